Context: an optimization exercise on an open-source flow, tuned for small area, a short achievable clock period and few clock cycles per item. The choices shown serve that exercise and are no tape-out recipe.
Where RTL was checked, it was by simulation tests only, not by an equivalence proof against the original.
Runs are listed by start time; runs that overlapped did not see each other's results, and the first one shown may already differ from the original design.
The series may have gaps, and a smaller design here may also do less where the tests do not look.
No functional check of the RTL was part of runs 4 to 6, 8, 10 and 11.

==> flow/design.v <==
module wz_fxu (
    input  wire        clk,
    input  wire        rst,
    input  wire        in_valid,
    output wire        in_ready,
    input  wire [4:0]  in_op,
    input  wire        in_q,       
    input  wire [1:0]  in_t,       
    input  wire [3:0]  in_x,       
    input  wire [63:0] in_a,
    input  wire [63:0] in_b,
    output reg         out_valid,
    output reg  [63:0] out_data,
    output reg         out_ill
);
    localparam OP_TCLR = 5'h00, OP_TMAC = 5'h01, OP_TMSU = 5'h02, OP_TRD  = 5'h03,
               OP_TSHL = 5'h04, OP_TSHR = 5'h05, OP_TMOV = 5'h06, OP_TLD  = 5'h07,
               OP_QMUL = 5'h08, OP_QADD = 5'h09, OP_QSUB = 5'h0A, OP_QNEG = 5'h0B,
               OP_QABS = 5'h0C, OP_QRND = 5'h0D,
               OP_CRD  = 5'h10, OP_CWR  = 5'h11, OP_TSVL = 5'h12, OP_TSVH = 5'h13,
               OP_TRST = 5'h14;
    reg [79:0] till0, till1, till2, till3;
    reg [1:0]  rm;
    reg        sat;
    reg        sov;
    reg  rdy;
    assign in_ready = rdy;
    wire fire = in_valid & rdy;
    wire        i_raw = in_q | (in_op == OP_TRST) | (in_op == OP_CWR);
    wire [31:0] i_a   = i_raw ? in_a[31:0] : {in_a[15:0], 16'd0};
    wire [31:0] i_b   = i_raw ? in_b[31:0] : {in_b[15:0], 16'd0};
    wire        i_msu = (in_op == OP_TMSU);
    wire [32:0] i_bx  = {i_b, 1'b0};
    reg  [15:0] i_neg, i_one, i_two;
    integer j;
    always @* begin
        for (j = 0; j < 16; j = j + 1) begin
            i_one[j] = i_bx[2*j+1] ^ i_bx[2*j];
            i_two[j] = (i_bx[2*j+2] & ~i_bx[2*j+1] & ~i_bx[2*j]) |
                       (~i_bx[2*j+2] & i_bx[2*j+1] & i_bx[2*j]);
            i_neg[j] = i_bx[2*j+2] ^ i_msu;
        end
    end
    reg        v1;
    reg [4:0]  op1;
    reg        q1;
    reg [1:0]  t1;
    reg [3:0]  x1;
    reg [31:0] a1;       
    reg [31:0] ah1;      
    reg [15:0] neg1, one1, two1;
    reg        msu1;
    always @(posedge clk) begin
        if (rst) begin
            v1  <= 1'b0;
            rdy <= 1'b1;
        end else begin
            v1  <= fire;
            rdy <= ~(fire & ((in_op == OP_TSHL) | (in_op == OP_TSHR)));
        end
        if (fire) begin
            op1  <= in_op;
            q1   <= in_q;
            t1   <= in_t;
            x1   <= in_x;
            a1   <= i_a;
            ah1  <= in_a[63:32];
            neg1 <= i_neg;
            one1 <= i_one;
            two1 <= i_two;
            msu1 <= i_msu;
        end
    end
    reg [31:0] b1;
    always @* begin
        for (j = 0; j < 16; j = j + 1) begin
            b1[2*j+1] = neg1[j] ^ msu1;
            if (j == 0) b1[0] = one1[0];
            else        b1[2*j] = one1[j] ^ neg1[j-1] ^ msu1;
        end
    end
    localparam [71:0] KROW = 72'hff_5555_5556_0000_0000;
    reg [71:0] pp [0:16];
    reg [33:0] psel;
    reg [71:0] nrow;
    always @* begin
        nrow = KROW;
        for (j = 0; j < 16; j = j + 1) begin
            psel = ({34{one1[j]}} & {{2{a1[31]}}, a1}) |
                   ({34{two1[j]}} & {a1[31], a1, 1'b0});
            psel = psel ^ {34{neg1[j]}};
            pp[j] = {38'd0, ~psel[33], psel[32:0]} << (2*j);
            nrow[2*j] = neg1[j];
        end
        pp[16] = nrow;
    end
    wire [71:0] l1 [0:11];
    wire [71:0] l2 [0:7];
    wire [71:0] l3 [0:5];
    wire [71:0] l4 [0:3];
    wire [71:0] l5 [0:2];
    wire [71:0] ms, mc;
    genvar g;
    generate
        for (g = 0; g < 5; g = g + 1) begin : g_l1
            assign l1[2*g]   = pp[3*g] ^ pp[3*g+1] ^ pp[3*g+2];
            assign l1[2*g+1] = {((pp[3*g] & pp[3*g+1]) | (pp[3*g] & pp[3*g+2]) |
                                 (pp[3*g+1] & pp[3*g+2])), 1'b0};
        end
        assign l1[10] = pp[15];
        assign l1[11] = pp[16];
        for (g = 0; g < 4; g = g + 1) begin : g_l2
            assign l2[2*g]   = l1[3*g] ^ l1[3*g+1] ^ l1[3*g+2];
            assign l2[2*g+1] = {((l1[3*g] & l1[3*g+1]) | (l1[3*g] & l1[3*g+2]) |
                                 (l1[3*g+1] & l1[3*g+2])), 1'b0};
        end
        for (g = 0; g < 2; g = g + 1) begin : g_l3
            assign l3[2*g]   = l2[3*g] ^ l2[3*g+1] ^ l2[3*g+2];
            assign l3[2*g+1] = {((l2[3*g] & l2[3*g+1]) | (l2[3*g] & l2[3*g+2]) |
                                 (l2[3*g+1] & l2[3*g+2])), 1'b0};
        end
        assign l3[4] = l2[6];
        assign l3[5] = l2[7];
        for (g = 0; g < 2; g = g + 1) begin : g_l4
            assign l4[2*g]   = l3[3*g] ^ l3[3*g+1] ^ l3[3*g+2];
            assign l4[2*g+1] = {((l3[3*g] & l3[3*g+1]) | (l3[3*g] & l3[3*g+2]) |
                                 (l3[3*g+1] & l3[3*g+2])), 1'b0};
        end
        assign l5[0] = l4[0] ^ l4[1] ^ l4[2];
        assign l5[1] = {((l4[0] & l4[1]) | (l4[0] & l4[2]) | (l4[1] & l4[2])), 1'b0};
        assign l5[2] = l4[3];
        assign ms = l5[0] ^ l5[1] ^ l5[2];
        assign mc = {((l5[0] & l5[1]) | (l5[0] & l5[2]) | (l5[1] & l5[2])), 1'b0};
    endgenerate
    wire d_tclr = v1 & (op1 == OP_TCLR);
    wire d_tmac = v1 & (op1 == OP_TMAC);
    wire d_tmsu = v1 & (op1 == OP_TMSU);
    wire d_trd  = v1 & (op1 == OP_TRD);
    wire d_tshl = v1 & (op1 == OP_TSHL);
    wire d_tshr = v1 & (op1 == OP_TSHR);
    wire d_tmov = v1 & (op1 == OP_TMOV);
    wire d_tld  = v1 & (op1 == OP_TLD);
    wire d_qmul = v1 & (op1 == OP_QMUL);
    wire d_qadd = v1 & (op1 == OP_QADD);
    wire d_qsub = v1 & (op1 == OP_QSUB);
    wire d_qneg = v1 & (op1 == OP_QNEG);
    wire d_qabs = v1 & (op1 == OP_QABS);
    wire d_qrnd = v1 & (op1 == OP_QRND);
    wire d_crd  = v1 & (op1 == OP_CRD);
    wire d_cwr  = v1 & (op1 == OP_CWR);
    wire d_tsvl = v1 & (op1 == OP_TSVL);
    wire d_tsvh = v1 & (op1 == OP_TSVH);
    wire d_trst = v1 & (op1 == OP_TRST);
    wire d_legal = d_tclr | d_tmac | d_tmsu | d_trd | d_tshl | d_tshr | d_tmov | d_tld |
                   d_qmul | d_qadd | d_qsub | d_qneg | d_qabs | d_qrnd |
                   d_crd | d_cwr | d_tsvl | d_tsvh | d_trst;
    wire d_mul  = d_tmac | d_tmsu | d_qmul;
    wire [5:0]  rn  = q1 ? b1[5:0] : b1[21:16];
    wire [4:0]  rk  = q1 ? ((rn > 6'd31) ? 5'd31 : rn[4:0])
                         : (((rn > 6'd15) ? 5'd15 : rn[4:0]) + 5'd16);
    wire [31:0] rlm = ~(32'hFFFF_FFFF << rk);           
    wire [31:0] rhm = rlm & ~(rlm >> 1);                
    wire [31:0] rbm = rlm >> 1;                         
    wire        r_half  = |(a1 & rhm);
    wire        r_below = |(a1 & rbm);
    wire        r_odd   = |(a1 & (rlm + 32'd1));        
    reg         r_inc;
    always @* begin
        case (rm)
            2'd0:    r_inc = 1'b0;
            2'd1:    r_inc = r_half;
            2'd2:    r_inc = r_half & (r_below | r_odd);
            default: r_inc = a1[31] & (r_half | r_below);
        endcase
    end
    wire [32:0] r_val = {a1[31], a1 & ~rlm} + ({33{r_inc}} & {1'b0, rlm + 32'd1});
    reg [5:0] tza, tzb;
    always @* begin
        tza = 6'd32;
        tzb = 6'd32;
        for (j = 31; j >= 0; j = j - 1) begin
            if (a1[j]) tza = j;
            if (b1[j]) tzb = j;
        end
    end
    wire [6:0] tzs = tza + tzb;
    wire       m_tie = (tza != 6'd32) & (tzb != 6'd32) & (tzs == (q1 ? 7'd30 : 7'd46));
    wire       m_neg = a1[31] ^ b1[31];
    wire [80:0] al_a = {{9{a1[31]}}, a1, 40'd0};
    wire [80:0] al_b = {{9{b1[31]}}, b1, 40'd0};
    wire [80:0] al_r = {{8{r_val[32]}}, r_val, 40'd0};
    wire [80:0] rc_trd = (rm == 2'd0) ? 81'd0 :
                         (rm == 2'd3) ? (q1 ? {41'd0, {40{1'b1}}} : {25'd0, {56{1'b1}}}) :
                                        (q1 ? (81'd1 << 39) : (81'd1 << 55));
    reg [80:0] w_s, w_c;
    reg        w_cin;
    always @* begin
        w_s = 81'd0;
        w_c = 81'd0;
        w_cin = 1'b0;
        if (d_tld)  w_s = al_a;
        if (d_trst) w_s = {b1[15], b1[15:0], ah1, a1};
        if (d_qadd) begin w_s = al_a; w_c = al_b; end
        if (d_qsub) begin w_s = al_a; w_c = ~al_b; w_cin = 1'b1; end
        if (d_qneg) begin w_c = ~al_a; w_cin = 1'b1; end
        if (d_qabs) begin w_c = a1[31] ? ~al_a : al_a; w_cin = a1[31]; end
        if (d_qrnd) w_s = al_r;
        if (d_trd)  w_s = rc_trd;
    end
    wire [80:0] s_next = d_mul ? {ms, 9'd0} : w_s;
    wire [80:0] c_next = d_mul ? {mc, 9'd0} : w_c;
    wire [1:0] rsel_t = d_tmov ? x1[1:0] : t1;
    wire       rd_any = d_tmac | d_tmsu | d_trd | d_tshl | d_tshr | d_tmov | d_tsvl | d_tsvh;
    wire       wr_any = d_tclr | d_tmac | d_tmsu | d_tshl | d_tshr | d_tmov | d_tld | d_trst;
    reg        v2;
    reg [3:0]  sel2, we2;
    reg [80:0] s2, c2;
    reg        cin2;
    reg        mac2, ph1_2, ph2_2, shl2;
    reg [3:0]  x2;
    reg        q2, qop2, trd2, trd3_2, fix2, tie2, rch2, rco2;
    reg        tsvl2, tsvh2, crd2, cwr2, cwsov2, ill2, ovf2, sgn2;
    wire        e_inc, e_ovf, e_sgn;
    always @(posedge clk) begin
        if (rst) begin
            v2    <= 1'b0;
            ph2_2 <= 1'b0;
            rm    <= 2'd0;
            sat   <= 1'b1;
        end else begin
            if (v2 & ph1_2) begin
                v2    <= 1'b1;
                ph2_2 <= 1'b1;
                ph1_2 <= 1'b0;
                we2   <= we2;
                sel2  <= sel2;
                cin2  <= e_inc;
                ovf2  <= e_ovf;
                sgn2  <= e_sgn;
            end else begin
                v2    <= v1;
                ph2_2 <= 1'b0;
                ph1_2 <= d_tshl | d_tshr;
                we2   <= {4{wr_any}} & (4'd1 << t1);
                sel2  <= {4{rd_any}} & (4'd1 << rsel_t);
                cin2  <= w_cin;
                ovf2  <= 1'b0;
                sgn2  <= 1'b0;
            end
            if (d_cwr) begin
                rm  <= a1[1:0];
                sat <= a1[2];
            end
        end
        s2     <= s_next;
        c2     <= c_next;
        mac2   <= d_tmac | d_tmsu;
        shl2   <= d_tshl;
        x2     <= x1;
        q2     <= q1;
        qop2   <= d_trd | d_qmul | d_qadd | d_qsub | d_qneg | d_qabs | d_qrnd;
        trd2   <= d_trd;
        trd3_2 <= d_trd & (rm == 2'd3);
        fix2   <= (d_trd | d_qmul) & (rm == 2'd2);
        tie2   <= m_tie;
        rch2   <= d_qmul & ((rm == 2'd1) | (rm == 2'd2));
        rco2   <= d_qmul & (rm == 2'd3) & m_neg;
        tsvl2  <= d_tsvl;
        tsvh2  <= d_tsvh;
        crd2   <= d_crd;
        cwr2   <= d_cwr;
        cwsov2 <= a1[3];
        ill2   <= v1 & ~d_legal;
    end
    wire [80:0] rc_mul = q2 ? ({81{rco2}} & {41'd0, {40{1'b1}}}) | ({81{rch2}} & (81'd1 << 39))
                            : ({81{rco2}} & {25'd0, {56{1'b1}}}) | ({81{rch2}} & (81'd1 << 55));
    wire [79:0] ta = ({80{sel2[0]}} & till0) | ({80{sel2[1]}} & till1) |
                     ({80{sel2[2]}} & till2) | ({80{sel2[3]}} & till3);
    wire [80:0] ea = {ta[79], ta} | rc_mul;
    wire [80:0] es = s2 & ~{81{trd3_2 & ~ta[79]}};
    wire [80:0] x_s = ea ^ es ^ c2;
    wire [80:0] x_c = {((ea[79:0] & es[79:0]) | (ea[79:0] & c2[79:0]) | (es[79:0] & c2[79:0])), cin2};
    wire [80:0] sum = x_s + x_c;
    wire        t_ovf = (mac2 & (sum[80] ^ sum[79])) | (ph2_2 & ovf2);
    wire        t_sgn = mac2 ? sum[80] : sgn2;
    wire        t_clamp = t_ovf & sat;
    wire [79:0] t_fit = t_clamp ? {t_sgn, {79{~t_sgn}}} : sum[79:0];
    wire [95:0] sh_x = shl2 ? {ta, 16'd0} : {{17{ta[79]}}, ta[79:1]};
    wire [3:0]  sh_m = shl2 ? ~x2 : x2;
    wire [95:0] sh_y = sh_x >> sh_m;
    wire [79:0] sh_v = sh_y[79:0];
    wire [15:0] oh_x  = 16'd1 << x2;             
    wire [15:0] lt_x  = oh_x - 16'd1;            
    wire [16:0] oh_x1 = {oh_x, 1'b0};            
    wire        sh_half  = |(ta[15:0] & oh_x);
    wire        sh_below = |(ta[15:0] & lt_x);
    wire        sh_odd   = |(ta[16:0] & oh_x1);
    reg         sh_inc;
    always @* begin
        case (rm)
            2'd0:    sh_inc = 1'b0;
            2'd1:    sh_inc = sh_half;
            2'd2:    sh_inc = sh_half & (sh_below | sh_odd);
            default: sh_inc = ta[79] & (sh_half | sh_below);
        endcase
    end
    wire [15:0] sh_neq;
    generate
        for (g = 0; g < 16; g = g + 1) begin : g_neq
            assign sh_neq[g] = ta[78-g] ^ ta[79];
        end
    endgenerate
    wire sh_ovf = |(sh_neq & (oh_x | lt_x));
    assign e_inc = ~shl2 & sh_inc;
    assign e_ovf = shl2 & sh_ovf;
    assign e_sgn = ta[79];
    wire [79:0] t_new = ph1_2 ? sh_v : t_fit;
    wire        tie_a = q2 ? (ta[39] & ~|ta[38:0]) : (ta[55] & ~|ta[54:0]);
    wire        q_fix = fix2 & (trd2 ? tie_a : tie2);
    wire [31:0] q_w   = q2 ? {sum[71:41], sum[40] & ~q_fix}
                           : {sum[71:57], sum[56] & ~q_fix, 16'd0};
    wire        q_in  = (sum[80:71] == 10'd0) | (sum[80:71] == 10'h3FF);
    wire        q_clamp = ~q_in & sat;
    wire [31:0] q_c   = q_clamp ? {sum[80], {31{~sum[80]}}} : q_w;
    wire [63:0] q_out = q2 ? {{32{q_c[31]}}, q_c} : {{48{q_c[31]}}, q_c[31:16]};
    wire [63:0] res = qop2  ? q_out :
                      tsvl2 ? ta[63:0] :
                      tsvh2 ? {48'd0, ta[79:64]} :
                      crd2  ? {60'd0, sov, sat, rm} : 64'd0;
    always @(posedge clk) begin
        if (rst) begin
            till0     <= 80'd0;
            till1     <= 80'd0;
            till2     <= 80'd0;
            till3     <= 80'd0;
            sov       <= 1'b0;
            out_valid <= 1'b0;
            out_data  <= 64'd0;
            out_ill   <= 1'b0;
        end else begin
            out_valid <= v2 & ~ph1_2;
            if (v2) begin
                if (we2[0]) till0 <= t_new;
                if (we2[1]) till1 <= t_new;
                if (we2[2]) till2 <= t_new;
                if (we2[3]) till3 <= t_new;
                if (cwr2)
                    sov <= cwsov2;
                else if ((qop2 & q_clamp) | (t_clamp & ~ph1_2))
                    sov <= 1'b1;
            end
            out_data <= res;
            out_ill  <= ill2;
        end
    end
endmodule
==> flow/run.sh <==
#!/bin/bash
# synth_recipe.tcl (not shown) runs the flow's synth.tcl, then flattens the netlist and writes it again
# the make line also repeats each setting of config.mk as NAME=value (left out here)
make -C /OpenROAD-flow-scripts/flow DESIGN_CONFIG=/design/flow/config.mk WORK_HOME=/design/flow/orfs CLKGATE_MAP_FILE= SYNTH_SCRIPT=/design/flow/synth_recipe.tcl finish
==> flow/config.mk <==
export PLATFORM = sky130hd
export DESIGN_NAME = wz_fxu
export DESIGN_NICKNAME = wz_fxu
export VERILOG_FILES = /design/flow/design.v
export SDC_FILE = /design/flow/constraint.sdc
export NUM_CORES = 4
export LEC_CHECK = 0
export CAP_MARGIN = 30
export CORE_MARGIN = 2
export CORE_UTILIZATION = 40
export PLACE_DENSITY = 0.6
export SLEW_MARGIN = 30
==> flow/constraint.sdc <==
create_clock -name core_clock -period 17.0 [get_ports {clk}]
set_input_delay 3.4000 -clock core_clock [delete_from_list [all_inputs] [get_ports {clk}]]
set_output_delay 3.4000 -clock core_clock [all_outputs]
set_load 0.01 [all_outputs]
==> results of run 1 <==
cells by family (layout without fill, tap and decap cells):
kind of cell / after synthesis / in the layout / synth area share [%]
AO/OA/AOI/OAI: 2386 / 2386 / 22.40
AND/OR/NAND/NOR: 2370 / 2370 / 14.74
buffers and inverters: 1536 / 1297 / 8.406
adder cells (fa/ha/maj): 815 / 815 / 20.37
XOR/XNOR: 727 / 727 / 9.214
flip-flops: 692 / 692 / 22.01
multiplexers: 142 / 142 / 2.861
other: 0 / 7 / 0
layout by cell type, fill, tap and decap left out, types with 44 or more instances in the layout:
cell / synthesis / layout
nand2_1: 1338 / 1332
a21oi_1: 788 / 788
inv_1: 779 / 779
a22oi_1: 634 / 634
dfxtp_1: 555 / 552
fa_1: 519 / 519
nor2_1: 492 / 488
xnor2_1: 469 / 466
o21ai_0: 307 / 306
ha_1: 296 / 296
xor2_1: 257 / 254
buf_4: 6 / 180
clkdlybuf4s50_1: 0 / 176
edfxtp_1: 137 / 137
mux2i_1: 92 / 92
and2_1: 88 / 83
clkbuf_16: 0 / 82
nor3_1: 82 / 80
a31oi_1: 66 / 65
nand3_1: 61 / 61
a221oi_1: 58 / 58
a21o_1: 48 / 48
nand4_1: 47 / 47
a211oi_1: 46 / 46
mux4_2: 44 / 44
routing by layer:
layer	vias to the layer above	global-route usage [%]	routed length [µm]
met2	4051	53.17	135800
li1	28930	-	-
met5	-	0	89
met4	14	19.27	20720
met1	32350	42.54	118200
met3	1054	7.443	30300
worst max-delay path, delay by kind of cell (launching register included):
family	cells	cell delay [ns]
AO/OA/AOI/OAI	13	4.75
XOR/XNOR	4	1.57
adder cells (fa/ha/maj)	2	0.64
buffers and inverters	2	0.76
flip-flops	1	0.32
AND/OR/NAND/NOR	10	2.29
per-stage QoR:
| step | instances | hold WS (ns) | utilization, % | setup WS, ns |
|---|---|---|---|---|
| after global placement | 10590 | 0.3317 | 42.30 | 6.821 |
| after floorplan | 8668 | 0.3233 | - | 9.262 |
| final | 10750 | 0.3414 | 43.98 | 6.562 |
| after detailed placement | 10590 | 0.3296 | 42.30 | 6.866 |
| after CTS | 10740 | 0.3431 | 43.96 | 6.820 |
| after global routing | 10740 | 0.3528 | 43.97 | 6.022 |
final cells by class:
class | count | area share, %
multi-input combinational | 6440 | 64.02
sequential | 692 | 20.17
clock inverter | 40 | 0.7091
clock buffer | 109 | 3.050
timing repair buffer | 365 | 4.307
inverter | 783 | 3.892
tap | 2310 | 3.827
antenna | 7 | 0.02319
flip-flops by register name, summed over array words and instances (netlist names), 5 cells and up:
signal    flops
till1        80
till0        80
c2           61
two1         16
neg1         16
till2        80
till3        80
out_data     64
ah1          32
one1         16
op1           5
s2           80
a1           32
worst paths after layout:
check / endpoint / startpoint
setup / recovery: s2[71]$_DFF_P_ / msu1$_DFFE_PP_
hold reg to reg: x2[3]$_DFF_P_ / x1[3]$_DFFE_PP_
setup reg to reg: s2[71]$_DFF_P_ / msu1$_DFFE_PP_
hold / removal: x2[3]$_DFF_P_ / x1[3]$_DFFE_PP_
==> results.cfg, run 1 <==
[global_route]
grt_max_degree = 105
grt_use_total_pct = 33.74
grt_antenna_before_repair = 15
grt_pass1_vias = 64140
grt_pass1_wl_um = 439800
overflow = 0

[clock_network]
cts_tree = done
cts_buffers = 81
cts_root_buf = clkbuf_16
cts_hold_buf = 0
clock-sinks = 692
clockBufferDepth = 3
cts_repair_resize_count = 0
h-tree-depth = 3
postCtsSetupRepairBufs = 0
insertion_delay_ns = 0.79
clkTransAtPathRegs_ns = 0.06

[timing]
hold_violations = 0
worst_slew_pin_slew_ns = 1.085
setup_violations = 0
relSlewSlack_pct = 27.65
period_share_pct = 61.40
max_freq_ghz = 0.09581
drv_slew = 0
rsz0062_at_grt = false
fin_worst_skew_ns = 0.08947
fin_tns_setup_ns = 0
finalCriticalPeriod_ns = 10.44

[run]
maxCapViolCount = 0

[setup_path]
required_ns = 17.66
crit_arrival_ns = 11.09
path_max_fanout = 54
r2r_cells = 31
startpoint_type = flop
cp-end-kind = flop
path_class = reg -> reg
r2r_slack_ns = 6.56
cpPeakStageDelay_ns = 0.70
cp_slowest_cell = a22o_1

[logic_synthesis]
yosys.area.top_type = dfxtp_1
seq_area_frac_synth_pct = 22.01
netlist_instances = 8668
synth.most_common_cell = nand2_1
syn_avg_cell_area_um2 = 7.982
ys_ff_latch = 692
yosys_warnings = 2
async_flop_share_pct = 0
synth_edf_count = 137
synth_cell_type_count = 96
syn_area_um2 = 69190
yosys-top-cells-count = nand2_1, a21oi_1, inv_1, a22oi_1, dfxtp_1
synth_flop_cell = dfxtp_1
synthTopCellsByArea = dfxtp_1, fa_1, nand2_1
synth_top_area_share_pct = 16.06

[route]
drtIter0Drc = 8496
vias = 66410
drt.antenna.violating_nets = 0
viasPerCell = 6.180
firstDrtPassIters = 9
wl_um = 305100
drcViolationCount = 0
wl_per_cell_um = 28.39

[floorplanning]
die_y_um = 419.9
rows = 152
die_x_um = 419.9
core_um2 = 171700
io_pins = 210
die_area_um2 = 176300
initial_core_util_pct = 40.29

[place]
hpwlAfterDp_um = 210400
gp_congestion = 1.010
io_buffer_count = 177
placed_cell_area_um2 = 72650

[hold_path]
hold_class = reg -> reg
hold_path_depth = 0

[final_layout]
drive_above_1_share_pct = 5.184
regArea_um2 = 15230
multi_input_area_um2 = 48350
final_cell_area_um2 = 75520
nets = 9321
n_fill_cell = 17180
synthToLayoutAreaGrowth_pct = 9.160

[outcome]
status = complete, no violations
Testbench counts, summed over its fixed seeds: cycles 12,131, items 12,000.
Power of run 1 is not shown: the default activity estimate is doubtful for this run.
==> run 2, diff against run 1 <==
--- a/flow/config.mk
+++ b/flow/config.mk
@@ -7,3 +7,4 @@
 export LEC_CHECK = 0
-export CAP_MARGIN = 30
+export ABC_CLOCK_PERIOD_IN_PS = 4000
+export CAP_MARGIN = 70
 export CORE_MARGIN = 2
@@ -11,2 +12,3 @@
 export PLACE_DENSITY = 0.6
-export SLEW_MARGIN = 30
+export SETUP_SLACK_MARGIN = 5
+export SLEW_MARGIN = 70
==> results.cfg, run 2 <==
[setup_path]
cp-end-kind = flop
path_max_fanout = 31
path_class = reg -> reg
timing.rr.start = msu1$_DFFE_PP_
rr_endpoint = s2[71]$_DFF_P_
r2r_slack_ns = 8.06
cp_slowest_cell = or4_1
crit_arrival_ns = 9.59
startpoint_type = flop
endpoint = s2[71]$_DFF_P_
required_ns = 17.65
r2r_cells = 34
cpPeakStageDelay_ns = 0.56
startpoint = msu1$_DFFE_PP_

[timing]
drv_slew = 0
relSlewSlack_pct = 64.78
period_share_pct = 52.58
setup_violations = 0
worst_slew_pin_slew_ns = 0.5251
finalCriticalPeriod_ns = 8.939
fin_tns_setup_ns = 0
fin_ws_ns = 8.061
rsz0062_at_grt = false
fin_worst_skew_ns = 0.07566
max_freq_ghz = 0.1119
hold_violations = 0

[place]
dp_slack_ns = 8.199
hpwlAfterDp_um = 222300
io_buffer_count = 177
gp_congestion = 1.010
placed_cells = 10730

[logic_synthesis]
yosys_warnings = 2
syn_avg_cell_area_um2 = 7.982
async_flop_share_pct = 0
ys_ff_latch = 692
synth_top_area_share_pct = 16.06
synthTopCellsByArea = dfxtp_1, fa_1, nand2_1
syn_area_um2 = 69190
seq_area_frac_synth_pct = 22.01
yosys.area.top_type = dfxtp_1
netlist_instances = 8668
synth_edf_count = 137
synth_flop_cell = dfxtp_1
synth_cell_type_count = 96
yosys-top-cells-count = nand2_1, a21oi_1, inv_1, a22oi_1, dfxtp_1
synth.most_common_cell = nand2_1

[floorplanning]
core_um2 = 171700
initial_core_util_pct = 40.29
die_area_um2 = 176300
rows = 152
io_pins = 210
die_x_um = 419.9
die_y_um = 419.9

[route]
viasPerCell = 6.150
vias = 66970
firstDrtPassIters = 7
drt.antenna.violating_nets = 0
drtIter0Drc = 7898
wl_um = 305500
wl_per_cell_um = 28.06
drcViolationCount = 0

[clock_network]
clock-sinks = 692
cts_tree = done
cts_hold_buf = 0
h-tree-depth = 3
cts_buffers = 80
cts_repair_resize_count = 0
clkTransAtPathRegs_ns = 0.06
clockBufferDepth = 3
insertion_delay_ns = 0.76
cts_root_buf = clkbuf_16
postCtsSetupRepairBufs = 0

[global_route]
grt_max_degree = 60
grt_pass1_vias = 65510
grt_pass1_wl_um = 444000
grt_antenna_before_repair = 13
grt_use_total_pct = 33.95
overflow = 0

[final_layout]
final_cell_mix = nand2_1, inv_1, a21oi_1
nets = 9478
layout.cells.non_filler = 10890
drive_above_1_share_pct = 9.292
synthToLayoutAreaGrowth_pct = 15.26
n_fill_cell = 16780
final_common_cell = nand2_1
postLayoutCoreUtil_pct = 46.43

[hold_path]
hold_class = reg -> reg
min-delay-start = x1[3]$_DFFE_PP_

[run]
maxCapViolCount = 0

[outcome]
status = complete, no violations
[run 2: cell counts after synthesis]
Identical to the previous run, type by type.
[run 2: per-layer routing]
metal  track usage [%]  vias up  part of all wire (%)
met4             22.84        8                   7.7
met5                 0        -                 0.012
met3             7.928     1054                   9.9
met2             52.52     4044                    44
met1             42.01    32590                    38
li1                  -    29280                     -
[run 2: how the worst min path moves through the flow]
stage / to / slack, ns / depth (start not counted)
floorplan: x2[2]$_DFF_P_ / 0.32 / 0
global placement: x2[3]$_DFF_P_ / 0.33 / 0
detailed placement: x2[3]$_DFF_P_ / 0.34 / 0
CTS: x2[3]$_DFF_P_ / 0.35 / 0
global route: x2[2]$_DFF_P_ / 0.37 / 0
finish: x2[3]$_DFF_P_ / 0.35 / 0
[run 2: logic make-up (layout without fill, tap and decap cells)]
group | after synthesis | after routing | synth area share [%]
AOI/OAI and AO/OA | 2386 | 2386 | 22.40
and+or+nand+nor | 2370 | 2370 | 14.74
buffers and inverters | 1536 | 1445 | 8.406
adders and majority gates | 815 | 815 | 20.37
xor gates and xnor gates | 727 | 727 | 9.214
DFF | 692 | 692 | 22.01
muxes | 142 | 142 | 2.861
other | 0 | 3 | 0
[run 2: layout make-up]
class                      count  area, µm²  share of cell area [%]
antenna                        3      7.507                0.009415
clock buffer                 100       2158                   2.707
clock inverter                39      444.2                  0.5570
inverter                     783       2944                   3.692
multi-input combinational   6440      49770                   62.41
sequential                   692      15240                   19.11
tap                         2310       2890                   3.625
timing repair buffer         523       6291                   7.889
[run 2: worst max-delay path: cells and delay by family (launching register included)]
| kind | cells | cell delay (ns) |
|---|---|---|
| compound gates | 14 | 3.98 |
| simple gates | 10 | 2.12 |
| buf+inv | 5 | 1.05 |
| xor+xnor | 3 | 0.70 |
| fa+ha+maj | 2 | 0.60 |
| flops | 1 | 0.36 |
[run 2: metrics by stage]
stage	area, µm²	hold WS (ns)
after floorplan	69190	0.3233
after global placement	72640	0.3317
after detailed placement	76510	0.3360
after CTS	79110	0.3518
after global routing	79730	0.3727
final	79740	0.3464
Power of run 2 is not shown: the default activity estimate is doubtful for this run.
==> run 3, diff against run 2 <==
--- a/flow/config.mk
+++ b/flow/config.mk
@@ -8,3 +8,3 @@
 export ABC_CLOCK_PERIOD_IN_PS = 4000
-export CAP_MARGIN = 70
+export CAP_MARGIN = 30
 export CORE_MARGIN = 2
@@ -13,2 +13,2 @@
 export SETUP_SLACK_MARGIN = 5
-export SLEW_MARGIN = 70
+export SLEW_MARGIN = 30
==> results.cfg, run 3 <==
[clock_network]
insertion_delay_ns = 0.79
cts_buffers = 81
postCtsSetupRepairBufs = 0
clock-sinks = 692
cts_repair_resize_count = 0
clockBufferDepth = 3
cts_root_buf = clkbuf_16
h-tree-depth = 3
cts_hold_buf = 0
cts_tree = done
clkTransAtPathRegs_ns = 0.06

[route]
firstDrtPassIters = 9
drt.antenna.violating_nets = 0
drcViolationCount = 0
wl_um = 305100
vias = 66410
wl_per_cell_um = 28.39
drtIter0Drc = 8496
viasPerCell = 6.180

[run]
maxCapViolCount = 0

[global_route]
grt_pass1_vias = 64140
grt_pass1_wl_um = 439800
grt_antenna_before_repair = 15
grt_use_total_pct = 33.74
grt_max_degree = 105
overflow = 0

[final_layout]
synthToLayoutAreaGrowth_pct = 9.160
final_cell_area_um2 = 75520
n_fill_cell = 17180
final_common_cell = nand2_1
nets = 9321
postLayoutCoreUtil_pct = 43.98
drive_above_1_share_pct = 5.184
final_cell_mix = nand2_1, a21oi_1, inv_1

[outcome]
status = complete, no violations

[logic_synthesis]
ys_ff_latch = 692
yosys-top-cells-count = nand2_1, a21oi_1, inv_1, a22oi_1, dfxtp_1
syn_area_um2 = 69190
syn_avg_cell_area_um2 = 7.982
synth.most_common_cell = nand2_1
synthTopCellsByArea = dfxtp_1, fa_1, nand2_1
async_flop_share_pct = 0
yosys_warnings = 2
yosys.area.top_type = dfxtp_1
seq_area_frac_synth_pct = 22.01
synth_cell_type_count = 96
synth_edf_count = 137
netlist_instances = 8668
synth_top_area_share_pct = 16.06
synth_flop_cell = dfxtp_1

[floorplanning]
die_area_um2 = 176300
die_y_um = 419.9
rows = 152
initial_core_util_pct = 40.29
io_pins = 210
die_x_um = 419.9
core_um2 = 171700

[hold_path]
hold_path_depth = 0
min-delay-start = x1[3]$_DFFE_PP_
hold_end = x2[3]$_DFF_P_
hold_class = reg -> reg

[timing]
hold_slack_ns = 0.3414
max_freq_ghz = 0.09581
finalCriticalPeriod_ns = 10.44
worst_slew_pin_slew_ns = 1.085
fin_tns_setup_ns = 0
setup_violations = 0
drv_slew = 0
fin_worst_skew_ns = 0.08947
hold_violations = 0
relSlewSlack_pct = 27.65
period_share_pct = 61.40
rsz0062_at_grt = false

[setup_path]
cp_num_cells = 31
rr_endpoint = s2[71]$_DFF_P_
required_ns = 17.66
r2r_slack_ns = 6.56
startpoint_type = flop
critPathBufInv = 2
cp_slowest_cell = a22o_1
path_class = reg -> reg
cpPeakStageDelay_ns = 0.70
crit_arrival_ns = 11.09
crit_family = compound AO/OA/AOI/OAI gates
r2r_cells = 31
cp-end-kind = flop
path_max_fanout = 54
timing.rr.start = msu1$_DFFE_PP_

[place]
gp_congestion = 1.010
io_buffer_count = 177
placed_cell_area_um2 = 72650
hpwlAfterDp_um = 210400
-- run 3: cell types whose count changed in the layout (fill, tap and decap cells not counted), moves of 19 or more --
cell / previous run / this run
xnor2_1: 447 / 466
buf_6: 40 / 4
buf_12: 76 / 4
a31oi_2: 27 / 0
a31oi_1: 34 / 65
buf_4: 77 / 180
buf_8: 79 / 1
o21ai_0: 285 / 306
nand2_1: 1296 / 1332
buf_2: 32 / 0
nand2_2: 29 / 2
-- run 3: metal layers --
metal	part of all wire (%)	global-route usage (%)
met4	6.8	19.27
met1	39	42.54
met3	9.9	7.443
met5	0.029	0
met2	45	53.17
-- run 3: cells by family (layout without fill, tap and decap cells) --
group                      after synthesis  count (layout)  share of synthesized area [%]
adders and majority gates              815             815                          20.37
xor gates and xnor gates               727             727                          9.214
other                                    0               7                              0
DFF                                    692             692                          22.01
AOI/OAI and AO/OA                     2386            2386                          22.40
muxes                                  142             142                          2.861
buffers and inverters                 1536            1297                          8.406
and+or+nand+nor                       2370            2370                          14.74
-- run 3: worst max path at each step --
stage / endpoint / startpoint / slack (ns)
2_1_floorplan: s2[71]$_DFF_P_ / neg1[9]$_DFFE_PP_ / 9.26
3_3_place_gp: s2[71]$_DFF_P_ / msu1$_DFFE_PP_ / 6.82
3_5_place_dp: s2[71]$_DFF_P_ / msu1$_DFFE_PP_ / 6.87
4_1_cts: s2[71]$_DFF_P_ / msu1$_DFFE_PP_ / 6.82
5_1_grt: s2[71]$_DFF_P_ / msu1$_DFFE_PP_ / 6.02
6_report: s2[71]$_DFF_P_ / msu1$_DFFE_PP_ / 6.56
-- run 3: through the flow --
| step | worst slack [ns] | instances |
|---|---|---|
| finish | 6.562 | 10750 |
| global route | 6.022 | 10740 |
| CTS | 6.820 | 10740 |
| detailed placement | 6.866 | 10590 |
| global placement | 6.821 | 10590 |
| floorplan | 9.262 | 8668 |
-- run 3: cell type report --
class | count | area (µm²) | share of cell area [%]
timing repair buffer | 365 | 3253 | 4.307
inverter | 783 | 2939 | 3.892
clock buffer | 109 | 2303 | 3.050
sequential | 692 | 15230 | 20.17
tap | 2310 | 2890 | 3.827
multi-input combinational | 6440 | 48350 | 64.02
clock inverter | 40 | 535.5 | 0.7091
antenna | 7 | 17.52 | 0.02319
Power of run 3 is not shown: the default activity estimate is doubtful for this run.
==> run 4, diff against run 3 <==
--- a/flow/design.v
+++ b/flow/design.v
@@ -22,2 +22,3 @@
     reg [79:0] till0, till1, till2, till3;
+    reg [3:0]  tz;       
     reg [1:0]  rm;
@@ -51,3 +52,3 @@
     reg [15:0] neg1, one1, two1;
-    reg        msu1;
+    reg        msu1, mul1;
     always @(posedge clk) begin
@@ -60,3 +61,3 @@
         end
-        if (fire) begin
+        begin
             op1  <= in_op;
@@ -71,2 +72,3 @@
             msu1 <= i_msu;
+            mul1 <= fire & ((in_op == OP_TMAC) | i_msu | (in_op == OP_QMUL));
         end
@@ -76,5 +78,5 @@
         for (j = 0; j < 16; j = j + 1) begin
-            b1[2*j+1] = neg1[j] ^ msu1;
+            b1[2*j+1] = neg1[j];
             if (j == 0) b1[0] = one1[0];
-            else        b1[2*j] = one1[j] ^ neg1[j-1] ^ msu1;
+            else        b1[2*j] = one1[j] ^ neg1[j-1];
         end
@@ -86,9 +88,9 @@
     always @* begin
-        nrow = KROW;
+        nrow = KROW & {72{mul1}};
         for (j = 0; j < 16; j = j + 1) begin
-            psel = ({34{one1[j]}} & {{2{a1[31]}}, a1}) |
-                   ({34{two1[j]}} & {a1[31], a1, 1'b0});
-            psel = psel ^ {34{neg1[j]}};
-            pp[j] = {38'd0, ~psel[33], psel[32:0]} << (2*j);
-            nrow[2*j] = neg1[j];
+            psel = ({34{one1[j] & mul1}} & {{2{a1[31]}}, a1}) |
+                   ({34{two1[j] & mul1}} & {a1[31], a1, 1'b0});
+            psel = psel ^ {34{neg1[j] & mul1}};
+            pp[j] = {38'd0, ~psel[33] & mul1, psel[32:0]} << (2*j);
+            nrow[2*j] = neg1[j] & mul1;
         end
@@ -209,4 +211,4 @@
     end
-    wire [80:0] s_next = d_mul ? {ms, 9'd0} : w_s;
-    wire [80:0] c_next = d_mul ? {mc, 9'd0} : w_c;
+    wire [80:0] s_next = {ms, 9'd0} | w_s;
+    wire [80:0] c_next = {mc, 9'd0} | w_c;
     wire [1:0] rsel_t = d_tmov ? x1[1:0] : t1;
@@ -276,4 +278,5 @@
                             : ({81{rco2}} & {25'd0, {56{1'b1}}}) | ({81{rch2}} & (81'd1 << 55));
-    wire [79:0] ta = ({80{sel2[0]}} & till0) | ({80{sel2[1]}} & till1) |
-                     ({80{sel2[2]}} & till2) | ({80{sel2[3]}} & till3);
+    wire [3:0]  rs2 = sel2 & ~tz;
+    wire [79:0] ta = ({80{rs2[0]}} & till0) | ({80{rs2[1]}} & till1) |
+                     ({80{rs2[2]}} & till2) | ({80{rs2[3]}} & till3);
     wire [80:0] ea = {ta[79], ta} | rc_mul;
@@ -331,10 +334,5 @@
         if (rst) begin
-            till0     <= 80'd0;
-            till1     <= 80'd0;
-            till2     <= 80'd0;
-            till3     <= 80'd0;
+            tz        <= 4'hF;
             sov       <= 1'b0;
             out_valid <= 1'b0;
-            out_data  <= 64'd0;
-            out_ill   <= 1'b0;
         end else begin
@@ -342,6 +340,3 @@
             if (v2) begin
-                if (we2[0]) till0 <= t_new;
-                if (we2[1]) till1 <= t_new;
-                if (we2[2]) till2 <= t_new;
-                if (we2[3]) till3 <= t_new;
+                tz <= tz & ~we2;
                 if (cwr2)
@@ -351,6 +346,12 @@
             end
-            out_data <= res;
-            out_ill  <= ill2;
         end
     end
+    always @(posedge clk) begin
+        if (v2 & we2[0]) till0 <= t_new;
+        if (v2 & we2[1]) till1 <= t_new;
+        if (v2 & we2[2]) till2 <= t_new;
+        if (v2 & we2[3]) till3 <= t_new;
+        out_data <= res;
+        out_ill  <= ill2;
+    end
 endmodule
--- a/flow/config.mk
+++ b/flow/config.mk
@@ -8,3 +8,3 @@
 export ABC_CLOCK_PERIOD_IN_PS = 4000
-export CAP_MARGIN = 30
+export CAP_MARGIN = 70
 export CORE_MARGIN = 2
@@ -13,2 +13,2 @@
 export SETUP_SLACK_MARGIN = 5
-export SLEW_MARGIN = 30
+export SLEW_MARGIN = 70
==> results.cfg, run 4 <==
[clock_network]
clkTransAtPathRegs_ns = 0.06
cts_repair_resize_count = 0
insertion_delay_ns = 0.73
postCtsSetupRepairBufs = 0
cts_root_buf = clkbuf_16
clock-sinks = 697
clockBufferDepth = 3
h-tree-depth = 3
cts_buffers = 80
cts_tree = done
cts_hold_buf = 0

[place]
io_buffer_count = 177
hpwlAfterDp_um = 203100
gp_congestion = 0.9857
placed_cell_area_um2 = 73420
placed_cells = 9405

[timing]
hold_slack_ns = 0.3252
relSlewSlack_pct = 64.89
setup_violations = 0
period_share_pct = 51.22
fin_worst_skew_ns = 0.05310
max_freq_ghz = 0.1149
worst_slew_pin_slew_ns = 0.5267
fin_tns_setup_ns = 0
hold_violations = 0
finalCriticalPeriod_ns = 8.707
rsz0062_at_grt = false
drv_slew = 0

[logic_synthesis]
syn_avg_cell_area_um2 = 8.990
synthTopCellsByArea = fa_1, edfxtp_1, dfxtp_1
synth_top_area_share_pct = 16.11
synth_edf_count = 332
synth_flop_cell = dfxtp_1
yosys.area.top_type = fa_1
syn_area_um2 = 66370
yosys-top-cells-count = inv_1, nand2_1, a22oi_1, xnor2_1, fa_1
synth.most_common_cell = inv_1
async_flop_share_pct = 0
netlist_instances = 7383
synth_cell_type_count = 111
seq_area_frac_synth_pct = 26.03
ys_ff_latch = 697
yosys_warnings = 2

[final_layout]
final_cell_mix = inv_1, nand2_1, a22oi_1
nets = 8294
final_common_cell = inv_1
multi_input_area_um2 = 45270
final_cell_area_um2 = 76830
regArea_um2 = 17380
drive_above_1_share_pct = 12.05
n_fill_cell = 15730
layout.cells.non_filler = 9589
synthToLayoutAreaGrowth_pct = 15.76

[setup_path]
cp_slowest_cell = fa_1
crit_arrival_ns = 9.19
path_max_fanout = 48
cp-end-kind = flop
r2r_slack_ns = 8.29
startpoint_type = flop
path_class = reg -> reg
required_ns = 17.48
cpPeakStageDelay_ns = 0.55

[route]
wl_met2_um = 121400
wl_um = 277400
top_layer = met5
firstDrtPassIters = 6
drtIter0Drc = 7833
vias = 59380
wl_per_cell_um = 28.92
wl_met3_um = 29060
drt.antenna.violating_nets = 0
viasPerCell = 6.193
drcViolationCount = 0
wirelength_met1_um = 109800

[floorplanning]
rows = 149
die_y_um = 411.3
core_um2 = 164800
die_x_um = 411.3
die_area_um2 = 169200
initial_core_util_pct = 40.27
io_pins = 210

[outcome]
status = complete, no violations

[global_route]
grt_use_total_pct = 32.07
grt_antenna_before_repair = 11
grt_pass1_wl_um = 400600
overflow = 0
grt_pass1_vias = 58020
grt_max_degree = 69

[run]
maxCapViolCount = 0

[hold_path]
hold_class = reg -> reg
-- run 4: cell count changes in the layout (fill, tap and decap cells not counted), sizes merged, moves of 50 or more --
cell,change
buf,+96
a21oi,-468
xnor2,+95
dfxtp,-190
nand2,-552
a32oi,+53
xor2,-91
nor2,-90
a211o,+50
o21ai,-92
mux2i,+57
edfxtp,+195
-- run 4: stage by stage --
| step | setup WS, ns | util, % |
|---|---|---|
| finish | 8.293 | 46.62 |
| global route | 8.017 | 46.61 |
| CTS | 8.286 | 46.21 |
| detailed placement | 8.308 | 44.55 |
| global placement | 7.179 | 42.38 |
| floorplan | 9.780 | - |
-- run 4: cell type report --
class	instances	share of cell area [%]
antenna	6	0.01954
clock buffer	101	2.914
clock inverter	43	0.6433
inverter	772	3.809
multi-input combinational	5294	58.93
sequential	697	22.63
tap	2189	3.565
timing repair buffer	487	7.493
-- run 4: logic make-up after synthesis --
logic type	count (synthesis)	synth area share, %
buffers and inverters	1392	8.191
XOR/XNOR	731	9.669
AND/OR/NAND/NOR	1732	11.85
multiplexers	184	3.403
adder cells (fa/ha/maj)	819	21.48
AO/OA/AOI/OAI	1828	19.38
flip-flops	697	26.03
-- run 4: per-layer routing --
metal / track usage (%) / up-vias
met3: 7.496 / 951
met1: 42.01 / 29200
met4: 16.40 / 14
li1: - / 25370
met5: 0 / -
met2: 49.39 / 3851
-- run 4: path summary, 6_finish.rpt --
check        depth (start not counted)              start                  end
max                                 28  sel2[3]$_DFFE_PP_  till2[34]$_DFFE_PP_
min reg2reg                          0       ill2$_DFF_P_      out_ill$_DFF_P_
min                                  0       ill2$_DFF_P_      out_ill$_DFF_P_
max reg2reg                         28  sel2[3]$_DFFE_PP_  till2[34]$_DFFE_PP_
-- run 4: worst max-delay path: cells and delay by family (launching register included) --
family	cells	cell delay (ns)
flops	1	0.32
buf+inv	8	1.67
xor+xnor	1	0.29
fa+ha+maj	3	1.31
compound gates	6	1.93
simple gates	10	2.84
Power of run 4 is not shown: the default activity estimate is doubtful for this run.
==> run 5, diff against run 4 <==
--- a/flow/design.v
+++ b/flow/design.v
@@ -23,2 +23,3 @@
     reg [3:0]  tz;       
+    reg [3:0]  cl, sg;   
     reg [1:0]  rm;
@@ -34,2 +35,5 @@
     wire [32:0] i_bx  = {i_b, 1'b0};
+    wire [5:0]  i_n   = in_b[5:0];
+    wire [4:0]  i_rk  = in_q ? ((i_n > 6'd31) ? 5'd31 : i_n[4:0])
+                             : (((i_n > 6'd15) ? 5'd15 : i_n[4:0]) + 5'd16);
     reg  [15:0] i_neg, i_one, i_two;
@@ -53,2 +57,3 @@
     reg        msu1, mul1;
+    reg [4:0]  rk1;      
     always @(posedge clk) begin
@@ -72,2 +77,3 @@
             msu1 <= i_msu;
+            rk1  <= i_rk;
             mul1 <= fire & ((in_op == OP_TMAC) | i_msu | (in_op == OP_QMUL));
@@ -159,6 +165,3 @@
     wire d_mul  = d_tmac | d_tmsu | d_qmul;
-    wire [5:0]  rn  = q1 ? b1[5:0] : b1[21:16];
-    wire [4:0]  rk  = q1 ? ((rn > 6'd31) ? 5'd31 : rn[4:0])
-                         : (((rn > 6'd15) ? 5'd15 : rn[4:0]) + 5'd16);
-    wire [31:0] rlm = ~(32'hFFFF_FFFF << rk);           
+    wire [31:0] rlm = ~(32'hFFFF_FFFF << rk1);          
     wire [31:0] rhm = rlm & ~(rlm >> 1);                
@@ -177,3 +180,4 @@
     end
-    wire [32:0] r_val = {a1[31], a1 & ~rlm} + ({33{r_inc}} & {1'b0, rlm + 32'd1});
+    wire [32:0] r_up  = {a1[31], a1 | rlm} + 33'd1;
+    wire [32:0] r_val = r_inc ? r_up : {a1[31], a1 & ~rlm};
     reg [5:0] tza, tzb;
@@ -194,3 +198,3 @@
     wire [80:0] rc_trd = (rm == 2'd0) ? 81'd0 :
-                         (rm == 2'd3) ? (q1 ? {41'd0, {40{1'b1}}} : {25'd0, {56{1'b1}}}) :
+                         (rm == 2'd3) ? 81'd0 :
                                         (q1 ? (81'd1 << 39) : (81'd1 << 55));
@@ -276,11 +280,18 @@
     end
+    wire [3:0]  rs2 = sel2 & ~tz;
+    wire [3:0]  rn2 = rs2 & ~cl;
+    wire [3:0]  rc2 = rs2 & cl;
+    wire        c_hi = |(rc2 & sg);
+    wire        c_lo = |(rc2 & ~sg);
+    wire [79:0] ta = ({80{rn2[0]}} & till0) | ({80{rn2[1]}} & till1) |
+                     ({80{rn2[2]}} & till2) | ({80{rn2[3]}} & till3) |
+                     {c_hi, {79{c_lo}}};
     wire [80:0] rc_mul = q2 ? ({81{rco2}} & {41'd0, {40{1'b1}}}) | ({81{rch2}} & (81'd1 << 39))
                             : ({81{rco2}} & {25'd0, {56{1'b1}}}) | ({81{rch2}} & (81'd1 << 55));
-    wire [3:0]  rs2 = sel2 & ~tz;
-    wire [79:0] ta = ({80{rs2[0]}} & till0) | ({80{rs2[1]}} & till1) |
-                     ({80{rs2[2]}} & till2) | ({80{rs2[3]}} & till3);
     wire [80:0] ea = {ta[79], ta} | rc_mul;
-    wire [80:0] es = s2 & ~{81{trd3_2 & ~ta[79]}};
-    wire [80:0] x_s = ea ^ es ^ c2;
-    wire [80:0] x_c = {((ea[79:0] & es[79:0]) | (ea[79:0] & c2[79:0]) | (es[79:0] & c2[79:0])), cin2};
+    wire [80:0] x_s = ea ^ s2 ^ c2;
+    wire [80:0] x_m = (ea & s2) | (ea & c2) | (s2 & c2);
+    wire        inj40 = trd3_2 & q2 & ta[79] & (|ta[39:0]);
+    wire        inj56 = trd3_2 & ~q2 & ta[79] & (|ta[55:0]);
+    wire [80:0] x_c = {x_m[79:56], x_m[55] | inj56, x_m[54:40], x_m[39] | inj40, x_m[38:0], cin2};
     wire [80:0] sum = x_s + x_c;
@@ -289,3 +300,2 @@
     wire        t_clamp = t_ovf & sat;
-    wire [79:0] t_fit = t_clamp ? {t_sgn, {79{~t_sgn}}} : sum[79:0];
     wire [95:0] sh_x = shl2 ? {ta, 16'd0} : {{17{ta[79]}}, ta[79:1]};
@@ -319,18 +329,50 @@
     assign e_sgn = ta[79];
-    wire [79:0] t_new = ph1_2 ? sh_v : t_fit;
+    wire [79:0] t_new = ph1_2 ? sh_v : sum[79:0];
     wire        tie_a = q2 ? (ta[39] & ~|ta[38:0]) : (ta[55] & ~|ta[54:0]);
     wire        q_fix = fix2 & (trd2 ? tie_a : tie2);
-    wire [31:0] q_w   = q2 ? {sum[71:41], sum[40] & ~q_fix}
-                           : {sum[71:57], sum[56] & ~q_fix, 16'd0};
-    wire        q_in  = (sum[80:71] == 10'd0) | (sum[80:71] == 10'h3FF);
-    wire        q_clamp = ~q_in & sat;
-    wire [31:0] q_c   = q_clamp ? {sum[80], {31{~sum[80]}}} : q_w;
-    wire [63:0] q_out = q2 ? {{32{q_c[31]}}, q_c} : {{48{q_c[31]}}, q_c[31:16]};
-    wire [63:0] res = qop2  ? q_out :
-                      tsvl2 ? ta[63:0] :
-                      tsvh2 ? {48'd0, ta[79:64]} :
-                      crd2  ? {60'd0, sov, sat, rm} : 64'd0;
     always @(posedge clk) begin
         if (rst) begin
-            tz        <= 4'hF;
+            tz <= 4'hF;
+        end else if (v2) begin
+            tz <= tz & ~we2;
+        end
+    end
+    always @(posedge clk) begin
+        if (v2 & we2[0]) begin till0 <= t_new; cl[0] <= t_clamp & ~ph1_2; sg[0] <= t_sgn; end
+        if (v2 & we2[1]) begin till1 <= t_new; cl[1] <= t_clamp & ~ph1_2; sg[1] <= t_sgn; end
+        if (v2 & we2[2]) begin till2 <= t_new; cl[2] <= t_clamp & ~ph1_2; sg[2] <= t_sgn; end
+        if (v2 & we2[3]) begin till3 <= t_new; cl[3] <= t_clamp & ~ph1_2; sg[3] <= t_sgn; end
+    end
+    reg        v3, qop3, q3, fix3, sat3, tsvl3, tsvh3, crd3, cwr3, cwsov3, ill3, tcl3;
+    reg [1:0]  rm3;
+    reg [80:0] f3;
+    always @(posedge clk) begin
+        if (rst) v3 <= 1'b0;
+        else     v3 <= v2 & ~ph1_2;
+        f3     <= sum;
+        qop3   <= qop2;
+        q3     <= q2;
+        fix3   <= q_fix;
+        sat3   <= sat;
+        rm3    <= rm;
+        tsvl3  <= tsvl2;
+        tsvh3  <= tsvh2;
+        crd3   <= crd2;
+        cwr3   <= cwr2;
+        cwsov3 <= cwsov2;
+        ill3   <= ill2;
+        tcl3   <= t_clamp & ~ph1_2;
+    end
+    wire [31:0] q_w   = q3 ? {f3[71:41], f3[40] & ~fix3}
+                           : {f3[71:57], f3[56] & ~fix3, 16'd0};
+    wire        q_in  = (f3[80:71] == 10'd0) | (f3[80:71] == 10'h3FF);
+    wire        q_clamp = ~q_in & sat3;
+    wire [31:0] q_c   = q_clamp ? {f3[80], {31{~f3[80]}}} : q_w;
+    wire [63:0] q_out = q3 ? {{32{q_c[31]}}, q_c} : {{48{q_c[31]}}, q_c[31:16]};
+    wire [63:0] res = qop3  ? q_out :
+                      tsvl3 ? f3[63:0] :
+                      tsvh3 ? {48'd0, f3[79:64]} :
+                      crd3  ? {60'd0, sov, sat3, rm3} : 64'd0;
+    always @(posedge clk) begin
+        if (rst) begin
             sov       <= 1'b0;
@@ -338,8 +380,7 @@
         end else begin
-            out_valid <= v2 & ~ph1_2;
-            if (v2) begin
-                tz <= tz & ~we2;
-                if (cwr2)
-                    sov <= cwsov2;
-                else if ((qop2 & q_clamp) | (t_clamp & ~ph1_2))
+            out_valid <= v3;
+            if (v3) begin
+                if (cwr3)
+                    sov <= cwsov3;
+                else if ((qop3 & q_clamp) | tcl3)
                     sov <= 1'b1;
@@ -347,10 +388,4 @@
         end
-    end
-    always @(posedge clk) begin
-        if (v2 & we2[0]) till0 <= t_new;
-        if (v2 & we2[1]) till1 <= t_new;
-        if (v2 & we2[2]) till2 <= t_new;
-        if (v2 & we2[3]) till3 <= t_new;
         out_data <= res;
-        out_ill  <= ill2;
+        out_ill  <= ill3;
     end
==> results.cfg, run 5 <==
[clock_network]
cts_repair_resize_count = 0
cts_buffers = 92
postCtsSetupRepairBufs = 0
h-tree-depth = 3
insertion_delay_ns = 0.77
clock-sinks = 805
clkTransAtPathRegs_ns = 0.06
clockBufferDepth = 3
cts_hold_buf = 0
cts_tree = done
cts_root_buf = clkbuf_16

[timing]
fin_worst_skew_ns = 0.05590
drv_slew = 0
hold_violations = 0
finalCriticalPeriod_ns = 7.388
fin_tns_setup_ns = 0
fin_ws_ns = 9.612
period_share_pct = 43.46
max_freq_ghz = 0.1354
setup_violations = 0
rsz0062_at_grt = false
relSlewSlack_pct = 66.29
worst_slew_pin_slew_ns = 0.4928

[setup_path]
crit_arrival_ns = 7.96
cp-end-kind = flop
path_class = reg -> reg
required_ns = 17.57
path_max_fanout = 46
startpoint_type = flop

[logic_synthesis]
syn_area_um2 = 68400
synthTopCellsByArea = fa_1, edfxtp_1, dfxtp_1
synth.most_common_cell = inv_1
seq_area_frac_synth_pct = 28.54
synth_top_area_share_pct = 15.60
netlist_instances = 7487
syn_avg_cell_area_um2 = 9.136
synth_flop_cell = dfxtp_1
ys_ff_latch = 805
synth_edf_count = 340
synth_cell_type_count = 98
async_flop_share_pct = 0
yosys-top-cells-count = inv_1, a22oi_1, nand2_1, clkbuf_1, xnor2_1
yosys.area.top_type = fa_1
yosys_warnings = 2

[final_layout]
n_fill_cell = 15920
drive_above_1_share_pct = 12.29
final_common_cell = inv_1
nets = 8295
postLayoutCoreUtil_pct = 47.01
layout.cells.non_filler = 9667
largest_reg_flops = 81
synthToLayoutAreaGrowth_pct = 16.60
top_register = f3
final_cell_mix = inv_1, a22oi_1, fa_1

[route]
wl_um = 288300
drt.antenna.violating_nets = 0
drcViolationCount = 0
vias = 59850
drtIter0Drc = 8011
viasPerCell = 6.191
firstDrtPassIters = 6
wl_per_cell_um = 29.82

[place]
placed_cells = 9476
io_buffer_count = 177
dp_slack_ns = 9.961
hpwlAfterDp_um = 213500
gp_congestion = 0.9806

[floorplanning]
core_um2 = 169700
io_pins = 210
die_y_um = 417.5
die_x_um = 417.5
initial_core_util_pct = 40.32
die_area_um2 = 174300
rows = 151

[outcome]
status = complete, no violations

[global_route]
grt_max_degree = 65
grt_use_total_pct = 32.30
grt_pass1_vias = 58840
grt_antenna_before_repair = 13
grt_pass1_wl_um = 412800
overflow = 0

[hold_path]
hold_class = reg -> reg

[run]
maxCapViolCount = 0
==> run 5: cell types whose count changed after synthesis, sizes merged, moves of 61 or more <==
cell,delta
nand2,-236
dfxtp,+100
inv,+98
a21oi,+68
clkbuf,+61
==> run 5: logic make-up after synthesis <==
kind of cell / count (synthesis) / share of synthesized area (%)
mux: 226 / 4.370
buf+inv: 1519 / 8.438
xor+xnor: 718 / 9.194
fa+ha+maj: 786 / 20.22
compound gates: 1817 / 17.94
simple gates: 1616 / 11.30
flops: 805 / 28.54
==> run 5: worst max-delay path, stage by stage, from the launching register on <==
cell,delay (ns)
edfxtp_1,0.51
nor3b_2,0.23
buf_12,0.19
buf_16,0.20
a22o_1,0.29
a221oi_1,0.22
clkdlybuf4s50_1,0.59
and3_1,0.20
and4b_1,0.20
nand4_1,0.13
nor3_1,0.21
nand4_1,0.23
buf_2,0.25
o2111ai_2,0.29
nand2_1,0.10
ha_1,0.22
a21oi_1,0.26
o21bai_1,0.15
a221oi_1,0.33
o31a_1,0.22
and3b_1,0.23
o21ai_0,0.34
nand2_1,0.31
a41oi_1,0.42
o21ai_0,0.19
xnor2_1,0.37
o22a_1,0.27
==> run 5: cell type report <==
class	instances	area, µm²	area share (%)
Multi-Input combinational cell	5163	45000	56.43
Tap cell	2218	2775	3.480
Inverter	870	3298	4.135
Clock buffer	118	2604	3.265
Clock inverter	56	703.2	0.8817
Timing Repair Buffer	435	5752	7.212
Sequential cell	805	19620	24.59
Antenna cell	2	5.005	0.006275
==> run 5: routing by layer <==
| layer | GRT usage (%) | up-vias | routed length, µm |
|---|---|---|---|
| li1 | - | 25370 | - |
| met1 | 41.45 | 29260 | 110000 |
| met2 | 48.95 | 4087 | 123900 |
| met3 | 7.268 | 1124 | 31700 |
| met4 | 21.01 | 8 | 22690 |
| met5 | 0 | - | 53 |
==> run 5: final timing paths <==
kind                startpoint             endpoint  slack (ns)  depth (start not counted)
max          sel2[1]$_DFFE_PP_  till2[76]$_DFFE_PP_        9.61                         26
min             cwsov2$_DFF_P_       cwsov3$_DFF_P_        0.33                          0
max reg2reg  sel2[1]$_DFFE_PP_  till2[76]$_DFFE_PP_        9.61                         26
min reg2reg     cwsov2$_DFF_P_       cwsov3$_DFF_P_        0.33                          0
==> run 5: metrics by stage <==
| stage | hold WS [ns] | cell area [µm²] |
|---|---|---|
| after floorplan | 0.3096 | 68400 |
| after global placement | 0.3132 | 71820 |
| after detailed placement | 0.3128 | 75700 |
| after CTS | 0.3276 | 79000 |
| after global routing | 0.3348 | 79750 |
| final | 0.3267 | 79760 |
Power of run 5 is not shown: the default activity estimate is doubtful for this run.
==> run 6, diff against run 5 <==
==> flow/flow/run.sh (new file) <==
#!/bin/bash
set -euo pipefail
bash standard.sh SETUP_SLACK_MARGIN=12 finish > make.log 2>&1
==> flow/standard.sh (new file) <==
#!/bin/bash
# synth_recipe.tcl (not shown) runs the flow's synth.tcl, then flattens the netlist and writes it again
# the make line also repeats each setting of config.mk as NAME=value (left out here)
make -C /OpenROAD-flow-scripts/flow DESIGN_CONFIG=/design/flow/config.mk WORK_HOME=/design/flow/orfs CLKGATE_MAP_FILE= SYNTH_SCRIPT=/design/flow/synth_recipe.tcl "${@:-finish}"
--- a/flow/config.mk
+++ b/flow/config.mk
@@ -7,3 +7,2 @@
 export LEC_CHECK = 0
-export ABC_CLOCK_PERIOD_IN_PS = 4000
 export CAP_MARGIN = 70
@@ -12,3 +11,2 @@
 export PLACE_DENSITY = 0.6
-export SETUP_SLACK_MARGIN = 5
 export SLEW_MARGIN = 70
removed: flow/run.sh
==> results.cfg, run 6 <==
[outcome]
status = complete, no violations

[clock_network]
h-tree-depth = 3
cts_tree = done
clkTransAtPathRegs_ns = 0.06
clockBufferDepth = 3
insertion_delay_ns = 0.78
cts_hold_buf = 0
cts_root_buf = clkbuf_16
clock-sinks = 805
cts_buffers = 93

[setup_path]
required_ns = 17.45
r2r_cells = 24
rr_endpoint = till0[78]$_DFFE_PP_
startpoint_type = flop
crit_arrival_ns = 6.22
path_class = reg -> reg
path_max_fanout = 5
cp-end-kind = flop
timing.rr.start = sel2[2]$_DFFE_PP_
r2r_slack_ns = 11.23
startpoint = sel2[2]$_DFFE_PP_

[route]
vias = 63240
drt.antenna.violating_nets = 0
drtIter0Drc = 8128
viasPerCell = 6.266
wl_per_cell_um = 31.02
firstDrtPassIters = 6
drcViolationCount = 0
wl_um = 313100

[logic_synthesis]
synth_cell_type_count = 98
syn_avg_cell_area_um2 = 9.136
seq_area_frac_synth_pct = 28.54
async_flop_share_pct = 0
synth_flop_cell = dfxtp_1
netlist_instances = 7487
yosys_warnings = 2
ys_ff_latch = 805
synth_edf_count = 340
syn_area_um2 = 68400
yosys.area.top_type = fa_1
synth.most_common_cell = inv_1
synthTopCellsByArea = fa_1, edfxtp_1, dfxtp_1
synth_top_area_share_pct = 15.60
yosys-top-cells-count = inv_1, a22oi_1, nand2_1, clkbuf_1, xnor2_1

[final_layout]
top_register = f3
drive_above_1_share_pct = 27.62
final_common_cell = inv_1
synthToLayoutAreaGrowth_pct = 31.29
final_cell_mix = inv_1, nand2_1, a22oi_1
nets = 8719
largest_reg_flops = 81

[floorplanning]
die_area_um2 = 174300
die_y_um = 417.5
rows = 151
initial_core_util_pct = 40.32
die_x_um = 417.5
core_um2 = 169700
io_pins = 210

[hold_path]
min-delay-start = x1[3]$_DFF_P_
hold_end = x2[3]$_DFF_P_
hold_class = reg -> reg
hold_path_depth = 0

[global_route]
grt_max_degree = 65
grt_pass1_wl_um = 437900
grt_use_total_pct = 34.49
overflow = 0
grt_antenna_before_repair = 13
grt_pass1_vias = 61600

[timing]
max_freq_ghz = 0.1733
worst_slew_pin_slew_ns = 0.5814
finalCriticalPeriod_ns = 5.770
rsz0062_at_grt = true
fin_tns_setup_ns = 0
fin_ws_ns = 11.23
period_share_pct = 33.94
drv_slew = 0
relSlewSlack_pct = 61.24
fin_worst_skew_ns = 0.07425
hold_slack_ns = 0.3252
hold_violations = 0
setup_violations = 0

[place]
dp_slack_ns = 9.979
io_buffer_count = 177
gp_congestion = 0.9998
hpwlAfterDp_um = 212300

[run]
maxCapViolCount = 0
run 6: changes by cell type in the layout (fill, tap and decap cells not counted), sizes merged:
cell and change:
clkdlybuf4s18 -1, dlygate4sd2 +67, clkbuf +22, bufinv -7
bufbuf +13, inv -4, clkinvlp -4, buf +399
clkdlybuf4s50 -67, clkinv +7
run 6: how the worst max path moves through the flow:
stage                               end  slack [ns]  cells after the start
floorplan                s2[55]$_DFF_P_       11.95                     16
global placement        cl[1]$_DFFE_PP_        9.18                     20
detailed placement  till0[76]$_DFFE_PP_        9.98                     22
CTS                     cl[3]$_DFFE_PP_       11.27                     24
global route        till2[77]$_DFFE_PP_       11.13                     23
finish              till0[78]$_DFFE_PP_       11.23                     24
run 6: routing by layer:
layer	share of wire (%)	routed length (µm)	track usage (%)	vias to the layer above
li1	-	-	-	26290
met1	36	112700	42.51	30890
met2	43	134700	52.01	4628
met3	12	36010	8.775	1426
met4	9.5	29650	25.86	8
met5	0.018	57	0	-
run 6: kinds of logic after synthesis:
kind of cell             count (synthesis)  share of synthesized area, %
AO/OA/AOI/OAI                         1817                         17.94
AND/OR/NAND/NOR                       1616                         11.30
buffers and inverters                 1519                         8.438
flip-flops                             805                         28.54
adder cells (fa/ha/maj)                786                         20.22
XOR/XNOR                               718                         9.194
multiplexers                           226                         4.370
run 6: stage by stage:
| stage | area (µm²) | instances | util, % |
|---|---|---|---|
| floorplan | 68720 | 7487 | - |
| global placement | 71920 | 9370 | 42.39 |
| detailed placement | 75750 | 9473 | 44.65 |
| CTS | 85480 | 9938 | 50.38 |
| global route | 89800 | 10090 | 52.93 |
| finish | 89800 | 10090 | 52.93 |
run 6: worst max-delay path, stage by stage (launching register included):
cell       delay (ns)
edfxtp_1         0.50
buf_4            0.19
buf_6            0.11
and4bb_4         0.20
nor4_4           0.15
buf_6            0.19
buf_12           0.18
buf_8            0.12
nand3_4          0.09
nor2_4           0.13
fa_1             0.44
buf_4            0.16
buf_6            0.10
fa_2             0.39
nor2b_4          0.17
o2111ai_4        0.14
a31oi_4          0.27
o311ai_4         0.14
a2111oi_4        0.47
o21a_2           0.30
o21ai_4          0.12
o31ai_4          0.29
a221oi_2         0.12
xnor2_2          0.19
mux2_4           0.31
run 6: area by class of cell:
cell class / instances / area [µm²]
Multi-Input combinational cell: 5163 / 50150
Sequential cell: 805 / 19640
Clock buffer: 128 / 2566
Fill cell: 14700 / 79860
Antenna cell: 2 / 5.005
Clock inverter: 48 / 460.4
Inverter: 870 / 3318
Timing Repair Buffer: 858 / 10880
Tap cell: 2218 / 2775
run 6: what timing repair did:
action	in CTS	in global routing
hold endpoints to repair	0	0
endpoints found under the setup margin	510	406
setup buffers	255	126
gates resized for setup	921	559
gates cloned	34	9
pin swaps	384	367
Power of run 6 is not shown: the default activity estimate is doubtful for this run.
==> run 7, diff against run 6 <==
--- a/flow/design.v
+++ b/flow/design.v
@@ -24,2 +24,4 @@
     reg [3:0]  cl, sg;   
+    reg [3:0]  rn2;      
+    reg        c_hi, c_lo;   
     reg [1:0]  rm;
@@ -94,9 +96,9 @@
     always @* begin
-        nrow = KROW & {72{mul1}};
+        nrow = KROW;
         for (j = 0; j < 16; j = j + 1) begin
-            psel = ({34{one1[j] & mul1}} & {{2{a1[31]}}, a1}) |
-                   ({34{two1[j] & mul1}} & {a1[31], a1, 1'b0});
-            psel = psel ^ {34{neg1[j] & mul1}};
-            pp[j] = {38'd0, ~psel[33] & mul1, psel[32:0]} << (2*j);
-            nrow[2*j] = neg1[j] & mul1;
+            psel = ({34{one1[j]}} & {{2{a1[31]}}, a1}) |
+                   ({34{two1[j]}} & {a1[31], a1, 1'b0});
+            psel = psel ^ {34{neg1[j]}};
+            pp[j] = {38'd0, ~psel[33], psel[32:0]} << (2*j);
+            nrow[2*j] = neg1[j];
         end
@@ -215,4 +217,4 @@
     end
-    wire [80:0] s_next = {ms, 9'd0} | w_s;
-    wire [80:0] c_next = {mc, 9'd0} | w_c;
+    wire [80:0] s_next = ({ms, 9'd0} & {81{mul1}}) | w_s;
+    wire [80:0] c_next = ({mc, 9'd0} & {81{mul1}}) | w_c;
     wire [1:0] rsel_t = d_tmov ? x1[1:0] : t1;
@@ -280,7 +282,2 @@
     end
-    wire [3:0]  rs2 = sel2 & ~tz;
-    wire [3:0]  rn2 = rs2 & ~cl;
-    wire [3:0]  rc2 = rs2 & cl;
-    wire        c_hi = |(rc2 & sg);
-    wire        c_lo = |(rc2 & ~sg);
     wire [79:0] ta = ({80{rn2[0]}} & till0) | ({80{rn2[1]}} & till1) |
@@ -293,5 +290,4 @@
     wire [80:0] x_m = (ea & s2) | (ea & c2) | (s2 & c2);
-    wire        inj40 = trd3_2 & q2 & ta[79] & (|ta[39:0]);
-    wire        inj56 = trd3_2 & ~q2 & ta[79] & (|ta[55:0]);
-    wire [80:0] x_c = {x_m[79:56], x_m[55] | inj56, x_m[54:40], x_m[39] | inj40, x_m[38:0], cin2};
+    wire        inj = trd3_2 & ta[79] & (q2 ? |ta[39:0] : |ta[55:0]);
+    wire [80:0] x_c = {x_m[79:0], cin2};
     wire [80:0] sum = x_s + x_c;
@@ -332,15 +328,21 @@
     wire        q_fix = fix2 & (trd2 ? tie_a : tie2);
+    wire [3:0]  e_we  = {4{v2}} & we2;
+    wire [3:0]  tz_n  = rst ? 4'hF : (tz & ~e_we);
+    wire [3:0]  cl_n  = (e_we & {4{t_clamp & ~ph1_2}}) | (~e_we & cl);
+    wire [3:0]  sg_n  = (e_we & {4{t_sgn}}) | (~e_we & sg);
+    wire [3:0]  sel_n = (v2 & ph1_2) ? sel2 : ({4{rd_any}} & (4'd1 << rsel_t));
+    wire [3:0]  rc_n  = sel_n & ~tz_n & cl_n;
     always @(posedge clk) begin
-        if (rst) begin
-            tz <= 4'hF;
-        end else if (v2) begin
-            tz <= tz & ~we2;
-        end
-    end
-    always @(posedge clk) begin
-        if (v2 & we2[0]) begin till0 <= t_new; cl[0] <= t_clamp & ~ph1_2; sg[0] <= t_sgn; end
-        if (v2 & we2[1]) begin till1 <= t_new; cl[1] <= t_clamp & ~ph1_2; sg[1] <= t_sgn; end
-        if (v2 & we2[2]) begin till2 <= t_new; cl[2] <= t_clamp & ~ph1_2; sg[2] <= t_sgn; end
-        if (v2 & we2[3]) begin till3 <= t_new; cl[3] <= t_clamp & ~ph1_2; sg[3] <= t_sgn; end
+        tz   <= tz_n;
+        cl   <= cl_n;
+        sg   <= sg_n;
+        rn2  <= sel_n & ~tz_n & ~cl_n;
+        c_hi <= |(rc_n & sg_n);
+        c_lo <= |(rc_n & ~sg_n);
+        if (e_we[0]) till0 <= t_new;
+        if (e_we[1]) till1 <= t_new;
+        if (e_we[2]) till2 <= t_new;
+        if (e_we[3]) till3 <= t_new;
     end
+    reg        inj3;
     reg        v3, qop3, q3, fix3, sat3, tsvl3, tsvh3, crd3, cwr3, cwsov3, ill3, tcl3;
@@ -355,2 +357,3 @@
         fix3   <= q_fix;
+        inj3   <= inj;
         sat3   <= sat;
@@ -365,7 +368,10 @@
     end
-    wire [31:0] q_w   = q3 ? {f3[71:41], f3[40] & ~fix3}
-                           : {f3[71:57], f3[56] & ~fix3, 16'd0};
-    wire        q_in  = (f3[80:71] == 10'd0) | (f3[80:71] == 10'h3FF);
+    wire [40:0] q_v0  = {f3[80:56], q3 ? f3[55:40] : 16'd0};
+    wire [40:0] q_lsb = q3 ? 41'd1 : 41'h10000;
+    wire [40:0] q_v1  = q_v0 + ({41{inj3}} & q_lsb);
+    wire [40:0] q_v   = q_v1 & ~({41{fix3}} & q_lsb);
+    wire [31:0] q_w   = q3 ? q_v[31:0] : {q_v[31:16], 16'd0};
+    wire        q_in  = (q_v[40:31] == 10'd0) | (q_v[40:31] == 10'h3FF);
     wire        q_clamp = ~q_in & sat3;
-    wire [31:0] q_c   = q_clamp ? {f3[80], {31{~f3[80]}}} : q_w;
+    wire [31:0] q_c   = q_clamp ? {q_v[40], {31{~q_v[40]}}} : q_w;
     wire [63:0] q_out = q3 ? {{32{q_c[31]}}, q_c} : {{48{q_c[31]}}, q_c[31:16]};
==> flow/run.sh (new file) <==
#!/bin/bash
# synth_recipe.tcl (not shown) runs the flow's synth.tcl, then flattens the netlist and writes it again
# the make line also repeats each setting of config.mk as NAME=value (left out here)
make -C /OpenROAD-flow-scripts/flow DESIGN_CONFIG=/design/flow/config.mk WORK_HOME=/design/flow/orfs CLKGATE_MAP_FILE= SYNTH_SCRIPT=/design/flow/synth_recipe.tcl finish
--- a/flow/config.mk
+++ b/flow/config.mk
@@ -7,2 +7,3 @@
 export LEC_CHECK = 0
+export ABC_CLOCK_PERIOD_IN_PS = 4000
 export CAP_MARGIN = 70
@@ -11,2 +12,3 @@
 export PLACE_DENSITY = 0.6
+export SETUP_SLACK_MARGIN = 5
 export SLEW_MARGIN = 70
removed: flow/flow/run.sh
removed: flow/standard.sh
==> results.cfg, run 7 <==
[outcome]
status = complete, no violations

[final_layout]
drive_above_1_share_pct = 11.85
nets = 8486
final_cell_mix = inv_1, nand2_1, a22oi_1
final_common_cell = inv_1
largest_reg_flops = 81
layout.cells.non_filler = 9971
synthToLayoutAreaGrowth_pct = 15.13
final_cell_area_um2 = 80370
top_register = f3

[logic_synthesis]
async_flop_share_pct = 0
synthTopCellsByArea = fa_1, edfxtp_1, dfxtp_1
yosys-top-cells-count = inv_1, nand2_1, a22oi_1, fa_1, xnor2_1
syn_area_um2 = 69810
netlist_instances = 7684
yosys.area.top_type = fa_1
synth_flop_cell = dfxtp_1
synth.most_common_cell = inv_1
synth_top_area_share_pct = 14.85
syn_avg_cell_area_um2 = 9.085
synth_edf_count = 332
yosys_warnings = 2
synth_cell_type_count = 118
ys_ff_latch = 811
seq_area_frac_synth_pct = 28.02

[global_route]
grt_use_total_pct = 31.76
grt_max_degree = 71
grt_pass1_vias = 60680
grt_antenna_before_repair = 13
overflow = 0
grt_pass1_wl_um = 420700

[route]
vias = 60690
wl_um = 288900
viasPerCell = 6.086
drtIter0Drc = 7387
drt.antenna.violating_nets = 0
firstDrtPassIters = 9
drcViolationCount = 0
wl_per_cell_um = 28.97

[setup_path]
path_max_fanout = 37
path_class = reg -> reg
cpPeakStageDelay_ns = 0.50
crit_family = compound AO/OA/AOI/OAI gates
crit_chain = buf_16, buf_16, buf_6, a222oi_1, nand2_1, nor2_1, fa_1, inv_1, ha_1, a21oi_1, a21boi_0, o31a_1, o2111a_1, o211ai_1, buf_1, buf_1, o211ai_1, a21oi_2, o21ai_2, a2111oi_2, a221oi_2, clkbuf_2
required_ns = 17.50
cp-end-kind = flop
cp_slowest_cell = fa_1
critPathBufInv = 7
startpoint_type = flop
crit_arrival_ns = 6.88

[hold_path]
hold_class = reg -> reg

[clock_network]
postCtsSetupRepairBufs = 0
cts_repair_resize_count = 0
insertion_delay_ns = 0.78
clockBufferDepth = 3
cts_hold_buf = 0
clock-sinks = 811
h-tree-depth = 3
cts_root_buf = clkbuf_16
cts_tree = done
clkTransAtPathRegs_ns = 0.06
cts_buffers = 95

[floorplanning]
die_y_um = 421.8
rows = 153
die_area_um2 = 177900
initial_core_util_pct = 40.21
io_pins = 210
die_x_um = 421.8
core_um2 = 173600

[timing]
period_share_pct = 37.54
finalCriticalPeriod_ns = 6.381
fin_worst_skew_ns = 0.07195
worst_slew_pin_slew_ns = 0.4772
rsz0062_at_grt = false
fin_tns_setup_ns = 0
hold_violations = 0
setup_violations = 0
drv_slew = 0
max_freq_ghz = 0.1567
hold_slack_ns = 0.3270
relSlewSlack_pct = 67.56

[place]
io_buffer_count = 177
gp_congestion = 0.9884
hpwlAfterDp_um = 213900
placed_cell_area_um2 = 76410
placed_cells = 9766

[run]
maxCapViolCount = 0
run 7: worst register-to-register path: cells and delay by family (launching register included):
family	cells	cell delay (ns)
buf+inv	7	1.45
fa+ha+maj	2	0.86
flops	1	0.47
compound gates	11	2.89
simple gates	2	0.45
run 7: area by class of cell:
class                   count  area (µm²)
inverters                 872        3339
multi-input cells        5346       45860
repair buffers            432        5314
flip-flops and latches    811       19710
fillers                 16500       93260
clock buffers             124        2619
well taps                2325        2909
clock inverters            55       606.8
diodes                      6       15.01
run 7: routing by layer:
metal | share of wire, % | routed length (µm) | GRT usage [%] | vias up
met3 | 9.4 | 27120 | 5.953 | 883
met2 | 46 | 132800 | 51.10 | 3552
met1 | 38 | 110800 | 40.08 | 30020
li1 | - | - | - | 26220
met5 | 0.036 | 104 | 0 | -
met4 | 6.3 | 18140 | 17.86 | 16
run 7: cell families (layout without fill, tap and decap cells):
| family | after synthesis | after routing | share of synthesized area (%) |
|---|---|---|---|
| flops | 811 | 811 | 28.02 |
| compound gates | 1920 | 1920 | 18.95 |
| buf+inv | 1527 | 1483 | 8.599 |
| other cells | 0 | 6 | 0 |
| xor+xnor | 748 | 748 | 9.395 |
| simple gates | 1654 | 1654 | 10.95 |
| fa+ha+maj | 786 | 786 | 19.65 |
| mux | 238 | 238 | 4.434 |
run 7: path summary, 6_finish.rpt:
path | cells after the start | startpoint | end | slack, ns
max reg2reg | 22 | rn2[0]$_DFF_P_ | till1[71]$_DFFE_PP_ | 10.62
max | 22 | rn2[0]$_DFF_P_ | till1[71]$_DFFE_PP_ | 10.62
min reg2reg | 0 | x1[3]$_DFF_P_ | x2[3]$_DFF_P_ | 0.33
min | 0 | x1[3]$_DFF_P_ | x2[3]$_DFF_P_ | 0.33
run 7: per-stage QoR:
step / worst slack (ns) / util, %
5_1_grt: 10.43 / 46.28
6_report: 10.62 / 46.29
4_1_cts: 10.65 / 45.87
3_3_place_gp: 9.692 / 42.10
2_1_floorplan: 11.75 / -
3_5_place_dp: 10.67 / 44.01
Testbench counts for the RTL of run 7, summed over its fixed seeds: cycles 12,139, items 12,000.
Power of run 7 is not shown: the default activity estimate is doubtful for this run.
==> run 8, diff against run 7 <==
--- a/flow/design.v
+++ b/flow/design.v
@@ -1 +1,9 @@
+module wz_fxu_fa (input wire a, input wire b, input wire c, output wire s, output wire co);
+    assign s  = a ^ b ^ c;
+    assign co = (a & b) | (a & c) | (b & c);
+endmodule
+module wz_fxu_ha (input wire a, input wire b, output wire s, output wire co);
+    assign s  = a ^ b;
+    assign co = a & b;
+endmodule
 module wz_fxu (
@@ -91,55 +99,693 @@
     end
-    localparam [71:0] KROW = 72'hff_5555_5556_0000_0000;
-    reg [71:0] pp [0:16];
-    reg [33:0] psel;
-    reg [71:0] nrow;
-    always @* begin
-        nrow = KROW;
-        for (j = 0; j < 16; j = j + 1) begin
-            psel = ({34{one1[j]}} & {{2{a1[31]}}, a1}) |
-                   ({34{two1[j]}} & {a1[31], a1, 1'b0});
-            psel = psel ^ {34{neg1[j]}};
-            pp[j] = {38'd0, ~psel[33], psel[32:0]} << (2*j);
-            nrow[2*j] = neg1[j];
-        end
-        pp[16] = nrow;
-    end
-    wire [71:0] l1 [0:11];
-    wire [71:0] l2 [0:7];
-    wire [71:0] l3 [0:5];
-    wire [71:0] l4 [0:3];
-    wire [71:0] l5 [0:2];
+    wire [33:0] bx1 = {{2{a1[31]}}, a1};           
+    wire [33:0] bx2 = {a1[31], a1, 1'b0};           
+    wire [33:0] ps0 = (({34{one1[0]}} & bx1) | ({34{two1[0]}} & bx2)) ^ {34{neg1[0]}};
+    wire [33:0] pq0 = {~ps0[33], ps0[32:0]};
+    wire [33:0] ps1 = (({34{one1[1]}} & bx1) | ({34{two1[1]}} & bx2)) ^ {34{neg1[1]}};
+    wire [33:0] pq1 = {~ps1[33], ps1[32:0]};
+    wire [33:0] ps2 = (({34{one1[2]}} & bx1) | ({34{two1[2]}} & bx2)) ^ {34{neg1[2]}};
+    wire [33:0] pq2 = {~ps2[33], ps2[32:0]};
+    wire [33:0] ps3 = (({34{one1[3]}} & bx1) | ({34{two1[3]}} & bx2)) ^ {34{neg1[3]}};
+    wire [33:0] pq3 = {~ps3[33], ps3[32:0]};
+    wire [33:0] ps4 = (({34{one1[4]}} & bx1) | ({34{two1[4]}} & bx2)) ^ {34{neg1[4]}};
+    wire [33:0] pq4 = {~ps4[33], ps4[32:0]};
+    wire [33:0] ps5 = (({34{one1[5]}} & bx1) | ({34{two1[5]}} & bx2)) ^ {34{neg1[5]}};
+    wire [33:0] pq5 = {~ps5[33], ps5[32:0]};
+    wire [33:0] ps6 = (({34{one1[6]}} & bx1) | ({34{two1[6]}} & bx2)) ^ {34{neg1[6]}};
+    wire [33:0] pq6 = {~ps6[33], ps6[32:0]};
+    wire [33:0] ps7 = (({34{one1[7]}} & bx1) | ({34{two1[7]}} & bx2)) ^ {34{neg1[7]}};
+    wire [33:0] pq7 = {~ps7[33], ps7[32:0]};
+    wire [33:0] ps8 = (({34{one1[8]}} & bx1) | ({34{two1[8]}} & bx2)) ^ {34{neg1[8]}};
+    wire [33:0] pq8 = {~ps8[33], ps8[32:0]};
+    wire [33:0] ps9 = (({34{one1[9]}} & bx1) | ({34{two1[9]}} & bx2)) ^ {34{neg1[9]}};
+    wire [33:0] pq9 = {~ps9[33], ps9[32:0]};
+    wire [33:0] ps10 = (({34{one1[10]}} & bx1) | ({34{two1[10]}} & bx2)) ^ {34{neg1[10]}};
+    wire [33:0] pq10 = {~ps10[33], ps10[32:0]};
+    wire [33:0] ps11 = (({34{one1[11]}} & bx1) | ({34{two1[11]}} & bx2)) ^ {34{neg1[11]}};
+    wire [33:0] pq11 = {~ps11[33], ps11[32:0]};
+    wire [33:0] ps12 = (({34{one1[12]}} & bx1) | ({34{two1[12]}} & bx2)) ^ {34{neg1[12]}};
+    wire [33:0] pq12 = {~ps12[33], ps12[32:0]};
+    wire [33:0] ps13 = (({34{one1[13]}} & bx1) | ({34{two1[13]}} & bx2)) ^ {34{neg1[13]}};
+    wire [33:0] pq13 = {~ps13[33], ps13[32:0]};
+    wire [33:0] ps14 = (({34{one1[14]}} & bx1) | ({34{two1[14]}} & bx2)) ^ {34{neg1[14]}};
+    wire [33:0] pq14 = {~ps14[33], ps14[32:0]};
+    wire [33:0] ps15 = (({34{one1[15]}} & bx1) | ({34{two1[15]}} & bx2)) ^ {34{neg1[15]}};
+    wire [33:0] pq15 = {~ps15[33], ps15[32:0]};
     wire [71:0] ms, mc;
-    genvar g;
-    generate
-        for (g = 0; g < 5; g = g + 1) begin : g_l1
-            assign l1[2*g]   = pp[3*g] ^ pp[3*g+1] ^ pp[3*g+2];
-            assign l1[2*g+1] = {((pp[3*g] & pp[3*g+1]) | (pp[3*g] & pp[3*g+2]) |
-                                 (pp[3*g+1] & pp[3*g+2])), 1'b0};
-        end
-        assign l1[10] = pp[15];
-        assign l1[11] = pp[16];
-        for (g = 0; g < 4; g = g + 1) begin : g_l2
-            assign l2[2*g]   = l1[3*g] ^ l1[3*g+1] ^ l1[3*g+2];
-            assign l2[2*g+1] = {((l1[3*g] & l1[3*g+1]) | (l1[3*g] & l1[3*g+2]) |
-                                 (l1[3*g+1] & l1[3*g+2])), 1'b0};
-        end
-        for (g = 0; g < 2; g = g + 1) begin : g_l3
-            assign l3[2*g]   = l2[3*g] ^ l2[3*g+1] ^ l2[3*g+2];
-            assign l3[2*g+1] = {((l2[3*g] & l2[3*g+1]) | (l2[3*g] & l2[3*g+2]) |
-                                 (l2[3*g+1] & l2[3*g+2])), 1'b0};
-        end
-        assign l3[4] = l2[6];
-        assign l3[5] = l2[7];
-        for (g = 0; g < 2; g = g + 1) begin : g_l4
-            assign l4[2*g]   = l3[3*g] ^ l3[3*g+1] ^ l3[3*g+2];
-            assign l4[2*g+1] = {((l3[3*g] & l3[3*g+1]) | (l3[3*g] & l3[3*g+2]) |
-                                 (l3[3*g+1] & l3[3*g+2])), 1'b0};
-        end
-        assign l5[0] = l4[0] ^ l4[1] ^ l4[2];
-        assign l5[1] = {((l4[0] & l4[1]) | (l4[0] & l4[2]) | (l4[1] & l4[2])), 1'b0};
-        assign l5[2] = l4[3];
-        assign ms = l5[0] ^ l5[1] ^ l5[2];
-        assign mc = {((l5[0] & l5[1]) | (l5[0] & l5[2]) | (l5[1] & l5[2])), 1'b0};
-    endgenerate
+    wire dd_0, dd_1, dd_2, dd_3, dd_4, dd_5, dd_6, dd_7, dd_8, dd_9, dd_10, dd_11, dd_12, dd_13, dd_14, dd_15, dd_16, dd_17, dd_18, dd_19, dd_20, dd_21, dd_22, dd_23, dd_24, dd_25, dd_26, dd_27, dd_28, dd_29, dd_30, dd_31, dd_32, dd_33, dd_34, dd_35, dd_36, dd_37, dd_38, dd_39, dd_40, dd_41, dd_42, dd_43, dd_44, dd_45, dd_46, dd_47, dd_48, dd_49, dd_50, dd_51, dd_52, dd_53, dd_54, dd_55, dd_56, dd_57, dd_58, dd_59, dd_60, dd_61, dd_62, dd_63, dd_64, dd_65, dd_66, dd_67, dd_68, dd_69, dd_70, dd_71, dd_72, dd_73, dd_74, dd_75, dd_76, dd_77, dd_78, dd_79, dd_80, dd_81, dd_82, dd_83, dd_84, dd_85, dd_86, dd_87, dd_88, dd_89, dd_90, dd_91, dd_92, dd_93, dd_94, dd_95, dd_96, dd_97, dd_98, dd_99, dd_100, dd_101, dd_102, dd_103, dd_104, dd_105, dd_106, dd_107, dd_108, dd_109, dd_110, dd_111, dd_112, dd_113, dd_114, dd_115, dd_116, dd_117, dd_118, dd_119, dd_120, dd_121, dd_122, dd_123, dd_124, dd_125, dd_126, dd_127, dd_128, dd_129, dd_130, dd_131, dd_132, dd_133, dd_134, dd_135, dd_136, dd_137, dd_138, dd_139, dd_140, dd_141, dd_142, dd_143, dd_144, dd_145, dd_146, dd_147, dd_148, dd_149, dd_150, dd_151, dd_152, dd_153, dd_154, dd_155, dd_156, dd_157, dd_158, dd_159, dd_160, dd_161, dd_162, dd_163, dd_164, dd_165, dd_166, dd_167, dd_168, dd_169, dd_170, dd_171, dd_172, dd_173, dd_174, dd_175, dd_176, dd_177, dd_178, dd_179, dd_180, dd_181, dd_182, dd_183, dd_184, dd_185, dd_186, dd_187, dd_188, dd_189, dd_190, dd_191, dd_192, dd_193, dd_194, dd_195, dd_196, dd_197, dd_198, dd_199, dd_200, dd_201, dd_202, dd_203, dd_204, dd_205, dd_206, dd_207, dd_208, dd_209, dd_210, dd_211, dd_212, dd_213, dd_214, dd_215, dd_216, dd_217, dd_218, dd_219, dd_220, dd_221, dd_222, dd_223, dd_224, dd_225, dd_226, dd_227, dd_228, dd_229, dd_230, dd_231, dd_232, dd_233, dd_234, dd_235, dd_236, dd_237, dd_238, dd_239, dd_240, dd_241, dd_242, dd_243, dd_244, dd_245, dd_246, dd_247, dd_248, dd_249, dd_250, dd_251, dd_252, dd_253, dd_254, dd_255, dd_256, dd_257, dd_258, dd_259, dd_260, dd_261, dd_262, dd_263, dd_264, dd_265, dd_266, dd_267, dd_268, dd_269, dd_270, dd_271, dd_272, dd_273, dd_274, dd_275, dd_276, dd_277, dd_278, dd_279, dd_280, dd_281, dd_282, dd_283, dd_284, dd_285, dd_286, dd_287, dd_288, dd_289, dd_290, dd_291, dd_292, dd_293, dd_294, dd_295, dd_296, dd_297, dd_298, dd_299, dd_300, dd_301, dd_302, dd_303, dd_304, dd_305, dd_306, dd_307, dd_308, dd_309, dd_310, dd_311, dd_312, dd_313, dd_314, dd_315, dd_316, dd_317, dd_318, dd_319, dd_320, dd_321, dd_322, dd_323, dd_324, dd_325, dd_326, dd_327, dd_328, dd_329, dd_330, dd_331, dd_332, dd_333, dd_334, dd_335, dd_336, dd_337, dd_338, dd_339, dd_340, dd_341, dd_342, dd_343, dd_344, dd_345, dd_346, dd_347, dd_348, dd_349, dd_350, dd_351, dd_352, dd_353, dd_354, dd_355, dd_356, dd_357, dd_358, dd_359, dd_360, dd_361, dd_362, dd_363, dd_364, dd_365, dd_366, dd_367, dd_368, dd_369, dd_370, dd_371, dd_372, dd_373, dd_374, dd_375, dd_376, dd_377, dd_378, dd_379, dd_380, dd_381, dd_382, dd_383, dd_384, dd_385, dd_386, dd_387, dd_388, dd_389, dd_390, dd_391, dd_392, dd_393, dd_394, dd_395, dd_396, dd_397, dd_398, dd_399, dd_400, dd_401, dd_402, dd_403, dd_404, dd_405, dd_406, dd_407, dd_408, dd_409, dd_410, dd_411, dd_412, dd_413, dd_414, dd_415, dd_416, dd_417, dd_418, dd_419, dd_420, dd_421, dd_422, dd_423, dd_424, dd_425, dd_426, dd_427, dd_428, dd_429, dd_430, dd_431, dd_432, dd_433, dd_434, dd_435, dd_436, dd_437, dd_438, dd_439, dd_440, dd_441, dd_442, dd_443, dd_444, dd_445, dd_446, dd_447, dd_448, dd_449, dd_450, dd_451, dd_452, dd_453, dd_454, dd_455, dd_456, dd_457, dd_458, dd_459, dd_460, dd_461, dd_462, dd_463, dd_464, dd_465, dd_466, dd_467, dd_468, dd_469, dd_470, dd_471, dd_472, dd_473, dd_474, dd_475, dd_476, dd_477, dd_478, dd_479, dd_480, dd_481, dd_482, dd_483, dd_484, dd_485, dd_486, dd_487, dd_488, dd_489, dd_490, dd_491, dd_492, dd_493, dd_494, dd_495, dd_496, dd_497, dd_498, dd_499, dd_500, dd_501, dd_502, dd_503, dd_504, dd_505, dd_506, dd_507, dd_508, dd_509, dd_510, dd_511, dd_512, dd_513, dd_514, dd_515, dd_516, dd_517, dd_518, dd_519, dd_520, dd_521, dd_522, dd_523, dd_524, dd_525, dd_526, dd_527, dd_528, dd_529, dd_530, dd_531, dd_532, dd_533, dd_534, dd_535, dd_536, dd_537, dd_538, dd_539, dd_540, dd_541, dd_542, dd_543, dd_544, dd_545, dd_546, dd_547, dd_548, dd_549, dd_550, dd_551, dd_552, dd_553, dd_554, dd_555, dd_556, dd_557, dd_558, dd_559, dd_560, dd_561, dd_562, dd_563, dd_564, dd_565, dd_566, dd_567, dd_568, dd_569, dd_570, dd_571, dd_572, dd_573, dd_574, dd_575, dd_576, dd_577, dd_578, dd_579, dd_580, dd_581, dd_582, dd_583, dd_584, dd_585, dd_586, dd_587, dd_588, dd_589, dd_590, dd_591, dd_592, dd_593, dd_594, dd_595, dd_596, dd_597, dd_598, dd_599, dd_600, dd_601, dd_602, dd_603, dd_604, dd_605, dd_606, dd_607, dd_608, dd_609, dd_610, dd_611, dd_612, dd_613, dd_614, dd_615, dd_616, dd_617, dd_618, dd_619, dd_620, dd_621, dd_622, dd_623, dd_624, dd_625, dd_626, dd_627, dd_628, dd_629, dd_630, dd_631, dd_632, dd_633, dd_634, dd_635, dd_636, dd_637, dd_638, dd_639, dd_640, dd_641, dd_642, dd_643, dd_644, dd_645, dd_646, dd_647, dd_648, dd_649, dd_650, dd_651, dd_652, dd_653, dd_654, dd_655, dd_656, dd_657, dd_658, dd_659, dd_660, dd_661, dd_662, dd_663, dd_664, dd_665, dd_666, dd_667, dd_668, dd_669, dd_670, dd_671, dd_672, dd_673, dd_674, dd_675, dd_676, dd_677, dd_678, dd_679, dd_680, dd_681, dd_682, dd_683, dd_684, dd_685, dd_686, dd_687, dd_688, dd_689, dd_690, dd_691, dd_692, dd_693, dd_694, dd_695, dd_696, dd_697, dd_698, dd_699, dd_700, dd_701, dd_702, dd_703, dd_704, dd_705, dd_706, dd_707, dd_708, dd_709, dd_710, dd_711, dd_712, dd_713, dd_714, dd_715, dd_716, dd_717, dd_718, dd_719, dd_720, dd_721, dd_722, dd_723, dd_724, dd_725, dd_726, dd_727, dd_728, dd_729, dd_730, dd_731, dd_732, dd_733, dd_734, dd_735, dd_736, dd_737, dd_738, dd_739, dd_740, dd_741, dd_742, dd_743, dd_744, dd_745, dd_746, dd_747, dd_748, dd_749, dd_750, dd_751, dd_752, dd_753, dd_754, dd_755, dd_756, dd_757, dd_758, dd_759, dd_760, dd_761, dd_762, dd_763, dd_764, dd_765, dd_766, dd_767, dd_768, dd_769, dd_770, dd_771, dd_772, dd_773, dd_774, dd_775, dd_776, dd_777, dd_778, dd_779, dd_780, dd_781, dd_782, dd_783, dd_784, dd_785, dd_786, dd_787, dd_788, dd_789, dd_790, dd_791, dd_792, dd_793, dd_794, dd_795, dd_796, dd_797, dd_798, dd_799, dd_800, dd_801, dd_802, dd_803, dd_804, dd_805, dd_806, dd_807, dd_808, dd_809, dd_810, dd_811, dd_812, dd_813, dd_814, dd_815, dd_816, dd_817, dd_818, dd_819, dd_820, dd_821, dd_822, dd_823, dd_824, dd_825, dd_826, dd_827, dd_828, dd_829, dd_830, dd_831, dd_832, dd_833, dd_834, dd_835, dd_836, dd_837, dd_838, dd_839, dd_840, dd_841, dd_842, dd_843, dd_844, dd_845, dd_846, dd_847, dd_848, dd_849, dd_850, dd_851, dd_852, dd_853, dd_854, dd_855, dd_856, dd_857, dd_858, dd_859, dd_860, dd_861, dd_862, dd_863, dd_864, dd_865, dd_866, dd_867, dd_868, dd_869, dd_870, dd_871, dd_872, dd_873, dd_874, dd_875, dd_876, dd_877, dd_878, dd_879, dd_880, dd_881, dd_882, dd_883, dd_884, dd_885, dd_886, dd_887, dd_888, dd_889, dd_890, dd_891, dd_892, dd_893, dd_894, dd_895, dd_896, dd_897, dd_898, dd_899, dd_900, dd_901, dd_902, dd_903, dd_904, dd_905, dd_906, dd_907, dd_908, dd_909, dd_910, dd_911, dd_912, dd_913, dd_914, dd_915, dd_916, dd_917, dd_918, dd_919, dd_920, dd_921, dd_922, dd_923, dd_924, dd_925, dd_926, dd_927, dd_928, dd_929, dd_930, dd_931, dd_932, dd_933, dd_934, dd_935, dd_936, dd_937, dd_938, dd_939, dd_940, dd_941, dd_942, dd_943, dd_944, dd_945, dd_946, dd_947, dd_948, dd_949, dd_950, dd_951, dd_952, dd_953, dd_954, dd_955, dd_956, dd_957, dd_958, dd_959, dd_960, dd_961, dd_962, dd_963, dd_964, dd_965, dd_966, dd_967, dd_968, dd_969, dd_970, dd_971, dd_972, dd_973, dd_974, dd_975, dd_976, dd_977, dd_978, dd_979, dd_980, dd_981, dd_982, dd_983, dd_984, dd_985, dd_986, dd_987, dd_988, dd_989;
+    wz_fxu_ha u_ha1 (.a(pq0[24]), .b(pq1[22]), .s(dd_0), .co(dd_1));
+    wz_fxu_ha u_ha2 (.a(pq0[25]), .b(pq1[23]), .s(dd_2), .co(dd_3));
+    wz_fxu_fa u_fa1 (.a(pq0[26]), .b(pq1[24]), .c(pq2[22]), .s(dd_4), .co(dd_5));
+    wz_fxu_ha u_ha3 (.a(pq3[20]), .b(pq4[18]), .s(dd_6), .co(dd_7));
+    wz_fxu_fa u_fa2 (.a(pq0[27]), .b(pq1[25]), .c(pq2[23]), .s(dd_8), .co(dd_9));
+    wz_fxu_ha u_ha4 (.a(pq3[21]), .b(pq4[19]), .s(dd_10), .co(dd_11));
+    wz_fxu_fa u_fa3 (.a(pq0[28]), .b(pq1[26]), .c(pq2[24]), .s(dd_12), .co(dd_13));
+    wz_fxu_fa u_fa4 (.a(pq3[22]), .b(pq4[20]), .c(pq5[18]), .s(dd_14), .co(dd_15));
+    wz_fxu_ha u_ha5 (.a(pq6[16]), .b(pq7[14]), .s(dd_16), .co(dd_17));
+    wz_fxu_fa u_fa5 (.a(pq0[29]), .b(pq1[27]), .c(pq2[25]), .s(dd_18), .co(dd_19));
+    wz_fxu_fa u_fa6 (.a(pq3[23]), .b(pq4[21]), .c(pq5[19]), .s(dd_20), .co(dd_21));
+    wz_fxu_ha u_ha6 (.a(pq6[17]), .b(pq7[15]), .s(dd_22), .co(dd_23));
+    wz_fxu_fa u_fa7 (.a(pq0[30]), .b(pq1[28]), .c(pq2[26]), .s(dd_24), .co(dd_25));
+    wz_fxu_fa u_fa8 (.a(pq3[24]), .b(pq4[22]), .c(pq5[20]), .s(dd_26), .co(dd_27));
+    wz_fxu_fa u_fa9 (.a(pq6[18]), .b(pq7[16]), .c(pq8[14]), .s(dd_28), .co(dd_29));
+    wz_fxu_ha u_ha7 (.a(pq9[12]), .b(pq10[10]), .s(dd_30), .co(dd_31));
+    wz_fxu_fa u_fa10 (.a(pq0[31]), .b(pq1[29]), .c(pq2[27]), .s(dd_32), .co(dd_33));
+    wz_fxu_fa u_fa11 (.a(pq3[25]), .b(pq4[23]), .c(pq5[21]), .s(dd_34), .co(dd_35));
+    wz_fxu_fa u_fa12 (.a(pq6[19]), .b(pq7[17]), .c(pq8[15]), .s(dd_36), .co(dd_37));
+    wz_fxu_ha u_ha8 (.a(pq9[13]), .b(pq10[11]), .s(dd_38), .co(dd_39));
+    wz_fxu_fa u_fa13 (.a(pq0[32]), .b(pq1[30]), .c(pq2[28]), .s(dd_40), .co(dd_41));
+    wz_fxu_fa u_fa14 (.a(pq3[26]), .b(pq4[24]), .c(pq5[22]), .s(dd_42), .co(dd_43));
+    wz_fxu_fa u_fa15 (.a(pq6[20]), .b(pq7[18]), .c(pq8[16]), .s(dd_44), .co(dd_45));
+    wz_fxu_ha u_ha9 (.a(pq9[14]), .b(pq10[12]), .s(dd_46), .co(dd_47));
+    wz_fxu_fa u_fa16 (.a(pq0[33]), .b(pq1[31]), .c(pq2[29]), .s(dd_48), .co(dd_49));
+    wz_fxu_fa u_fa17 (.a(pq3[27]), .b(pq4[25]), .c(pq5[23]), .s(dd_50), .co(dd_51));
+    wz_fxu_fa u_fa18 (.a(pq6[21]), .b(pq7[19]), .c(pq8[17]), .s(dd_52), .co(dd_53));
+    wz_fxu_fa u_fa19 (.a(pq9[15]), .b(pq10[13]), .c(pq11[11]), .s(dd_54), .co(dd_55));
+    wz_fxu_fa u_fa20 (.a(pq1[32]), .b(pq2[30]), .c(pq3[28]), .s(dd_56), .co(dd_57));
+    wz_fxu_fa u_fa21 (.a(pq4[26]), .b(pq5[24]), .c(pq6[22]), .s(dd_58), .co(dd_59));
+    wz_fxu_fa u_fa22 (.a(pq7[20]), .b(pq8[18]), .c(pq9[16]), .s(dd_60), .co(dd_61));
+    wz_fxu_ha u_ha10 (.a(pq10[14]), .b(pq11[12]), .s(dd_62), .co(dd_63));
+    wz_fxu_fa u_fa23 (.a(pq1[33]), .b(pq2[31]), .c(pq3[29]), .s(dd_64), .co(dd_65));
+    wz_fxu_fa u_fa24 (.a(pq4[27]), .b(pq5[25]), .c(pq6[23]), .s(dd_66), .co(dd_67));
+    wz_fxu_fa u_fa25 (.a(pq7[21]), .b(pq8[19]), .c(pq9[17]), .s(dd_68), .co(dd_69));
+    wz_fxu_fa u_fa26 (.a(pq2[32]), .b(pq3[30]), .c(pq4[28]), .s(dd_70), .co(dd_71));
+    wz_fxu_fa u_fa27 (.a(pq5[26]), .b(pq6[24]), .c(pq7[22]), .s(dd_72), .co(dd_73));
+    wz_fxu_ha u_ha11 (.a(pq8[20]), .b(pq9[18]), .s(dd_74), .co(dd_75));
+    wz_fxu_fa u_fa28 (.a(pq2[33]), .b(pq3[31]), .c(pq4[29]), .s(dd_76), .co(dd_77));
+    wz_fxu_fa u_fa29 (.a(pq5[27]), .b(pq6[25]), .c(pq7[23]), .s(dd_78), .co(dd_79));
+    wz_fxu_fa u_fa30 (.a(pq3[32]), .b(pq4[30]), .c(pq5[28]), .s(dd_80), .co(dd_81));
+    wz_fxu_ha u_ha12 (.a(pq6[26]), .b(pq7[24]), .s(dd_82), .co(dd_83));
+    wz_fxu_fa u_fa31 (.a(pq3[33]), .b(pq4[31]), .c(pq5[29]), .s(dd_84), .co(dd_85));
+    wz_fxu_ha u_ha13 (.a(pq4[32]), .b(pq5[30]), .s(dd_86), .co(dd_87));
+    wz_fxu_ha u_ha14 (.a(pq0[16]), .b(pq1[14]), .s(dd_88), .co(dd_89));
+    wz_fxu_ha u_ha15 (.a(pq0[17]), .b(pq1[15]), .s(dd_90), .co(dd_91));
+    wz_fxu_fa u_fa32 (.a(pq0[18]), .b(pq1[16]), .c(pq2[14]), .s(dd_92), .co(dd_93));
+    wz_fxu_ha u_ha16 (.a(pq3[12]), .b(pq4[10]), .s(dd_94), .co(dd_95));
+    wz_fxu_fa u_fa33 (.a(pq0[19]), .b(pq1[17]), .c(pq2[15]), .s(dd_96), .co(dd_97));
+    wz_fxu_ha u_ha17 (.a(pq3[13]), .b(pq4[11]), .s(dd_98), .co(dd_99));
+    wz_fxu_fa u_fa34 (.a(pq0[20]), .b(pq1[18]), .c(pq2[16]), .s(dd_100), .co(dd_101));
+    wz_fxu_fa u_fa35 (.a(pq3[14]), .b(pq4[12]), .c(pq5[10]), .s(dd_102), .co(dd_103));
+    wz_fxu_ha u_ha18 (.a(pq6[8]), .b(pq7[6]), .s(dd_104), .co(dd_105));
+    wz_fxu_fa u_fa36 (.a(pq0[21]), .b(pq1[19]), .c(pq2[17]), .s(dd_106), .co(dd_107));
+    wz_fxu_fa u_fa37 (.a(pq3[15]), .b(pq4[13]), .c(pq5[11]), .s(dd_108), .co(dd_109));
+    wz_fxu_ha u_ha19 (.a(pq6[9]), .b(pq7[7]), .s(dd_110), .co(dd_111));
+    wz_fxu_fa u_fa38 (.a(pq0[22]), .b(pq1[20]), .c(pq2[18]), .s(dd_112), .co(dd_113));
+    wz_fxu_fa u_fa39 (.a(pq3[16]), .b(pq4[14]), .c(pq5[12]), .s(dd_114), .co(dd_115));
+    wz_fxu_fa u_fa40 (.a(pq6[10]), .b(pq7[8]), .c(pq8[6]), .s(dd_116), .co(dd_117));
+    wz_fxu_ha u_ha20 (.a(pq9[4]), .b(pq10[2]), .s(dd_118), .co(dd_119));
+    wz_fxu_fa u_fa41 (.a(pq0[23]), .b(pq1[21]), .c(pq2[19]), .s(dd_120), .co(dd_121));
+    wz_fxu_fa u_fa42 (.a(pq3[17]), .b(pq4[15]), .c(pq5[13]), .s(dd_122), .co(dd_123));
+    wz_fxu_fa u_fa43 (.a(pq6[11]), .b(pq7[9]), .c(pq8[7]), .s(dd_124), .co(dd_125));
+    wz_fxu_ha u_ha21 (.a(pq9[5]), .b(pq10[3]), .s(dd_126), .co(dd_127));
+    wz_fxu_fa u_fa44 (.a(pq2[20]), .b(pq3[18]), .c(pq4[16]), .s(dd_128), .co(dd_129));
+    wz_fxu_fa u_fa45 (.a(pq5[14]), .b(pq6[12]), .c(pq7[10]), .s(dd_130), .co(dd_131));
+    wz_fxu_fa u_fa46 (.a(pq8[8]), .b(pq9[6]), .c(pq10[4]), .s(dd_132), .co(dd_133));
+    wz_fxu_fa u_fa47 (.a(pq11[2]), .b(pq12[0]), .c(neg1[12]), .s(dd_134), .co(dd_135));
+    wz_fxu_fa u_fa48 (.a(pq2[21]), .b(pq3[19]), .c(pq4[17]), .s(dd_136), .co(dd_137));
+    wz_fxu_fa u_fa49 (.a(pq5[15]), .b(pq6[13]), .c(pq7[11]), .s(dd_138), .co(dd_139));
+    wz_fxu_fa u_fa50 (.a(pq8[9]), .b(pq9[7]), .c(pq10[5]), .s(dd_140), .co(dd_141));
+    wz_fxu_fa u_fa51 (.a(pq11[3]), .b(pq12[1]), .c(dd_1), .s(dd_142), .co(dd_143));
+    wz_fxu_fa u_fa52 (.a(pq5[16]), .b(pq6[14]), .c(pq7[12]), .s(dd_144), .co(dd_145));
+    wz_fxu_fa u_fa53 (.a(pq8[10]), .b(pq9[8]), .c(pq10[6]), .s(dd_146), .co(dd_147));
+    wz_fxu_fa u_fa54 (.a(pq11[4]), .b(pq12[2]), .c(pq13[0]), .s(dd_148), .co(dd_149));
+    wz_fxu_fa u_fa55 (.a(neg1[13]), .b(dd_3), .c(dd_4), .s(dd_150), .co(dd_151));
+    wz_fxu_fa u_fa56 (.a(pq5[17]), .b(pq6[15]), .c(pq7[13]), .s(dd_152), .co(dd_153));
+    wz_fxu_fa u_fa57 (.a(pq8[11]), .b(pq9[9]), .c(pq10[7]), .s(dd_154), .co(dd_155));
+    wz_fxu_fa u_fa58 (.a(pq11[5]), .b(pq12[3]), .c(pq13[1]), .s(dd_156), .co(dd_157));
+    wz_fxu_fa u_fa59 (.a(dd_5), .b(dd_7), .c(dd_8), .s(dd_158), .co(dd_159));
+    wz_fxu_fa u_fa60 (.a(pq8[12]), .b(pq9[10]), .c(pq10[8]), .s(dd_160), .co(dd_161));
+    wz_fxu_fa u_fa61 (.a(pq11[6]), .b(pq12[4]), .c(pq13[2]), .s(dd_162), .co(dd_163));
+    wz_fxu_fa u_fa62 (.a(pq14[0]), .b(neg1[14]), .c(dd_9), .s(dd_164), .co(dd_165));
+    wz_fxu_fa u_fa63 (.a(dd_11), .b(dd_12), .c(dd_14), .s(dd_166), .co(dd_167));
+    wz_fxu_fa u_fa64 (.a(pq8[13]), .b(pq9[11]), .c(pq10[9]), .s(dd_168), .co(dd_169));
+    wz_fxu_fa u_fa65 (.a(pq11[7]), .b(pq12[5]), .c(pq13[3]), .s(dd_170), .co(dd_171));
+    wz_fxu_fa u_fa66 (.a(pq14[1]), .b(dd_13), .c(dd_15), .s(dd_172), .co(dd_173));
+    wz_fxu_fa u_fa67 (.a(dd_17), .b(dd_18), .c(dd_20), .s(dd_174), .co(dd_175));
+    wz_fxu_fa u_fa68 (.a(pq11[8]), .b(pq12[6]), .c(pq13[4]), .s(dd_176), .co(dd_177));
+    wz_fxu_fa u_fa69 (.a(pq14[2]), .b(pq15[0]), .c(neg1[15]), .s(dd_178), .co(dd_179));
+    wz_fxu_fa u_fa70 (.a(dd_19), .b(dd_21), .c(dd_23), .s(dd_180), .co(dd_181));
+    wz_fxu_fa u_fa71 (.a(dd_24), .b(dd_26), .c(dd_28), .s(dd_182), .co(dd_183));
+    wz_fxu_fa u_fa72 (.a(pq11[9]), .b(pq12[7]), .c(pq13[5]), .s(dd_184), .co(dd_185));
+    wz_fxu_fa u_fa73 (.a(pq14[3]), .b(pq15[1]), .c(dd_25), .s(dd_186), .co(dd_187));
+    wz_fxu_fa u_fa74 (.a(dd_27), .b(dd_29), .c(dd_31), .s(dd_188), .co(dd_189));
+    wz_fxu_fa u_fa75 (.a(dd_32), .b(dd_34), .c(dd_36), .s(dd_190), .co(dd_191));
+    wz_fxu_fa u_fa76 (.a(pq11[10]), .b(pq12[8]), .c(pq13[6]), .s(dd_192), .co(dd_193));
+    wz_fxu_fa u_fa77 (.a(pq14[4]), .b(pq15[2]), .c(dd_33), .s(dd_194), .co(dd_195));
+    wz_fxu_fa u_fa78 (.a(dd_35), .b(dd_37), .c(dd_39), .s(dd_196), .co(dd_197));
+    wz_fxu_fa u_fa79 (.a(dd_40), .b(dd_42), .c(dd_44), .s(dd_198), .co(dd_199));
+    wz_fxu_fa u_fa80 (.a(pq12[9]), .b(pq13[7]), .c(pq14[5]), .s(dd_200), .co(dd_201));
+    wz_fxu_fa u_fa81 (.a(pq15[3]), .b(dd_41), .c(dd_43), .s(dd_202), .co(dd_203));
+    wz_fxu_fa u_fa82 (.a(dd_45), .b(dd_47), .c(dd_48), .s(dd_204), .co(dd_205));
+    wz_fxu_fa u_fa83 (.a(dd_50), .b(dd_52), .c(dd_54), .s(dd_206), .co(dd_207));
+    wz_fxu_fa u_fa84 (.a(pq12[10]), .b(pq13[8]), .c(pq14[6]), .s(dd_208), .co(dd_209));
+    wz_fxu_fa u_fa85 (.a(pq15[4]), .b(dd_49), .c(dd_51), .s(dd_210), .co(dd_211));
+    wz_fxu_fa u_fa86 (.a(dd_53), .b(dd_55), .c(dd_56), .s(dd_212), .co(dd_213));
+    wz_fxu_fa u_fa87 (.a(dd_58), .b(dd_60), .c(dd_62), .s(dd_214), .co(dd_215));
+    wz_fxu_fa u_fa88 (.a(pq10[15]), .b(pq11[13]), .c(pq12[11]), .s(dd_216), .co(dd_217));
+    wz_fxu_fa u_fa89 (.a(pq13[9]), .b(pq14[7]), .c(pq15[5]), .s(dd_218), .co(dd_219));
+    wz_fxu_fa u_fa90 (.a(dd_57), .b(dd_59), .c(dd_61), .s(dd_220), .co(dd_221));
+    wz_fxu_fa u_fa91 (.a(dd_63), .b(dd_64), .c(dd_66), .s(dd_222), .co(dd_223));
+    wz_fxu_fa u_fa92 (.a(pq10[16]), .b(pq11[14]), .c(pq12[12]), .s(dd_224), .co(dd_225));
+    wz_fxu_fa u_fa93 (.a(pq13[10]), .b(pq14[8]), .c(pq15[6]), .s(dd_226), .co(dd_227));
+    wz_fxu_fa u_fa94 (.a(dd_65), .b(dd_67), .c(dd_69), .s(dd_228), .co(dd_229));
+    wz_fxu_fa u_fa95 (.a(dd_70), .b(dd_72), .c(dd_74), .s(dd_230), .co(dd_231));
+    wz_fxu_fa u_fa96 (.a(pq8[21]), .b(pq9[19]), .c(pq10[17]), .s(dd_232), .co(dd_233));
+    wz_fxu_fa u_fa97 (.a(pq11[15]), .b(pq12[13]), .c(pq13[11]), .s(dd_234), .co(dd_235));
+    wz_fxu_fa u_fa98 (.a(pq14[9]), .b(pq15[7]), .c(dd_71), .s(dd_236), .co(dd_237));
+    wz_fxu_fa u_fa99 (.a(dd_73), .b(dd_75), .c(dd_76), .s(dd_238), .co(dd_239));
+    wz_fxu_fa u_fa100 (.a(pq8[22]), .b(pq9[20]), .c(pq10[18]), .s(dd_240), .co(dd_241));
+    wz_fxu_fa u_fa101 (.a(pq11[16]), .b(pq12[14]), .c(pq13[12]), .s(dd_242), .co(dd_243));
+    wz_fxu_fa u_fa102 (.a(pq14[10]), .b(pq15[8]), .c(dd_77), .s(dd_244), .co(dd_245));
+    wz_fxu_fa u_fa103 (.a(dd_79), .b(dd_80), .c(dd_82), .s(dd_246), .co(dd_247));
+    wz_fxu_fa u_fa104 (.a(pq6[27]), .b(pq7[25]), .c(pq8[23]), .s(dd_248), .co(dd_249));
+    wz_fxu_fa u_fa105 (.a(pq9[21]), .b(pq10[19]), .c(pq11[17]), .s(dd_250), .co(dd_251));
+    wz_fxu_fa u_fa106 (.a(pq12[15]), .b(pq13[13]), .c(pq14[11]), .s(dd_252), .co(dd_253));
+    wz_fxu_fa u_fa107 (.a(pq15[9]), .b(dd_81), .c(dd_83), .s(dd_254), .co(dd_255));
+    wz_fxu_fa u_fa108 (.a(pq6[28]), .b(pq7[26]), .c(pq8[24]), .s(dd_256), .co(dd_257));
+    wz_fxu_fa u_fa109 (.a(pq9[22]), .b(pq10[20]), .c(pq11[18]), .s(dd_258), .co(dd_259));
+    wz_fxu_fa u_fa110 (.a(pq12[16]), .b(pq13[14]), .c(pq14[12]), .s(dd_260), .co(dd_261));
+    wz_fxu_fa u_fa111 (.a(pq15[10]), .b(dd_85), .c(dd_86), .s(dd_262), .co(dd_263));
+    wz_fxu_fa u_fa112 (.a(pq4[33]), .b(pq5[31]), .c(pq6[29]), .s(dd_264), .co(dd_265));
+    wz_fxu_fa u_fa113 (.a(pq7[27]), .b(pq8[25]), .c(pq9[23]), .s(dd_266), .co(dd_267));
+    wz_fxu_fa u_fa114 (.a(pq10[21]), .b(pq11[19]), .c(pq12[17]), .s(dd_268), .co(dd_269));
+    wz_fxu_fa u_fa115 (.a(pq13[15]), .b(pq14[13]), .c(pq15[11]), .s(dd_270), .co(dd_271));
+    wz_fxu_fa u_fa116 (.a(pq5[32]), .b(pq6[30]), .c(pq7[28]), .s(dd_272), .co(dd_273));
+    wz_fxu_fa u_fa117 (.a(pq8[26]), .b(pq9[24]), .c(pq10[22]), .s(dd_274), .co(dd_275));
+    wz_fxu_fa u_fa118 (.a(pq11[20]), .b(pq12[18]), .c(pq13[16]), .s(dd_276), .co(dd_277));
+    wz_fxu_ha u_ha22 (.a(pq14[14]), .b(pq15[12]), .s(dd_278), .co(dd_279));
+    wz_fxu_fa u_fa119 (.a(pq5[33]), .b(pq6[31]), .c(pq7[29]), .s(dd_280), .co(dd_281));
+    wz_fxu_fa u_fa120 (.a(pq8[27]), .b(pq9[25]), .c(pq10[23]), .s(dd_282), .co(dd_283));
+    wz_fxu_fa u_fa121 (.a(pq11[21]), .b(pq12[19]), .c(pq13[17]), .s(dd_284), .co(dd_285));
+    wz_fxu_fa u_fa122 (.a(pq6[32]), .b(pq7[30]), .c(pq8[28]), .s(dd_286), .co(dd_287));
+    wz_fxu_fa u_fa123 (.a(pq9[26]), .b(pq10[24]), .c(pq11[22]), .s(dd_288), .co(dd_289));
+    wz_fxu_ha u_ha23 (.a(pq12[20]), .b(pq13[18]), .s(dd_290), .co(dd_291));
+    wz_fxu_fa u_fa124 (.a(pq6[33]), .b(pq7[31]), .c(pq8[29]), .s(dd_292), .co(dd_293));
+    wz_fxu_fa u_fa125 (.a(pq9[27]), .b(pq10[25]), .c(pq11[23]), .s(dd_294), .co(dd_295));
+    wz_fxu_fa u_fa126 (.a(pq7[32]), .b(pq8[30]), .c(pq9[28]), .s(dd_296), .co(dd_297));
+    wz_fxu_ha u_ha24 (.a(pq10[26]), .b(pq11[24]), .s(dd_298), .co(dd_299));
+    wz_fxu_fa u_fa127 (.a(pq7[33]), .b(pq8[31]), .c(pq9[29]), .s(dd_300), .co(dd_301));
+    wz_fxu_ha u_ha25 (.a(pq8[32]), .b(pq9[30]), .s(dd_302), .co(dd_303));
+    wz_fxu_ha u_ha26 (.a(pq0[10]), .b(pq1[8]), .s(dd_304), .co(dd_305));
+    wz_fxu_ha u_ha27 (.a(pq0[11]), .b(pq1[9]), .s(dd_306), .co(dd_307));
+    wz_fxu_fa u_fa128 (.a(pq0[12]), .b(pq1[10]), .c(pq2[8]), .s(dd_308), .co(dd_309));
+    wz_fxu_ha u_ha28 (.a(pq3[6]), .b(pq4[4]), .s(dd_310), .co(dd_311));
+    wz_fxu_fa u_fa129 (.a(pq0[13]), .b(pq1[11]), .c(pq2[9]), .s(dd_312), .co(dd_313));
+    wz_fxu_ha u_ha29 (.a(pq3[7]), .b(pq4[5]), .s(dd_314), .co(dd_315));
+    wz_fxu_fa u_fa130 (.a(pq0[14]), .b(pq1[12]), .c(pq2[10]), .s(dd_316), .co(dd_317));
+    wz_fxu_fa u_fa131 (.a(pq3[8]), .b(pq4[6]), .c(pq5[4]), .s(dd_318), .co(dd_319));
+    wz_fxu_ha u_ha30 (.a(pq6[2]), .b(pq7[0]), .s(dd_320), .co(dd_321));
+    wz_fxu_fa u_fa132 (.a(pq0[15]), .b(pq1[13]), .c(pq2[11]), .s(dd_322), .co(dd_323));
+    wz_fxu_fa u_fa133 (.a(pq3[9]), .b(pq4[7]), .c(pq5[5]), .s(dd_324), .co(dd_325));
+    wz_fxu_ha u_ha31 (.a(pq6[3]), .b(pq7[1]), .s(dd_326), .co(dd_327));
+    wz_fxu_fa u_fa134 (.a(pq2[12]), .b(pq3[10]), .c(pq4[8]), .s(dd_328), .co(dd_329));
+    wz_fxu_fa u_fa135 (.a(pq5[6]), .b(pq6[4]), .c(pq7[2]), .s(dd_330), .co(dd_331));
+    wz_fxu_fa u_fa136 (.a(pq8[0]), .b(neg1[8]), .c(dd_88), .s(dd_332), .co(dd_333));
+    wz_fxu_fa u_fa137 (.a(pq2[13]), .b(pq3[11]), .c(pq4[9]), .s(dd_334), .co(dd_335));
+    wz_fxu_fa u_fa138 (.a(pq5[7]), .b(pq6[5]), .c(pq7[3]), .s(dd_336), .co(dd_337));
+    wz_fxu_fa u_fa139 (.a(pq8[1]), .b(dd_89), .c(dd_90), .s(dd_338), .co(dd_339));
+    wz_fxu_fa u_fa140 (.a(pq5[8]), .b(pq6[6]), .c(pq7[4]), .s(dd_340), .co(dd_341));
+    wz_fxu_fa u_fa141 (.a(pq8[2]), .b(pq9[0]), .c(neg1[9]), .s(dd_342), .co(dd_343));
+    wz_fxu_fa u_fa142 (.a(dd_91), .b(dd_92), .c(dd_94), .s(dd_344), .co(dd_345));
+    wz_fxu_fa u_fa143 (.a(pq5[9]), .b(pq6[7]), .c(pq7[5]), .s(dd_346), .co(dd_347));
+    wz_fxu_fa u_fa144 (.a(pq8[3]), .b(pq9[1]), .c(dd_93), .s(dd_348), .co(dd_349));
+    wz_fxu_fa u_fa145 (.a(dd_95), .b(dd_96), .c(dd_98), .s(dd_350), .co(dd_351));
+    wz_fxu_fa u_fa146 (.a(pq8[4]), .b(pq9[2]), .c(pq10[0]), .s(dd_352), .co(dd_353));
+    wz_fxu_fa u_fa147 (.a(neg1[10]), .b(dd_97), .c(dd_99), .s(dd_354), .co(dd_355));
+    wz_fxu_fa u_fa148 (.a(dd_100), .b(dd_102), .c(dd_104), .s(dd_356), .co(dd_357));
+    wz_fxu_fa u_fa149 (.a(pq8[5]), .b(pq9[3]), .c(pq10[1]), .s(dd_358), .co(dd_359));
+    wz_fxu_fa u_fa150 (.a(dd_101), .b(dd_103), .c(dd_105), .s(dd_360), .co(dd_361));
+    wz_fxu_fa u_fa151 (.a(dd_106), .b(dd_108), .c(dd_110), .s(dd_362), .co(dd_363));
+    wz_fxu_fa u_fa152 (.a(pq11[0]), .b(neg1[11]), .c(dd_107), .s(dd_364), .co(dd_365));
+    wz_fxu_fa u_fa153 (.a(dd_109), .b(dd_111), .c(dd_112), .s(dd_366), .co(dd_367));
+    wz_fxu_fa u_fa154 (.a(dd_114), .b(dd_116), .c(dd_118), .s(dd_368), .co(dd_369));
+    wz_fxu_fa u_fa155 (.a(pq11[1]), .b(dd_113), .c(dd_115), .s(dd_370), .co(dd_371));
+    wz_fxu_fa u_fa156 (.a(dd_117), .b(dd_119), .c(dd_120), .s(dd_372), .co(dd_373));
+    wz_fxu_fa u_fa157 (.a(dd_122), .b(dd_124), .c(dd_126), .s(dd_374), .co(dd_375));
+    wz_fxu_fa u_fa158 (.a(dd_0), .b(dd_121), .c(dd_123), .s(dd_376), .co(dd_377));
+    wz_fxu_fa u_fa159 (.a(dd_125), .b(dd_127), .c(dd_128), .s(dd_378), .co(dd_379));
+    wz_fxu_fa u_fa160 (.a(dd_130), .b(dd_132), .c(dd_134), .s(dd_380), .co(dd_381));
+    wz_fxu_fa u_fa161 (.a(dd_2), .b(dd_129), .c(dd_131), .s(dd_382), .co(dd_383));
+    wz_fxu_fa u_fa162 (.a(dd_133), .b(dd_135), .c(dd_136), .s(dd_384), .co(dd_385));
+    wz_fxu_fa u_fa163 (.a(dd_138), .b(dd_140), .c(dd_142), .s(dd_386), .co(dd_387));
+    wz_fxu_fa u_fa164 (.a(dd_6), .b(dd_137), .c(dd_139), .s(dd_388), .co(dd_389));
+    wz_fxu_fa u_fa165 (.a(dd_141), .b(dd_143), .c(dd_144), .s(dd_390), .co(dd_391));
+    wz_fxu_fa u_fa166 (.a(dd_146), .b(dd_148), .c(dd_150), .s(dd_392), .co(dd_393));
+    wz_fxu_fa u_fa167 (.a(dd_10), .b(dd_145), .c(dd_147), .s(dd_394), .co(dd_395));
+    wz_fxu_fa u_fa168 (.a(dd_149), .b(dd_151), .c(dd_152), .s(dd_396), .co(dd_397));
+    wz_fxu_fa u_fa169 (.a(dd_154), .b(dd_156), .c(dd_158), .s(dd_398), .co(dd_399));
+    wz_fxu_fa u_fa170 (.a(dd_16), .b(dd_153), .c(dd_155), .s(dd_400), .co(dd_401));
+    wz_fxu_fa u_fa171 (.a(dd_157), .b(dd_159), .c(dd_160), .s(dd_402), .co(dd_403));
+    wz_fxu_fa u_fa172 (.a(dd_162), .b(dd_164), .c(dd_166), .s(dd_404), .co(dd_405));
+    wz_fxu_fa u_fa173 (.a(dd_22), .b(dd_161), .c(dd_163), .s(dd_406), .co(dd_407));
+    wz_fxu_fa u_fa174 (.a(dd_165), .b(dd_167), .c(dd_168), .s(dd_408), .co(dd_409));
+    wz_fxu_fa u_fa175 (.a(dd_170), .b(dd_172), .c(dd_174), .s(dd_410), .co(dd_411));
+    wz_fxu_fa u_fa176 (.a(dd_30), .b(dd_169), .c(dd_171), .s(dd_412), .co(dd_413));
+    wz_fxu_fa u_fa177 (.a(dd_173), .b(dd_175), .c(dd_176), .s(dd_414), .co(dd_415));
+    wz_fxu_fa u_fa178 (.a(dd_178), .b(dd_180), .c(dd_182), .s(dd_416), .co(dd_417));
+    wz_fxu_fa u_fa179 (.a(dd_38), .b(dd_177), .c(dd_179), .s(dd_418), .co(dd_419));
+    wz_fxu_fa u_fa180 (.a(dd_181), .b(dd_183), .c(dd_184), .s(dd_420), .co(dd_421));
+    wz_fxu_fa u_fa181 (.a(dd_186), .b(dd_188), .c(dd_190), .s(dd_422), .co(dd_423));
+    wz_fxu_fa u_fa182 (.a(dd_46), .b(dd_185), .c(dd_187), .s(dd_424), .co(dd_425));
+    wz_fxu_fa u_fa183 (.a(dd_189), .b(dd_191), .c(dd_192), .s(dd_426), .co(dd_427));
+    wz_fxu_fa u_fa184 (.a(dd_194), .b(dd_196), .c(dd_198), .s(dd_428), .co(dd_429));
+    wz_fxu_fa u_fa185 (.a(dd_193), .b(dd_195), .c(dd_197), .s(dd_430), .co(dd_431));
+    wz_fxu_fa u_fa186 (.a(dd_199), .b(dd_200), .c(dd_202), .s(dd_432), .co(dd_433));
+    assign dd_434 = ~(dd_204 ^ dd_206);
+    assign dd_435 = dd_204 | dd_206;
+    wz_fxu_fa u_fa187 (.a(dd_201), .b(dd_203), .c(dd_205), .s(dd_436), .co(dd_437));
+    wz_fxu_fa u_fa188 (.a(dd_207), .b(dd_208), .c(dd_210), .s(dd_438), .co(dd_439));
+    assign dd_440 = ~(dd_212 ^ dd_214);
+    assign dd_441 = dd_212 | dd_214;
+    wz_fxu_fa u_fa189 (.a(dd_68), .b(dd_209), .c(dd_211), .s(dd_442), .co(dd_443));
+    wz_fxu_fa u_fa190 (.a(dd_213), .b(dd_215), .c(dd_216), .s(dd_444), .co(dd_445));
+    wz_fxu_fa u_fa191 (.a(dd_218), .b(dd_220), .c(dd_222), .s(dd_446), .co(dd_447));
+    wz_fxu_fa u_fa192 (.a(dd_217), .b(dd_219), .c(dd_221), .s(dd_448), .co(dd_449));
+    wz_fxu_fa u_fa193 (.a(dd_223), .b(dd_224), .c(dd_226), .s(dd_450), .co(dd_451));
+    assign dd_452 = ~(dd_228 ^ dd_230);
+    assign dd_453 = dd_228 | dd_230;
+    wz_fxu_fa u_fa194 (.a(dd_78), .b(dd_225), .c(dd_227), .s(dd_454), .co(dd_455));
+    wz_fxu_fa u_fa195 (.a(dd_229), .b(dd_231), .c(dd_232), .s(dd_456), .co(dd_457));
+    wz_fxu_fa u_fa196 (.a(dd_234), .b(dd_236), .c(dd_238), .s(dd_458), .co(dd_459));
+    wz_fxu_fa u_fa197 (.a(dd_233), .b(dd_235), .c(dd_237), .s(dd_460), .co(dd_461));
+    wz_fxu_fa u_fa198 (.a(dd_239), .b(dd_240), .c(dd_242), .s(dd_462), .co(dd_463));
+    assign dd_464 = ~(dd_244 ^ dd_246);
+    assign dd_465 = dd_244 | dd_246;
+    wz_fxu_fa u_fa199 (.a(dd_84), .b(dd_241), .c(dd_243), .s(dd_466), .co(dd_467));
+    wz_fxu_fa u_fa200 (.a(dd_245), .b(dd_247), .c(dd_248), .s(dd_468), .co(dd_469));
+    wz_fxu_fa u_fa201 (.a(dd_250), .b(dd_252), .c(dd_254), .s(dd_470), .co(dd_471));
+    wz_fxu_fa u_fa202 (.a(dd_249), .b(dd_251), .c(dd_253), .s(dd_472), .co(dd_473));
+    wz_fxu_fa u_fa203 (.a(dd_255), .b(dd_256), .c(dd_258), .s(dd_474), .co(dd_475));
+    assign dd_476 = ~(dd_260 ^ dd_262);
+    assign dd_477 = dd_260 | dd_262;
+    wz_fxu_fa u_fa204 (.a(dd_87), .b(dd_257), .c(dd_259), .s(dd_478), .co(dd_479));
+    wz_fxu_fa u_fa205 (.a(dd_261), .b(dd_263), .c(dd_264), .s(dd_480), .co(dd_481));
+    wz_fxu_fa u_fa206 (.a(dd_266), .b(dd_268), .c(dd_270), .s(dd_482), .co(dd_483));
+    wz_fxu_fa u_fa207 (.a(dd_265), .b(dd_267), .c(dd_269), .s(dd_484), .co(dd_485));
+    wz_fxu_fa u_fa208 (.a(dd_271), .b(dd_272), .c(dd_274), .s(dd_486), .co(dd_487));
+    assign dd_488 = ~(dd_276 ^ dd_278);
+    assign dd_489 = dd_276 | dd_278;
+    wz_fxu_fa u_fa209 (.a(pq14[15]), .b(pq15[13]), .c(dd_273), .s(dd_490), .co(dd_491));
+    wz_fxu_fa u_fa210 (.a(dd_275), .b(dd_277), .c(dd_279), .s(dd_492), .co(dd_493));
+    wz_fxu_fa u_fa211 (.a(dd_280), .b(dd_282), .c(dd_284), .s(dd_494), .co(dd_495));
+    wz_fxu_fa u_fa212 (.a(pq14[16]), .b(pq15[14]), .c(dd_281), .s(dd_496), .co(dd_497));
+    wz_fxu_fa u_fa213 (.a(dd_283), .b(dd_285), .c(dd_286), .s(dd_498), .co(dd_499));
+    assign dd_500 = ~(dd_288 ^ dd_290);
+    assign dd_501 = dd_288 | dd_290;
+    wz_fxu_fa u_fa214 (.a(pq12[21]), .b(pq13[19]), .c(pq14[17]), .s(dd_502), .co(dd_503));
+    wz_fxu_fa u_fa215 (.a(pq15[15]), .b(dd_287), .c(dd_289), .s(dd_504), .co(dd_505));
+    wz_fxu_fa u_fa216 (.a(dd_291), .b(dd_292), .c(dd_294), .s(dd_506), .co(dd_507));
+    wz_fxu_fa u_fa217 (.a(pq12[22]), .b(pq13[20]), .c(pq14[18]), .s(dd_508), .co(dd_509));
+    wz_fxu_fa u_fa218 (.a(pq15[16]), .b(dd_293), .c(dd_295), .s(dd_510), .co(dd_511));
+    assign dd_512 = ~(dd_296 ^ dd_298);
+    assign dd_513 = dd_296 | dd_298;
+    wz_fxu_fa u_fa219 (.a(pq10[27]), .b(pq11[25]), .c(pq12[23]), .s(dd_514), .co(dd_515));
+    wz_fxu_fa u_fa220 (.a(pq13[21]), .b(pq14[19]), .c(pq15[17]), .s(dd_516), .co(dd_517));
+    wz_fxu_fa u_fa221 (.a(dd_297), .b(dd_299), .c(dd_300), .s(dd_518), .co(dd_519));
+    wz_fxu_fa u_fa222 (.a(pq10[28]), .b(pq11[26]), .c(pq12[24]), .s(dd_520), .co(dd_521));
+    wz_fxu_fa u_fa223 (.a(pq13[22]), .b(pq14[20]), .c(pq15[18]), .s(dd_522), .co(dd_523));
+    assign dd_524 = ~(dd_301 ^ dd_302);
+    assign dd_525 = dd_301 | dd_302;
+    wz_fxu_fa u_fa224 (.a(pq8[33]), .b(pq9[31]), .c(pq10[29]), .s(dd_526), .co(dd_527));
+    wz_fxu_fa u_fa225 (.a(pq11[27]), .b(pq12[25]), .c(pq13[23]), .s(dd_528), .co(dd_529));
+    wz_fxu_fa u_fa226 (.a(pq14[21]), .b(pq15[19]), .c(dd_303), .s(dd_530), .co(dd_531));
+    wz_fxu_fa u_fa227 (.a(pq9[32]), .b(pq10[30]), .c(pq11[28]), .s(dd_532), .co(dd_533));
+    wz_fxu_fa u_fa228 (.a(pq12[26]), .b(pq13[24]), .c(pq14[22]), .s(dd_534), .co(dd_535));
+    assign dd_536 = ~pq15[20];
+    assign dd_537 = pq15[20];
+    wz_fxu_fa u_fa229 (.a(pq9[33]), .b(pq10[31]), .c(pq11[29]), .s(dd_538), .co(dd_539));
+    wz_fxu_fa u_fa230 (.a(pq12[27]), .b(pq13[25]), .c(pq14[23]), .s(dd_540), .co(dd_541));
+    wz_fxu_fa u_fa231 (.a(pq10[32]), .b(pq11[30]), .c(pq12[28]), .s(dd_542), .co(dd_543));
+    wz_fxu_ha u_ha32 (.a(pq13[26]), .b(pq14[24]), .s(dd_544), .co(dd_545));
+    wz_fxu_fa u_fa232 (.a(pq10[33]), .b(pq11[31]), .c(pq12[29]), .s(dd_546), .co(dd_547));
+    wz_fxu_ha u_ha33 (.a(pq11[32]), .b(pq12[30]), .s(dd_548), .co(dd_549));
+    wz_fxu_ha u_ha34 (.a(pq0[6]), .b(pq1[4]), .s(dd_550), .co(dd_551));
+    wz_fxu_ha u_ha35 (.a(pq0[7]), .b(pq1[5]), .s(dd_552), .co(dd_553));
+    wz_fxu_fa u_fa233 (.a(pq0[8]), .b(pq1[6]), .c(pq2[4]), .s(dd_554), .co(dd_555));
+    wz_fxu_ha u_ha36 (.a(pq3[2]), .b(pq4[0]), .s(dd_556), .co(dd_557));
+    wz_fxu_fa u_fa234 (.a(pq0[9]), .b(pq1[7]), .c(pq2[5]), .s(dd_558), .co(dd_559));
+    wz_fxu_ha u_ha37 (.a(pq3[3]), .b(pq4[1]), .s(dd_560), .co(dd_561));
+    wz_fxu_fa u_fa235 (.a(pq2[6]), .b(pq3[4]), .c(pq4[2]), .s(dd_562), .co(dd_563));
+    wz_fxu_fa u_fa236 (.a(pq5[0]), .b(neg1[5]), .c(dd_304), .s(dd_564), .co(dd_565));
+    wz_fxu_fa u_fa237 (.a(pq2[7]), .b(pq3[5]), .c(pq4[3]), .s(dd_566), .co(dd_567));
+    wz_fxu_fa u_fa238 (.a(pq5[1]), .b(dd_305), .c(dd_306), .s(dd_568), .co(dd_569));
+    wz_fxu_fa u_fa239 (.a(pq5[2]), .b(pq6[0]), .c(neg1[6]), .s(dd_570), .co(dd_571));
+    wz_fxu_fa u_fa240 (.a(dd_307), .b(dd_308), .c(dd_310), .s(dd_572), .co(dd_573));
+    wz_fxu_fa u_fa241 (.a(pq5[3]), .b(pq6[1]), .c(dd_309), .s(dd_574), .co(dd_575));
+    wz_fxu_fa u_fa242 (.a(dd_311), .b(dd_312), .c(dd_314), .s(dd_576), .co(dd_577));
+    wz_fxu_fa u_fa243 (.a(neg1[7]), .b(dd_313), .c(dd_315), .s(dd_578), .co(dd_579));
+    wz_fxu_fa u_fa244 (.a(dd_316), .b(dd_318), .c(dd_320), .s(dd_580), .co(dd_581));
+    wz_fxu_fa u_fa245 (.a(dd_317), .b(dd_319), .c(dd_321), .s(dd_582), .co(dd_583));
+    wz_fxu_fa u_fa246 (.a(dd_322), .b(dd_324), .c(dd_326), .s(dd_584), .co(dd_585));
+    wz_fxu_fa u_fa247 (.a(dd_323), .b(dd_325), .c(dd_327), .s(dd_586), .co(dd_587));
+    wz_fxu_fa u_fa248 (.a(dd_328), .b(dd_330), .c(dd_332), .s(dd_588), .co(dd_589));
+    wz_fxu_fa u_fa249 (.a(dd_329), .b(dd_331), .c(dd_333), .s(dd_590), .co(dd_591));
+    wz_fxu_fa u_fa250 (.a(dd_334), .b(dd_336), .c(dd_338), .s(dd_592), .co(dd_593));
+    wz_fxu_fa u_fa251 (.a(dd_335), .b(dd_337), .c(dd_339), .s(dd_594), .co(dd_595));
+    wz_fxu_fa u_fa252 (.a(dd_340), .b(dd_342), .c(dd_344), .s(dd_596), .co(dd_597));
+    wz_fxu_fa u_fa253 (.a(dd_341), .b(dd_343), .c(dd_345), .s(dd_598), .co(dd_599));
+    wz_fxu_fa u_fa254 (.a(dd_346), .b(dd_348), .c(dd_350), .s(dd_600), .co(dd_601));
+    wz_fxu_fa u_fa255 (.a(dd_347), .b(dd_349), .c(dd_351), .s(dd_602), .co(dd_603));
+    wz_fxu_fa u_fa256 (.a(dd_352), .b(dd_354), .c(dd_356), .s(dd_604), .co(dd_605));
+    wz_fxu_fa u_fa257 (.a(dd_353), .b(dd_355), .c(dd_357), .s(dd_606), .co(dd_607));
+    wz_fxu_fa u_fa258 (.a(dd_358), .b(dd_360), .c(dd_362), .s(dd_608), .co(dd_609));
+    wz_fxu_fa u_fa259 (.a(dd_359), .b(dd_361), .c(dd_363), .s(dd_610), .co(dd_611));
+    wz_fxu_fa u_fa260 (.a(dd_364), .b(dd_366), .c(dd_368), .s(dd_612), .co(dd_613));
+    wz_fxu_fa u_fa261 (.a(dd_365), .b(dd_367), .c(dd_369), .s(dd_614), .co(dd_615));
+    wz_fxu_fa u_fa262 (.a(dd_370), .b(dd_372), .c(dd_374), .s(dd_616), .co(dd_617));
+    wz_fxu_fa u_fa263 (.a(dd_371), .b(dd_373), .c(dd_375), .s(dd_618), .co(dd_619));
+    wz_fxu_fa u_fa264 (.a(dd_376), .b(dd_378), .c(dd_380), .s(dd_620), .co(dd_621));
+    wz_fxu_fa u_fa265 (.a(dd_377), .b(dd_379), .c(dd_381), .s(dd_622), .co(dd_623));
+    wz_fxu_fa u_fa266 (.a(dd_382), .b(dd_384), .c(dd_386), .s(dd_624), .co(dd_625));
+    wz_fxu_fa u_fa267 (.a(dd_383), .b(dd_385), .c(dd_387), .s(dd_626), .co(dd_627));
+    wz_fxu_fa u_fa268 (.a(dd_388), .b(dd_390), .c(dd_392), .s(dd_628), .co(dd_629));
+    wz_fxu_fa u_fa269 (.a(dd_389), .b(dd_391), .c(dd_393), .s(dd_630), .co(dd_631));
+    wz_fxu_fa u_fa270 (.a(dd_394), .b(dd_396), .c(dd_398), .s(dd_632), .co(dd_633));
+    wz_fxu_fa u_fa271 (.a(dd_395), .b(dd_397), .c(dd_399), .s(dd_634), .co(dd_635));
+    wz_fxu_fa u_fa272 (.a(dd_400), .b(dd_402), .c(dd_404), .s(dd_636), .co(dd_637));
+    wz_fxu_fa u_fa273 (.a(dd_401), .b(dd_403), .c(dd_405), .s(dd_638), .co(dd_639));
+    wz_fxu_fa u_fa274 (.a(dd_406), .b(dd_408), .c(dd_410), .s(dd_640), .co(dd_641));
+    wz_fxu_fa u_fa275 (.a(dd_407), .b(dd_409), .c(dd_411), .s(dd_642), .co(dd_643));
+    wz_fxu_fa u_fa276 (.a(dd_412), .b(dd_414), .c(dd_416), .s(dd_644), .co(dd_645));
+    wz_fxu_fa u_fa277 (.a(dd_413), .b(dd_415), .c(dd_417), .s(dd_646), .co(dd_647));
+    wz_fxu_fa u_fa278 (.a(dd_418), .b(dd_420), .c(dd_422), .s(dd_648), .co(dd_649));
+    wz_fxu_fa u_fa279 (.a(dd_419), .b(dd_421), .c(dd_423), .s(dd_650), .co(dd_651));
+    wz_fxu_fa u_fa280 (.a(dd_424), .b(dd_426), .c(dd_428), .s(dd_652), .co(dd_653));
+    wz_fxu_fa u_fa281 (.a(dd_425), .b(dd_427), .c(dd_429), .s(dd_654), .co(dd_655));
+    wz_fxu_fa u_fa282 (.a(dd_430), .b(dd_432), .c(dd_434), .s(dd_656), .co(dd_657));
+    wz_fxu_fa u_fa283 (.a(dd_431), .b(dd_433), .c(dd_435), .s(dd_658), .co(dd_659));
+    wz_fxu_fa u_fa284 (.a(dd_436), .b(dd_438), .c(dd_440), .s(dd_660), .co(dd_661));
+    wz_fxu_fa u_fa285 (.a(dd_437), .b(dd_439), .c(dd_441), .s(dd_662), .co(dd_663));
+    wz_fxu_fa u_fa286 (.a(dd_442), .b(dd_444), .c(dd_446), .s(dd_664), .co(dd_665));
+    wz_fxu_fa u_fa287 (.a(dd_443), .b(dd_445), .c(dd_447), .s(dd_666), .co(dd_667));
+    wz_fxu_fa u_fa288 (.a(dd_448), .b(dd_450), .c(dd_452), .s(dd_668), .co(dd_669));
+    wz_fxu_fa u_fa289 (.a(dd_449), .b(dd_451), .c(dd_453), .s(dd_670), .co(dd_671));
+    wz_fxu_fa u_fa290 (.a(dd_454), .b(dd_456), .c(dd_458), .s(dd_672), .co(dd_673));
+    wz_fxu_fa u_fa291 (.a(dd_455), .b(dd_457), .c(dd_459), .s(dd_674), .co(dd_675));
+    wz_fxu_fa u_fa292 (.a(dd_460), .b(dd_462), .c(dd_464), .s(dd_676), .co(dd_677));
+    wz_fxu_fa u_fa293 (.a(dd_461), .b(dd_463), .c(dd_465), .s(dd_678), .co(dd_679));
+    wz_fxu_fa u_fa294 (.a(dd_466), .b(dd_468), .c(dd_470), .s(dd_680), .co(dd_681));
+    wz_fxu_fa u_fa295 (.a(dd_467), .b(dd_469), .c(dd_471), .s(dd_682), .co(dd_683));
+    wz_fxu_fa u_fa296 (.a(dd_472), .b(dd_474), .c(dd_476), .s(dd_684), .co(dd_685));
+    wz_fxu_fa u_fa297 (.a(dd_473), .b(dd_475), .c(dd_477), .s(dd_686), .co(dd_687));
+    wz_fxu_fa u_fa298 (.a(dd_478), .b(dd_480), .c(dd_482), .s(dd_688), .co(dd_689));
+    wz_fxu_fa u_fa299 (.a(dd_479), .b(dd_481), .c(dd_483), .s(dd_690), .co(dd_691));
+    wz_fxu_fa u_fa300 (.a(dd_484), .b(dd_486), .c(dd_488), .s(dd_692), .co(dd_693));
+    wz_fxu_fa u_fa301 (.a(dd_485), .b(dd_487), .c(dd_489), .s(dd_694), .co(dd_695));
+    wz_fxu_fa u_fa302 (.a(dd_490), .b(dd_492), .c(dd_494), .s(dd_696), .co(dd_697));
+    wz_fxu_fa u_fa303 (.a(dd_491), .b(dd_493), .c(dd_495), .s(dd_698), .co(dd_699));
+    wz_fxu_fa u_fa304 (.a(dd_496), .b(dd_498), .c(dd_500), .s(dd_700), .co(dd_701));
+    wz_fxu_fa u_fa305 (.a(dd_497), .b(dd_499), .c(dd_501), .s(dd_702), .co(dd_703));
+    wz_fxu_fa u_fa306 (.a(dd_502), .b(dd_504), .c(dd_506), .s(dd_704), .co(dd_705));
+    wz_fxu_fa u_fa307 (.a(dd_503), .b(dd_505), .c(dd_507), .s(dd_706), .co(dd_707));
+    wz_fxu_fa u_fa308 (.a(dd_508), .b(dd_510), .c(dd_512), .s(dd_708), .co(dd_709));
+    wz_fxu_fa u_fa309 (.a(dd_509), .b(dd_511), .c(dd_513), .s(dd_710), .co(dd_711));
+    wz_fxu_fa u_fa310 (.a(dd_514), .b(dd_516), .c(dd_518), .s(dd_712), .co(dd_713));
+    wz_fxu_fa u_fa311 (.a(dd_515), .b(dd_517), .c(dd_519), .s(dd_714), .co(dd_715));
+    wz_fxu_fa u_fa312 (.a(dd_520), .b(dd_522), .c(dd_524), .s(dd_716), .co(dd_717));
+    wz_fxu_fa u_fa313 (.a(dd_521), .b(dd_523), .c(dd_525), .s(dd_718), .co(dd_719));
+    wz_fxu_fa u_fa314 (.a(dd_526), .b(dd_528), .c(dd_530), .s(dd_720), .co(dd_721));
+    wz_fxu_fa u_fa315 (.a(dd_527), .b(dd_529), .c(dd_531), .s(dd_722), .co(dd_723));
+    wz_fxu_fa u_fa316 (.a(dd_532), .b(dd_534), .c(dd_536), .s(dd_724), .co(dd_725));
+    wz_fxu_fa u_fa317 (.a(pq15[21]), .b(dd_533), .c(dd_535), .s(dd_726), .co(dd_727));
+    wz_fxu_fa u_fa318 (.a(dd_537), .b(dd_538), .c(dd_540), .s(dd_728), .co(dd_729));
+    wz_fxu_fa u_fa319 (.a(pq15[22]), .b(dd_539), .c(dd_541), .s(dd_730), .co(dd_731));
+    assign dd_732 = ~(dd_542 ^ dd_544);
+    assign dd_733 = dd_542 | dd_544;
+    wz_fxu_fa u_fa320 (.a(pq13[27]), .b(pq14[25]), .c(pq15[23]), .s(dd_734), .co(dd_735));
+    wz_fxu_fa u_fa321 (.a(dd_543), .b(dd_545), .c(dd_546), .s(dd_736), .co(dd_737));
+    wz_fxu_fa u_fa322 (.a(pq13[28]), .b(pq14[26]), .c(pq15[24]), .s(dd_738), .co(dd_739));
+    assign dd_740 = ~(dd_547 ^ dd_548);
+    assign dd_741 = dd_547 | dd_548;
+    wz_fxu_fa u_fa323 (.a(pq11[33]), .b(pq12[31]), .c(pq13[29]), .s(dd_742), .co(dd_743));
+    wz_fxu_fa u_fa324 (.a(pq14[27]), .b(pq15[25]), .c(dd_549), .s(dd_744), .co(dd_745));
+    wz_fxu_fa u_fa325 (.a(pq12[32]), .b(pq13[30]), .c(pq14[28]), .s(dd_746), .co(dd_747));
+    assign dd_748 = ~pq15[26];
+    assign dd_749 = pq15[26];
+    wz_fxu_fa u_fa326 (.a(pq12[33]), .b(pq13[31]), .c(pq14[29]), .s(dd_750), .co(dd_751));
+    wz_fxu_ha u_ha38 (.a(pq13[32]), .b(pq14[30]), .s(dd_752), .co(dd_753));
+    wz_fxu_ha u_ha39 (.a(pq0[4]), .b(pq1[2]), .s(dd_754), .co(dd_755));
+    wz_fxu_ha u_ha40 (.a(pq0[5]), .b(pq1[3]), .s(dd_756), .co(dd_757));
+    wz_fxu_fa u_fa327 (.a(pq2[2]), .b(pq3[0]), .c(neg1[3]), .s(dd_758), .co(dd_759));
+    wz_fxu_fa u_fa328 (.a(pq2[3]), .b(pq3[1]), .c(dd_551), .s(dd_760), .co(dd_761));
+    wz_fxu_fa u_fa329 (.a(neg1[4]), .b(dd_553), .c(dd_554), .s(dd_762), .co(dd_763));
+    wz_fxu_fa u_fa330 (.a(dd_555), .b(dd_557), .c(dd_558), .s(dd_764), .co(dd_765));
+    wz_fxu_fa u_fa331 (.a(dd_559), .b(dd_561), .c(dd_562), .s(dd_766), .co(dd_767));
+    wz_fxu_fa u_fa332 (.a(dd_563), .b(dd_565), .c(dd_566), .s(dd_768), .co(dd_769));
+    wz_fxu_fa u_fa333 (.a(dd_567), .b(dd_569), .c(dd_570), .s(dd_770), .co(dd_771));
+    wz_fxu_fa u_fa334 (.a(dd_571), .b(dd_573), .c(dd_574), .s(dd_772), .co(dd_773));
+    wz_fxu_fa u_fa335 (.a(dd_575), .b(dd_577), .c(dd_578), .s(dd_774), .co(dd_775));
+    wz_fxu_fa u_fa336 (.a(dd_579), .b(dd_581), .c(dd_582), .s(dd_776), .co(dd_777));
+    wz_fxu_fa u_fa337 (.a(dd_583), .b(dd_585), .c(dd_586), .s(dd_778), .co(dd_779));
+    wz_fxu_fa u_fa338 (.a(dd_587), .b(dd_589), .c(dd_590), .s(dd_780), .co(dd_781));
+    wz_fxu_fa u_fa339 (.a(dd_591), .b(dd_593), .c(dd_594), .s(dd_782), .co(dd_783));
+    wz_fxu_fa u_fa340 (.a(dd_595), .b(dd_597), .c(dd_598), .s(dd_784), .co(dd_785));
+    wz_fxu_fa u_fa341 (.a(dd_599), .b(dd_601), .c(dd_602), .s(dd_786), .co(dd_787));
+    wz_fxu_fa u_fa342 (.a(dd_603), .b(dd_605), .c(dd_606), .s(dd_788), .co(dd_789));
+    wz_fxu_fa u_fa343 (.a(dd_607), .b(dd_609), .c(dd_610), .s(dd_790), .co(dd_791));
+    wz_fxu_fa u_fa344 (.a(dd_611), .b(dd_613), .c(dd_614), .s(dd_792), .co(dd_793));
+    wz_fxu_fa u_fa345 (.a(dd_615), .b(dd_617), .c(dd_618), .s(dd_794), .co(dd_795));
+    wz_fxu_fa u_fa346 (.a(dd_619), .b(dd_621), .c(dd_622), .s(dd_796), .co(dd_797));
+    wz_fxu_fa u_fa347 (.a(dd_623), .b(dd_625), .c(dd_626), .s(dd_798), .co(dd_799));
+    wz_fxu_fa u_fa348 (.a(dd_627), .b(dd_629), .c(dd_630), .s(dd_800), .co(dd_801));
+    wz_fxu_fa u_fa349 (.a(dd_631), .b(dd_633), .c(dd_634), .s(dd_802), .co(dd_803));
+    wz_fxu_fa u_fa350 (.a(dd_635), .b(dd_637), .c(dd_638), .s(dd_804), .co(dd_805));
+    wz_fxu_fa u_fa351 (.a(dd_639), .b(dd_641), .c(dd_642), .s(dd_806), .co(dd_807));
+    wz_fxu_fa u_fa352 (.a(dd_643), .b(dd_645), .c(dd_646), .s(dd_808), .co(dd_809));
+    wz_fxu_fa u_fa353 (.a(dd_647), .b(dd_649), .c(dd_650), .s(dd_810), .co(dd_811));
+    wz_fxu_fa u_fa354 (.a(dd_651), .b(dd_653), .c(dd_654), .s(dd_812), .co(dd_813));
+    wz_fxu_fa u_fa355 (.a(dd_655), .b(dd_657), .c(dd_658), .s(dd_814), .co(dd_815));
+    wz_fxu_fa u_fa356 (.a(dd_659), .b(dd_661), .c(dd_662), .s(dd_816), .co(dd_817));
+    wz_fxu_fa u_fa357 (.a(dd_663), .b(dd_665), .c(dd_666), .s(dd_818), .co(dd_819));
+    wz_fxu_fa u_fa358 (.a(dd_667), .b(dd_669), .c(dd_670), .s(dd_820), .co(dd_821));
+    wz_fxu_fa u_fa359 (.a(dd_671), .b(dd_673), .c(dd_674), .s(dd_822), .co(dd_823));
+    wz_fxu_fa u_fa360 (.a(dd_675), .b(dd_677), .c(dd_678), .s(dd_824), .co(dd_825));
+    wz_fxu_fa u_fa361 (.a(dd_679), .b(dd_681), .c(dd_682), .s(dd_826), .co(dd_827));
+    wz_fxu_fa u_fa362 (.a(dd_683), .b(dd_685), .c(dd_686), .s(dd_828), .co(dd_829));
+    wz_fxu_fa u_fa363 (.a(dd_687), .b(dd_689), .c(dd_690), .s(dd_830), .co(dd_831));
+    wz_fxu_fa u_fa364 (.a(dd_691), .b(dd_693), .c(dd_694), .s(dd_832), .co(dd_833));
+    wz_fxu_fa u_fa365 (.a(dd_695), .b(dd_697), .c(dd_698), .s(dd_834), .co(dd_835));
+    wz_fxu_fa u_fa366 (.a(dd_699), .b(dd_701), .c(dd_702), .s(dd_836), .co(dd_837));
+    wz_fxu_fa u_fa367 (.a(dd_703), .b(dd_705), .c(dd_706), .s(dd_838), .co(dd_839));
+    wz_fxu_fa u_fa368 (.a(dd_707), .b(dd_709), .c(dd_710), .s(dd_840), .co(dd_841));
+    wz_fxu_fa u_fa369 (.a(dd_711), .b(dd_713), .c(dd_714), .s(dd_842), .co(dd_843));
+    wz_fxu_fa u_fa370 (.a(dd_715), .b(dd_717), .c(dd_718), .s(dd_844), .co(dd_845));
+    wz_fxu_fa u_fa371 (.a(dd_719), .b(dd_721), .c(dd_722), .s(dd_846), .co(dd_847));
+    wz_fxu_fa u_fa372 (.a(dd_723), .b(dd_725), .c(dd_726), .s(dd_848), .co(dd_849));
+    wz_fxu_fa u_fa373 (.a(dd_727), .b(dd_729), .c(dd_730), .s(dd_850), .co(dd_851));
+    wz_fxu_fa u_fa374 (.a(dd_731), .b(dd_733), .c(dd_734), .s(dd_852), .co(dd_853));
+    wz_fxu_fa u_fa375 (.a(dd_735), .b(dd_737), .c(dd_738), .s(dd_854), .co(dd_855));
+    wz_fxu_fa u_fa376 (.a(dd_739), .b(dd_741), .c(dd_742), .s(dd_856), .co(dd_857));
+    wz_fxu_fa u_fa377 (.a(dd_743), .b(dd_745), .c(dd_746), .s(dd_858), .co(dd_859));
+    wz_fxu_fa u_fa378 (.a(pq15[27]), .b(dd_747), .c(dd_749), .s(dd_860), .co(dd_861));
+    wz_fxu_fa u_fa379 (.a(pq15[28]), .b(dd_751), .c(dd_752), .s(dd_862), .co(dd_863));
+    wz_fxu_fa u_fa380 (.a(pq13[33]), .b(pq14[31]), .c(pq15[29]), .s(dd_864), .co(dd_865));
+    wz_fxu_ha u_ha41 (.a(pq14[32]), .b(pq15[30]), .s(dd_866), .co(dd_867));
+    wz_fxu_ha u_ha42 (.a(pq0[2]), .b(pq1[0]), .s(dd_868), .co(dd_869));
+    wz_fxu_ha u_ha43 (.a(pq0[3]), .b(pq1[1]), .s(dd_870), .co(dd_871));
+    wz_fxu_fa u_fa381 (.a(pq2[0]), .b(neg1[2]), .c(dd_754), .s(dd_872), .co(dd_873));
+    wz_fxu_fa u_fa382 (.a(pq2[1]), .b(dd_755), .c(dd_756), .s(dd_874), .co(dd_875));
+    wz_fxu_fa u_fa383 (.a(dd_550), .b(dd_757), .c(dd_758), .s(dd_876), .co(dd_877));
+    wz_fxu_fa u_fa384 (.a(dd_552), .b(dd_759), .c(dd_760), .s(dd_878), .co(dd_879));
+    wz_fxu_fa u_fa385 (.a(dd_556), .b(dd_761), .c(dd_762), .s(dd_880), .co(dd_881));
+    wz_fxu_fa u_fa386 (.a(dd_560), .b(dd_763), .c(dd_764), .s(dd_882), .co(dd_883));
+    wz_fxu_fa u_fa387 (.a(dd_564), .b(dd_765), .c(dd_766), .s(dd_884), .co(dd_885));
+    wz_fxu_fa u_fa388 (.a(dd_568), .b(dd_767), .c(dd_768), .s(dd_886), .co(dd_887));
+    wz_fxu_fa u_fa389 (.a(dd_572), .b(dd_769), .c(dd_770), .s(dd_888), .co(dd_889));
+    wz_fxu_fa u_fa390 (.a(dd_576), .b(dd_771), .c(dd_772), .s(dd_890), .co(dd_891));
+    wz_fxu_fa u_fa391 (.a(dd_580), .b(dd_773), .c(dd_774), .s(dd_892), .co(dd_893));
+    wz_fxu_fa u_fa392 (.a(dd_584), .b(dd_775), .c(dd_776), .s(dd_894), .co(dd_895));
+    wz_fxu_fa u_fa393 (.a(dd_588), .b(dd_777), .c(dd_778), .s(dd_896), .co(dd_897));
+    wz_fxu_fa u_fa394 (.a(dd_592), .b(dd_779), .c(dd_780), .s(dd_898), .co(dd_899));
+    wz_fxu_fa u_fa395 (.a(dd_596), .b(dd_781), .c(dd_782), .s(dd_900), .co(dd_901));
+    wz_fxu_fa u_fa396 (.a(dd_600), .b(dd_783), .c(dd_784), .s(dd_902), .co(dd_903));
+    wz_fxu_fa u_fa397 (.a(dd_604), .b(dd_785), .c(dd_786), .s(dd_904), .co(dd_905));
+    wz_fxu_fa u_fa398 (.a(dd_608), .b(dd_787), .c(dd_788), .s(dd_906), .co(dd_907));
+    wz_fxu_fa u_fa399 (.a(dd_612), .b(dd_789), .c(dd_790), .s(dd_908), .co(dd_909));
+    wz_fxu_fa u_fa400 (.a(dd_616), .b(dd_791), .c(dd_792), .s(dd_910), .co(dd_911));
+    wz_fxu_fa u_fa401 (.a(dd_620), .b(dd_793), .c(dd_794), .s(dd_912), .co(dd_913));
+    wz_fxu_fa u_fa402 (.a(dd_624), .b(dd_795), .c(dd_796), .s(dd_914), .co(dd_915));
+    wz_fxu_fa u_fa403 (.a(dd_628), .b(dd_797), .c(dd_798), .s(dd_916), .co(dd_917));
+    wz_fxu_fa u_fa404 (.a(dd_632), .b(dd_799), .c(dd_800), .s(dd_918), .co(dd_919));
+    wz_fxu_fa u_fa405 (.a(dd_636), .b(dd_801), .c(dd_802), .s(dd_920), .co(dd_921));
+    wz_fxu_fa u_fa406 (.a(dd_640), .b(dd_803), .c(dd_804), .s(dd_922), .co(dd_923));
+    wz_fxu_fa u_fa407 (.a(dd_644), .b(dd_805), .c(dd_806), .s(dd_924), .co(dd_925));
+    wz_fxu_fa u_fa408 (.a(dd_648), .b(dd_807), .c(dd_808), .s(dd_926), .co(dd_927));
+    wz_fxu_fa u_fa409 (.a(dd_652), .b(dd_809), .c(dd_810), .s(dd_928), .co(dd_929));
+    wz_fxu_fa u_fa410 (.a(dd_656), .b(dd_811), .c(dd_812), .s(dd_930), .co(dd_931));
+    wz_fxu_fa u_fa411 (.a(dd_660), .b(dd_813), .c(dd_814), .s(dd_932), .co(dd_933));
+    wz_fxu_fa u_fa412 (.a(dd_664), .b(dd_815), .c(dd_816), .s(dd_934), .co(dd_935));
+    wz_fxu_fa u_fa413 (.a(dd_668), .b(dd_817), .c(dd_818), .s(dd_936), .co(dd_937));
+    wz_fxu_fa u_fa414 (.a(dd_672), .b(dd_819), .c(dd_820), .s(dd_938), .co(dd_939));
+    wz_fxu_fa u_fa415 (.a(dd_676), .b(dd_821), .c(dd_822), .s(dd_940), .co(dd_941));
+    wz_fxu_fa u_fa416 (.a(dd_680), .b(dd_823), .c(dd_824), .s(dd_942), .co(dd_943));
+    wz_fxu_fa u_fa417 (.a(dd_684), .b(dd_825), .c(dd_826), .s(dd_944), .co(dd_945));
+    wz_fxu_fa u_fa418 (.a(dd_688), .b(dd_827), .c(dd_828), .s(dd_946), .co(dd_947));
+    wz_fxu_fa u_fa419 (.a(dd_692), .b(dd_829), .c(dd_830), .s(dd_948), .co(dd_949));
+    wz_fxu_fa u_fa420 (.a(dd_696), .b(dd_831), .c(dd_832), .s(dd_950), .co(dd_951));
+    wz_fxu_fa u_fa421 (.a(dd_700), .b(dd_833), .c(dd_834), .s(dd_952), .co(dd_953));
+    wz_fxu_fa u_fa422 (.a(dd_704), .b(dd_835), .c(dd_836), .s(dd_954), .co(dd_955));
+    wz_fxu_fa u_fa423 (.a(dd_708), .b(dd_837), .c(dd_838), .s(dd_956), .co(dd_957));
+    wz_fxu_fa u_fa424 (.a(dd_712), .b(dd_839), .c(dd_840), .s(dd_958), .co(dd_959));
+    wz_fxu_fa u_fa425 (.a(dd_716), .b(dd_841), .c(dd_842), .s(dd_960), .co(dd_961));
+    wz_fxu_fa u_fa426 (.a(dd_720), .b(dd_843), .c(dd_844), .s(dd_962), .co(dd_963));
+    wz_fxu_fa u_fa427 (.a(dd_724), .b(dd_845), .c(dd_846), .s(dd_964), .co(dd_965));
+    wz_fxu_fa u_fa428 (.a(dd_728), .b(dd_847), .c(dd_848), .s(dd_966), .co(dd_967));
+    wz_fxu_fa u_fa429 (.a(dd_732), .b(dd_849), .c(dd_850), .s(dd_968), .co(dd_969));
+    wz_fxu_fa u_fa430 (.a(dd_736), .b(dd_851), .c(dd_852), .s(dd_970), .co(dd_971));
+    wz_fxu_fa u_fa431 (.a(dd_740), .b(dd_853), .c(dd_854), .s(dd_972), .co(dd_973));
+    wz_fxu_fa u_fa432 (.a(dd_744), .b(dd_855), .c(dd_856), .s(dd_974), .co(dd_975));
+    wz_fxu_fa u_fa433 (.a(dd_748), .b(dd_857), .c(dd_858), .s(dd_976), .co(dd_977));
+    wz_fxu_fa u_fa434 (.a(dd_750), .b(dd_859), .c(dd_860), .s(dd_978), .co(dd_979));
+    assign dd_980 = ~(dd_861 ^ dd_862);
+    assign dd_981 = dd_861 | dd_862;
+    wz_fxu_fa u_fa435 (.a(dd_753), .b(dd_863), .c(dd_864), .s(dd_982), .co(dd_983));
+    assign dd_984 = ~(dd_865 ^ dd_866);
+    assign dd_985 = dd_865 | dd_866;
+    wz_fxu_fa u_fa436 (.a(pq14[33]), .b(pq15[31]), .c(dd_867), .s(dd_986), .co(dd_987));
+    assign dd_988 = ~pq15[32];
+    assign dd_989 = pq15[32];
+    assign ms[0] = pq0[0];
+    assign mc[0] = neg1[0];
+    assign ms[1] = pq0[1];
+    assign mc[1] = 1'b0;
+    assign ms[2] = neg1[1];
+    assign mc[2] = dd_868;
+    assign ms[3] = dd_869;
+    assign mc[3] = dd_870;
+    assign ms[4] = dd_871;
+    assign mc[4] = dd_872;
+    assign ms[5] = dd_873;
+    assign mc[5] = dd_874;
+    assign ms[6] = dd_875;
+    assign mc[6] = dd_876;
+    assign ms[7] = dd_877;
+    assign mc[7] = dd_878;
+    assign ms[8] = dd_879;
+    assign mc[8] = dd_880;
+    assign ms[9] = dd_881;
+    assign mc[9] = dd_882;
+    assign ms[10] = dd_883;
+    assign mc[10] = dd_884;
+    assign ms[11] = dd_885;
+    assign mc[11] = dd_886;
+    assign ms[12] = dd_887;
+    assign mc[12] = dd_888;
+    assign ms[13] = dd_889;
+    assign mc[13] = dd_890;
+    assign ms[14] = dd_891;
+    assign mc[14] = dd_892;
+    assign ms[15] = dd_893;
+    assign mc[15] = dd_894;
+    assign ms[16] = dd_895;
+    assign mc[16] = dd_896;
+    assign ms[17] = dd_897;
+    assign mc[17] = dd_898;
+    assign ms[18] = dd_899;
+    assign mc[18] = dd_900;
+    assign ms[19] = dd_901;
+    assign mc[19] = dd_902;
+    assign ms[20] = dd_903;
+    assign mc[20] = dd_904;
+    assign ms[21] = dd_905;
+    assign mc[21] = dd_906;
+    assign ms[22] = dd_907;
+    assign mc[22] = dd_908;
+    assign ms[23] = dd_909;
+    assign mc[23] = dd_910;
+    assign ms[24] = dd_911;
+    assign mc[24] = dd_912;
+    assign ms[25] = dd_913;
+    assign mc[25] = dd_914;
+    assign ms[26] = dd_915;
+    assign mc[26] = dd_916;
+    assign ms[27] = dd_917;
+    assign mc[27] = dd_918;
+    assign ms[28] = dd_919;
+    assign mc[28] = dd_920;
+    assign ms[29] = dd_921;
+    assign mc[29] = dd_922;
+    assign ms[30] = dd_923;
+    assign mc[30] = dd_924;
+    assign ms[31] = dd_925;
+    assign mc[31] = dd_926;
+    assign ms[32] = dd_927;
+    assign mc[32] = dd_928;
+    assign ms[33] = dd_929;
+    assign mc[33] = dd_930;
+    assign ms[34] = dd_931;
+    assign mc[34] = dd_932;
+    assign ms[35] = dd_933;
+    assign mc[35] = dd_934;
+    assign ms[36] = dd_935;
+    assign mc[36] = dd_936;
+    assign ms[37] = dd_937;
+    assign mc[37] = dd_938;
+    assign ms[38] = dd_939;
+    assign mc[38] = dd_940;
+    assign ms[39] = dd_941;
+    assign mc[39] = dd_942;
+    assign ms[40] = dd_943;
+    assign mc[40] = dd_944;
+    assign ms[41] = dd_945;
+    assign mc[41] = dd_946;
+    assign ms[42] = dd_947;
+    assign mc[42] = dd_948;
+    assign ms[43] = dd_949;
+    assign mc[43] = dd_950;
+    assign ms[44] = dd_951;
+    assign mc[44] = dd_952;
+    assign ms[45] = dd_953;
+    assign mc[45] = dd_954;
+    assign ms[46] = dd_955;
+    assign mc[46] = dd_956;
+    assign ms[47] = dd_957;
+    assign mc[47] = dd_958;
+    assign ms[48] = dd_959;
+    assign mc[48] = dd_960;
+    assign ms[49] = dd_961;
+    assign mc[49] = dd_962;
+    assign ms[50] = dd_963;
+    assign mc[50] = dd_964;
+    assign ms[51] = dd_965;
+    assign mc[51] = dd_966;
+    assign ms[52] = dd_967;
+    assign mc[52] = dd_968;
+    assign ms[53] = dd_969;
+    assign mc[53] = dd_970;
+    assign ms[54] = dd_971;
+    assign mc[54] = dd_972;
+    assign ms[55] = dd_973;
+    assign mc[55] = dd_974;
+    assign ms[56] = dd_975;
+    assign mc[56] = dd_976;
+    assign ms[57] = dd_977;
+    assign mc[57] = dd_978;
+    assign ms[58] = dd_979;
+    assign mc[58] = dd_980;
+    assign ms[59] = dd_981;
+    assign mc[59] = dd_982;
+    assign ms[60] = dd_983;
+    assign mc[60] = dd_984;
+    assign ms[61] = dd_985;
+    assign mc[61] = dd_986;
+    assign ms[62] = dd_987;
+    assign mc[62] = dd_988;
+    assign ms[63] = pq15[33];
+    assign mc[63] = dd_989;
+    assign ms[64] = 1'b1;
+    assign mc[64] = 1'b0;
+    assign ms[65] = 1'b1;
+    assign mc[65] = 1'b0;
+    assign ms[66] = 1'b1;
+    assign mc[66] = 1'b0;
+    assign ms[67] = 1'b1;
+    assign mc[67] = 1'b0;
+    assign ms[68] = 1'b1;
+    assign mc[68] = 1'b0;
+    assign ms[69] = 1'b1;
+    assign mc[69] = 1'b0;
+    assign ms[70] = 1'b1;
+    assign mc[70] = 1'b0;
+    assign ms[71] = 1'b1;
+    assign mc[71] = 1'b0;
     wire d_tclr = v1 & (op1 == OP_TCLR);
@@ -288,4 +934,9 @@
     wire [80:0] ea = {ta[79], ta} | rc_mul;
-    wire [80:0] x_s = ea ^ s2 ^ c2;
-    wire [80:0] x_m = (ea & s2) | (ea & c2) | (s2 & c2);
+    wire [80:0] x_s, x_m;
+    genvar g;
+    generate
+        for (g = 0; g < 81; g = g + 1) begin : g_csa
+            wz_fxu_fa u_fa (.a(ea[g]), .b(s2[g]), .c(c2[g]), .s(x_s[g]), .co(x_m[g]));
+        end
+    endgenerate
     wire        inj = trd3_2 & ta[79] & (q2 ? |ta[39:0] : |ta[55:0]);
--- a/flow/config.mk
+++ b/flow/config.mk
@@ -7,3 +7,2 @@
 export LEC_CHECK = 0
-export ABC_CLOCK_PERIOD_IN_PS = 4000
 export CAP_MARGIN = 70
@@ -12,3 +11,3 @@
 export PLACE_DENSITY = 0.6
-export SETUP_SLACK_MARGIN = 5
 export SLEW_MARGIN = 70
+export SYNTH_HIERARCHICAL = 1
==> results.cfg, run 8 <==
[global_route]
grt_use_total_pct = 32.98
grt_antenna_before_repair = 16
grt_pass1_wl_um = 405000
grt_max_degree = 61
overflow = 0
grt_pass1_vias = 56820

[logic_synthesis]
syn_avg_cell_area_um2 = 9.676
netlist_instances = 6762
synthSimpleGateAreaFrac_pct = 11.63
synth_flop_cell = dfxtp_1
seq_area_frac_synth_pct = 30.02
synth_cell_type_count = 102
synth_comb_area_leader = compound AO/OA/AOI/OAI gates
synth_top_area_share_pct = 15.88
synth_compound_area_share_pct = 19.78
ys_ff_latch = 815
synth_edf_count = 332
syn_area_um2 = 65430
yosys_warnings = 7
async_flop_share_pct = 0
synth-adder-area-share_pct = 19.13
synth_xor_area_share_pct = 10.03
yosys.area.top_type = fa_1
yosys-top-cells-count = xnor2_1, nand2_1, a22oi_1, fa_1, dfxtp_1
synth.most_common_cell = xnor2_1
synthMuxAreaShare_pct = 4.691
synthTopCellsByArea = fa_1, edfxtp_1, dfxtp_1

[timing]
worst_slew_pin_slew_ns = 0.5239
hold_violations = 0
period_share_pct = 37.26
finalCriticalPeriod_ns = 6.335
fin_worst_skew_ns = 0.04684
rsz0062_at_grt = false
fin_tns_setup_ns = 0
max_freq_ghz = 0.1579
drv_slew = 0
setup_violations = 0
relSlewSlack_pct = 64.86

[floorplanning]
die_y_um = 408.4
die_area_um2 = 166800
io_pins = 210
initial_core_util_pct = 40.24
die_x_um = 408.4
rows = 148
core_um2 = 162600

[route]
firstDrtPassIters = 10
vias = 57480
wl_um = 282700
drtIter0Drc = 8261
drt.antenna.violating_nets = 0
wl_per_cell_um = 31.74
viasPerCell = 6.455
drcViolationCount = 0

[final_layout]
regArea_um2 = 19830
drive_above_1_share_pct = 12.92
top_register = f3
multi_input_area_um2 = 44210
final_common_cell = xnor2_1
n_fill_cell = 15390
largest_reg_flops = 81
nets = 7483
synthToLayoutAreaGrowth_pct = 15.70
final_cell_mix = xnor2_1, nand2_1, a22oi_1

[hold_path]
hold_class = reg -> reg

[setup_path]
critPathBufInv = 2
crit_family = compound AO/OA/AOI/OAI gates
cpPeakStageDelay_ns = 0.56
required_ns = 17.46
crit_arrival_ns = 6.80
crit_chain = buf_16, buf_4, a222oi_1, nand2_1, or2_2, fa_1, ha_1, a21oi_1, o21ai_0, a21oi_1, o221ai_1, a22o_1, or3b_2, a21oi_1, o31ai_1, xor2_2, mux2_2
startpoint_type = flop
crit_path_frequent_cell = a21oi_1
cp_slowest_cell = or3b_2
path_max_fanout = 27
cp-end-kind = flop
r2r_slack_ns = 10.67
path_class = reg -> reg

[clock_network]
clockBufferDepth = 3
insertion_delay_ns = 0.76
cts_hold_buf = 0
postCtsSetupRepairBufs = 0
clkTransAtPathRegs_ns = 0.07
cts_root_buf = clkbuf_16
h-tree-depth = 3
cts_repair_resize_count = 0
cts_buffers = 91
cts_tree = done
clock-sinks = 815

[place]
io_buffer_count = 177
gp_congestion = 1.004
hpwlAfterDp_um = 203000

[run]
maxCapViolCount = 0

[outcome]
status = complete, no violations
## run 8: per-stage QoR
stage / instance area [µm²] / hold WS [ns] / setup slack (ns) / util, % / std cells
final: 75700 / 0.3233 / 10.67 / 46.56 / 8906
after floorplan: 65430 / 0.3096 / 11.91 / - / 6762
after global routing: 75690 / 0.3235 / 10.45 / 46.55 / 8904
after global placement: 68790 / 0.3119 / 10.20 / 42.31 / 8621
after CTS: 75000 / 0.3246 / 10.62 / 46.13 / 8886
after detailed placement: 71890 / 0.3139 / 10.64 / 44.22 / 8716
## run 8: metal layers
| layer | part of all wire, % | GRT usage (%) | up-vias |
|---|---|---|---|
| met5 | 0.020 | 0 | - |
| met1 | 37 | 41.61 | 28290 |
| met2 | 44 | 50.90 | 4044 |
| met4 | 7.0 | 19.34 | 8 |
| li1 | - | - | 24120 |
| met3 | 11 | 8.611 | 1028 |
## run 8: logic make-up (layout without fill, tap and decap cells)
| kind of cell | after synthesis | count (layout) |
|---|---|---|
| xor gates and xnor gates | 749 | 749 |
| DFF | 815 | 815 |
| buffers and inverters | 805 | 771 |
| adders and majority gates | 689 | 689 |
| AOI/OAI and AO/OA | 1867 | 1867 |
| and+or+nand+nor | 1609 | 1609 |
| muxes | 228 | 228 |
| other | 0 | 3 |
## run 8: layout make-up
cell class	instances	area share, %
multi-input combinational	5142	58.41
sequential	815	26.20
tap	2175	3.595
inverter	168	0.8777
antenna	3	0.009918
timing repair buffer	433	6.803
clock inverter	51	0.6562
clock buffer	119	3.450
## run 8: path summary, 6_finish.rpt
path / start / to / depth (start not counted)
hold reg to reg: crd2$_DFF_P_ / crd3$_DFF_P_ / 0
setup / recovery: rn2[1]$_DFF_P_ / till2[59]$_DFFE_PP_ / 17
hold / removal: crd2$_DFF_P_ / crd3$_DFF_P_ / 0
setup reg to reg: rn2[1]$_DFF_P_ / till2[59]$_DFFE_PP_ / 17
## run 8: per-module statistics from Yosys, one instance, submodules excluded
module | cells inside | area, µm²
wz_fxu | 6202 | 54540
wz_fxu_fa | 1 | 20.02
wz_fxu_ha | 1 | 12.51
Power of run 8 is not shown: the default activity estimate is doubtful for this run.
==> run 9, diff against run 8 <==
==> flow/design.v: back to that of run 7 <==
==> flow/flow/run.sh (new file) <==
#!/bin/bash
set -euo pipefail
bash standard.sh SETUP_SLACK_MARGIN=12 finish > make.log 2>&1
==> flow/standard.sh (new file) <==
#!/bin/bash
# synth_recipe.tcl (not shown) runs the flow's synth.tcl, then flattens the netlist and writes it again
# the make line also repeats each setting of config.mk as NAME=value (left out here)
make -C /OpenROAD-flow-scripts/flow DESIGN_CONFIG=/design/flow/config.mk WORK_HOME=/design/flow/orfs CLKGATE_MAP_FILE= SYNTH_SCRIPT=/design/flow/synth_recipe.tcl "${@:-finish}"
--- a/flow/config.mk
+++ b/flow/config.mk
@@ -12,2 +12 @@
 export SLEW_MARGIN = 70
-export SYNTH_HIERARCHICAL = 1
removed: flow/run.sh
==> results.cfg, run 9 <==
[outcome]
status = complete, no violations

[floorplanning]
die_x_um = 421.8
io_pins = 210
core_um2 = 173600
initial_core_util_pct = 40.21
die_y_um = 421.8
die_area_um2 = 177900
rows = 153

[setup_path]
required_ns = 17.69
path_max_fanout = 10
r2r_slack_ns = 11.69
rr_endpoint = c_hi$_DFF_P_
cp-end-kind = flop
path_class = reg -> reg
crit_arrival_ns = 5.99
r2r_cells = 20
startpoint_type = flop
timing.rr.start = rn2[2]$_DFF_P_

[clock_network]
cts_buffers = 94
cts_tree = done
insertion_delay_ns = 0.76
cts_root_buf = clkbuf_16
clockBufferDepth = 3
clock-sinks = 811
clkTransAtPathRegs_ns = 0.06
h-tree-depth = 3
cts_hold_buf = 0

[logic_synthesis]
syn_avg_cell_area_um2 = 9.085
synth_comb_area_leader = adder cells
synth_edf_count = 332
yosys-top-cells-count = inv_1, nand2_1, a22oi_1, fa_1, xnor2_1
syn_area_um2 = 69810
synthMuxAreaShare_pct = 4.434
seq_area_frac_synth_pct = 28.02
synthSimpleGateAreaFrac_pct = 10.95
synth_cell_type_count = 118
ys_ff_latch = 811
synth_flop_cell = dfxtp_1
synth_top_area_share_pct = 14.85
async_flop_share_pct = 0
synth.most_common_cell = inv_1
synth_xor_area_share_pct = 9.395
synthTopCellsByArea = fa_1, edfxtp_1, dfxtp_1
synth-adder-area-share_pct = 19.65
yosys_warnings = 2
synth_compound_area_share_pct = 18.95
netlist_instances = 7684
yosys.area.top_type = fa_1

[route]
wl_um = 307200
vias = 63320
viasPerCell = 6.191
drcViolationCount = 0
wl_per_cell_um = 30.04
firstDrtPassIters = 10
drtIter0Drc = 8294
drt.antenna.violating_nets = 0

[place]
gp_congestion = 1.019
hpwlAfterDp_um = 216000
io_buffer_count = 177

[hold_path]
hold_class = reg -> reg
hold_path_depth = 0
hold_end = cwr3$_DFF_P_
min-delay-start = cwr2$_DFF_P_

[global_route]
grt_pass1_wl_um = 429300
overflow = 0
grt_use_total_pct = 32.64
gr-usage-met3_pct = 7.495
met1_usage_pct = 40.39
grt_antenna_before_repair = 23
grt_pass1_vias = 60790
use_met2_pct = 50.39
top_usage_layer = met2
grt_max_degree = 63

[timing]
period_share_pct = 31.21
finalCriticalPeriod_ns = 5.306
hold_violations = 0
max_freq_ghz = 0.1885
worst_slew_pin_slew_ns = 0.6176
fin_tns_setup_ns = 0
drv_slew = 0
setup_violations = 0
fin_worst_skew_ns = 0.03990
relSlewSlack_pct = 58.39
rsz0062_at_grt = true

[run]
maxCapViolCount = 0

[final_layout]
largest_reg_flops = 81
final_common_cell = inv_1
final_cell_mix = inv_1, nand2_1, fa_1
n_fill_cell = 16050
synthToLayoutAreaGrowth_pct = 22.68
drive_above_1_share_pct = 19.12
top_register = f3
nets = 8727
==> run 9: cell count changes after synthesis, sizes merged, moves of 15 or more <==
cell    change
buf        +19
o221ai     +20
nor3       +15
xnor2     -143
xor2      +142
a21oi      +51
ha         +97
and2       -23
a222oi     -26
nand2b     -45
nand4      -26
nor2       +83
nand2      +44
inv       +703
==> run 9: metrics by stage <==
stage	hold slack (ns)	instance area, µm²	utilization, %	worst slack [ns]	cells
3_3_place_gp	0.3113	72990	42.04	10.42	9662
5_1_grt	0.3421	85610	49.31	11.63	10210
4_1_cts	0.3337	81600	47.00	11.86	10040
6_report	0.3270	85640	49.33	11.69	10230
3_5_place_dp	0.3175	76360	43.98	10.76	9756
2_1_floorplan	0.3096	69820	-	12.00	7684
==> run 9: cell families after synthesis <==
logic type	Yosys count
muxes	238
buffers and inverters	1527
AOI/OAI and AO/OA	1920
xor gates and xnor gates	748
adders and majority gates	786
DFF	811
and+or+nand+nor	1654
==> run 9: what timing repair did <==
item	4_1_cts	5_1_grt
gates cloned	4	27
gates resized for setup	372	371
endpoints found under the setup margin	368	300
setup buffers	103	117
pin swaps	145	201
==> run 9: worst max path at each step <==
stage / startpoint / end / depth (start not counted)
final: rn2[2]$_DFF_P_ / c_hi$_DFF_P_ / 20
after global routing: rn2[2]$_DFF_P_ / till1[52]$_DFFE_PP_ / 20
after CTS: rn2[2]$_DFF_P_ / till1[78]$_DFFE_PP_ / 19
after detailed placement: rn2[2]$_DFF_P_ / till1[71]$_DFFE_PP_ / 19
after global placement: rn2[2]$_DFF_P_ / rn2[2]$_DFF_P_ / 17
after floorplan: neg1[8]$_DFF_P_ / s2[48]$_DFF_P_ / 15
==> run 9: layout make-up <==
cell class	count	area [µm²]	share of cell area, %
Clock inverter	52	561.8	0.6560
Sequential cell	811	19740	23.05
Inverter	872	3323	3.880
Timing Repair Buffer	673	8397	9.804
Tap cell	2325	2909	3.397
Antenna cell	23	57.56	0.06720
Multi-Input combinational cell	5347	48010	56.06
Clock buffer	125	2643	3.086
==> run 9: critical path: stages, from the launching register on <==
cell	delay (ns)
dfxtp_4	0.37
buf_16	0.16
bufbuf_16	0.28
a222oi_1	0.35
and2_4	0.24
nor2b_4	0.15
fa_1	0.43
inv_2	0.09
ha_4	0.23
a21o_1	0.20
a31o_1	0.19
a211o_1	0.35
a31oi_4	0.19
buf_12	0.16
and3_4	0.21
nor4_4	0.05
buf_2	0.15
o31a_1	0.38
or4_4	0.63
o211ai_4	0.20
a31o_2	0.21
==> run 9: layer usage <==
metal	share of wire (%)	up-vias	wire length [µm]
met4	9.1	18	28090
met2	44	4200	135000
met5	0.034	-	103
met1	36	31180	111600
met3	11	1191	32480
li1	-	26730	-
Testbench counts for the RTL of run 9, summed over its fixed seeds: cycles 12,139, items 12,000.
Power of run 9 is not shown: the default activity estimate is doubtful for this run.
==> run 10, diff against run 9 <==
--- a/flow/design.v
+++ b/flow/design.v
@@ -1 +1,9 @@
+module wz_fxu_fa (input wire a, input wire b, input wire c, output wire s, output wire co);
+    assign s  = a ^ b ^ c;
+    assign co = (a & b) | (a & c) | (b & c);
+endmodule
+module wz_fxu_ha (input wire a, input wire b, output wire s, output wire co);
+    assign s  = a ^ b;
+    assign co = a & b;
+endmodule
 module wz_fxu (
@@ -25,3 +33,3 @@
     reg [3:0]  rn2;      
-    reg        c_hi, c_lo;   
+    reg        k_a, k_b, k_c, k_d, k_e, k_f;   
     reg [1:0]  rm;
@@ -91,55 +99,693 @@
     end
-    localparam [71:0] KROW = 72'hff_5555_5556_0000_0000;
-    reg [71:0] pp [0:16];
-    reg [33:0] psel;
-    reg [71:0] nrow;
-    always @* begin
-        nrow = KROW;
-        for (j = 0; j < 16; j = j + 1) begin
-            psel = ({34{one1[j]}} & {{2{a1[31]}}, a1}) |
-                   ({34{two1[j]}} & {a1[31], a1, 1'b0});
-            psel = psel ^ {34{neg1[j]}};
-            pp[j] = {38'd0, ~psel[33], psel[32:0]} << (2*j);
-            nrow[2*j] = neg1[j];
-        end
-        pp[16] = nrow;
-    end
-    wire [71:0] l1 [0:11];
-    wire [71:0] l2 [0:7];
-    wire [71:0] l3 [0:5];
-    wire [71:0] l4 [0:3];
-    wire [71:0] l5 [0:2];
+    wire [33:0] bx1 = {{2{a1[31]}}, a1};           
+    wire [33:0] bx2 = {a1[31], a1, 1'b0};           
+    wire [33:0] ps0 = (({34{one1[0]}} & bx1) | ({34{two1[0]}} & bx2)) ^ {34{neg1[0]}};
+    wire [33:0] pq0 = {~ps0[33], ps0[32:0]};
+    wire [33:0] ps1 = (({34{one1[1]}} & bx1) | ({34{two1[1]}} & bx2)) ^ {34{neg1[1]}};
+    wire [33:0] pq1 = {~ps1[33], ps1[32:0]};
+    wire [33:0] ps2 = (({34{one1[2]}} & bx1) | ({34{two1[2]}} & bx2)) ^ {34{neg1[2]}};
+    wire [33:0] pq2 = {~ps2[33], ps2[32:0]};
+    wire [33:0] ps3 = (({34{one1[3]}} & bx1) | ({34{two1[3]}} & bx2)) ^ {34{neg1[3]}};
+    wire [33:0] pq3 = {~ps3[33], ps3[32:0]};
+    wire [33:0] ps4 = (({34{one1[4]}} & bx1) | ({34{two1[4]}} & bx2)) ^ {34{neg1[4]}};
+    wire [33:0] pq4 = {~ps4[33], ps4[32:0]};
+    wire [33:0] ps5 = (({34{one1[5]}} & bx1) | ({34{two1[5]}} & bx2)) ^ {34{neg1[5]}};
+    wire [33:0] pq5 = {~ps5[33], ps5[32:0]};
+    wire [33:0] ps6 = (({34{one1[6]}} & bx1) | ({34{two1[6]}} & bx2)) ^ {34{neg1[6]}};
+    wire [33:0] pq6 = {~ps6[33], ps6[32:0]};
+    wire [33:0] ps7 = (({34{one1[7]}} & bx1) | ({34{two1[7]}} & bx2)) ^ {34{neg1[7]}};
+    wire [33:0] pq7 = {~ps7[33], ps7[32:0]};
+    wire [33:0] ps8 = (({34{one1[8]}} & bx1) | ({34{two1[8]}} & bx2)) ^ {34{neg1[8]}};
+    wire [33:0] pq8 = {~ps8[33], ps8[32:0]};
+    wire [33:0] ps9 = (({34{one1[9]}} & bx1) | ({34{two1[9]}} & bx2)) ^ {34{neg1[9]}};
+    wire [33:0] pq9 = {~ps9[33], ps9[32:0]};
+    wire [33:0] ps10 = (({34{one1[10]}} & bx1) | ({34{two1[10]}} & bx2)) ^ {34{neg1[10]}};
+    wire [33:0] pq10 = {~ps10[33], ps10[32:0]};
+    wire [33:0] ps11 = (({34{one1[11]}} & bx1) | ({34{two1[11]}} & bx2)) ^ {34{neg1[11]}};
+    wire [33:0] pq11 = {~ps11[33], ps11[32:0]};
+    wire [33:0] ps12 = (({34{one1[12]}} & bx1) | ({34{two1[12]}} & bx2)) ^ {34{neg1[12]}};
+    wire [33:0] pq12 = {~ps12[33], ps12[32:0]};
+    wire [33:0] ps13 = (({34{one1[13]}} & bx1) | ({34{two1[13]}} & bx2)) ^ {34{neg1[13]}};
+    wire [33:0] pq13 = {~ps13[33], ps13[32:0]};
+    wire [33:0] ps14 = (({34{one1[14]}} & bx1) | ({34{two1[14]}} & bx2)) ^ {34{neg1[14]}};
+    wire [33:0] pq14 = {~ps14[33], ps14[32:0]};
+    wire [33:0] ps15 = (({34{one1[15]}} & bx1) | ({34{two1[15]}} & bx2)) ^ {34{neg1[15]}};
+    wire [33:0] pq15 = {~ps15[33], ps15[32:0]};
     wire [71:0] ms, mc;
-    genvar g;
-    generate
-        for (g = 0; g < 5; g = g + 1) begin : g_l1
-            assign l1[2*g]   = pp[3*g] ^ pp[3*g+1] ^ pp[3*g+2];
-            assign l1[2*g+1] = {((pp[3*g] & pp[3*g+1]) | (pp[3*g] & pp[3*g+2]) |
-                                 (pp[3*g+1] & pp[3*g+2])), 1'b0};
-        end
-        assign l1[10] = pp[15];
-        assign l1[11] = pp[16];
-        for (g = 0; g < 4; g = g + 1) begin : g_l2
-            assign l2[2*g]   = l1[3*g] ^ l1[3*g+1] ^ l1[3*g+2];
-            assign l2[2*g+1] = {((l1[3*g] & l1[3*g+1]) | (l1[3*g] & l1[3*g+2]) |
-                                 (l1[3*g+1] & l1[3*g+2])), 1'b0};
-        end
-        for (g = 0; g < 2; g = g + 1) begin : g_l3
-            assign l3[2*g]   = l2[3*g] ^ l2[3*g+1] ^ l2[3*g+2];
-            assign l3[2*g+1] = {((l2[3*g] & l2[3*g+1]) | (l2[3*g] & l2[3*g+2]) |
-                                 (l2[3*g+1] & l2[3*g+2])), 1'b0};
-        end
-        assign l3[4] = l2[6];
-        assign l3[5] = l2[7];
-        for (g = 0; g < 2; g = g + 1) begin : g_l4
-            assign l4[2*g]   = l3[3*g] ^ l3[3*g+1] ^ l3[3*g+2];
-            assign l4[2*g+1] = {((l3[3*g] & l3[3*g+1]) | (l3[3*g] & l3[3*g+2]) |
-                                 (l3[3*g+1] & l3[3*g+2])), 1'b0};
-        end
-        assign l5[0] = l4[0] ^ l4[1] ^ l4[2];
-        assign l5[1] = {((l4[0] & l4[1]) | (l4[0] & l4[2]) | (l4[1] & l4[2])), 1'b0};
-        assign l5[2] = l4[3];
-        assign ms = l5[0] ^ l5[1] ^ l5[2];
-        assign mc = {((l5[0] & l5[1]) | (l5[0] & l5[2]) | (l5[1] & l5[2])), 1'b0};
-    endgenerate
+    wire dd_0, dd_1, dd_2, dd_3, dd_4, dd_5, dd_6, dd_7, dd_8, dd_9, dd_10, dd_11, dd_12, dd_13, dd_14, dd_15, dd_16, dd_17, dd_18, dd_19, dd_20, dd_21, dd_22, dd_23, dd_24, dd_25, dd_26, dd_27, dd_28, dd_29, dd_30, dd_31, dd_32, dd_33, dd_34, dd_35, dd_36, dd_37, dd_38, dd_39, dd_40, dd_41, dd_42, dd_43, dd_44, dd_45, dd_46, dd_47, dd_48, dd_49, dd_50, dd_51, dd_52, dd_53, dd_54, dd_55, dd_56, dd_57, dd_58, dd_59, dd_60, dd_61, dd_62, dd_63, dd_64, dd_65, dd_66, dd_67, dd_68, dd_69, dd_70, dd_71, dd_72, dd_73, dd_74, dd_75, dd_76, dd_77, dd_78, dd_79, dd_80, dd_81, dd_82, dd_83, dd_84, dd_85, dd_86, dd_87, dd_88, dd_89, dd_90, dd_91, dd_92, dd_93, dd_94, dd_95, dd_96, dd_97, dd_98, dd_99, dd_100, dd_101, dd_102, dd_103, dd_104, dd_105, dd_106, dd_107, dd_108, dd_109, dd_110, dd_111, dd_112, dd_113, dd_114, dd_115, dd_116, dd_117, dd_118, dd_119, dd_120, dd_121, dd_122, dd_123, dd_124, dd_125, dd_126, dd_127, dd_128, dd_129, dd_130, dd_131, dd_132, dd_133, dd_134, dd_135, dd_136, dd_137, dd_138, dd_139, dd_140, dd_141, dd_142, dd_143, dd_144, dd_145, dd_146, dd_147, dd_148, dd_149, dd_150, dd_151, dd_152, dd_153, dd_154, dd_155, dd_156, dd_157, dd_158, dd_159, dd_160, dd_161, dd_162, dd_163, dd_164, dd_165, dd_166, dd_167, dd_168, dd_169, dd_170, dd_171, dd_172, dd_173, dd_174, dd_175, dd_176, dd_177, dd_178, dd_179, dd_180, dd_181, dd_182, dd_183, dd_184, dd_185, dd_186, dd_187, dd_188, dd_189, dd_190, dd_191, dd_192, dd_193, dd_194, dd_195, dd_196, dd_197, dd_198, dd_199, dd_200, dd_201, dd_202, dd_203, dd_204, dd_205, dd_206, dd_207, dd_208, dd_209, dd_210, dd_211, dd_212, dd_213, dd_214, dd_215, dd_216, dd_217, dd_218, dd_219, dd_220, dd_221, dd_222, dd_223, dd_224, dd_225, dd_226, dd_227, dd_228, dd_229, dd_230, dd_231, dd_232, dd_233, dd_234, dd_235, dd_236, dd_237, dd_238, dd_239, dd_240, dd_241, dd_242, dd_243, dd_244, dd_245, dd_246, dd_247, dd_248, dd_249, dd_250, dd_251, dd_252, dd_253, dd_254, dd_255, dd_256, dd_257, dd_258, dd_259, dd_260, dd_261, dd_262, dd_263, dd_264, dd_265, dd_266, dd_267, dd_268, dd_269, dd_270, dd_271, dd_272, dd_273, dd_274, dd_275, dd_276, dd_277, dd_278, dd_279, dd_280, dd_281, dd_282, dd_283, dd_284, dd_285, dd_286, dd_287, dd_288, dd_289, dd_290, dd_291, dd_292, dd_293, dd_294, dd_295, dd_296, dd_297, dd_298, dd_299, dd_300, dd_301, dd_302, dd_303, dd_304, dd_305, dd_306, dd_307, dd_308, dd_309, dd_310, dd_311, dd_312, dd_313, dd_314, dd_315, dd_316, dd_317, dd_318, dd_319, dd_320, dd_321, dd_322, dd_323, dd_324, dd_325, dd_326, dd_327, dd_328, dd_329, dd_330, dd_331, dd_332, dd_333, dd_334, dd_335, dd_336, dd_337, dd_338, dd_339, dd_340, dd_341, dd_342, dd_343, dd_344, dd_345, dd_346, dd_347, dd_348, dd_349, dd_350, dd_351, dd_352, dd_353, dd_354, dd_355, dd_356, dd_357, dd_358, dd_359, dd_360, dd_361, dd_362, dd_363, dd_364, dd_365, dd_366, dd_367, dd_368, dd_369, dd_370, dd_371, dd_372, dd_373, dd_374, dd_375, dd_376, dd_377, dd_378, dd_379, dd_380, dd_381, dd_382, dd_383, dd_384, dd_385, dd_386, dd_387, dd_388, dd_389, dd_390, dd_391, dd_392, dd_393, dd_394, dd_395, dd_396, dd_397, dd_398, dd_399, dd_400, dd_401, dd_402, dd_403, dd_404, dd_405, dd_406, dd_407, dd_408, dd_409, dd_410, dd_411, dd_412, dd_413, dd_414, dd_415, dd_416, dd_417, dd_418, dd_419, dd_420, dd_421, dd_422, dd_423, dd_424, dd_425, dd_426, dd_427, dd_428, dd_429, dd_430, dd_431, dd_432, dd_433, dd_434, dd_435, dd_436, dd_437, dd_438, dd_439, dd_440, dd_441, dd_442, dd_443, dd_444, dd_445, dd_446, dd_447, dd_448, dd_449, dd_450, dd_451, dd_452, dd_453, dd_454, dd_455, dd_456, dd_457, dd_458, dd_459, dd_460, dd_461, dd_462, dd_463, dd_464, dd_465, dd_466, dd_467, dd_468, dd_469, dd_470, dd_471, dd_472, dd_473, dd_474, dd_475, dd_476, dd_477, dd_478, dd_479, dd_480, dd_481, dd_482, dd_483, dd_484, dd_485, dd_486, dd_487, dd_488, dd_489, dd_490, dd_491, dd_492, dd_493, dd_494, dd_495, dd_496, dd_497, dd_498, dd_499, dd_500, dd_501, dd_502, dd_503, dd_504, dd_505, dd_506, dd_507, dd_508, dd_509, dd_510, dd_511, dd_512, dd_513, dd_514, dd_515, dd_516, dd_517, dd_518, dd_519, dd_520, dd_521, dd_522, dd_523, dd_524, dd_525, dd_526, dd_527, dd_528, dd_529, dd_530, dd_531, dd_532, dd_533, dd_534, dd_535, dd_536, dd_537, dd_538, dd_539, dd_540, dd_541, dd_542, dd_543, dd_544, dd_545, dd_546, dd_547, dd_548, dd_549, dd_550, dd_551, dd_552, dd_553, dd_554, dd_555, dd_556, dd_557, dd_558, dd_559, dd_560, dd_561, dd_562, dd_563, dd_564, dd_565, dd_566, dd_567, dd_568, dd_569, dd_570, dd_571, dd_572, dd_573, dd_574, dd_575, dd_576, dd_577, dd_578, dd_579, dd_580, dd_581, dd_582, dd_583, dd_584, dd_585, dd_586, dd_587, dd_588, dd_589, dd_590, dd_591, dd_592, dd_593, dd_594, dd_595, dd_596, dd_597, dd_598, dd_599, dd_600, dd_601, dd_602, dd_603, dd_604, dd_605, dd_606, dd_607, dd_608, dd_609, dd_610, dd_611, dd_612, dd_613, dd_614, dd_615, dd_616, dd_617, dd_618, dd_619, dd_620, dd_621, dd_622, dd_623, dd_624, dd_625, dd_626, dd_627, dd_628, dd_629, dd_630, dd_631, dd_632, dd_633, dd_634, dd_635, dd_636, dd_637, dd_638, dd_639, dd_640, dd_641, dd_642, dd_643, dd_644, dd_645, dd_646, dd_647, dd_648, dd_649, dd_650, dd_651, dd_652, dd_653, dd_654, dd_655, dd_656, dd_657, dd_658, dd_659, dd_660, dd_661, dd_662, dd_663, dd_664, dd_665, dd_666, dd_667, dd_668, dd_669, dd_670, dd_671, dd_672, dd_673, dd_674, dd_675, dd_676, dd_677, dd_678, dd_679, dd_680, dd_681, dd_682, dd_683, dd_684, dd_685, dd_686, dd_687, dd_688, dd_689, dd_690, dd_691, dd_692, dd_693, dd_694, dd_695, dd_696, dd_697, dd_698, dd_699, dd_700, dd_701, dd_702, dd_703, dd_704, dd_705, dd_706, dd_707, dd_708, dd_709, dd_710, dd_711, dd_712, dd_713, dd_714, dd_715, dd_716, dd_717, dd_718, dd_719, dd_720, dd_721, dd_722, dd_723, dd_724, dd_725, dd_726, dd_727, dd_728, dd_729, dd_730, dd_731, dd_732, dd_733, dd_734, dd_735, dd_736, dd_737, dd_738, dd_739, dd_740, dd_741, dd_742, dd_743, dd_744, dd_745, dd_746, dd_747, dd_748, dd_749, dd_750, dd_751, dd_752, dd_753, dd_754, dd_755, dd_756, dd_757, dd_758, dd_759, dd_760, dd_761, dd_762, dd_763, dd_764, dd_765, dd_766, dd_767, dd_768, dd_769, dd_770, dd_771, dd_772, dd_773, dd_774, dd_775, dd_776, dd_777, dd_778, dd_779, dd_780, dd_781, dd_782, dd_783, dd_784, dd_785, dd_786, dd_787, dd_788, dd_789, dd_790, dd_791, dd_792, dd_793, dd_794, dd_795, dd_796, dd_797, dd_798, dd_799, dd_800, dd_801, dd_802, dd_803, dd_804, dd_805, dd_806, dd_807, dd_808, dd_809, dd_810, dd_811, dd_812, dd_813, dd_814, dd_815, dd_816, dd_817, dd_818, dd_819, dd_820, dd_821, dd_822, dd_823, dd_824, dd_825, dd_826, dd_827, dd_828, dd_829, dd_830, dd_831, dd_832, dd_833, dd_834, dd_835, dd_836, dd_837, dd_838, dd_839, dd_840, dd_841, dd_842, dd_843, dd_844, dd_845, dd_846, dd_847, dd_848, dd_849, dd_850, dd_851, dd_852, dd_853, dd_854, dd_855, dd_856, dd_857, dd_858, dd_859, dd_860, dd_861, dd_862, dd_863, dd_864, dd_865, dd_866, dd_867, dd_868, dd_869, dd_870, dd_871, dd_872, dd_873, dd_874, dd_875, dd_876, dd_877, dd_878, dd_879, dd_880, dd_881, dd_882, dd_883, dd_884, dd_885, dd_886, dd_887, dd_888, dd_889, dd_890, dd_891, dd_892, dd_893, dd_894, dd_895, dd_896, dd_897, dd_898, dd_899, dd_900, dd_901, dd_902, dd_903, dd_904, dd_905, dd_906, dd_907, dd_908, dd_909, dd_910, dd_911, dd_912, dd_913, dd_914, dd_915, dd_916, dd_917, dd_918, dd_919, dd_920, dd_921, dd_922, dd_923, dd_924, dd_925, dd_926, dd_927, dd_928, dd_929, dd_930, dd_931, dd_932, dd_933, dd_934, dd_935, dd_936, dd_937, dd_938, dd_939, dd_940, dd_941, dd_942, dd_943, dd_944, dd_945, dd_946, dd_947, dd_948, dd_949, dd_950, dd_951, dd_952, dd_953, dd_954, dd_955, dd_956, dd_957, dd_958, dd_959, dd_960, dd_961, dd_962, dd_963, dd_964, dd_965, dd_966, dd_967, dd_968, dd_969, dd_970, dd_971, dd_972, dd_973, dd_974, dd_975, dd_976, dd_977, dd_978, dd_979, dd_980, dd_981, dd_982, dd_983, dd_984, dd_985, dd_986, dd_987, dd_988, dd_989;
+    wz_fxu_ha u_ha1 (.a(pq0[24]), .b(pq1[22]), .s(dd_0), .co(dd_1));
+    wz_fxu_ha u_ha2 (.a(pq0[25]), .b(pq1[23]), .s(dd_2), .co(dd_3));
+    wz_fxu_fa u_fa1 (.a(pq0[26]), .b(pq1[24]), .c(pq2[22]), .s(dd_4), .co(dd_5));
+    wz_fxu_ha u_ha3 (.a(pq3[20]), .b(pq4[18]), .s(dd_6), .co(dd_7));
+    wz_fxu_fa u_fa2 (.a(pq0[27]), .b(pq1[25]), .c(pq2[23]), .s(dd_8), .co(dd_9));
+    wz_fxu_ha u_ha4 (.a(pq3[21]), .b(pq4[19]), .s(dd_10), .co(dd_11));
+    wz_fxu_fa u_fa3 (.a(pq0[28]), .b(pq1[26]), .c(pq2[24]), .s(dd_12), .co(dd_13));
+    wz_fxu_fa u_fa4 (.a(pq3[22]), .b(pq4[20]), .c(pq5[18]), .s(dd_14), .co(dd_15));
+    wz_fxu_ha u_ha5 (.a(pq6[16]), .b(pq7[14]), .s(dd_16), .co(dd_17));
+    wz_fxu_fa u_fa5 (.a(pq0[29]), .b(pq1[27]), .c(pq2[25]), .s(dd_18), .co(dd_19));
+    wz_fxu_fa u_fa6 (.a(pq3[23]), .b(pq4[21]), .c(pq5[19]), .s(dd_20), .co(dd_21));
+    wz_fxu_ha u_ha6 (.a(pq6[17]), .b(pq7[15]), .s(dd_22), .co(dd_23));
+    wz_fxu_fa u_fa7 (.a(pq0[30]), .b(pq1[28]), .c(pq2[26]), .s(dd_24), .co(dd_25));
+    wz_fxu_fa u_fa8 (.a(pq3[24]), .b(pq4[22]), .c(pq5[20]), .s(dd_26), .co(dd_27));
+    wz_fxu_fa u_fa9 (.a(pq6[18]), .b(pq7[16]), .c(pq8[14]), .s(dd_28), .co(dd_29));
+    wz_fxu_ha u_ha7 (.a(pq9[12]), .b(pq10[10]), .s(dd_30), .co(dd_31));
+    wz_fxu_fa u_fa10 (.a(pq0[31]), .b(pq1[29]), .c(pq2[27]), .s(dd_32), .co(dd_33));
+    wz_fxu_fa u_fa11 (.a(pq3[25]), .b(pq4[23]), .c(pq5[21]), .s(dd_34), .co(dd_35));
+    wz_fxu_fa u_fa12 (.a(pq6[19]), .b(pq7[17]), .c(pq8[15]), .s(dd_36), .co(dd_37));
+    wz_fxu_ha u_ha8 (.a(pq9[13]), .b(pq10[11]), .s(dd_38), .co(dd_39));
+    wz_fxu_fa u_fa13 (.a(pq0[32]), .b(pq1[30]), .c(pq2[28]), .s(dd_40), .co(dd_41));
+    wz_fxu_fa u_fa14 (.a(pq3[26]), .b(pq4[24]), .c(pq5[22]), .s(dd_42), .co(dd_43));
+    wz_fxu_fa u_fa15 (.a(pq6[20]), .b(pq7[18]), .c(pq8[16]), .s(dd_44), .co(dd_45));
+    wz_fxu_ha u_ha9 (.a(pq9[14]), .b(pq10[12]), .s(dd_46), .co(dd_47));
+    wz_fxu_fa u_fa16 (.a(pq0[33]), .b(pq1[31]), .c(pq2[29]), .s(dd_48), .co(dd_49));
+    wz_fxu_fa u_fa17 (.a(pq3[27]), .b(pq4[25]), .c(pq5[23]), .s(dd_50), .co(dd_51));
+    wz_fxu_fa u_fa18 (.a(pq6[21]), .b(pq7[19]), .c(pq8[17]), .s(dd_52), .co(dd_53));
+    wz_fxu_fa u_fa19 (.a(pq9[15]), .b(pq10[13]), .c(pq11[11]), .s(dd_54), .co(dd_55));
+    wz_fxu_fa u_fa20 (.a(pq1[32]), .b(pq2[30]), .c(pq3[28]), .s(dd_56), .co(dd_57));
+    wz_fxu_fa u_fa21 (.a(pq4[26]), .b(pq5[24]), .c(pq6[22]), .s(dd_58), .co(dd_59));
+    wz_fxu_fa u_fa22 (.a(pq7[20]), .b(pq8[18]), .c(pq9[16]), .s(dd_60), .co(dd_61));
+    wz_fxu_ha u_ha10 (.a(pq10[14]), .b(pq11[12]), .s(dd_62), .co(dd_63));
+    wz_fxu_fa u_fa23 (.a(pq1[33]), .b(pq2[31]), .c(pq3[29]), .s(dd_64), .co(dd_65));
+    wz_fxu_fa u_fa24 (.a(pq4[27]), .b(pq5[25]), .c(pq6[23]), .s(dd_66), .co(dd_67));
+    wz_fxu_fa u_fa25 (.a(pq7[21]), .b(pq8[19]), .c(pq9[17]), .s(dd_68), .co(dd_69));
+    wz_fxu_fa u_fa26 (.a(pq2[32]), .b(pq3[30]), .c(pq4[28]), .s(dd_70), .co(dd_71));
+    wz_fxu_fa u_fa27 (.a(pq5[26]), .b(pq6[24]), .c(pq7[22]), .s(dd_72), .co(dd_73));
+    wz_fxu_ha u_ha11 (.a(pq8[20]), .b(pq9[18]), .s(dd_74), .co(dd_75));
+    wz_fxu_fa u_fa28 (.a(pq2[33]), .b(pq3[31]), .c(pq4[29]), .s(dd_76), .co(dd_77));
+    wz_fxu_fa u_fa29 (.a(pq5[27]), .b(pq6[25]), .c(pq7[23]), .s(dd_78), .co(dd_79));
+    wz_fxu_fa u_fa30 (.a(pq3[32]), .b(pq4[30]), .c(pq5[28]), .s(dd_80), .co(dd_81));
+    wz_fxu_ha u_ha12 (.a(pq6[26]), .b(pq7[24]), .s(dd_82), .co(dd_83));
+    wz_fxu_fa u_fa31 (.a(pq3[33]), .b(pq4[31]), .c(pq5[29]), .s(dd_84), .co(dd_85));
+    wz_fxu_ha u_ha13 (.a(pq4[32]), .b(pq5[30]), .s(dd_86), .co(dd_87));
+    wz_fxu_ha u_ha14 (.a(pq0[16]), .b(pq1[14]), .s(dd_88), .co(dd_89));
+    wz_fxu_ha u_ha15 (.a(pq0[17]), .b(pq1[15]), .s(dd_90), .co(dd_91));
+    wz_fxu_fa u_fa32 (.a(pq0[18]), .b(pq1[16]), .c(pq2[14]), .s(dd_92), .co(dd_93));
+    wz_fxu_ha u_ha16 (.a(pq3[12]), .b(pq4[10]), .s(dd_94), .co(dd_95));
+    wz_fxu_fa u_fa33 (.a(pq0[19]), .b(pq1[17]), .c(pq2[15]), .s(dd_96), .co(dd_97));
+    wz_fxu_ha u_ha17 (.a(pq3[13]), .b(pq4[11]), .s(dd_98), .co(dd_99));
+    wz_fxu_fa u_fa34 (.a(pq0[20]), .b(pq1[18]), .c(pq2[16]), .s(dd_100), .co(dd_101));
+    wz_fxu_fa u_fa35 (.a(pq3[14]), .b(pq4[12]), .c(pq5[10]), .s(dd_102), .co(dd_103));
+    wz_fxu_ha u_ha18 (.a(pq6[8]), .b(pq7[6]), .s(dd_104), .co(dd_105));
+    wz_fxu_fa u_fa36 (.a(pq0[21]), .b(pq1[19]), .c(pq2[17]), .s(dd_106), .co(dd_107));
+    wz_fxu_fa u_fa37 (.a(pq3[15]), .b(pq4[13]), .c(pq5[11]), .s(dd_108), .co(dd_109));
+    wz_fxu_ha u_ha19 (.a(pq6[9]), .b(pq7[7]), .s(dd_110), .co(dd_111));
+    wz_fxu_fa u_fa38 (.a(pq0[22]), .b(pq1[20]), .c(pq2[18]), .s(dd_112), .co(dd_113));
+    wz_fxu_fa u_fa39 (.a(pq3[16]), .b(pq4[14]), .c(pq5[12]), .s(dd_114), .co(dd_115));
+    wz_fxu_fa u_fa40 (.a(pq6[10]), .b(pq7[8]), .c(pq8[6]), .s(dd_116), .co(dd_117));
+    wz_fxu_ha u_ha20 (.a(pq9[4]), .b(pq10[2]), .s(dd_118), .co(dd_119));
+    wz_fxu_fa u_fa41 (.a(pq0[23]), .b(pq1[21]), .c(pq2[19]), .s(dd_120), .co(dd_121));
+    wz_fxu_fa u_fa42 (.a(pq3[17]), .b(pq4[15]), .c(pq5[13]), .s(dd_122), .co(dd_123));
+    wz_fxu_fa u_fa43 (.a(pq6[11]), .b(pq7[9]), .c(pq8[7]), .s(dd_124), .co(dd_125));
+    wz_fxu_ha u_ha21 (.a(pq9[5]), .b(pq10[3]), .s(dd_126), .co(dd_127));
+    wz_fxu_fa u_fa44 (.a(pq2[20]), .b(pq3[18]), .c(pq4[16]), .s(dd_128), .co(dd_129));
+    wz_fxu_fa u_fa45 (.a(pq5[14]), .b(pq6[12]), .c(pq7[10]), .s(dd_130), .co(dd_131));
+    wz_fxu_fa u_fa46 (.a(pq8[8]), .b(pq9[6]), .c(pq10[4]), .s(dd_132), .co(dd_133));
+    wz_fxu_fa u_fa47 (.a(pq11[2]), .b(pq12[0]), .c(neg1[12]), .s(dd_134), .co(dd_135));
+    wz_fxu_fa u_fa48 (.a(pq2[21]), .b(pq3[19]), .c(pq4[17]), .s(dd_136), .co(dd_137));
+    wz_fxu_fa u_fa49 (.a(pq5[15]), .b(pq6[13]), .c(pq7[11]), .s(dd_138), .co(dd_139));
+    wz_fxu_fa u_fa50 (.a(pq8[9]), .b(pq9[7]), .c(pq10[5]), .s(dd_140), .co(dd_141));
+    wz_fxu_fa u_fa51 (.a(pq11[3]), .b(pq12[1]), .c(dd_1), .s(dd_142), .co(dd_143));
+    wz_fxu_fa u_fa52 (.a(pq5[16]), .b(pq6[14]), .c(pq7[12]), .s(dd_144), .co(dd_145));
+    wz_fxu_fa u_fa53 (.a(pq8[10]), .b(pq9[8]), .c(pq10[6]), .s(dd_146), .co(dd_147));
+    wz_fxu_fa u_fa54 (.a(pq11[4]), .b(pq12[2]), .c(pq13[0]), .s(dd_148), .co(dd_149));
+    wz_fxu_fa u_fa55 (.a(neg1[13]), .b(dd_3), .c(dd_4), .s(dd_150), .co(dd_151));
+    wz_fxu_fa u_fa56 (.a(pq5[17]), .b(pq6[15]), .c(pq7[13]), .s(dd_152), .co(dd_153));
+    wz_fxu_fa u_fa57 (.a(pq8[11]), .b(pq9[9]), .c(pq10[7]), .s(dd_154), .co(dd_155));
+    wz_fxu_fa u_fa58 (.a(pq11[5]), .b(pq12[3]), .c(pq13[1]), .s(dd_156), .co(dd_157));
+    wz_fxu_fa u_fa59 (.a(dd_5), .b(dd_7), .c(dd_8), .s(dd_158), .co(dd_159));
+    wz_fxu_fa u_fa60 (.a(pq8[12]), .b(pq9[10]), .c(pq10[8]), .s(dd_160), .co(dd_161));
+    wz_fxu_fa u_fa61 (.a(pq11[6]), .b(pq12[4]), .c(pq13[2]), .s(dd_162), .co(dd_163));
+    wz_fxu_fa u_fa62 (.a(pq14[0]), .b(neg1[14]), .c(dd_9), .s(dd_164), .co(dd_165));
+    wz_fxu_fa u_fa63 (.a(dd_11), .b(dd_12), .c(dd_14), .s(dd_166), .co(dd_167));
+    wz_fxu_fa u_fa64 (.a(pq8[13]), .b(pq9[11]), .c(pq10[9]), .s(dd_168), .co(dd_169));
+    wz_fxu_fa u_fa65 (.a(pq11[7]), .b(pq12[5]), .c(pq13[3]), .s(dd_170), .co(dd_171));
+    wz_fxu_fa u_fa66 (.a(pq14[1]), .b(dd_13), .c(dd_15), .s(dd_172), .co(dd_173));
+    wz_fxu_fa u_fa67 (.a(dd_17), .b(dd_18), .c(dd_20), .s(dd_174), .co(dd_175));
+    wz_fxu_fa u_fa68 (.a(pq11[8]), .b(pq12[6]), .c(pq13[4]), .s(dd_176), .co(dd_177));
+    wz_fxu_fa u_fa69 (.a(pq14[2]), .b(pq15[0]), .c(neg1[15]), .s(dd_178), .co(dd_179));
+    wz_fxu_fa u_fa70 (.a(dd_19), .b(dd_21), .c(dd_23), .s(dd_180), .co(dd_181));
+    wz_fxu_fa u_fa71 (.a(dd_24), .b(dd_26), .c(dd_28), .s(dd_182), .co(dd_183));
+    wz_fxu_fa u_fa72 (.a(pq11[9]), .b(pq12[7]), .c(pq13[5]), .s(dd_184), .co(dd_185));
+    wz_fxu_fa u_fa73 (.a(pq14[3]), .b(pq15[1]), .c(dd_25), .s(dd_186), .co(dd_187));
+    wz_fxu_fa u_fa74 (.a(dd_27), .b(dd_29), .c(dd_31), .s(dd_188), .co(dd_189));
+    wz_fxu_fa u_fa75 (.a(dd_32), .b(dd_34), .c(dd_36), .s(dd_190), .co(dd_191));
+    wz_fxu_fa u_fa76 (.a(pq11[10]), .b(pq12[8]), .c(pq13[6]), .s(dd_192), .co(dd_193));
+    wz_fxu_fa u_fa77 (.a(pq14[4]), .b(pq15[2]), .c(dd_33), .s(dd_194), .co(dd_195));
+    wz_fxu_fa u_fa78 (.a(dd_35), .b(dd_37), .c(dd_39), .s(dd_196), .co(dd_197));
+    wz_fxu_fa u_fa79 (.a(dd_40), .b(dd_42), .c(dd_44), .s(dd_198), .co(dd_199));
+    wz_fxu_fa u_fa80 (.a(pq12[9]), .b(pq13[7]), .c(pq14[5]), .s(dd_200), .co(dd_201));
+    wz_fxu_fa u_fa81 (.a(pq15[3]), .b(dd_41), .c(dd_43), .s(dd_202), .co(dd_203));
+    wz_fxu_fa u_fa82 (.a(dd_45), .b(dd_47), .c(dd_48), .s(dd_204), .co(dd_205));
+    wz_fxu_fa u_fa83 (.a(dd_50), .b(dd_52), .c(dd_54), .s(dd_206), .co(dd_207));
+    wz_fxu_fa u_fa84 (.a(pq12[10]), .b(pq13[8]), .c(pq14[6]), .s(dd_208), .co(dd_209));
+    wz_fxu_fa u_fa85 (.a(pq15[4]), .b(dd_49), .c(dd_51), .s(dd_210), .co(dd_211));
+    wz_fxu_fa u_fa86 (.a(dd_53), .b(dd_55), .c(dd_56), .s(dd_212), .co(dd_213));
+    wz_fxu_fa u_fa87 (.a(dd_58), .b(dd_60), .c(dd_62), .s(dd_214), .co(dd_215));
+    wz_fxu_fa u_fa88 (.a(pq10[15]), .b(pq11[13]), .c(pq12[11]), .s(dd_216), .co(dd_217));
+    wz_fxu_fa u_fa89 (.a(pq13[9]), .b(pq14[7]), .c(pq15[5]), .s(dd_218), .co(dd_219));
+    wz_fxu_fa u_fa90 (.a(dd_57), .b(dd_59), .c(dd_61), .s(dd_220), .co(dd_221));
+    wz_fxu_fa u_fa91 (.a(dd_63), .b(dd_64), .c(dd_66), .s(dd_222), .co(dd_223));
+    wz_fxu_fa u_fa92 (.a(pq10[16]), .b(pq11[14]), .c(pq12[12]), .s(dd_224), .co(dd_225));
+    wz_fxu_fa u_fa93 (.a(pq13[10]), .b(pq14[8]), .c(pq15[6]), .s(dd_226), .co(dd_227));
+    wz_fxu_fa u_fa94 (.a(dd_65), .b(dd_67), .c(dd_69), .s(dd_228), .co(dd_229));
+    wz_fxu_fa u_fa95 (.a(dd_70), .b(dd_72), .c(dd_74), .s(dd_230), .co(dd_231));
+    wz_fxu_fa u_fa96 (.a(pq8[21]), .b(pq9[19]), .c(pq10[17]), .s(dd_232), .co(dd_233));
+    wz_fxu_fa u_fa97 (.a(pq11[15]), .b(pq12[13]), .c(pq13[11]), .s(dd_234), .co(dd_235));
+    wz_fxu_fa u_fa98 (.a(pq14[9]), .b(pq15[7]), .c(dd_71), .s(dd_236), .co(dd_237));
+    wz_fxu_fa u_fa99 (.a(dd_73), .b(dd_75), .c(dd_76), .s(dd_238), .co(dd_239));
+    wz_fxu_fa u_fa100 (.a(pq8[22]), .b(pq9[20]), .c(pq10[18]), .s(dd_240), .co(dd_241));
+    wz_fxu_fa u_fa101 (.a(pq11[16]), .b(pq12[14]), .c(pq13[12]), .s(dd_242), .co(dd_243));
+    wz_fxu_fa u_fa102 (.a(pq14[10]), .b(pq15[8]), .c(dd_77), .s(dd_244), .co(dd_245));
+    wz_fxu_fa u_fa103 (.a(dd_79), .b(dd_80), .c(dd_82), .s(dd_246), .co(dd_247));
+    wz_fxu_fa u_fa104 (.a(pq6[27]), .b(pq7[25]), .c(pq8[23]), .s(dd_248), .co(dd_249));
+    wz_fxu_fa u_fa105 (.a(pq9[21]), .b(pq10[19]), .c(pq11[17]), .s(dd_250), .co(dd_251));
+    wz_fxu_fa u_fa106 (.a(pq12[15]), .b(pq13[13]), .c(pq14[11]), .s(dd_252), .co(dd_253));
+    wz_fxu_fa u_fa107 (.a(pq15[9]), .b(dd_81), .c(dd_83), .s(dd_254), .co(dd_255));
+    wz_fxu_fa u_fa108 (.a(pq6[28]), .b(pq7[26]), .c(pq8[24]), .s(dd_256), .co(dd_257));
+    wz_fxu_fa u_fa109 (.a(pq9[22]), .b(pq10[20]), .c(pq11[18]), .s(dd_258), .co(dd_259));
+    wz_fxu_fa u_fa110 (.a(pq12[16]), .b(pq13[14]), .c(pq14[12]), .s(dd_260), .co(dd_261));
+    wz_fxu_fa u_fa111 (.a(pq15[10]), .b(dd_85), .c(dd_86), .s(dd_262), .co(dd_263));
+    wz_fxu_fa u_fa112 (.a(pq4[33]), .b(pq5[31]), .c(pq6[29]), .s(dd_264), .co(dd_265));
+    wz_fxu_fa u_fa113 (.a(pq7[27]), .b(pq8[25]), .c(pq9[23]), .s(dd_266), .co(dd_267));
+    wz_fxu_fa u_fa114 (.a(pq10[21]), .b(pq11[19]), .c(pq12[17]), .s(dd_268), .co(dd_269));
+    wz_fxu_fa u_fa115 (.a(pq13[15]), .b(pq14[13]), .c(pq15[11]), .s(dd_270), .co(dd_271));
+    wz_fxu_fa u_fa116 (.a(pq5[32]), .b(pq6[30]), .c(pq7[28]), .s(dd_272), .co(dd_273));
+    wz_fxu_fa u_fa117 (.a(pq8[26]), .b(pq9[24]), .c(pq10[22]), .s(dd_274), .co(dd_275));
+    wz_fxu_fa u_fa118 (.a(pq11[20]), .b(pq12[18]), .c(pq13[16]), .s(dd_276), .co(dd_277));
+    wz_fxu_ha u_ha22 (.a(pq14[14]), .b(pq15[12]), .s(dd_278), .co(dd_279));
+    wz_fxu_fa u_fa119 (.a(pq5[33]), .b(pq6[31]), .c(pq7[29]), .s(dd_280), .co(dd_281));
+    wz_fxu_fa u_fa120 (.a(pq8[27]), .b(pq9[25]), .c(pq10[23]), .s(dd_282), .co(dd_283));
+    wz_fxu_fa u_fa121 (.a(pq11[21]), .b(pq12[19]), .c(pq13[17]), .s(dd_284), .co(dd_285));
+    wz_fxu_fa u_fa122 (.a(pq6[32]), .b(pq7[30]), .c(pq8[28]), .s(dd_286), .co(dd_287));
+    wz_fxu_fa u_fa123 (.a(pq9[26]), .b(pq10[24]), .c(pq11[22]), .s(dd_288), .co(dd_289));
+    wz_fxu_ha u_ha23 (.a(pq12[20]), .b(pq13[18]), .s(dd_290), .co(dd_291));
+    wz_fxu_fa u_fa124 (.a(pq6[33]), .b(pq7[31]), .c(pq8[29]), .s(dd_292), .co(dd_293));
+    wz_fxu_fa u_fa125 (.a(pq9[27]), .b(pq10[25]), .c(pq11[23]), .s(dd_294), .co(dd_295));
+    wz_fxu_fa u_fa126 (.a(pq7[32]), .b(pq8[30]), .c(pq9[28]), .s(dd_296), .co(dd_297));
+    wz_fxu_ha u_ha24 (.a(pq10[26]), .b(pq11[24]), .s(dd_298), .co(dd_299));
+    wz_fxu_fa u_fa127 (.a(pq7[33]), .b(pq8[31]), .c(pq9[29]), .s(dd_300), .co(dd_301));
+    wz_fxu_ha u_ha25 (.a(pq8[32]), .b(pq9[30]), .s(dd_302), .co(dd_303));
+    wz_fxu_ha u_ha26 (.a(pq0[10]), .b(pq1[8]), .s(dd_304), .co(dd_305));
+    wz_fxu_ha u_ha27 (.a(pq0[11]), .b(pq1[9]), .s(dd_306), .co(dd_307));
+    wz_fxu_fa u_fa128 (.a(pq0[12]), .b(pq1[10]), .c(pq2[8]), .s(dd_308), .co(dd_309));
+    wz_fxu_ha u_ha28 (.a(pq3[6]), .b(pq4[4]), .s(dd_310), .co(dd_311));
+    wz_fxu_fa u_fa129 (.a(pq0[13]), .b(pq1[11]), .c(pq2[9]), .s(dd_312), .co(dd_313));
+    wz_fxu_ha u_ha29 (.a(pq3[7]), .b(pq4[5]), .s(dd_314), .co(dd_315));
+    wz_fxu_fa u_fa130 (.a(pq0[14]), .b(pq1[12]), .c(pq2[10]), .s(dd_316), .co(dd_317));
+    wz_fxu_fa u_fa131 (.a(pq3[8]), .b(pq4[6]), .c(pq5[4]), .s(dd_318), .co(dd_319));
+    wz_fxu_ha u_ha30 (.a(pq6[2]), .b(pq7[0]), .s(dd_320), .co(dd_321));
+    wz_fxu_fa u_fa132 (.a(pq0[15]), .b(pq1[13]), .c(pq2[11]), .s(dd_322), .co(dd_323));
+    wz_fxu_fa u_fa133 (.a(pq3[9]), .b(pq4[7]), .c(pq5[5]), .s(dd_324), .co(dd_325));
+    wz_fxu_ha u_ha31 (.a(pq6[3]), .b(pq7[1]), .s(dd_326), .co(dd_327));
+    wz_fxu_fa u_fa134 (.a(pq2[12]), .b(pq3[10]), .c(pq4[8]), .s(dd_328), .co(dd_329));
+    wz_fxu_fa u_fa135 (.a(pq5[6]), .b(pq6[4]), .c(pq7[2]), .s(dd_330), .co(dd_331));
+    wz_fxu_fa u_fa136 (.a(pq8[0]), .b(neg1[8]), .c(dd_88), .s(dd_332), .co(dd_333));
+    wz_fxu_fa u_fa137 (.a(pq2[13]), .b(pq3[11]), .c(pq4[9]), .s(dd_334), .co(dd_335));
+    wz_fxu_fa u_fa138 (.a(pq5[7]), .b(pq6[5]), .c(pq7[3]), .s(dd_336), .co(dd_337));
+    wz_fxu_fa u_fa139 (.a(pq8[1]), .b(dd_89), .c(dd_90), .s(dd_338), .co(dd_339));
+    wz_fxu_fa u_fa140 (.a(pq5[8]), .b(pq6[6]), .c(pq7[4]), .s(dd_340), .co(dd_341));
+    wz_fxu_fa u_fa141 (.a(pq8[2]), .b(pq9[0]), .c(neg1[9]), .s(dd_342), .co(dd_343));
+    wz_fxu_fa u_fa142 (.a(dd_91), .b(dd_92), .c(dd_94), .s(dd_344), .co(dd_345));
+    wz_fxu_fa u_fa143 (.a(pq5[9]), .b(pq6[7]), .c(pq7[5]), .s(dd_346), .co(dd_347));
+    wz_fxu_fa u_fa144 (.a(pq8[3]), .b(pq9[1]), .c(dd_93), .s(dd_348), .co(dd_349));
+    wz_fxu_fa u_fa145 (.a(dd_95), .b(dd_96), .c(dd_98), .s(dd_350), .co(dd_351));
+    wz_fxu_fa u_fa146 (.a(pq8[4]), .b(pq9[2]), .c(pq10[0]), .s(dd_352), .co(dd_353));
+    wz_fxu_fa u_fa147 (.a(neg1[10]), .b(dd_97), .c(dd_99), .s(dd_354), .co(dd_355));
+    wz_fxu_fa u_fa148 (.a(dd_100), .b(dd_102), .c(dd_104), .s(dd_356), .co(dd_357));
+    wz_fxu_fa u_fa149 (.a(pq8[5]), .b(pq9[3]), .c(pq10[1]), .s(dd_358), .co(dd_359));
+    wz_fxu_fa u_fa150 (.a(dd_101), .b(dd_103), .c(dd_105), .s(dd_360), .co(dd_361));
+    wz_fxu_fa u_fa151 (.a(dd_106), .b(dd_108), .c(dd_110), .s(dd_362), .co(dd_363));
+    wz_fxu_fa u_fa152 (.a(pq11[0]), .b(neg1[11]), .c(dd_107), .s(dd_364), .co(dd_365));
+    wz_fxu_fa u_fa153 (.a(dd_109), .b(dd_111), .c(dd_112), .s(dd_366), .co(dd_367));
+    wz_fxu_fa u_fa154 (.a(dd_114), .b(dd_116), .c(dd_118), .s(dd_368), .co(dd_369));
+    wz_fxu_fa u_fa155 (.a(pq11[1]), .b(dd_113), .c(dd_115), .s(dd_370), .co(dd_371));
+    wz_fxu_fa u_fa156 (.a(dd_117), .b(dd_119), .c(dd_120), .s(dd_372), .co(dd_373));
+    wz_fxu_fa u_fa157 (.a(dd_122), .b(dd_124), .c(dd_126), .s(dd_374), .co(dd_375));
+    wz_fxu_fa u_fa158 (.a(dd_0), .b(dd_121), .c(dd_123), .s(dd_376), .co(dd_377));
+    wz_fxu_fa u_fa159 (.a(dd_125), .b(dd_127), .c(dd_128), .s(dd_378), .co(dd_379));
+    wz_fxu_fa u_fa160 (.a(dd_130), .b(dd_132), .c(dd_134), .s(dd_380), .co(dd_381));
+    wz_fxu_fa u_fa161 (.a(dd_2), .b(dd_129), .c(dd_131), .s(dd_382), .co(dd_383));
+    wz_fxu_fa u_fa162 (.a(dd_133), .b(dd_135), .c(dd_136), .s(dd_384), .co(dd_385));
+    wz_fxu_fa u_fa163 (.a(dd_138), .b(dd_140), .c(dd_142), .s(dd_386), .co(dd_387));
+    wz_fxu_fa u_fa164 (.a(dd_6), .b(dd_137), .c(dd_139), .s(dd_388), .co(dd_389));
+    wz_fxu_fa u_fa165 (.a(dd_141), .b(dd_143), .c(dd_144), .s(dd_390), .co(dd_391));
+    wz_fxu_fa u_fa166 (.a(dd_146), .b(dd_148), .c(dd_150), .s(dd_392), .co(dd_393));
+    wz_fxu_fa u_fa167 (.a(dd_10), .b(dd_145), .c(dd_147), .s(dd_394), .co(dd_395));
+    wz_fxu_fa u_fa168 (.a(dd_149), .b(dd_151), .c(dd_152), .s(dd_396), .co(dd_397));
+    wz_fxu_fa u_fa169 (.a(dd_154), .b(dd_156), .c(dd_158), .s(dd_398), .co(dd_399));
+    wz_fxu_fa u_fa170 (.a(dd_16), .b(dd_153), .c(dd_155), .s(dd_400), .co(dd_401));
+    wz_fxu_fa u_fa171 (.a(dd_157), .b(dd_159), .c(dd_160), .s(dd_402), .co(dd_403));
+    wz_fxu_fa u_fa172 (.a(dd_162), .b(dd_164), .c(dd_166), .s(dd_404), .co(dd_405));
+    wz_fxu_fa u_fa173 (.a(dd_22), .b(dd_161), .c(dd_163), .s(dd_406), .co(dd_407));
+    wz_fxu_fa u_fa174 (.a(dd_165), .b(dd_167), .c(dd_168), .s(dd_408), .co(dd_409));
+    wz_fxu_fa u_fa175 (.a(dd_170), .b(dd_172), .c(dd_174), .s(dd_410), .co(dd_411));
+    wz_fxu_fa u_fa176 (.a(dd_30), .b(dd_169), .c(dd_171), .s(dd_412), .co(dd_413));
+    wz_fxu_fa u_fa177 (.a(dd_173), .b(dd_175), .c(dd_176), .s(dd_414), .co(dd_415));
+    wz_fxu_fa u_fa178 (.a(dd_178), .b(dd_180), .c(dd_182), .s(dd_416), .co(dd_417));
+    wz_fxu_fa u_fa179 (.a(dd_38), .b(dd_177), .c(dd_179), .s(dd_418), .co(dd_419));
+    wz_fxu_fa u_fa180 (.a(dd_181), .b(dd_183), .c(dd_184), .s(dd_420), .co(dd_421));
+    wz_fxu_fa u_fa181 (.a(dd_186), .b(dd_188), .c(dd_190), .s(dd_422), .co(dd_423));
+    wz_fxu_fa u_fa182 (.a(dd_46), .b(dd_185), .c(dd_187), .s(dd_424), .co(dd_425));
+    wz_fxu_fa u_fa183 (.a(dd_189), .b(dd_191), .c(dd_192), .s(dd_426), .co(dd_427));
+    wz_fxu_fa u_fa184 (.a(dd_194), .b(dd_196), .c(dd_198), .s(dd_428), .co(dd_429));
+    wz_fxu_fa u_fa185 (.a(dd_193), .b(dd_195), .c(dd_197), .s(dd_430), .co(dd_431));
+    wz_fxu_fa u_fa186 (.a(dd_199), .b(dd_200), .c(dd_202), .s(dd_432), .co(dd_433));
+    assign dd_434 = ~(dd_204 ^ dd_206);
+    assign dd_435 = dd_204 | dd_206;
+    wz_fxu_fa u_fa187 (.a(dd_201), .b(dd_203), .c(dd_205), .s(dd_436), .co(dd_437));
+    wz_fxu_fa u_fa188 (.a(dd_207), .b(dd_208), .c(dd_210), .s(dd_438), .co(dd_439));
+    assign dd_440 = ~(dd_212 ^ dd_214);
+    assign dd_441 = dd_212 | dd_214;
+    wz_fxu_fa u_fa189 (.a(dd_68), .b(dd_209), .c(dd_211), .s(dd_442), .co(dd_443));
+    wz_fxu_fa u_fa190 (.a(dd_213), .b(dd_215), .c(dd_216), .s(dd_444), .co(dd_445));
+    wz_fxu_fa u_fa191 (.a(dd_218), .b(dd_220), .c(dd_222), .s(dd_446), .co(dd_447));
+    wz_fxu_fa u_fa192 (.a(dd_217), .b(dd_219), .c(dd_221), .s(dd_448), .co(dd_449));
+    wz_fxu_fa u_fa193 (.a(dd_223), .b(dd_224), .c(dd_226), .s(dd_450), .co(dd_451));
+    assign dd_452 = ~(dd_228 ^ dd_230);
+    assign dd_453 = dd_228 | dd_230;
+    wz_fxu_fa u_fa194 (.a(dd_78), .b(dd_225), .c(dd_227), .s(dd_454), .co(dd_455));
+    wz_fxu_fa u_fa195 (.a(dd_229), .b(dd_231), .c(dd_232), .s(dd_456), .co(dd_457));
+    wz_fxu_fa u_fa196 (.a(dd_234), .b(dd_236), .c(dd_238), .s(dd_458), .co(dd_459));
+    wz_fxu_fa u_fa197 (.a(dd_233), .b(dd_235), .c(dd_237), .s(dd_460), .co(dd_461));
+    wz_fxu_fa u_fa198 (.a(dd_239), .b(dd_240), .c(dd_242), .s(dd_462), .co(dd_463));
+    assign dd_464 = ~(dd_244 ^ dd_246);
+    assign dd_465 = dd_244 | dd_246;
+    wz_fxu_fa u_fa199 (.a(dd_84), .b(dd_241), .c(dd_243), .s(dd_466), .co(dd_467));
+    wz_fxu_fa u_fa200 (.a(dd_245), .b(dd_247), .c(dd_248), .s(dd_468), .co(dd_469));
+    wz_fxu_fa u_fa201 (.a(dd_250), .b(dd_252), .c(dd_254), .s(dd_470), .co(dd_471));
+    wz_fxu_fa u_fa202 (.a(dd_249), .b(dd_251), .c(dd_253), .s(dd_472), .co(dd_473));
+    wz_fxu_fa u_fa203 (.a(dd_255), .b(dd_256), .c(dd_258), .s(dd_474), .co(dd_475));
+    assign dd_476 = ~(dd_260 ^ dd_262);
+    assign dd_477 = dd_260 | dd_262;
+    wz_fxu_fa u_fa204 (.a(dd_87), .b(dd_257), .c(dd_259), .s(dd_478), .co(dd_479));
+    wz_fxu_fa u_fa205 (.a(dd_261), .b(dd_263), .c(dd_264), .s(dd_480), .co(dd_481));
+    wz_fxu_fa u_fa206 (.a(dd_266), .b(dd_268), .c(dd_270), .s(dd_482), .co(dd_483));
+    wz_fxu_fa u_fa207 (.a(dd_265), .b(dd_267), .c(dd_269), .s(dd_484), .co(dd_485));
+    wz_fxu_fa u_fa208 (.a(dd_271), .b(dd_272), .c(dd_274), .s(dd_486), .co(dd_487));
+    assign dd_488 = ~(dd_276 ^ dd_278);
+    assign dd_489 = dd_276 | dd_278;
+    wz_fxu_fa u_fa209 (.a(pq14[15]), .b(pq15[13]), .c(dd_273), .s(dd_490), .co(dd_491));
+    wz_fxu_fa u_fa210 (.a(dd_275), .b(dd_277), .c(dd_279), .s(dd_492), .co(dd_493));
+    wz_fxu_fa u_fa211 (.a(dd_280), .b(dd_282), .c(dd_284), .s(dd_494), .co(dd_495));
+    wz_fxu_fa u_fa212 (.a(pq14[16]), .b(pq15[14]), .c(dd_281), .s(dd_496), .co(dd_497));
+    wz_fxu_fa u_fa213 (.a(dd_283), .b(dd_285), .c(dd_286), .s(dd_498), .co(dd_499));
+    assign dd_500 = ~(dd_288 ^ dd_290);
+    assign dd_501 = dd_288 | dd_290;
+    wz_fxu_fa u_fa214 (.a(pq12[21]), .b(pq13[19]), .c(pq14[17]), .s(dd_502), .co(dd_503));
+    wz_fxu_fa u_fa215 (.a(pq15[15]), .b(dd_287), .c(dd_289), .s(dd_504), .co(dd_505));
+    wz_fxu_fa u_fa216 (.a(dd_291), .b(dd_292), .c(dd_294), .s(dd_506), .co(dd_507));
+    wz_fxu_fa u_fa217 (.a(pq12[22]), .b(pq13[20]), .c(pq14[18]), .s(dd_508), .co(dd_509));
+    wz_fxu_fa u_fa218 (.a(pq15[16]), .b(dd_293), .c(dd_295), .s(dd_510), .co(dd_511));
+    assign dd_512 = ~(dd_296 ^ dd_298);
+    assign dd_513 = dd_296 | dd_298;
+    wz_fxu_fa u_fa219 (.a(pq10[27]), .b(pq11[25]), .c(pq12[23]), .s(dd_514), .co(dd_515));
+    wz_fxu_fa u_fa220 (.a(pq13[21]), .b(pq14[19]), .c(pq15[17]), .s(dd_516), .co(dd_517));
+    wz_fxu_fa u_fa221 (.a(dd_297), .b(dd_299), .c(dd_300), .s(dd_518), .co(dd_519));
+    wz_fxu_fa u_fa222 (.a(pq10[28]), .b(pq11[26]), .c(pq12[24]), .s(dd_520), .co(dd_521));
+    wz_fxu_fa u_fa223 (.a(pq13[22]), .b(pq14[20]), .c(pq15[18]), .s(dd_522), .co(dd_523));
+    assign dd_524 = ~(dd_301 ^ dd_302);
+    assign dd_525 = dd_301 | dd_302;
+    wz_fxu_fa u_fa224 (.a(pq8[33]), .b(pq9[31]), .c(pq10[29]), .s(dd_526), .co(dd_527));
+    wz_fxu_fa u_fa225 (.a(pq11[27]), .b(pq12[25]), .c(pq13[23]), .s(dd_528), .co(dd_529));
+    wz_fxu_fa u_fa226 (.a(pq14[21]), .b(pq15[19]), .c(dd_303), .s(dd_530), .co(dd_531));
+    wz_fxu_fa u_fa227 (.a(pq9[32]), .b(pq10[30]), .c(pq11[28]), .s(dd_532), .co(dd_533));
+    wz_fxu_fa u_fa228 (.a(pq12[26]), .b(pq13[24]), .c(pq14[22]), .s(dd_534), .co(dd_535));
+    assign dd_536 = ~pq15[20];
+    assign dd_537 = pq15[20];
+    wz_fxu_fa u_fa229 (.a(pq9[33]), .b(pq10[31]), .c(pq11[29]), .s(dd_538), .co(dd_539));
+    wz_fxu_fa u_fa230 (.a(pq12[27]), .b(pq13[25]), .c(pq14[23]), .s(dd_540), .co(dd_541));
+    wz_fxu_fa u_fa231 (.a(pq10[32]), .b(pq11[30]), .c(pq12[28]), .s(dd_542), .co(dd_543));
+    wz_fxu_ha u_ha32 (.a(pq13[26]), .b(pq14[24]), .s(dd_544), .co(dd_545));
+    wz_fxu_fa u_fa232 (.a(pq10[33]), .b(pq11[31]), .c(pq12[29]), .s(dd_546), .co(dd_547));
+    wz_fxu_ha u_ha33 (.a(pq11[32]), .b(pq12[30]), .s(dd_548), .co(dd_549));
+    wz_fxu_ha u_ha34 (.a(pq0[6]), .b(pq1[4]), .s(dd_550), .co(dd_551));
+    wz_fxu_ha u_ha35 (.a(pq0[7]), .b(pq1[5]), .s(dd_552), .co(dd_553));
+    wz_fxu_fa u_fa233 (.a(pq0[8]), .b(pq1[6]), .c(pq2[4]), .s(dd_554), .co(dd_555));
+    wz_fxu_ha u_ha36 (.a(pq3[2]), .b(pq4[0]), .s(dd_556), .co(dd_557));
+    wz_fxu_fa u_fa234 (.a(pq0[9]), .b(pq1[7]), .c(pq2[5]), .s(dd_558), .co(dd_559));
+    wz_fxu_ha u_ha37 (.a(pq3[3]), .b(pq4[1]), .s(dd_560), .co(dd_561));
+    wz_fxu_fa u_fa235 (.a(pq2[6]), .b(pq3[4]), .c(pq4[2]), .s(dd_562), .co(dd_563));
+    wz_fxu_fa u_fa236 (.a(pq5[0]), .b(neg1[5]), .c(dd_304), .s(dd_564), .co(dd_565));
+    wz_fxu_fa u_fa237 (.a(pq2[7]), .b(pq3[5]), .c(pq4[3]), .s(dd_566), .co(dd_567));
+    wz_fxu_fa u_fa238 (.a(pq5[1]), .b(dd_305), .c(dd_306), .s(dd_568), .co(dd_569));
+    wz_fxu_fa u_fa239 (.a(pq5[2]), .b(pq6[0]), .c(neg1[6]), .s(dd_570), .co(dd_571));
+    wz_fxu_fa u_fa240 (.a(dd_307), .b(dd_308), .c(dd_310), .s(dd_572), .co(dd_573));
+    wz_fxu_fa u_fa241 (.a(pq5[3]), .b(pq6[1]), .c(dd_309), .s(dd_574), .co(dd_575));
+    wz_fxu_fa u_fa242 (.a(dd_311), .b(dd_312), .c(dd_314), .s(dd_576), .co(dd_577));
+    wz_fxu_fa u_fa243 (.a(neg1[7]), .b(dd_313), .c(dd_315), .s(dd_578), .co(dd_579));
+    wz_fxu_fa u_fa244 (.a(dd_316), .b(dd_318), .c(dd_320), .s(dd_580), .co(dd_581));
+    wz_fxu_fa u_fa245 (.a(dd_317), .b(dd_319), .c(dd_321), .s(dd_582), .co(dd_583));
+    wz_fxu_fa u_fa246 (.a(dd_322), .b(dd_324), .c(dd_326), .s(dd_584), .co(dd_585));
+    wz_fxu_fa u_fa247 (.a(dd_323), .b(dd_325), .c(dd_327), .s(dd_586), .co(dd_587));
+    wz_fxu_fa u_fa248 (.a(dd_328), .b(dd_330), .c(dd_332), .s(dd_588), .co(dd_589));
+    wz_fxu_fa u_fa249 (.a(dd_329), .b(dd_331), .c(dd_333), .s(dd_590), .co(dd_591));
+    wz_fxu_fa u_fa250 (.a(dd_334), .b(dd_336), .c(dd_338), .s(dd_592), .co(dd_593));
+    wz_fxu_fa u_fa251 (.a(dd_335), .b(dd_337), .c(dd_339), .s(dd_594), .co(dd_595));
+    wz_fxu_fa u_fa252 (.a(dd_340), .b(dd_342), .c(dd_344), .s(dd_596), .co(dd_597));
+    wz_fxu_fa u_fa253 (.a(dd_341), .b(dd_343), .c(dd_345), .s(dd_598), .co(dd_599));
+    wz_fxu_fa u_fa254 (.a(dd_346), .b(dd_348), .c(dd_350), .s(dd_600), .co(dd_601));
+    wz_fxu_fa u_fa255 (.a(dd_347), .b(dd_349), .c(dd_351), .s(dd_602), .co(dd_603));
+    wz_fxu_fa u_fa256 (.a(dd_352), .b(dd_354), .c(dd_356), .s(dd_604), .co(dd_605));
+    wz_fxu_fa u_fa257 (.a(dd_353), .b(dd_355), .c(dd_357), .s(dd_606), .co(dd_607));
+    wz_fxu_fa u_fa258 (.a(dd_358), .b(dd_360), .c(dd_362), .s(dd_608), .co(dd_609));
+    wz_fxu_fa u_fa259 (.a(dd_359), .b(dd_361), .c(dd_363), .s(dd_610), .co(dd_611));
+    wz_fxu_fa u_fa260 (.a(dd_364), .b(dd_366), .c(dd_368), .s(dd_612), .co(dd_613));
+    wz_fxu_fa u_fa261 (.a(dd_365), .b(dd_367), .c(dd_369), .s(dd_614), .co(dd_615));
+    wz_fxu_fa u_fa262 (.a(dd_370), .b(dd_372), .c(dd_374), .s(dd_616), .co(dd_617));
+    wz_fxu_fa u_fa263 (.a(dd_371), .b(dd_373), .c(dd_375), .s(dd_618), .co(dd_619));
+    wz_fxu_fa u_fa264 (.a(dd_376), .b(dd_378), .c(dd_380), .s(dd_620), .co(dd_621));
+    wz_fxu_fa u_fa265 (.a(dd_377), .b(dd_379), .c(dd_381), .s(dd_622), .co(dd_623));
+    wz_fxu_fa u_fa266 (.a(dd_382), .b(dd_384), .c(dd_386), .s(dd_624), .co(dd_625));
+    wz_fxu_fa u_fa267 (.a(dd_383), .b(dd_385), .c(dd_387), .s(dd_626), .co(dd_627));
+    wz_fxu_fa u_fa268 (.a(dd_388), .b(dd_390), .c(dd_392), .s(dd_628), .co(dd_629));
+    wz_fxu_fa u_fa269 (.a(dd_389), .b(dd_391), .c(dd_393), .s(dd_630), .co(dd_631));
+    wz_fxu_fa u_fa270 (.a(dd_394), .b(dd_396), .c(dd_398), .s(dd_632), .co(dd_633));
+    wz_fxu_fa u_fa271 (.a(dd_395), .b(dd_397), .c(dd_399), .s(dd_634), .co(dd_635));
+    wz_fxu_fa u_fa272 (.a(dd_400), .b(dd_402), .c(dd_404), .s(dd_636), .co(dd_637));
+    wz_fxu_fa u_fa273 (.a(dd_401), .b(dd_403), .c(dd_405), .s(dd_638), .co(dd_639));
+    wz_fxu_fa u_fa274 (.a(dd_406), .b(dd_408), .c(dd_410), .s(dd_640), .co(dd_641));
+    wz_fxu_fa u_fa275 (.a(dd_407), .b(dd_409), .c(dd_411), .s(dd_642), .co(dd_643));
+    wz_fxu_fa u_fa276 (.a(dd_412), .b(dd_414), .c(dd_416), .s(dd_644), .co(dd_645));
+    wz_fxu_fa u_fa277 (.a(dd_413), .b(dd_415), .c(dd_417), .s(dd_646), .co(dd_647));
+    wz_fxu_fa u_fa278 (.a(dd_418), .b(dd_420), .c(dd_422), .s(dd_648), .co(dd_649));
+    wz_fxu_fa u_fa279 (.a(dd_419), .b(dd_421), .c(dd_423), .s(dd_650), .co(dd_651));
+    wz_fxu_fa u_fa280 (.a(dd_424), .b(dd_426), .c(dd_428), .s(dd_652), .co(dd_653));
+    wz_fxu_fa u_fa281 (.a(dd_425), .b(dd_427), .c(dd_429), .s(dd_654), .co(dd_655));
+    wz_fxu_fa u_fa282 (.a(dd_430), .b(dd_432), .c(dd_434), .s(dd_656), .co(dd_657));
+    wz_fxu_fa u_fa283 (.a(dd_431), .b(dd_433), .c(dd_435), .s(dd_658), .co(dd_659));
+    wz_fxu_fa u_fa284 (.a(dd_436), .b(dd_438), .c(dd_440), .s(dd_660), .co(dd_661));
+    wz_fxu_fa u_fa285 (.a(dd_437), .b(dd_439), .c(dd_441), .s(dd_662), .co(dd_663));
+    wz_fxu_fa u_fa286 (.a(dd_442), .b(dd_444), .c(dd_446), .s(dd_664), .co(dd_665));
+    wz_fxu_fa u_fa287 (.a(dd_443), .b(dd_445), .c(dd_447), .s(dd_666), .co(dd_667));
+    wz_fxu_fa u_fa288 (.a(dd_448), .b(dd_450), .c(dd_452), .s(dd_668), .co(dd_669));
+    wz_fxu_fa u_fa289 (.a(dd_449), .b(dd_451), .c(dd_453), .s(dd_670), .co(dd_671));
+    wz_fxu_fa u_fa290 (.a(dd_454), .b(dd_456), .c(dd_458), .s(dd_672), .co(dd_673));
+    wz_fxu_fa u_fa291 (.a(dd_455), .b(dd_457), .c(dd_459), .s(dd_674), .co(dd_675));
+    wz_fxu_fa u_fa292 (.a(dd_460), .b(dd_462), .c(dd_464), .s(dd_676), .co(dd_677));
+    wz_fxu_fa u_fa293 (.a(dd_461), .b(dd_463), .c(dd_465), .s(dd_678), .co(dd_679));
+    wz_fxu_fa u_fa294 (.a(dd_466), .b(dd_468), .c(dd_470), .s(dd_680), .co(dd_681));
+    wz_fxu_fa u_fa295 (.a(dd_467), .b(dd_469), .c(dd_471), .s(dd_682), .co(dd_683));
+    wz_fxu_fa u_fa296 (.a(dd_472), .b(dd_474), .c(dd_476), .s(dd_684), .co(dd_685));
+    wz_fxu_fa u_fa297 (.a(dd_473), .b(dd_475), .c(dd_477), .s(dd_686), .co(dd_687));
+    wz_fxu_fa u_fa298 (.a(dd_478), .b(dd_480), .c(dd_482), .s(dd_688), .co(dd_689));
+    wz_fxu_fa u_fa299 (.a(dd_479), .b(dd_481), .c(dd_483), .s(dd_690), .co(dd_691));
+    wz_fxu_fa u_fa300 (.a(dd_484), .b(dd_486), .c(dd_488), .s(dd_692), .co(dd_693));
+    wz_fxu_fa u_fa301 (.a(dd_485), .b(dd_487), .c(dd_489), .s(dd_694), .co(dd_695));
+    wz_fxu_fa u_fa302 (.a(dd_490), .b(dd_492), .c(dd_494), .s(dd_696), .co(dd_697));
+    wz_fxu_fa u_fa303 (.a(dd_491), .b(dd_493), .c(dd_495), .s(dd_698), .co(dd_699));
+    wz_fxu_fa u_fa304 (.a(dd_496), .b(dd_498), .c(dd_500), .s(dd_700), .co(dd_701));
+    wz_fxu_fa u_fa305 (.a(dd_497), .b(dd_499), .c(dd_501), .s(dd_702), .co(dd_703));
+    wz_fxu_fa u_fa306 (.a(dd_502), .b(dd_504), .c(dd_506), .s(dd_704), .co(dd_705));
+    wz_fxu_fa u_fa307 (.a(dd_503), .b(dd_505), .c(dd_507), .s(dd_706), .co(dd_707));
+    wz_fxu_fa u_fa308 (.a(dd_508), .b(dd_510), .c(dd_512), .s(dd_708), .co(dd_709));
+    wz_fxu_fa u_fa309 (.a(dd_509), .b(dd_511), .c(dd_513), .s(dd_710), .co(dd_711));
+    wz_fxu_fa u_fa310 (.a(dd_514), .b(dd_516), .c(dd_518), .s(dd_712), .co(dd_713));
+    wz_fxu_fa u_fa311 (.a(dd_515), .b(dd_517), .c(dd_519), .s(dd_714), .co(dd_715));
+    wz_fxu_fa u_fa312 (.a(dd_520), .b(dd_522), .c(dd_524), .s(dd_716), .co(dd_717));
+    wz_fxu_fa u_fa313 (.a(dd_521), .b(dd_523), .c(dd_525), .s(dd_718), .co(dd_719));
+    wz_fxu_fa u_fa314 (.a(dd_526), .b(dd_528), .c(dd_530), .s(dd_720), .co(dd_721));
+    wz_fxu_fa u_fa315 (.a(dd_527), .b(dd_529), .c(dd_531), .s(dd_722), .co(dd_723));
+    wz_fxu_fa u_fa316 (.a(dd_532), .b(dd_534), .c(dd_536), .s(dd_724), .co(dd_725));
+    wz_fxu_fa u_fa317 (.a(pq15[21]), .b(dd_533), .c(dd_535), .s(dd_726), .co(dd_727));
+    wz_fxu_fa u_fa318 (.a(dd_537), .b(dd_538), .c(dd_540), .s(dd_728), .co(dd_729));
+    wz_fxu_fa u_fa319 (.a(pq15[22]), .b(dd_539), .c(dd_541), .s(dd_730), .co(dd_731));
+    assign dd_732 = ~(dd_542 ^ dd_544);
+    assign dd_733 = dd_542 | dd_544;
+    wz_fxu_fa u_fa320 (.a(pq13[27]), .b(pq14[25]), .c(pq15[23]), .s(dd_734), .co(dd_735));
+    wz_fxu_fa u_fa321 (.a(dd_543), .b(dd_545), .c(dd_546), .s(dd_736), .co(dd_737));
+    wz_fxu_fa u_fa322 (.a(pq13[28]), .b(pq14[26]), .c(pq15[24]), .s(dd_738), .co(dd_739));
+    assign dd_740 = ~(dd_547 ^ dd_548);
+    assign dd_741 = dd_547 | dd_548;
+    wz_fxu_fa u_fa323 (.a(pq11[33]), .b(pq12[31]), .c(pq13[29]), .s(dd_742), .co(dd_743));
+    wz_fxu_fa u_fa324 (.a(pq14[27]), .b(pq15[25]), .c(dd_549), .s(dd_744), .co(dd_745));
+    wz_fxu_fa u_fa325 (.a(pq12[32]), .b(pq13[30]), .c(pq14[28]), .s(dd_746), .co(dd_747));
+    assign dd_748 = ~pq15[26];
+    assign dd_749 = pq15[26];
+    wz_fxu_fa u_fa326 (.a(pq12[33]), .b(pq13[31]), .c(pq14[29]), .s(dd_750), .co(dd_751));
+    wz_fxu_ha u_ha38 (.a(pq13[32]), .b(pq14[30]), .s(dd_752), .co(dd_753));
+    wz_fxu_ha u_ha39 (.a(pq0[4]), .b(pq1[2]), .s(dd_754), .co(dd_755));
+    wz_fxu_ha u_ha40 (.a(pq0[5]), .b(pq1[3]), .s(dd_756), .co(dd_757));
+    wz_fxu_fa u_fa327 (.a(pq2[2]), .b(pq3[0]), .c(neg1[3]), .s(dd_758), .co(dd_759));
+    wz_fxu_fa u_fa328 (.a(pq2[3]), .b(pq3[1]), .c(dd_551), .s(dd_760), .co(dd_761));
+    wz_fxu_fa u_fa329 (.a(neg1[4]), .b(dd_553), .c(dd_554), .s(dd_762), .co(dd_763));
+    wz_fxu_fa u_fa330 (.a(dd_555), .b(dd_557), .c(dd_558), .s(dd_764), .co(dd_765));
+    wz_fxu_fa u_fa331 (.a(dd_559), .b(dd_561), .c(dd_562), .s(dd_766), .co(dd_767));
+    wz_fxu_fa u_fa332 (.a(dd_563), .b(dd_565), .c(dd_566), .s(dd_768), .co(dd_769));
+    wz_fxu_fa u_fa333 (.a(dd_567), .b(dd_569), .c(dd_570), .s(dd_770), .co(dd_771));
+    wz_fxu_fa u_fa334 (.a(dd_571), .b(dd_573), .c(dd_574), .s(dd_772), .co(dd_773));
+    wz_fxu_fa u_fa335 (.a(dd_575), .b(dd_577), .c(dd_578), .s(dd_774), .co(dd_775));
+    wz_fxu_fa u_fa336 (.a(dd_579), .b(dd_581), .c(dd_582), .s(dd_776), .co(dd_777));
+    wz_fxu_fa u_fa337 (.a(dd_583), .b(dd_585), .c(dd_586), .s(dd_778), .co(dd_779));
+    wz_fxu_fa u_fa338 (.a(dd_587), .b(dd_589), .c(dd_590), .s(dd_780), .co(dd_781));
+    wz_fxu_fa u_fa339 (.a(dd_591), .b(dd_593), .c(dd_594), .s(dd_782), .co(dd_783));
+    wz_fxu_fa u_fa340 (.a(dd_595), .b(dd_597), .c(dd_598), .s(dd_784), .co(dd_785));
+    wz_fxu_fa u_fa341 (.a(dd_599), .b(dd_601), .c(dd_602), .s(dd_786), .co(dd_787));
+    wz_fxu_fa u_fa342 (.a(dd_603), .b(dd_605), .c(dd_606), .s(dd_788), .co(dd_789));
+    wz_fxu_fa u_fa343 (.a(dd_607), .b(dd_609), .c(dd_610), .s(dd_790), .co(dd_791));
+    wz_fxu_fa u_fa344 (.a(dd_611), .b(dd_613), .c(dd_614), .s(dd_792), .co(dd_793));
+    wz_fxu_fa u_fa345 (.a(dd_615), .b(dd_617), .c(dd_618), .s(dd_794), .co(dd_795));
+    wz_fxu_fa u_fa346 (.a(dd_619), .b(dd_621), .c(dd_622), .s(dd_796), .co(dd_797));
+    wz_fxu_fa u_fa347 (.a(dd_623), .b(dd_625), .c(dd_626), .s(dd_798), .co(dd_799));
+    wz_fxu_fa u_fa348 (.a(dd_627), .b(dd_629), .c(dd_630), .s(dd_800), .co(dd_801));
+    wz_fxu_fa u_fa349 (.a(dd_631), .b(dd_633), .c(dd_634), .s(dd_802), .co(dd_803));
+    wz_fxu_fa u_fa350 (.a(dd_635), .b(dd_637), .c(dd_638), .s(dd_804), .co(dd_805));
+    wz_fxu_fa u_fa351 (.a(dd_639), .b(dd_641), .c(dd_642), .s(dd_806), .co(dd_807));
+    wz_fxu_fa u_fa352 (.a(dd_643), .b(dd_645), .c(dd_646), .s(dd_808), .co(dd_809));
+    wz_fxu_fa u_fa353 (.a(dd_647), .b(dd_649), .c(dd_650), .s(dd_810), .co(dd_811));
+    wz_fxu_fa u_fa354 (.a(dd_651), .b(dd_653), .c(dd_654), .s(dd_812), .co(dd_813));
+    wz_fxu_fa u_fa355 (.a(dd_655), .b(dd_657), .c(dd_658), .s(dd_814), .co(dd_815));
+    wz_fxu_fa u_fa356 (.a(dd_659), .b(dd_661), .c(dd_662), .s(dd_816), .co(dd_817));
+    wz_fxu_fa u_fa357 (.a(dd_663), .b(dd_665), .c(dd_666), .s(dd_818), .co(dd_819));
+    wz_fxu_fa u_fa358 (.a(dd_667), .b(dd_669), .c(dd_670), .s(dd_820), .co(dd_821));
+    wz_fxu_fa u_fa359 (.a(dd_671), .b(dd_673), .c(dd_674), .s(dd_822), .co(dd_823));
+    wz_fxu_fa u_fa360 (.a(dd_675), .b(dd_677), .c(dd_678), .s(dd_824), .co(dd_825));
+    wz_fxu_fa u_fa361 (.a(dd_679), .b(dd_681), .c(dd_682), .s(dd_826), .co(dd_827));
+    wz_fxu_fa u_fa362 (.a(dd_683), .b(dd_685), .c(dd_686), .s(dd_828), .co(dd_829));
+    wz_fxu_fa u_fa363 (.a(dd_687), .b(dd_689), .c(dd_690), .s(dd_830), .co(dd_831));
+    wz_fxu_fa u_fa364 (.a(dd_691), .b(dd_693), .c(dd_694), .s(dd_832), .co(dd_833));
+    wz_fxu_fa u_fa365 (.a(dd_695), .b(dd_697), .c(dd_698), .s(dd_834), .co(dd_835));
+    wz_fxu_fa u_fa366 (.a(dd_699), .b(dd_701), .c(dd_702), .s(dd_836), .co(dd_837));
+    wz_fxu_fa u_fa367 (.a(dd_703), .b(dd_705), .c(dd_706), .s(dd_838), .co(dd_839));
+    wz_fxu_fa u_fa368 (.a(dd_707), .b(dd_709), .c(dd_710), .s(dd_840), .co(dd_841));
+    wz_fxu_fa u_fa369 (.a(dd_711), .b(dd_713), .c(dd_714), .s(dd_842), .co(dd_843));
+    wz_fxu_fa u_fa370 (.a(dd_715), .b(dd_717), .c(dd_718), .s(dd_844), .co(dd_845));
+    wz_fxu_fa u_fa371 (.a(dd_719), .b(dd_721), .c(dd_722), .s(dd_846), .co(dd_847));
+    wz_fxu_fa u_fa372 (.a(dd_723), .b(dd_725), .c(dd_726), .s(dd_848), .co(dd_849));
+    wz_fxu_fa u_fa373 (.a(dd_727), .b(dd_729), .c(dd_730), .s(dd_850), .co(dd_851));
+    wz_fxu_fa u_fa374 (.a(dd_731), .b(dd_733), .c(dd_734), .s(dd_852), .co(dd_853));
+    wz_fxu_fa u_fa375 (.a(dd_735), .b(dd_737), .c(dd_738), .s(dd_854), .co(dd_855));
+    wz_fxu_fa u_fa376 (.a(dd_739), .b(dd_741), .c(dd_742), .s(dd_856), .co(dd_857));
+    wz_fxu_fa u_fa377 (.a(dd_743), .b(dd_745), .c(dd_746), .s(dd_858), .co(dd_859));
+    wz_fxu_fa u_fa378 (.a(pq15[27]), .b(dd_747), .c(dd_749), .s(dd_860), .co(dd_861));
+    wz_fxu_fa u_fa379 (.a(pq15[28]), .b(dd_751), .c(dd_752), .s(dd_862), .co(dd_863));
+    wz_fxu_fa u_fa380 (.a(pq13[33]), .b(pq14[31]), .c(pq15[29]), .s(dd_864), .co(dd_865));
+    wz_fxu_ha u_ha41 (.a(pq14[32]), .b(pq15[30]), .s(dd_866), .co(dd_867));
+    wz_fxu_ha u_ha42 (.a(pq0[2]), .b(pq1[0]), .s(dd_868), .co(dd_869));
+    wz_fxu_ha u_ha43 (.a(pq0[3]), .b(pq1[1]), .s(dd_870), .co(dd_871));
+    wz_fxu_fa u_fa381 (.a(pq2[0]), .b(neg1[2]), .c(dd_754), .s(dd_872), .co(dd_873));
+    wz_fxu_fa u_fa382 (.a(pq2[1]), .b(dd_755), .c(dd_756), .s(dd_874), .co(dd_875));
+    wz_fxu_fa u_fa383 (.a(dd_550), .b(dd_757), .c(dd_758), .s(dd_876), .co(dd_877));
+    wz_fxu_fa u_fa384 (.a(dd_552), .b(dd_759), .c(dd_760), .s(dd_878), .co(dd_879));
+    wz_fxu_fa u_fa385 (.a(dd_556), .b(dd_761), .c(dd_762), .s(dd_880), .co(dd_881));
+    wz_fxu_fa u_fa386 (.a(dd_560), .b(dd_763), .c(dd_764), .s(dd_882), .co(dd_883));
+    wz_fxu_fa u_fa387 (.a(dd_564), .b(dd_765), .c(dd_766), .s(dd_884), .co(dd_885));
+    wz_fxu_fa u_fa388 (.a(dd_568), .b(dd_767), .c(dd_768), .s(dd_886), .co(dd_887));
+    wz_fxu_fa u_fa389 (.a(dd_572), .b(dd_769), .c(dd_770), .s(dd_888), .co(dd_889));
+    wz_fxu_fa u_fa390 (.a(dd_576), .b(dd_771), .c(dd_772), .s(dd_890), .co(dd_891));
+    wz_fxu_fa u_fa391 (.a(dd_580), .b(dd_773), .c(dd_774), .s(dd_892), .co(dd_893));
+    wz_fxu_fa u_fa392 (.a(dd_584), .b(dd_775), .c(dd_776), .s(dd_894), .co(dd_895));
+    wz_fxu_fa u_fa393 (.a(dd_588), .b(dd_777), .c(dd_778), .s(dd_896), .co(dd_897));
+    wz_fxu_fa u_fa394 (.a(dd_592), .b(dd_779), .c(dd_780), .s(dd_898), .co(dd_899));
+    wz_fxu_fa u_fa395 (.a(dd_596), .b(dd_781), .c(dd_782), .s(dd_900), .co(dd_901));
+    wz_fxu_fa u_fa396 (.a(dd_600), .b(dd_783), .c(dd_784), .s(dd_902), .co(dd_903));
+    wz_fxu_fa u_fa397 (.a(dd_604), .b(dd_785), .c(dd_786), .s(dd_904), .co(dd_905));
+    wz_fxu_fa u_fa398 (.a(dd_608), .b(dd_787), .c(dd_788), .s(dd_906), .co(dd_907));
+    wz_fxu_fa u_fa399 (.a(dd_612), .b(dd_789), .c(dd_790), .s(dd_908), .co(dd_909));
+    wz_fxu_fa u_fa400 (.a(dd_616), .b(dd_791), .c(dd_792), .s(dd_910), .co(dd_911));
+    wz_fxu_fa u_fa401 (.a(dd_620), .b(dd_793), .c(dd_794), .s(dd_912), .co(dd_913));
+    wz_fxu_fa u_fa402 (.a(dd_624), .b(dd_795), .c(dd_796), .s(dd_914), .co(dd_915));
+    wz_fxu_fa u_fa403 (.a(dd_628), .b(dd_797), .c(dd_798), .s(dd_916), .co(dd_917));
+    wz_fxu_fa u_fa404 (.a(dd_632), .b(dd_799), .c(dd_800), .s(dd_918), .co(dd_919));
+    wz_fxu_fa u_fa405 (.a(dd_636), .b(dd_801), .c(dd_802), .s(dd_920), .co(dd_921));
+    wz_fxu_fa u_fa406 (.a(dd_640), .b(dd_803), .c(dd_804), .s(dd_922), .co(dd_923));
+    wz_fxu_fa u_fa407 (.a(dd_644), .b(dd_805), .c(dd_806), .s(dd_924), .co(dd_925));
+    wz_fxu_fa u_fa408 (.a(dd_648), .b(dd_807), .c(dd_808), .s(dd_926), .co(dd_927));
+    wz_fxu_fa u_fa409 (.a(dd_652), .b(dd_809), .c(dd_810), .s(dd_928), .co(dd_929));
+    wz_fxu_fa u_fa410 (.a(dd_656), .b(dd_811), .c(dd_812), .s(dd_930), .co(dd_931));
+    wz_fxu_fa u_fa411 (.a(dd_660), .b(dd_813), .c(dd_814), .s(dd_932), .co(dd_933));
+    wz_fxu_fa u_fa412 (.a(dd_664), .b(dd_815), .c(dd_816), .s(dd_934), .co(dd_935));
+    wz_fxu_fa u_fa413 (.a(dd_668), .b(dd_817), .c(dd_818), .s(dd_936), .co(dd_937));
+    wz_fxu_fa u_fa414 (.a(dd_672), .b(dd_819), .c(dd_820), .s(dd_938), .co(dd_939));
+    wz_fxu_fa u_fa415 (.a(dd_676), .b(dd_821), .c(dd_822), .s(dd_940), .co(dd_941));
+    wz_fxu_fa u_fa416 (.a(dd_680), .b(dd_823), .c(dd_824), .s(dd_942), .co(dd_943));
+    wz_fxu_fa u_fa417 (.a(dd_684), .b(dd_825), .c(dd_826), .s(dd_944), .co(dd_945));
+    wz_fxu_fa u_fa418 (.a(dd_688), .b(dd_827), .c(dd_828), .s(dd_946), .co(dd_947));
+    wz_fxu_fa u_fa419 (.a(dd_692), .b(dd_829), .c(dd_830), .s(dd_948), .co(dd_949));
+    wz_fxu_fa u_fa420 (.a(dd_696), .b(dd_831), .c(dd_832), .s(dd_950), .co(dd_951));
+    wz_fxu_fa u_fa421 (.a(dd_700), .b(dd_833), .c(dd_834), .s(dd_952), .co(dd_953));
+    wz_fxu_fa u_fa422 (.a(dd_704), .b(dd_835), .c(dd_836), .s(dd_954), .co(dd_955));
+    wz_fxu_fa u_fa423 (.a(dd_708), .b(dd_837), .c(dd_838), .s(dd_956), .co(dd_957));
+    wz_fxu_fa u_fa424 (.a(dd_712), .b(dd_839), .c(dd_840), .s(dd_958), .co(dd_959));
+    wz_fxu_fa u_fa425 (.a(dd_716), .b(dd_841), .c(dd_842), .s(dd_960), .co(dd_961));
+    wz_fxu_fa u_fa426 (.a(dd_720), .b(dd_843), .c(dd_844), .s(dd_962), .co(dd_963));
+    wz_fxu_fa u_fa427 (.a(dd_724), .b(dd_845), .c(dd_846), .s(dd_964), .co(dd_965));
+    wz_fxu_fa u_fa428 (.a(dd_728), .b(dd_847), .c(dd_848), .s(dd_966), .co(dd_967));
+    wz_fxu_fa u_fa429 (.a(dd_732), .b(dd_849), .c(dd_850), .s(dd_968), .co(dd_969));
+    wz_fxu_fa u_fa430 (.a(dd_736), .b(dd_851), .c(dd_852), .s(dd_970), .co(dd_971));
+    wz_fxu_fa u_fa431 (.a(dd_740), .b(dd_853), .c(dd_854), .s(dd_972), .co(dd_973));
+    wz_fxu_fa u_fa432 (.a(dd_744), .b(dd_855), .c(dd_856), .s(dd_974), .co(dd_975));
+    wz_fxu_fa u_fa433 (.a(dd_748), .b(dd_857), .c(dd_858), .s(dd_976), .co(dd_977));
+    wz_fxu_fa u_fa434 (.a(dd_750), .b(dd_859), .c(dd_860), .s(dd_978), .co(dd_979));
+    assign dd_980 = ~(dd_861 ^ dd_862);
+    assign dd_981 = dd_861 | dd_862;
+    wz_fxu_fa u_fa435 (.a(dd_753), .b(dd_863), .c(dd_864), .s(dd_982), .co(dd_983));
+    assign dd_984 = ~(dd_865 ^ dd_866);
+    assign dd_985 = dd_865 | dd_866;
+    wz_fxu_fa u_fa436 (.a(pq14[33]), .b(pq15[31]), .c(dd_867), .s(dd_986), .co(dd_987));
+    assign dd_988 = ~pq15[32];
+    assign dd_989 = pq15[32];
+    assign ms[0] = pq0[0];
+    assign mc[0] = neg1[0];
+    assign ms[1] = pq0[1];
+    assign mc[1] = 1'b0;
+    assign ms[2] = neg1[1];
+    assign mc[2] = dd_868;
+    assign ms[3] = dd_869;
+    assign mc[3] = dd_870;
+    assign ms[4] = dd_871;
+    assign mc[4] = dd_872;
+    assign ms[5] = dd_873;
+    assign mc[5] = dd_874;
+    assign ms[6] = dd_875;
+    assign mc[6] = dd_876;
+    assign ms[7] = dd_877;
+    assign mc[7] = dd_878;
+    assign ms[8] = dd_879;
+    assign mc[8] = dd_880;
+    assign ms[9] = dd_881;
+    assign mc[9] = dd_882;
+    assign ms[10] = dd_883;
+    assign mc[10] = dd_884;
+    assign ms[11] = dd_885;
+    assign mc[11] = dd_886;
+    assign ms[12] = dd_887;
+    assign mc[12] = dd_888;
+    assign ms[13] = dd_889;
+    assign mc[13] = dd_890;
+    assign ms[14] = dd_891;
+    assign mc[14] = dd_892;
+    assign ms[15] = dd_893;
+    assign mc[15] = dd_894;
+    assign ms[16] = dd_895;
+    assign mc[16] = dd_896;
+    assign ms[17] = dd_897;
+    assign mc[17] = dd_898;
+    assign ms[18] = dd_899;
+    assign mc[18] = dd_900;
+    assign ms[19] = dd_901;
+    assign mc[19] = dd_902;
+    assign ms[20] = dd_903;
+    assign mc[20] = dd_904;
+    assign ms[21] = dd_905;
+    assign mc[21] = dd_906;
+    assign ms[22] = dd_907;
+    assign mc[22] = dd_908;
+    assign ms[23] = dd_909;
+    assign mc[23] = dd_910;
+    assign ms[24] = dd_911;
+    assign mc[24] = dd_912;
+    assign ms[25] = dd_913;
+    assign mc[25] = dd_914;
+    assign ms[26] = dd_915;
+    assign mc[26] = dd_916;
+    assign ms[27] = dd_917;
+    assign mc[27] = dd_918;
+    assign ms[28] = dd_919;
+    assign mc[28] = dd_920;
+    assign ms[29] = dd_921;
+    assign mc[29] = dd_922;
+    assign ms[30] = dd_923;
+    assign mc[30] = dd_924;
+    assign ms[31] = dd_925;
+    assign mc[31] = dd_926;
+    assign ms[32] = dd_927;
+    assign mc[32] = dd_928;
+    assign ms[33] = dd_929;
+    assign mc[33] = dd_930;
+    assign ms[34] = dd_931;
+    assign mc[34] = dd_932;
+    assign ms[35] = dd_933;
+    assign mc[35] = dd_934;
+    assign ms[36] = dd_935;
+    assign mc[36] = dd_936;
+    assign ms[37] = dd_937;
+    assign mc[37] = dd_938;
+    assign ms[38] = dd_939;
+    assign mc[38] = dd_940;
+    assign ms[39] = dd_941;
+    assign mc[39] = dd_942;
+    assign ms[40] = dd_943;
+    assign mc[40] = dd_944;
+    assign ms[41] = dd_945;
+    assign mc[41] = dd_946;
+    assign ms[42] = dd_947;
+    assign mc[42] = dd_948;
+    assign ms[43] = dd_949;
+    assign mc[43] = dd_950;
+    assign ms[44] = dd_951;
+    assign mc[44] = dd_952;
+    assign ms[45] = dd_953;
+    assign mc[45] = dd_954;
+    assign ms[46] = dd_955;
+    assign mc[46] = dd_956;
+    assign ms[47] = dd_957;
+    assign mc[47] = dd_958;
+    assign ms[48] = dd_959;
+    assign mc[48] = dd_960;
+    assign ms[49] = dd_961;
+    assign mc[49] = dd_962;
+    assign ms[50] = dd_963;
+    assign mc[50] = dd_964;
+    assign ms[51] = dd_965;
+    assign mc[51] = dd_966;
+    assign ms[52] = dd_967;
+    assign mc[52] = dd_968;
+    assign ms[53] = dd_969;
+    assign mc[53] = dd_970;
+    assign ms[54] = dd_971;
+    assign mc[54] = dd_972;
+    assign ms[55] = dd_973;
+    assign mc[55] = dd_974;
+    assign ms[56] = dd_975;
+    assign mc[56] = dd_976;
+    assign ms[57] = dd_977;
+    assign mc[57] = dd_978;
+    assign ms[58] = dd_979;
+    assign mc[58] = dd_980;
+    assign ms[59] = dd_981;
+    assign mc[59] = dd_982;
+    assign ms[60] = dd_983;
+    assign mc[60] = dd_984;
+    assign ms[61] = dd_985;
+    assign mc[61] = dd_986;
+    assign ms[62] = dd_987;
+    assign mc[62] = dd_988;
+    assign ms[63] = pq15[33];
+    assign mc[63] = dd_989;
+    assign ms[64] = 1'b1;
+    assign mc[64] = 1'b0;
+    assign ms[65] = 1'b1;
+    assign mc[65] = 1'b0;
+    assign ms[66] = 1'b1;
+    assign mc[66] = 1'b0;
+    assign ms[67] = 1'b1;
+    assign mc[67] = 1'b0;
+    assign ms[68] = 1'b1;
+    assign mc[68] = 1'b0;
+    assign ms[69] = 1'b1;
+    assign mc[69] = 1'b0;
+    assign ms[70] = 1'b1;
+    assign mc[70] = 1'b0;
+    assign ms[71] = 1'b1;
+    assign mc[71] = 1'b0;
     wire d_tclr = v1 & (op1 == OP_TCLR);
@@ -228,3 +874,3 @@
     reg [3:0]  x2;
-    reg        q2, qop2, trd2, trd3_2, fix2, tie2, rch2, rco2;
+    reg        q2, qop2, trd2, trd3_2, fix2, tie2;
     reg        tsvl2, tsvh2, crd2, cwr2, cwsov2, ill2, ovf2, sgn2;
@@ -273,4 +919,2 @@
         tie2   <= m_tie;
-        rch2   <= d_qmul & ((rm == 2'd1) | (rm == 2'd2));
-        rco2   <= d_qmul & (rm == 2'd3) & m_neg;
         tsvl2  <= d_tsvl;
@@ -284,8 +928,11 @@
                      ({80{rn2[2]}} & till2) | ({80{rn2[3]}} & till3) |
-                     {c_hi, {79{c_lo}}};
-    wire [80:0] rc_mul = q2 ? ({81{rco2}} & {41'd0, {40{1'b1}}}) | ({81{rch2}} & (81'd1 << 39))
-                            : ({81{rco2}} & {25'd0, {56{1'b1}}}) | ({81{rch2}} & (81'd1 << 55));
-    wire [80:0] ea = {ta[79], ta} | rc_mul;
-    wire [80:0] x_s = ea ^ s2 ^ c2;
-    wire [80:0] x_m = (ea & s2) | (ea & c2) | (s2 & c2);
+                     {k_f, {23{k_e}}, k_d, {15{k_c}}, k_b, {39{k_a}}};
+    wire [80:0] ea = {ta[79], ta};
+    wire [80:0] x_s, x_m;
+    genvar g;
+    generate
+        for (g = 0; g < 81; g = g + 1) begin : g_csa
+            wz_fxu_fa u_fa (.a(ea[g]), .b(s2[g]), .c(c2[g]), .s(x_s[g]), .co(x_m[g]));
+        end
+    endgenerate
     wire        inj = trd3_2 & ta[79] & (q2 ? |ta[39:0] : |ta[55:0]);
@@ -334,2 +981,6 @@
     wire [3:0]  rc_n  = sel_n & ~tz_n & cl_n;
+    wire        c_lo_n = |(rc_n & ~sg_n);
+    wire        rco_n = ~(v2 & ph1_2) & d_qmul & (rm == 2'd3) & m_neg;
+    wire        rch_n = ~(v2 & ph1_2) & d_qmul & ((rm == 2'd1) | (rm == 2'd2));
+    wire        q_n   = q1;
     always @(posedge clk) begin
@@ -339,4 +990,8 @@
         rn2  <= sel_n & ~tz_n & ~cl_n;
-        c_hi <= |(rc_n & sg_n);
-        c_lo <= |(rc_n & ~sg_n);
+        k_a  <= c_lo_n | rco_n;
+        k_b  <= c_lo_n | rco_n | (q_n & rch_n);
+        k_c  <= c_lo_n | (~q_n & rco_n);
+        k_d  <= c_lo_n | (~q_n & (rco_n | rch_n));
+        k_e  <= c_lo_n;
+        k_f  <= |(rc_n & sg_n);
         if (e_we[0]) till0 <= t_new;
--- a/flow/config.mk
+++ b/flow/config.mk
@@ -12 +12,2 @@
 export SLEW_MARGIN = 70
+export SYNTH_HIERARCHICAL = 1
==> results.cfg, run 10 <==
[logic_synthesis]
synth_flop_cell = dfxtp_1
syn_avg_cell_area_um2 = 9.627
synthTopCellsByArea = fa_1, edfxtp_1, dfxtp_1
yosys.area.top_type = fa_1
ys_ff_latch = 817
syn_area_um2 = 64490
yosys_warnings = 7
synth.most_common_cell = xnor2_1
synth_top_area_share_pct = 16.11
seq_area_frac_synth_pct = 30.51
synth_cell_type_count = 95
yosys-top-cells-count = xnor2_1, nand2_1, fa_1, a22oi_1, dfxtp_1
netlist_instances = 6699
async_flop_share_pct = 0
synth_edf_count = 332

[place]
gp_congestion = 0.9924
placed_cell_area_um2 = 71110
io_buffer_count = 177
hpwlAfterDp_um = 193200

[global_route]
grt_antenna_before_repair = 17
overflow = 0
grt_max_degree = 69
grt_use_total_pct = 34.80
grt_pass1_vias = 58190
grt_pass1_wl_um = 414900

[floorplanning]
die_x_um = 405.5
die_y_um = 405.5
initial_core_util_pct = 40.21
die_area_um2 = 164500
rows = 147
core_um2 = 160400
io_pins = 210

[final_layout]
final_cell_mix = xnor2_1, nand2_1, a22oi_1
synthToLayoutAreaGrowth_pct = 25.46
n_fill_cell = 14480
regArea_um2 = 19900
top_register = f3
final_common_cell = xnor2_1
nets = 7747
drive_above_1_share_pct = 20.51
largest_reg_flops = 81
multi_input_area_um2 = 45550
final_cell_area_um2 = 80920

[setup_path]
cp-end-kind = flop
startpoint_type = flop
path_class = reg -> reg
required_ns = 17.51
path_max_fanout = 7
crit_arrival_ns = 5.99

[clock_network]
cts_tree = done
clkTransAtPathRegs_ns = 0.06
cts_buffers = 89
h-tree-depth = 3
clock-sinks = 817
insertion_delay_ns = 0.78
cts_root_buf = clkbuf_16
clockBufferDepth = 3

[route]
vias = 59870
drtIter0Drc = 9489
viasPerCell = 6.535
firstDrtPassIters = 15
drcViolationCount = 0
wl_um = 297000
wl_per_cell_um = 32.42
drt.antenna.violating_nets = 0

[timing]
fin_tns_setup_ns = 0
drv_slew = 0
hold_violations = 0
setup_violations = 0
finalCriticalPeriod_ns = 5.480
rsz0062_at_grt = true
max_freq_ghz = 0.1825
period_share_pct = 32.23
fin_worst_skew_ns = 0.06467
worst_slew_pin_slew_ns = 0.5207
relSlewSlack_pct = 65.20

[outcome]
status = complete, no violations

[run]
maxCapViolCount = 0

[hold_path]
hold_class = reg -> reg
## run 10: repair_timing
| item | in CTS | in global routing |
|---|---|---|
| gates resized for setup | 501 | 210 |
| setup endpoints to repair | 410 | 241 |
| gates cloned | 25 | 12 |
| pin swaps | 156 | 184 |
| hold buffers | 0 | 0 |
| setup buffers | 200 | 81 |
## run 10: worst paths after layout
check	from	to	slack, ns	cells after the start
max	rn2[1]$_DFF_P_	till2[74]$_DFFE_PP_	11.52	21
min	x1[2]$_DFF_P_	x2[2]$_DFF_P_	0.31	0
max reg2reg	rn2[1]$_DFF_P_	till2[74]$_DFFE_PP_	11.52	21
min reg2reg	x1[2]$_DFF_P_	x2[2]$_DFF_P_	0.31	0
## run 10: critical path, stage by stage, from the launching register on
cell and delay (ns):
dfxtp_4 0.46, buf_16 0.21, a222oi_1 0.47, buf_4 0.23, nand2_4 0.09, fa_1 0.55
ha_4 0.23, a21oi_4 0.16, o211ai_1 0.16, a21oi_2 0.25, nor4_2 0.05, buf_2 0.15
buf_6 0.12, a311oi_4 0.43, o2111ai_4 0.25, a2111oi_4 0.37, buf_2 0.19, o31ai_4 0.08
buf_4 0.16, a41oi_2 0.18, xnor2_2 0.16, a21o_1 0.25
## run 10: logic make-up after synthesis
| group | Yosys count | share of synthesized area, % |
|---|---|---|
| xor gates and xnor gates | 758 | 10.29 |
| adders and majority gates | 689 | 19.41 |
| DFF | 817 | 30.51 |
| AOI/OAI and AO/OA | 1889 | 20.19 |
| and+or+nand+nor | 1547 | 10.96 |
| buffers and inverters | 803 | 4.776 |
| muxes | 196 | 3.861 |
## run 10: through the flow
| step | std cells | setup WS (ns) | hold slack [ns] | utilization, % |
|---|---|---|---|---|
| 6_report | 9161 | 11.52 | 0.3094 | 50.45 |
| 5_1_grt | 9154 | 11.42 | 0.3295 | 50.44 |
| 4_1_cts | 9037 | 11.62 | 0.3087 | 48.82 |
| 3_5_place_dp | 8645 | 10.25 | 0.3121 | 44.33 |
| 3_3_place_gp | 8553 | 9.649 | 0.3138 | 42.35 |
| 2_1_floorplan | 6699 | 12.02 | 0.3096 | - |
## run 10: layer usage
metal  GRT usage, %  wire length (µm)
met1          42.40            105000
met2          52.51            126700
met3          11.51             39430
met4          22.79             25530
met5         0.7136               316
## run 10: per-module statistics from Yosys, one instance, submodules excluded
module,area (µm²),cells,flip-flops and latches,times used
wz_fxu,53610,6139,817,1
wz_fxu_ha,12.51,1,0,43
wz_fxu_fa,20.02,1,0,517
## run 10: layout make-up
| type | count | area share, % |
|---|---|---|
| Multi-Input combinational cell | 5079 | 56.29 |
| Sequential cell | 817 | 24.59 |
| Timing Repair Buffer | 770 | 11.16 |
| Tap cell | 2160 | 3.340 |
| Clock buffer | 116 | 3.038 |
| Inverter | 158 | 0.8010 |
| Clock inverter | 51 | 0.7499 |
| Antenna cell | 10 | 0.03093 |
Power of run 10 is not shown: the default activity estimate is doubtful for this run.
==> run 11, diff against run 10 <==
==> flow/flow/run.sh (replaced) <==
#!/bin/bash
set -euo pipefail
bash standard.sh SETUP_SLACK_MARGIN=11 finish > make.log 2>&1
==> results.cfg, run 11 <==
[outcome]
status = complete, no violations

[setup_path]
startpoint_type = flop
rr_endpoint = till0[74]$_DFFE_PP_
path_class = reg -> reg
r2r_slack_ns = 11.07
r2r_cells = 21
cp-end-kind = flop
path_max_fanout = 44
timing.rr.start = rn2[2]$_DFF_P_
crit_arrival_ns = 6.42
required_ns = 17.49

[timing]
fin_worst_skew_ns = 0.06490
hold_violations = 0
max_freq_ghz = 0.1685
drv_slew = 0
fin_ws_ns = 11.07
fin_tns_setup_ns = 0
finalCriticalPeriod_ns = 5.935
setup_violations = 0
rsz0062_at_grt = false
worst_slew_pin_slew_ns = 0.4972
relSlewSlack_pct = 66.82
period_share_pct = 34.91

[logic_synthesis]
yosys.area.top_type = fa_1
synth_flop_cell = dfxtp_1
synth_cell_type_count = 95
netlist_instances = 6699
synthTopCellsByArea = fa_1, edfxtp_1, dfxtp_1
synth_top_area_share_pct = 16.11
synth.most_common_cell = xnor2_1
yosys_warnings = 7
async_flop_share_pct = 0
synth_edf_count = 332
syn_area_um2 = 64490
seq_area_frac_synth_pct = 30.51
ys_ff_latch = 817
yosys-top-cells-count = xnor2_1, nand2_1, fa_1, a22oi_1, dfxtp_1
syn_avg_cell_area_um2 = 9.627

[final_layout]
drive_above_1_share_pct = 13.74
n_fill_cell = 15040
largest_reg_flops = 81
nets = 7469
final_cell_mix = xnor2_1, nand2_1, fa_1
postLayoutCoreUtil_pct = 47.19
final_common_cell = xnor2_1
top_register = f3
synthToLayoutAreaGrowth_pct = 17.35

[clock_network]
cts_hold_buf = 0
insertion_delay_ns = 0.76
clockBufferDepth = 3
clkTransAtPathRegs_ns = 0.06
cts_buffers = 90
h-tree-depth = 3
cts_tree = done
clock-sinks = 817
cts_root_buf = clkbuf_16

[place]
io_buffer_count = 177
hpwlAfterDp_um = 191100
dp_slack_ns = 10.32
gp_congestion = 0.9807

[floorplanning]
rows = 147
initial_core_util_pct = 40.21
io_pins = 210
die_x_um = 405.5
core_um2 = 160400
die_y_um = 405.5
die_area_um2 = 164500

[route]
wl_um = 276300
firstDrtPassIters = 12
vias = 57680
drtIter0Drc = 8707
drt.antenna.violating_nets = 0
drcViolationCount = 0
viasPerCell = 6.496
wl_per_cell_um = 31.12

[global_route]
grt_antenna_before_repair = 16
grt_pass1_vias = 56380
grt_pass1_wl_um = 394700
grt_max_degree = 68
grt_use_total_pct = 32.79
overflow = 0

[hold_path]
hold_path_depth = 0
min-delay-start = ill2$_DFF_P_
hold_class = reg -> reg
hold_end = ill3$_DFF_P_

[run]
maxCapViolCount = 0
==> run 11: metal layers <==
layer / global-route usage, % / up-vias / share of wire [%]
met4: 19.38 / 14 / 7.1
li1: - / 23990 / -
met5: 0 / - / 0.066
met3: 8.960 / 1073 / 13
met1: 41.95 / 28170 / 37
met2: 49.58 / 4431 / 43
==> run 11: layout make-up <==
cell class	instances	area, µm²	area share [%]
clock inverters	38	479.2	0.6332
flip-flops and latches	817	19860	26.24
well taps	2160	2703	3.571
clock buffers	129	2675	3.535
diodes	7	17.52	0.02314
repair buffers	491	5497	7.262
inverters	158	628.1	0.8299
multi-input cells	5079	43830	57.91
==> run 11: worst max-delay path by stage <==
| stage | start | end | slack (ns) | depth (start not counted) |
|---|---|---|---|---|
| after floorplan | rst | k_b$_DFF_P_ | 11.79 | 7 |
| after global placement | rn2[2]$_DFF_P_ | till1[78]$_DFFE_PP_ | 9.63 | 15 |
| after detailed placement | rn2[2]$_DFF_P_ | till1[45]$_DFFE_PP_ | 10.32 | 21 |
| after CTS | rn2[2]$_DFF_P_ | till1[72]$_DFFE_PP_ | 11.01 | 21 |
| after global routing | rn2[2]$_DFF_P_ | till0[74]$_DFFE_PP_ | 10.99 | 21 |
| final | rn2[2]$_DFF_P_ | till0[74]$_DFFE_PP_ | 11.07 | 21 |
==> run 11: logic make-up after synthesis <==
logic type | Yosys count | synth area share, %
muxes | 196 | 3.861
buffers and inverters | 803 | 4.776
DFF | 817 | 30.51
xor gates and xnor gates | 758 | 10.29
adders and majority gates | 689 | 19.41
AOI/OAI and AO/OA | 1889 | 20.19
and+or+nand+nor | 1547 | 10.96
==> run 11: stage by stage <==
step           instance area (µm²)  cells  hold WS, ns
2_1_floorplan                64490   6699       0.3096
3_3_place_gp                 67880   8547       0.3123
3_5_place_dp                 71130   8644       0.3121
4_1_cts                      74530   8825       0.3267
5_1_grt                      75670   8874       0.3337
6_report                     75680   8879       0.3262
==> run 11: repair_timing <==
item / 4_1_cts / 5_1_grt
setup buffers: 14 / 17
pin swaps: 15 / 21
resized for setup: 37 / 45
endpoints found under the setup margin: 71 / 135
==> run 11: critical path: stages, from the launching register on <==
cell       delay [ns]
dfxtp_4          0.35
buf_16           0.16
buf_16           0.17
buf_8            0.22
a222oi_1         0.45
nand2_2          0.35
fa_1             0.53
ha_1             0.37
a21oi_1          0.16
o21ai_0          0.17
nor2_1           0.20
o211ai_1         0.12
buf_1            0.16
buf_1            0.14
a311oi_4         0.41
o2111ai_4        0.24
a2111oi_4        0.37
buf_1            0.18
o31ai_4          0.12
a41oi_2          0.28
xnor2_2          0.16
a21o_1           0.26
==> run 11: per-module statistics from Yosys (local to each module, per instance) <==
module     area [µm²]  cells
wz_fxu_fa       20.02      1
wz_fxu          53610   6139
wz_fxu_ha       12.51      1
Power of run 11 is not shown: the default activity estimate is doubtful for this run.
==> run 12, diff against run 11 <==
--- a/flow/design.v
+++ b/flow/design.v
@@ -32,2 +32,3 @@
     reg [3:0]  cl, sg;   
+    reg [3:0]  pd;       
     reg [3:0]  rn2;      
@@ -40,2 +41,7 @@
     wire fire = in_valid & rdy;
+    reg  [3:0] ip;
+    wire i_sh  = (in_op == OP_TSHL) | (in_op == OP_TSHR);
+    wire i_wr  = (in_op == OP_TCLR) | (in_op == OP_TMAC) | (in_op == OP_TMSU) | i_sh |
+                 (in_op == OP_TMOV) | (in_op == OP_TLD) | (in_op == OP_TRST);
+    wire i_mat = i_sh & ip[in_t];
     wire        i_raw = in_q | (in_op == OP_TRST) | (in_op == OP_CWR);
@@ -68,2 +74,3 @@
     reg [4:0]  rk1;      
+    reg        mat1;     
     always @(posedge clk) begin
@@ -72,5 +79,7 @@
             rdy <= 1'b1;
+            ip  <= 4'd0;
         end else begin
             v1  <= fire;
-            rdy <= ~(fire & ((in_op == OP_TSHL) | (in_op == OP_TSHR)));
+            rdy <= ~(fire & i_mat);
+            if (fire & i_wr) ip[in_t] <= (in_op == OP_TSHR);
         end
@@ -88,2 +97,3 @@
             rk1  <= i_rk;
+            mat1 <= i_mat;
             mul1 <= fire & ((in_op == OP_TMAC) | i_msu | (in_op == OP_QMUL));
@@ -872,7 +882,7 @@
     reg        cin2;
-    reg        mac2, ph1_2, ph2_2, shl2;
+    reg        mac2, mat2, sh2, shl2, shr2, pend2;
     reg [3:0]  x2;
     reg        q2, qop2, trd2, trd3_2, fix2, tie2;
-    reg        tsvl2, tsvh2, crd2, cwr2, cwsov2, ill2, ovf2, sgn2;
-    wire        e_inc, e_ovf, e_sgn;
+    reg        tsvl2, tsvh2, crd2, cwr2, cwsov2, ill2;
+    wire        sh_ovf;
     always @(posedge clk) begin
@@ -880,3 +890,3 @@
             v2    <= 1'b0;
-            ph2_2 <= 1'b0;
+            mat2  <= 1'b0;
             rm    <= 2'd0;
@@ -884,20 +894,13 @@
         end else begin
-            if (v2 & ph1_2) begin
-                v2    <= 1'b1;
-                ph2_2 <= 1'b1;
-                ph1_2 <= 1'b0;
-                we2   <= we2;
-                sel2  <= sel2;
-                cin2  <= e_inc;
-                ovf2  <= e_ovf;
-                sgn2  <= e_sgn;
+            if (v2 & mat2) begin
+                mat2  <= 1'b0;
             end else begin
                 v2    <= v1;
-                ph2_2 <= 1'b0;
-                ph1_2 <= d_tshl | d_tshr;
+                mat2  <= v1 & mat1;
                 we2   <= {4{wr_any}} & (4'd1 << t1);
                 sel2  <= {4{rd_any}} & (4'd1 << rsel_t);
-                cin2  <= w_cin;
-                ovf2  <= 1'b0;
-                sgn2  <= 1'b0;
+                sh2   <= d_tshl | d_tshr;
+                shl2  <= d_tshl;
+                shr2  <= d_tshr;
+                x2    <= x1;
             end
@@ -910,5 +913,4 @@
         c2     <= c_next;
+        cin2   <= w_cin;
         mac2   <= d_tmac | d_tmsu;
-        shl2   <= d_tshl;
-        x2     <= x1;
         q2     <= q1;
@@ -937,7 +939,8 @@
     endgenerate
-    wire        inj = trd3_2 & ta[79] & (q2 ? |ta[39:0] : |ta[55:0]);
-    wire [80:0] x_c = {x_m[79:0], cin2};
+    wire        inj = trd3_2 & ta[79] & (pend2 ? ~(q2 ? &ta[39:0] : &ta[55:0])
+                                                :  (q2 ? |ta[39:0] : |ta[55:0]));
+    wire [80:0] x_c = {x_m[79:0], cin2 | pend2};
     wire [80:0] sum = x_s + x_c;
-    wire        t_ovf = (mac2 & (sum[80] ^ sum[79])) | (ph2_2 & ovf2);
-    wire        t_sgn = mac2 ? sum[80] : sgn2;
+    wire        t_ovf = (mac2 & (sum[80] ^ sum[79])) | (shl2 & ~mat2 & sh_ovf);
+    wire        t_sgn = mac2 ? sum[80] : ta[79];
     wire        t_clamp = t_ovf & sat;
@@ -968,8 +971,6 @@
     endgenerate
-    wire sh_ovf = |(sh_neq & (oh_x | lt_x));
-    assign e_inc = ~shl2 & sh_inc;
-    assign e_ovf = shl2 & sh_ovf;
-    assign e_sgn = ta[79];
-    wire [79:0] t_new = ph1_2 ? sh_v : sum[79:0];
-    wire        tie_a = q2 ? (ta[39] & ~|ta[38:0]) : (ta[55] & ~|ta[54:0]);
+    assign sh_ovf = |(sh_neq & (oh_x | lt_x));
+    wire [79:0] t_new = (sh2 & ~mat2) ? sh_v : sum[79:0];
+    wire        tie_a = pend2 ? (q2 ? (~ta[39] & &ta[38:0]) : (~ta[55] & &ta[54:0]))
+                              : (q2 ? (ta[39] & ~|ta[38:0]) : (ta[55] & ~|ta[54:0]));
     wire        q_fix = fix2 & (trd2 ? tie_a : tie2);
@@ -977,9 +978,10 @@
     wire [3:0]  tz_n  = rst ? 4'hF : (tz & ~e_we);
-    wire [3:0]  cl_n  = (e_we & {4{t_clamp & ~ph1_2}}) | (~e_we & cl);
+    wire [3:0]  cl_n  = (e_we & {4{t_clamp}}) | (~e_we & cl);
+    wire [3:0]  pd_n  = (e_we & {4{shr2 & ~mat2 & sh_inc}}) | (~e_we & pd);
     wire [3:0]  sg_n  = (e_we & {4{t_sgn}}) | (~e_we & sg);
-    wire [3:0]  sel_n = (v2 & ph1_2) ? sel2 : ({4{rd_any}} & (4'd1 << rsel_t));
+    wire [3:0]  sel_n = (v2 & mat2) ? sel2 : ({4{rd_any}} & (4'd1 << rsel_t));
     wire [3:0]  rc_n  = sel_n & ~tz_n & cl_n;
     wire        c_lo_n = |(rc_n & ~sg_n);
-    wire        rco_n = ~(v2 & ph1_2) & d_qmul & (rm == 2'd3) & m_neg;
-    wire        rch_n = ~(v2 & ph1_2) & d_qmul & ((rm == 2'd1) | (rm == 2'd2));
+    wire        rco_n = d_qmul & (rm == 2'd3) & m_neg;
+    wire        rch_n = d_qmul & ((rm == 2'd1) | (rm == 2'd2));
     wire        q_n   = q1;
@@ -989,3 +991,5 @@
         sg   <= sg_n;
+        pd   <= pd_n;
         rn2  <= sel_n & ~tz_n & ~cl_n;
+        pend2 <= |(sel_n & ~tz_n & ~cl_n & pd_n);
         k_a  <= c_lo_n | rco_n;
@@ -1007,3 +1011,3 @@
         if (rst) v3 <= 1'b0;
-        else     v3 <= v2 & ~ph1_2;
+        else     v3 <= v2 & ~mat2;
         f3     <= sum;
@@ -1021,3 +1025,3 @@
         ill3   <= ill2;
-        tcl3   <= t_clamp & ~ph1_2;
+        tcl3   <= t_clamp;
     end
==> flow/flow/run.sh (replaced) <==
#!/bin/bash
set -euo pipefail
bash standard.sh SETUP_SLACK_MARGIN=12 finish > make.log 2>&1
--- a/flow/config.mk
+++ b/flow/config.mk
@@ -9,4 +9,4 @@
 export CORE_MARGIN = 2
-export CORE_UTILIZATION = 40
-export PLACE_DENSITY = 0.6
+export CORE_UTILIZATION = 55
+export PLACE_DENSITY = 0.75
 export SLEW_MARGIN = 70
==> results.cfg, run 12 <==
[setup_path]
timing.rr.start = rn2[1]$_DFF_P_
required_ns = 17.44
path_class = reg -> reg
path_max_fanout = 7
cp-end-kind = flop
startpoint_type = flop
crit_arrival_ns = 6.15
startpoint = rn2[1]$_DFF_P_
r2r_cells = 23

[logic_synthesis]
synth_top_area_share_pct = 16.02
synth_edf_count = 335
netlist_instances = 6923
synth_cell_type_count = 90
syn_avg_cell_area_um2 = 9.368
synthTopCellsByArea = fa_1, edfxtp_1, dfxtp_1
synth_flop_cell = dfxtp_1
seq_area_frac_synth_pct = 30.64
yosys.area.top_type = fa_1
synth.most_common_cell = nand2_1
syn_area_um2 = 64850
async_flop_share_pct = 0
yosys-top-cells-count = nand2_1, xnor2_1, fa_1, a22oi_1, dfxtp_1
yosys_warnings = 7
ys_ff_latch = 825

[route]
drt.antenna.violating_nets = 0
firstDrtPassIters = 22
wl_um = 267700
vias = 60920
drtIter0Drc = 11330
drcViolationCount = 0
wl_per_cell_um = 31.11
viasPerCell = 7.081

[clock_network]
cts_tree = done
clockBufferDepth = 3
cts_root_buf = clkbuf_16
h-tree-depth = 3
insertion_delay_ns = 0.73
cts_buffers = 84
clock-sinks = 825
clkTransAtPathRegs_ns = 0.06

[final_layout]
largest_reg_flops = 81
drive_above_1_share_pct = 17.10
n_fill_cell = 8738
final_common_cell = nand2_1
regArea_um2 = 20030
synthToLayoutAreaGrowth_pct = 20.39
multi_input_area_um2 = 44870
final_cell_area_um2 = 78080
nets = 7842
top_register = f3
final_cell_mix = nand2_1, xnor2_1, fa_1

[floorplanning]
die_y_um = 347.4
die_area_um2 = 120700
io_pins = 210
die_x_um = 347.4
core_um2 = 116500
initial_core_util_pct = 55.66
rows = 125

[global_route]
overflow = 0
grt_pass1_vias = 59230
grt_antenna_before_repair = 10
grt_use_total_pct = 42.93
grt_pass1_wl_um = 386300
grt_max_degree = 78

[timing]
hold_violations = 0
fin_worst_skew_ns = 0.03963
worst_slew_pin_slew_ns = 0.5562
fin_ws_ns = 11.29
period_share_pct = 33.59
fin_tns_setup_ns = 0
rsz0062_at_grt = true
setup_violations = 0
relSlewSlack_pct = 62.92
finalCriticalPeriod_ns = 5.710
drv_slew = 0
max_freq_ghz = 0.1751

[outcome]
status = complete, no violations

[hold_path]
hold_path_depth = 0
hold_class = reg -> reg
min-delay-start = ill3$_DFF_P_

[place]
hpwlAfterDp_um = 177100
dp_slack_ns = 10.07
placed_cell_area_um2 = 70400
io_buffer_count = 177
gp_congestion = 1.054

[run]
maxCapViolCount = 0
==> run 12: cell types whose count changed after synthesis, sizes merged, moves of 25 or more <==
cell / previous run / this run
mux2i: 134 / 96
a21o: 102 / 77
inv: 154 / 199
o21ai: 245 / 349
and2: 32 / 75
nand2: 623 / 765
==> run 12: per-stage QoR <==
step,utilization (%),std cells,hold slack [ns]
floorplan,-,6923,0.3096
global placement,57.94,8106,0.3123
detailed placement,60.42,8209,0.3143
CTS,65.17,8510,0.3352
global route,67.00,8602,0.3423
finish,67.01,8604,0.3323
==> run 12: final timing paths <==
check / end / slack, ns
setup / recovery: till2[74]$_DFFE_PP_ / 11.29
hold reg to reg: out_ill$_DFF_P_ / 0.33
hold / removal: out_ill$_DFF_P_ / 0.33
setup reg to reg: till2[74]$_DFFE_PP_ / 11.29
==> run 12: area by class of cell <==
type	count	area share [%]
Tap cell	1524	2.442
Multi-Input combinational cell	5255	57.47
Timing Repair Buffer	640	9.551
Sequential cell	825	25.66
Clock buffer	117	3.183
Antenna cell	2	0.006410
Inverter	200	1.069
Clock inverter	41	0.6250
==> run 12: critical path, stage by stage, from the launching register on <==
cell	delay (ns)
dfxtp_4	0.41
buf_12	0.19
buf_12	0.13
a222oi_1	0.37
and2_4	0.27
clkinvlp_4	0.21
fa_2	0.61
ha_4	0.22
buf_6	0.12
a211oi_2	0.22
nor2_2	0.08
o31ai_4	0.27
a31oi_4	0.19
buf_6	0.18
o21ai_4	0.22
a31oi_4	0.14
a221oi_4	0.36
o21ai_2	0.11
a221oi_2	0.37
or3_4	0.22
buf_6	0.10
nand2b_4	0.06
xor2_4	0.18
a21o_1	0.21
==> run 12: what timing repair did <==
action,in CTS,in global routing
setup buffers,137,63
pin swaps,149,99
cloned,6,2
endpoints found under the hold margin,0,0
endpoints found under the setup margin,332,250
resized for setup,306,182
hold buffers,0,0
==> run 12: cells by family (layout without fill, tap and decap cells) <==
logic type	count (synthesis)	in the layout	share of synthesized area, %
adder cells (fa/ha/maj)	693	693	19.38
flip-flops	825	825	30.64
AO/OA/AOI/OAI	1962	1962	20.27
XOR/XNOR	755	755	10.20
multiplexers	141	141	2.755
other	0	2	0
buffers and inverters	843	998	4.912
AND/OR/NAND/NOR	1704	1704	11.86
==> run 12: Yosys stat by module (local to each module, per instance) <==
module	area, µm²	copies in the design	flip-flops and latches	cells
wz_fxu	53970	1	825	6363
wz_fxu_fa	20.02	517	0	1
wz_fxu_ha	12.51	43	0	1
==> run 12: per-layer routing <==
layer / track usage, % / part of all wire (%)
met3: 14.62 / 15
met2: 63.80 / 42
met1: 52.53 / 34
met4: 29.56 / 9.1
met5: 1.240 / 0.16
Testbench counts for the RTL of run 12, summed over its fixed seeds: cycles 12,032, items 12,000.
Power of run 12 is not shown: the default activity estimate is doubtful for this run.
==> run 13, diff against run 12 <==
--- a/flow/config.mk
+++ b/flow/config.mk
@@ -9,4 +9,4 @@
 export CORE_MARGIN = 2
-export CORE_UTILIZATION = 55
-export PLACE_DENSITY = 0.75
+export CORE_UTILIZATION = 40
+export PLACE_DENSITY = 0.6
 export SLEW_MARGIN = 70
==> results.cfg, run 13 <==
[outcome]
status = complete, no violations

[final_layout]
final_common_cell = nand2_1
largest_reg_flops = 81
drive_above_1_share_pct = 17.47
nets = 7854
final_cell_mix = nand2_1, xnor2_1, fa_1
synthToLayoutAreaGrowth_pct = 22.52
top_register = f3

[setup_path]
rr_endpoint = k_d$_DFF_P_
r2r_slack_ns = 11.36
required_ns = 17.60
crit_arrival_ns = 6.24
path_max_fanout = 6
r2r_cells = 21
cp-end-kind = flop
path_class = reg -> reg
timing.rr.start = rn2[1]$_DFF_P_
startpoint_type = flop

[logic_synthesis]
synth_flop_cell = dfxtp_1
netlist_instances = 6923
yosys-top-cells-count = nand2_1, xnor2_1, fa_1, a22oi_1, dfxtp_1
yosys.area.top_type = fa_1
synth_top_area_share_pct = 16.02
syn_area_um2 = 64850
synth.most_common_cell = nand2_1
synth_cell_type_count = 90
seq_area_frac_synth_pct = 30.64
async_flop_share_pct = 0
synth_edf_count = 335
yosys_warnings = 7
ys_ff_latch = 825
synthTopCellsByArea = fa_1, edfxtp_1, dfxtp_1
syn_avg_cell_area_um2 = 9.368

[global_route]
grt_use_total_pct = 32.69
grt_max_degree = 78
grt_antenna_before_repair = 14
grt_pass1_wl_um = 396600
grt_pass1_vias = 57750
overflow = 0

[route]
drt.antenna.violating_nets = 0
wl_um = 280000
firstDrtPassIters = 8
viasPerCell = 6.408
drcViolationCount = 0
wl_per_cell_um = 30.23
drtIter0Drc = 8306
vias = 59340

[place]
io_buffer_count = 177
hpwlAfterDp_um = 194200
gp_congestion = 1.012

[timing]
setup_violations = 0
rsz0062_at_grt = true
fin_worst_skew_ns = 0.06596
max_freq_ghz = 0.1773
worst_slew_pin_slew_ns = 0.5755
relSlewSlack_pct = 61.56
fin_tns_setup_ns = 0
drv_slew = 0
finalCriticalPeriod_ns = 5.641
period_share_pct = 33.18
hold_violations = 0

[run]
maxCapViolCount = 0

[hold_path]
hold_path_depth = 0
min-delay-start = crd2$_DFF_P_
hold_class = reg -> reg
hold_end = crd3$_DFF_P_

[clock_network]
h-tree-depth = 3
cts_hold_buf = 0
cts_tree = done
clock-sinks = 825
cts_root_buf = clkbuf_16
clkTransAtPathRegs_ns = 0.06
cts_buffers = 91
clockBufferDepth = 3
insertion_delay_ns = 0.75

[floorplanning]
initial_core_util_pct = 40.34
core_um2 = 160800
io_pins = 210
die_y_um = 406.7
die_area_um2 = 165400
rows = 147
die_x_um = 406.7
==> run 13: cell types whose count changed in the layout (fill, tap and decap cells not counted), moves of 9 or more <==
cell,previous run,this run
buf_16,33,48
buf_6,76,57
clkbuf_16,90,106
clkdlybuf4s50_1,149,107
dfxtp_4,27,37
dlygate4sd2_1,16,65
dlymetal6s2s_1,14,5
nor2_1,354,363
xnor2_1,602,591
xnor2_2,34,44
==> run 13: cells by family after synthesis <==
kind of cell / Yosys count / share of synthesized area [%]
adder cells (fa/ha/maj): 693 / 19.38
buffers and inverters: 843 / 4.912
AO/OA/AOI/OAI: 1962 / 20.27
multiplexers: 141 / 2.755
XOR/XNOR: 755 / 10.20
flip-flops: 825 / 30.64
AND/OR/NAND/NOR: 1704 / 11.86
==> run 13: worst max path at each step <==
stage | from | endpoint | slack [ns] | cells past startpoint
after floorplan | rn2[1]$_DFF_P_ | till0[76]$_DFFE_PP_ | 11.60 | 23
after global placement | rn2[3]$_DFF_P_ | k_d$_DFF_P_ | 9.67 | 19
after detailed placement | rn2[3]$_DFF_P_ | till2[73]$_DFFE_PP_ | 10.43 | 20
after CTS | rn2[1]$_DFF_P_ | till2[73]$_DFFE_PP_ | 11.42 | 20
after global routing | rn2[3]$_DFF_P_ | k_d$_DFF_P_ | 11.31 | 21
final | rn2[1]$_DFF_P_ | k_d$_DFF_P_ | 11.36 | 21
==> run 13: Yosys stat by module, one instance, submodules excluded <==
module,times used,cell area [µm²],cells inside
wz_fxu,1,53970,6363
wz_fxu_ha,43,12.51,1
wz_fxu_fa,517,20.02,1
==> run 13: worst max-delay path: stages, from the launching register on <==
cell	delay (ns)
dfxtp_4	0.45
buf_6	0.17
clkbuf_16	0.15
a21oi_1	0.11
and4_2	0.37
inv_2	0.16
fa_1	0.50
ha_1	0.38
a21oi_1	0.22
o21ai_2	0.12
o2111ai_4	0.30
a21oi_4	0.13
buf_6	0.13
a221oi_4	0.39
a31oi_4	0.22
a31oi_4	0.27
mux2_4	0.36
xnor2_4	0.24
o21bai_4	0.11
a211o_1	0.31
a31oi_4	0.29
o21ai_1	0.10
==> run 13: metal layers <==
layer	GRT usage, %	wire length, µm
met1	41.70	103800
met2	49.10	120500
met3	9.030	34810
met4	20.01	20700
met5	0.2081	148
==> run 13: repair_timing <==
item | CTS | global route
hold endpoints to repair | 0 | 0
endpoints found under the setup margin | 358 | 249
cloned | 4 | 8
pin swaps | 84 | 107
setup buffers | 92 | 91
gates resized for setup | 259 | 208
==> run 13: cell type report <==
cell class              instances  area [µm²]
diodes                          3       7.507
clock buffers                 126        2711
clock inverters                46       510.5
fillers                     14850       81290
inverters                     200       834.6
multi-input cells            5255       44910
flip-flops and latches        825       20070
well taps                    2160        2703
repair buffers                645        7717
==> run 13: metrics by stage <==
| stage | utilization, % | hold slack, ns | instance area (µm²) | cells | setup slack, ns |
|---|---|---|---|---|---|
| 6_report | 49.43 | 0.3252 | 79460 | 9260 | 11.36 |
| 2_1_floorplan | - | 0.3096 | 65250 | 6923 | 11.60 |
| 3_3_place_gp | 42.48 | 0.3137 | 68290 | 8742 | 9.671 |
| 4_1_cts | 47.90 | 0.3312 | 77010 | 9139 | 11.42 |
| 5_1_grt | 49.43 | 0.3334 | 79450 | 9257 | 11.31 |
| 3_5_place_dp | 44.88 | 0.3182 | 72150 | 8871 | 10.43 |
Power of run 13 is not shown: the default activity estimate is doubtful for this run.
==> run 14, diff against run 13 <==
==> flow/flow/run.sh (replaced) <==
#!/bin/bash
set -euo pipefail
bash standard.sh SETUP_SLACK_MARGIN=12 REMOVE_ABC_BUFFERS=1 finish > make.log 2>&1
==> results.cfg, run 14 <==
[setup_path]
path_class = reg -> reg
required_ns = 17.48
crit_arrival_ns = 6.11
crit_chain = buf_16, buf_16, buf_16, a222oi_1, and2_4, clkinvlp_4, fa_1, ha_4, nand4_1, nor2_2, a32oi_1, buf_4, a21oi_4, o2111ai_4, o31ai_4, a21oi_4, o31a_1, and2_4, o31a_1, or3_1, and3_4
startpoint_type = flop
cp_slowest_cell = fa_1
r2r_slack_ns = 11.38
path_max_fanout = 8
critPathBufInv = 5
crit_family = compound AO/OA/AOI/OAI gates
cpPeakStageDelay_ns = 0.50
crit_path_frequent_cell = buf_16
cp-end-kind = flop

[global_route]
grt_pass1_vias = 58260
overflow = 0
grt_max_degree = 78
grt_antenna_before_repair = 10
grt_pass1_wl_um = 402400
grt_use_total_pct = 33.12

[timing]
max_freq_ghz = 0.1778
worst_slew_pin_slew_ns = 0.4973
fin_tns_setup_ns = 0
hold_violations = 0
period_share_pct = 33.09
relSlewSlack_pct = 66.68
finalCriticalPeriod_ns = 5.624
fin_worst_skew_ns = 0.04345
drv_slew = 0
rsz0062_at_grt = true
setup_violations = 0

[clock_network]
cts_root_buf = clkbuf_16
cts_tree = done
clkTransAtPathRegs_ns = 0.06
h-tree-depth = 3
cts_buffers = 88
insertion_delay_ns = 0.75
clock-sinks = 825
clockBufferDepth = 3
cts_hold_buf = 0

[place]
io_buffer_count = 177
hpwlAfterDp_um = 190200
gp_congestion = 0.9810

[logic_synthesis]
yosys-top-cells-count = nand2_1, xnor2_1, fa_1, a22oi_1, dfxtp_1
seq_area_frac_synth_pct = 30.64
netlist_instances = 6923
synth_edf_count = 335
synth_flop_cell = dfxtp_1
syn_avg_cell_area_um2 = 9.368
synthTopCellsByArea = fa_1, edfxtp_1, dfxtp_1
yosys.area.top_type = fa_1
syn_area_um2 = 64850
synth_cell_type_count = 90
async_flop_share_pct = 0
synth_top_area_share_pct = 16.02
yosys_warnings = 7
ys_ff_latch = 825
synth.most_common_cell = nand2_1

[hold_path]
hold_class = reg -> reg

[final_layout]
synthToLayoutAreaGrowth_pct = 23.33
final_cell_mix = nand2_1, xnor2_1, a22oi_1, fa_1, dfxtp_1
drive_above_1_share_pct = 17.92
nets = 7891
n_fill_cell = 14740
final_common_cell = nand2_1
largest_reg_flops = 81
top_register = f3

[outcome]
status = complete, no violations

[route]
viasPerCell = 6.406
wl_per_cell_um = 30.21
drcViolationCount = 0
vias = 59520
wl_um = 280700
drtIter0Drc = 8907
drt.antenna.violating_nets = 0
firstDrtPassIters = 12

[floorplanning]
die_area_um2 = 165400
die_y_um = 406.7
core_um2 = 160800
rows = 147
initial_core_util_pct = 40.34
die_x_um = 406.7
io_pins = 210

[run]
maxCapViolCount = 0
run 14: per-layer routing:
layer | GRT usage [%] | wire, µm | up-vias
met2 | 50.04 | 120400 | 4502
met3 | 9.171 | 35330 | 1155
met1 | 42.51 | 105500 | 28950
met4 | 18.94 | 19470 | 10
met5 | 0 | 59 | -
li1 | - | - | 24910
run 14: metrics by stage:
step | hold slack (ns) | setup WS (ns) | util (%) | instance area (µm²) | instances
4_1_cts | 0.3267 | 11.39 | 48.60 | 78120 | 9213
6_report | 0.3206 | 11.38 | 49.76 | 79990 | 9292
3_3_place_gp | 0.3146 | 9.104 | 42.36 | 68100 | 8740
5_1_grt | 0.3266 | 11.26 | 49.76 | 79980 | 9291
2_1_floorplan | 0.3096 | 9.309 | - | 62420 | 6280
3_5_place_dp | 0.3132 | 10.03 | 44.90 | 72180 | 8878
run 14: final timing paths:
kind,cells past startpoint,end,from
max,21,till1[73]$_DFFE_PP_,rn2[2]$_DFF_P_
min,0,out_ill$_DFF_P_,ill3$_DFF_P_
max reg2reg,21,till1[73]$_DFFE_PP_,rn2[2]$_DFF_P_
min reg2reg,0,out_ill$_DFF_P_,ill3$_DFF_P_
run 14: logic make-up (layout without fill, tap and decap cells):
family,count (synthesis),after routing,synth area share (%)
DFF,825,825,30.64
xor gates and xnor gates,755,755,10.20
adders and majority gates,693,693,19.38
other,0,1,0
and+or+nand+nor,1704,1704,11.86
muxes,141,141,2.755
AOI/OAI and AO/OA,1962,1962,20.27
buffers and inverters,843,1051,4.912
run 14: what timing repair did:
item,in CTS,in global routing
setup buffers,158,58
gates cloned,11,1
endpoints found under the setup margin,380,282
pin swaps,188,95
resized for setup,407,187
run 14: cell type report:
class	count	area, µm²	area share, %
Multi-Input combinational cell	5255	45130	56.42
Sequential cell	825	20040	25.05
Timing Repair Buffer	685	8308	10.39
Tap cell	2160	2703	3.379
Clock buffer	119	2455	3.069
Inverter	200	863.3	1.079
Clock inverter	47	488.0	0.6101
Antenna cell	1	2.502	0.003129
run 14: modules after synthesis, one instance, submodules excluded:
module     times used  flops+latches  area (µm²)  cells inside
wz_fxu_fa         517              0       20.02             1
wz_fxu_ha          43              0       12.51             1
wz_fxu              1            825       53970          6363
Power of run 14 is not shown: the default activity estimate is doubtful for this run.
==> run 15, diff against run 14 <==
--- a/flow/design.v
+++ b/flow/design.v
@@ -32,3 +32,2 @@
     reg [3:0]  cl, sg;   
-    reg [3:0]  pd;       
     reg [3:0]  rn2;      
@@ -41,7 +40,2 @@
     wire fire = in_valid & rdy;
-    reg  [3:0] ip;
-    wire i_sh  = (in_op == OP_TSHL) | (in_op == OP_TSHR);
-    wire i_wr  = (in_op == OP_TCLR) | (in_op == OP_TMAC) | (in_op == OP_TMSU) | i_sh |
-                 (in_op == OP_TMOV) | (in_op == OP_TLD) | (in_op == OP_TRST);
-    wire i_mat = i_sh & ip[in_t];
     wire        i_raw = in_q | (in_op == OP_TRST) | (in_op == OP_CWR);
@@ -74,3 +68,2 @@
     reg [4:0]  rk1;      
-    reg        mat1;     
     always @(posedge clk) begin
@@ -79,7 +72,5 @@
             rdy <= 1'b1;
-            ip  <= 4'd0;
         end else begin
             v1  <= fire;
-            rdy <= ~(fire & i_mat);
-            if (fire & i_wr) ip[in_t] <= (in_op == OP_TSHR);
+            rdy <= ~(fire & (in_op == OP_TSHR));
         end
@@ -97,3 +88,2 @@
             rk1  <= i_rk;
-            mat1 <= i_mat;
             mul1 <= fire & ((in_op == OP_TMAC) | i_msu | (in_op == OP_QMUL));
@@ -882,3 +872,3 @@
     reg        cin2;
-    reg        mac2, mat2, sh2, shl2, shr2, pend2;
+    reg        mac2, ph1_2, ph2_2, shl2;
     reg [3:0]  x2;
@@ -886,3 +876,3 @@
     reg        tsvl2, tsvh2, crd2, cwr2, cwsov2, ill2;
-    wire        sh_ovf;
+    wire        e_inc, sh_ovf;
     always @(posedge clk) begin
@@ -890,3 +880,3 @@
             v2    <= 1'b0;
-            mat2  <= 1'b0;
+            ph2_2 <= 1'b0;
             rm    <= 2'd0;
@@ -894,13 +884,16 @@
         end else begin
-            if (v2 & mat2) begin
-                mat2  <= 1'b0;
+            if (v2 & ph1_2) begin
+                v2    <= 1'b1;
+                ph2_2 <= 1'b1;
+                ph1_2 <= 1'b0;
+                we2   <= we2;
+                sel2  <= sel2;
+                cin2  <= e_inc;
             end else begin
                 v2    <= v1;
-                mat2  <= v1 & mat1;
+                ph2_2 <= 1'b0;
+                ph1_2 <= d_tshr;
                 we2   <= {4{wr_any}} & (4'd1 << t1);
                 sel2  <= {4{rd_any}} & (4'd1 << rsel_t);
-                sh2   <= d_tshl | d_tshr;
-                shl2  <= d_tshl;
-                shr2  <= d_tshr;
-                x2    <= x1;
+                cin2  <= w_cin;
             end
@@ -913,4 +906,5 @@
         c2     <= c_next;
-        cin2   <= w_cin;
         mac2   <= d_tmac | d_tmsu;
+        shl2   <= d_tshl;
+        x2     <= x1;
         q2     <= q1;
@@ -939,7 +933,6 @@
     endgenerate
-    wire        inj = trd3_2 & ta[79] & (pend2 ? ~(q2 ? &ta[39:0] : &ta[55:0])
-                                                :  (q2 ? |ta[39:0] : |ta[55:0]));
-    wire [80:0] x_c = {x_m[79:0], cin2 | pend2};
+    wire        inj = trd3_2 & ta[79] & (q2 ? |ta[39:0] : |ta[55:0]);
+    wire [80:0] x_c = {x_m[79:0], cin2};
     wire [80:0] sum = x_s + x_c;
-    wire        t_ovf = (mac2 & (sum[80] ^ sum[79])) | (shl2 & ~mat2 & sh_ovf);
+    wire        t_ovf = (mac2 & (sum[80] ^ sum[79])) | (shl2 & sh_ovf);
     wire        t_sgn = mac2 ? sum[80] : ta[79];
@@ -972,5 +965,5 @@
     assign sh_ovf = |(sh_neq & (oh_x | lt_x));
-    wire [79:0] t_new = (sh2 & ~mat2) ? sh_v : sum[79:0];
-    wire        tie_a = pend2 ? (q2 ? (~ta[39] & &ta[38:0]) : (~ta[55] & &ta[54:0]))
-                              : (q2 ? (ta[39] & ~|ta[38:0]) : (ta[55] & ~|ta[54:0]));
+    assign e_inc = ~shl2 & sh_inc;
+    wire [79:0] t_new = (ph1_2 | shl2) ? sh_v : sum[79:0];
+    wire        tie_a = q2 ? (ta[39] & ~|ta[38:0]) : (ta[55] & ~|ta[54:0]);
     wire        q_fix = fix2 & (trd2 ? tie_a : tie2);
@@ -978,10 +971,9 @@
     wire [3:0]  tz_n  = rst ? 4'hF : (tz & ~e_we);
-    wire [3:0]  cl_n  = (e_we & {4{t_clamp}}) | (~e_we & cl);
-    wire [3:0]  pd_n  = (e_we & {4{shr2 & ~mat2 & sh_inc}}) | (~e_we & pd);
+    wire [3:0]  cl_n  = (e_we & {4{t_clamp & ~ph1_2}}) | (~e_we & cl);
     wire [3:0]  sg_n  = (e_we & {4{t_sgn}}) | (~e_we & sg);
-    wire [3:0]  sel_n = (v2 & mat2) ? sel2 : ({4{rd_any}} & (4'd1 << rsel_t));
+    wire [3:0]  sel_n = (v2 & ph1_2) ? sel2 : ({4{rd_any}} & (4'd1 << rsel_t));
     wire [3:0]  rc_n  = sel_n & ~tz_n & cl_n;
     wire        c_lo_n = |(rc_n & ~sg_n);
-    wire        rco_n = d_qmul & (rm == 2'd3) & m_neg;
-    wire        rch_n = d_qmul & ((rm == 2'd1) | (rm == 2'd2));
+    wire        rco_n = ~(v2 & ph1_2) & d_qmul & (rm == 2'd3) & m_neg;
+    wire        rch_n = ~(v2 & ph1_2) & d_qmul & ((rm == 2'd1) | (rm == 2'd2));
     wire        q_n   = q1;
@@ -991,5 +983,3 @@
         sg   <= sg_n;
-        pd   <= pd_n;
         rn2  <= sel_n & ~tz_n & ~cl_n;
-        pend2 <= |(sel_n & ~tz_n & ~cl_n & pd_n);
         k_a  <= c_lo_n | rco_n;
@@ -1011,3 +1001,3 @@
         if (rst) v3 <= 1'b0;
-        else     v3 <= v2 & ~mat2;
+        else     v3 <= v2 & ~ph1_2;
         f3     <= sum;
@@ -1025,3 +1015,3 @@
         ill3   <= ill2;
-        tcl3   <= t_clamp;
+        tcl3   <= t_clamp & ~ph1_2;
     end
==> flow/flow/run.sh (replaced) <==
#!/bin/bash
set -euo pipefail
bash standard.sh SETUP_SLACK_MARGIN=12 finish > make.log 2>&1
==> results.cfg, run 15 <==
[route]
drcViolationCount = 0
drtIter0Drc = 8386
vias = 59460
viasPerCell = 6.502
wl_met3_um = 38190
wl_per_cell_um = 31.41
drt.antenna.violating_nets = 0
firstDrtPassIters = 12
wirelength_met1_um = 105000
wl_met2_um = 121000
top_layer = met5
wl_um = 287200

[final_layout]
postLayoutCoreUtil_pct = 49.40
top_register = f3
n_fill_cell = 14620
largest_reg_flops = 81
layout.cells.non_filler = 9144
multi_input_area_um2 = 45070
nets = 7733
synthToLayoutAreaGrowth_pct = 22.67
drive_above_1_share_pct = 18.35
final_common_cell = xnor2_1
regArea_um2 = 19790
final_cell_mix = xnor2_1, nand2_1, a22oi_1

[setup_path]
path_class = reg -> reg
startpoint_type = flop
timing.rr.start = rn2[2]$_DFF_P_
startpoint = rn2[2]$_DFF_P_
path_max_fanout = 8
required_ns = 17.58
cp-end-kind = flop
crit_arrival_ns = 5.74

[logic_synthesis]
yosys-top-cells-count = xnor2_1, nand2_1, fa_1, a22oi_1, dfxtp_1
yosys.area.top_type = fa_1
syn_avg_cell_area_um2 = 9.532
syn_area_um2 = 64660
ys_ff_latch = 814
async_flop_share_pct = 0
synth_cell_type_count = 94
synthTopCellsByArea = fa_1, edfxtp_1, dfxtp_1
synth_flop_cell = dfxtp_1
synth.most_common_cell = xnor2_1
yosys_warnings = 7
seq_area_frac_synth_pct = 30.31
synth_edf_count = 330
netlist_instances = 6784
synth_top_area_share_pct = 16.07

[clock_network]
cts_root_buf = clkbuf_16
clkTransAtPathRegs_ns = 0.06
clockBufferDepth = 3
insertion_delay_ns = 0.74
cts_buffers = 88
clock-sinks = 814
cts_tree = done
h-tree-depth = 3

[timing]
finalCriticalPeriod_ns = 5.159
max_freq_ghz = 0.1938
relSlewSlack_pct = 59.27
fin_worst_skew_ns = 0.04670
setup_violations = 0
hold_violations = 0
fin_tns_setup_ns = 0
worst_slew_pin_slew_ns = 0.6057
drv_slew = 0
period_share_pct = 30.35
rsz0062_at_grt = true

[global_route]
grt_pass1_vias = 57860
overflow = 0
grt_antenna_before_repair = 14
grt_use_total_pct = 33.56
grt_pass1_wl_um = 404800
grt_max_degree = 68

[floorplanning]
die_x_um = 406.1
rows = 147
initial_core_util_pct = 40.27
io_pins = 210
die_y_um = 406.1
core_um2 = 160600
die_area_um2 = 164900

[place]
gp_congestion = 0.9910
io_buffer_count = 177
hpwlAfterDp_um = 196500
placed_cells = 8742

[hold_path]
min-delay-start = cwsov2$_DFF_P_
hold_class = reg -> reg

[run]
maxCapViolCount = 0

[outcome]
status = complete, no violations
-- run 15: cell count changes in the layout (fill, tap and decap cells not counted), moves of 17 or more --
| cell | before | now |
|---|---|---|
| buf_8 | 71 | 48 |
| nand2_1 | 702 | 574 |
| o22ai_1 | 37 | 20 |
| o21ai_0 | 269 | 204 |
| xor2_1 | 74 | 94 |
| nor2_1 | 354 | 385 |
| a21oi_1 | 406 | 388 |
| o211ai_1 | 31 | 48 |
| buf_6 | 76 | 53 |
| a222oi_1 | 78 | 102 |
| mux2i_1 | 93 | 124 |
| buf_4 | 193 | 237 |
| and2_1 | 53 | 24 |
-- run 15: critical path: stages, from the launching register on --
cell,delay [ns]
dfxtp_4,0.43
buf_12,0.19
clkbuf_16,0.18
a222oi_1,0.39
nand2_2,0.27
fa_1,0.61
ha_4,0.22
and3_4,0.15
nand4_1,0.12
or2_4,0.16
nor4_2,0.04
buf_2,0.16
buf_6,0.12
a2111oi_4,0.32
buf_4,0.21
a21oi_4,0.09
or3_4,0.43
a31o_4,0.26
o21a_4,0.21
a311oi_4,0.22
buf_6,0.17
o21ai_1,0.06
-- run 15: final timing paths --
| kind | endpoint | slack (ns) | cells past startpoint |
|---|---|---|---|
| worst min register to register | cwsov3$_DFF_P_ | 0.32 | 0 |
| worst max register to register | k_c$_DFF_P_ | 11.84 | 21 |
| worst min-delay path | cwsov3$_DFF_P_ | 0.32 | 0 |
| worst max-delay path | k_c$_DFF_P_ | 11.84 | 21 |
-- run 15: Yosys stat by module (local to each module, per instance) --
| module | cell area [µm²] | cells inside |
|---|---|---|
| wz_fxu | 53780 | 6224 |
| wz_fxu_fa | 20.02 | 1 |
| wz_fxu_ha | 12.51 | 1 |
-- run 15: area by class of cell --
type	instances	share of cell area (%)
Clock buffer	123	3.243
Inverter	185	0.9700
Antenna cell	8	0.02524
Multi-Input combinational cell	5131	56.81
Tap cell	2160	3.407
Timing Repair Buffer	681	10.01
Clock inverter	42	0.5773
Sequential cell	814	24.95
-- run 15: cell families (layout without fill, tap and decap cells) --
| group | count (synthesis) | count (layout) | synth area share [%] |
|---|---|---|---|
| AOI/OAI and AO/OA | 1911 | 1911 | 20.21 |
| muxes | 188 | 188 | 3.775 |
| other | 0 | 8 | 0 |
| xor gates and xnor gates | 757 | 757 | 10.25 |
| DFF | 814 | 814 | 30.31 |
| and+or+nand+nor | 1586 | 1586 | 11.16 |
| buffers and inverters | 839 | 1031 | 4.938 |
| adders and majority gates | 689 | 689 | 19.36 |
-- run 15: through the flow --
step / setup WS [ns] / area [µm²] / hold slack [ns]
after floorplan: 12.00 / 64700 / 0.3096
after global placement: 10.06 / 67940 / 0.3143
after detailed placement: 10.83 / 71900 / 0.3144
after CTS: 11.94 / 76980 / 0.3210
after global routing: 11.78 / 79300 / 0.3256
final: 11.84 / 79320 / 0.3214
-- run 15: repair_timing --
action,CTS,global route
setup buffers,122,77
gates cloned,3,9
pin swaps,164,143
gates resized for setup,312,193
setup endpoints to repair,339,295
hold buffers,0,0
endpoints found under the hold margin,0,0
-- run 15: routing by layer --
layer	GRT usage (%)	vias up
met5	0	-
met3	10.89	1246
met1	41.94	29040
met4	21.35	14
li1	-	24580
met2	49.86	4580
Testbench counts for the RTL of run 15, summed over its fixed seeds: cycles 12,084, items 12,000.
Power of run 15 is not shown: the default activity estimate is doubtful for this run.
==> run 16, diff against run 15 <==
==> flow/design.v: back to that of run 12 <==
--- a/flow/config.mk
+++ b/flow/config.mk
@@ -7,3 +7,3 @@
 export LEC_CHECK = 0
-export CAP_MARGIN = 70
+export CAP_MARGIN = 40
 export CORE_MARGIN = 2
@@ -11,3 +11,3 @@
 export PLACE_DENSITY = 0.6
-export SLEW_MARGIN = 70
+export SLEW_MARGIN = 40
 export SYNTH_HIERARCHICAL = 1
==> results.cfg, run 16 <==
[timing]
finalCriticalPeriod_ns = 5.581
relSlewSlack_pct = 35.34
rsz0062_at_grt = true
worst_slew_pin_slew_ns = 0.9700
fin_worst_skew_ns = 0.05769
drv_slew = 0
max_freq_ghz = 0.1792
hold_violations = 0
setup_violations = 0
period_share_pct = 32.83
fin_tns_setup_ns = 0

[final_layout]
largest_reg_flops = 81
synthToLayoutAreaGrowth_pct = 17.86
nets = 7770
top_register = f3
final_cell_mix = nand2_1, xnor2_1, fa_1
drive_above_1_share_pct = 14.99
final_common_cell = nand2_1

[logic_synthesis]
async_flop_share_pct = 0
syn_avg_cell_area_um2 = 9.368
synth.most_common_cell = nand2_1
synth_flop_cell = dfxtp_1
synth_top_area_share_pct = 16.02
yosys-top-cells-count = nand2_1, xnor2_1, fa_1, a22oi_1, dfxtp_1
syn_area_um2 = 64850
synth_edf_count = 335
yosys_warnings = 7
yosys.area.top_type = fa_1
synthTopCellsByArea = fa_1, edfxtp_1, dfxtp_1
ys_ff_latch = 825
seq_area_frac_synth_pct = 30.64
netlist_instances = 6923
synth_cell_type_count = 90

[floorplanning]
rows = 147
die_area_um2 = 165400
initial_core_util_pct = 40.34
die_y_um = 406.7
core_um2 = 160800
die_x_um = 406.7
io_pins = 210

[route]
drt.antenna.violating_nets = 0
wl_per_cell_um = 30.62
wl_um = 280800
firstDrtPassIters = 11
drcViolationCount = 0
viasPerCell = 6.405
drtIter0Drc = 8397
vias = 58740

[setup_path]
rr_endpoint = k_d$_DFF_P_
r2r_slack_ns = 11.42
timing.rr.start = rn2[2]$_DFF_P_
r2r_cells = 19
crit_arrival_ns = 6.14
path_class = reg -> reg
required_ns = 17.56
startpoint_type = flop
cp-end-kind = flop
path_max_fanout = 48

[global_route]
grt_antenna_before_repair = 9
grt_max_degree = 87
grt_pass1_wl_um = 396500
grt_use_total_pct = 32.78
overflow = 0
grt_pass1_vias = 57250

[hold_path]
hold_class = reg -> reg
hold_path_depth = 0
min-delay-start = ill2$_DFF_P_
hold_end = ill3$_DFF_P_

[place]
hpwlAfterDp_um = 182000
gp_congestion = 1.012
io_buffer_count = 177

[clock_network]
h-tree-depth = 3
cts_tree = done
cts_buffers = 90
clkTransAtPathRegs_ns = 0.06
clock-sinks = 825
clockBufferDepth = 3
cts_root_buf = clkbuf_16
insertion_delay_ns = 0.73
cts_hold_buf = 0

[run]
maxCapViolCount = 0

[outcome]
status = complete, no violations
run 16: cell count changes after synthesis, moves of 15 or more:
cell      delta
nand2_1    +127
o21ai_0     +61
and2_1      +33
mux2i_1     -32
a222oi_1    -24
nor2_1      -23
o211ai_1    -17
clkbuf_1    -16
inv_1       +15
mux4_2      -15
o22ai_1     +15
run 16: cell type report:
type                       instances  area (µm²)
multi-input combinational       5255       44400
antenna                            4       10.01
inverter                         200       835.8
timing repair buffer             562        5517
tap                             2160        2703
fill                           15140       84310
clock inverter                    40       406.6
sequential                       825       20030
clock buffer                     125        2534
run 16: kinds of logic after synthesis:
logic type / synth area share [%]
flops: 30.64
fa+ha+maj: 19.38
mux: 2.755
compound gates: 20.27
xor+xnor: 10.20
buf+inv: 4.912
simple gates: 11.86
run 16: repair_timing:
item / CTS / global route
gates resized for setup: 380 / 297
pin swaps: 108 / 151
setup buffers: 142 / 106
setup endpoints to repair: 478 / 362
gates cloned: 1 / 5
run 16: critical path: stages (launching register included):
cell and delay, ns:
dfxtp_4 0.39, buf_12 0.21, a222oi_1 0.42, and2_4 0.24, clkinvlp_4 0.13, fa_1 0.50, ha_4 0.31, nand3_4 0.07
or4_4 0.49, a311o_1 0.34, a31oi_4 0.25, o31ai_4 0.12, or4_4 0.52, o211ai_4 0.23, buf_12 0.15, mux2_4 0.20
nor2_2 0.04, a211o_1 0.33, a31oi_4 0.31, o21ai_1 0.11
run 16: metal layers:
metal  GRT usage (%)  wire length (µm)  up-vias
met5               0                63        -
met2           49.64            121500     4382
li1                -                 -    24650
met3           9.351             35300     1041
met4           19.22             19610       10
met1           41.62            104300    28650
run 16: modules after synthesis, one instance, submodules excluded:
| module | copies in the design | flops+latches |
|---|---|---|
| wz_fxu | 1 | 825 |
| wz_fxu_fa | 517 | 0 |
| wz_fxu_ha | 43 | 0 |
run 16: through the flow:
step | cells | hold slack (ns) | cell area [µm²] | util [%] | setup WS, ns
detailed placement | 8746 | 0.3128 | 68440 | 42.57 | 9.770
global route | 9167 | 0.3303 | 76430 | 47.54 | 11.33
global placement | 8742 | 0.3137 | 68290 | 42.48 | 9.671
finish | 9171 | 0.3250 | 76440 | 47.55 | 11.42
CTS | 9054 | 0.3178 | 74120 | 46.11 | 11.47
floorplan | 6923 | 0.3096 | 65250 | - | 11.60
run 16: worst max path at each step:
stage	from	to	slack, ns	depth (start not counted)
3_5_place_dp	rn2[3]$_DFF_P_	k_d$_DFF_P_	9.77	19
3_3_place_gp	rn2[3]$_DFF_P_	k_d$_DFF_P_	9.67	19
6_report	rn2[2]$_DFF_P_	k_d$_DFF_P_	11.42	19
5_1_grt	rn2[1]$_DFF_P_	pend2$_DFF_P_	11.33	21
4_1_cts	rn2[1]$_DFF_P_	k_d$_DFF_P_	11.47	19
2_1_floorplan	rn2[1]$_DFF_P_	till0[76]$_DFFE_PP_	11.60	23
Testbench counts for the RTL of run 16, summed over its fixed seeds: cycles 12,032, items 12,000.
Power of run 16 is not shown: the default activity estimate is doubtful for this run.
==> run 17, diff against run 16 <==
--- a/flow/design.v
+++ b/flow/design.v
@@ -939,4 +939,2 @@
     endgenerate
-    wire        inj = trd3_2 & ta[79] & (pend2 ? ~(q2 ? &ta[39:0] : &ta[55:0])
-                                                :  (q2 ? |ta[39:0] : |ta[55:0]));
     wire [80:0] x_c = {x_m[79:0], cin2 | pend2};
@@ -973,5 +971,2 @@
     wire [79:0] t_new = (sh2 & ~mat2) ? sh_v : sum[79:0];
-    wire        tie_a = pend2 ? (q2 ? (~ta[39] & &ta[38:0]) : (~ta[55] & &ta[54:0]))
-                              : (q2 ? (ta[39] & ~|ta[38:0]) : (ta[55] & ~|ta[54:0]));
-    wire        q_fix = fix2 & (trd2 ? tie_a : tie2);
     wire [3:0]  e_we  = {4{v2}} & we2;
@@ -1005,3 +1000,3 @@
     end
-    reg        inj3;
+    reg        trd3_3, trd2_3, tie3;
     reg        v3, qop3, q3, fix3, sat3, tsvl3, tsvh3, crd3, cwr3, cwsov3, ill3, tcl3;
@@ -1015,4 +1010,6 @@
         q3     <= q2;
-        fix3   <= q_fix;
-        inj3   <= inj;
+        fix3   <= fix2;
+        trd2_3 <= trd2;
+        trd3_3 <= trd3_2;
+        tie3   <= tie2;
         sat3   <= sat;
@@ -1029,4 +1026,8 @@
     wire [40:0] q_lsb = q3 ? 41'd1 : 41'h10000;
-    wire [40:0] q_v1  = q_v0 + ({41{inj3}} & q_lsb);
-    wire [40:0] q_v   = q_v1 & ~({41{fix3}} & q_lsb);
+    wire        r_nz  = q3 ? |f3[39:0] : |f3[55:0];
+    wire        inj3  = trd3_3 & f3[80] & r_nz;
+    wire        q_fix = fix3 & (trd2_3 ? ~r_nz : tie3);
+    wire [40:0] q_up  = q_v0 + q_lsb;
+    wire [40:0] q_v1  = inj3 ? q_up : q_v0;
+    wire [40:0] q_v   = q_v1 & ~({41{q_fix}} & q_lsb);
     wire [31:0] q_w   = q3 ? q_v[31:0] : {q_v[31:16], 16'd0};
--- a/flow/config.mk
+++ b/flow/config.mk
@@ -7,3 +7,3 @@
 export LEC_CHECK = 0
-export CAP_MARGIN = 40
+export CAP_MARGIN = 70
 export CORE_MARGIN = 2
@@ -11,3 +11,3 @@
 export PLACE_DENSITY = 0.6
-export SLEW_MARGIN = 40
+export SLEW_MARGIN = 70
 export SYNTH_HIERARCHICAL = 1
==> results.cfg, run 17 <==
[outcome]
status = complete, no violations

[logic_synthesis]
netlist_instances = 6809
synth_flop_cell = dfxtp_1
synth_edf_count = 335
synth.most_common_cell = nand2_1
synth_top_area_share_pct = 15.88
yosys-top-cells-count = nand2_1, xnor2_1, a22oi_1, fa_1, dfxtp_1
synth_cell_type_count = 104
syn_avg_cell_area_um2 = 9.611
yosys_warnings = 7
async_flop_share_pct = 0
yosys.area.top_type = fa_1
syn_area_um2 = 65440
seq_area_frac_synth_pct = 30.42
ys_ff_latch = 827
synthTopCellsByArea = fa_1, edfxtp_1, dfxtp_1

[clock_network]
cts_buffers = 91
cts_hold_buf = 0
cts_tree = done
clkTransAtPathRegs_ns = 0.07
h-tree-depth = 3
clockBufferDepth = 3
insertion_delay_ns = 0.76
clock-sinks = 827
cts_root_buf = clkbuf_16

[setup_path]
path_class = reg -> reg
crit_path_frequent_cell = buf_16
cp-end-kind = flop
crit_arrival_ns = 6.11
path_max_fanout = 5
cpPeakStageDelay_ns = 0.62
required_ns = 17.47
r2r_slack_ns = 11.36
startpoint_type = flop
cp_slowest_cell = fa_2
crit_chain = buf_16, buf_16, buf_12, buf_16, a222oi_1, buf_2, nand2_4, fa_2, ha_4, o211ai_1, a21oi_4, a2111oi_4, buf_4, o311ai_4, a21boi_4, o31ai_4, buf_12, a31o_4, a221o_1, a211o_1, a311o_1, a21o_1

[final_layout]
final_cell_mix = xnor2_1, nand2_1, a22oi_1
synthToLayoutAreaGrowth_pct = 25.05
layout.cells.non_filler = 9297
nets = 7867
largest_reg_flops = 81
final_common_cell = xnor2_1
drive_above_1_share_pct = 20.75
top_register = f3

[route]
wl_um = 297600
wl_per_cell_um = 32.01
drtIter0Drc = 8751
viasPerCell = 6.491
firstDrtPassIters = 9
drt.antenna.violating_nets = 0
vias = 60350
drcViolationCount = 0

[global_route]
grt_pass1_wl_um = 416500
grt_use_total_pct = 33.94
grt_max_degree = 78
overflow = 0
grt_antenna_before_repair = 21
grt_pass1_vias = 58150

[floorplanning]
die_x_um = 408.5
initial_core_util_pct = 40.25
rows = 148
io_pins = 210
core_um2 = 162600
die_y_um = 408.5
die_area_um2 = 166900

[timing]
fin_worst_skew_ns = 0.09202
relSlewSlack_pct = 57.94
worst_slew_pin_slew_ns = 0.6243
fin_tns_setup_ns = 0
hold_violations = 0
period_share_pct = 33.17
drv_slew = 0
rsz0062_at_grt = true
setup_violations = 0
max_freq_ghz = 0.1774
finalCriticalPeriod_ns = 5.638

[place]
hpwlAfterDp_um = 202700
placed_cells = 8782
io_buffer_count = 177
gp_congestion = 0.9729

[hold_path]
hold_class = reg -> reg

[run]
maxCapViolCount = 0
==> run 17: what timing repair did <==
action                     4_1_cts  5_1_grt
gates resized for setup        379      288
gates cloned                     9        7
setup buffers                  146      147
pin swaps                      154      189
setup endpoints to repair      408      334
==> run 17: stage by stage <==
step / cell area [µm²] / util (%) / hold WS (ns) / setup slack (ns)
3_5_place_dp: 72460 / 44.57 / 0.3125 / 10.60
3_3_place_gp: 68790 / 42.31 / 0.3134 / 9.781
5_1_grt: 81800 / 50.31 / 0.3045 / 11.31
4_1_cts: 78400 / 48.22 / 0.2988 / 11.62
6_report: 81830 / 50.33 / 0.2913 / 11.36
2_1_floorplan: 65510 / - / 0.3096 / 12.01
==> run 17: final timing paths <==
| check | start | to | depth (start not counted) |
|---|---|---|---|
| setup / recovery | rn2[3]$_DFF_P_ | till0[74]$_DFFE_PP_ | 22 |
| hold / removal | fix2$_DFF_P_ | fix3$_DFF_P_ | 0 |
| setup reg to reg | rn2[3]$_DFF_P_ | till0[74]$_DFFE_PP_ | 22 |
| hold reg to reg | fix2$_DFF_P_ | fix3$_DFF_P_ | 0 |
==> run 17: cell type report <==
cell class | count | area, µm²
fill | 14690 | 80750
timing repair buffer | 765 | 8641
inverter | 172 | 688.2
antenna | 12 | 30.03
multi-input combinational | 5175 | 46410
clock inverter | 46 | 584.3
tap | 2175 | 2721
sequential | 827 | 20140
clock buffer | 125 | 2614
==> run 17: critical path, delay by kind of cell (launching register included) <==
| family | cells | cell delay [ns] |
|---|---|---|
| adders and majority gates | 2 | 0.83 |
| AOI/OAI and AO/OA | 12 | 2.93 |
| and+or+nand+nor | 1 | 0.08 |
| DFF | 1 | 0.36 |
| buffers and inverters | 7 | 1.17 |
==> run 17: per-layer routing <==
metal | global-route usage, % | vias up | wire length, µm
met5 | 0 | - | 94
met4 | 21.45 | 12 | 25090
met3 | 9.120 | 1284 | 35590
met2 | 51.41 | 4704 | 128600
met1 | 42.86 | 29430 | 108300
li1 | - | 24920 | -
==> run 17: modules after synthesis (local to each module, per instance) <==
module / times used / cells inside / area (µm²) / flops+latches
wz_fxu: 1 / 6249 / 54550 / 827
wz_fxu_fa: 517 / 1 / 20.02 / 0
wz_fxu_ha: 43 / 1 / 12.51 / 0
==> run 17: kinds of logic after synthesis <==
| family | synth area share [%] |
|---|---|
| AOI/OAI and AO/OA | 20.03 |
| and+or+nand+nor | 11.26 |
| DFF | 30.42 |
| buffers and inverters | 4.774 |
| xor gates and xnor gates | 10.14 |
| adders and majority gates | 19.18 |
| muxes | 4.193 |
Testbench counts for the RTL of run 17, summed over its fixed seeds: cycles 12,032, items 12,000.
Power of run 17 is not shown: the default activity estimate is doubtful for this run.
==> run 18, diff against run 17 <==
==> flow/design.v: back to that of run 15 <==
--- a/flow/config.mk
+++ b/flow/config.mk
@@ -7,3 +7,3 @@
 export LEC_CHECK = 0
-export CAP_MARGIN = 70
+export CAP_MARGIN = 40
 export CORE_MARGIN = 2
@@ -11,3 +11,3 @@
 export PLACE_DENSITY = 0.6
-export SLEW_MARGIN = 70
+export SLEW_MARGIN = 40
 export SYNTH_HIERARCHICAL = 1
==> results.cfg, run 18 <==
[run]
maxCapViolCount = 0

[clock_network]
cts_tree = done
clockBufferDepth = 3
h-tree-depth = 3
cts_hold_buf = 0
cts_buffers = 87
clock-sinks = 814
clkTransAtPathRegs_ns = 0.06
cts_root_buf = clkbuf_16
insertion_delay_ns = 0.74

[final_layout]
nets = 7673
drive_above_1_share_pct = 15.94
top_register = f3
final_common_cell = xnor2_1
synthToLayoutAreaGrowth_pct = 19.53
largest_reg_flops = 81
final_cell_mix = xnor2_1, nand2_1, a22oi_1

[timing]
setup_violations = 0
worst_slew_pin_slew_ns = 0.9467
finalCriticalPeriod_ns = 5.154
hold_violations = 0
drv_slew = 0
fin_worst_skew_ns = 0.04440
relSlewSlack_pct = 36.88
period_share_pct = 30.32
rsz0062_at_grt = true
fin_tns_setup_ns = 0
max_freq_ghz = 0.1940

[logic_synthesis]
synth_top_area_share_pct = 16.07
seq_area_frac_synth_pct = 30.31
synth-adder-area-share_pct = 19.36
synthSimpleGateAreaFrac_pct = 11.16
yosys.area.top_type = fa_1
synth_cell_type_count = 94
synth_flop_cell = dfxtp_1
syn_avg_cell_area_um2 = 9.532
synth_xor_area_share_pct = 10.25
synth_compound_area_share_pct = 20.21
yosys_warnings = 7
synthTopCellsByArea = fa_1, edfxtp_1, dfxtp_1
syn_area_um2 = 64660
synth.most_common_cell = xnor2_1
netlist_instances = 6784
async_flop_share_pct = 0
ys_ff_latch = 814
synth_comb_area_leader = compound AO/OA/AOI/OAI gates
synth_edf_count = 330
synthMuxAreaShare_pct = 3.775
yosys-top-cells-count = xnor2_1, nand2_1, fa_1, a22oi_1, dfxtp_1

[outcome]
status = complete, no violations

[route]
drcViolationCount = 0
wl_per_cell_um = 32.73
drt.antenna.violating_nets = 0
vias = 59610
viasPerCell = 6.561
wl_um = 297400
firstDrtPassIters = 9
drtIter0Drc = 8602

[hold_path]
hold_class = reg -> reg
hold_path_depth = 0

[global_route]
grt_use_total_pct = 33.89
grt_max_degree = 77
grt_pass1_wl_um = 405500
overflow = 0
grt_antenna_before_repair = 15
grt_pass1_vias = 57150

[place]
gp_congestion = 0.9910
io_buffer_count = 177
hpwlAfterDp_um = 185500

[setup_path]
crit_path_frequent_cell = a21oi_4
r2r_cells = 19
path_max_fanout = 31
crit_arrival_ns = 5.74
cp_slowest_cell = fa_1
required_ns = 17.58
cpPeakStageDelay_ns = 0.58
cp-end-kind = flop
startpoint_type = flop
crit_chain = buf_12, a222oi_1, nand2_2, fa_1, ha_2, inv_1, fa_1, nand2b_4, a21oi_4, o21ai_4, nand3_4, a21oi_4, o21ai_2, a221o_2, buf_4, a21oi_4, o31ai_4, xor2_2, a21o_1
path_class = reg -> reg

[floorplanning]
core_um2 = 160600
die_area_um2 = 164900
die_x_um = 406.1
die_y_um = 406.1
initial_core_util_pct = 40.27
rows = 147
io_pins = 210
-- run 18: cell types whose count changed in the layout (fill, tap and decap cells not counted), moves of 23 or more --
cell      delta
dfxtp_2     -27
a222oi_1    +23
buf_8       -45
buf_16      -30
buf_6       -57
nor2_1      +81
a211oi_1    +37
-- run 18: routing by layer --
| metal | global-route usage, % | part of all wire [%] |
|---|---|---|
| met5 | 0.2974 | 0.082 |
| met2 | 50.08 | 42 |
| met1 | 42.23 | 35 |
| met4 | 21.39 | 8.8 |
| met3 | 11.60 | 14 |
-- run 18: worst max-delay path, delay by kind of cell (launching register included) --
family | cells | cell delay, ns
and+or+nand+nor | 3 | 0.50
DFF | 1 | 0.44
xor gates and xnor gates | 1 | 0.37
AOI/OAI and AO/OA | 9 | 2.01
adders and majority gates | 3 | 1.21
buffers and inverters | 3 | 0.44
-- run 18: cells by family after synthesis --
group,Yosys count
multiplexers,188
flip-flops,814
adder cells (fa/ha/maj),689
AND/OR/NAND/NOR,1586
buffers and inverters,839
AO/OA/AOI/OAI,1911
XOR/XNOR,757
-- run 18: final cells by class --
cell class                      instances  area, µm²
Antenna cell                           11      27.53
Clock buffer                          121       2530
Clock inverter                         42      483.0
Fill cell                           14920      83270
Inverter                              185      737.0
Multi-Input combinational cell       5131      44060
Sequential cell                       814      19830
Tap cell                             2160       2703
Timing Repair Buffer                  622       6932
-- run 18: per-stage QoR --
stage	cell area, µm²	util, %	std cells	hold WS, ns	worst slack, ns
after global routing	77270	48.12	9075	0.2912	11.73
after detailed placement	68100	42.41	8611	0.3144	10.01
after CTS	74300	46.27	8931	0.2961	11.89
final	77300	48.14	9086	0.2903	11.85
after floorplan	64700	-	6784	0.3096	12.00
after global placement	67940	42.31	8606	0.3143	10.06
-- run 18: worst paths after layout --
kind | to | startpoint | slack [ns]
setup / recovery | till1[62]$_DFFE_PP_ | rn2[1]$_DFF_P_ | 11.85
hold / removal | crd3$_DFF_P_ | crd2$_DFF_P_ | 0.29
setup reg to reg | till1[62]$_DFFE_PP_ | rn2[1]$_DFF_P_ | 11.85
hold reg to reg | crd3$_DFF_P_ | crd2$_DFF_P_ | 0.29
-- run 18: repair_timing --
| item | in CTS | in global routing |
|---|---|---|
| endpoints found under the setup margin | 452 | 307 |
| setup buffers | 145 | 115 |
| cloned | 12 | 25 |
| pin swaps | 115 | 150 |
| gates resized for setup | 447 | 283 |
-- run 18: per-module statistics from Yosys (local to each module, per instance) --
module     times used  flops+latches  cells  cell area (µm²)
wz_fxu_fa         517              0      1            20.02
wz_fxu_ha          43              0      1            12.51
wz_fxu              1            814   6224            53780
Testbench counts for the RTL of run 18, summed over its fixed seeds: cycles 12,084, items 12,000.
Power of run 18 is not shown: the default activity estimate is doubtful for this run.
==> run 19, diff against run 18 <==
==> flow/design.v: back to that of run 17 <==
==> results.cfg, run 19 <==
[logic_synthesis]
synthTopCellsByArea = fa_1, edfxtp_1, dfxtp_1
syn_avg_cell_area_um2 = 9.611
synth.most_common_cell = nand2_1
syn_area_um2 = 65440
yosys-top-cells-count = nand2_1, xnor2_1, a22oi_1, fa_1, dfxtp_1
async_flop_share_pct = 0
synth_cell_type_count = 104
yosys.area.top_type = fa_1
yosys_warnings = 7
seq_area_frac_synth_pct = 30.42
synth_flop_cell = dfxtp_1
ys_ff_latch = 827
synth_edf_count = 335
netlist_instances = 6809
synth_top_area_share_pct = 15.88

[timing]
worst_slew_pin_slew_ns = 0.9701
finalCriticalPeriod_ns = 5.351
period_share_pct = 31.48
relSlewSlack_pct = 34.86
hold_slack_ns = 0.2837
rsz0062_at_grt = true
hold_violations = 0
fin_tns_setup_ns = 0
setup_violations = 0
fin_worst_skew_ns = 0.06200
fin_ws_ns = 11.65
max_freq_ghz = 0.1869
drv_slew = 0

[setup_path]
crit_arrival_ns = 5.82
path_class = reg -> reg
required_ns = 17.47
path_max_fanout = 10
critPathBufInv = 3
r2r_cells = 18
cp_slowest_cell = fa_1
crit_chain = buf_16, a222oi_1, and2_4, inv_4, fa_1, ha_4, o211ai_1, a21oi_4, a2111oi_4, o311ai_4, a21boi_2, o31ai_4, buf_12, a31o_4, a221o_1, a211o_1, a311o_2, a21o_1
rr_endpoint = till1[74]$_DFFE_PP_
cpPeakStageDelay_ns = 0.54
startpoint_type = flop
crit_family = compound AO/OA/AOI/OAI gates
r2r_slack_ns = 11.65
timing.rr.start = rn2[3]$_DFF_P_
cp-end-kind = flop

[final_layout]
drive_above_1_share_pct = 16.95
synthToLayoutAreaGrowth_pct = 19.18
final_cell_mix = xnor2_1, nand2_1, a22oi_1
final_common_cell = xnor2_1
nets = 7727
largest_reg_flops = 81
top_register = f3

[place]
hpwlAfterDp_um = 193700
io_buffer_count = 177
dp_slack_ns = 9.763
gp_congestion = 0.9729

[clock_network]
cts_buffers = 90
clock-sinks = 827
h-tree-depth = 3
insertion_delay_ns = 0.74
clkTransAtPathRegs_ns = 0.06
clockBufferDepth = 3
cts_root_buf = clkbuf_16
cts_tree = done

[run]
maxCapViolCount = 0

[global_route]
grt_max_degree = 134
grt_use_total_pct = 34.00
overflow = 0
grt_antenna_before_repair = 21
grt_pass1_vias = 57760
grt_pass1_wl_um = 415500

[floorplanning]
initial_core_util_pct = 40.25
core_um2 = 162600
rows = 148
io_pins = 210
die_area_um2 = 166900
die_y_um = 408.5
die_x_um = 408.5

[hold_path]
hold_class = reg -> reg
min-delay-start = tie2$_DFF_P_
hold_end = tie3$_DFF_P_
hold_path_depth = 0

[route]
vias = 59330
viasPerCell = 6.483
firstDrtPassIters = 7
wl_um = 297300
drcViolationCount = 0
wl_per_cell_um = 32.49
drt.antenna.violating_nets = 0
drtIter0Drc = 8753

[outcome]
status = complete, no violations
==> run 19: cell count changes after synthesis, moves of 21 or more <==
cell      before  now
clkbuf_1     459  418
nand2_1      638  683
o21ai_0      261  282
a222oi_1     102   79
a211oi_1      82   48
nor2_1       416  352
==> run 19: logic make-up (layout without fill, tap and decap cells) <==
group,count (synthesis),after routing,synth area share (%)
compound gates,1924,1924,20.03
xor+xnor,756,756,10.14
fa+ha+maj,692,692,19.18
buf+inv,807,967,4.774
flops,827,827,30.42
mux,214,214,4.193
other cells,0,7,0
simple gates,1589,1589,11.26
==> run 19: layer usage <==
layer / vias to the layer above / global-route usage, % / wire [µm]
met4: 28 / 21.95 / 25490
met1: 28790 / 42.46 / 107200
met5: - / 0.05747 / 189
met2: 4597 / 51.23 / 126500
met3: 1301 / 9.960 / 37850
li1: 24610 / - / -
==> run 19: stage by stage <==
step	instance area (µm²)	util (%)	cells
after CTS	75940	46.70	9042
after global placement	68790	42.31	8664
after floorplan	65510	-	6809
after detailed placement	69050	42.47	8672
after global routing	77980	47.96	9144
final	78000	47.97	9151
==> run 19: repair_timing <==
| action | CTS | global route |
|---|---|---|
| hold buffers | 0 | 0 |
| endpoints found under the setup margin | 468 | 283 |
| setup buffers | 192 | 95 |
| gates resized for setup | 497 | 255 |
| pin swaps | 169 | 132 |
| gates cloned | 9 | 7 |
==> run 19: modules after synthesis (local to each module, per instance) <==
module	cells inside	copies in the design	flip-flops and latches	area (µm²)
wz_fxu	6249	1	827	54550
wz_fxu_ha	1	43	0	12.51
wz_fxu_fa	1	517	0	20.02
==> run 19: worst max-delay path by stage <==
stage               slack [ns]      startpoint  cells past startpoint                   to
floorplan                12.01  rn2[2]$_DFF_P_                     20  till0[74]$_DFFE_PP_
global placement          9.78  rn2[3]$_DFF_P_                     14       f3[77]$_DFF_P_
detailed placement        9.76  rn2[1]$_DFF_P_                     17  till1[78]$_DFFE_PP_
CTS                      11.72  rn2[2]$_DFF_P_                     17  till2[74]$_DFFE_PP_
global route             11.54  rn2[1]$_DFF_P_                     31        pend2$_DFF_P_
finish                   11.65  rn2[3]$_DFF_P_                     18  till1[74]$_DFFE_PP_
==> run 19: cell type report <==
| cell class | count | area (µm²) |
|---|---|---|
| diodes | 7 | 17.52 |
| clock buffers | 123 | 2582 |
| clock inverters | 46 | 574.3 |
| fillers | 15090 | 84590 |
| inverters | 172 | 674.4 |
| multi-input cells | 5175 | 44990 |
| flip-flops and latches | 827 | 20090 |
| well taps | 2175 | 2721 |
| repair buffers | 626 | 6346 |
==> run 19: worst register-to-register path, stage by stage, from the launching register on <==
cell       delay (ns)
dfxtp_4          0.44
buf_16           0.23
a222oi_1         0.31
and2_4           0.28
inv_4            0.05
fa_1             0.54
ha_4             0.21
o211ai_1         0.27
a21oi_4          0.07
a2111oi_4        0.39
o311ai_4         0.20
a21boi_2         0.26
o31ai_4          0.09
buf_12           0.16
a31o_4           0.23
a221o_1          0.37
a211o_1          0.28
a311o_2          0.46
a21o_1           0.24
Testbench counts for the RTL of run 19, summed over its fixed seeds: cycles 12,032, items 12,000.
Power of run 19 is not shown: the default activity estimate is doubtful for this run.
==> run 20, diff against run 19 <==
==> flow/design.v: back to that of run 15 <==
--- a/flow/config.mk
+++ b/flow/config.mk
@@ -7,3 +7,3 @@
 export LEC_CHECK = 0
-export CAP_MARGIN = 40
+export CAP_MARGIN = 20
 export CORE_MARGIN = 2
@@ -11,3 +11,3 @@
 export PLACE_DENSITY = 0.6
-export SLEW_MARGIN = 40
+export SLEW_MARGIN = 20
 export SYNTH_HIERARCHICAL = 1
==> results.cfg, run 20 <==
[logic_synthesis]
seq_area_frac_synth_pct = 30.31
syn_area_um2 = 64660
synth.most_common_cell = xnor2_1
synthSimpleGateAreaFrac_pct = 11.16
yosys_warnings = 7
synth_xor_area_share_pct = 10.25
synth_top_area_share_pct = 16.07
synthMuxAreaShare_pct = 3.775
synth_compound_area_share_pct = 20.21
synth_edf_count = 330
async_flop_share_pct = 0
yosys.area.top_type = fa_1
yosys-top-cells-count = xnor2_1, nand2_1, fa_1, a22oi_1, dfxtp_1
synthTopCellsByArea = fa_1, edfxtp_1, dfxtp_1
ys_ff_latch = 814
synth_comb_area_leader = compound AO/OA/AOI/OAI gates
netlist_instances = 6784
syn_avg_cell_area_um2 = 9.532
synth_cell_type_count = 94
synth-adder-area-share_pct = 19.36
synth_flop_cell = dfxtp_1

[setup_path]
r2r_cells = 10
path_class = reg -> reg
r2r_slack_ns = 11.87
required_ns = 17.53
crit_path_frequent_cell = fa_1
cp-end-kind = flop
cpPeakStageDelay_ns = 0.91
crit_chain = a22oi_1, xnor2_1, fa_2, fa_1, fa_1, fa_1, fa_1, fa_1, a222oi_1, o21ai_1
rr_endpoint = s2[48]$_DFF_P_
startpoint_type = flop
path_max_fanout = 17
timing.rr.start = two1[5]$_DFF_P_
cp_slowest_cell = a222oi_1
crit_arrival_ns = 5.66
startpoint = two1[5]$_DFF_P_
endpoint = s2[48]$_DFF_P_

[run]
maxCapViolCount = 0

[floorplanning]
die_y_um = 406.1
io_pins = 210
core_um2 = 160600
rows = 147
die_area_um2 = 164900
initial_core_util_pct = 40.27
die_x_um = 406.1

[clock_network]
clkTransAtPathRegs_ns = 0.08
h-tree-depth = 3
cts_hold_buf = 0
cts_root_buf = clkbuf_16
cts_tree = done
insertion_delay_ns = 0.75
clockBufferDepth = 3
clock-sinks = 814
cts_buffers = 88

[timing]
rsz0062_at_grt = true
hold_slack_ns = 0.3282
fin_worst_skew_ns = 0.06509
finalCriticalPeriod_ns = 5.127
setup_violations = 0
relSlewSlack_pct = 15.60
fin_tns_setup_ns = 0
drv_slew = 0
max_freq_ghz = 0.1950
fin_ws_ns = 11.87
hold_violations = 0
worst_slew_pin_slew_ns = 1.263
period_share_pct = 30.16

[global_route]
grt_antenna_before_repair = 21
use_met2_pct = 50.44
gr-usage-met3_pct = 10.92
grt_use_total_pct = 33.95
grt_pass1_vias = 57150
top_usage_layer = met2
grt_pass1_wl_um = 406700
overflow = 0
met1_usage_pct = 42.72
grt_max_degree = 77

[final_layout]
nets = 7747
largest_reg_flops = 81
final_common_cell = xnor2_1
drive_above_1_share_pct = 17.38
layout.cells.non_filler = 9157
final_cell_mix = xnor2_1, nand2_1, a22oi_1
synthToLayoutAreaGrowth_pct = 21.15
top_register = f3

[place]
gp_congestion = 0.9910
dp_slack_ns = 10.02
placed_cells = 8606
hpwlAfterDp_um = 184800
io_buffer_count = 177

[route]
drtIter0Drc = 8955
firstDrtPassIters = 12
wl_um = 305000
drcViolationCount = 0
vias = 60320
drt.antenna.violating_nets = 0
viasPerCell = 6.588
wl_per_cell_um = 33.30

[outcome]
status = complete, no violations

[hold_path]
hold_class = reg -> reg
==> run 20: cell count changes after synthesis, moves of 14 or more <==
cell	delta
and3_1	-17
a222oi_1	+23
clkbuf_1	+41
a221o_1	+17
nand2_1	-45
o21ai_0	-21
nand4_1	+16
nor2b_1	+19
a211oi_1	+34
mux2i_1	-19
a21oi_1	-14
nor2_1	+64
==> run 20: timing repair <==
action,4_1_cts,5_1_grt
setup endpoints to repair,458,295
pin swaps,118,205
hold endpoints to repair,0,0
resized for setup,491,345
setup buffers,144,184
gates cloned,12,38
==> run 20: per-module statistics from Yosys (local to each module, per instance) <==
module | cell area [µm²] | times used | cells inside
wz_fxu_ha | 12.51 | 43 | 1
wz_fxu_fa | 20.02 | 517 | 1
wz_fxu | 53780 | 1 | 6224
==> run 20: cell families after synthesis <==
kind of cell,after synthesis
buf+inv,839
compound gates,1911
fa+ha+maj,689
xor+xnor,757
flops,814
simple gates,1586
mux,188
==> run 20: critical path, delay by kind of cell, from the launching register on <==
family	cells	cell delay [ns]
compound gates	3	1.31
xor+xnor	1	0.27
flops	1	0.64
fa+ha+maj	6	2.72
==> run 20: cell type report <==
class                           count  area (µm²)
Fill cell                       14730       82230
Multi-Input combinational cell   5131       44200
Sequential cell                   814       19850
Timing Repair Buffer              695        7734
Tap cell                         2160        2703
Clock buffer                      129        2641
Inverter                          185       734.5
Clock inverter                     35       461.7
Antenna cell                        8       20.02
==> run 20: worst min path at each step <==
| stage | startpoint | endpoint | slack [ns] | cells past startpoint |
|---|---|---|---|---|
| floorplan | crd2$_DFF_P_ | crd3$_DFF_P_ | 0.31 | 0 |
| finish | ill3$_DFF_P_ | out_ill$_DFF_P_ | 0.33 | 0 |
| global route | cwsov2$_DFF_P_ | cwsov3$_DFF_P_ | 0.34 | 0 |
| detailed placement | tsvl2$_DFF_P_ | tsvl3$_DFF_P_ | 0.31 | 0 |
| CTS | tsvl2$_DFF_P_ | tsvl3$_DFF_P_ | 0.33 | 0 |
| global placement | tsvl2$_DFF_P_ | tsvl3$_DFF_P_ | 0.31 | 0 |
==> run 20: metrics by stage <==
| stage | utilization (%) | instance area, µm² |
|---|---|---|
| 3_5_place_dp | 42.32 | 67950 |
| 4_1_cts | 46.33 | 74390 |
| 3_3_place_gp | 42.31 | 67940 |
| 6_report | 48.79 | 78340 |
| 5_1_grt | 48.78 | 78320 |
| 2_1_floorplan | - | 64700 |
==> run 20: per-layer routing <==
layer | routed length (µm) | vias to the layer above
met2 | 126700 | 4912
li1 | - | 24630
met1 | 107800 | 29250
met3 | 42440 | 1516
met5 | 329 | -
met4 | 27710 | 24
Testbench counts for the RTL of run 20, summed over its fixed seeds: cycles 12,084, items 12,000.
Power of run 20 is not shown: the default activity estimate is doubtful for this run.
==> run 21, diff against run 20 <==
--- a/flow/config.mk
+++ b/flow/config.mk
@@ -7,3 +7,3 @@
 export LEC_CHECK = 0
-export CAP_MARGIN = 20
+export CAP_MARGIN = 30
 export CORE_MARGIN = 2
@@ -11,3 +11,3 @@
 export PLACE_DENSITY = 0.6
-export SLEW_MARGIN = 20
+export SLEW_MARGIN = 30
 export SYNTH_HIERARCHICAL = 1
==> results.cfg, run 21 <==
[clock_network]
insertion_delay_ns = 0.74
clkTransAtPathRegs_ns = 0.06
cts_buffers = 87
h-tree-depth = 3
cts_root_buf = clkbuf_16
clock-sinks = 814
cts_tree = done
clockBufferDepth = 3

[route]
drcViolationCount = 0
drt.antenna.violating_nets = 0
viasPerCell = 6.595
drtIter0Drc = 9156
wl_per_cell_um = 33.33
firstDrtPassIters = 13
vias = 60130
wl_um = 303900

[global_route]
grt_pass1_wl_um = 407400
gr-usage-met3_pct = 11.92
grt_pass1_vias = 57070
top_usage_layer = met2
met1_usage_pct = 42.33
overflow = 0
grt_antenna_before_repair = 23
use_met2_pct = 50.01
grt_use_total_pct = 34.01
grt_max_degree = 77

[logic_synthesis]
syn_avg_cell_area_um2 = 9.532
synth_compound_area_share_pct = 20.21
synth-adder-area-share_pct = 19.36
synthMuxAreaShare_pct = 3.775
synth_edf_count = 330
syn_area_um2 = 64660
ys_ff_latch = 814
async_flop_share_pct = 0
netlist_instances = 6784
synth_comb_area_leader = compound AO/OA/AOI/OAI gates
synth_top_area_share_pct = 16.07
seq_area_frac_synth_pct = 30.31
yosys_warnings = 7
synth_cell_type_count = 94
synth.most_common_cell = xnor2_1
yosys-top-cells-count = xnor2_1, nand2_1, fa_1, a22oi_1, dfxtp_1
synthSimpleGateAreaFrac_pct = 11.16
synth_xor_area_share_pct = 10.25
yosys.area.top_type = fa_1
synthTopCellsByArea = fa_1, edfxtp_1, dfxtp_1
synth_flop_cell = dfxtp_1

[floorplanning]
die_area_um2 = 164900
io_pins = 210
initial_core_util_pct = 40.27
core_um2 = 160600
die_y_um = 406.1
rows = 147
die_x_um = 406.1

[final_layout]
largest_reg_flops = 81
top_register = f3
synthToLayoutAreaGrowth_pct = 20.73
final_cell_mix = xnor2_1, nand2_1, a22oi_1
drive_above_1_share_pct = 16.85
final_common_cell = xnor2_1
nets = 7706

[setup_path]
cpPeakStageDelay_ns = 0.93
path_class = reg -> reg
crit_path_frequent_cell = fa_1
critPathBufInv = 2
required_ns = 17.51
crit_arrival_ns = 5.69
crit_chain = buf_12, o21ai_2, xnor2_2, buf_4, fa_1, fa_1, fa_1, fa_1, fa_1, fa_1, a222oi_1, o21ai_1
startpoint = one1[2]$_DFF_P_
path_max_fanout = 3
cp-end-kind = flop
timing.rr.start = one1[2]$_DFF_P_
r2r_slack_ns = 11.82
cp_slowest_cell = a222oi_1
crit_family = adder cells
startpoint_type = flop

[hold_path]
hold_class = reg -> reg
min-delay-start = tsvl2$_DFF_P_

[place]
io_buffer_count = 177
hpwlAfterDp_um = 185000
gp_congestion = 0.9910

[timing]
period_share_pct = 30.44
relSlewSlack_pct = 28.20
rsz0062_at_grt = true
fin_worst_skew_ns = 0.05572
hold_violations = 0
max_freq_ghz = 0.1932
worst_slew_pin_slew_ns = 1.077
drv_slew = 0
fin_tns_setup_ns = 0
setup_violations = 0
finalCriticalPeriod_ns = 5.176

[run]
maxCapViolCount = 0

[outcome]
status = complete, no violations
## run 21: cell counts after synthesis
No cell type changed its count.
## run 21: through the flow
| stage | worst slack (ns) | cells | hold slack, ns | area [µm²] | utilization, % |
|---|---|---|---|---|---|
| floorplan | 12.00 | 6784 | 0.3096 | 64700 | - |
| CTS | 11.92 | 8940 | 0.3277 | 74580 | 46.45 |
| global route | 11.75 | 9109 | 0.3444 | 78050 | 48.61 |
| detailed placement | 10.00 | 8607 | 0.3144 | 67990 | 42.35 |
| global placement | 10.06 | 8606 | 0.3143 | 67940 | 42.31 |
| finish | 11.82 | 9118 | 0.3270 | 78070 | 48.62 |
## run 21: per-module statistics from Yosys (local to each module, per instance)
module | area, µm² | cells
wz_fxu | 53780 | 6224
wz_fxu_fa | 20.02 | 1
wz_fxu_ha | 12.51 | 1
## run 21: metal layers
layer / share of wire, % / vias to the layer above
li1: - / 24520
met1: 35 / 29220
met2: 42 / 4868
met3: 14 / 1503
met4: 9.1 / 24
met5: 0.089 / -
## run 21: final cells by class
type | count | area [µm²]
Tap cell | 2160 | 2703
Multi-Input combinational cell | 5131 | 44260
Timing Repair Buffer | 655 | 7431
Clock inverter | 41 | 499.2
Sequential cell | 814 | 19850
Antenna cell | 10 | 25.02
Fill cell | 14800 | 82500
Clock buffer | 122 | 2580
Inverter | 185 | 728.2
## run 21: repair_timing
item,CTS,global route
setup buffers,158,129
hold buffers,0,0
cloned,12,39
pin swaps,134,122
resized for setup,504,311
setup endpoints to repair,461,302
## run 21: final timing paths
path                                  endpoint  cells past startpoint
worst min register to register   tsvl3$_DFF_P_                      0
worst max register to register  s2[48]$_DFF_P_                     12
worst max-delay path            s2[48]$_DFF_P_                     12
worst min-delay path             tsvl3$_DFF_P_                      0
## run 21: logic make-up after synthesis
logic type,count (synthesis)
buffers and inverters,839
adders and majority gates,689
muxes,188
xor gates and xnor gates,757
and+or+nand+nor,1586
AOI/OAI and AO/OA,1911
DFF,814
Power of run 21 is not shown: the default activity estimate is doubtful for this run.
==> run 22, diff against run 21 <==
==> flow/flow/run.sh (replaced) <==
#!/bin/bash
set -euo pipefail
bash standard.sh SETUP_SLACK_MARGIN=12.3 finish > make.log 2>&1
--- a/flow/config.mk
+++ b/flow/config.mk
@@ -7,3 +7,3 @@
 export LEC_CHECK = 0
-export CAP_MARGIN = 30
+export CAP_MARGIN = 40
 export CORE_MARGIN = 2
@@ -11,3 +11,3 @@
 export PLACE_DENSITY = 0.6
-export SLEW_MARGIN = 30
+export SLEW_MARGIN = 40
 export SYNTH_HIERARCHICAL = 1
==> results.cfg, run 22 <==
[floorplanning]
die_x_um = 406.1
rows = 147
core_um2 = 160600
initial_core_util_pct = 40.27
die_y_um = 406.1
io_pins = 210
die_area_um2 = 164900

[logic_synthesis]
synth.most_common_cell = xnor2_1
synth_flop_cell = dfxtp_1
synthTopCellsByArea = fa_1, edfxtp_1, dfxtp_1
synth_edf_count = 330
async_flop_share_pct = 0
synth_top_area_share_pct = 16.07
syn_area_um2 = 64660
yosys.area.top_type = fa_1
syn_avg_cell_area_um2 = 9.532
netlist_instances = 6784
yosys_warnings = 7
synth_cell_type_count = 94
yosys-top-cells-count = xnor2_1, nand2_1, fa_1, a22oi_1, dfxtp_1
ys_ff_latch = 814
seq_area_frac_synth_pct = 30.31

[timing]
fin_worst_skew_ns = 0.05680
hold_violations = 0
setup_violations = 0
fin_tns_setup_ns = 0
relSlewSlack_pct = 35.47
rsz0062_at_grt = true
period_share_pct = 30.63
finalCriticalPeriod_ns = 5.207
drv_slew = 0
max_freq_ghz = 0.1921
worst_slew_pin_slew_ns = 0.9679

[hold_path]
hold_class = reg -> reg
hold_path_depth = 0
hold_end = cwsov3$_DFF_P_
min-delay-start = cwsov2$_DFF_P_

[final_layout]
nets = 7928
synthToLayoutAreaGrowth_pct = 27.00
drive_above_1_share_pct = 23.80
largest_reg_flops = 81
final_cell_mix = xnor2_1, nand2_1, a22oi_1
final_common_cell = xnor2_1
top_register = f3

[route]
drtIter0Drc = 9454
firstDrtPassIters = 21
wl_um = 311200
viasPerCell = 6.553
vias = 61170
wl_per_cell_um = 33.33
drcViolationCount = 0
drt.antenna.violating_nets = 0

[clock_network]
clock-sinks = 814
clockBufferDepth = 3
h-tree-depth = 3
clkTransAtPathRegs_ns = 0.06
cts_root_buf = clkbuf_16
cts_tree = done
insertion_delay_ns = 0.76
cts_buffers = 89

[setup_path]
cp-end-kind = flop
startpoint_type = flop
path_max_fanout = 7
r2r_slack_ns = 11.79
rr_endpoint = till1[70]$_DFFE_PP_
r2r_cells = 19
required_ns = 17.46
timing.rr.start = rn2[1]$_DFF_P_
path_class = reg -> reg
crit_arrival_ns = 5.67

[global_route]
grt_use_total_pct = 36.73
grt_max_degree = 89
grt_pass1_wl_um = 433000
overflow = 0
grt_antenna_before_repair = 18
grt_pass1_vias = 58720

[place]
io_buffer_count = 177
gp_congestion = 1.001
hpwlAfterDp_um = 189900

[run]
maxCapViolCount = 0

[outcome]
status = complete, no violations
[run 22: cell counts after synthesis]
No cell type changed its count.
[run 22: how the worst max path moves through the flow]
stage | startpoint | endpoint | slack [ns] | cells past startpoint
6_report | rn2[1]$_DFF_P_ | till1[70]$_DFFE_PP_ | 11.79 | 19
4_1_cts | rn2[1]$_DFF_P_ | till1[70]$_DFFE_PP_ | 11.84 | 18
3_3_place_gp | rn2[1]$_DFF_P_ | k_c$_DFF_P_ | 10.15 | 18
5_1_grt | rn2[1]$_DFF_P_ | k_c$_DFF_P_ | 11.67 | 23
3_5_place_dp | rn2[1]$_DFF_P_ | k_b$_DFF_P_ | 10.13 | 18
2_1_floorplan | rst | k_b$_DFF_P_ | 12.10 | 8
[run 22: worst max-delay path: stages, from the launching register on]
cell and delay, ns:
dfxtp_4 0.38, buf_12 0.14, buf_16 0.15, buf_4 0.16, buf_16 0.14, a222oi_1 0.37, buf_4 0.19, nand2_2 0.12
fa_2 0.59, ha_4 0.24, a221o_1 0.36, a31oi_4 0.18, o21ai_4 0.10, a21oi_4 0.19, o21ai_2 0.10, a221o_2 0.50
a221o_1 0.39, and2_4 0.22, xor2_4 0.17, o21a_1 0.24
[run 22: cells by family (layout without fill, tap and decap cells)]
group,Yosys count,in the layout,share of synthesized area [%]
AO/OA/AOI/OAI,1911,1911,20.21
AND/OR/NAND/NOR,1586,1586,11.16
buffers and inverters,839,1223,4.938
flip-flops,814,814,30.31
XOR/XNOR,757,757,10.25
adder cells (fa/ha/maj),689,689,19.36
multiplexers,188,188,3.775
other,0,7,0
[run 22: modules after synthesis (local to each module, per instance)]
module	flip-flops and latches	times used	cells inside	cell area [µm²]
wz_fxu_ha	0	43	1	12.51
wz_fxu	814	1	6224	53780
wz_fxu_fa	0	517	1	20.02
[run 22: per-stage QoR]
step	instance area (µm²)	hold WS [ns]	util [%]	setup WS, ns	cells
final	82120	0.3282	51.15	11.79	9335
after global routing	82110	0.3313	51.14	11.67	9330
after CTS	78910	0.3295	49.14	11.84	9171
after detailed placement	68260	0.3161	42.51	10.13	8615
after global placement	68060	0.3156	42.39	10.15	8607
after floorplan	64910	0.3096	-	12.10	6784
[run 22: final cells by class]
class / count / area [µm²]
Tap cell: 2160 / 2703
Clock inverter: 27 / 367.9
Multi-Input combinational cell: 5131 / 45910
Antenna cell: 7 / 17.52
Fill cell: 14270 / 78450
Inverter: 185 / 737.0
Sequential cell: 814 / 19860
Timing Repair Buffer: 875 / 9897
Clock buffer: 136 / 2634
[run 22: timing repair]
item / in CTS / in global routing
gates resized for setup: 1065 / 423
endpoints found under the setup margin: 525 / 378
gates cloned: 53 / 6
pin swaps: 244 / 287
hold endpoints to repair: 0 / 0
setup buffers: 340 / 145
hold buffers: 0 / 0
[run 22: layer usage]
layer | track usage [%] | routed length [µm] | up-vias
met1 | 44.24 | 108800 | 29630
met2 | 53.80 | 129800 | 4936
met3 | 13.26 | 42070 | 1619
li1 | - | - | 24960
met5 | 1.725 | 447 | -
met4 | 26.69 | 30120 | 24
Power of run 22 is not shown: the default activity estimate is doubtful for this run.

[re-timing with driven ports]
The results above use ideal ports. As a check the final layouts listed here were re-extracted and re-timed, cells and wires unchanged.
Step 1 sets driving cells, clkbuf_16 on the clock port and buf_2 on the other inputs (assumed; they add their load-dependent delay and slew).
Step 2 adds t to the input delays and takes it off the output delays; t is the mean of the earliest and latest rising clock arrival at the registers after step 1. Input paths then give back, and output paths get back, about the clock's delay inside the block.
a / b / c = no drivers / after step 1 / after step 2; a / b = the first two.
| run | t (ns) | slack for setup (ns) | worst hold slack (ns) |
|---|---|---|---|
| run 1 | 0.827 | 6.562 / 6.562 / 6.562 | 0.341 / 0.341 / 0.341 |
| run 2 | 0.816 | 8.061 / 8.061 / 8.061 | 0.346 / 0.346 / 0.346 |
| run 3 | 0.827 | 6.562 / 6.562 / 6.562 | 0.341 / 0.341 / 0.341 |
| run 4 | 0.786 | 8.293 / 8.293 / 8.293 | 0.325 / 0.325 / 0.325 |
| run 5 | 0.821 | 9.612 / 9.612 / 9.612 | 0.327 / 0.327 / 0.327 |
| run 6 | 0.821 | 11.230 / 11.230 / 11.230 | 0.325 / 0.325 / 0.325 |
| run 7 | 0.816 | 10.619 / 10.619 / 10.619 | 0.327 / 0.327 / 0.327 |
| run 8 | 0.804 | 10.665 / 10.665 / 10.665 | 0.323 / 0.323 / 0.323 |
| run 9 | 0.828 | 11.694 / 11.694 / 11.488 | 0.327 / 0.327 / 0.327 |
| run 10 | 0.823 | 11.520 / 11.520 / 11.386 | 0.309 / 0.309 / 0.309 |
| run 11 | 0.801 | 11.065 / 11.065 / 10.996 | 0.326 / 0.326 / 0.326 |
| run 12 | 0.792 | 11.290 / 11.290 / 11.290 | 0.332 / 0.332 / 0.332 |
| run 13 | 0.799 | 11.359 / 11.359 / 11.351 | 0.325 / 0.325 / 0.325 |
| run 14 | 0.808 | 11.376 / 11.376 / 11.114 | 0.321 / 0.321 / 0.321 |
| run 15 | 0.797 | 11.841 / 11.841 / 11.168 | 0.321 / 0.321 / 0.321 |
| run 16 | 0.788 | 11.419 / 11.419 / 11.067 | 0.325 / 0.325 / 0.325 |
| run 17 | 0.804 | 11.362 / 11.362 / 11.362 | 0.291 / 0.291 / 0.291 |
| run 18 | 0.804 | 11.846 / 11.846 / 11.163 | 0.290 / 0.290 / 0.290 |
| run 19 | 0.795 | 11.649 / 11.649 / 11.177 | 0.284 / 0.284 / 0.284 |
| run 20 | 0.802 | 11.873 / 11.873 / 11.191 | 0.328 / 0.328 / 0.328 |
| run 21 | 0.792 | 11.824 / 11.824 / 11.185 | 0.327 / 0.327 / 0.327 |
| run 22 | 0.815 | 11.793 / 11.793 / 11.348 | 0.328 / 0.328 / 0.328 |
After both steps every run listed still meets setup and hold. For run 18, which loses most, drivers alone change the setup slack by 0.000 ns; drivers and shift together by -0.683 ns.
